Background: an optimization exercise with open tools, aiming at small area and few clock cycles per item. Do not read the settings as production practice.
At most, simulation tests tie the RTL to the original design; equivalence was not proved.
Runs are listed by start time; runs that overlapped did not see each other's results, and the first one shown may already differ from the original design.
Not every run is shown, and edits may drop behaviour that the tests do not exercise.
No functional check of the RTL was part of runs 3 to 9, 12, 13, 19, 20, 26, 27 and 31.
The flow treats the clock pin as an ideal source, which a real chip does not have.
Power and IR drop assume default switching activity.

===== flow/design.v =====
module rs_pair_enc (
    input  wire       clk,
    input  wire       rst,
    input  wire       in_valid,
    output wire       in_ready,
    input  wire [9:0] in_sym,
    output wire       out_valid,
    input  wire       out_ready,
    output wire [9:0] out_sym,
    output wire       out_last
);
    localparam NMSG = 1040;               
    localparam NSYM = 1088;               
    localparam [239:0] GEN = {
        10'h008, 10'h038, 10'h058, 10'h058, 10'h221, 10'h037, 10'h116, 10'h23c,
        10'h1e5, 10'h138, 10'h2ca, 10'h0f1, 10'h022, 10'h161, 10'h25a, 10'h020,
        10'h016, 10'h1de, 10'h166, 10'h214, 10'h1cc, 10'h0b4, 10'h10e, 10'h21e
    };
    function [9:0] gf_mul;
        input [9:0] a;
        input [9:0] b;
        integer i;
        reg [9:0] acc;
        reg [9:0] sh;
        begin
            acc = 10'd0;
            sh  = a;
            for (i = 0; i < 10; i = i + 1) begin
                if (b[i])
                    acc = acc ^ sh;
                sh = {sh[8:0], 1'b0} ^ (sh[9] ? 10'h009 : 10'h000);
            end
            gf_mul = acc;
        end
    endfunction
    reg  [10:0]  cnt;                     
    reg  [239:0] par_a;                   
    reg  [239:0] par_b;
    wire in_msg   = (cnt < NMSG);
    wire sel_b    = cnt[0];               
    wire xfer     = out_valid && out_ready;
    assign in_ready  = in_msg && out_ready;
    assign out_valid = in_msg ? in_valid : 1'b1;
    assign out_sym   = in_msg ? in_sym : (sel_b ? par_b[239:230] : par_a[239:230]);
    assign out_last  = (cnt == NSYM - 1);
    wire [9:0]   fb_a = in_sym ^ par_a[239:230];
    wire [9:0]   fb_b = in_sym ^ par_b[239:230];
    wire [239:0] next_a;
    wire [239:0] next_b;
    genvar g;
    generate
        for (g = 0; g < 24; g = g + 1) begin : lfsr
            if (g == 0) begin : low
                assign next_a[9:0] = gf_mul(fb_a, GEN[9:0]);
                assign next_b[9:0] = gf_mul(fb_b, GEN[9:0]);
            end else begin : high
                assign next_a[10*g +: 10] = par_a[10*(g-1) +: 10] ^ gf_mul(fb_a, GEN[10*g +: 10]);
                assign next_b[10*g +: 10] = par_b[10*(g-1) +: 10] ^ gf_mul(fb_b, GEN[10*g +: 10]);
            end
        end
    endgenerate
    always @(posedge clk) begin
        if (rst) begin
            cnt   <= 11'd0;
            par_a <= 240'd0;
            par_b <= 240'd0;
        end else if (xfer) begin
            if (in_msg) begin
                if (sel_b) par_b <= next_b;
                else       par_a <= next_a;
            end else begin
                if (sel_b) par_b <= {par_b[229:0], 10'd0};
                else       par_a <= {par_a[229:0], 10'd0};
            end
            cnt <= out_last ? 11'd0 : cnt + 11'd1;
        end
    end
endmodule

===== flow/run.sh =====
#!/bin/bash
# synth_recipe.tcl (not shown) runs the flow's synth.tcl, then flattens the netlist and writes it again
# the make line also repeats each setting of config.mk as NAME=value (left out here)
make -C /OpenROAD-flow-scripts/flow DESIGN_CONFIG=/design/flow/config.mk WORK_HOME=/design/flow/orfs CLKGATE_MAP_FILE= SYNTH_SCRIPT=/design/flow/synth_recipe.tcl finish

===== flow/config.mk =====
export PLATFORM = sky130hd
export DESIGN_NAME = rs_pair_enc
export DESIGN_NICKNAME = rs_pair_enc
export VERILOG_FILES = /design/flow/design.v
export SDC_FILE = /design/flow/constraint.sdc
export NUM_CORES = 4
export LEC_CHECK = 0
export CAP_MARGIN = 20
export CORE_MARGIN = 2
export CORE_UTILIZATION = 45
export SLEW_MARGIN = 20

===== flow/constraint.sdc =====
create_clock -name core_clock -period 5.0 [get_ports {clk}]
set_input_delay 1.0000 -clock core_clock [delete_from_list [all_inputs] [get_ports {clk}]]
set_output_delay 1.0000 -clock core_clock [all_outputs]
set_load 0.01 [all_outputs]

==> results.json, run 1 <==
{
  "outcome": "complete, no violations",
  "synthArstFlopShare": 0,
  "syn_nets": 3222,
  "grt_max_degree": 184,
  "fin_hold_ws_ps": 462,
  "cts_buffers": 55,
  "critPathTopFamily": "buffers and inverters",
  "pwr-share-seq": 0.281,
  "crit_chain": "or4_1, o31ai_4, buf_4, nand2_1, o21ai_0, clkdlybuf4s50_1",
  "cp-end-kind": "output port",
  "clk_pin_slew_ps": 60,
  "powerDensity_nw_per_um2": 484,
  "synth_edf_count": 0,
  "p_switching_w": 0.00580,
  "synth_common_cells": "nor2_1, dfxtp_1, xnor2_1",
  "fmax_ghz": 0.239,
  "cts_tree": "built",
  "r2r_slack_ps": 1620,
  "yosysWarnings": 1,
  "vias": 23400,
  "synthTopCellsByArea": "dfxtp_1, xnor2_1, xnor3_1, nor2_1, a211oi_1",
  "finalCritPeriodShare": 0.835,
  "cp_slowest_cell": "or4_1",
  "ys_seq_area_frac": 0.334,
  "sw_frac_of_total": 0.367,
  "finalHoldViolCount": 0,
  "layout_min_cycle_time_ps": 4180,
  "yosysTopAreaCellShare": 0.334,
  "core_area_um2": 64600,
  "hold_path_depth": 2,
  "relSlewSlack": 0.269,
  "timing.hold.worst.class": "reg -> reg",
  "diodes": 0,
  "nets": 3146,
  "drive_above_1_share": 0.0917,
  "max_cap_viol_count": 0,
  "htreeDepth": 2,
  "ys_ff_latch": 491,
  "layout_setup_ws_ps": 824,
  "final_cell_area_um2": 32700,
  "critPathMaxFanout": 17,
  "grt_usage": 0.268,
  "wirelength_um": 91300,
  "worstReg2RegEnd": "par_a[157]",
  "slew_viol_final": 0,
  "yosysMostFrequentCell": "nor2_1",
  "path_class": "reg -> out",
  "intPower_w": 0.0100,
  "areaGrowthSynthToFinish_pct": 11.1,
  "clk_path_buf_depth": 3,
  "finalWeightedCongestion": 0.903,
  "initial_core_util": 0.456,
  "die_h_um": 260,
  "synth_area_um2": 29400,
  "rows": 93,
  "setup_viol": 0,
  "grt_pass1_wl_um": 138000,
  "ys_types": 48,
  "grt_pass1_vias": 22000,
  "dieArea_um2": 67500,
  "post_cts_resized": 0,
  "rr_startpoint": "cnt[6]",
  "path_buf_inv": 2,
  "routedWlPerCell_um": 22.6,
  "cts-root-buf": "clkbuf_16",
  "rsz0062_at_grt": "no",
  "clock_skew_ps": 19.9,
  "design_power_total_w": 0.0158,
  "postPlaceCellArea_um2": 30800,
  "whs_endpoint": "par_a[9]",
  "die_w_um": 260,
  "pwr-share-clk": 0.268,
  "clock_latency_ps": 630,
  "antenna_found_initial": 0,
  "port_buffers": 26,
  "grt-ovfl-total": 0,
  "startpoint_type": "flop",
  "fillers": 5956,
  "antenna_left": 0,
  "pre_cts_slack_ps": 423,
  "firstDrtPassIters": 5,
  "cp_data_required_time_ps": 4000,
  "ir_drop_mv": 0.267,
  "min_from": "par_a[9]",
  "ys.flop_type": "dfxtp_1",
  "tns_ps": 0,
  "post_cts.repair.setup_buffers": 0,
  "p_leak_nw": 12.5,
  "tightest_slew_ps": 1090,
  "cts-hold-fix-buffers": 0,
  "syn_area_per_cell_um2": 9.18,
  "dp_hpwl_um": 61200,
  "slowest_delay_ps": 610,
  "ios": 27,
  "drtIter0Drc": 2218,
  "drcViolationCount": 0,
  "cts_sinks": 491,
  "synth_top_area_cell": "dfxtp_1",
  "arrival_ps": 3180,
  "viasPerCell": 5.81,
  "rr_worst_depth": 8,
  "syn_inst": 3207,
  "p_comb_frac": 0.451
}
-- power groups by stage --
stage	Clock, W	Sequential, W	Combinational, W
2_1_floorplan	0	0.00444	0.00528
3_3_place_gp	0	0.00451	0.00695
3_5_place_dp	0	0.00452	0.00700
4_1_cts	0.00431	0.00444	0.00705
5_1_grt	0.00445	0.00447	0.00764
6_report	0.00425	0.00444	0.00714
-- worst min-delay path: cells and delay by family (launching register included) --
| family | cells | cell delay (ps) |
|---|---|---|
| and+or+nand+nor | 1 | 50 |
| DFF | 1 | 310 |
| AOI/OAI and AO/OA | 1 | 50 |
-- state kept, by name (all words and copies together) (netlist names) --
register and cells:
cnt 11, par_a 240, par_b 240
-- routing by layer --
layer | up-vias | track usage | routed length (um)
met5 | - | 0 | 0
met4 | 0 | 0.0787 | 2550
met3 | 154 | 0.0430 | 7860
met2 | 882 | 0.388 | 37800
met1 | 11300 | 0.406 | 43000
li1 | 11000 | - | -
-- worst max-delay path by stage --
stage | start | to | slack [ps] | cells after the start
final | cnt[6] | out_sym[8] | 820 | 6
after global routing | cnt[6] | out_sym[8] | 620 | 6
after global placement | in_sym[3] | par_b[95] | 410 | 7
after floorplan | in_sym[3] | par_b[99] | 1740 | 9
after detailed placement | in_sym[3] | par_b[95] | 420 | 7
after CTS | cnt[6] | out_sym[8] | 770 | 6
-- cells by family after synthesis --
kind of cell               share of synthesized area
buffers and inverters                         0.0384
and+or+nand+nor                                0.134
AOI/OAI and AO/OA                              0.162
DFF                                            0.334
adders and majority gates                   0.000425
xor gates and xnor gates                       0.316
muxes                                         0.0154
-- stage by stage --
stage / util / std cells
finish: 0.507 / 4030
global route: 0.507 / 4030
CTS: 0.507 / 4030
detailed placement: 0.478 / 3929
global placement: 0.478 / 3929
floorplan: - / 3207
-- final cells by class --
type                    instances  area (um2)  area share
clock buffers                  78        1600      0.0490
clock inverters                23         264     0.00807
inverters                       2        7.51    0.000229
multi-input cells            2437       18600       0.570
flip-flops and latches        491        9830       0.300
well taps                     855        1070      0.0327
repair buffers                144        1300      0.0398
-- cell usage in the layout, fill, tap and decap left out, drive strengths merged, types with 23 or more instances in the layout --
cell type / count
nand2: 110
clkdlybuf4s50: 25
or3: 158
a211oi: 284
mux2i: 42
dfxtp: 491
a311oi: 147
o21ai: 196
xor2: 146
a21oi: 23
xnor2: 513
buf: 119
nor2: 590
clkbuf: 78
xnor3: 130
Testbench counts, summed over its fixed seeds: cycles 19,584, items 18.
==> run 2: changes to the inputs <==
==> flow/design.v (replaced) <==
module rs_pair_enc (
    input  wire       clk,
    input  wire       rst,
    input  wire       in_valid,
    output wire       in_ready,
    input  wire [9:0] in_sym,
    output wire       out_valid,
    input  wire       out_ready,
    output wire [9:0] out_sym,
    output wire       out_last
);
    localparam NMSG = 1040;               
    localparam NSYM = 1088;               
    localparam SEG  = 24;                 
    reg  [10:0]  cnt;                     
    reg  [5:0]   rot;                     
    reg          clr;                     
    reg  [479:0] r;                       
    wire in_msg = (cnt < NMSG);
    wire last   = (cnt == NSYM - 1);
    wire idle   = clr || (rot != 6'd0);
    assign in_ready  = !idle && in_msg && out_ready;
    assign out_valid = !idle && (in_msg ? in_valid : 1'b1);
    wire   xfer      = !rst && out_valid && out_ready;
    wire   rot_m     = !rst && !clr && !xfer;       
    wire   step_msg  = xfer && in_msg;              
    wire [9:0] top = r[479:470];
    wire [9:0] top_std = top;
    assign out_sym  = in_msg ? in_sym : top_std;
    assign out_last = last;
    wire [9:0] fb = (in_sym ^ top_std) & {10{step_msg}};
    wire pm_t0 = fb[1] ^ fb[8];
    wire pm_t1 = fb[2] ^ fb[9];
    wire pm_t2 = fb[0] ^ fb[7];
    wire pm_t3 = fb[5] ^ fb[6];
    wire pm_t4 = fb[3] ^ fb[4];
    wire pm_t5 = fb[4] ^ fb[9];
    wire pm_t6 = fb[5] ^ fb[8];
    wire pm_t7 = fb[3] ^ pm_t1;
    wire pm_t8 = fb[6] ^ pm_t0;
    wire pm_t9 = fb[0] ^ pm_t3;
    wire pm_t10 = fb[6] ^ fb[8];
    wire pm_t11 = fb[2] ^ fb[7];
    wire pm_t12 = fb[4] ^ pm_t1;
    wire pm_t13 = fb[3] ^ fb[9];
    wire pm_t14 = fb[1] ^ pm_t3;
    wire pm_t15 = fb[9] ^ pm_t4;
    wire pm_t16 = fb[5] ^ pm_t2;
    wire pm_t17 = pm_t1 ^ pm_t4;
    wire pm_t18 = fb[1] ^ fb[6];
    wire pm_t19 = pm_t2 ^ pm_t3;
    wire pm_t20 = fb[4] ^ fb[6];
    wire pm_t21 = fb[2] ^ pm_t2;
    wire pm_t22 = pm_t2 ^ pm_t7;
    wire pm_t23 = fb[0] ^ pm_t0;
    wire pm_t24 = pm_t0 ^ pm_t4;
    wire pm_t25 = fb[7] ^ pm_t5;
    wire pm_t26 = fb[7] ^ pm_t7;
    wire pm_t27 = fb[5] ^ pm_t12;
    wire pm_t28 = fb[0] ^ fb[6];
    wire pm_t29 = fb[1] ^ fb[7];
    wire pm_t30 = fb[2] ^ pm_t8;
    wire pm_t31 = pm_t4 ^ pm_t10;
    wire pm_t32 = pm_t1 ^ pm_t2;
    wire pm_t33 = pm_t0 ^ pm_t9;
    wire pm_t34 = pm_t0 ^ pm_t3;
    wire pm_t35 = fb[9] ^ pm_t2;
    wire pm_t36 = fb[8] ^ pm_t19;
    wire pm_t37 = fb[1] ^ pm_t16;
    wire pm_t38 = fb[7] ^ pm_t6;
    wire pm_t39 = fb[3] ^ pm_t3;
    wire pm_t40 = fb[4] ^ pm_t2;
    wire pm_t41 = fb[8] ^ pm_t17;
    wire pm_t42 = fb[2] ^ pm_t4;
    wire pm_t43 = fb[9] ^ pm_t10;
    wire pm_t44 = fb[2] ^ fb[4];
    wire pm_t45 = pm_t0 ^ pm_t15;
    wire pm_t46 = fb[3] ^ pm_t14;
    wire pm_t47 = fb[8] ^ pm_t9;
    wire pm_t48 = fb[8] ^ pm_t11;
    wire pm_t49 = fb[7] ^ pm_t14;
    wire pm_t50 = fb[7] ^ pm_t18;
    wire pm_t51 = fb[3] ^ fb[7];
    wire pm_t52 = pm_t0 ^ pm_t19;
    wire pm_t53 = fb[7] ^ pm_t20;
    wire pm_t54 = pm_t2 ^ pm_t13;
    wire pm_t55 = fb[1] ^ fb[5];
    wire pm_t56 = pm_t6 ^ pm_t15;
    wire pm_t57 = fb[9] ^ pm_t47;
    wire pm_t58 = fb[7] ^ pm_t1;
    wire pm_t59 = pm_t5 ^ pm_t9;
    wire pm_t60 = fb[0] ^ fb[5];
    wire pm_t61 = pm_t0 ^ pm_t16;
    wire pm_t62 = pm_t3 ^ pm_t48;
    wire pm_t63 = fb[3] ^ pm_t11;
    wire pm_t64 = fb[7] ^ pm_t41;
    wire pm_t65 = fb[0] ^ fb[8];
    wire pm_t66 = pm_t6 ^ pm_t25;
    wire pm_t67 = pm_t5 ^ pm_t28;
    wire pm_t68 = fb[4] ^ pm_t3;
    wire pm_t69 = fb[5] ^ pm_t15;
    wire pm_t70 = pm_t0 ^ pm_t21;
    wire pm_t71 = fb[0] ^ pm_t6;
    wire pm_t72 = fb[5] ^ pm_t0;
    wire pm_t73 = fb[0] ^ pm_t20;
    wire pm_t74 = pm_t18 ^ pm_t35;
    wire pm_t75 = fb[8] ^ pm_t4;
    wire pm_t76 = pm_t23 ^ pm_t69;
    wire pm_t77 = fb[0] ^ pm_t10;
    wire pm_t78 = fb[9] ^ pm_t36;
    wire pm_t79 = pm_t4 ^ pm_t16;
    wire pm_t80 = pm_t17 ^ pm_t33;
    wire pm_t81 = fb[8] ^ pm_t54;
    wire pm_t82 = pm_t4 ^ pm_t14;
    wire pm_t83 = pm_t4 ^ pm_t8;
    wire pm_t84 = fb[4] ^ pm_t9;
    wire pm_t85 = fb[2] ^ pm_t10;
    wire pm_t86 = fb[6] ^ pm_t42;
    wire pm_t87 = fb[3] ^ pm_t37;
    wire pm_t88 = fb[4] ^ fb[7];
    wire pm_t89 = fb[9] ^ pm_t52;
    wire pm_t90 = fb[6] ^ pm_t21;
    wire pm_t91 = fb[7] ^ pm_t45;
    wire pm_t92 = pm_t18 ^ pm_t22;
    wire pm_t93 = fb[7] ^ pm_t27;
    wire pm_t94 = pm_t12 ^ pm_t33;
    wire pm_t95 = fb[6] ^ pm_t1;
    wire pm_t96 = pm_t16 ^ pm_t24;
    wire pm_t97 = pm_t1 ^ pm_t38;
    wire pm_t98 = fb[1] ^ pm_t12;
    wire pm_t99 = fb[3] ^ pm_t61;
    wire pm_t100 = fb[5] ^ pm_t26;
    wire pm_t101 = fb[4] ^ pm_t29;
    wire pm_t102 = pm_t4 ^ pm_t9;
    wire pm_t103 = pm_t15 ^ pm_t77;
    wire pm_t104 = pm_t8 ^ pm_t13;
    wire pm_t105 = pm_t13 ^ pm_t28;
    wire pm_t106 = fb[1] ^ pm_t17;
    wire pm_t107 = fb[8] ^ pm_t22;
    wire pm_t108 = pm_t16 ^ pm_t45;
    wire pm_t109 = fb[8] ^ fb[9];
    wire pm_t110 = fb[0] ^ pm_t8;
    wire pm_t111 = fb[1] ^ pm_t40;
    wire pm_t112 = pm_t11 ^ pm_t20;
    wire pm_t113 = fb[7] ^ pm_t109;
    wire pm_t114 = pm_t8 ^ pm_t11;
    wire pm_t115 = pm_t14 ^ pm_t15;
    wire pm_t116 = pm_t7 ^ pm_t110;
    wire pm_t117 = pm_t4 ^ pm_t29;
    wire pm_t118 = pm_t12 ^ pm_t50;
    wire pm_t119 = pm_t13 ^ pm_t14;
    wire pm_t120 = fb[4] ^ pm_t23;
    wire pm_t121 = pm_t6 ^ pm_t42;
    wire pm_t122 = pm_t14 ^ pm_t40;
    wire pm_t123 = pm_t7 ^ pm_t16;
    wire pm_t124 = fb[5] ^ pm_t23;
    wire pm_t125 = fb[3] ^ pm_t36;
    wire pm_t126 = pm_t10 ^ pm_t51;
    wire pm_t127 = pm_t14 ^ pm_t26;
    wire pm_t128 = fb[8] ^ pm_t12;
    wire pm_t129 = pm_t11 ^ pm_t34;
    wire pm_t130 = pm_t6 ^ pm_t32;
    wire pm_t131 = fb[0] ^ pm_t27;
    wire pm_t132 = fb[7] ^ pm_t31;
    wire pm_t133 = pm_t15 ^ pm_t36;
    wire pm_t134 = fb[2] ^ pm_t46;
    wire pm_t135 = fb[6] ^ pm_t13;
    wire pm_t136 = fb[7] ^ pm_t3;
    wire pm_t137 = fb[5] ^ pm_t29;
    wire pm_t138 = pm_t5 ^ pm_t33;
    wire pm_t139 = fb[1] ^ pm_t22;
    wire pm_t140 = pm_t8 ^ pm_t88;
    wire pm_t141 = pm_t12 ^ pm_t71;
    wire pm_t142 = pm_t6 ^ pm_t63;
    wire pm_t143 = pm_t5 ^ pm_t52;
    wire pm_t144 = pm_t8 ^ pm_t25;
    wire pm_t145 = pm_t4 ^ pm_t90;
    wire pm_t146 = fb[9] ^ pm_t50;
    wire pm_t147 = pm_t8 ^ pm_t35;
    wire pm_t148 = pm_t17 ^ pm_t71;
    wire pm_t149 = fb[0] ^ pm_t5;
    wire pm_t150 = pm_t9 ^ pm_t13;
    wire pm_t151 = pm_t8 ^ pm_t12;
    wire pm_t152 = pm_t2 ^ pm_t5;
    wire pm_t153 = pm_t17 ^ pm_t49;
    wire pm_t154 = pm_t10 ^ pm_t21;
    wire pm_t155 = fb[8] ^ pm_t25;
    wire pm_t156 = pm_t3 ^ pm_t26;
    wire pm_t157 = fb[5] ^ pm_t5;
    wire pm_t158 = pm_t11 ^ pm_t31;
    wire pm_t159 = pm_t6 ^ pm_t44;
    wire pm_t160 = pm_t1 ^ pm_t6;
    wire pm_t161 = pm_t13 ^ pm_t23;
    wire pm_t162 = fb[6] ^ pm_t32;
    wire pm_t163 = fb[7] ^ pm_t10;
    wire pm_t164 = pm_t13 ^ pm_t55;
    wire pm_t165 = pm_t10 ^ pm_t13;
    wire pm_t166 = fb[3] ^ pm_t65;
    wire pm_t167 = fb[8] ^ pm_t39;
    wire pm_t168 = fb[6] ^ fb[9];
    wire pm_t169 = fb[0] ^ pm_t30;
    wire pm_t170 = fb[4] ^ pm_t30;
    wire pm_t171 = pm_t10 ^ pm_t11;
    wire pm_t172 = pm_t5 ^ pm_t37;
    wire pm_t173 = fb[2] ^ pm_t6;
    wire pm_t174 = pm_t19 ^ pm_t44;
    wire pm_t175 = pm_t21 ^ pm_t31;
    wire pm_t176 = pm_t4 ^ pm_t62;
    wire pm_t177 = fb[5] ^ pm_t25;
    wire pm_t178 = fb[9] ^ pm_t34;
    wire pm_t179 = pm_t12 ^ pm_t34;
    wire pm_t180 = pm_t2 ^ pm_t6;
    wire pm_t181 = pm_t0 ^ pm_t32;
    wire pm_t182 = fb[2] ^ pm_t73;
    wire pm_t183 = pm_t13 ^ pm_t65;
    wire pm_t184 = pm_t3 ^ pm_t44;
    wire pm_t185 = pm_t7 ^ pm_t55;
    wire pm_t186 = pm_t12 ^ pm_t23;
    wire pm_t187 = fb[6] ^ pm_t25;
    wire pm_t188 = fb[5] ^ pm_t4;
    wire pm_t189 = pm_t20 ^ pm_t21;
    wire pm_t190 = pm_t1 ^ pm_t18;
    wire pm_t191 = fb[2] ^ pm_t72;
    wire pm_t192 = fb[6] ^ pm_t5;
    wire pm_t193 = pm_t11 ^ pm_t46;
    wire pm_t194 = fb[4] ^ pm_t49;
    wire pm_t195 = pm_t0 ^ pm_t26;
    wire pm_t196 = fb[3] ^ pm_t19;
    wire pm_t197 = fb[1] ^ pm_t149;
    wire pm_t198 = pm_t5 ^ pm_t36;
    wire pm_t199 = pm_t3 ^ pm_t58;
    wire pm_t200 = fb[3] ^ fb[8];
    wire pm_t201 = pm_t4 ^ pm_t55;
    wire pm_t202 = pm_t2 ^ pm_t56;
    wire pm_t203 = fb[5] ^ pm_t42;
    wire pm_t204 = pm_t9 ^ pm_t15;
    wire pm_t205 = pm_t17 ^ pm_t29;
    wire pm_t206 = pm_t10 ^ pm_t22;
    wire pm_t207 = pm_t11 ^ pm_t24;
    wire pm_t208 = pm_t17 ^ pm_t60;
    wire pm_t209 = fb[2] ^ pm_t33;
    wire pm_t210 = pm_t0 ^ pm_t7;
    wire pm_t211 = pm_t1 ^ pm_t52;
    wire pm_t212 = fb[5] ^ fb[9];
    wire pm_t213 = pm_t0 ^ pm_t54;
    wire pm_t214 = pm_t7 ^ pm_t28;
    wire pm_t215 = fb[2] ^ pm_t24;
    wire pm_t216 = fb[8] ^ pm_t21;
    wire pm_t217 = pm_t8 ^ pm_t26;
    wire pm_t218 = pm_t8 ^ pm_t32;
    wire pm_t219 = pm_t2 ^ pm_t14;
    wire pm_t220 = fb[4] ^ fb[8];
    wire pm_t221 = pm_t7 ^ pm_t23;
    wire pm_t222 = pm_t11 ^ pm_t68;
    wire pm_t223 = fb[4] ^ pm_t34;
    wire pm_t224 = pm_t0 ^ pm_t51;
    wire pm_t225 = pm_t9 ^ pm_t98;
    wire pm_t226 = pm_t1 ^ pm_t8;
    wire pm_t227 = pm_t18 ^ pm_t40;
    wire pm_t228 = fb[5] ^ pm_t13;
    wire [239:0] p = {fb[6], fb[5], fb[4], fb[3], pm_t1, pm_t0, pm_t2, fb[9], fb[8], fb[7], pm_t68, pm_t188, pm_t17, pm_t210, pm_t181, pm_t147, pm_t78, pm_t113, pm_t163, pm_t136, pm_t39, pm_t27, pm_t24, pm_t22, pm_t30, pm_t37, pm_t67, pm_t43, pm_t38, pm_t53, pm_t39, pm_t27, pm_t24, pm_t22, pm_t30, pm_t37, pm_t67, pm_t43, pm_t38, pm_t53, pm_t152, pm_t165, pm_t97, pm_t140, pm_t196, pm_t184, pm_t201, pm_t63, pm_t190, pm_t124, pm_t66, pm_t132, pm_t156, pm_t179, pm_t96, pm_t145, pm_t134, pm_t70, pm_t74, pm_t57, pm_t137, pm_t73, pm_t228, pm_t128, pm_t224, pm_t162, pm_t178, pm_t120, pm_t54, pm_t85, pm_t84, pm_t69, pm_t41, pm_t195, pm_t218, pm_t89, pm_t198, pm_t81, pm_t171, pm_t49, pm_t207, pm_t92, pm_t209, pm_t172, pm_t103, pm_t142, pm_t118, pm_t174, pm_t115, pm_t148, pm_t223, pm_t79, pm_t86, pm_t185, pm_t186, pm_t213, pm_t154, pm_t155, pm_t126, pm_t199, pm_t206, pm_t129, pm_t122, pm_t204, pm_t121, pm_t205, pm_t116, pm_t119, pm_t141, pm_t91, pm_t203, pm_t106, pm_t221, pm_t70, pm_t74, pm_t57, pm_t66, pm_t62, pm_t194, pm_t102, pm_t220, pm_t51, pm_t95, pm_t72, pm_t40, pm_t135, pm_t160, pm_t29, pm_t28, pm_t212, pm_t45, pm_t107, pm_t114, pm_t219, pm_t59, pm_t56, pm_t64, pm_t112, pm_t46, pm_t131, pm_t125, pm_t222, pm_t82, pm_t208, pm_t215, pm_t139, pm_t169, pm_t104, pm_t130, pm_t144, fb[4], fb[3], pm_t1, pm_t0, pm_t2, pm_t168, pm_t6, fb[7], fb[6], fb[5], pm_t38, pm_t53, pm_t39, pm_t27, pm_t24, pm_t22, pm_t30, pm_t23, pm_t35, pm_t43, pm_t127, pm_t94, pm_t108, pm_t175, pm_t193, pm_t225, pm_t76, pm_t138, pm_t202, pm_t158, pm_t117, pm_t214, pm_t191, pm_t111, pm_t105, pm_t173, pm_t101, pm_t227, pm_t150, pm_t159, pm_t60, pm_t5, pm_t200, pm_t58, pm_t8, pm_t16, pm_t192, pm_t166, pm_t11, pm_t18, pm_t217, pm_t211, pm_t143, pm_t133, pm_t176, pm_t153, pm_t80, pm_t59, pm_t56, pm_t64, pm_t93, pm_t83, pm_t123, pm_t170, pm_t87, pm_t182, pm_t164, pm_t180, pm_t187, pm_t167, pm_t50, pm_t9, pm_t157, pm_t75, pm_t26, pm_t226, pm_t61, pm_t197, pm_t183, pm_t48, pm_t47, pm_t177, pm_t31, pm_t100, pm_t151, pm_t99, pm_t189, pm_t161, pm_t216, pm_t146};
    wire [479:0] d;
    genvar k;
    generate
        for (k = 0; k < 48; k = k + 1) begin : stage
            if (k % SEG == 0) begin : bottom
                wire [9:0] prev = (k == 0) ? 10'd0 : r[10*k-1 -: 10];
                wire [9:0] segtop = r[10*(k+SEG)-1 -: 10];
                assign d[10*k +: 10] = ((prev & {10{xfer}}) | (segtop & {10{rot_m}})) ^ p[5*k +: 10];
            end else if (k % 2 == 0) begin : tap
                assign d[10*k +: 10] = r[10*k-1 -: 10] ^ p[5*k +: 10];
            end else begin : plain
                assign d[10*k +: 10] = r[10*k-1 -: 10];
            end
        end
    endgenerate
    always @(posedge clk) begin
        r <= d;
        if (rst) begin
            cnt <= 11'd0;
            clr <= 1'b1;
            rot <= 6'd1;
        end else begin
            if (clr || rot != 6'd0)
                rot <= (rot == SEG - 1) ? 6'd0 : rot + 6'd1;
            else if (!xfer)
                rot <= 6'd1;
            if (clr && rot == SEG - 1)
                clr <= 1'b0;
            if (xfer)
                cnt <= last ? 11'd0 : cnt + 11'd1;
        end
    end
endmodule
==> run 2 against run 1 <==
Net effect: still clean; synthesized area down 45%; fmax up 6.5%; setup slack better by 250 ps; global-route usage shrank 6.0 points; wire length is 58% lower; flip-flop and latch count increased by 7; power is 46% lower; critical endpoint is now out_sym[6].
==> results.json, run 2 <==
{
  "outcome": "complete, no violations",
  "grt_max_degree": 40,
  "hold_path_depth": 0,
  "crit_chain": "or4_1, o31a_1, nand2_1, nand2_1, clkdlybuf4s50_1",
  "multi_input_area_um2": 6150,
  "vias": 9132,
  "post_cts_resized": 0,
  "nets": 1482,
  "post_cts.repair.setup_buffers": 0,
  "r2r_slack_ps": 1710,
  "clock_skew_ps": 19.5,
  "cts_tree": "built",
  "initial_core_util": 0.457,
  "diodes": 0,
  "grt_pass1_vias": 9185,
  "drtIter0Drc": 550,
  "wirelength_met1_um": 18200,
  "relSlewSlack": 0.324,
  "syn_inst": 1385,
  "ios": 27,
  "firstDrtPassIters": 5,
  "routed.top_layer": "met4",
  "critPathTopFamily": "simple AND/OR/NAND/NOR gates",
  "slew_viol_final": 0,
  "register_area_um2": 9970,
  "cp-end-kind": "output port",
  "top_register": "r",
  "critPathMaxFanout": 13,
  "layout_commonest_cell": "dfxtp_1",
  "htreeDepth": 2,
  "ys_ff_latch": 498,
  "routedWlPerCell_um": 19.6,
  "dp_hpwl_um": 26600,
  "wirelength_um": 38600,
  "port_buffers": 26,
  "rr_worst_depth": 7,
  "ys.flop_type": "dfxtp_1",
  "drive_above_1_share": 0.114,
  "synth_top_area_cell": "dfxtp_1",
  "fillers": 3120,
  "grt-ovfl-total": 0,
  "antenna_found_initial": 0,
  "cts_buffers": 49,
  "yosysWarnings": 1,
  "syn_nets": 1402,
  "antenna_left": 0,
  "max_cap_viol_count": 0,
  "finalWeightedCongestion": 0.850,
  "cp_slowest_cell": "or4_1",
  "layout_setup_ws_ps": 1080,
  "startpoint_type": "flop",
  "finalHoldViolCount": 0,
  "setup_viol": 0,
  "design_power_total_w": 0.00862,
  "synth_edf_count": 0,
  "clk_pin_slew_ps": 60,
  "largest_register_ffs": 480,
  "powerDensity_nw_per_um2": 451,
  "tightest_slew_ps": 1010,
  "arrival_ps": 2920,
  "dieArea_um2": 37700,
  "clk_path_buf_depth": 3,
  "crit_top_cell": "nand2_1",
  "worstReg2RegEnd": "r[148]",
  "rows": 69,
  "synthArstFlopShare": 0,
  "met3WireLength_um": 2020,
  "core_area_um2": 35600,
  "wl_met2_um": 17100,
  "yosysMostFrequentCell": "dfxtp_1",
  "min_from": "r[204]",
  "ys_types": 44,
  "path_buf_inv": 1,
  "die_w_um": 194,
  "layout_min_cycle_time_ps": 3920,
  "pre_cts_slack_ps": 1020,
  "viasPerCell": 4.65,
  "ir_drop_mv": 0.332,
  "ys_seq_area_frac": 0.613,
  "cts_sinks": 498,
  "synth_common_cells": "dfxtp_1, xnor2_1, nand2_1",
  "yosysTopAreaCellShare": 0.613,
  "drcViolationCount": 0,
  "path_class": "reg -> out",
  "cts-hold-fix-buffers": 0,
  "syn_area_per_cell_um2": 11.7,
  "cp_data_required_time_ps": 4000,
  "clock_latency_ps": 570,
  "rsz0062_at_grt": "no",
  "rr_startpoint": "cnt[6]",
  "slowest_delay_ps": 590,
  "finalCritPeriodShare": 0.784,
  "cts-root-buf": "clkbuf_16",
  "fmax_ghz": 0.255,
  "p_leak_nw": 7.62,
  "tns_ps": 0,
  "timing.hold.worst.class": "reg -> reg",
  "whs_endpoint": "r[214]",
  "reg.largest.list": "r: 480 flops, cnt: 11 flops, rot: 6 flops",
  "grt_usage": 0.208,
  "grt_pass1_wl_um": 57900,
  "die_h_um": 194,
  "synthTopCellsByArea": "dfxtp_1, xnor2_1, xor2_1, nand2_1, nor2_1",
  "mostFrequentLayoutCells": "dfxtp_1, xnor2_1, nand2_1",
  "synth_area_um2": 16300,
  "areaGrowthSynthToFinish_pct": 17.6
}
run 2: routing by layer:
| layer | track usage | up-vias |
|---|---|---|
| met5 | 0 | - |
| met4 | 0.0825 | 0 |
| met3 | 0.0337 | 76 |
| met2 | 0.319 | 227 |
| met1 | 0.292 | 4369 |
| li1 | - | 4460 |
run 2: worst max path at each step:
stage                       to  startpoint  depth (start not counted)  slack (ps)
floorplan               r[266]   in_sym[0]                          6        1960
global placement        r[124]   in_sym[2]                          8         800
detailed placement      r[341]   in_sym[9]                          8        1020
CTS                 out_sym[6]      cnt[6]                          5        1070
global route        out_sym[6]      cnt[6]                          5        1060
finish              out_sym[6]      cnt[6]                          5        1080
run 2: area by class of cell:
cell class                 count  area share
clock buffer                  62      0.0724
clock inverter                27      0.0185
sequential                   498       0.521
inverter                       5    0.000981
tap                          461      0.0302
multi-input combinational    833       0.321
timing repair buffer          78      0.0353
run 2: metrics by stage:
stage | std cells | hold WS (ps) | util | area, um2
finish | 1964 | 311 | 0.538 | 19100
global route | 1964 | 325 | 0.538 | 19100
CTS | 1964 | 317 | 0.538 | 19100
detailed placement | 1875 | 312 | 0.489 | 17400
global placement | 1875 | 310 | 0.488 | 17400
floorplan | 1385 | 310 | - | 16300
run 2: cells by family (layout without fill, tap and decap cells):
| kind of cell | Yosys count | in the layout | synth area share |
|---|---|---|---|
| flip-flops | 498 | 498 | 0.613 |
| XOR/XNOR | 470 | 470 | 0.271 |
| AND/OR/NAND/NOR | 306 | 306 | 0.0788 |
| buffers and inverters | 54 | 172 | 0.0147 |
| AO/OA/AOI/OAI | 48 | 48 | 0.0171 |
| multiplexers | 6 | 6 | 0.00369 |
| adder cells (fa/ha/maj) | 3 | 3 | 0.00231 |
run 2: report_power, final:
group | internal, W | switching [W]
Sequential | 0.00397 | 0.00000350
Clock | 0.00237 | 0.00151
Combinational | 0.000301 | 0.000460
run 2: worst reg2reg max path, stage by stage (launching register included):
cell and delay (ps):
dfxtp_1 350, or4_1 590, o31ai_2 210, buf_4 300, nand4_1 380, buf_4 400, nor2_1 640, xor2_1 230
Testbench counts for the RTL of run 2, summed over its fixed seeds: cycles 19,716, items 18.
--- run 3: outline of the changes from run 2 ---
flow/design.v: 294 -> 531 lines; modules unchanged: 0
  rs_pair_enc: edited, 294 -> 524 lines, shown in part
  rs_xor2: new, 7 lines
==> module rs_pair_enc as of run 3, first 48 of 524 lines <==
module rs_pair_enc (
    input  wire       clk,
    input  wire       rst,
    input  wire       in_valid,
    output wire       in_ready,
    input  wire [9:0] in_sym,
    output wire       out_valid,
    input  wire       out_ready,
    output wire [9:0] out_sym,
    output wire       out_last
);
    localparam NMSG = 1040;               
    localparam NSYM = 1088;               
    localparam SEG  = 24;                 
    reg  [10:0]  cnt;                     
    reg  [5:0]   rot;                     
    reg          clr;                     
    reg  [479:0] r;                       
    wire in_msg = (cnt < NMSG);
    wire last   = (cnt == NSYM - 1);
    wire idle   = clr || (rot != 6'd0);
    assign in_ready  = !idle && in_msg && out_ready;
    assign out_valid = !idle && (in_msg ? in_valid : 1'b1);
    wire   xfer      = !rst && out_valid && out_ready;
    wire   rot_m     = !rst && !clr && !xfer;       
    wire   step_msg  = xfer && in_msg;              
    wire [9:0] top = r[479:470];
    wire [9:0] top_std = top;
    assign out_sym  = in_msg ? in_sym : top_std;
    assign out_last = last;
    wire [9:0] fb = (in_sym ^ top_std) & {10{step_msg}};
    wire pm_t0;
    rs_xor2 x_pm_t0 (.a(fb[1]), .b(fb[8]), .y(pm_t0));
    wire pm_t1;
    rs_xor2 x_pm_t1 (.a(fb[2]), .b(fb[9]), .y(pm_t1));
    wire pm_t2;
    rs_xor2 x_pm_t2 (.a(fb[0]), .b(fb[7]), .y(pm_t2));
    wire pm_t3;
    rs_xor2 x_pm_t3 (.a(fb[5]), .b(fb[6]), .y(pm_t3));
    wire pm_t4;
    rs_xor2 x_pm_t4 (.a(fb[3]), .b(fb[4]), .y(pm_t4));
    wire pm_t5;
    rs_xor2 x_pm_t5 (.a(fb[4]), .b(fb[9]), .y(pm_t5));
    wire pm_t6;
    rs_xor2 x_pm_t6 (.a(fb[5]), .b(fb[8]), .y(pm_t6));
    wire pm_t7;
    rs_xor2 x_pm_t7 (.a(fb[3]), .b(pm_t1), .y(pm_t7));
    wire pm_t8;
==> module rs_xor2 as of run 3 <==
module rs_xor2 #(parameter W = 1) (
    input  wire [W-1:0] a,
    input  wire [W-1:0] b,
    output wire [W-1:0] y
);
    assign y = a ^ b;
endmodule
--- a/flow/config.mk
+++ b/flow/config.mk
@@ -10,2 +10,4 @@
 export CORE_UTILIZATION = 45
 export SLEW_MARGIN = 20
+export SYNTH_HIERARCHICAL = 1
+export SYNTH_MINIMUM_KEEP_SIZE = 0
==> run 3 against run 2 <==
Net effect: still clean on timing, DRC and antenna; setup slack worse by 260 ps; sequential share of layout area up 3.3 points; synthesized area down 7.3%; first-iteration DRC count down 24%; global-route usage down 1.7 points; fmax down 6.2%; highest routed layer unchanged.
==> results.json, run 3 <==
{
  "outcome": "complete, no violations",
  "synth_top_area_cell": "dfxtp_1",
  "yosysMostFrequentCell": "dfxtp_1",
  "drtIter0Drc": 418,
  "post_cts_resized": 0,
  "finalHoldViolCount": 0,
  "layout_min_cycle_time_ps": 4180,
  "clock_skew_ps": 12.3,
  "rows": 67,
  "viasPerCell": 4.44,
  "synth_area_um2": 15100,
  "routedWlPerCell_um": 19.2,
  "drcViolationCount": 0,
  "yosysTopAreaCellShare": 0.661,
  "cts-root-buf": "clkbuf_16",
  "finalWeightedCongestion": 0.813,
  "initial_core_util": 0.453,
  "top_register": "r",
  "grt-ovfl-total": 0,
  "tightest_slew_ps": 1100,
  "die_h_um": 187,
  "reg.largest.list": "r: 480 flops, cnt: 11 flops, rot: 6 flops",
  "path_class": "in -> reg",
  "antenna_left": 0,
  "nets": 1265,
  "post_cts.repair.setup_buffers": 0,
  "startpoint_type": "input pin",
  "synthArstFlopShare": 0,
  "arrival_ps": 4650,
  "vias": 7683,
  "largest_register_ffs": 480,
  "synth_common_cells": "dfxtp_1, xor2_1, nor2_1",
  "ios": 27,
  "cts_tree": "built",
  "critPathMaxFanout": 12,
  "wirelength_um": 33200,
  "syn_inst": 1115,
  "areaGrowthSynthToFinish_pct": 19.3,
  "grt_max_degree": 22,
  "synthTopCellsByArea": "dfxtp_1, xor2_1, mux2_2, xnor2_1, a21o_1",
  "yosysWarnings": 7,
  "antenna_found_initial": 0,
  "ys_ff_latch": 498,
  "finalCritPeriodShare": 0.836,
  "grt_usage": 0.190,
  "relSlewSlack": 0.263,
  "clk_pin_slew_ps": 60,
  "dieArea_um2": 35000,
  "port_buffers": 26,
  "synth_edf_count": 0,
  "grt_pass1_vias": 7573,
  "syn_area_per_cell_um2": 13.5,
  "ys_seq_area_frac": 0.661,
  "syn_nets": 1132,
  "slew_viol_final": 0,
  "firstDrtPassIters": 7,
  "layout_commonest_cell": "dfxtp_1",
  "die_w_um": 187,
  "htreeDepth": 2,
  "grt_pass1_wl_um": 48900,
  "core_area_um2": 33300,
  "max_cap_viol_count": 0,
  "fmax_ghz": 0.239,
  "ys_types": 43,
  "dp_cells": 1646,
  "clock_latency_ps": 550,
  "cts-hold-fix-buffers": 0,
  "cp_data_required_time_ps": 5470,
  "clk_path_buf_depth": 3,
  "cts_buffers": 48,
  "drive_above_1_share": 0.136,
  "setup_viol": 0,
  "cts_sinks": 498,
  "dp_hpwl_um": 22600,
  "cp-end-kind": "flop",
  "diodes": 0,
  "ys.flop_type": "dfxtp_1",
  "mostFrequentLayoutCells": "dfxtp_1, xor2_1, buf_4",
  "final_util": 0.540,
  "fillers": 2825,
  "fin_cells": 1732,
  "timing.hold.worst.class": "reg -> reg",
  "rsz0062_at_grt": "no"
}
==> run 3: layout make-up <==
cell class                 count  area [um2]  area share
clock inverter                15         135     0.00752
sequential                   498        9970       0.555
tap                          448         561      0.0312
multi-input combinational    605        5160       0.287
clock buffer                  71        1390      0.0772
timing repair buffer          92         756      0.0420
inverter                       3        11.3    0.000626
==> run 3: path summary, 6_finish.rpt <==
kind,from,endpoint,slack [ps],cells after the start
max,out_ready,r[65],820,11
min,r[264],r[274],320,0
max reg2reg,rot[0],r[65],1170,12
min reg2reg,r[264],r[274],320,0
==> run 3: through the flow <==
step	area, um2	TNS (ps)	setup slack [ps]	hold WS (ps)
global placement	16500	0	356	310
finish	18000	0	819	319
CTS	18000	0	834	320
floorplan	15100	-1400	-144	310
global route	18000	0	648	321
detailed placement	16500	0	305	312
==> run 3: critical path, cell delays in order <==
cell and delay [ps]:
clkdlybuf4s50_1 460, or4b_1 510, nor2_1 180, nand3_2 340, nor2_2 300, buf_4 330, xor2_1 250, xor2_1 460
xor2_1 420, xor2_1 210, xor2_1 170
==> run 3: logic make-up (layout without fill, tap and decap cells) <==
kind of cell	count (synthesis)	in the layout	synth area share
AO/OA/AOI/OAI	54	54	0.0257
multiplexers	11	11	0.00813
adder cells (fa/ha/maj)	3	3	0.00249
XOR/XNOR	472	472	0.274
AND/OR/NAND/NOR	65	65	0.0243
flip-flops	498	498	0.661
buffers and inverters	12	181	0.00382
==> run 3: routing by layer <==
layer | part of all wire | track usage | vias to the layer above
met5 | 0 | 0 | -
met4 | 0.020 | 0.0495 | 0
met3 | 0.051 | 0.0296 | 50
met2 | 0.45 | 0.301 | 146
met1 | 0.48 | 0.273 | 3681
li1 | - | - | 3806
==> run 3: per-module statistics from Yosys (local to each module, per instance), excerpt <==
module / cells inside / area (um2)
rs_xor2: 1 / 8.76
rs_pair_enc: 656 / 11100
Power of run 3 is not shown: the default activity estimate is doubtful for this run.
==> run 4: changes to the inputs <==
--- a/flow/config.mk
+++ b/flow/config.mk
@@ -8,5 +8,6 @@
 export CAP_MARGIN = 20
 export CORE_MARGIN = 2
-export CORE_UTILIZATION = 45
+export CORE_UTILIZATION = 60
+export CTS_BUF_LIST = sky130_fd_sc_hd__clkbuf_2 sky130_fd_sc_hd__clkbuf_4
 export SLEW_MARGIN = 20
 export SYNTH_HIERARCHICAL = 1
==> run 4 against run 3 <==
Net effect: cell area shrank 1.6%; synthesized cell count is the same; via count grew 7.0%; clock-buffer cell count is 93 higher; final cell count shrank 0.23%; largest cell class unchanged; non-clock buffer count up 1; still clean on timing, DRC and antenna; core utilization rose by 17 points; critical path type is now reg -> out; die area decreased by 25%.
==> results.json, run 4 <==
{
  "outcome": "complete, no violations",
  "synth_area_um2": 15100,
  "drive_above_1_share": 0.197,
  "finalCritPeriodShare": 0.834,
  "die_h_um": 163,
  "yosysTopAreaCellShare": 0.661,
  "grt_pass1_wl_um": 48900,
  "hold_path_depth": 0,
  "startpoint_type": "flop",
  "whs_endpoint": "r[311]",
  "cp_data_required_time_ps": 4000,
  "ys.flop_type": "dfxtp_1",
  "drcViolationCount": 0,
  "fmax_ghz": 0.240,
  "layout_commonest_cell": "dfxtp_1",
  "clock_latency_ps": 740,
  "ios": 27,
  "grt_pass1_vias": 8126,
  "areaGrowthSynthToFinish_pct": 17.4,
  "finalHoldViolCount": 0,
  "cts_buffers": 115,
  "relSlewSlack": 0.429,
  "nets": 1333,
  "routedWlPerCell_um": 19.1,
  "post_cts.repair.setup_buffers": 0,
  "finalWeightedCongestion": 0.819,
  "ys_seq_area_frac": 0.661,
  "r2r_slack_ps": 1010,
  "max_cap_viol_count": 0,
  "clk_pin_slew_ps": 70,
  "yosysWarnings": 7,
  "min_from": "r[301]",
  "reg.largest.list": "r: 480 flops, cnt: 11 flops, rot: 6 flops",
  "arrival_ps": 3170,
  "syn_nets": 1132,
  "cp-end-kind": "output port",
  "layout_min_cycle_time_ps": 4170,
  "cts_tree": "built",
  "mostFrequentLayoutCells": "dfxtp_1, xor2_1, clkbuf_4",
  "yosysMostFrequentCell": "dfxtp_1",
  "htreeDepth": 3,
  "worstReg2RegEnd": "r[123]",
  "synth_top_area_cell": "dfxtp_1",
  "rows": 58,
  "setup_viol": 0,
  "synth_edf_count": 0,
  "clk_path_buf_depth": 3,
  "rsz0062_at_grt": "no",
  "syn_inst": 1115,
  "die_w_um": 163,
  "port_buffers": 26,
  "vias": 8223,
  "slew_viol_final": 0,
  "fillers": 1817,
  "syn_area_per_cell_um2": 13.5,
  "clock_skew_ps": 36.1,
  "synth_common_cells": "dfxtp_1, xor2_1, nor2_1",
  "synthTopCellsByArea": "dfxtp_1, xor2_1, mux2_2, xnor2_1, a21o_1",
  "initial_core_util": 0.606,
  "drtIter0Drc": 507,
  "ys_types": 43,
  "core_area_um2": 24900,
  "top_register": "r",
  "largest_register_ffs": 480,
  "dieArea_um2": 26400,
  "critPathMaxFanout": 11,
  "rr_startpoint": "rot[0]",
  "antenna_left": 0,
  "antenna_found_initial": 1,
  "grt_max_degree": 23,
  "ys_ff_latch": 498,
  "tightest_slew_ps": 856,
  "dp_hpwl_um": 22300,
  "cts-root-buf": "clkbuf_4",
  "grt_usage": 0.257,
  "viasPerCell": 4.76,
  "path_class": "reg -> out",
  "cts_sinks": 498,
  "dp_cells": 1529,
  "cts-hold-fix-buffers": 0,
  "firstDrtPassIters": 5,
  "fin_cells": 1728,
  "timing.hold.worst.class": "reg -> reg",
  "wirelength_um": 33100,
  "rr_worst_depth": 13,
  "post_cts_resized": 0,
  "grt-ovfl-total": 0,
  "synthArstFlopShare": 0
}
==> run 4: cell counts after synthesis <==
No cell type changed its count.
==> run 4: worst max-delay path by stage <==
stage	start	depth (start not counted)	slack, ps	end
after floorplan	rst	9	-140	r[269]
after global placement	out_ready	12	120	r[123]
after detailed placement	out_ready	12	180	r[123]
after CTS	cnt[6]	5	770	out_sym[4]
after global routing	cnt[6]	5	720	out_sym[4]
final	cnt[6]	5	830	out_sym[4]
==> run 4: logic make-up (layout without fill, tap and decap cells) <==
| logic type | count (synthesis) | after routing | synth area share |
|---|---|---|---|
| AO/OA/AOI/OAI | 54 | 54 | 0.0257 |
| XOR/XNOR | 472 | 472 | 0.274 |
| adder cells (fa/ha/maj) | 3 | 3 | 0.00249 |
| buffers and inverters | 12 | 291 | 0.00382 |
| flip-flops | 498 | 498 | 0.661 |
| multiplexers | 11 | 11 | 0.00813 |
| other | 0 | 4 | 0 |
| AND/OR/NAND/NOR | 65 | 65 | 0.0243 |
==> run 4: per-layer routing <==
metal,track usage,wire [um],vias up
li1,-,-,4024
met1,0.358,15600,3925
met2,0.401,15100,219
met3,0.0558,1670,55
met4,0.0889,678,0
met5,0,0,-
==> run 4: through the flow <==
step	setup TNS, ps	instance area, um2	util	worst slack (ps)	hold slack (ps)
after floorplan	-1400	15100	-	-144	310
after global placement	0	16300	0.655	122	310
after detailed placement	0	16300	0.655	185	312
after CTS	0	17700	0.710	769	257
after global routing	0	17700	0.711	721	274
final	0	17700	0.711	829	291
==> run 4: area by class of cell <==
type	instances	area, um2	area share
flip-flops and latches	498	9970	0.563
multi-input cells	605	5150	0.291
clock buffers	164	1230	0.0696
diodes	4	10.0	0.000566
well taps	330	413	0.0233
inverters	3	11.3	0.000636
clock inverters	31	145	0.00820
repair buffers	93	763	0.0431
==> run 4: modules after synthesis, one instance, submodules excluded, a selection <==
module / flip-flops and latches / area (um2)
rs_xor2: 0 / 8.76
rs_pair_enc: 498 / 11100
==> run 4: worst max-delay path: stages, from the launching register on <==
cell and delay [ps]:
dfxtp_1 380, or4_1 610, o31ai_4 230, buf_4 320, mux2_2 410, clkdlybuf4s50_1 480
Power of run 4 is not shown: the default activity estimate is doubtful for this run.
==> run 5: changes to the inputs <==
--- a/flow/design.v
+++ b/flow/design.v
@@ -14,10 +14,11 @@
     localparam SEG  = 24;                 
     reg  [10:0]  cnt;                     
-    reg  [5:0]   rot;                     
+    reg  [4:0]   rot;                     
     reg          clr;                     
     reg  [479:0] r;                       
-    wire in_msg = (cnt < NMSG);
-    wire last   = (cnt == NSYM - 1);
-    wire idle   = clr || (rot != 6'd0);
+    wire in_msg  = !(cnt[10] && (cnt[5] || cnt[4]));      
+    wire last    = cnt[10] && (&cnt[5:0]);                
+    wire rot_end = rot[0] && rot[1] && rot[2] && rot[4];                  
+    wire idle    = clr || (rot != 0);
     assign in_ready  = !idle && in_msg && out_ready;
     assign out_valid = !idle && (in_msg ? in_valid : 1'b1);
@@ -510,11 +511,11 @@
             cnt <= 11'd0;
             clr <= 1'b1;
-            rot <= 6'd1;
+            rot <= 1;
         end else begin
-            if (clr || rot != 6'd0)
-                rot <= (rot == SEG - 1) ? 6'd0 : rot + 6'd1;
+            if (idle)
+                rot <= rot_end ? 0 : rot + 1;
             else if (!xfer)
-                rot <= 6'd1;
-            if (clr && rot == SEG - 1)
+                rot <= 1;
+            if (rot_end)
                 clr <= 1'b0;
             if (xfer)
==> flow/flow/run.sh (new file) <==
#!/bin/bash
# Own flow: the standard layout, with the clock tree built without dummy
# loads and from small clock buffers.
set -euo pipefail
export CTS_ARGS="-sink_clustering_enable -repair_clock_nets -dont_use_dummy_load -buf_list {sky130_fd_sc_hd__clkbuf_2 sky130_fd_sc_hd__clkbuf_4 sky130_fd_sc_hd__clkbuf_8}"
bash standard.sh > flow_make.log 2>&1
==> flow/standard.sh (new file) <==
#!/bin/bash
# synth_recipe.tcl (not shown) runs the flow's synth.tcl, then flattens the netlist and writes it again
# the make line also repeats each setting of config.mk as NAME=value (left out here)
make -C /OpenROAD-flow-scripts/flow DESIGN_CONFIG=/design/flow/config.mk WORK_HOME=/design/flow/orfs CLKGATE_MAP_FILE= SYNTH_SCRIPT=/design/flow/synth_recipe.tcl "${@:-finish}"
--- a/flow/config.mk
+++ b/flow/config.mk
@@ -8,6 +8,6 @@
 export CAP_MARGIN = 20
 export CORE_MARGIN = 2
-export CORE_UTILIZATION = 60
-export CTS_BUF_LIST = sky130_fd_sc_hd__clkbuf_2 sky130_fd_sc_hd__clkbuf_4
+export CORE_UTILIZATION = 65
+export GPL_TIMING_DRIVEN = 0
 export SLEW_MARGIN = 20
 export SYNTH_HIERARCHICAL = 1
removed: flow/run.sh
==> run 5 against run 4 <==
Net effect: sequential share of layout area rose by 0.52 points; register-to-register slack got worse by 530 ps; worst hold slack gained 1.6 ps; via count down 5.5%; critical path depth up 10; first-iteration DRC count shrank 30%; setup slack worse by 540 ps; core utilization rose by 6.2 points; die area fell by 8.2%.
==> results.json, run 5 <==
{
  "critPathMaxFanout": 15,
  "relSlewSlack": 0.316,
  "crit_chain": "clkdlybuf4s50_1, clkbuf_1, nor2_1, nand3_1, or3_1, buf_2, nor2_4, buf_12, xor2_4, buf_4, xor2_2, buf_6, xor2_1, xor2_1, xor2_1",
  "layout_min_cycle_time_ps": 4720,
  "grt_pass1_wl_um": 47100,
  "rr_startpoint": "rot[0]",
  "syn_area_per_cell_um2": 13.5,
  "grt_pass1_vias": 7850,
  "max_cap_viol_count": 0,
  "arrival_ps": 5190,
  "cts_sinks": 497,
  "finalCritPeriodShare": 0.943,
  "setup_viol": 0,
  "die_w_um": 156,
  "clock_latency_ps": 580,
  "tightest_slew_ps": 1020,
  "pre_cts_slack_ps": -1420,
  "ios": 27,
  "port_buffers": 26,
  "largest_register_ffs": 480,
  "synth_common_cells": "dfxtp_1, xor2_1, nor2_1",
  "antenna_found_initial": 1,
  "crit_top_cell": "xor2_1",
  "drcViolationCount": 0,
  "fillers": 1483,
  "drive_above_1_share": 0.129,
  "grt_usage": 0.272,
  "synth_edf_count": 0,
  "synth_area_um2": 15000,
  "cts-root-buf": "clkbuf_8",
  "cp-end-kind": "flop",
  "fin_hold_ws_ps": 293,
  "r2r_slack_ps": 480,
  "min_from": "r[104]",
  "viasPerCell": 5.08,
  "finalHoldViolCount": 0,
  "ys_ff_latch": 497,
  "rr_worst_depth": 15,
  "synthTopCellsByArea": "dfxtp_1, xor2_1, mux2_2, xnor2_1, a22o_1",
  "syn_inst": 1105,
  "whs_endpoint": "r[114]",
  "clock_skew_ps": 54.8,
  "ys_seq_area_frac": 0.665,
  "nets": 1264,
  "initial_core_util": 0.661,
  "top_register": "r",
  "finalWeightedCongestion": 0.822,
  "slowest_delay_ps": 480,
  "clk_path_buf_depth": 3,
  "outcome": "complete, no violations",
  "dieArea_um2": 24300,
  "wirelength_um": 31700,
  "htreeDepth": 3,
  "fin_cells": 1530,
  "synth_top_area_cell": "dfxtp_1",
  "ys_types": 35,
  "cts_buffers": 75,
  "cts-hold-fix-buffers": 0,
  "mostFrequentLayoutCells": "dfxtp_1, xor2_1, clkbuf_8",
  "syn_nets": 1123,
  "yosysMostFrequentCell": "dfxtp_1",
  "worstReg2RegEnd": "r[128]",
  "path_class": "in -> reg",
  "clk_pin_slew_ps": 60,
  "tns_ps": 0,
  "rows": 55,
  "cp_data_required_time_ps": 5480,
  "slew_viol_final": 0,
  "layout_setup_ws_ps": 285,
  "dp_hpwl_um": 20400,
  "dp_cells": 1432,
  "drtIter0Drc": 355,
  "startpoint_type": "input pin",
  "cts_tree": "built",
  "core_area_um2": 22600,
  "antenna_left": 0,
  "reg.largest.list": "r: 480 flops, cnt: 11 flops, rot: 5 flops",
  "rsz0062_at_grt": "no",
  "firstDrtPassIters": 4,
  "grt_max_degree": 16,
  "vias": 7771,
  "grt-ovfl-total": 0,
  "layout_commonest_cell": "dfxtp_1",
  "cp_slowest_cell": "xor2_1",
  "die_h_um": 156,
  "timing.hold.worst.class": "reg -> reg",
  "yosysWarnings": 7,
  "fmax_ghz": 0.212,
  "routedWlPerCell_um": 20.7,
  "yosysTopAreaCellShare": 0.665,
  "areaGrowthSynthToFinish_pct": 16.9,
  "synthArstFlopShare": 0,
  "ys.flop_type": "dfxtp_1",
  "hold_path_depth": 0
}
## run 5: cell count changes after synthesis, sizes merged, moves of 3 or more
cell	previous run	this run
o21ai	2	6
nand2	7	11
or2	3	0
nor3	5	0
inv	3	7
a21oi	14	9
o31ai	7	2
o211ai	0	3
## run 5: logic make-up after synthesis
| group | share of synthesized area |
|---|---|
| muxes | 0.00752 |
| and+or+nand+nor | 0.0190 |
| adders and majority gates | 0.00334 |
| AOI/OAI and AO/OA | 0.0245 |
| buffers and inverters | 0.00410 |
| xor gates and xnor gates | 0.277 |
| DFF | 0.665 |
## run 5: stage by stage
step / cell area (um2) / utilization
3_5_place_dp: 16200 / 0.716
4_1_cts: 17400 / 0.770
3_3_place_gp: 15600 / 0.691
2_1_floorplan: 15000 / -
6_report: 17500 / 0.773
5_1_grt: 17500 / 0.773
## run 5: cell type report
class | count | area, um2 | area share
inverters | 7 | 26.3 | 0.00150
repair buffers | 64 | 764 | 0.0437
plain buffers | 9 | 36.3 | 0.00207
clock buffers | 75 | 1030 | 0.0590
well taps | 285 | 357 | 0.0204
multi-input cells | 592 | 5330 | 0.305
flip-flops and latches | 497 | 9950 | 0.569
diodes | 1 | 2.50 | 0.000143
## run 5: repair_timing
action / 4_1_cts / 5_1_grt
setup buffers: 18 / 4
setup endpoints to repair: 78 / 27
gates resized for setup: 6 / 2
pin swaps: 7 / 2
## run 5: Yosys stat by module (local to each module, per instance), excerpt
module | flops+latches | cells inside | times used | area [um2]
rs_pair_enc | 497 | 646 | 1 | 10900
rs_xor2 | 0 | 1 | 229 | 8.76
## run 5: worst max-delay path by stage
stage               startpoint  slack, ps  endpoint  depth (start not counted)
floorplan                  rst        -40    r[183]                         11
global placement           rst      -3070    r[306]                         12
detailed placement         rst      -1420    r[367]                         12
CTS                        rst          3    r[306]                         13
global route               rst        140    r[324]                         14
finish                     rst        280    r[128]                         15
## run 5: metal layers
metal | vias to the layer above | track usage | part of all wire
li1 | 3717 | - | -
met1 | 3787 | 0.365 | 0.45
met2 | 193 | 0.436 | 0.46
met3 | 74 | 0.0581 | 0.059
met4 | 0 | 0.106 | 0.028
met5 | - | 0 | 0
## run 5: worst max-delay path, delay by kind of cell
kind	cells	cell delay, ps
buffers and inverters	6	1660
and+or+nand+nor	4	1000
xor gates and xnor gates	5	1480
Power of run 5 is not shown: the default activity estimate is doubtful for this run.
==> run 6: changes to the inputs <==
==> flow/run.sh (new file) <==
#!/bin/bash
# synth_recipe.tcl (not shown) runs the flow's synth.tcl, then flattens the netlist and writes it again
# the make line also repeats each setting of config.mk as NAME=value (left out here)
make -C /OpenROAD-flow-scripts/flow DESIGN_CONFIG=/design/flow/config.mk WORK_HOME=/design/flow/orfs CLKGATE_MAP_FILE= SYNTH_SCRIPT=/design/flow/synth_recipe.tcl finish
removed: flow/flow/run.sh
removed: flow/standard.sh
==> run 6 against run 5 <==
Net effect: still clean on timing, DRC and antenna; clock-buffer cell count shrank 9; core utilization increased by 2.6 points; register-to-register slack lost 30 ps; first-iteration DRC count increased by 35%.
==> results.json, run 6 <==
{
  "clk_path_buf_depth": 3,
  "antenna_found_initial": 1,
  "syn_nets": 1123,
  "outcome": "complete, no violations",
  "areaGrowthSynthToFinish_pct": 20.8,
  "startpoint_type": "input pin",
  "syn_area_per_cell_um2": 13.5,
  "rows": 55,
  "synth_top_area_cell": "dfxtp_1",
  "grt-ovfl-total": 0,
  "synth_edf_count": 0,
  "die_h_um": 156,
  "pre_cts_slack_ps": -1420,
  "critPathMaxFanout": 12,
  "cp-end-kind": "flop",
  "mostFrequentLayoutCells": "dfxtp_1, xor2_1, clkbuf_16",
  "drtIter0Drc": 480,
  "synthTopCellsByArea": "dfxtp_1, xor2_1, mux2_2, xnor2_1, a22o_1",
  "dp_hpwl_um": 20400,
  "grt_pass1_vias": 7596,
  "initial_core_util": 0.661,
  "ys_types": 35,
  "finalCritPeriodShare": 0.954,
  "tightest_slew_ps": 1050,
  "final_util": 0.799,
  "cp_data_required_time_ps": 5440,
  "fillers": 1379,
  "drcViolationCount": 0,
  "synth_common_cells": "dfxtp_1, xor2_1, nor2_1",
  "layout_min_cycle_time_ps": 4770,
  "synthArstFlopShare": 0,
  "crit_top_cell": "xor2_1",
  "viasPerCell": 5.05,
  "final_cell_area_um2": 18100,
  "ys_ff_latch": 497,
  "dp_cells": 1432,
  "grt_pass1_wl_um": 47300,
  "relSlewSlack": 0.297,
  "cts_sinks": 497,
  "cts-root-buf": "clkbuf_16",
  "path_class": "in -> reg",
  "yosysWarnings": 7,
  "arrival_ps": 5210,
  "reg.largest.list": "r: 480 flops, cnt: 11 flops, rot: 5 flops",
  "min_from": "r[322]",
  "cts_tree": "built",
  "postPlaceCellArea_um2": 16200,
  "firstDrtPassIters": 5,
  "rr_startpoint": "rot[0]",
  "dieArea_um2": 24300,
  "setup_viol": 0,
  "nets": 1234,
  "rsz0062_at_grt": "no",
  "fin_cells": 1537,
  "crit_chain": "clkdlybuf4s50_1, clkbuf_1, nor2_1, nand3_1, or3_1, buf_2, nor2_4, buf_4, xor2_4, buf_6, xor2_1, xor2_1, xor2_1, xor2_1",
  "critPathTopFamily": "XOR/XNOR gates",
  "diodes": 0,
  "max_cap_viol_count": 0,
  "ys_seq_area_frac": 0.665,
  "finalHoldViolCount": 0,
  "routedWlPerCell_um": 20.8,
  "finalWeightedCongestion": 0.822,
  "grt_max_degree": 16,
  "layout_commonest_cell": "dfxtp_1",
  "vias": 7763,
  "cp_slowest_cell": "xor2_1",
  "top_register": "r",
  "fmax_ghz": 0.210,
  "layout_setup_ws_ps": 231,
  "ys.flop_type": "dfxtp_1",
  "cts_buffers": 47,
  "synth_area_um2": 15000,
  "timing.hold.worst.class": "reg -> reg",
  "drive_above_1_share": 0.132,
  "critPathLaunch": "rst",
  "core_area_um2": 22600,
  "cts-hold-fix-buffers": 0,
  "path_buf_inv": 5,
  "clk_pin_slew_ps": 60,
  "largest_register_ffs": 480,
  "die_w_um": 156,
  "slowest_delay_ps": 470,
  "yosysMostFrequentCell": "dfxtp_1",
  "slew_viol_final": 0,
  "antenna_left": 0,
  "grt_usage": 0.272,
  "port_buffers": 26,
  "htreeDepth": 2,
  "ios": 27,
  "clock_latency_ps": 550,
  "wirelength_um": 32000,
  "syn_inst": 1105,
  "yosysTopAreaCellShare": 0.665,
  "clock_skew_ps": 21.1
}
run 6: final timing paths:
kind	to	slack [ps]	cells past startpoint
setup / recovery	r[65]	230	14
hold / removal	r[332]	320	0
setup reg to reg	r[65]	450	14
hold reg to reg	r[332]	320	0
run 6: what timing repair did:
| item | 4_1_cts | 5_1_grt |
|---|---|---|
| setup buffers | 17 | 3 |
| pin swaps | 8 | 1 |
| resized for setup | 7 | 5 |
| endpoints found under the setup margin | 88 | 24 |
run 6: cell type report:
| cell class | count | area, um2 | share of cell area |
|---|---|---|---|
| Inverter | 7 | 26.3 | 0.00145 |
| Sequential cell | 497 | 9950 | 0.550 |
| Timing Repair Buffer | 62 | 749 | 0.0415 |
| Clock inverter | 19 | 220 | 0.0122 |
| Tap cell | 285 | 357 | 0.0197 |
| Buffer | 9 | 36.3 | 0.00201 |
| Multi-Input combinational cell | 592 | 5360 | 0.297 |
| Clock buffer | 66 | 1380 | 0.0763 |
run 6: stage by stage:
| step | setup TNS (ps) | hold slack [ps] |
|---|---|---|
| finish | 0 | 318 |
| floorplan | -78.6 | 310 |
| detailed placement | -95450 | 312 |
| CTS | -42.1 | 315 |
| global placement | -422000 | 310 |
| global route | 0 | 323 |
run 6: Yosys stat by module (local to each module, per instance), excerpt:
module | flops+latches | cells inside | cell area [um2] | copies in the design
rs_xor2 | 0 | 1 | 8.76 | 229
rs_pair_enc | 497 | 646 | 10900 | 1
run 6: worst register-to-register path: cells and delay by family, from the launching register on:
| kind | cells | cell delay (ps) |
|---|---|---|
| flops | 1 | 340 |
| simple gates | 3 | 1070 |
| xor+xnor | 5 | 1710 |
| buf+inv | 5 | 1210 |
| fa+ha+maj | 1 | 130 |
run 6: logic make-up after synthesis:
kind of cell             count (synthesis)  synth area share
AND/OR/NAND/NOR                         55            0.0190
adder cells (fa/ha/maj)                  4           0.00334
buffers and inverters                   16           0.00410
XOR/XNOR                               473             0.277
flip-flops                             497             0.665
multiplexers                            10           0.00752
AO/OA/AOI/OAI                           50            0.0245
run 6: metal layers:
layer	part of all wire	wire (um)	track usage
met1	0.46	14800	0.377
met2	0.47	15000	0.447
met3	0.045	1430	0.0431
met4	0.025	800	0.0760
met5	0	0	0
Power of run 6 is not shown: the default activity estimate is doubtful for this run.
==> run 7: too many edits to list; what changed since run 6 <==
flow/design.v: 532 -> 474 lines; modules unchanged: 1
  rs_pair_enc: edited, 525 -> 467 lines, shown in part
==> module rs_pair_enc, changes in run 7, first 42 of 664 lines <==
@@ -32,462 +32,404 @@
     wire [9:0] fb = (in_sym ^ top_std) & {10{step_msg}};
     wire pm_t0;
-    rs_xor2 x_pm_t0 (.a(fb[1]), .b(fb[8]), .y(pm_t0));
+    rs_xor2 x_pm_t0 (.a(fb[2]), .b(fb[9]), .y(pm_t0));
     wire pm_t1;
-    rs_xor2 x_pm_t1 (.a(fb[2]), .b(fb[9]), .y(pm_t1));
+    rs_xor2 x_pm_t1 (.a(fb[4]), .b(fb[9]), .y(pm_t1));
     wire pm_t2;
-    rs_xor2 x_pm_t2 (.a(fb[0]), .b(fb[7]), .y(pm_t2));
+    rs_xor2 x_pm_t2 (.a(fb[5]), .b(fb[9]), .y(pm_t2));
     wire pm_t3;
-    rs_xor2 x_pm_t3 (.a(fb[5]), .b(fb[6]), .y(pm_t3));
+    rs_xor2 x_pm_t3 (.a(fb[0]), .b(fb[5]), .y(pm_t3));
     wire pm_t4;
-    rs_xor2 x_pm_t4 (.a(fb[3]), .b(fb[4]), .y(pm_t4));
+    rs_xor2 x_pm_t4 (.a(fb[6]), .b(fb[9]), .y(pm_t4));
     wire pm_t5;
-    rs_xor2 x_pm_t5 (.a(fb[4]), .b(fb[9]), .y(pm_t5));
+    rs_xor2 x_pm_t5 (.a(fb[0]), .b(fb[6]), .y(pm_t5));
     wire pm_t6;
-    rs_xor2 x_pm_t6 (.a(fb[5]), .b(fb[8]), .y(pm_t6));
+    rs_xor2 x_pm_t6 (.a(fb[1]), .b(fb[6]), .y(pm_t6));
     wire pm_t7;
-    rs_xor2 x_pm_t7 (.a(fb[3]), .b(pm_t1), .y(pm_t7));
+    rs_xor2 x_pm_t7 (.a(fb[0]), .b(fb[7]), .y(pm_t7));
     wire pm_t8;
-    rs_xor2 x_pm_t8 (.a(fb[6]), .b(pm_t0), .y(pm_t8));
+    rs_xor2 x_pm_t8 (.a(fb[1]), .b(fb[7]), .y(pm_t8));
     wire pm_t9;
-    rs_xor2 x_pm_t9 (.a(fb[0]), .b(pm_t3), .y(pm_t9));
+    rs_xor2 x_pm_t9 (.a(fb[2]), .b(fb[7]), .y(pm_t9));
     wire pm_t10;
-    rs_xor2 x_pm_t10 (.a(fb[6]), .b(fb[8]), .y(pm_t10));
+    rs_xor2 x_pm_t10 (.a(fb[3]), .b(fb[7]), .y(pm_t10));
     wire pm_t11;
-    rs_xor2 x_pm_t11 (.a(fb[2]), .b(fb[7]), .y(pm_t11));
+    rs_xor2 x_pm_t11 (.a(fb[1]), .b(fb[8]), .y(pm_t11));
     wire pm_t12;
-    rs_xor2 x_pm_t12 (.a(fb[4]), .b(pm_t1), .y(pm_t12));
+    rs_xor2 x_pm_t12 (.a(fb[3]), .b(fb[8]), .y(pm_t12));
     wire pm_t13;
removed: flow/run.sh
==> flow/flow/run.sh (new file) <==
#!/bin/bash
# Own flow: the standard layout (standard.sh), with the clock tree built
# without dummy loads, from one small clock buffer type and larger sink clusters.
set -euo pipefail
export CTS_ARGS="-sink_clustering_enable -repair_clock_nets -dont_use_dummy_load -buf_list {sky130_fd_sc_hd__clkbuf_8} -sink_clustering_size 20 -sink_clustering_max_diameter 50"
bash standard.sh > flow_make.log 2>&1
==> flow/standard.sh (new file) <==
#!/bin/bash
# synth_recipe.tcl (not shown) runs the flow's synth.tcl, then flattens the netlist and writes it again
# the make line also repeats each setting of config.mk as NAME=value (left out here)
make -C /OpenROAD-flow-scripts/flow DESIGN_CONFIG=/design/flow/config.mk WORK_HOME=/design/flow/orfs CLKGATE_MAP_FILE= SYNTH_SCRIPT=/design/flow/synth_recipe.tcl "${@:-finish}"
--- a/flow/config.mk
+++ b/flow/config.mk
@@ -8,6 +8,5 @@
 export CAP_MARGIN = 20
 export CORE_MARGIN = 2
-export CORE_UTILIZATION = 65
-export GPL_TIMING_DRIVEN = 0
+export CORE_UTILIZATION = 60
 export SLEW_MARGIN = 20
 export SYNTH_HIERARCHICAL = 1
==> run 7 against run 6 <==
Net effect: flip-flop and latch count stayed put; sequential share of layout area is 5.7 points higher; wire length is 2.6% lower; global-route usage is 2.3 points lower; die area is 6.3% higher; final cell count is 1.1% lower; cell area is 9.4% lower; clock-buffer cell count is 30 lower; critical path type is now reg -> reg.
==> results.json, run 7 <==
{
  "cts-root-buf": "clkbuf_8",
  "synthTopCellsByArea": "dfxtp_1, xor2_1, mux2_2, xnor2_1, a22o_1",
  "dp_cells": 1484,
  "timing.hold.worst.class": "reg -> reg",
  "critPathMaxFanout": 10,
  "routedWlPerCell_um": 20.5,
  "initial_core_util": 0.609,
  "ys_types": 35,
  "setup_viol": 0,
  "crit_top_cell": "xor2_1",
  "grt_pass1_wl_um": 46200,
  "antenna_left": 0,
  "drtIter0Drc": 418,
  "synth_common_cells": "dfxtp_1, xor2_1, nor2_1",
  "die_h_um": 161,
  "synthArstFlopShare": 0,
  "finalWeightedCongestion": 0.886,
  "wirelength_um": 31200,
  "post_cts.repair.setup_buffers": 0,
  "cp_data_required_time_ps": 5490,
  "clock_skew_ps": 84.2,
  "rows": 57,
  "syn_nets": 1094,
  "areaGrowthSynthToFinish_pct": 11.3,
  "pre_cts_slack_ps": 525,
  "final_cell_area_um2": 16400,
  "diodes": 0,
  "crit_chain": "inv_1, ha_1, or4b_1, or3_1, nor2_1, xor2_1, xor2_1, buf_4, xor2_1, buf_4, xor2_1, xor2_1",
  "htreeDepth": 2,
  "tightest_slew_ps": 1040,
  "clk_path_buf_depth": 3,
  "yosysTopAreaCellShare": 0.676,
  "max_cap_viol_count": 0,
  "synth_top_area_cell": "dfxtp_1",
  "synth_edf_count": 0,
  "fmax_ghz": 0.244,
  "finalCritPeriodShare": 0.821,
  "syn_inst": 1076,
  "grt-ovfl-total": 0,
  "cts_tree": "built",
  "fillers": 1763,
  "rsz0062_at_grt": "no",
  "drcViolationCount": 0,
  "antenna_found_initial": 1,
  "grt_pass1_vias": 7256,
  "synth_area_um2": 14700,
  "top_register": "r",
  "viasPerCell": 4.79,
  "cp_slowest_cell": "or3_1",
  "relSlewSlack": 0.310,
  "dp_hpwl_um": 22300,
  "yosysWarnings": 7,
  "cts_sinks": 497,
  "outcome": "complete, no violations",
  "cp-end-kind": "flop",
  "ys_seq_area_frac": 0.676,
  "largest_register_ffs": 480,
  "startpoint_type": "flop",
  "drive_above_1_share": 0.104,
  "postPlaceCellArea_um2": 15900,
  "syn_area_per_cell_um2": 13.7,
  "fin_cells": 1520,
  "post_cts_resized": 0,
  "critPathLaunch": "rot[0]",
  "layout_setup_ws_ps": 896,
  "reg.largest.list": "r: 480 flops, cnt: 11 flops, rot: 5 flops",
  "ios": 27,
  "firstDrtPassIters": 5,
  "min_from": "r[107]",
  "arrival_ps": 4590,
  "clk_pin_slew_ps": 110,
  "critPathTopFamily": "simple AND/OR/NAND/NOR gates",
  "path_class": "reg -> reg",
  "layout_commonest_cell": "dfxtp_1",
  "vias": 7278,
  "path_buf_inv": 3,
  "slew_viol_final": 0,
  "clock_latency_ps": 570,
  "yosysMostFrequentCell": "dfxtp_1",
  "nets": 1216,
  "rr_startpoint": "rot[0]",
  "layout_min_cycle_time_ps": 4100,
  "ys.flop_type": "dfxtp_1",
  "die_w_um": 161,
  "slowest_delay_ps": 660,
  "dieArea_um2": 25800,
  "port_buffers": 26,
  "grt_usage": 0.249,
  "cts_buffers": 36,
  "core_area_um2": 24200,
  "ys_ff_latch": 497,
  "mostFrequentLayoutCells": "dfxtp_1, xor2_1, buf_4",
  "grt_max_degree": 21,
  "cts-hold-fix-buffers": 0,
  "tns_ps": 0,
  "finalHoldViolCount": 0
}
run 7: path summary, 6_finish.rpt:
| check | cells after the start | slack [ps] | to |
|---|---|---|---|
| max | 12 | 900 | r[201] |
| max reg2reg | 12 | 900 | r[201] |
| min reg2reg | 0 | 290 | r[117] |
| min | 0 | 290 | r[117] |
run 7: final cells by class:
type | count | area, um2 | share of cell area
tap | 324 | 405 | 0.0248
clock buffer | 36 | 495 | 0.0303
sequential | 497 | 9950 | 0.607
timing repair buffer | 93 | 763 | 0.0466
inverter | 7 | 26.3 | 0.00160
multi-input combinational | 563 | 4740 | 0.289
run 7: Yosys stat by module, one instance, submodules excluded, excerpt:
module / area, um2 / cells inside
rs_pair_enc: 10900 / 646
rs_xor2: 8.76 / 1
run 7: routing by layer:
metal | vias to the layer above | GRT usage | wire, um
met5 | - | 0 | 13
met4 | 2 | 0.0680 | 871
met3 | 62 | 0.0398 | 1260
met2 | 151 | 0.392 | 13900
met1 | 3471 | 0.359 | 15200
li1 | 3592 | - | -
run 7: cells by family after synthesis:
kind of cell	share of synthesized area
adder cells (fa/ha/maj)	0.00340
AO/OA/AOI/OAI	0.0249
flip-flops	0.676
multiplexers	0.00765
XOR/XNOR	0.264
AND/OR/NAND/NOR	0.0193
buffers and inverters	0.00417
run 7: metrics by stage:
stage / hold WS (ps) / utilization
6_report: 289 / 0.677
2_1_floorplan: 310 / -
5_1_grt: 278 / 0.677
3_3_place_gp: 310 / 0.657
4_1_cts: 292 / 0.677
3_5_place_dp: 312 / 0.657
Power of run 7 is not shown: the default activity estimate is doubtful for this run.
==> run 8: changes to the inputs <==
==> flow/flow/run.sh (replaced) <==
#!/bin/bash
# Own flow: the standard layout (standard.sh), with
# - the ports buffered with the smallest buffer,
# - the clock tree built without dummy loads, from clkbuf_8 leaf clusters.
set -euo pipefail
export BUFFER_PORTS_ARGS="-buffer_cell sky130_fd_sc_hd__buf_1"
export CTS_ARGS="-sink_clustering_enable -repair_clock_nets -dont_use_dummy_load -buf_list {sky130_fd_sc_hd__clkbuf_8} -sink_clustering_size 20 -sink_clustering_max_diameter 50"
bash standard.sh > flow_make.log 2>&1
--- a/flow/config.mk
+++ b/flow/config.mk
@@ -8,5 +8,5 @@
 export CAP_MARGIN = 20
 export CORE_MARGIN = 2
-export CORE_UTILIZATION = 60
+export CORE_UTILIZATION = 70
 export SLEW_MARGIN = 20
 export SYNTH_HIERARCHICAL = 1
==> run 8 against run 7 <==
Net effect: via count increased by 2.8%; worst hold slack improved by 4.8 ps; die area decreased by 14%; synthesized area is the same; setup slack worse by 300 ps; core utilization is 9.7 points higher; wire length down 0.27%; sequential share of layout area up 0.94 points; non-clock buffer count shrank 2; first-iteration DRC count is 4.1% higher; critical path depth shrank 2.
==> results.json, run 8 <==
{
  "outcome": "complete, no violations",
  "tns_ps": 0,
  "dieArea_um2": 22200,
  "cts-root-buf": "clkbuf_8",
  "antenna_found_initial": 1,
  "firstDrtPassIters": 4,
  "critPathTopFamily": "XOR/XNOR gates",
  "timing.hold.worst.class": "reg -> reg",
  "path_class": "reg -> reg",
  "ys_types": 35,
  "yosysWarnings": 7,
  "drtIter0Drc": 435,
  "rr_worst_depth": 10,
  "clock_latency_ps": 560,
  "reg.largest.list": "r: 480 flops, cnt: 11 flops, rot: 5 flops",
  "grt_use_met1": 0.399,
  "grt_usage": 0.287,
  "synthMuxAreaShare": 0.00765,
  "dp_hpwl_um": 22000,
  "fillers": 1362,
  "synth-xor-area-share": 0.264,
  "setup_viol": 0,
  "slowest_delay_ps": 790,
  "cts-hold-fix-buffers": 0,
  "nets": 1213,
  "finalCritPeriodShare": 0.882,
  "areaGrowthSynthToFinish_pct": 9.62,
  "rows": 53,
  "htreeDepth": 2,
  "startpoint_type": "flop",
  "fmax_ghz": 0.227,
  "slew_viol_final": 0,
  "grt_pass1_vias": 7316,
  "top_usage_layer": "met2",
  "rsz0062_at_grt": "no",
  "synth_edf_count": 0,
  "synth_area_um2": 14700,
  "synthTopCellsByArea": "dfxtp_1, xor2_1, mux2_2, xnor2_1, a22o_1",
  "synthArstFlopShare": 0,
  "yosysMostFrequentCell": "dfxtp_1",
  "routedWlPerCell_um": 21.2,
  "wirelength_um": 31100,
  "max_cap_viol_count": 0,
  "ys_ff_latch": 497,
  "syn_inst": 1076,
  "die_h_um": 149,
  "crit_cells": 10,
  "synth_fa_ha_area_frac": 0.00340,
  "syn_area_per_cell_um2": 13.7,
  "critPathMaxFanout": 10,
  "post_cts_resized": 0,
  "viasPerCell": 5.10,
  "clk_path_buf_depth": 3,
  "port_buffers": 26,
  "syn_nets": 1094,
  "cts_sinks": 497,
  "core_area_um2": 20800,
  "crit_top_cell": "xor2_1",
  "cp_slowest_cell": "xor2_1",
  "cts_buffers": 35,
  "initial_core_util": 0.707,
  "cts_tree": "built",
  "mostFrequentLayoutCells": "dfxtp_1, xor2_1, buf_4",
  "synth_comb_area_leader": "XOR/XNOR gates",
  "synth_simple_gate_area_frac": 0.0193,
  "grt-ovfl-total": 0,
  "crit_chain": "inv_1, ha_1, or4b_1, or3_1, nor2_2, xor2_1, xor2_1, xor2_1, xor2_1, xor2_1",
  "ys.flop_type": "dfxtp_1",
  "arrival_ps": 4870,
  "cp_data_required_time_ps": 5460,
  "yosysTopAreaCellShare": 0.676,
  "drcViolationCount": 0,
  "finalWeightedCongestion": 0.878,
  "ios": 27,
  "finalHoldViolCount": 0,
  "grt_pass1_wl_um": 45200,
  "vias": 7485,
  "grt_use_met3": 0.0474,
  "layout_commonest_cell": "dfxtp_1",
  "synth_common_cells": "dfxtp_1, xor2_1, nor2_1",
  "top_register": "r",
  "largest_register_ffs": 480,
  "drive_above_1_share": 0.101,
  "post_cts.repair.setup_buffers": 0,
  "die_w_um": 149,
  "synth_top_area_cell": "dfxtp_1",
  "grt_max_degree": 21,
  "cp-end-kind": "flop",
  "path_buf_inv": 1,
  "ys_seq_area_frac": 0.676,
  "relSlewSlack": 0.356,
  "tightest_slew_ps": 963,
  "clock_skew_ps": 55.2,
  "clk_pin_slew_ps": 110,
  "use_met2": 0.459,
  "hold_path_depth": 0,
  "synth_compound_gate_area_share": 0.0249,
  "antenna_left": 0,
  "layout_min_cycle_time_ps": 4410
}
-- run 8: cell counts after synthesis --
No cell type changed its count.
-- run 8: final cells by class --
| type | instances | area [um2] | share of cell area |
|---|---|---|---|
| diodes | 1 | 2.50 | 0.000155 |
| multi-input cells | 563 | 4740 | 0.294 |
| clock buffers | 35 | 482 | 0.0299 |
| repair buffers | 91 | 586 | 0.0363 |
| well taps | 275 | 344 | 0.0213 |
| inverters | 7 | 26.3 | 0.00163 |
| flip-flops and latches | 497 | 9950 | 0.617 |
-- run 8: cells by family (layout without fill, tap and decap cells) --
| group | Yosys count | count (layout) |
|---|---|---|
| buffers and inverters | 16 | 133 |
| XOR/XNOR | 444 | 444 |
| flip-flops | 497 | 497 |
| multiplexers | 10 | 10 |
| AND/OR/NAND/NOR | 55 | 55 |
| other | 0 | 1 |
| adder cells (fa/ha/maj) | 4 | 4 |
| AO/OA/AOI/OAI | 50 | 50 |
-- run 8: metal layers --
layer  routed length (um)  vias up
li1                     -     3591
met5                    0        -
met1                14400     3645
met4                 1110        0
met2                14200      186
met3                 1380       63
-- run 8: per-stage QoR --
step / worst slack [ps] / area [um2] / utilization / hold WS (ps) / cells
global placement: 486 / 15600 / 0.751 / 309 / 1433
CTS: 697 / 16100 / 0.774 / 288 / 1468
global route: 444 / 16100 / 0.774 / 282 / 1468
finish: 592 / 16100 / 0.775 / 293 / 1469
detailed placement: 536 / 15600 / 0.751 / 312 / 1433
floorplan: 31.6 / 14700 / - / 310 / 1076
-- run 8: worst register-to-register path, cell delays in order (launching register included) --
cell	delay, ps
dfxtp_1	360
inv_1	80
ha_1	130
or4b_1	630
or3_1	680
nor2_2	580
xor2_1	290
xor2_1	790
xor2_1	450
xor2_1	230
xor2_1	140
-- run 8: worst paths after layout --
kind / startpoint / to / slack [ps]
hold / removal: r[65] / r[75] / 290
setup reg to reg: rot[0] / r[66] / 590
hold reg to reg: r[65] / r[75] / 290
setup / recovery: rot[0] / r[66] / 590
-- run 8: per-module statistics from Yosys, one instance, submodules excluded, a selection --
| module | times used | flip-flops and latches | area, um2 | cells inside |
|---|---|---|---|---|
| rs_pair_enc | 1 | 497 | 10900 | 646 |
| rs_xor2 | 200 | 0 | 8.76 | 1 |
Power of run 8 is not shown: the default activity estimate is doubtful for this run.
==> run 9: changes to the inputs <==
--- a/flow/config.mk
+++ b/flow/config.mk
@@ -6,8 +6,9 @@
 export NUM_CORES = 4
 export LEC_CHECK = 0
-export CAP_MARGIN = 20
+export CAP_MARGIN = 0
 export CORE_MARGIN = 2
 export CORE_UTILIZATION = 70
-export SLEW_MARGIN = 20
+export GPL_TIMING_DRIVEN = 0
+export SLEW_MARGIN = 0
 export SYNTH_HIERARCHICAL = 1
 export SYNTH_MINIMUM_KEEP_SIZE = 0
==> run 9 against run 8 <==
Net effect: critical endpoint is now r[64]; fmax decreased by 8.4%; clock skew decreased by 12 ps; non-clock buffer count decreased by 35; die area unchanged; first-iteration DRC count decreased by 16%; critical path depth increased by 2.
==> results.json, run 9 <==
{
  "outcome": "complete, no violations",
  "diodes": 0,
  "fin_hold_ws_ps": 307,
  "timing.hold.worst.class": "reg -> reg",
  "yosysMostFrequentCell": "dfxtp_1",
  "critPathMaxFanout": 10,
  "ys_ff_latch": 497,
  "synth_edf_count": 0,
  "synth_area_um2": 14700,
  "cts_tree": "built",
  "tightest_slew_ps": 1230,
  "antenna_found_initial": 1,
  "crit_top_cell": "xor2_1",
  "dieArea_um2": 22200,
  "top_register": "r",
  "synth_common_cells": "dfxtp_1, xor2_1, nor2_1",
  "cts_buffers": 37,
  "ios": 27,
  "fmax_ghz": 0.208,
  "startpoint_type": "flop",
  "synthTopCellsByArea": "dfxtp_1, xor2_1, mux2_2, xnor2_1, a22o_1",
  "arrival_ps": 5240,
  "routedWlPerCell_um": 21.1,
  "cp-end-kind": "flop",
  "finalCritPeriodShare": 0.963,
  "postPlaceCellArea_um2": 15500,
  "cts-root-buf": "clkbuf_8",
  "dp_cells": 1390,
  "clk_pin_slew_ps": 100,
  "yosysTopAreaCellShare": 0.676,
  "die_h_um": 149,
  "htreeDepth": 2,
  "yosysWarnings": 7,
  "layout_setup_ws_ps": 186,
  "synthArstFlopShare": 0,
  "drtIter0Drc": 366,
  "grt_pass1_vias": 7375,
  "reg.largest.list": "r: 480 flops, cnt: 11 flops, rot: 5 flops",
  "initial_core_util": 0.707,
  "grt_max_degree": 21,
  "synth_top_area_cell": "dfxtp_1",
  "path_class": "reg -> reg",
  "nets": 1180,
  "setup_viol": 0,
  "fillers": 1301,
  "die_w_um": 149,
  "grt_usage": 0.280,
  "slowest_delay_ps": 770,
  "cts_sinks": 497,
  "rsz0062_at_grt": "no",
  "grt-ovfl-total": 0,
  "multi_input_area_um2": 5100,
  "mostFrequentLayoutCells": "dfxtp_1, xor2_1, clkbuf_8",
  "ys_types": 35,
  "pre_cts_slack_ps": -1640,
  "relSlewSlack": 0.180,
  "core_area_um2": 20800,
  "antenna_left": 0,
  "crit_chain": "inv_1, ha_1, or4b_1, buf_2, or3_2, nor2_4, buf_8, xor2_2, xor2_2, xor2_1, xor2_1, xor2_1",
  "viasPerCell": 5.13,
  "syn_inst": 1076,
  "firstDrtPassIters": 4,
  "rows": 53,
  "slew_viol_final": 0,
  "ys.flop_type": "dfxtp_1",
  "layout_min_cycle_time_ps": 4810,
  "finalHoldViolCount": 0,
  "cp_data_required_time_ps": 5430,
  "clock_latency_ps": 560,
  "layout_commonest_cell": "dfxtp_1",
  "max_cap_viol_count": 0,
  "drcViolationCount": 0,
  "areaGrowthSynthToFinish_pct": 11.1,
  "grt_pass1_wl_um": 44400,
  "finalWeightedCongestion": 0.811,
  "cts-hold-fix-buffers": 0,
  "ys_seq_area_frac": 0.676,
  "syn_area_per_cell_um2": 13.7,
  "wirelength_um": 30200,
  "fin_cells": 1435,
  "cp_slowest_cell": "or3_2",
  "clk_path_buf_depth": 3,
  "largest_register_ffs": 480,
  "dp_hpwl_um": 21000,
  "clock_skew_ps": 42.9,
  "register_area_um2": 9950,
  "vias": 7357,
  "port_buffers": 26,
  "final_cell_area_um2": 16300,
  "drive_above_1_share": 0.0991,
  "syn_nets": 1094
}
-- run 9: routing by layer --
| metal | part of all wire | track usage |
|---|---|---|
| met5 | 0 | 0 |
| met2 | 0.47 | 0.460 |
| met3 | 0.047 | 0.0407 |
| met4 | 0.026 | 0.0876 |
| met1 | 0.46 | 0.386 |
-- run 9: path summary, 6_finish.rpt --
| kind | start | slack [ps] | to | cells after the start |
|---|---|---|---|---|
| max | rot[0] | 190 | r[64] | 12 |
| min | r[84] | 310 | r[94] | 0 |
| min reg2reg | r[84] | 310 | r[94] | 0 |
| max reg2reg | rot[0] | 190 | r[64] | 12 |
-- run 9: final cells by class --
class	instances	area share
inverters	7	0.00161
well taps	275	0.0211
repair buffers	48	0.0233
flip-flops and latches	497	0.609
plain buffers	8	0.00191
clock buffers	37	0.0312
multi-input cells	563	0.312
-- run 9: metrics by stage --
| step | utilization | TNS, ps |
|---|---|---|
| after floorplan | - | 0 |
| after CTS | 0.783 | 0 |
| after global routing | 0.785 | 0 |
| final | 0.785 | 0 |
| after detailed placement | 0.742 | -110970 |
| after global placement | 0.728 | -343060 |
-- run 9: Yosys stat by module (local to each module, per instance), excerpt --
module       cells inside  times used  flops+latches
rs_pair_enc           646           1            497
rs_xor2                 1         200              0
-- run 9: what timing repair did --
action | CTS | global route
gates resized for setup | 37 | 3
setup buffers | 7 | 2
endpoints found under the setup margin | 121 | 12
pin swaps | 3 | 0
-- run 9: cells by family (layout without fill, tap and decap cells) --
| group | Yosys count | count (layout) | share of synthesized area |
|---|---|---|---|
| XOR/XNOR | 444 | 444 | 0.264 |
| flip-flops | 497 | 497 | 0.676 |
| AO/OA/AOI/OAI | 50 | 50 | 0.0249 |
| AND/OR/NAND/NOR | 55 | 55 | 0.0193 |
| adder cells (fa/ha/maj) | 4 | 4 | 0.00340 |
| multiplexers | 10 | 10 | 0.00765 |
| buffers and inverters | 16 | 100 | 0.00417 |
-- run 9: critical path, delay by kind of cell (launching register included) --
kind          cells  cell delay [ps]
simple gates      3             1640
xor+xnor          5             2110
flops             1              350
buf+inv           3              470
fa+ha+maj         1              130
Power of run 9 is not shown: the default activity estimate is doubtful for this run.
==> run 10: changes to the inputs <==
==> flow/design.v (replaced) <==
module rs_pair_enc (
    input  wire       clk,
    input  wire       rst,
    input  wire       in_valid,
    output wire       in_ready,
    input  wire [9:0] in_sym,
    output wire       out_valid,
    input  wire       out_ready,
    output wire [9:0] out_sym,
    output wire       out_last
);
    localparam NMSG = 1040;               
    localparam NSYM = 1088;               
    localparam SEG  = 24;                 
    reg  [10:0]  cnt;                     
    reg  [4:0]   rot;                     
    reg          clr;                     
    reg  [479:0] r;                       
    wire in_msg  = !(cnt[10] && (cnt[5] || cnt[4]));      
    wire last    = cnt[10] && (&cnt[5:0]);                
    wire rot_end = rot[0] && rot[1] && rot[2] && rot[4];                  
    wire idle    = clr || (rot != 0);
    assign in_ready  = !idle && in_msg && out_ready;
    assign out_valid = !idle && (in_msg ? in_valid : 1'b1);
    wire   xfer      = !rst && out_valid && out_ready;
    wire   rot_m     = !rst && !clr && !xfer;       
    wire   step_msg  = xfer && in_msg;              
    wire [9:0] top = r[479:470];
    wire cv_t0;
    rs_xor2 x_cv_t0 (.a(top[0]), .b(top[5]), .y(cv_t0));
    wire cv_t1;
    rs_xor2 x_cv_t1 (.a(top[2]), .b(top[7]), .y(cv_t1));
    wire cv_t2;
    rs_xor2 x_cv_t2 (.a(top[3]), .b(top[7]), .y(cv_t2));
    wire cv_t3;
    rs_xor2 x_cv_t3 (.a(top[3]), .b(top[4]), .y(cv_t3));
    wire cv_t4;
    rs_xor2 x_cv_t4 (.a(top[0]), .b(cv_t3), .y(cv_t4));
    wire cv_t5;
    rs_xor2 x_cv_t5 (.a(top[2]), .b(top[4]), .y(cv_t5));
    wire cv_t6;
    rs_xor2 x_cv_t6 (.a(cv_t5), .b(cv_t0), .y(cv_t6));
    wire cv_t7;
    rs_xor2 x_cv_t7 (.a(top[9]), .b(cv_t0), .y(cv_t7));
    wire cv_t8;
    rs_xor2 x_cv_t8 (.a(cv_t2), .b(cv_t7), .y(cv_t8));
    wire cv_t9;
    rs_xor2 x_cv_t9 (.a(top[5]), .b(top[8]), .y(cv_t9));
    wire cv_t10;
    rs_xor2 x_cv_t10 (.a(cv_t9), .b(cv_t8), .y(cv_t10));
    wire cv_t11;
    rs_xor2 x_cv_t11 (.a(top[2]), .b(cv_t4), .y(cv_t11));
    wire cv_t12;
    rs_xor2 x_cv_t12 (.a(cv_t11), .b(cv_t7), .y(cv_t12));
    wire cv_t13;
    rs_xor2 x_cv_t13 (.a(top[1]), .b(top[9]), .y(cv_t13));
    wire cv_t14;
    rs_xor2 x_cv_t14 (.a(cv_t13), .b(cv_t12), .y(cv_t14));
    wire cv_t15;
    rs_xor2 x_cv_t15 (.a(top[6]), .b(cv_t13), .y(cv_t15));
    wire cv_t16;
    rs_xor2 x_cv_t16 (.a(cv_t12), .b(cv_t15), .y(cv_t16));
    wire [9:0] top_std = {cv_t8, cv_t12, cv_t1, cv_t6, cv_t2, cv_t14, cv_t4, cv_t0, cv_t16, cv_t10};
    assign out_sym  = in_msg ? in_sym : top_std;
    assign out_last = last;
    wire [9:0] fb = (in_sym ^ top_std) & {10{step_msg}};
    wire pm_t0;
    rs_xor2 x_pm_t0 (.a(fb[2]), .b(fb[3]), .y(pm_t0));
    wire pm_t1;
    rs_xor2 x_pm_t1 (.a(fb[0]), .b(fb[4]), .y(pm_t1));
    wire pm_t2;
    rs_xor2 x_pm_t2 (.a(fb[2]), .b(fb[6]), .y(pm_t2));
    wire pm_t3;
    rs_xor2 x_pm_t3 (.a(fb[5]), .b(fb[7]), .y(pm_t3));
    wire pm_t4;
    rs_xor2 x_pm_t4 (.a(pm_t0), .b(fb[4]), .y(pm_t4));
    wire pm_t5;
    rs_xor2 x_pm_t5 (.a(fb[3]), .b(pm_t2), .y(pm_t5));
    wire pm_t6;
    rs_xor2 x_pm_t6 (.a(pm_t1), .b(fb[6]), .y(pm_t6));
    wire pm_t7;
    rs_xor2 x_pm_t7 (.a(fb[4]), .b(pm_t2), .y(pm_t7));
    wire pm_t8;
    rs_xor2 x_pm_t8 (.a(fb[2]), .b(pm_t3), .y(pm_t8));
    wire pm_t9;
    rs_xor2 x_pm_t9 (.a(fb[6]), .b(pm_t3), .y(pm_t9));
    wire pm_t10;
    rs_xor2 x_pm_t10 (.a(pm_t2), .b(fb[8]), .y(pm_t10));
    wire pm_t11;
    rs_xor2 x_pm_t11 (.a(pm_t5), .b(fb[9]), .y(pm_t11));
    wire pm_t12;
    rs_xor2 x_pm_t12 (.a(pm_t0), .b(pm_t7), .y(pm_t12));
    wire pm_t13;
    rs_xor2 x_pm_t13 (.a(pm_t0), .b(pm_t6), .y(pm_t13));
    wire pm_t14;
    rs_xor2 x_pm_t14 (.a(pm_t8), .b(fb[9]), .y(pm_t14));
    wire pm_t15;
    rs_xor2 x_pm_t15 (.a(fb[0]), .b(pm_t8), .y(pm_t15));
    wire pm_t16;
    rs_xor2 x_pm_t16 (.a(pm_t4), .b(pm_t3), .y(pm_t16));
    wire pm_t17;
    rs_xor2 x_pm_t17 (.a(fb[1]), .b(pm_t9), .y(pm_t17));
    wire pm_t18;
    rs_xor2 x_pm_t18 (.a(pm_t1), .b(pm_t9), .y(pm_t18));
    wire pm_t19;
    rs_xor2 x_pm_t19 (.a(fb[3]), .b(pm_t10), .y(pm_t19));
    wire pm_t20;
    rs_xor2 x_pm_t20 (.a(pm_t6), .b(fb[8]), .y(pm_t20));
    wire pm_t21;
    rs_xor2 x_pm_t21 (.a(fb[4]), .b(pm_t10), .y(pm_t21));
    wire pm_t22;
    rs_xor2 x_pm_t22 (.a(pm_t3), .b(pm_t10), .y(pm_t22));
    wire pm_t23;
    rs_xor2 x_pm_t23 (.a(pm_t12), .b(pm_t11), .y(pm_t23));
    wire pm_t24;
    rs_xor2 x_pm_t24 (.a(fb[7]), .b(pm_t15), .y(pm_t24));
    wire pm_t25;
    rs_xor2 x_pm_t25 (.a(fb[4]), .b(pm_t11), .y(pm_t25));
    wire pm_t26;
    rs_xor2 x_pm_t26 (.a(pm_t16), .b(pm_t17), .y(pm_t26));
    wire pm_t27;
    rs_xor2 x_pm_t27 (.a(pm_t1), .b(pm_t11), .y(pm_t27));
    wire pm_t28;
    rs_xor2 x_pm_t28 (.a(fb[1]), .b(pm_t14), .y(pm_t28));
    wire pm_t29;
    rs_xor2 x_pm_t29 (.a(fb[0]), .b(pm_t14), .y(pm_t29));
    wire pm_t30;
    rs_xor2 x_pm_t30 (.a(pm_t17), .b(pm_t11), .y(pm_t30));
    wire pm_t31;
    rs_xor2 x_pm_t31 (.a(pm_t5), .b(pm_t17), .y(pm_t31));
    wire pm_t32;
    rs_xor2 x_pm_t32 (.a(fb[3]), .b(pm_t17), .y(pm_t32));
    wire pm_t33;
    rs_xor2 x_pm_t33 (.a(pm_t4), .b(pm_t18), .y(pm_t33));
    wire pm_t34;
    rs_xor2 x_pm_t34 (.a(pm_t6), .b(pm_t14), .y(pm_t34));
    wire pm_t35;
    rs_xor2 x_pm_t35 (.a(pm_t2), .b(pm_t16), .y(pm_t35));
    wire pm_t36;
    rs_xor2 x_pm_t36 (.a(fb[3]), .b(pm_t18), .y(pm_t36));
    wire pm_t37;
    rs_xor2 x_pm_t37 (.a(pm_t0), .b(pm_t18), .y(pm_t37));
    wire pm_t38;
    rs_xor2 x_pm_t38 (.a(pm_t13), .b(pm_t10), .y(pm_t38));
    wire pm_t39;
    rs_xor2 x_pm_t39 (.a(fb[4]), .b(pm_t20), .y(pm_t39));
    wire pm_t40;
    rs_xor2 x_pm_t40 (.a(fb[0]), .b(pm_t19), .y(pm_t40));
    wire pm_t41;
    rs_xor2 x_pm_t41 (.a(pm_t20), .b(fb[9]), .y(pm_t41));
    wire pm_t42;
    rs_xor2 x_pm_t42 (.a(fb[3]), .b(pm_t20), .y(pm_t42));
    wire pm_t43;
    rs_xor2 x_pm_t43 (.a(fb[5]), .b(pm_t21), .y(pm_t43));
    wire pm_t44;
    rs_xor2 x_pm_t44 (.a(pm_t17), .b(pm_t20), .y(pm_t44));
    wire pm_t45;
    rs_xor2 x_pm_t45 (.a(pm_t6), .b(pm_t22), .y(pm_t45));
    wire pm_t46;
    rs_xor2 x_pm_t46 (.a(pm_t13), .b(pm_t22), .y(pm_t46));
    wire pm_t47;
    rs_xor2 x_pm_t47 (.a(pm_t12), .b(pm_t22), .y(pm_t47));
    wire pm_t48;
    rs_xor2 x_pm_t48 (.a(pm_t22), .b(fb[9]), .y(pm_t48));
    wire pm_t49;
    rs_xor2 x_pm_t49 (.a(pm_t1), .b(pm_t22), .y(pm_t49));
    wire pm_t50;
    rs_xor2 x_pm_t50 (.a(pm_t15), .b(pm_t28), .y(pm_t50));
    wire pm_t51;
    rs_xor2 x_pm_t51 (.a(pm_t32), .b(pm_t33), .y(pm_t51));
    wire pm_t52;
    rs_xor2 x_pm_t52 (.a(pm_t7), .b(pm_t27), .y(pm_t52));
    wire pm_t53;
    rs_xor2 x_pm_t53 (.a(pm_t32), .b(pm_t34), .y(pm_t53));
    wire pm_t54;
    rs_xor2 x_pm_t54 (.a(fb[7]), .b(pm_t31), .y(pm_t54));
    wire pm_t55;
    rs_xor2 x_pm_t55 (.a(pm_t19), .b(pm_t43), .y(pm_t55));
    wire pm_t56;
    rs_xor2 x_pm_t56 (.a(pm_t31), .b(pm_t33), .y(pm_t56));
    wire pm_t57;
    rs_xor2 x_pm_t57 (.a(pm_t33), .b(pm_t30), .y(pm_t57));
    wire pm_t58;
    rs_xor2 x_pm_t58 (.a(pm_t17), .b(pm_t29), .y(pm_t58));
    wire pm_t59;
    rs_xor2 x_pm_t59 (.a(pm_t1), .b(pm_t26), .y(pm_t59));
    wire pm_t60;
    rs_xor2 x_pm_t60 (.a(pm_t0), .b(pm_t26), .y(pm_t60));
    wire pm_t61;
    rs_xor2 x_pm_t61 (.a(fb[2]), .b(pm_t27), .y(pm_t61));
    wire pm_t62;
    rs_xor2 x_pm_t62 (.a(pm_t31), .b(pm_t34), .y(pm_t62));
    wire pm_t63;
    rs_xor2 x_pm_t63 (.a(pm_t24), .b(pm_t5), .y(pm_t63));
    wire pm_t64;
    rs_xor2 x_pm_t64 (.a(fb[7]), .b(pm_t32), .y(pm_t64));
    wire pm_t65;
    rs_xor2 x_pm_t65 (.a(pm_t24), .b(pm_t27), .y(pm_t65));
    wire pm_t66;
    rs_xor2 x_pm_t66 (.a(pm_t24), .b(pm_t14), .y(pm_t66));
    wire pm_t67;
    rs_xor2 x_pm_t67 (.a(fb[5]), .b(pm_t29), .y(pm_t67));
    wire pm_t68;
    rs_xor2 x_pm_t68 (.a(fb[0]), .b(pm_t28), .y(pm_t68));
    wire pm_t69;
    rs_xor2 x_pm_t69 (.a(fb[2]), .b(pm_t30), .y(pm_t69));
    wire pm_t70;
    rs_xor2 x_pm_t70 (.a(fb[0]), .b(pm_t30), .y(pm_t70));
    wire pm_t71;
    rs_xor2 x_pm_t71 (.a(pm_t2), .b(pm_t34), .y(pm_t71));
    wire pm_t72;
    rs_xor2 x_pm_t72 (.a(pm_t24), .b(pm_t33), .y(pm_t72));
    wire pm_t73;
    rs_xor2 x_pm_t73 (.a(fb[4]), .b(pm_t34), .y(pm_t73));
    wire pm_t74;
    rs_xor2 x_pm_t74 (.a(fb[0]), .b(pm_t34), .y(pm_t74));
    wire pm_t75;
    rs_xor2 x_pm_t75 (.a(pm_t26), .b(pm_t21), .y(pm_t75));
    wire pm_t76;
    rs_xor2 x_pm_t76 (.a(pm_t8), .b(pm_t44), .y(pm_t76));
    wire pm_t77;
    rs_xor2 x_pm_t77 (.a(pm_t10), .b(pm_t27), .y(pm_t77));
    wire pm_t78;
    rs_xor2 x_pm_t78 (.a(pm_t45), .b(pm_t30), .y(pm_t78));
    wire pm_t79;
    rs_xor2 x_pm_t79 (.a(pm_t26), .b(pm_t43), .y(pm_t79));
    wire pm_t80;
    rs_xor2 x_pm_t80 (.a(pm_t12), .b(pm_t43), .y(pm_t80));
    wire pm_t81;
    rs_xor2 x_pm_t81 (.a(fb[7]), .b(pm_t47), .y(pm_t81));
    wire pm_t82;
    rs_xor2 x_pm_t82 (.a(pm_t20), .b(pm_t23), .y(pm_t82));
    wire pm_t83;
    rs_xor2 x_pm_t83 (.a(pm_t35), .b(pm_t44), .y(pm_t83));
    wire pm_t84;
    rs_xor2 x_pm_t84 (.a(pm_t4), .b(pm_t41), .y(pm_t84));
    wire pm_t85;
    rs_xor2 x_pm_t85 (.a(pm_t24), .b(pm_t19), .y(pm_t85));
    wire pm_t86;
    rs_xor2 x_pm_t86 (.a(pm_t26), .b(pm_t49), .y(pm_t86));
    wire pm_t87;
    rs_xor2 x_pm_t87 (.a(pm_t13), .b(pm_t48), .y(pm_t87));
    wire pm_t88;
    rs_xor2 x_pm_t88 (.a(pm_t38), .b(pm_t14), .y(pm_t88));
    wire pm_t89;
    rs_xor2 x_pm_t89 (.a(pm_t0), .b(pm_t44), .y(pm_t89));
    wire pm_t90;
    rs_xor2 x_pm_t90 (.a(pm_t16), .b(pm_t43), .y(pm_t90));
    wire pm_t91;
    rs_xor2 x_pm_t91 (.a(pm_t40), .b(pm_t30), .y(pm_t91));
    wire pm_t92;
    rs_xor2 x_pm_t92 (.a(pm_t7), .b(pm_t44), .y(pm_t92));
    wire pm_t93;
    rs_xor2 x_pm_t93 (.a(fb[1]), .b(pm_t49), .y(pm_t93));
    wire pm_t94;
    rs_xor2 x_pm_t94 (.a(fb[1]), .b(fb[5]), .y(pm_t94));
    wire pm_t95;
    rs_xor2 x_pm_t95 (.a(pm_t1), .b(pm_t94), .y(pm_t95));
    wire pm_t96;
    rs_xor2 x_pm_t96 (.a(fb[2]), .b(pm_t95), .y(pm_t96));
    wire pm_t97;
    rs_xor2 x_pm_t97 (.a(fb[3]), .b(pm_t95), .y(pm_t97));
    wire pm_t98;
    rs_xor2 x_pm_t98 (.a(pm_t0), .b(pm_t95), .y(pm_t98));
    wire pm_t99;
    rs_xor2 x_pm_t99 (.a(pm_t94), .b(pm_t6), .y(pm_t99));
    wire pm_t100;
    rs_xor2 x_pm_t100 (.a(pm_t95), .b(pm_t2), .y(pm_t100));
    wire pm_t101;
    rs_xor2 x_pm_t101 (.a(pm_t94), .b(pm_t8), .y(pm_t101));
    wire pm_t102;
    rs_xor2 x_pm_t102 (.a(pm_t95), .b(pm_t9), .y(pm_t102));
    wire pm_t103;
    rs_xor2 x_pm_t103 (.a(pm_t94), .b(pm_t10), .y(pm_t103));
    wire pm_t104;
    rs_xor2 x_pm_t104 (.a(fb[4]), .b(pm_t97), .y(pm_t104));
    wire pm_t105;
    rs_xor2 x_pm_t105 (.a(pm_t94), .b(pm_t11), .y(pm_t105));
    wire pm_t106;
    rs_xor2 x_pm_t106 (.a(pm_t95), .b(pm_t11), .y(pm_t106));
    wire pm_t107;
    rs_xor2 x_pm_t107 (.a(fb[0]), .b(pm_t101), .y(pm_t107));
    wire pm_t108;
    rs_xor2 x_pm_t108 (.a(pm_t96), .b(pm_t14), .y(pm_t108));
    wire pm_t109;
    rs_xor2 x_pm_t109 (.a(pm_t95), .b(pm_t14), .y(pm_t109));
    wire pm_t110;
    rs_xor2 x_pm_t110 (.a(pm_t97), .b(pm_t3), .y(pm_t110));
    wire pm_t111;
    rs_xor2 x_pm_t111 (.a(pm_t94), .b(pm_t16), .y(pm_t111));
    wire pm_t112;
    rs_xor2 x_pm_t112 (.a(fb[3]), .b(pm_t102), .y(pm_t112));
    wire pm_t113;
    rs_xor2 x_pm_t113 (.a(pm_t100), .b(pm_t21), .y(pm_t113));
    wire pm_t114;
    rs_xor2 x_pm_t114 (.a(pm_t12), .b(pm_t103), .y(pm_t114));
    wire pm_t115;
    rs_xor2 x_pm_t115 (.a(pm_t96), .b(pm_t21), .y(pm_t115));
    wire pm_t116;
    rs_xor2 x_pm_t116 (.a(pm_t97), .b(pm_t21), .y(pm_t116));
    wire pm_t117;
    rs_xor2 x_pm_t117 (.a(pm_t94), .b(pm_t20), .y(pm_t117));
    wire pm_t118;
    rs_xor2 x_pm_t118 (.a(pm_t4), .b(pm_t103), .y(pm_t118));
    wire pm_t119;
    rs_xor2 x_pm_t119 (.a(pm_t18), .b(pm_t103), .y(pm_t119));
    wire pm_t120;
    rs_xor2 x_pm_t120 (.a(pm_t103), .b(pm_t14), .y(pm_t120));
    wire pm_t121;
    rs_xor2 x_pm_t121 (.a(pm_t3), .b(pm_t103), .y(pm_t121));
    wire pm_t122;
    rs_xor2 x_pm_t122 (.a(pm_t12), .b(pm_t106), .y(pm_t122));
    wire pm_t123;
    rs_xor2 x_pm_t123 (.a(pm_t107), .b(pm_t30), .y(pm_t123));
    wire pm_t124;
    rs_xor2 x_pm_t124 (.a(pm_t15), .b(pm_t109), .y(pm_t124));
    wire pm_t125;
    rs_xor2 x_pm_t125 (.a(pm_t17), .b(pm_t106), .y(pm_t125));
    wire pm_t126;
    rs_xor2 x_pm_t126 (.a(pm_t95), .b(pm_t31), .y(pm_t126));
    wire pm_t127;
    rs_xor2 x_pm_t127 (.a(pm_t104), .b(fb[7]), .y(pm_t127));
    wire pm_t128;
    rs_xor2 x_pm_t128 (.a(pm_t31), .b(pm_t105), .y(pm_t128));
    wire pm_t129;
    rs_xor2 x_pm_t129 (.a(pm_t7), .b(pm_t108), .y(pm_t129));
    wire pm_t130;
    rs_xor2 x_pm_t130 (.a(pm_t26), .b(pm_t108), .y(pm_t130));
    wire pm_t131;
    rs_xor2 x_pm_t131 (.a(pm_t5), .b(pm_t109), .y(pm_t131));
    wire pm_t132;
    rs_xor2 x_pm_t132 (.a(pm_t104), .b(pm_t34), .y(pm_t132));
    wire pm_t133;
    rs_xor2 x_pm_t133 (.a(fb[5]), .b(pm_t113), .y(pm_t133));
    wire pm_t134;
    rs_xor2 x_pm_t134 (.a(pm_t9), .b(pm_t120), .y(pm_t134));
    wire pm_t135;
    rs_xor2 x_pm_t135 (.a(pm_t40), .b(pm_t106), .y(pm_t135));
    wire pm_t136;
    rs_xor2 x_pm_t136 (.a(pm_t118), .b(pm_t11), .y(pm_t136));
    wire pm_t137;
    rs_xor2 x_pm_t137 (.a(fb[5]), .b(pm_t118), .y(pm_t137));
    wire pm_t138;
    rs_xor2 x_pm_t138 (.a(pm_t107), .b(pm_t48), .y(pm_t138));
    wire pm_t139;
    rs_xor2 x_pm_t139 (.a(fb[8]), .b(pm_t105), .y(pm_t139));
    wire pm_t140;
    rs_xor2 x_pm_t140 (.a(pm_t104), .b(pm_t41), .y(pm_t140));
    wire pm_t141;
    rs_xor2 x_pm_t141 (.a(pm_t113), .b(pm_t30), .y(pm_t141));
    wire pm_t142;
    rs_xor2 x_pm_t142 (.a(fb[8]), .b(pm_t108), .y(pm_t142));
    wire pm_t143;
    rs_xor2 x_pm_t143 (.a(pm_t17), .b(pm_t118), .y(pm_t143));
    wire pm_t144;
    rs_xor2 x_pm_t144 (.a(fb[1]), .b(pm_t120), .y(pm_t144));
    wire pm_t145;
    rs_xor2 x_pm_t145 (.a(fb[0]), .b(pm_t120), .y(pm_t145));
    wire pm_t146;
    rs_xor2 x_pm_t146 (.a(fb[3]), .b(pm_t121), .y(pm_t146));
    wire pm_t147;
    rs_xor2 x_pm_t147 (.a(pm_t118), .b(pm_t30), .y(pm_t147));
    wire pm_t148;
    rs_xor2 x_pm_t148 (.a(pm_t39), .b(pm_t109), .y(pm_t148));
    wire pm_t149;
    rs_xor2 x_pm_t149 (.a(fb[5]), .b(pm_t11), .y(pm_t149));
    wire pm_t150;
    rs_xor2 x_pm_t150 (.a(pm_t100), .b(pm_t149), .y(pm_t150));
    wire pm_t151;
    rs_xor2 x_pm_t151 (.a(fb[3]), .b(pm_t149), .y(pm_t151));
    wire pm_t152;
    rs_xor2 x_pm_t152 (.a(pm_t116), .b(pm_t149), .y(pm_t152));
    wire pm_t153;
    rs_xor2 x_pm_t153 (.a(pm_t39), .b(pm_t149), .y(pm_t153));
    wire pm_t154;
    rs_xor2 x_pm_t154 (.a(pm_t114), .b(pm_t149), .y(pm_t154));
    wire pm_t155;
    rs_xor2 x_pm_t155 (.a(pm_t119), .b(pm_t149), .y(pm_t155));
    wire pm_t156;
    rs_xor2 x_pm_t156 (.a(pm_t12), .b(pm_t17), .y(pm_t156));
    wire pm_t157;
    rs_xor2 x_pm_t157 (.a(pm_t156), .b(pm_t14), .y(pm_t157));
    wire pm_t158;
    rs_xor2 x_pm_t158 (.a(pm_t156), .b(pm_t109), .y(pm_t158));
    wire pm_t159;
    rs_xor2 x_pm_t159 (.a(pm_t156), .b(pm_t18), .y(pm_t159));
    wire pm_t160;
    rs_xor2 x_pm_t160 (.a(pm_t94), .b(pm_t156), .y(pm_t160));
    wire pm_t161;
    rs_xor2 x_pm_t161 (.a(fb[4]), .b(fb[8]), .y(pm_t161));
    wire pm_t162;
    rs_xor2 x_pm_t162 (.a(pm_t161), .b(pm_t149), .y(pm_t162));
    wire pm_t163;
    rs_xor2 x_pm_t163 (.a(pm_t161), .b(pm_t30), .y(pm_t163));
    wire pm_t164;
    rs_xor2 x_pm_t164 (.a(fb[7]), .b(pm_t7), .y(pm_t164));
    wire pm_t165;
    rs_xor2 x_pm_t165 (.a(pm_t164), .b(pm_t27), .y(pm_t165));
    wire pm_t166;
    rs_xor2 x_pm_t166 (.a(pm_t164), .b(pm_t48), .y(pm_t166));
    wire pm_t167;
    rs_xor2 x_pm_t167 (.a(pm_t14), .b(pm_t164), .y(pm_t167));
    wire pm_t168;
    rs_xor2 x_pm_t168 (.a(pm_t19), .b(pm_t167), .y(pm_t168));
    wire pm_t169;
    rs_xor2 x_pm_t169 (.a(pm_t38), .b(pm_t167), .y(pm_t169));
    wire pm_t170;
    rs_xor2 x_pm_t170 (.a(fb[8]), .b(pm_t94), .y(pm_t170));
    wire pm_t171;
    rs_xor2 x_pm_t171 (.a(pm_t170), .b(pm_t30), .y(pm_t171));
    wire [239:0] p = {pm_t2, pm_t27, pm_t34, fb[1], pm_t125, pm_t33, pm_t18, pm_t73, pm_t103, pm_t126, pm_t100, pm_t22, pm_t124, pm_t50, pm_t43, pm_t3, pm_t45, pm_t54, pm_t171, pm_t74, pm_t105, pm_t55, pm_t6, pm_t133, fb[7], pm_t101, pm_t76, pm_t83, pm_t36, pm_t144, pm_t105, pm_t55, pm_t6, pm_t133, fb[7], pm_t101, pm_t76, pm_t83, pm_t36, pm_t144, pm_t74, pm_t76, pm_t30, pm_t124, pm_t29, pm_t7, pm_t58, pm_t75, pm_t90, pm_t123, pm_t171, pm_t111, pm_t20, pm_t157, pm_t59, pm_t19, pm_t32, pm_t88, pm_t165, pm_t90, pm_t97, pm_t124, pm_t95, pm_t5, pm_t147, pm_t4, pm_t46, pm_t150, pm_t70, pm_t129, pm_t98, pm_t96, pm_t115, pm_t122, pm_t8, pm_t65, pm_t14, pm_t106, pm_t22, pm_t153, pm_t124, pm_t35, pm_t87, pm_t148, pm_t62, pm_t160, pm_t9, pm_t132, pm_t20, pm_t30, pm_t49, pm_t136, pm_t82, pm_t57, pm_t3, pm_t68, pm_t60, pm_t77, pm_t129, pm_t166, pm_t110, pm_t31, pm_t127, pm_t86, pm_t36, pm_t159, pm_t119, pm_t12, pm_t91, pm_t108, pm_t78, pm_t163, pm_t26, pm_t142, pm_t155, pm_t135, pm_t125, pm_t41, pm_t151, pm_t53, pm_t133, pm_t91, pm_t63, pm_t52, pm_t102, pm_t141, pm_t35, pm_t158, pm_t145, pm_t6, pm_t89, pm_t92, pm_t16, pm_t154, pm_t72, pm_t40, pm_t130, pm_t118, pm_t75, pm_t4, pm_t88, pm_t24, pm_t114, pm_t79, pm_t157, pm_t95, fb[5], pm_t10, pm_t121, pm_t21, pm_t1, pm_t109, pm_t88, fb[9], pm_t68, pm_t97, pm_t168, pm_t46, pm_t61, pm_t122, pm_t46, pm_t9, pm_t10, pm_t0, fb[9], pm_t150, pm_t26, pm_t80, pm_t48, pm_t152, pm_t117, pm_t66, pm_t93, pm_t146, pm_t44, pm_t17, pm_t38, pm_t11, pm_t99, pm_t128, fb[9], pm_t128, pm_t79, pm_t84, pm_t139, pm_t5, pm_t138, pm_t0, pm_t85, pm_t88, pm_t64, pm_t37, pm_t104, pm_t24, pm_t111, pm_t30, pm_t85, pm_t113, pm_t131, pm_t119, pm_t56, pm_t131, pm_t42, pm_t121, pm_t165, pm_t134, pm_t15, pm_t69, pm_t137, pm_t35, pm_t163, pm_t28, pm_t120, pm_t67, pm_t118, pm_t143, pm_t169, pm_t116, pm_t71, pm_t112, pm_t13, pm_t39, pm_t47, pm_t59, pm_t51, pm_t107, pm_t166, pm_t171, pm_t140, pm_t23, pm_t81, pm_t147, pm_t75, pm_t54, pm_t100, pm_t49, pm_t25, pm_t60, pm_t122, pm_t162};
    wire [479:0] d;
    genvar k;
    generate
        for (k = 0; k < 48; k = k + 1) begin : stage
            if (k == 0) begin : first
                assign d[9:0] = (r[10*SEG-1 -: 10] & {10{rot_m}}) | p[9:0];
            end else if (k % SEG == 0) begin : bottom
                wire [9:0] sel = (r[10*k-1 -: 10] & {10{xfer}}) | (r[10*(k+SEG)-1 -: 10] & {10{rot_m}});
                rs_xor2 #(10) x (.a(sel), .b(p[5*k +: 10]), .y(d[10*k +: 10]));
            end else if (k % 2 == 0) begin : tap
                rs_xor2 #(10) x (.a(r[10*k-1 -: 10]), .b(p[5*k +: 10]), .y(d[10*k +: 10]));
            end else begin : plain
                assign d[10*k +: 10] = r[10*k-1 -: 10];
            end
        end
    endgenerate
    always @(posedge clk) begin
        r <= d;
        if (rst) begin
            cnt <= 11'd0;
            clr <= 1'b1;
            rot <= 1;
        end else begin
            if (idle)
                rot <= rot_end ? 0 : rot + 1;
            else if (!xfer)
                rot <= 1;
            if (rot_end)
                clr <= 1'b0;
            if (xfer)
                cnt <= last ? 11'd0 : cnt + 11'd1;
        end
    end
endmodule
module rs_xor2 #(parameter W = 1) (
    input  wire [W-1:0] a,
    input  wire [W-1:0] b,
    output wire [W-1:0] y
);
    assign y = a ^ b;
endmodule
--- a/flow/config.mk
+++ b/flow/config.mk
@@ -6,9 +6,8 @@
 export NUM_CORES = 4
 export LEC_CHECK = 0
-export CAP_MARGIN = 0
+export CAP_MARGIN = 20
 export CORE_MARGIN = 2
 export CORE_UTILIZATION = 70
-export GPL_TIMING_DRIVEN = 0
-export SLEW_MARGIN = 0
+export SLEW_MARGIN = 20
 export SYNTH_HIERARCHICAL = 1
 export SYNTH_MINIMUM_KEEP_SIZE = 0
==> run 10 against run 9 <==
Net effect: still clean on timing, DRC and antenna; core utilization hardly changed; synthesized cell count is 0.37% higher; critical path depth is 2 higher; final cell count is 1.9% higher; die area is 0.54% lower; worst hold slack worse by 44 ps; clock skew is 29 ps higher; first-iteration DRC count is 38% higher.
==> results.json, run 10 <==
{
  "rsz0062_at_grt": "no",
  "layout_min_cycle_time_ps": 4540,
  "cts_tree": "built",
  "cts_sinks": 497,
  "cp-end-kind": "flop",
  "syn_nets": 1098,
  "ys_types": 36,
  "final_cell_area_um2": 16000,
  "ios": 27,
  "ys_seq_area_frac": 0.680,
  "synth_common_cells": "dfxtp_1, xor2_1, nand2_1",
  "ys.flop_type": "dfxtp_1",
  "syn_area_per_cell_um2": 13.5,
  "pre_cts_slack_ps": 258,
  "relSlewSlack": 0.343,
  "timing.hold.worst.class": "reg -> reg",
  "synth_top_area_cell": "dfxtp_1",
  "rr_startpoint": "r[474]",
  "yosysWarnings": 7,
  "dp_hpwl_um": 21800,
  "layout_setup_ws_ps": 459,
  "port_buffers": 26,
  "viasPerCell": 5.00,
  "fmax_ghz": 0.220,
  "slew_viol_final": 0,
  "synthTopCellsByArea": "dfxtp_1, xor2_1, nand2_1, a22o_1, xnor2_1",
  "finalHoldViolCount": 0,
  "mostFrequentLayoutCells": "dfxtp_1, xor2_1, buf_4",
  "initial_core_util": 0.718,
  "vias": 7315,
  "synth_area_um2": 14600,
  "nets": 1212,
  "drcViolationCount": 0,
  "drive_above_1_share": 0.0906,
  "tightest_slew_ps": 983,
  "die_h_um": 149,
  "r2r_slack_ps": 460,
  "finalWeightedCongestion": 0.913,
  "grt_max_degree": 27,
  "dp_cells": 1428,
  "cts-hold-fix-buffers": 0,
  "worstReg2RegEnd": "r[21]",
  "antenna_found_initial": 1,
  "antenna_left": 0,
  "postPlaceCellArea_um2": 15500,
  "wirelength_um": 29900,
  "ys_ff_latch": 497,
  "syn_inst": 1080,
  "critPathMaxFanout": 9,
  "post_cts_resized": 0,
  "setup_viol": 0,
  "max_cap_viol_count": 0,
  "cts-root-buf": "clkbuf_8",
  "clock_skew_ps": 72.2,
  "reg.largest.list": "r: 480 flops, cnt: 11 flops, rot: 5 flops",
  "firstDrtPassIters": 5,
  "post_cts.repair.setup_buffers": 0,
  "arrival_ps": 4900,
  "outcome": "complete, no violations",
  "top_register": "r",
  "clk_path_buf_depth": 3,
  "drtIter0Drc": 506,
  "yosysTopAreaCellShare": 0.680,
  "rr_worst_depth": 14,
  "htreeDepth": 2,
  "largest_register_ffs": 480,
  "clk_pin_slew_ps": 100,
  "rows": 52,
  "grt_pass1_wl_um": 44400,
  "dieArea_um2": 22100,
  "path_class": "reg -> reg",
  "cp_data_required_time_ps": 5360,
  "synth_edf_count": 0,
  "clock_latency_ps": 550,
  "yosysMostFrequentCell": "dfxtp_1",
  "routedWlPerCell_um": 20.4,
  "diodes": 0,
  "hold_path_depth": 0,
  "core_area_um2": 20400,
  "grt-ovfl-total": 0,
  "finalCritPeriodShare": 0.908,
  "min_from": "r[162]",
  "cts_buffers": 34,
  "areaGrowthSynthToFinish_pct": 9.24,
  "whs_endpoint": "r[172]",
  "startpoint_type": "flop",
  "layout_commonest_cell": "dfxtp_1",
  "fin_cells": 1462,
  "grt_pass1_vias": 7425,
  "grt_usage": 0.280,
  "die_w_um": 149,
  "synthArstFlopShare": 0
}
-- run 10: worst max-delay path by stage --
stage / start / endpoint / slack, ps / cells past startpoint
after global routing: r[474] / r[21] / 130 / 14
final: r[474] / r[21] / 460 / 14
after global placement: in_valid / r[382] / 240 / 11
after CTS: r[474] / r[21] / 500 / 14
after floorplan: rst / r[201] / -140 / 10
after detailed placement: in_valid / r[382] / 260 / 11
-- run 10: worst max-delay path: stages (launching register included) --
cell     delay [ps]
dfxtp_1         410
xor2_1          190
xor2_1          300
xor2_1          210
xor2_1          380
xor2_1          260
xnor2_1         140
nor2_1          180
xor2_1          440
xor2_1          270
buf_4           290
xor2_1          260
xor2_1          590
xor2_1          220
xor2_1          210
-- run 10: modules after synthesis, one instance, submodules excluded, a selection --
| module | copies in the design | flip-flops and latches | cells | cell area, um2 |
|---|---|---|---|---|
| rs_xor2 | 189 | 0 | 1 | 8.76 |
| rs_pair_enc | 1 | 497 | 661 | 11000 |
-- run 10: cell type report --
cell class,count,area [um2]
flip-flops and latches,497,9950
multi-input cells,565,4630
fillers,1288,4380
repair buffers,89,571
clock buffers,34,468
well taps,270,338
inverters,7,26.3
-- run 10: metrics by stage --
| stage | util | hold slack, ps | TNS [ps] |
|---|---|---|---|
| after global placement | 0.762 | 310 | 0 |
| after floorplan | - | 310 | -2200 |
| after CTS | 0.785 | 265 | 0 |
| after detailed placement | 0.762 | 312 | 0 |
| final | 0.785 | 263 | 0 |
| after global routing | 0.785 | 272 | 0 |
-- run 10: metal layers --
layer	global-route usage	share of wire	vias to the layer above
met3	0.0567	0.057	66
li1	-	-	3576
met1	0.388	0.46	3479
met2	0.444	0.45	192
met5	0	0.00044	-
met4	0.0910	0.034	2
-- run 10: cell families after synthesis --
family | Yosys count | share of synthesized area
AO/OA/AOI/OAI | 50 | 0.0253
adder cells (fa/ha/maj) | 4 | 0.00342
AND/OR/NAND/NOR | 80 | 0.0277
XOR/XNOR | 431 | 0.258
buffers and inverters | 18 | 0.00547
flip-flops | 497 | 0.680
Testbench counts for the RTL of run 10, summed over its fixed seeds: cycles 19,716, items 18.
Power of run 10 is not shown: the default activity estimate is doubtful for this run.
==> run 11: changes to the inputs <==
--- a/flow/config.mk
+++ b/flow/config.mk
@@ -6,8 +6,8 @@
 export NUM_CORES = 4
 export LEC_CHECK = 0
-export CAP_MARGIN = 20
+export CAP_MARGIN = 0
 export CORE_MARGIN = 2
 export CORE_UTILIZATION = 70
-export SLEW_MARGIN = 20
+export SLEW_MARGIN = 0
 export SYNTH_HIERARCHICAL = 1
 export SYNTH_MINIMUM_KEEP_SIZE = 0
==> run 11 against run 10 <==
Net effect: fmax is the same; critical endpoint unchanged; largest cell class unchanged; register-to-register slack is essentially flat; non-clock buffer count is the same.
==> results.json, run 11 <==
{
  "synth_fa_ha_area_frac": 0.00342,
  "top_register": "r",
  "rr_worst_depth": 14,
  "vias": 7315,
  "startpoint_type": "flop",
  "hold_path_depth": 0,
  "grt_max_degree": 27,
  "dp_hpwl_um": 21800,
  "synth_simple_gate_area_frac": 0.0277,
  "die_w_um": 149,
  "drive_above_1_share": 0.0906,
  "drtIter0Drc": 506,
  "synth_top_area_cell": "dfxtp_1",
  "fin_hold_ws_ps": 263,
  "grt_pass1_wl_um": 44400,
  "finalCritPeriodShare": 0.908,
  "drcViolationCount": 0,
  "finalHoldViolCount": 0,
  "crit_top_cell": "xor2_1",
  "rr_startpoint": "r[474]",
  "clk_pin_slew_ps": 100,
  "finalWeightedCongestion": 0.913,
  "synth_area_um2": 14600,
  "ys_ff_latch": 497,
  "wirelength_um": 29900,
  "cts_buffers": 34,
  "path_class": "reg -> reg",
  "cts_sinks": 497,
  "layout_min_cycle_time_ps": 4540,
  "largest_register_ffs": 480,
  "cts_tree": "built",
  "whs_endpoint": "r[172]",
  "syn_area_per_cell_um2": 13.5,
  "ios": 27,
  "diodes": 0,
  "viasPerCell": 5.00,
  "antenna_left": 0,
  "htreeDepth": 2,
  "grt-ovfl-total": 0,
  "routedWlPerCell_um": 20.4,
  "post_cts_resized": 0,
  "fmax_ghz": 0.220,
  "synthTopCellsByArea": "dfxtp_1, xor2_1, nand2_1, a22o_1, xnor2_1",
  "cp_slowest_cell": "xor2_1",
  "crit_chain": "xor2_1, xor2_1, xor2_1, xor2_1, xor2_1, xnor2_1, nor2_1, xor2_1, xor2_1, buf_4, xor2_1, xor2_1, xor2_1, xor2_1",
  "dieArea_um2": 22100,
  "initial_core_util": 0.718,
  "slew_viol_final": 0,
  "arrival_ps": 4900,
  "yosysWarnings": 7,
  "yosysTopAreaCellShare": 0.680,
  "clock_skew_ps": 72.2,
  "reg.largest.list": "r: 480 flops, cnt: 11 flops, rot: 5 flops",
  "synth_compound_gate_area_share": 0.0253,
  "post_cts.repair.setup_buffers": 0,
  "ys_seq_area_frac": 0.680,
  "synth-xor-area-share": 0.258,
  "grt_pass1_vias": 7425,
  "timing.hold.worst.class": "reg -> reg",
  "ys.flop_type": "dfxtp_1",
  "cts-hold-fix-buffers": 0,
  "die_h_um": 149,
  "rows": 52,
  "outcome": "complete, no violations",
  "worstReg2RegEnd": "r[21]",
  "relSlewSlack": 0.343,
  "yosysMostFrequentCell": "dfxtp_1",
  "setup_viol": 0,
  "firstDrtPassIters": 5,
  "clock_latency_ps": 550,
  "ys_types": 36,
  "layout_commonest_cell": "dfxtp_1",
  "port_buffers": 26,
  "critPathTopFamily": "XOR/XNOR gates",
  "synth_common_cells": "dfxtp_1, xor2_1, nand2_1",
  "path_buf_inv": 1,
  "rsz0062_at_grt": "no",
  "syn_inst": 1080,
  "min_from": "r[162]",
  "synth_comb_area_leader": "XOR/XNOR gates",
  "antenna_found_initial": 1,
  "core_area_um2": 20400,
  "synth_edf_count": 0,
  "cp_data_required_time_ps": 5360,
  "r2r_slack_ps": 460,
  "slowest_delay_ps": 590,
  "cp-end-kind": "flop",
  "syn_nets": 1098,
  "synthMuxAreaShare": 0,
  "areaGrowthSynthToFinish_pct": 9.24,
  "cts-root-buf": "clkbuf_8",
  "critPathMaxFanout": 9,
  "synthArstFlopShare": 0,
  "clk_path_buf_depth": 3,
  "max_cap_viol_count": 0,
  "mostFrequentLayoutCells": "dfxtp_1, xor2_1, buf_4",
  "final_util": 0.785,
  "grt_usage": 0.280,
  "tightest_slew_ps": 983,
  "nets": 1212
}
run 11: final cells by class:
type                       instances  area, um2
timing repair buffer              89        571
tap                              270        338
fill                            1288       4380
multi-input combinational        565       4630
inverter                           7       26.3
sequential                       497       9950
clock buffer                      34        468
run 11: kinds of logic after synthesis:
group                    count (synthesis)
flip-flops                             497
XOR/XNOR                               431
AND/OR/NAND/NOR                         80
AO/OA/AOI/OAI                           50
buffers and inverters                   18
adder cells (fa/ha/maj)                  4
run 11: metrics by stage:
step | setup TNS [ps] | setup WS, ps | cells | instance area [um2]
final | 0 | 459 | 1462 | 16000
after global routing | 0 | 133 | 1462 | 16000
after CTS | 0 | 495 | 1462 | 16000
after detailed placement | 0 | 258 | 1428 | 15500
after global placement | 0 | 243 | 1428 | 15500
after floorplan | -2200 | -142 | 1080 | 14700
run 11: how the worst max path moves through the flow:
stage,from,to,slack (ps),cells past startpoint
finish,r[474],r[21],460,14
global route,r[474],r[21],130,14
CTS,r[474],r[21],500,14
detailed placement,in_valid,r[382],260,11
global placement,in_valid,r[382],240,11
floorplan,rst,r[201],-140,10
run 11: modules after synthesis (local to each module, per instance), a selection:
module	cell area [um2]	copies in the design
rs_xor2	8.76	189
rs_pair_enc	11000	1
run 11: per-layer routing:
metal	GRT usage	vias to the layer above	wire length (um)
met2	0.444	192	13400
met4	0.0910	2	1010
met3	0.0567	66	1700
li1	-	3576	-
met5	0	-	13
met1	0.388	3479	13700
Power of run 11 is not shown: the default activity estimate is doubtful for this run.
--- run 12: outline of the changes from run 11 ---
flow/design.v: 452 -> 462 lines; modules unchanged: 1
  rs_pair_enc: edited, 445 -> 455 lines, shown in part
==> module rs_pair_enc, changes in run 12, first 38 of 418 lines <==
@@ -42,24 +42,26 @@
     rs_xor2 x_cv_t6 (.a(cv_t5), .b(cv_t0), .y(cv_t6));
     wire cv_t7;
-    rs_xor2 x_cv_t7 (.a(top[9]), .b(cv_t0), .y(cv_t7));
+    rs_xor2 x_cv_t7 (.a(top[9]), .b(cv_t2), .y(cv_t7));
     wire cv_t8;
-    rs_xor2 x_cv_t8 (.a(cv_t2), .b(cv_t7), .y(cv_t8));
+    rs_xor2 x_cv_t8 (.a(cv_t0), .b(cv_t7), .y(cv_t8));
     wire cv_t9;
-    rs_xor2 x_cv_t9 (.a(top[5]), .b(top[8]), .y(cv_t9));
+    rs_xor2 x_cv_t9 (.a(top[0]), .b(top[8]), .y(cv_t9));
     wire cv_t10;
-    rs_xor2 x_cv_t10 (.a(cv_t9), .b(cv_t8), .y(cv_t10));
+    rs_xor2 x_cv_t10 (.a(cv_t9), .b(cv_t7), .y(cv_t10));
     wire cv_t11;
-    rs_xor2 x_cv_t11 (.a(top[2]), .b(cv_t4), .y(cv_t11));
+    rs_xor2 x_cv_t11 (.a(top[1]), .b(top[2]), .y(cv_t11));
     wire cv_t12;
-    rs_xor2 x_cv_t12 (.a(cv_t11), .b(cv_t7), .y(cv_t12));
+    rs_xor2 x_cv_t12 (.a(top[5]), .b(cv_t3), .y(cv_t12));
     wire cv_t13;
-    rs_xor2 x_cv_t13 (.a(top[1]), .b(top[9]), .y(cv_t13));
+    rs_xor2 x_cv_t13 (.a(cv_t11), .b(cv_t12), .y(cv_t13));
     wire cv_t14;
-    rs_xor2 x_cv_t14 (.a(cv_t13), .b(cv_t12), .y(cv_t14));
+    rs_xor2 x_cv_t14 (.a(top[2]), .b(top[9]), .y(cv_t14));
     wire cv_t15;
-    rs_xor2 x_cv_t15 (.a(top[6]), .b(cv_t13), .y(cv_t15));
+    rs_xor2 x_cv_t15 (.a(cv_t12), .b(cv_t14), .y(cv_t15));
     wire cv_t16;
-    rs_xor2 x_cv_t16 (.a(cv_t12), .b(cv_t15), .y(cv_t16));
-    wire [9:0] top_std = {cv_t8, cv_t12, cv_t1, cv_t6, cv_t2, cv_t14, cv_t4, cv_t0, cv_t16, cv_t10};
+    rs_xor2 x_cv_t16 (.a(top[6]), .b(cv_t11), .y(cv_t16));
+    wire cv_t17;
+    rs_xor2 x_cv_t17 (.a(cv_t12), .b(cv_t16), .y(cv_t17));
+    wire [9:0] top_std = {cv_t8, cv_t15, cv_t1, cv_t6, cv_t2, cv_t13, cv_t4, cv_t0, cv_t17, cv_t10};
     assign out_sym  = in_msg ? in_sym : top_std;
     assign out_last = last;
--- a/flow/config.mk
+++ b/flow/config.mk
@@ -6,8 +6,8 @@
 export NUM_CORES = 4
 export LEC_CHECK = 0
-export CAP_MARGIN = 0
+export CAP_MARGIN = 20
 export CORE_MARGIN = 2
 export CORE_UTILIZATION = 70
-export SLEW_MARGIN = 0
+export SLEW_MARGIN = 20
 export SYNTH_HIERARCHICAL = 1
 export SYNTH_MINIMUM_KEEP_SIZE = 0
==> run 12 against run 11 <==
Net effect: synthesized area rose by 0.30%; cell area rose by 0.33%; fmax rose by 3.1%; highest routed layer is now met4; core utilization barely moved; still clean on timing, DRC and antenna; die area rose by 0.29%; critical path depth fell by 2; clock skew fell by 7.4 ps; flip-flop and latch count did not move; setup slack improved by 140 ps.
==> results.json, run 12 <==
{
  "htreeDepth": 2,
  "register_area_um2": 9950,
  "synth_fa_ha_area_frac": 0.00341,
  "rsz0062_at_grt": "no",
  "port_buffers": 26,
  "fmax_ghz": 0.227,
  "layout_commonest_cell": "dfxtp_1",
  "outcome": "complete, no violations",
  "synth_comb_area_leader": "XOR/XNOR gates",
  "synthMuxAreaShare": 0,
  "grt_max_degree": 27,
  "synth_area_um2": 14700,
  "timing.hold.worst.class": "reg -> reg",
  "drtIter0Drc": 389,
  "clock_latency_ps": 550,
  "ys.flop_type": "dfxtp_1",
  "finalCritPeriodShare": 0.881,
  "post_cts.repair.setup_buffers": 0,
  "cts_buffers": 37,
  "cp_slowest_cell": "xor2_1",
  "synth_compound_gate_area_share": 0.0252,
  "tightest_slew_ps": 863,
  "crit_top_cell": "xor2_1",
  "cp_data_required_time_ps": 5460,
  "yosysTopAreaCellShare": 0.678,
  "cts-hold-fix-buffers": 0,
  "viasPerCell": 5.09,
  "grt_pass1_vias": 7438,
  "reg.largest.list": "r: 480 flops, cnt: 11 flops, rot: 5 flops",
  "synth_top_area_cell": "dfxtp_1",
  "syn_area_per_cell_um2": 13.5,
  "rows": 52,
  "finalHoldViolCount": 0,
  "startpoint_type": "flop",
  "dieArea_um2": 22100,
  "path_class": "reg -> reg",
  "setup_viol": 0,
  "nets": 1218,
  "syn_nets": 1103,
  "cts-root-buf": "clkbuf_8",
  "slew_viol_final": 0,
  "initial_core_util": 0.718,
  "slowest_delay_ps": 630,
  "max_cap_viol_count": 0,
  "relSlewSlack": 0.424,
  "synth_edf_count": 0,
  "drive_above_1_share": 0.0885,
  "synth_common_cells": "dfxtp_1, xor2_1, nand2_1",
  "synth-xor-area-share": 0.260,
  "critPathTopFamily": "XOR/XNOR gates",
  "ys_types": 36,
  "die_w_um": 149,
  "vias": 7467,
  "clock_skew_ps": 64.9,
  "multi_input_area_um2": 4660,
  "firstDrtPassIters": 4,
  "synthTopCellsByArea": "dfxtp_1, xor2_1, nand2_1, a22o_1, xnor2_1",
  "clk_pin_slew_ps": 110,
  "drcViolationCount": 0,
  "diodes": 0,
  "top_register": "r",
  "fin_hold_ws_ps": 250,
  "crit_chain": "xor2_1, xor2_1, xor2_1, xnor2_1, nor2_1, xor2_1, buf_4, xor2_1, xor2_1, buf_4, xor2_1, xor2_1",
  "yosysWarnings": 7,
  "wirelength_um": 30100,
  "grt-ovfl-total": 0,
  "antenna_found_initial": 1,
  "routedWlPerCell_um": 20.5,
  "post_cts_resized": 0,
  "fillers": 1278,
  "cts_sinks": 497,
  "synthArstFlopShare": 0,
  "tns_ps": 0,
  "path_buf_inv": 2,
  "finalWeightedCongestion": 0.909,
  "ys_ff_latch": 497,
  "largest_register_ffs": 480,
  "mostFrequentLayoutCells": "dfxtp_1, xor2_1, buf_4",
  "layout_min_cycle_time_ps": 4410,
  "yosysMostFrequentCell": "dfxtp_1",
  "areaGrowthSynthToFinish_pct": 9.28,
  "synth_simple_gate_area_frac": 0.0276,
  "arrival_ps": 4860,
  "grt_pass1_wl_um": 44800,
  "ios": 27,
  "dp_hpwl_um": 21700,
  "syn_inst": 1085,
  "grt_usage": 0.281,
  "cts_tree": "built",
  "core_area_um2": 20400,
  "antenna_left": 0,
  "ys_seq_area_frac": 0.678,
  "critPathMaxFanout": 9,
  "die_h_um": 149,
  "clk_path_buf_depth": 3,
  "cp-end-kind": "flop"
}
run 12: cell count changes after synthesis, sizes merged:
cell / change
xor2: +5
run 12: final timing paths:
path,from,end,slack [ps],cells after the start
max,r[473],r[361],590,12
min,r[322],r[332],250,0
max reg2reg,r[473],r[361],590,12
min reg2reg,r[322],r[332],250,0
run 12: per-module statistics from Yosys, one instance, submodules excluded, a selection:
| module | flip-flops and latches | copies in the design |
|---|---|---|
| rs_pair_enc | 497 | 1 |
| rs_xor2 | 0 | 194 |
run 12: metrics by stage:
stage | area (um2) | setup WS [ps] | utilization | cells
floorplan | 14700 | 105 | - | 1085
global placement | 15500 | 443 | 0.760 | 1431
detailed placement | 15500 | 374 | 0.760 | 1431
CTS | 16000 | 714 | 0.785 | 1468
global route | 16000 | 513 | 0.785 | 1468
finish | 16000 | 595 | 0.785 | 1468
run 12: area by class of cell:
| cell class | instances | share of cell area |
|---|---|---|
| Tap cell | 270 | 0.0211 |
| Timing Repair Buffer | 87 | 0.0346 |
| Sequential cell | 497 | 0.620 |
| Clock buffer | 37 | 0.0318 |
| Multi-Input combinational cell | 570 | 0.290 |
| Inverter | 7 | 0.00164 |
run 12: kinds of logic after synthesis:
family                     after synthesis
and+or+nand+nor                         80
AOI/OAI and AO/OA                       50
adders and majority gates                4
DFF                                    497
xor gates and xnor gates               436
buffers and inverters                   18
run 12: per-layer routing:
layer,vias up,GRT usage,wire (um),share of wire
li1,3600,-,-,-
met1,3606,0.400,14000,0.47
met2,208,0.454,13800,0.46
met3,53,0.0401,1500,0.050
met4,0,0.0786,782,0.026
met5,-,0,0,0
run 12: worst reg2reg max path, stage by stage (launching register included):
cell     delay (ps)
dfxtp_1         490
xor2_1          270
xor2_1          370
xor2_1          250
xnor2_1         150
nor2_1          440
xor2_1          300
buf_4           320
xor2_1          630
xor2_1          210
buf_4           250
xor2_1          410
xor2_1          230
Power of run 12 is not shown: the default activity estimate is doubtful for this run.
==> run 13: changes to the inputs <==
==> flow/design.v (replaced) <==
module rs_pair_enc (
    input  wire       clk,
    input  wire       rst,
    input  wire       in_valid,
    output wire       in_ready,
    input  wire [9:0] in_sym,
    output wire       out_valid,
    input  wire       out_ready,
    output wire [9:0] out_sym,
    output wire       out_last
);
    localparam NMSG = 1040;               
    localparam NSYM = 1088;               
    localparam SEG  = 24;                 
    reg  [10:0]  cnt;                     
    reg  [4:0]   rot;                     
    reg          clr;                     
    reg  [479:0] r;                       
    wire in_msg  = !(cnt[10] && (cnt[5] || cnt[4]));      
    wire last    = cnt[10] && (&cnt[5:0]);                
    wire rot_end = rot[0] && rot[1] && rot[2] && rot[4];                  
    wire idle    = clr || (rot != 0);
    assign in_ready  = !idle && in_msg && out_ready;
    assign out_valid = !idle && (in_msg ? in_valid : 1'b1);
    wire   xfer      = !rst && out_valid && out_ready;
    wire   rot_m     = !rst && !clr && !xfer;       
    wire   step_msg  = xfer && in_msg;              
    wire [9:0] top = r[479:470];
    wire cv_t0;
    rs_xor2 x_cv_t0 (.a(top[0]), .b(top[5]), .y(cv_t0));
    wire cv_t1;
    rs_xor2 x_cv_t1 (.a(top[2]), .b(top[7]), .y(cv_t1));
    wire cv_t2;
    rs_xor2 x_cv_t2 (.a(top[3]), .b(top[7]), .y(cv_t2));
    wire cv_t3;
    rs_xor2 x_cv_t3 (.a(top[3]), .b(top[4]), .y(cv_t3));
    wire cv_t4;
    rs_xor2 x_cv_t4 (.a(top[0]), .b(cv_t3), .y(cv_t4));
    wire cv_t5;
    rs_xor2 x_cv_t5 (.a(top[2]), .b(top[4]), .y(cv_t5));
    wire cv_t6;
    rs_xor2 x_cv_t6 (.a(cv_t5), .b(cv_t0), .y(cv_t6));
    wire cv_t7;
    rs_xor2 x_cv_t7 (.a(top[9]), .b(cv_t2), .y(cv_t7));
    wire cv_t8;
    rs_xor2 x_cv_t8 (.a(cv_t0), .b(cv_t7), .y(cv_t8));
    wire cv_t9;
    rs_xor2 x_cv_t9 (.a(top[0]), .b(top[8]), .y(cv_t9));
    wire cv_t10;
    rs_xor2 x_cv_t10 (.a(cv_t9), .b(cv_t7), .y(cv_t10));
    wire cv_t11;
    rs_xor2 x_cv_t11 (.a(top[1]), .b(top[2]), .y(cv_t11));
    wire cv_t12;
    rs_xor2 x_cv_t12 (.a(top[5]), .b(cv_t3), .y(cv_t12));
    wire cv_t13;
    rs_xor2 x_cv_t13 (.a(cv_t11), .b(cv_t12), .y(cv_t13));
    wire cv_t14;
    rs_xor2 x_cv_t14 (.a(top[2]), .b(top[9]), .y(cv_t14));
    wire cv_t15;
    rs_xor2 x_cv_t15 (.a(cv_t12), .b(cv_t14), .y(cv_t15));
    wire cv_t16;
    rs_xor2 x_cv_t16 (.a(top[6]), .b(cv_t11), .y(cv_t16));
    wire cv_t17;
    rs_xor2 x_cv_t17 (.a(cv_t12), .b(cv_t16), .y(cv_t17));
    wire [9:0] top_std = {cv_t8, cv_t15, cv_t1, cv_t6, cv_t2, cv_t13, cv_t4, cv_t0, cv_t17, cv_t10};
    assign out_sym  = in_msg ? in_sym : top_std;
    assign out_last = last;
    wire [9:0] fb = (in_sym ^ top_std) & {10{step_msg}};
    wire pm_t0;
    rs_xor2 x_pm_t0 (.a(fb[2]), .b(fb[3]), .y(pm_t0));
    wire pm_t1;
    rs_xor2 x_pm_t1 (.a(fb[0]), .b(fb[4]), .y(pm_t1));
    wire pm_t2;
    rs_xor2 x_pm_t2 (.a(fb[2]), .b(fb[6]), .y(pm_t2));
    wire pm_t3;
    rs_xor2 x_pm_t3 (.a(fb[5]), .b(fb[7]), .y(pm_t3));
    wire pm_t4;
    rs_xor2 x_pm_t4 (.a(pm_t0), .b(fb[4]), .y(pm_t4));
    wire pm_t5;
    rs_xor2 x_pm_t5 (.a(fb[3]), .b(pm_t2), .y(pm_t5));
    wire pm_t6;
    rs_xor2 x_pm_t6 (.a(pm_t1), .b(fb[6]), .y(pm_t6));
    wire pm_t7;
    rs_xor2 x_pm_t7 (.a(fb[4]), .b(pm_t2), .y(pm_t7));
    wire pm_t8;
    rs_xor2 x_pm_t8 (.a(fb[2]), .b(pm_t3), .y(pm_t8));
    wire pm_t9;
    rs_xor2 x_pm_t9 (.a(fb[6]), .b(pm_t3), .y(pm_t9));
    wire pm_t10;
    rs_xor2 x_pm_t10 (.a(pm_t2), .b(fb[8]), .y(pm_t10));
    wire pm_t11;
    rs_xor2 x_pm_t11 (.a(pm_t5), .b(fb[9]), .y(pm_t11));
    wire pm_t12;
    rs_xor2 x_pm_t12 (.a(pm_t0), .b(pm_t7), .y(pm_t12));
    wire pm_t13;
    rs_xor2 x_pm_t13 (.a(pm_t0), .b(pm_t6), .y(pm_t13));
    wire pm_t14;
    rs_xor2 x_pm_t14 (.a(pm_t8), .b(fb[9]), .y(pm_t14));
    wire pm_t15;
    rs_xor2 x_pm_t15 (.a(fb[0]), .b(pm_t8), .y(pm_t15));
    wire pm_t16;
    rs_xor2 x_pm_t16 (.a(pm_t4), .b(pm_t3), .y(pm_t16));
    wire pm_t17;
    rs_xor2 x_pm_t17 (.a(fb[1]), .b(pm_t9), .y(pm_t17));
    wire pm_t18;
    rs_xor2 x_pm_t18 (.a(pm_t1), .b(pm_t9), .y(pm_t18));
    wire pm_t19;
    rs_xor2 x_pm_t19 (.a(fb[3]), .b(pm_t10), .y(pm_t19));
    wire pm_t20;
    rs_xor2 x_pm_t20 (.a(pm_t6), .b(fb[8]), .y(pm_t20));
    wire pm_t21;
    rs_xor2 x_pm_t21 (.a(fb[4]), .b(pm_t10), .y(pm_t21));
    wire pm_t22;
    rs_xor2 x_pm_t22 (.a(pm_t3), .b(pm_t10), .y(pm_t22));
    wire pm_t23;
    rs_xor2 x_pm_t23 (.a(pm_t12), .b(pm_t11), .y(pm_t23));
    wire pm_t24;
    rs_xor2 x_pm_t24 (.a(fb[7]), .b(pm_t15), .y(pm_t24));
    wire pm_t25;
    rs_xor2 x_pm_t25 (.a(fb[4]), .b(pm_t11), .y(pm_t25));
    wire pm_t26;
    rs_xor2 x_pm_t26 (.a(pm_t16), .b(pm_t17), .y(pm_t26));
    wire pm_t27;
    rs_xor2 x_pm_t27 (.a(pm_t1), .b(pm_t11), .y(pm_t27));
    wire pm_t28;
    rs_xor2 x_pm_t28 (.a(fb[1]), .b(pm_t14), .y(pm_t28));
    wire pm_t29;
    rs_xor2 x_pm_t29 (.a(fb[0]), .b(pm_t14), .y(pm_t29));
    wire pm_t30;
    rs_xor2 x_pm_t30 (.a(pm_t17), .b(pm_t11), .y(pm_t30));
    wire pm_t31;
    rs_xor2 x_pm_t31 (.a(pm_t5), .b(pm_t17), .y(pm_t31));
    wire pm_t32;
    rs_xor2 x_pm_t32 (.a(fb[3]), .b(pm_t17), .y(pm_t32));
    wire pm_t33;
    rs_xor2 x_pm_t33 (.a(pm_t4), .b(pm_t18), .y(pm_t33));
    wire pm_t34;
    rs_xor2 x_pm_t34 (.a(pm_t6), .b(pm_t14), .y(pm_t34));
    wire pm_t35;
    rs_xor2 x_pm_t35 (.a(pm_t2), .b(pm_t16), .y(pm_t35));
    wire pm_t36;
    rs_xor2 x_pm_t36 (.a(fb[3]), .b(pm_t18), .y(pm_t36));
    wire pm_t37;
    rs_xor2 x_pm_t37 (.a(pm_t0), .b(pm_t18), .y(pm_t37));
    wire pm_t38;
    rs_xor2 x_pm_t38 (.a(pm_t13), .b(pm_t10), .y(pm_t38));
    wire pm_t39;
    rs_xor2 x_pm_t39 (.a(fb[4]), .b(pm_t20), .y(pm_t39));
    wire pm_t40;
    rs_xor2 x_pm_t40 (.a(fb[0]), .b(pm_t19), .y(pm_t40));
    wire pm_t41;
    rs_xor2 x_pm_t41 (.a(pm_t20), .b(fb[9]), .y(pm_t41));
    wire pm_t42;
    rs_xor2 x_pm_t42 (.a(fb[3]), .b(pm_t20), .y(pm_t42));
    wire pm_t43;
    rs_xor2 x_pm_t43 (.a(fb[5]), .b(pm_t21), .y(pm_t43));
    wire pm_t44;
    rs_xor2 x_pm_t44 (.a(pm_t17), .b(pm_t20), .y(pm_t44));
    wire pm_t45;
    rs_xor2 x_pm_t45 (.a(pm_t6), .b(pm_t22), .y(pm_t45));
    wire pm_t46;
    rs_xor2 x_pm_t46 (.a(pm_t13), .b(pm_t22), .y(pm_t46));
    wire pm_t47;
    rs_xor2 x_pm_t47 (.a(pm_t12), .b(pm_t22), .y(pm_t47));
    wire pm_t48;
    rs_xor2 x_pm_t48 (.a(pm_t22), .b(fb[9]), .y(pm_t48));
    wire pm_t49;
    rs_xor2 x_pm_t49 (.a(pm_t1), .b(pm_t22), .y(pm_t49));
    wire pm_t50;
    rs_xor2 x_pm_t50 (.a(pm_t15), .b(pm_t28), .y(pm_t50));
    wire pm_t51;
    rs_xor2 x_pm_t51 (.a(pm_t32), .b(pm_t33), .y(pm_t51));
    wire pm_t52;
    rs_xor2 x_pm_t52 (.a(pm_t7), .b(pm_t27), .y(pm_t52));
    wire pm_t53;
    rs_xor2 x_pm_t53 (.a(pm_t32), .b(pm_t34), .y(pm_t53));
    wire pm_t54;
    rs_xor2 x_pm_t54 (.a(fb[7]), .b(pm_t31), .y(pm_t54));
    wire pm_t55;
    rs_xor2 x_pm_t55 (.a(pm_t19), .b(pm_t43), .y(pm_t55));
    wire pm_t56;
    rs_xor2 x_pm_t56 (.a(pm_t31), .b(pm_t33), .y(pm_t56));
    wire pm_t57;
    rs_xor2 x_pm_t57 (.a(pm_t33), .b(pm_t30), .y(pm_t57));
    wire pm_t58;
    rs_xor2 x_pm_t58 (.a(pm_t17), .b(pm_t29), .y(pm_t58));
    wire pm_t59;
    rs_xor2 x_pm_t59 (.a(pm_t1), .b(pm_t26), .y(pm_t59));
    wire pm_t60;
    rs_xor2 x_pm_t60 (.a(pm_t0), .b(pm_t26), .y(pm_t60));
    wire pm_t61;
    rs_xor2 x_pm_t61 (.a(fb[2]), .b(pm_t27), .y(pm_t61));
    wire pm_t62;
    rs_xor2 x_pm_t62 (.a(pm_t31), .b(pm_t34), .y(pm_t62));
    wire pm_t63;
    rs_xor2 x_pm_t63 (.a(pm_t24), .b(pm_t5), .y(pm_t63));
    wire pm_t64;
    rs_xor2 x_pm_t64 (.a(fb[7]), .b(pm_t32), .y(pm_t64));
    wire pm_t65;
    rs_xor2 x_pm_t65 (.a(pm_t24), .b(pm_t27), .y(pm_t65));
    wire pm_t66;
    rs_xor2 x_pm_t66 (.a(pm_t24), .b(pm_t14), .y(pm_t66));
    wire pm_t67;
    rs_xor2 x_pm_t67 (.a(fb[5]), .b(pm_t29), .y(pm_t67));
    wire pm_t68;
    rs_xor2 x_pm_t68 (.a(fb[0]), .b(pm_t28), .y(pm_t68));
    wire pm_t69;
    rs_xor2 x_pm_t69 (.a(fb[2]), .b(pm_t30), .y(pm_t69));
    wire pm_t70;
    rs_xor2 x_pm_t70 (.a(fb[0]), .b(pm_t30), .y(pm_t70));
    wire pm_t71;
    rs_xor2 x_pm_t71 (.a(pm_t2), .b(pm_t34), .y(pm_t71));
    wire pm_t72;
    rs_xor2 x_pm_t72 (.a(pm_t24), .b(pm_t33), .y(pm_t72));
    wire pm_t73;
    rs_xor2 x_pm_t73 (.a(fb[4]), .b(pm_t34), .y(pm_t73));
    wire pm_t74;
    rs_xor2 x_pm_t74 (.a(fb[0]), .b(pm_t34), .y(pm_t74));
    wire pm_t75;
    rs_xor2 x_pm_t75 (.a(pm_t26), .b(pm_t21), .y(pm_t75));
    wire pm_t76;
    rs_xor2 x_pm_t76 (.a(pm_t8), .b(pm_t44), .y(pm_t76));
    wire pm_t77;
    rs_xor2 x_pm_t77 (.a(pm_t10), .b(pm_t27), .y(pm_t77));
    wire pm_t78;
    rs_xor2 x_pm_t78 (.a(pm_t45), .b(pm_t30), .y(pm_t78));
    wire pm_t79;
    rs_xor2 x_pm_t79 (.a(pm_t26), .b(pm_t43), .y(pm_t79));
    wire pm_t80;
    rs_xor2 x_pm_t80 (.a(pm_t12), .b(pm_t43), .y(pm_t80));
    wire pm_t81;
    rs_xor2 x_pm_t81 (.a(fb[7]), .b(pm_t47), .y(pm_t81));
    wire pm_t82;
    rs_xor2 x_pm_t82 (.a(pm_t20), .b(pm_t23), .y(pm_t82));
    wire pm_t83;
    rs_xor2 x_pm_t83 (.a(pm_t35), .b(pm_t44), .y(pm_t83));
    wire pm_t84;
    rs_xor2 x_pm_t84 (.a(pm_t4), .b(pm_t41), .y(pm_t84));
    wire pm_t85;
    rs_xor2 x_pm_t85 (.a(pm_t24), .b(pm_t19), .y(pm_t85));
    wire pm_t86;
    rs_xor2 x_pm_t86 (.a(pm_t26), .b(pm_t49), .y(pm_t86));
    wire pm_t87;
    rs_xor2 x_pm_t87 (.a(pm_t13), .b(pm_t48), .y(pm_t87));
    wire pm_t88;
    rs_xor2 x_pm_t88 (.a(pm_t38), .b(pm_t14), .y(pm_t88));
    wire pm_t89;
    rs_xor2 x_pm_t89 (.a(pm_t0), .b(pm_t44), .y(pm_t89));
    wire pm_t90;
    rs_xor2 x_pm_t90 (.a(pm_t16), .b(pm_t43), .y(pm_t90));
    wire pm_t91;
    rs_xor2 x_pm_t91 (.a(pm_t40), .b(pm_t30), .y(pm_t91));
    wire pm_t92;
    rs_xor2 x_pm_t92 (.a(pm_t7), .b(pm_t44), .y(pm_t92));
    wire pm_t93;
    rs_xor2 x_pm_t93 (.a(fb[1]), .b(pm_t49), .y(pm_t93));
    wire pm_t94;
    rs_xor2 x_pm_t94 (.a(fb[1]), .b(fb[5]), .y(pm_t94));
    wire pm_t95;
    rs_xor2 x_pm_t95 (.a(pm_t1), .b(pm_t94), .y(pm_t95));
    wire pm_t96;
    rs_xor2 x_pm_t96 (.a(fb[2]), .b(pm_t95), .y(pm_t96));
    wire pm_t97;
    rs_xor2 x_pm_t97 (.a(fb[3]), .b(pm_t95), .y(pm_t97));
    wire pm_t98;
    rs_xor2 x_pm_t98 (.a(pm_t0), .b(pm_t95), .y(pm_t98));
    wire pm_t99;
    rs_xor2 x_pm_t99 (.a(pm_t94), .b(pm_t6), .y(pm_t99));
    wire pm_t100;
    rs_xor2 x_pm_t100 (.a(pm_t95), .b(pm_t2), .y(pm_t100));
    wire pm_t101;
    rs_xor2 x_pm_t101 (.a(pm_t94), .b(pm_t8), .y(pm_t101));
    wire pm_t102;
    rs_xor2 x_pm_t102 (.a(pm_t95), .b(pm_t9), .y(pm_t102));
    wire pm_t103;
    rs_xor2 x_pm_t103 (.a(pm_t94), .b(pm_t10), .y(pm_t103));
    wire pm_t104;
    rs_xor2 x_pm_t104 (.a(fb[4]), .b(pm_t97), .y(pm_t104));
    wire pm_t105;
    rs_xor2 x_pm_t105 (.a(pm_t94), .b(pm_t11), .y(pm_t105));
    wire pm_t106;
    rs_xor2 x_pm_t106 (.a(pm_t95), .b(pm_t11), .y(pm_t106));
    wire pm_t107;
    rs_xor2 x_pm_t107 (.a(fb[0]), .b(pm_t101), .y(pm_t107));
    wire pm_t108;
    rs_xor2 x_pm_t108 (.a(pm_t96), .b(pm_t14), .y(pm_t108));
    wire pm_t109;
    rs_xor2 x_pm_t109 (.a(pm_t95), .b(pm_t14), .y(pm_t109));
    wire pm_t110;
    rs_xor2 x_pm_t110 (.a(pm_t97), .b(pm_t3), .y(pm_t110));
    wire pm_t111;
    rs_xor2 x_pm_t111 (.a(pm_t94), .b(pm_t16), .y(pm_t111));
    wire pm_t112;
    rs_xor2 x_pm_t112 (.a(fb[3]), .b(pm_t102), .y(pm_t112));
    wire pm_t113;
    rs_xor2 x_pm_t113 (.a(pm_t100), .b(pm_t21), .y(pm_t113));
    wire pm_t114;
    rs_xor2 x_pm_t114 (.a(pm_t12), .b(pm_t103), .y(pm_t114));
    wire pm_t115;
    rs_xor2 x_pm_t115 (.a(pm_t96), .b(pm_t21), .y(pm_t115));
    wire pm_t116;
    rs_xor2 x_pm_t116 (.a(pm_t97), .b(pm_t21), .y(pm_t116));
    wire pm_t117;
    rs_xor2 x_pm_t117 (.a(pm_t94), .b(pm_t20), .y(pm_t117));
    wire pm_t118;
    rs_xor2 x_pm_t118 (.a(pm_t4), .b(pm_t103), .y(pm_t118));
    wire pm_t119;
    rs_xor2 x_pm_t119 (.a(pm_t18), .b(pm_t103), .y(pm_t119));
    wire pm_t120;
    rs_xor2 x_pm_t120 (.a(pm_t103), .b(pm_t14), .y(pm_t120));
    wire pm_t121;
    rs_xor2 x_pm_t121 (.a(pm_t3), .b(pm_t103), .y(pm_t121));
    wire pm_t122;
    rs_xor2 x_pm_t122 (.a(pm_t12), .b(pm_t106), .y(pm_t122));
    wire pm_t123;
    rs_xor2 x_pm_t123 (.a(pm_t107), .b(pm_t30), .y(pm_t123));
    wire pm_t124;
    rs_xor2 x_pm_t124 (.a(pm_t15), .b(pm_t109), .y(pm_t124));
    wire pm_t125;
    rs_xor2 x_pm_t125 (.a(pm_t17), .b(pm_t106), .y(pm_t125));
    wire pm_t126;
    rs_xor2 x_pm_t126 (.a(pm_t95), .b(pm_t31), .y(pm_t126));
    wire pm_t127;
    rs_xor2 x_pm_t127 (.a(pm_t104), .b(fb[7]), .y(pm_t127));
    wire pm_t128;
    rs_xor2 x_pm_t128 (.a(pm_t31), .b(pm_t105), .y(pm_t128));
    wire pm_t129;
    rs_xor2 x_pm_t129 (.a(pm_t7), .b(pm_t108), .y(pm_t129));
    wire pm_t130;
    rs_xor2 x_pm_t130 (.a(pm_t26), .b(pm_t108), .y(pm_t130));
    wire pm_t131;
    rs_xor2 x_pm_t131 (.a(pm_t5), .b(pm_t109), .y(pm_t131));
    wire pm_t132;
    rs_xor2 x_pm_t132 (.a(pm_t104), .b(pm_t34), .y(pm_t132));
    wire pm_t133;
    rs_xor2 x_pm_t133 (.a(fb[5]), .b(pm_t113), .y(pm_t133));
    wire pm_t134;
    rs_xor2 x_pm_t134 (.a(pm_t9), .b(pm_t120), .y(pm_t134));
    wire pm_t135;
    rs_xor2 x_pm_t135 (.a(pm_t40), .b(pm_t106), .y(pm_t135));
    wire pm_t136;
    rs_xor2 x_pm_t136 (.a(pm_t118), .b(pm_t11), .y(pm_t136));
    wire pm_t137;
    rs_xor2 x_pm_t137 (.a(fb[5]), .b(pm_t118), .y(pm_t137));
    wire pm_t138;
    rs_xor2 x_pm_t138 (.a(pm_t107), .b(pm_t48), .y(pm_t138));
    wire pm_t139;
    rs_xor2 x_pm_t139 (.a(fb[8]), .b(pm_t105), .y(pm_t139));
    wire pm_t140;
    rs_xor2 x_pm_t140 (.a(pm_t104), .b(pm_t41), .y(pm_t140));
    wire pm_t141;
    rs_xor2 x_pm_t141 (.a(pm_t113), .b(pm_t30), .y(pm_t141));
    wire pm_t142;
    rs_xor2 x_pm_t142 (.a(fb[8]), .b(pm_t108), .y(pm_t142));
    wire pm_t143;
    rs_xor2 x_pm_t143 (.a(pm_t17), .b(pm_t118), .y(pm_t143));
    wire pm_t144;
    rs_xor2 x_pm_t144 (.a(fb[1]), .b(pm_t120), .y(pm_t144));
    wire pm_t145;
    rs_xor2 x_pm_t145 (.a(fb[0]), .b(pm_t120), .y(pm_t145));
    wire pm_t146;
    rs_xor2 x_pm_t146 (.a(fb[3]), .b(pm_t121), .y(pm_t146));
    wire pm_t147;
    rs_xor2 x_pm_t147 (.a(pm_t118), .b(pm_t30), .y(pm_t147));
    wire pm_t148;
    rs_xor2 x_pm_t148 (.a(pm_t39), .b(pm_t109), .y(pm_t148));
    wire pm_t149;
    rs_xor2 x_pm_t149 (.a(fb[5]), .b(pm_t11), .y(pm_t149));
    wire pm_t150;
    rs_xor2 x_pm_t150 (.a(pm_t100), .b(pm_t149), .y(pm_t150));
    wire pm_t151;
    rs_xor2 x_pm_t151 (.a(fb[3]), .b(pm_t149), .y(pm_t151));
    wire pm_t152;
    rs_xor2 x_pm_t152 (.a(pm_t116), .b(pm_t149), .y(pm_t152));
    wire pm_t153;
    rs_xor2 x_pm_t153 (.a(pm_t39), .b(pm_t149), .y(pm_t153));
    wire pm_t154;
    rs_xor2 x_pm_t154 (.a(pm_t114), .b(pm_t149), .y(pm_t154));
    wire pm_t155;
    rs_xor2 x_pm_t155 (.a(pm_t119), .b(pm_t149), .y(pm_t155));
    wire pm_t156;
    rs_xor2 x_pm_t156 (.a(pm_t12), .b(pm_t17), .y(pm_t156));
    wire pm_t157;
    rs_xor2 x_pm_t157 (.a(pm_t156), .b(pm_t14), .y(pm_t157));
    wire pm_t158;
    rs_xor2 x_pm_t158 (.a(pm_t156), .b(pm_t109), .y(pm_t158));
    wire pm_t159;
    rs_xor2 x_pm_t159 (.a(pm_t156), .b(pm_t18), .y(pm_t159));
    wire pm_t160;
    rs_xor2 x_pm_t160 (.a(pm_t94), .b(pm_t156), .y(pm_t160));
    wire pm_t161;
    rs_xor2 x_pm_t161 (.a(fb[4]), .b(fb[8]), .y(pm_t161));
    wire pm_t162;
    rs_xor2 x_pm_t162 (.a(pm_t161), .b(pm_t149), .y(pm_t162));
    wire pm_t163;
    rs_xor2 x_pm_t163 (.a(pm_t161), .b(pm_t30), .y(pm_t163));
    wire pm_t164;
    rs_xor2 x_pm_t164 (.a(fb[7]), .b(pm_t7), .y(pm_t164));
    wire pm_t165;
    rs_xor2 x_pm_t165 (.a(pm_t164), .b(pm_t27), .y(pm_t165));
    wire pm_t166;
    rs_xor2 x_pm_t166 (.a(pm_t164), .b(pm_t48), .y(pm_t166));
    wire pm_t167;
    rs_xor2 x_pm_t167 (.a(pm_t14), .b(pm_t164), .y(pm_t167));
    wire pm_t168;
    rs_xor2 x_pm_t168 (.a(pm_t19), .b(pm_t167), .y(pm_t168));
    wire pm_t169;
    rs_xor2 x_pm_t169 (.a(pm_t38), .b(pm_t167), .y(pm_t169));
    wire pm_t170;
    rs_xor2 x_pm_t170 (.a(fb[8]), .b(pm_t94), .y(pm_t170));
    wire pm_t171;
    rs_xor2 x_pm_t171 (.a(pm_t170), .b(pm_t30), .y(pm_t171));
    wire [239:0] p = {pm_t2, pm_t27, pm_t34, fb[1], pm_t125, pm_t33, pm_t18, pm_t73, pm_t103, pm_t126, pm_t100, pm_t22, pm_t124, pm_t50, pm_t43, pm_t3, pm_t45, pm_t54, pm_t171, pm_t74, pm_t105, pm_t55, pm_t6, pm_t133, fb[7], pm_t101, pm_t76, pm_t83, pm_t36, pm_t144, pm_t105, pm_t55, pm_t6, pm_t133, fb[7], pm_t101, pm_t76, pm_t83, pm_t36, pm_t144, pm_t74, pm_t76, pm_t30, pm_t124, pm_t29, pm_t7, pm_t58, pm_t75, pm_t90, pm_t123, pm_t171, pm_t111, pm_t20, pm_t157, pm_t59, pm_t19, pm_t32, pm_t88, pm_t165, pm_t90, pm_t97, pm_t124, pm_t95, pm_t5, pm_t147, pm_t4, pm_t46, pm_t150, pm_t70, pm_t129, pm_t98, pm_t96, pm_t115, pm_t122, pm_t8, pm_t65, pm_t14, pm_t106, pm_t22, pm_t153, pm_t124, pm_t35, pm_t87, pm_t148, pm_t62, pm_t160, pm_t9, pm_t132, pm_t20, pm_t30, pm_t49, pm_t136, pm_t82, pm_t57, pm_t3, pm_t68, pm_t60, pm_t77, pm_t129, pm_t166, pm_t110, pm_t31, pm_t127, pm_t86, pm_t36, pm_t159, pm_t119, pm_t12, pm_t91, pm_t108, pm_t78, pm_t163, pm_t26, pm_t142, pm_t155, pm_t135, pm_t125, pm_t41, pm_t151, pm_t53, pm_t133, pm_t91, pm_t63, pm_t52, pm_t102, pm_t141, pm_t35, pm_t158, pm_t145, pm_t6, pm_t89, pm_t92, pm_t16, pm_t154, pm_t72, pm_t40, pm_t130, pm_t118, pm_t75, pm_t4, pm_t88, pm_t24, pm_t114, pm_t79, pm_t157, pm_t95, fb[5], pm_t10, pm_t121, pm_t21, pm_t1, pm_t109, pm_t88, fb[9], pm_t68, pm_t97, pm_t168, pm_t46, pm_t61, pm_t122, pm_t46, pm_t9, pm_t10, pm_t0, fb[9], pm_t150, pm_t26, pm_t80, pm_t48, pm_t152, pm_t117, pm_t66, pm_t93, pm_t146, pm_t44, pm_t17, pm_t38, pm_t11, pm_t99, pm_t128, fb[9], pm_t128, pm_t79, pm_t84, pm_t139, pm_t5, pm_t138, pm_t0, pm_t85, pm_t88, pm_t64, pm_t37, pm_t104, pm_t24, pm_t111, pm_t30, pm_t85, pm_t113, pm_t131, pm_t119, pm_t56, pm_t131, pm_t42, pm_t121, pm_t165, pm_t134, pm_t15, pm_t69, pm_t137, pm_t35, pm_t163, pm_t28, pm_t120, pm_t67, pm_t118, pm_t143, pm_t169, pm_t116, pm_t71, pm_t112, pm_t13, pm_t39, pm_t47, pm_t59, pm_t51, pm_t107, pm_t166, pm_t171, pm_t140, pm_t23, pm_t81, pm_t147, pm_t75, pm_t54, pm_t100, pm_t49, pm_t25, pm_t60, pm_t122, pm_t162};
    wire [479:0] d;
    genvar k;
    generate
        for (k = 0; k < 48; k = k + 1) begin : stage
            if (k == 0) begin : first
                assign d[9:0] = (r[10*SEG-1 -: 10] & {10{rot_m}}) | p[9:0];
            end else if (k % SEG == 0) begin : bottom
                wire [9:0] sel = (r[10*k-1 -: 10] & {10{xfer}}) | (r[10*(k+SEG)-1 -: 10] & {10{rot_m}});
                rs_xor2 #(10) x (.a(sel), .b(p[5*k +: 10]), .y(d[10*k +: 10]));
            end else if (k % 2 == 0) begin : tap
                rs_xor2 #(10) x (.a(r[10*k-1 -: 10]), .b(p[5*k +: 10]), .y(d[10*k +: 10]));
            end else begin : plain
                assign d[10*k +: 10] = r[10*k-1 -: 10];
            end
        end
    endgenerate
    always @(posedge clk) begin
        r <= d;
        if (rst) begin
            cnt <= 11'd0;
            clr <= 1'b1;
            rot <= 1;
        end else begin
            if (idle)
                rot <= rot_end ? 0 : rot + 1;
            else if (!xfer)
                rot <= 1;
            if (rot_end)
                clr <= 1'b0;
            if (xfer)
                cnt <= last ? 11'd0 : cnt + 11'd1;
        end
    end
endmodule
module rs_xor2 #(parameter W = 1) (
    input  wire [W-1:0] a,
    input  wire [W-1:0] b,
    output wire [W-1:0] y
);
    assign y = a ^ b;
endmodule
==> run 13 against run 12 <==
Net effect: clock skew increased by 6.0 ps; non-clock buffer count up 3; fmax shrank 1.9%; first-iteration DRC count increased by 26%; final cell count stayed put; global-route usage up 0.43 points; die area shrank 0.24%; clock-buffer cell count is the same; synthesized cell count down 0.37%; setup slack worse by 86 ps; wire length up 2.1%; cell area hardly changed.
==> results.json, run 13 <==
{
  "outcome": "complete, no violations",
  "post_cts_resized": 0,
  "critPathMaxFanout": 8,
  "max_cap_viol_count": 0,
  "cts_tree": "built",
  "ys.flop_type": "dfxtp_1",
  "ys_ff_latch": 497,
  "ios": 27,
  "dieArea_um2": 22100,
  "largest_register_ffs": 480,
  "final_cell_area_um2": 16000,
  "synthTopCellsByArea": "dfxtp_1, xor2_1, nand2_1, a22o_1, xnor2_1",
  "yosysTopAreaCellShare": 0.680,
  "clk_path_buf_depth": 3,
  "startpoint_type": "flop",
  "grt_pass1_vias": 7472,
  "top_register": "r",
  "cts_sinks": 497,
  "viasPerCell": 5.04,
  "rsz0062_at_grt": "no",
  "core_area_um2": 20400,
  "fillers": 1225,
  "finalHoldViolCount": 0,
  "port_buffers": 26,
  "wirelength_um": 30700,
  "antenna_left": 0,
  "reg.largest.list": "r: 480 flops, cnt: 11 flops, rot: 5 flops",
  "grt_max_degree": 27,
  "post_cts.repair.setup_buffers": 0,
  "clock_skew_ps": 70.9,
  "firstDrtPassIters": 5,
  "multi_input_area_um2": 4640,
  "yosysWarnings": 7,
  "mostFrequentLayoutCells": "dfxtp_1, xor2_1, buf_4",
  "grt-ovfl-total": 0,
  "clock_latency_ps": 560,
  "fmax_ghz": 0.223,
  "grt_usage": 0.285,
  "die_h_um": 149,
  "whs_endpoint": "r[294]",
  "cts-root-buf": "clkbuf_8",
  "syn_inst": 1081,
  "antenna_found_initial": 0,
  "synth_edf_count": 0,
  "finalWeightedCongestion": 0.916,
  "die_w_um": 149,
  "layout_min_cycle_time_ps": 4490,
  "relSlewSlack": 0.394,
  "r2r_slack_ps": 510,
  "drtIter0Drc": 491,
  "min_from": "r[284]",
  "vias": 7400,
  "synthArstFlopShare": 0,
  "register_area_um2": 9950,
  "dp_hpwl_um": 22200,
  "synth_top_area_cell": "dfxtp_1",
  "hold_path_depth": 0,
  "synth_area_um2": 14600,
  "ys_seq_area_frac": 0.680,
  "setup_viol": 0,
  "ys_types": 36,
  "cp_data_required_time_ps": 5370,
  "layout_commonest_cell": "dfxtp_1",
  "path_class": "reg -> reg",
  "rr_worst_depth": 13,
  "htreeDepth": 2,
  "cp-end-kind": "flop",
  "rr_startpoint": "r[474]",
  "cts_buffers": 37,
  "arrival_ps": 4860,
  "postPlaceCellArea_um2": 15500,
  "timing.hold.worst.class": "reg -> reg",
  "slew_viol_final": 0,
  "syn_area_per_cell_um2": 13.5,
  "grt_pass1_wl_um": 45100,
  "routedWlPerCell_um": 20.9,
  "nets": 1217,
  "syn_nets": 1099,
  "cts-hold-fix-buffers": 0,
  "tightest_slew_ps": 906,
  "drive_above_1_share": 0.0936,
  "drcViolationCount": 0,
  "worstReg2RegEnd": "r[100]",
  "yosysMostFrequentCell": "dfxtp_1",
  "fin_hold_ws_ps": 299,
  "areaGrowthSynthToFinish_pct": 9.59,
  "synth_common_cells": "dfxtp_1, xor2_1, nand2_1",
  "clk_pin_slew_ps": 110,
  "rows": 52,
  "initial_core_util": 0.719,
  "finalCritPeriodShare": 0.898
}
==> run 13: changes by cell type after synthesis <==
cell	delta
xor2_1	-4
==> run 13: per-module statistics from Yosys, one instance, submodules excluded, a selection <==
module	flops+latches	area, um2	cells inside	copies in the design
rs_pair_enc	497	11000	661	1
rs_xor2	0	8.76	1	190
==> run 13: per-stage QoR <==
step,cells,setup slack [ps],utilization,setup TNS [ps]
2_1_floorplan,1081,-142,-,-2200
3_3_place_gp,1430,324,0.763,0
3_5_place_dp,1430,284,0.763,0
4_1_cts,1467,590,0.788,0
5_1_grt,1467,334,0.788,0
6_report,1468,509,0.788,0
==> run 13: per-layer routing <==
layer,vias up,wire length (um),GRT usage
met5,-,0,0
met4,0,1060,0.104
met2,197,14200,0.466
met3,72,1340,0.0451
li1,3588,-,-
met1,3543,14100,0.389
==> run 13: logic make-up after synthesis <==
group                      synth area share
and+or+nand+nor                      0.0277
AOI/OAI and AO/OA                    0.0253
xor gates and xnor gates              0.258
DFF                                   0.680
adders and majority gates           0.00342
buffers and inverters               0.00547
==> run 13: worst max path at each step <==
stage	startpoint	to
6_report	r[474]	r[100]
5_1_grt	rot[0]	r[100]
4_1_cts	rot[0]	r[100]
3_5_place_dp	in_valid	r[362]
3_3_place_gp	in_valid	r[362]
2_1_floorplan	rst	r[201]
==> run 13: critical path, cell delays in order (launching register included) <==
cell     delay [ps]
dfxtp_1         490
xor2_1          290
xor2_1          330
xor2_1          280
xnor2_1         160
nor2_1          210
xor2_1          470
xor2_1          200
buf_4           210
xor2_1          200
buf_4           190
xor2_1          370
xor2_1          760
xor2_1          140
==> run 13: final cells by class <==
cell class                 count  share of cell area
timing repair buffer          90              0.0360
multi-input combinational    566               0.289
inverter                       7             0.00164
tap                          270              0.0211
clock buffer                  37              0.0317
sequential                   497               0.620
antenna                        1            0.000156
Power of run 13 is not shown: the default activity estimate is doubtful for this run.
==> run 14: changes to the inputs <==
--- a/flow/design.v
+++ b/flow/design.v
@@ -42,26 +42,24 @@
     rs_xor2 x_cv_t6 (.a(cv_t5), .b(cv_t0), .y(cv_t6));
     wire cv_t7;
-    rs_xor2 x_cv_t7 (.a(top[9]), .b(cv_t2), .y(cv_t7));
+    rs_xor2 x_cv_t7 (.a(top[9]), .b(cv_t0), .y(cv_t7));
     wire cv_t8;
-    rs_xor2 x_cv_t8 (.a(cv_t0), .b(cv_t7), .y(cv_t8));
+    rs_xor2 x_cv_t8 (.a(cv_t2), .b(cv_t7), .y(cv_t8));
     wire cv_t9;
-    rs_xor2 x_cv_t9 (.a(top[0]), .b(top[8]), .y(cv_t9));
+    rs_xor2 x_cv_t9 (.a(top[5]), .b(top[8]), .y(cv_t9));
     wire cv_t10;
-    rs_xor2 x_cv_t10 (.a(cv_t9), .b(cv_t7), .y(cv_t10));
+    rs_xor2 x_cv_t10 (.a(cv_t9), .b(cv_t8), .y(cv_t10));
     wire cv_t11;
-    rs_xor2 x_cv_t11 (.a(top[1]), .b(top[2]), .y(cv_t11));
+    rs_xor2 x_cv_t11 (.a(top[2]), .b(cv_t4), .y(cv_t11));
     wire cv_t12;
-    rs_xor2 x_cv_t12 (.a(top[5]), .b(cv_t3), .y(cv_t12));
+    rs_xor2 x_cv_t12 (.a(cv_t11), .b(cv_t7), .y(cv_t12));
     wire cv_t13;
-    rs_xor2 x_cv_t13 (.a(cv_t11), .b(cv_t12), .y(cv_t13));
+    rs_xor2 x_cv_t13 (.a(top[1]), .b(top[9]), .y(cv_t13));
     wire cv_t14;
-    rs_xor2 x_cv_t14 (.a(top[2]), .b(top[9]), .y(cv_t14));
+    rs_xor2 x_cv_t14 (.a(cv_t13), .b(cv_t12), .y(cv_t14));
     wire cv_t15;
-    rs_xor2 x_cv_t15 (.a(cv_t12), .b(cv_t14), .y(cv_t15));
+    rs_xor2 x_cv_t15 (.a(top[6]), .b(cv_t13), .y(cv_t15));
     wire cv_t16;
-    rs_xor2 x_cv_t16 (.a(top[6]), .b(cv_t11), .y(cv_t16));
-    wire cv_t17;
-    rs_xor2 x_cv_t17 (.a(cv_t12), .b(cv_t16), .y(cv_t17));
-    wire [9:0] top_std = {cv_t8, cv_t15, cv_t1, cv_t6, cv_t2, cv_t13, cv_t4, cv_t0, cv_t17, cv_t10};
+    rs_xor2 x_cv_t16 (.a(cv_t12), .b(cv_t15), .y(cv_t16));
+    wire [9:0] top_std = {cv_t8, cv_t12, cv_t1, cv_t6, cv_t2, cv_t14, cv_t4, cv_t0, cv_t16, cv_t10};
     assign out_sym  = in_msg ? in_sym : top_std;
     assign out_last = last;
--- a/flow/config.mk
+++ b/flow/config.mk
@@ -8,5 +8,5 @@
 export CAP_MARGIN = 20
 export CORE_MARGIN = 2
-export CORE_UTILIZATION = 70
+export CORE_UTILIZATION = 80
 export SLEW_MARGIN = 20
 export SYNTH_HIERARCHICAL = 1
==> run 14 against run 13 <==
Net effect: global-route usage grew 5.3 points; register-to-register slack lost 140 ps; clock-buffer cell count shrank 2; critical path type unchanged; die area shrank 12%; wire length grew 5.7%; setup slack lost 140 ps; critical endpoint is now r[423]; fmax shrank 3.1%; non-clock buffer count shrank 9; final cell count shrank 3.6%; clock skew shrank 4.2 ps; critical path depth grew 1.
==> results.json, run 14 <==
{
  "outcome": "complete, no violations",
  "grt_use_met3": 0.0785,
  "syn_nets": 1098,
  "slowest_delay_ps": 620,
  "tightest_slew_ps": 861,
  "grt_usage": 0.339,
  "top_usage_layer": "met2",
  "startpoint_type": "flop",
  "crit_path_end": "r[423]",
  "dieArea_um2": 19400,
  "mostFrequentLayoutCells": "dfxtp_1, xor2_1, buf_4",
  "initial_core_util": 0.814,
  "syn_area_per_cell_um2": 13.5,
  "synthArstFlopShare": 0,
  "cp-end-kind": "flop",
  "antenna_found_initial": 2,
  "worstReg2RegEnd": "r[423]",
  "clk_path_buf_depth": 3,
  "clk_pin_slew_ps": 100,
  "finalHoldViolCount": 0,
  "htreeDepth": 2,
  "cts_tree": "built",
  "yosysMostFrequentCell": "dfxtp_1",
  "layout_commonest_cell": "dfxtp_1",
  "fmax_ghz": 0.216,
  "layout_min_cycle_time_ps": 4630,
  "slew_viol_final": 0,
  "vias": 7708,
  "crit_chain": "xor2_1, xor2_1, xor2_1, xor2_1, xnor2_1, nor2_1, xor2_1, xor2_1, xor2_1, buf_4, xor2_1, buf_4, xor2_1, xor2_1",
  "timing.hold.worst.class": "reg -> reg",
  "arrival_ps": 5030,
  "rr_worst_depth": 14,
  "drtIter0Drc": 560,
  "die_w_um": 139,
  "nets": 1205,
  "ys_types": 36,
  "path_class": "reg -> reg",
  "dp_hpwl_um": 22100,
  "crit_cells": 14,
  "clock_latency_ps": 560,
  "critPathMaxFanout": 8,
  "rows": 49,
  "setup_viol": 0,
  "grt_max_degree": 27,
  "critPathLaunch": "r[470]",
  "top_register": "r",
  "synth_area_um2": 14600,
  "relSlewSlack": 0.424,
  "antenna_left": 0,
  "max_cap_viol_count": 0,
  "cts-hold-fix-buffers": 0,
  "r2r_slack_ps": 370,
  "ys_ff_latch": 497,
  "ys.flop_type": "dfxtp_1",
  "synth_common_cells": "dfxtp_1, xor2_1, nand2_1",
  "yosysWarnings": 7,
  "hold_path_depth": 0,
  "grt_use_met1": 0.439,
  "use_met2": 0.561,
  "wirelength_um": 32500,
  "path_buf_inv": 2,
  "rsz0062_at_grt": "no",
  "die_h_um": 139,
  "cp_slowest_cell": "xor2_1",
  "grt_pass1_vias": 7954,
  "fin_hold_ws_ps": 282,
  "cp_data_required_time_ps": 5400,
  "core_area_um2": 18000,
  "synthTopCellsByArea": "dfxtp_1, xor2_1, nand2_1, a22o_1, xnor2_1",
  "finalWeightedCongestion": 0.922,
  "cts-root-buf": "clkbuf_8",
  "firstDrtPassIters": 7,
  "drive_above_1_share": 0.0869,
  "post_cts_resized": 0,
  "cts_buffers": 35,
  "clock_skew_ps": 66.7,
  "crit_top_cell": "xor2_1",
  "port_buffers": 26,
  "routedWlPerCell_um": 22.9,
  "yosysTopAreaCellShare": 0.680,
  "largest_register_ffs": 480,
  "synth_edf_count": 0,
  "drcViolationCount": 0,
  "reg.largest.list": "r: 480 flops, cnt: 11 flops, rot: 5 flops",
  "areaGrowthSynthToFinish_pct": 8.70,
  "critPathTopFamily": "XOR/XNOR gates",
  "finalCritPeriodShare": 0.927,
  "grt-ovfl-total": 0,
  "rr_startpoint": "r[470]",
  "post_cts.repair.setup_buffers": 0,
  "syn_inst": 1080,
  "ys_seq_area_frac": 0.680,
  "ios": 27,
  "synth_top_area_cell": "dfxtp_1",
  "grt_pass1_wl_um": 47900,
  "viasPerCell": 5.45,
  "cts_sinks": 497
}
run 14: cell count changes in the layout (fill, tap and decap cells not counted):
cell,change
xor2_2,+2
buf_4,-9
xor2_1,-3
clkbuf_8,-2
run 14: worst min path at each step:
stage            from      to  slack (ps)
3_3_place_gp    r[88]   r[98]         310
6_report        r[82]   r[92]         280
3_5_place_dp   r[164]  r[174]         310
4_1_cts         r[82]   r[92]         280
5_1_grt        r[465]  r[475]         290
2_1_floorplan    r[0]   r[10]         310
run 14: per-module statistics from Yosys (local to each module, per instance), a selection:
module / area [um2] / copies in the design
rs_pair_enc: 11000 / 1
rs_xor2: 8.76 / 189
run 14: cell type report:
class                           count  area (um2)
Antenna cell                        1        2.50
Tap cell                          229         287
Multi-Input combinational cell    565        4650
Timing Repair Buffer               81         510
Fill cell                         790        2060
Sequential cell                   497        9950
Clock buffer                       35         482
Inverter                            7        26.3
run 14: logic make-up after synthesis:
group	Yosys count	synth area share
flip-flops	497	0.680
XOR/XNOR	431	0.258
AND/OR/NAND/NOR	80	0.0277
AO/OA/AOI/OAI	50	0.0253
buffers and inverters	18	0.00547
adder cells (fa/ha/maj)	4	0.00342
run 14: per-layer routing:
metal,wire [um],part of all wire
met5,0,0
met1,13300,0.41
met4,1180,0.036
met3,2450,0.075
met2,15500,0.48
run 14: through the flow:
stage	setup WS, ps	instance area [um2]	setup TNS, ps	util	cells
final	366	15900	0	0.885	1415
after detailed placement	254	15400	0	0.857	1379
after CTS	213	15900	0	0.884	1414
after floorplan	-142	14700	-2200	-	1080
after global placement	301	15400	0	0.857	1379
after global routing	48.2	15900	0	0.885	1414
Testbench counts for the RTL of run 14, summed over its fixed seeds: cycles 19,716, items 18.
Power of run 14 is not shown: the default activity estimate is doubtful for this run.
==> run 15: changes to the inputs <==
--- a/flow/config.mk
+++ b/flow/config.mk
@@ -8,5 +8,5 @@
 export CAP_MARGIN = 20
 export CORE_MARGIN = 2
-export CORE_UTILIZATION = 80
+export CORE_UTILIZATION = 88
 export SLEW_MARGIN = 20
 export SYNTH_HIERARCHICAL = 1
==> run 15 against run 14 <==
Net effect: the flow now stops in clock tree synthesis (4_1_cts); synthesized cell count unchanged; synthesized area did not move.
==> results.json, run 15 <==
{
  "rows": 47,
  "ys.flop_type": "dfxtp_1",
  "syn_area_per_cell_um2": 13.5,
  "outcome": "did not finish",
  "finalWeightedCongestion": 0.973,
  "yosysMostFrequentCell": "dfxtp_1",
  "lastStage": "clock tree synthesis (4_1_cts)",
  "ios": 27,
  "synth_edf_count": 0,
  "synth_common_cells": "dfxtp_1, xor2_1, nand2_1",
  "cts_sinks": 497,
  "yosysTopAreaCellShare": 0.680,
  "syn_inst": 1080,
  "synthArstFlopShare": 0,
  "initial_core_util": 0.892,
  "synth_area_um2": 14600,
  "die_w_um": 133,
  "htreeDepth": 2,
  "tool.error": "[ERROR DPL-0033] detailed placement checks failed during check placement.",
  "dp_hpwl_um": 26000,
  "pre_cts_slack_ps": -215,
  "ys_types": 36,
  "post_cts.repair.setup_buffers": 0,
  "die_h_um": 133,
  "cts-hold-fix-buffers": 0,
  "syn_nets": 1098,
  "cts-root-buf": "clkbuf_8",
  "ys_seq_area_frac": 0.680,
  "clk_path_buf_depth": 3,
  "yosysWarnings": 7,
  "ys_ff_latch": 497,
  "synth_top_area_cell": "dfxtp_1",
  "cts_buffers": 34,
  "postPlaceCellArea_um2": 15400,
  "synthTopCellsByArea": "dfxtp_1, xor2_1, nand2_1, a22o_1, xnor2_1",
  "port_buffers": 26,
  "post_cts_resized": 12
}
==> run 15: cell counts after synthesis <==
No cell type changed its count.
==> run 15: cells by family after synthesis <==
family,count (synthesis),synth area share
DFF,497,0.680
adders and majority gates,4,0.00342
xor gates and xnor gates,431,0.258
and+or+nand+nor,80,0.0277
AOI/OAI and AO/OA,50,0.0253
buffers and inverters,18,0.00547
==> run 15: worst max-delay path by stage <==
stage / start / endpoint / slack, ps / cells after the start
floorplan: rst / r[201] / -140 / 10
global placement: in_valid / r[420] / 410 / 11
detailed placement: r[473] / r[281] / -210 / 14
==> run 15: modules after synthesis, one instance, submodules excluded, excerpt <==
module       area, um2  flip-flops and latches  times used  cells
rs_pair_enc      11000                     497           1    661
rs_xor2           8.76                       0         189      1
==> run 15: power by group through the flow <==
stage	clock, W	sequential (W)	combinational [W]
2_1_floorplan	0	0.00405	0.0000236
3_5_place_dp	0	0.00406	0.0000411
3_3_place_gp	0	0.00405	0.0000358
==> run 15: per-stage QoR <==
stage | total power [W] | utilization | std cells
after detailed placement | 0.00410 | 0.941 | 1377
after global placement | 0.00409 | 0.941 | 1377
after floorplan | 0.00408 | - | 1080
==> run 16: changes to the inputs <==
==> flow/design.v (replaced) <==
module rs_pair_enc (
    input  wire       clk,
    input  wire       rst,
    input  wire       in_valid,
    output wire       in_ready,
    input  wire [9:0] in_sym,
    output wire       out_valid,
    input  wire       out_ready,
    output wire [9:0] out_sym,
    output wire       out_last
);
    localparam NMSG = 1040;               
    localparam NSYM = 1088;               
    localparam SEG  = 24;                 
    reg  [10:0]  cnt;                     
    reg  [4:0]   rot;                     
    reg          clr;                     
    reg  [479:0] r;                       
    wire in_msg  = !(cnt[10] && (cnt[5] || cnt[4]));      
    wire last    = cnt[10] && (&cnt[5:0]);                
    wire rot_end = rot[0] && rot[1] && rot[2] && rot[4];                  
    wire idle    = clr || (rot != 0);
    assign in_ready  = !idle && in_msg && out_ready;
    assign out_valid = !idle && (in_msg ? in_valid : 1'b1);
    wire   xfer      = !rst && out_valid && out_ready;
    wire   rot_m     = !rst && !clr && !xfer;       
    wire   step_msg  = xfer && in_msg;              
    wire [9:0] top = r[479:470];
    wire [9:0] top_std = top;
    assign out_sym  = in_msg ? in_sym : top_std;
    assign out_last = last;
    wire [9:0] fb = (in_sym ^ top_std) & {10{step_msg}};
    wire [9:0] s23 = r[239:230];
    wire cv_t0;
    rs_xor2 x_cv_t0 (.a(s23[5]), .b(s23[9]), .y(cv_t0));
    wire cv_t1;
    rs_xor2 x_cv_t1 (.a(s23[2]), .b(s23[4]), .y(cv_t1));
    wire cv_t2;
    rs_xor2 x_cv_t2 (.a(s23[8]), .b(s23[9]), .y(cv_t2));
    wire cv_t3;
    rs_xor2 x_cv_t3 (.a(s23[1]), .b(cv_t2), .y(cv_t3));
    wire cv_t4;
    rs_xor2 x_cv_t4 (.a(s23[7]), .b(cv_t2), .y(cv_t4));
    wire cv_t5;
    rs_xor2 x_cv_t5 (.a(s23[6]), .b(s23[7]), .y(cv_t5));
    wire cv_t6;
    rs_xor2 x_cv_t6 (.a(cv_t5), .b(s23[9]), .y(cv_t6));
    wire cv_t7;
    rs_xor2 x_cv_t7 (.a(cv_t1), .b(cv_t5), .y(cv_t7));
    wire cv_t8;
    rs_xor2 x_cv_t8 (.a(s23[0]), .b(s23[5]), .y(cv_t8));
    wire cv_t9;
    rs_xor2 x_cv_t9 (.a(s23[3]), .b(cv_t8), .y(cv_t9));
    wire cv_t10;
    rs_xor2 x_cv_t10 (.a(s23[3]), .b(s23[9]), .y(cv_t10));
    wire cv_t11;
    rs_xor2 x_cv_t11 (.a(s23[6]), .b(cv_t10), .y(cv_t11));
    wire cv_t12;
    rs_xor2 x_cv_t12 (.a(s23[4]), .b(cv_t8), .y(cv_t12));
    wire cv_t13;
    rs_xor2 x_cv_t13 (.a(cv_t12), .b(cv_t5), .y(cv_t13));
    wire cv_t14;
    rs_xor2 x_cv_t14 (.a(cv_t13), .b(cv_t10), .y(cv_t14));
    wire [9:0] s23_std = {cv_t11, cv_t13, cv_t4, cv_t0, cv_t1, cv_t6, cv_t9, cv_t3, cv_t7, cv_t14};
    wire pm_t0;
    rs_xor2 x_pm_t0 (.a(fb[2]), .b(fb[9]), .y(pm_t0));
    wire pm_t1;
    rs_xor2 x_pm_t1 (.a(fb[1]), .b(fb[3]), .y(pm_t1));
    wire pm_t2;
    rs_xor2 x_pm_t2 (.a(fb[4]), .b(fb[5]), .y(pm_t2));
    wire pm_t3;
    rs_xor2 x_pm_t3 (.a(fb[0]), .b(fb[6]), .y(pm_t3));
    wire pm_t4;
    rs_xor2 x_pm_t4 (.a(fb[0]), .b(fb[7]), .y(pm_t4));
    wire pm_t5;
    rs_xor2 x_pm_t5 (.a(fb[1]), .b(fb[7]), .y(pm_t5));
    wire pm_t6;
    rs_xor2 x_pm_t6 (.a(fb[4]), .b(fb[7]), .y(pm_t6));
    wire pm_t7;
    rs_xor2 x_pm_t7 (.a(fb[6]), .b(fb[7]), .y(pm_t7));
    wire pm_t8;
    rs_xor2 x_pm_t8 (.a(fb[1]), .b(fb[8]), .y(pm_t8));
    wire pm_t9;
    rs_xor2 x_pm_t9 (.a(fb[2]), .b(fb[8]), .y(pm_t9));
    wire pm_t10;
    rs_xor2 x_pm_t10 (.a(fb[5]), .b(fb[8]), .y(pm_t10));
    wire pm_t11;
    rs_xor2 x_pm_t11 (.a(pm_t1), .b(fb[4]), .y(pm_t11));
    wire pm_t12;
    rs_xor2 x_pm_t12 (.a(pm_t2), .b(fb[9]), .y(pm_t12));
    wire pm_t13;
    rs_xor2 x_pm_t13 (.a(fb[2]), .b(pm_t2), .y(pm_t13));
    wire pm_t14;
    rs_xor2 x_pm_t14 (.a(pm_t2), .b(pm_t0), .y(pm_t14));
    wire pm_t15;
    rs_xor2 x_pm_t15 (.a(fb[3]), .b(pm_t2), .y(pm_t15));
    wire pm_t16;
    rs_xor2 x_pm_t16 (.a(pm_t1), .b(pm_t2), .y(pm_t16));
    wire pm_t17;
    rs_xor2 x_pm_t17 (.a(fb[2]), .b(pm_t3), .y(pm_t17));
    wire pm_t18;
    rs_xor2 x_pm_t18 (.a(fb[4]), .b(pm_t3), .y(pm_t18));
    wire pm_t19;
    rs_xor2 x_pm_t19 (.a(pm_t2), .b(fb[6]), .y(pm_t19));
    wire pm_t20;
    rs_xor2 x_pm_t20 (.a(pm_t2), .b(pm_t3), .y(pm_t20));
    wire pm_t21;
    rs_xor2 x_pm_t21 (.a(pm_t4), .b(fb[9]), .y(pm_t21));
    wire pm_t22;
    rs_xor2 x_pm_t22 (.a(pm_t5), .b(pm_t0), .y(pm_t22));
    wire pm_t23;
    rs_xor2 x_pm_t23 (.a(pm_t1), .b(pm_t4), .y(pm_t23));
    wire pm_t24;
    rs_xor2 x_pm_t24 (.a(fb[5]), .b(pm_t5), .y(pm_t24));
    wire pm_t25;
    rs_xor2 x_pm_t25 (.a(fb[4]), .b(pm_t7), .y(pm_t25));
    wire pm_t26;
    rs_xor2 x_pm_t26 (.a(fb[5]), .b(pm_t7), .y(pm_t26));
    wire pm_t27;
    rs_xor2 x_pm_t27 (.a(fb[6]), .b(pm_t9), .y(pm_t27));
    wire pm_t28;
    rs_xor2 x_pm_t28 (.a(fb[7]), .b(pm_t10), .y(pm_t28));
    wire pm_t29;
    rs_xor2 x_pm_t29 (.a(pm_t7), .b(fb[8]), .y(pm_t29));
    wire pm_t30;
    rs_xor2 x_pm_t30 (.a(pm_t7), .b(pm_t9), .y(pm_t30));
    wire pm_t31;
    rs_xor2 x_pm_t31 (.a(pm_t7), .b(pm_t10), .y(pm_t31));
    wire pm_t32;
    rs_xor2 x_pm_t32 (.a(pm_t11), .b(pm_t0), .y(pm_t32));
    wire pm_t33;
    rs_xor2 x_pm_t33 (.a(pm_t11), .b(pm_t14), .y(pm_t33));
    wire pm_t34;
    rs_xor2 x_pm_t34 (.a(fb[1]), .b(pm_t14), .y(pm_t34));
    wire pm_t35;
    rs_xor2 x_pm_t35 (.a(fb[3]), .b(pm_t12), .y(pm_t35));
    wire pm_t36;
    rs_xor2 x_pm_t36 (.a(fb[2]), .b(pm_t15), .y(pm_t36));
    wire pm_t37;
    rs_xor2 x_pm_t37 (.a(pm_t7), .b(pm_t22), .y(pm_t37));
    wire pm_t38;
    rs_xor2 x_pm_t38 (.a(fb[3]), .b(pm_t17), .y(pm_t38));
    wire pm_t39;
    rs_xor2 x_pm_t39 (.a(pm_t18), .b(fb[9]), .y(pm_t39));
    wire pm_t40;
    rs_xor2 x_pm_t40 (.a(fb[2]), .b(pm_t19), .y(pm_t40));
    wire pm_t41;
    rs_xor2 x_pm_t41 (.a(fb[3]), .b(pm_t20), .y(pm_t41));
    wire pm_t42;
    rs_xor2 x_pm_t42 (.a(fb[3]), .b(pm_t21), .y(pm_t42));
    wire pm_t43;
    rs_xor2 x_pm_t43 (.a(fb[4]), .b(pm_t21), .y(pm_t43));
    wire pm_t44;
    rs_xor2 x_pm_t44 (.a(fb[4]), .b(pm_t23), .y(pm_t44));
    wire pm_t45;
    rs_xor2 x_pm_t45 (.a(pm_t24), .b(fb[9]), .y(pm_t45));
    wire pm_t46;
    rs_xor2 x_pm_t46 (.a(fb[0]), .b(pm_t24), .y(pm_t46));
    wire pm_t47;
    rs_xor2 x_pm_t47 (.a(pm_t15), .b(pm_t4), .y(pm_t47));
    wire pm_t48;
    rs_xor2 x_pm_t48 (.a(pm_t17), .b(pm_t22), .y(pm_t48));
    wire pm_t49;
    rs_xor2 x_pm_t49 (.a(pm_t3), .b(pm_t22), .y(pm_t49));
    wire pm_t50;
    rs_xor2 x_pm_t50 (.a(pm_t17), .b(pm_t6), .y(pm_t50));
    wire pm_t51;
    rs_xor2 x_pm_t51 (.a(fb[1]), .b(pm_t26), .y(pm_t51));
    wire pm_t52;
    rs_xor2 x_pm_t52 (.a(pm_t25), .b(pm_t14), .y(pm_t52));
    wire pm_t53;
    rs_xor2 x_pm_t53 (.a(pm_t1), .b(pm_t26), .y(pm_t53));
    wire pm_t54;
    rs_xor2 x_pm_t54 (.a(pm_t19), .b(pm_t5), .y(pm_t54));
    wire pm_t55;
    rs_xor2 x_pm_t55 (.a(pm_t18), .b(pm_t24), .y(pm_t55));
    wire pm_t56;
    rs_xor2 x_pm_t56 (.a(pm_t10), .b(pm_t14), .y(pm_t56));
    wire pm_t57;
    rs_xor2 x_pm_t57 (.a(pm_t11), .b(fb[8]), .y(pm_t57));
    wire pm_t58;
    rs_xor2 x_pm_t58 (.a(pm_t28), .b(pm_t22), .y(pm_t58));
    wire pm_t59;
    rs_xor2 x_pm_t59 (.a(pm_t15), .b(pm_t9), .y(pm_t59));
    wire pm_t60;
    rs_xor2 x_pm_t60 (.a(pm_t27), .b(pm_t0), .y(pm_t60));
    wire pm_t61;
    rs_xor2 x_pm_t61 (.a(pm_t27), .b(fb[9]), .y(pm_t61));
    wire pm_t62;
    rs_xor2 x_pm_t62 (.a(fb[1]), .b(pm_t27), .y(pm_t62));
    wire pm_t63;
    rs_xor2 x_pm_t63 (.a(pm_t11), .b(pm_t27), .y(pm_t63));
    wire pm_t64;
    rs_xor2 x_pm_t64 (.a(pm_t31), .b(pm_t21), .y(pm_t64));
    wire pm_t65;
    rs_xor2 x_pm_t65 (.a(pm_t18), .b(pm_t10), .y(pm_t65));
    wire pm_t66;
    rs_xor2 x_pm_t66 (.a(pm_t19), .b(pm_t8), .y(pm_t66));
    wire pm_t67;
    rs_xor2 x_pm_t67 (.a(pm_t8), .b(pm_t21), .y(pm_t67));
    wire pm_t68;
    rs_xor2 x_pm_t68 (.a(pm_t23), .b(pm_t8), .y(pm_t68));
    wire pm_t69;
    rs_xor2 x_pm_t69 (.a(pm_t28), .b(pm_t12), .y(pm_t69));
    wire pm_t70;
    rs_xor2 x_pm_t70 (.a(pm_t18), .b(pm_t29), .y(pm_t70));
    wire pm_t71;
    rs_xor2 x_pm_t71 (.a(pm_t28), .b(pm_t0), .y(pm_t71));
    wire pm_t72;
    rs_xor2 x_pm_t72 (.a(pm_t23), .b(pm_t10), .y(pm_t72));
    wire pm_t73;
    rs_xor2 x_pm_t73 (.a(pm_t29), .b(fb[9]), .y(pm_t73));
    wire pm_t74;
    rs_xor2 x_pm_t74 (.a(fb[0]), .b(pm_t30), .y(pm_t74));
    wire pm_t75;
    rs_xor2 x_pm_t75 (.a(fb[3]), .b(pm_t29), .y(pm_t75));
    wire pm_t76;
    rs_xor2 x_pm_t76 (.a(pm_t25), .b(pm_t8), .y(pm_t76));
    wire pm_t77;
    rs_xor2 x_pm_t77 (.a(fb[4]), .b(pm_t30), .y(pm_t77));
    wire pm_t78;
    rs_xor2 x_pm_t78 (.a(pm_t15), .b(pm_t31), .y(pm_t78));
    wire pm_t79;
    rs_xor2 x_pm_t79 (.a(fb[2]), .b(pm_t31), .y(pm_t79));
    wire pm_t80;
    rs_xor2 x_pm_t80 (.a(pm_t24), .b(pm_t27), .y(pm_t80));
    wire pm_t81;
    rs_xor2 x_pm_t81 (.a(fb[7]), .b(pm_t42), .y(pm_t81));
    wire pm_t82;
    rs_xor2 x_pm_t82 (.a(pm_t5), .b(pm_t42), .y(pm_t82));
    wire pm_t83;
    rs_xor2 x_pm_t83 (.a(fb[1]), .b(pm_t32), .y(pm_t83));
    wire pm_t84;
    rs_xor2 x_pm_t84 (.a(pm_t44), .b(pm_t22), .y(pm_t84));
    wire pm_t85;
    rs_xor2 x_pm_t85 (.a(fb[4]), .b(pm_t35), .y(pm_t85));
    wire pm_t86;
    rs_xor2 x_pm_t86 (.a(pm_t8), .b(pm_t63), .y(pm_t86));
    wire pm_t87;
    rs_xor2 x_pm_t87 (.a(pm_t5), .b(pm_t53), .y(pm_t87));
    wire pm_t88;
    rs_xor2 x_pm_t88 (.a(pm_t40), .b(pm_t32), .y(pm_t88));
    wire pm_t89;
    rs_xor2 x_pm_t89 (.a(pm_t11), .b(pm_t40), .y(pm_t89));
    wire pm_t90;
    rs_xor2 x_pm_t90 (.a(pm_t17), .b(pm_t34), .y(pm_t90));
    wire pm_t91;
    rs_xor2 x_pm_t91 (.a(pm_t3), .b(pm_t35), .y(pm_t91));
    wire pm_t92;
    rs_xor2 x_pm_t92 (.a(pm_t36), .b(pm_t37), .y(pm_t92));
    wire pm_t93;
    rs_xor2 x_pm_t93 (.a(fb[3]), .b(pm_t40), .y(pm_t93));
    wire pm_t94;
    rs_xor2 x_pm_t94 (.a(pm_t17), .b(pm_t35), .y(pm_t94));
    wire pm_t95;
    rs_xor2 x_pm_t95 (.a(pm_t1), .b(pm_t40), .y(pm_t95));
    wire pm_t96;
    rs_xor2 x_pm_t96 (.a(pm_t27), .b(pm_t75), .y(pm_t96));
    wire pm_t97;
    rs_xor2 x_pm_t97 (.a(fb[2]), .b(pm_t42), .y(pm_t97));
    wire pm_t98;
    rs_xor2 x_pm_t98 (.a(pm_t16), .b(pm_t45), .y(pm_t98));
    wire pm_t99;
    rs_xor2 x_pm_t99 (.a(fb[7]), .b(pm_t32), .y(pm_t99));
    wire pm_t100;
    rs_xor2 x_pm_t100 (.a(fb[5]), .b(pm_t42), .y(pm_t100));
    wire pm_t101;
    rs_xor2 x_pm_t101 (.a(pm_t16), .b(pm_t42), .y(pm_t101));
    wire pm_t102;
    rs_xor2 x_pm_t102 (.a(fb[7]), .b(pm_t35), .y(pm_t102));
    wire pm_t103;
    rs_xor2 x_pm_t103 (.a(fb[1]), .b(pm_t49), .y(pm_t103));
    wire pm_t104;
    rs_xor2 x_pm_t104 (.a(fb[3]), .b(pm_t48), .y(pm_t104));
    wire pm_t105;
    rs_xor2 x_pm_t105 (.a(fb[3]), .b(pm_t49), .y(pm_t105));
    wire pm_t106;
    rs_xor2 x_pm_t106 (.a(pm_t6), .b(pm_t37), .y(pm_t106));
    wire pm_t107;
    rs_xor2 x_pm_t107 (.a(fb[3]), .b(pm_t50), .y(pm_t107));
    wire pm_t108;
    rs_xor2 x_pm_t108 (.a(pm_t11), .b(pm_t55), .y(pm_t108));
    wire pm_t109;
    rs_xor2 x_pm_t109 (.a(fb[3]), .b(pm_t52), .y(pm_t109));
    wire pm_t110;
    rs_xor2 x_pm_t110 (.a(fb[5]), .b(pm_t50), .y(pm_t110));
    wire pm_t111;
    rs_xor2 x_pm_t111 (.a(fb[6]), .b(pm_t47), .y(pm_t111));
    wire pm_t112;
    rs_xor2 x_pm_t112 (.a(pm_t59), .b(pm_t34), .y(pm_t112));
    wire pm_t113;
    rs_xor2 x_pm_t113 (.a(pm_t10), .b(pm_t33), .y(pm_t113));
    wire pm_t114;
    rs_xor2 x_pm_t114 (.a(pm_t63), .b(pm_t39), .y(pm_t114));
    wire pm_t115;
    rs_xor2 x_pm_t115 (.a(pm_t5), .b(pm_t69), .y(pm_t115));
    wire pm_t116;
    rs_xor2 x_pm_t116 (.a(pm_t5), .b(pm_t70), .y(pm_t116));
    wire pm_t117;
    rs_xor2 x_pm_t117 (.a(pm_t12), .b(pm_t58), .y(pm_t117));
    wire pm_t118;
    rs_xor2 x_pm_t118 (.a(pm_t62), .b(pm_t39), .y(pm_t118));
    wire pm_t119;
    rs_xor2 x_pm_t119 (.a(fb[3]), .b(pm_t56), .y(pm_t119));
    wire pm_t120;
    rs_xor2 x_pm_t120 (.a(fb[2]), .b(pm_t58), .y(pm_t120));
    wire pm_t121;
    rs_xor2 x_pm_t121 (.a(pm_t18), .b(pm_t66), .y(pm_t121));
    wire pm_t122;
    rs_xor2 x_pm_t122 (.a(pm_t37), .b(pm_t64), .y(pm_t122));
    wire pm_t123;
    rs_xor2 x_pm_t123 (.a(pm_t20), .b(pm_t61), .y(pm_t123));
    wire pm_t124;
    rs_xor2 x_pm_t124 (.a(pm_t41), .b(pm_t61), .y(pm_t124));
    wire pm_t125;
    rs_xor2 x_pm_t125 (.a(fb[3]), .b(pm_t60), .y(pm_t125));
    wire pm_t126;
    rs_xor2 x_pm_t126 (.a(fb[3]), .b(pm_t61), .y(pm_t126));
    wire pm_t127;
    rs_xor2 x_pm_t127 (.a(pm_t1), .b(pm_t61), .y(pm_t127));
    wire pm_t128;
    rs_xor2 x_pm_t128 (.a(pm_t72), .b(pm_t52), .y(pm_t128));
    wire pm_t129;
    rs_xor2 x_pm_t129 (.a(pm_t15), .b(pm_t64), .y(pm_t129));
    wire pm_t130;
    rs_xor2 x_pm_t130 (.a(pm_t24), .b(pm_t73), .y(pm_t130));
    wire pm_t131;
    rs_xor2 x_pm_t131 (.a(pm_t4), .b(pm_t80), .y(pm_t131));
    wire pm_t132;
    rs_xor2 x_pm_t132 (.a(pm_t62), .b(pm_t33), .y(pm_t132));
    wire pm_t133;
    rs_xor2 x_pm_t133 (.a(pm_t62), .b(pm_t12), .y(pm_t133));
    wire pm_t134;
    rs_xor2 x_pm_t134 (.a(pm_t15), .b(pm_t60), .y(pm_t134));
    wire pm_t135;
    rs_xor2 x_pm_t135 (.a(fb[4]), .b(pm_t69), .y(pm_t135));
    wire pm_t136;
    rs_xor2 x_pm_t136 (.a(pm_t0), .b(pm_t67), .y(pm_t136));
    wire pm_t137;
    rs_xor2 x_pm_t137 (.a(fb[2]), .b(pm_t67), .y(pm_t137));
    wire pm_t138;
    rs_xor2 x_pm_t138 (.a(fb[8]), .b(pm_t42), .y(pm_t138));
    wire pm_t139;
    rs_xor2 x_pm_t139 (.a(fb[3]), .b(pm_t67), .y(pm_t139));
    wire pm_t140;
    rs_xor2 x_pm_t140 (.a(pm_t6), .b(pm_t57), .y(pm_t140));
    wire pm_t141;
    rs_xor2 x_pm_t141 (.a(pm_t28), .b(pm_t33), .y(pm_t141));
    wire pm_t142;
    rs_xor2 x_pm_t142 (.a(fb[1]), .b(pm_t70), .y(pm_t142));
    wire pm_t143;
    rs_xor2 x_pm_t143 (.a(pm_t17), .b(pm_t76), .y(pm_t143));
    wire pm_t144;
    rs_xor2 x_pm_t144 (.a(pm_t1), .b(pm_t69), .y(pm_t144));
    wire pm_t145;
    rs_xor2 x_pm_t145 (.a(pm_t7), .b(pm_t63), .y(pm_t145));
    wire pm_t146;
    rs_xor2 x_pm_t146 (.a(pm_t6), .b(pm_t59), .y(pm_t146));
    wire pm_t147;
    rs_xor2 x_pm_t147 (.a(pm_t53), .b(pm_t27), .y(pm_t147));
    wire pm_t148;
    rs_xor2 x_pm_t148 (.a(fb[5]), .b(pm_t69), .y(pm_t148));
    wire pm_t149;
    rs_xor2 x_pm_t149 (.a(fb[4]), .b(pm_t71), .y(pm_t149));
    wire pm_t150;
    rs_xor2 x_pm_t150 (.a(pm_t59), .b(pm_t42), .y(pm_t150));
    wire pm_t151;
    rs_xor2 x_pm_t151 (.a(pm_t57), .b(pm_t45), .y(pm_t151));
    wire pm_t152;
    rs_xor2 x_pm_t152 (.a(pm_t59), .b(pm_t22), .y(pm_t152));
    wire pm_t153;
    rs_xor2 x_pm_t153 (.a(fb[4]), .b(pm_t72), .y(pm_t153));
    wire pm_t154;
    rs_xor2 x_pm_t154 (.a(fb[0]), .b(pm_t73), .y(pm_t154));
    wire pm_t155;
    rs_xor2 x_pm_t155 (.a(fb[6]), .b(pm_t67), .y(pm_t155));
    wire pm_t156;
    rs_xor2 x_pm_t156 (.a(fb[8]), .b(pm_t49), .y(pm_t156));
    wire pm_t157;
    rs_xor2 x_pm_t157 (.a(pm_t27), .b(pm_t42), .y(pm_t157));
    wire pm_t158;
    rs_xor2 x_pm_t158 (.a(pm_t11), .b(pm_t73), .y(pm_t158));
    wire pm_t159;
    rs_xor2 x_pm_t159 (.a(pm_t44), .b(pm_t60), .y(pm_t159));
    wire pm_t160;
    rs_xor2 x_pm_t160 (.a(pm_t38), .b(pm_t69), .y(pm_t160));
    wire pm_t161;
    rs_xor2 x_pm_t161 (.a(fb[7]), .b(pm_t64), .y(pm_t161));
    wire pm_t162;
    rs_xor2 x_pm_t162 (.a(pm_t5), .b(pm_t64), .y(pm_t162));
    wire pm_t163;
    rs_xor2 x_pm_t163 (.a(pm_t38), .b(pm_t28), .y(pm_t163));
    wire pm_t164;
    rs_xor2 x_pm_t164 (.a(pm_t6), .b(pm_t64), .y(pm_t164));
    wire pm_t165;
    rs_xor2 x_pm_t165 (.a(fb[2]), .b(fb[6]), .y(pm_t165));
    wire pm_t166;
    rs_xor2 x_pm_t166 (.a(pm_t165), .b(pm_t53), .y(pm_t166));
    wire pm_t167;
    rs_xor2 x_pm_t167 (.a(pm_t165), .b(pm_t47), .y(pm_t167));
    wire pm_t168;
    rs_xor2 x_pm_t168 (.a(fb[3]), .b(fb[4]), .y(pm_t168));
    wire pm_t169;
    rs_xor2 x_pm_t169 (.a(pm_t168), .b(pm_t71), .y(pm_t169));
    wire [239:0] p = {fb[6], fb[5], fb[4], fb[3], pm_t0, pm_t8, pm_t4, fb[9], fb[8], fb[7], pm_t19, pm_t15, pm_t83, pm_t113, pm_t137, pm_t155, pm_t161, pm_t135, pm_t29, pm_t26, pm_t87, pm_t14, pm_t57, pm_t97, pm_t62, pm_t46, pm_t39, pm_t60, pm_t28, pm_t25, pm_t87, pm_t14, pm_t57, pm_t97, pm_t62, pm_t46, pm_t39, pm_t60, pm_t28, pm_t25, pm_t43, pm_t125, pm_t71, pm_t76, pm_t108, pm_t40, pm_t16, pm_t96, pm_t37, pm_t121, pm_t148, pm_t78, pm_t109, pm_t133, pm_t153, pm_t107, pm_t89, pm_t136, pm_t48, pm_t64, pm_t24, pm_t18, pm_t85, pm_t56, pm_t140, pm_t103, pm_t130, pm_t116, pm_t42, pm_t27, pm_t20, pm_t35, pm_t119, pm_t141, pm_t156, pm_t162, pm_t164, pm_t138, pm_t30, pm_t51, pm_t145, pm_t105, pm_t131, pm_t101, pm_t129, pm_t146, pm_t106, pm_t110, pm_t92, pm_t124, pm_t66, pm_t47, pm_t86, pm_t33, pm_t118, pm_t139, pm_t74, pm_t69, pm_t75, pm_t52, pm_t157, pm_t80, pm_t55, pm_t91, pm_t59, pm_t99, pm_t128, pm_t88, pm_t123, pm_t144, pm_t36, pm_t32, pm_t114, pm_t136, pm_t48, pm_t64, pm_t148, pm_t79, pm_t54, pm_t41, pm_t98, pm_t149, pm_t132, pm_t151, pm_t152, pm_t126, pm_t2, pm_t160, pm_t147, pm_t166, pm_t121, pm_t86, pm_t47, pm_t45, pm_t29, pm_t43, pm_t44, pm_t26, pm_t72, pm_t49, pm_t13, pm_t16, pm_t40, pm_t105, pm_t81, pm_t11, pm_t115, pm_t9, pm_t61, pm_t86, pm_t21, pm_t93, pm_t111, pm_t15, pm_t67, pm_t60, pm_t100, pm_t154, pm_t94, pm_t1, pm_t117, pm_t50, pm_t72, pm_t12, pm_t120, pm_t23, pm_t22, pm_t70, pm_t7, pm_t51, pm_t10, pm_t68, pm_t115, pm_t17, pm_t167, pm_t6, pm_t139, pm_t95, pm_t158, pm_t38, pm_t9, pm_t161, pm_t155, pm_t162, pm_t143, pm_t5, pm_t94, pm_t104, pm_t34, pm_t134, pm_t131, pm_t158, pm_t150, pm_t90, pm_t162, pm_t101, pm_t123, pm_t164, pm_t149, pm_t22, pm_t16, pm_t102, pm_t65, pm_t150, pm_t155, pm_t84, pm_t3, pm_t161, pm_t55, pm_t167, pm_t33, pm_t95, pm_t167, pm_t22, pm_t134, pm_t118, pm_t83, pm_t169, pm_t164, pm_t127, pm_t48, pm_t18, pm_t24, pm_t122, pm_t159, pm_t64, pm_t58, pm_t163, pm_t4, pm_t63, pm_t134, pm_t31, pm_t73, pm_t116, pm_t77, pm_t169, pm_t112, pm_t53, pm_t142, pm_t82};
    wire [479:0] d;
    genvar k;
    generate
        for (k = 0; k < 48; k = k + 1) begin : stage
            if (k == 0) begin : first
                assign d[9:0] = (r[10*SEG-1 -: 10] & {10{rot_m}}) | p[9:0];
            end else if (k % SEG == 0) begin : bottom
                wire [9:0] sel = (s23_std & {10{xfer}}) | (r[10*(k+SEG)-1 -: 10] & {10{rot_m}});
                rs_xor2 #(10) x (.a(sel), .b(p[5*k +: 10]), .y(d[10*k +: 10]));
            end else if (k % 2 == 0) begin : tap
                rs_xor2 #(10) x (.a(r[10*k-1 -: 10]), .b(p[5*k +: 10]), .y(d[10*k +: 10]));
            end else begin : plain
                assign d[10*k +: 10] = r[10*k-1 -: 10];
            end
        end
    endgenerate
    always @(posedge clk) begin
        r <= d;
        if (rst) begin
            cnt <= 11'd0;
            clr <= 1'b1;
            rot <= 1;
        end else begin
            if (idle)
                rot <= rot_end ? 0 : rot + 1;
            else if (!xfer)
                rot <= 1;
            if (rot_end)
                clr <= 1'b0;
            if (xfer)
                cnt <= last ? 11'd0 : cnt + 11'd1;
        end
    end
endmodule
module rs_xor2 #(parameter W = 1) (
    input  wire [W-1:0] a,
    input  wire [W-1:0] b,
    output wire [W-1:0] y
);
    assign y = a ^ b;
endmodule
--- a/flow/config.mk
+++ b/flow/config.mk
@@ -8,5 +8,5 @@
 export CAP_MARGIN = 20
 export CORE_MARGIN = 2
-export CORE_UTILIZATION = 88
+export CORE_UTILIZATION = 70
 export SLEW_MARGIN = 20
 export SYNTH_HIERARCHICAL = 1
==> run 16 against run 15 <==
Net effect: now clean on timing, DRC and antenna; synthesized area fell by 0.24%; synthesized cell count fell by 0.37%.
==> results.json, run 16 <==
{
  "vias": 7351,
  "startpoint_type": "flop",
  "die_h_um": 148,
  "synth_top_area_cell": "dfxtp_1",
  "critPathLaunch": "rot[1]",
  "reg.largest.list": "r: 480 flops, cnt: 11 flops, rot: 5 flops",
  "max_cap_viol_count": 0,
  "path_class": "reg -> reg",
  "yosysMostFrequentCell": "dfxtp_1",
  "clk_path_buf_depth": 3,
  "synthTopCellsByArea": "dfxtp_1, xor2_1, nand2_1, a22o_1, xnor2_1",
  "grt-ovfl-total": 0,
  "antenna_found_initial": 0,
  "outcome": "complete, no violations",
  "clock_latency_ps": 610,
  "rows": 52,
  "antenna_left": 0,
  "setup_viol": 0,
  "dieArea_um2": 22000,
  "ys.flop_type": "dfxtp_1",
  "rr_worst_depth": 13,
  "dp_hpwl_um": 21700,
  "drtIter0Drc": 490,
  "mostFrequentLayoutCells": "dfxtp_1, xor2_1, buf_4",
  "cts_sinks": 497,
  "arrival_ps": 4590,
  "viasPerCell": 5.10,
  "rr_startpoint": "rot[1]",
  "areaGrowthSynthToFinish_pct": 8.08,
  "ys_types": 36,
  "clock_skew_ps": 55.8,
  "routedWlPerCell_um": 20.6,
  "yosysTopAreaCellShare": 0.682,
  "syn_area_per_cell_um2": 13.6,
  "port_buffers": 26,
  "cts-hold-fix-buffers": 0,
  "layout_min_cycle_time_ps": 4070,
  "cts_tree": "built",
  "tightest_slew_ps": 1070,
  "timing.hold.worst.class": "reg -> reg",
  "nets": 1189,
  "r2r_slack_ps": 930,
  "core_area_um2": 20400,
  "relSlewSlack": 0.286,
  "cts_buffers": 31,
  "finalHoldViolCount": 0,
  "crit_path_end": "r[88]",
  "grt_usage": 0.277,
  "worstReg2RegEnd": "r[88]",
  "tns_ps": 0,
  "synth_common_cells": "dfxtp_1, xor2_1, nand2_1",
  "post_cts_resized": 0,
  "synth_area_um2": 14600,
  "syn_inst": 1076,
  "post_cts.repair.setup_buffers": 0,
  "synth_edf_count": 0,
  "largest_register_ffs": 480,
  "ios": 27,
  "grt_pass1_wl_um": 44000,
  "syn_nets": 1094,
  "htreeDepth": 1,
  "critPathMaxFanout": 10,
  "cp-end-kind": "flop",
  "clk_pin_slew_ps": 110,
  "rsz0062_at_grt": "no",
  "fmax_ghz": 0.246,
  "firstDrtPassIters": 5,
  "cts-root-buf": "clkbuf_8",
  "grt_pass1_vias": 7336,
  "slew_viol_final": 0,
  "grt_max_degree": 27,
  "top_register": "r",
  "finalCritPeriodShare": 0.814,
  "layout_commonest_cell": "dfxtp_1",
  "ys_seq_area_frac": 0.682,
  "wirelength_um": 29800,
  "die_w_um": 148,
  "finalWeightedCongestion": 0.929,
  "cp_data_required_time_ps": 5520,
  "drcViolationCount": 0,
  "drive_above_1_share": 0.0744,
  "synthArstFlopShare": 0,
  "initial_core_util": 0.717,
  "ys_ff_latch": 497,
  "yosysWarnings": 7
}
==> run 16: worst min-delay path by stage <==
stage / from / to / slack, ps / cells after the start
after floorplan: r[0] / r[10] / 310 / 0
final: r[25] / r[35] / 300 / 0
after detailed placement: r[120] / r[130] / 310 / 0
after CTS: r[469] / r[479] / 300 / 0
after global placement: r[288] / r[298] / 310 / 0
after global routing: r[469] / r[479] / 300 / 0
==> run 16: critical path, cell delays in order (launching register included) <==
cell	delay [ps]
dfxtp_1	340
inv_1	70
ha_1	130
and2b_1	170
and2_1	230
nand4_1	110
buf_4	200
nor2_1	520
xor2_1	200
buf_4	210
xor2_1	680
xor2_1	610
xor2_1	330
xor2_1	190
==> run 16: per-stage QoR <==
step / hold WS (ps) / setup WS, ps / utilization / instances / cell area (um2)
final: 304 / 928 / 0.775 / 1442 / 15800
after global routing: 302 / 775 / 0.774 / 1439 / 15800
after CTS: 303 / 1020 / 0.774 / 1439 / 15800
after detailed placement: 312 / 642 / 0.753 / 1408 / 15300
after global placement: 310 / 634 / 0.753 / 1408 / 15300
after floorplan: 310 / 78.7 / - / 1076 / 14600
==> run 16: per-layer routing <==
| metal | wire, um | GRT usage | vias up | share of wire |
|---|---|---|---|---|
| met5 | 0 | 0 | - | 0 |
| li1 | - | - | 3542 | - |
| met2 | 13900 | 0.452 | 172 | 0.47 |
| met1 | 13700 | 0.389 | 3574 | 0.46 |
| met3 | 1280 | 0.0383 | 63 | 0.043 |
| met4 | 946 | 0.0824 | 0 | 0.032 |
==> run 16: cell families (layout without fill, tap and decap cells) <==
logic type	count (synthesis)	count (layout)	share of synthesized area
flip-flops	497	497	0.682
AO/OA/AOI/OAI	50	50	0.0254
AND/OR/NAND/NOR	80	80	0.0278
buffers and inverters	18	111	0.00549
other	0	3	0
XOR/XNOR	427	427	0.256
adder cells (fa/ha/maj)	4	4	0.00343
==> run 16: Yosys stat by module, one instance, submodules excluded, excerpt <==
module / copies in the design / cells inside
rs_pair_enc: 1 / 661
rs_xor2: 185 / 1
==> run 16: layout make-up <==
cell class | count | area (um2)
well taps | 270 | 338
fillers | 1313 | 4590
clock buffers | 31 | 427
diodes | 3 | 7.51
flip-flops and latches | 497 | 9950
repair buffers | 73 | 450
multi-input cells | 561 | 4580
inverters | 7 | 26.3
Testbench counts for the RTL of run 16, summed over its fixed seeds: cycles 19,716, items 18.
Power of run 16 is not shown: the default activity estimate is doubtful for this run.
==> run 17: changes to the inputs <==
--- a/flow/flow/run.sh
+++ b/flow/flow/run.sh
@@ -6,3 +6,4 @@
 export BUFFER_PORTS_ARGS="-buffer_cell sky130_fd_sc_hd__buf_1"
 export CTS_ARGS="-sink_clustering_enable -repair_clock_nets -dont_use_dummy_load -buf_list {sky130_fd_sc_hd__clkbuf_8} -sink_clustering_size 20 -sink_clustering_max_diameter 50"
+export GPL_KEEP_OVERFLOW=0
 bash standard.sh > flow_make.log 2>&1
==> run 17 against run 16 <==
Net effect: still clean on timing, DRC and antenna; synthesized area did not move; clock skew is 13 ps lower; fmax down 15%; via count decreased by 2.9%; critical path type is now in -> reg; largest cell class unchanged.
==> results.json, run 17 <==
{
  "cts_tree": "built",
  "clk_pin_slew_ps": 110,
  "finalWeightedCongestion": 0.855,
  "dp_hpwl_um": 21100,
  "yosysTopAreaCellShare": 0.682,
  "crit_chain": "buf_1, nor2b_1, nand4_1, buf_4, buf_12, nor2_2, xor2_2, xor2_2, xor2_2, xor2_1, xor2_1",
  "drcViolationCount": 0,
  "die_w_um": 148,
  "ys_ff_latch": 497,
  "fin_cells": 1402,
  "routedWlPerCell_um": 21.2,
  "viasPerCell": 5.09,
  "synth_top_area_cell": "dfxtp_1",
  "dp_cells": 1364,
  "cts-root-buf": "clkbuf_8",
  "htreeDepth": 2,
  "grt_usage": 0.278,
  "setup_viol": 0,
  "path_buf_inv": 3,
  "diodes": 0,
  "core_area_um2": 20400,
  "areaGrowthSynthToFinish_pct": 8.37,
  "slowest_delay_ps": 740,
  "initial_core_util": 0.717,
  "drive_above_1_share": 0.0724,
  "critPathMaxFanout": 24,
  "top_register": "r",
  "rows": 52,
  "die_h_um": 148,
  "dieArea_um2": 22000,
  "layout_commonest_cell": "dfxtp_1",
  "max_cap_viol_count": 0,
  "timing.hold.worst.class": "reg -> reg",
  "tightest_slew_ps": 1170,
  "rsz0062_at_grt": "no",
  "ys.flop_type": "dfxtp_1",
  "grt_pass1_vias": 7228,
  "cp-end-kind": "flop",
  "largest_register_ffs": 480,
  "cts_buffers": 35,
  "syn_nets": 1094,
  "cp_data_required_time_ps": 5460,
  "finalCritPeriodShare": 0.958,
  "syn_area_per_cell_um2": 13.6,
  "ys_types": 36,
  "antenna_left": 0,
  "yosysWarnings": 7,
  "fmax_ghz": 0.209,
  "synth_edf_count": 0,
  "crit_top_cell": "xor2_2",
  "nets": 1152,
  "syn_inst": 1076,
  "vias": 7136,
  "port_buffers": 26,
  "cts_sinks": 497,
  "synth_area_um2": 14600,
  "clock_latency_ps": 550,
  "clock_skew_ps": 42.3,
  "synthTopCellsByArea": "dfxtp_1, xor2_1, nand2_1, a22o_1, xnor2_1",
  "finalHoldViolCount": 0,
  "outcome": "complete, no violations",
  "ios": 27,
  "firstDrtPassIters": 5,
  "wirelength_um": 29700,
  "synthArstFlopShare": 0,
  "antenna_found_initial": 1,
  "grt_max_degree": 27,
  "relSlewSlack": 0.220,
  "drtIter0Drc": 465,
  "arrival_ps": 5250,
  "mostFrequentLayoutCells": "dfxtp_1, xor2_1, clkbuf_8",
  "synth_common_cells": "dfxtp_1, xor2_1, nand2_1",
  "grt_pass1_wl_um": 44000,
  "ys_seq_area_frac": 0.682,
  "layout_min_cycle_time_ps": 4790,
  "startpoint_type": "input pin",
  "clk_path_buf_depth": 3,
  "grt-ovfl-total": 0,
  "cp_slowest_cell": "xor2_2",
  "yosysMostFrequentCell": "dfxtp_1",
  "slew_viol_final": 0,
  "critPathTopFamily": "XOR/XNOR gates",
  "reg.largest.list": "r: 480 flops, cnt: 11 flops, rot: 5 flops",
  "path_class": "in -> reg"
}
[run 17: final cells by class]
type                       instances  area (um2)
clock buffer                      35         482
fill                            1279        4550
inverter                           7        26.3
multi-input combinational        561        4850
sequential                       497        9950
tap                              270         338
timing repair buffer              32         168
[run 17: per-stage QoR]
stage	setup slack (ps)	instance area, um2	hold slack [ps]	setup TNS, ps	util
2_1_floorplan	78.7	14600	310	0	-
3_3_place_gp	-2740	15000	310	-334920	0.735
3_5_place_dp	-1430	15100	312	-158300	0.743
4_1_cts	78.5	15700	293	0	0.771
5_1_grt	19.1	15800	291	0	0.777
6_report	210	15800	293	0	0.777
[run 17: logic make-up after synthesis]
| logic type | share of synthesized area |
|---|---|
| compound gates | 0.0254 |
| buf+inv | 0.00549 |
| flops | 0.682 |
| simple gates | 0.0278 |
| xor+xnor | 0.256 |
| fa+ha+maj | 0.00343 |
[run 17: final timing paths]
path / startpoint / endpoint / slack [ps] / depth (start not counted)
max: rst / r[44] / 210 / 11
max reg2reg: rot[0] / r[44] / 290 / 13
min: r[269] / r[279] / 290 / 0
min reg2reg: r[269] / r[279] / 290 / 0
[run 17: routing by layer]
layer  global-route usage  share of wire
met5                    0        0.00037
met4               0.0829          0.024
met3               0.0408          0.049
met2                0.451           0.47
met1                0.392           0.46
[run 17: what timing repair did]
action / in CTS / in global routing
pin swaps: 1 / 0
resized for setup: 12 / 13
setup buffers: 3 / 0
hold buffers: 0 / 0
endpoints found under the setup margin: 181 / 48
[run 17: Yosys stat by module (local to each module, per instance), excerpt]
| module | cell area, um2 | times used |
|---|---|---|
| rs_pair_enc | 11000 | 1 |
| rs_xor2 | 8.76 | 185 |
Power of run 17 is not shown: the default activity estimate is doubtful for this run.
==> run 18: changes to the inputs <==
==> flow/flow/run.sh (replaced) <==
#!/bin/bash
# Own flow: the standard layout (standard.sh), with
# - the ports buffered with the smallest buffer,
# - the clock tree built without dummy loads, from clkbuf_8 leaf clusters.
set -euo pipefail
export BUFFER_PORTS_ARGS="-buffer_cell sky130_fd_sc_hd__buf_1"
export CTS_ARGS="-sink_clustering_enable -repair_clock_nets -dont_use_dummy_load -buf_list {sky130_fd_sc_hd__clkbuf_8} -sink_clustering_size 20 -sink_clustering_max_diameter 60"
bash standard.sh > flow_make.log 2>&1
--- a/flow/config.mk
+++ b/flow/config.mk
@@ -9,4 +9,5 @@
 export CORE_MARGIN = 2
 export CORE_UTILIZATION = 70
+export GPL_ROUTABILITY_DRIVEN = 0
 export SLEW_MARGIN = 20
 export SYNTH_HIERARCHICAL = 1
==> run 18 against run 17 <==
Net effect: synthesized area unchanged; critical path type is now reg -> reg; die area unchanged; global-route usage about the same; synthesized cell count unchanged; first-iteration DRC count down 18%; critical endpoint is now r[344]; clock skew up 22 ps; still clean on timing, DRC and antenna; via count up 2.7%; sequential share of layout area up 0.30 points; critical path depth up 2; clock-buffer cell count down 6; flip-flop and latch count unchanged.
==> results.json, run 18 <==
{
  "tns_ps": 0,
  "yosysTopAreaCellShare": 0.682,
  "cp_data_required_time_ps": 5540,
  "postPlaceCellArea_um2": 15300,
  "fmax_ghz": 0.244,
  "clock_skew_ps": 64.7,
  "drtIter0Drc": 383,
  "syn_inst": 1076,
  "ios": 27,
  "fillers": 1311,
  "path_class": "reg -> reg",
  "timing.hold.worst.class": "reg -> reg",
  "synth_edf_count": 0,
  "viasPerCell": 5.10,
  "final_cell_area_um2": 15700,
  "ys_seq_area_frac": 0.682,
  "yosysMostFrequentCell": "dfxtp_1",
  "syn_area_per_cell_um2": 13.6,
  "clk_pin_slew_ps": 110,
  "rsz0062_at_grt": "no",
  "ys.flop_type": "dfxtp_1",
  "clock_latency_ps": 620,
  "dp_hpwl_um": 21700,
  "multi_input_area_um2": 4580,
  "relSlewSlack": 0.291,
  "layout_min_cycle_time_ps": 4110,
  "arrival_ps": 4650,
  "final_util": 0.773,
  "dieArea_um2": 22000,
  "cts-hold-fix-buffers": 0,
  "tightest_slew_ps": 1060,
  "post_cts_resized": 0,
  "startpoint_type": "flop",
  "synthTopCellsByArea": "dfxtp_1, xor2_1, nand2_1, a22o_1, xnor2_1",
  "die_h_um": 148,
  "layout_commonest_cell": "dfxtp_1",
  "antenna_found_initial": 0,
  "largest_register_ffs": 480,
  "nets": 1187,
  "die_w_um": 148,
  "port_buffers": 26,
  "syn_nets": 1094,
  "cts_buffers": 29,
  "setup_viol": 0,
  "grt_use_met1": 0.387,
  "rows": 52,
  "cts-root-buf": "clkbuf_8",
  "post_cts.repair.setup_buffers": 0,
  "finalHoldViolCount": 0,
  "max_cap_viol_count": 0,
  "clk_path_buf_depth": 3,
  "cts_sinks": 497,
  "synthArstFlopShare": 0,
  "grt_use_met3": 0.0433,
  "grt_usage": 0.278,
  "htreeDepth": 1,
  "top_register": "r",
  "antenna_left": 0,
  "mostFrequentLayoutCells": "dfxtp_1, xor2_1, buf_4",
  "grt_pass1_vias": 7385,
  "reg.largest.list": "r: 480 flops, cnt: 11 flops, rot: 5 flops",
  "initial_core_util": 0.717,
  "grt_pass1_wl_um": 44100,
  "register_area_um2": 9950,
  "cts_tree": "built",
  "use_met2": 0.450,
  "top_usage_layer": "met2",
  "wirelength_um": 29900,
  "critPathMaxFanout": 10,
  "ys_ff_latch": 497,
  "yosysWarnings": 7,
  "ys_types": 36,
  "routedWlPerCell_um": 20.8,
  "drcViolationCount": 0,
  "outcome": "complete, no violations",
  "core_area_um2": 20400,
  "firstDrtPassIters": 4,
  "cp-end-kind": "flop",
  "areaGrowthSynthToFinish_pct": 7.85,
  "drive_above_1_share": 0.0728,
  "vias": 7331,
  "grt_max_degree": 27,
  "synth_common_cells": "dfxtp_1, xor2_1, nand2_1",
  "synth_area_um2": 14600,
  "slew_viol_final": 0,
  "synth_top_area_cell": "dfxtp_1",
  "grt-ovfl-total": 0,
  "finalCritPeriodShare": 0.821
}
==> run 18: cell counts after synthesis <==
Identical to the previous run, type by type.
==> run 18: cells by family (layout without fill, tap and decap cells) <==
logic type,Yosys count,count (layout),synth area share
other,0,1,0
xor gates and xnor gates,427,427,0.256
adders and majority gates,4,4,0.00343
DFF,497,497,0.682
AOI/OAI and AO/OA,50,50,0.0254
buffers and inverters,18,109,0.00549
and+or+nand+nor,80,80,0.0278
==> run 18: worst paths after layout <==
kind / startpoint / endpoint / cells past startpoint / slack, ps
setup / recovery: rot[0] / r[344] / 13 / 890
setup reg to reg: rot[0] / r[344] / 13 / 890
hold / removal: r[388] / r[398] / 0 / 260
hold reg to reg: r[388] / r[398] / 0 / 260
==> run 18: stage by stage <==
step / std cells / setup WS, ps / hold WS [ps]
2_1_floorplan: 1076 / 78.7 / 310
3_3_place_gp: 1408 / 634 / 310
3_5_place_dp: 1408 / 642 / 312
4_1_cts: 1437 / 1000 / 262
5_1_grt: 1437 / 765 / 259
6_report: 1438 / 893 / 262
==> run 18: worst max-delay path, cell delays in order, from the launching register on <==
cell and delay (ps):
dfxtp_1 370, inv_1 70, ha_1 130, and2b_1 170
and2_1 220, nand4_1 110, buf_4 200, nor2_1 510
buf_4 280, xor2_1 250, xor2_1 500, xor2_1 610
xor2_1 420, xor2_1 210
==> run 18: per-module statistics from Yosys (local to each module, per instance), a selection <==
module	flops+latches	cells inside	area, um2
rs_pair_enc	497	661	11000
rs_xor2	0	1	8.76
==> run 18: final cells by class <==
class	count	share of cell area
repair buffers	73	0.0286
multi-input cells	561	0.291
clock buffers	29	0.0254
flip-flops and latches	497	0.632
well taps	270	0.0215
inverters	7	0.00167
diodes	1	0.000159
==> run 18: per-layer routing <==
metal  vias to the layer above  wire length [um]  part of all wire
met4                         0              1110             0.037
met5                         -                 0                 0
met1                      3565             13900              0.47
li1                       3542                 -                 -
met3                        73              1280             0.043
met2                       151             13600              0.45
Power of run 18 is not shown: the default activity estimate is doubtful for this run.
==> run 19: changes to the inputs <==
--- a/flow/design.v
+++ b/flow/design.v
@@ -23,6 +23,6 @@
     assign in_ready  = !idle && in_msg && out_ready;
     assign out_valid = !idle && (in_msg ? in_valid : 1'b1);
-    wire   xfer      = !rst && out_valid && out_ready;
-    wire   rot_m     = !rst && !clr && !xfer;       
+    wire   xfer      = out_valid && out_ready;
+    wire   rot_m     = !clr && !xfer;               
     wire   step_msg  = xfer && in_msg;              
     wire [9:0] top = r[479:470];
@@ -425,5 +425,5 @@
             cnt <= 11'd0;
             clr <= 1'b1;
-            rot <= 1;
+            rot <= 0;
         end else begin
             if (idle)
==> flow/flow/run.sh (replaced) <==
#!/bin/bash
# Own flow: the standard layout (standard.sh), with
# - the ports buffered with the smallest buffer,
# - the clock tree built without dummy loads, from clkbuf_8 leaf clusters.
set -euo pipefail
export BUFFER_PORTS_ARGS="-buffer_cell sky130_fd_sc_hd__buf_1"
export CTS_ARGS="-sink_clustering_enable -repair_clock_nets -dont_use_dummy_load -buf_list {sky130_fd_sc_hd__clkbuf_8} -sink_clustering_size 20 -sink_clustering_max_diameter 50"
bash standard.sh > flow_make.log 2>&1
--- a/flow/config.mk
+++ b/flow/config.mk
@@ -9,5 +9,4 @@
 export CORE_MARGIN = 2
 export CORE_UTILIZATION = 70
-export GPL_ROUTABILITY_DRIVEN = 0
 export SLEW_MARGIN = 20
 export SYNTH_HIERARCHICAL = 1
==> run 19 against run 18 <==
Net effect: still clean; register-to-register slack got worse by 310 ps; non-clock buffer count increased by 6; setup slack worse by 310 ps; die area increased by 0.30%; critical path type unchanged; highest routed layer is now met5.
==> results.json, run 19 <==
{
  "worstReg2RegEnd": "r[385]",
  "synthTopCellsByArea": "dfxtp_1, xor2_1, nand2_1, nand3b_1, xnor2_1",
  "die_h_um": 149,
  "post_cts.repair.setup_buffers": 0,
  "finalHoldViolCount": 0,
  "diodes": 0,
  "grt-ovfl-total": 0,
  "rr_worst_depth": 12,
  "crit_cells": 12,
  "syn_area_per_cell_um2": 13.3,
  "finalWeightedCongestion": 0.886,
  "startpoint_type": "flop",
  "nets": 1223,
  "viasPerCell": 5.02,
  "rr_startpoint": "clr",
  "firstDrtPassIters": 5,
  "ios": 27,
  "crit_chain": "nor4_4, and4_2, nand2_1, nor2_1, buf_4, xor2_1, buf_4, xor2_1, buf_4, xor2_1, xor2_1, xor2_1",
  "areaGrowthSynthToFinish_pct": 8.79,
  "synth_top_area_cell": "dfxtp_1",
  "htreeDepth": 2,
  "grt_pass1_wl_um": 45600,
  "fillers": 1292,
  "drcViolationCount": 0,
  "layout_commonest_cell": "dfxtp_1",
  "cp_slowest_cell": "xor2_1",
  "clock_skew_ps": 53.3,
  "grt_usage": 0.286,
  "critPathLaunch": "clr",
  "synth_edf_count": 0,
  "final_cell_area_um2": 15900,
  "grt_pass1_vias": 7568,
  "synth_area_um2": 14600,
  "synth_common_cells": "dfxtp_1, xor2_1, nand2_1",
  "fmax_ghz": 0.227,
  "dp_cells": 1437,
  "synthArstFlopShare": 0,
  "tns_ps": 0,
  "cp-end-kind": "flop",
  "yosysTopAreaCellShare": 0.680,
  "cts_buffers": 36,
  "clk_path_buf_depth": 3,
  "ys_seq_area_frac": 0.680,
  "crit_top_cell": "xor2_1",
  "antenna_found_initial": 2,
  "ys_types": 37,
  "min_from": "r[5]",
  "core_area_um2": 20400,
  "crit_path_end": "r[385]",
  "slew_viol_final": 0,
  "initial_core_util": 0.719,
  "drive_above_1_share": 0.0781,
  "top_register": "r",
  "routedWlPerCell_um": 20.9,
  "max_cap_viol_count": 0,
  "wirelength_um": 30800,
  "critPathMaxFanout": 13,
  "finalCritPeriodShare": 0.882,
  "yosysWarnings": 7,
  "dieArea_um2": 22100,
  "ys_ff_latch": 497,
  "relSlewSlack": 0.282,
  "clk_pin_slew_ps": 110,
  "slowest_delay_ps": 710,
  "critPathTopFamily": "XOR/XNOR gates",
  "rows": 52,
  "rsz0062_at_grt": "no",
  "cts_sinks": 497,
  "antenna_left": 0,
  "cts-root-buf": "clkbuf_8",
  "ys.flop_type": "dfxtp_1",
  "layout_min_cycle_time_ps": 4410,
  "drtIter0Drc": 478,
  "arrival_ps": 4900,
  "syn_inst": 1099,
  "reg.largest.list": "r: 480 flops, cnt: 11 flops, rot: 5 flops",
  "post_cts_resized": 0,
  "syn_nets": 1117,
  "path_buf_inv": 3,
  "cts_tree": "built",
  "outcome": "complete, no violations",
  "grt_max_degree": 24,
  "postPlaceCellArea_um2": 15400,
  "dp_hpwl_um": 22400,
  "largest_register_ffs": 480,
  "fin_cells": 1473,
  "tightest_slew_ps": 1070,
  "cts-hold-fix-buffers": 0,
  "port_buffers": 26,
  "path_class": "reg -> reg",
  "cp_data_required_time_ps": 5490,
  "hold_path_depth": 0,
  "timing.hold.worst.class": "reg -> reg",
  "yosysMostFrequentCell": "dfxtp_1",
  "die_w_um": 149,
  "vias": 7395,
  "setup_viol": 0,
  "clock_latency_ps": 550,
  "mostFrequentLayoutCells": "dfxtp_1, xor2_1, nand2_1",
  "r2r_slack_ps": 590
}
## run 19: cells by family after synthesis
family | Yosys count | synth area share
multiplexers | 1 | 0.000769
XOR/XNOR | 427 | 0.255
AO/OA/AOI/OAI | 38 | 0.0176
AND/OR/NAND/NOR | 115 | 0.0384
buffers and inverters | 17 | 0.00479
adder cells (fa/ha/maj) | 4 | 0.00342
flip-flops | 497 | 0.680
## run 19: layout make-up
class                   count  area [um2]  area share
clock buffers              36         495      0.0311
inverters                   6        22.5     0.00141
multi-input cells         585        4630       0.290
flip-flops and latches    497        9950       0.625
well taps                 270         338      0.0212
repair buffers             79         495      0.0311
## run 19: through the flow
stage               hold WS (ps)   util  worst slack, ps
CTS                          270  0.782              639
detailed placement           312  0.758              404
floorplan                    310      -              256
global route                 267  0.782              382
finish                       269  0.782              588
global placement             310  0.758              468
## run 19: per-module statistics from Yosys (local to each module, per instance), excerpt
module       cells inside  times used
rs_xor2                 1         185
rs_pair_enc           684           1
## run 19: worst min-delay path by stage
stage,slack [ps],to
finish,270,r[15]
global placement,310,r[370]
floorplan,310,r[10]
detailed placement,310,r[156]
global route,270,r[55]
CTS,270,r[15]
## run 19: metal layers
| layer | up-vias | global-route usage | routed length, um |
|---|---|---|---|
| met4 | 2 | 0.106 | 1040 |
| met1 | 3514 | 0.395 | 13900 |
| li1 | 3607 | - | - |
| met5 | - | 0 | 13 |
| met2 | 215 | 0.460 | 14200 |
| met3 | 57 | 0.0466 | 1690 |
Power of run 19 is not shown: the default activity estimate is doubtful for this run.
==> run 20: changes to the inputs <==
==> flow/design.v (replaced) <==
module rs_pair_enc (
    input  wire       clk,
    input  wire       rst,
    input  wire       in_valid,
    output wire       in_ready,
    input  wire [9:0] in_sym,
    output wire       out_valid,
    input  wire       out_ready,
    output wire [9:0] out_sym,
    output wire       out_last
);
    localparam NMSG = 1040;               
    localparam NSYM = 1088;               
    localparam SEG  = 24;                 
    reg  [10:0]  cnt;                     
    reg  [4:0]   rot;                     
    reg          clr;                     
    reg  [479:0] r;                       
    wire in_msg  = !(cnt[10] && (cnt[5] || cnt[4]));      
    wire last    = cnt[10] && (&cnt[5:0]);                
    wire rot_end = rot[0] && rot[1] && rot[2] && rot[4];                  
    wire idle    = clr || (rot != 0);
    assign in_ready  = !idle && in_msg && out_ready;
    assign out_valid = !idle && (in_msg ? in_valid : 1'b1);
    wire   xfer      = out_valid && out_ready;
    wire   rot_m     = !clr && !xfer;               
    wire   step_msg  = xfer && in_msg;              
    wire [9:0] top = r[479:470];
    wire [9:0] top_std = top;
    assign out_sym  = in_msg ? in_sym : top_std;
    assign out_last = last;
    wire [9:0] fb = (in_sym ^ top_std) & {10{step_msg}};
    wire [9:0] s23 = r[239:230];
    wire cv_t0;
    rs_xor2 x_cv_t0 (.a(s23[5]), .b(s23[9]), .y(cv_t0));
    wire cv_t1;
    rs_xor2 x_cv_t1 (.a(s23[2]), .b(s23[4]), .y(cv_t1));
    wire cv_t2;
    rs_xor2 x_cv_t2 (.a(s23[8]), .b(s23[9]), .y(cv_t2));
    wire cv_t3;
    rs_xor2 x_cv_t3 (.a(s23[1]), .b(cv_t2), .y(cv_t3));
    wire cv_t4;
    rs_xor2 x_cv_t4 (.a(s23[7]), .b(cv_t2), .y(cv_t4));
    wire cv_t5;
    rs_xor2 x_cv_t5 (.a(s23[6]), .b(s23[7]), .y(cv_t5));
    wire cv_t6;
    rs_xor2 x_cv_t6 (.a(cv_t1), .b(cv_t5), .y(cv_t6));
    wire cv_t7;
    rs_xor2 x_cv_t7 (.a(cv_t5), .b(s23[9]), .y(cv_t7));
    wire cv_t8;
    rs_xor2 x_cv_t8 (.a(s23[0]), .b(s23[5]), .y(cv_t8));
    wire cv_t9;
    rs_xor2 x_cv_t9 (.a(s23[3]), .b(cv_t8), .y(cv_t9));
    wire cv_t10;
    rs_xor2 x_cv_t10 (.a(s23[3]), .b(s23[9]), .y(cv_t10));
    wire cv_t11;
    rs_xor2 x_cv_t11 (.a(s23[6]), .b(cv_t10), .y(cv_t11));
    wire cv_t12;
    rs_xor2 x_cv_t12 (.a(s23[4]), .b(cv_t8), .y(cv_t12));
    wire cv_t13;
    rs_xor2 x_cv_t13 (.a(cv_t12), .b(cv_t5), .y(cv_t13));
    wire cv_t14;
    rs_xor2 x_cv_t14 (.a(cv_t13), .b(cv_t10), .y(cv_t14));
    wire [9:0] s23_std = {cv_t11, cv_t13, cv_t4, cv_t0, cv_t1, cv_t7, cv_t9, cv_t3, cv_t6, cv_t14};
    wire pm_t0;
    rs_xor2 x_pm_t0 (.a(fb[2]), .b(fb[9]), .y(pm_t0));
    wire pm_t1;
    rs_xor2 x_pm_t1 (.a(fb[1]), .b(fb[3]), .y(pm_t1));
    wire pm_t2;
    rs_xor2 x_pm_t2 (.a(fb[4]), .b(fb[5]), .y(pm_t2));
    wire pm_t3;
    rs_xor2 x_pm_t3 (.a(fb[0]), .b(fb[6]), .y(pm_t3));
    wire pm_t4;
    rs_xor2 x_pm_t4 (.a(fb[0]), .b(fb[7]), .y(pm_t4));
    wire pm_t5;
    rs_xor2 x_pm_t5 (.a(fb[1]), .b(fb[7]), .y(pm_t5));
    wire pm_t6;
    rs_xor2 x_pm_t6 (.a(fb[2]), .b(fb[8]), .y(pm_t6));
    wire pm_t7;
    rs_xor2 x_pm_t7 (.a(fb[5]), .b(fb[8]), .y(pm_t7));
    wire pm_t8;
    rs_xor2 x_pm_t8 (.a(fb[4]), .b(fb[7]), .y(pm_t8));
    wire pm_t9;
    rs_xor2 x_pm_t9 (.a(fb[1]), .b(fb[8]), .y(pm_t9));
    wire pm_t10;
    rs_xor2 x_pm_t10 (.a(fb[6]), .b(fb[7]), .y(pm_t10));
    wire pm_t11;
    rs_xor2 x_pm_t11 (.a(pm_t2), .b(pm_t0), .y(pm_t11));
    wire pm_t12;
    rs_xor2 x_pm_t12 (.a(pm_t1), .b(pm_t4), .y(pm_t12));
    wire pm_t13;
    rs_xor2 x_pm_t13 (.a(pm_t10), .b(pm_t6), .y(pm_t13));
    wire pm_t14;
    rs_xor2 x_pm_t14 (.a(pm_t2), .b(fb[9]), .y(pm_t14));
    wire pm_t15;
    rs_xor2 x_pm_t15 (.a(pm_t5), .b(pm_t0), .y(pm_t15));
    wire pm_t16;
    rs_xor2 x_pm_t16 (.a(pm_t10), .b(pm_t7), .y(pm_t16));
    wire pm_t17;
    rs_xor2 x_pm_t17 (.a(pm_t1), .b(fb[4]), .y(pm_t17));
    wire pm_t18;
    rs_xor2 x_pm_t18 (.a(fb[2]), .b(pm_t2), .y(pm_t18));
    wire pm_t19;
    rs_xor2 x_pm_t19 (.a(pm_t4), .b(fb[9]), .y(pm_t19));
    wire pm_t20;
    rs_xor2 x_pm_t20 (.a(fb[5]), .b(pm_t5), .y(pm_t20));
    wire pm_t21;
    rs_xor2 x_pm_t21 (.a(fb[6]), .b(pm_t8), .y(pm_t21));
    wire pm_t22;
    rs_xor2 x_pm_t22 (.a(fb[3]), .b(pm_t2), .y(pm_t22));
    wire pm_t23;
    rs_xor2 x_pm_t23 (.a(fb[2]), .b(pm_t3), .y(pm_t23));
    wire pm_t24;
    rs_xor2 x_pm_t24 (.a(fb[4]), .b(pm_t3), .y(pm_t24));
    wire pm_t25;
    rs_xor2 x_pm_t25 (.a(fb[5]), .b(pm_t10), .y(pm_t25));
    wire pm_t26;
    rs_xor2 x_pm_t26 (.a(fb[6]), .b(pm_t6), .y(pm_t26));
    wire pm_t27;
    rs_xor2 x_pm_t27 (.a(pm_t10), .b(fb[8]), .y(pm_t27));
    wire pm_t28;
    rs_xor2 x_pm_t28 (.a(pm_t1), .b(pm_t2), .y(pm_t28));
    wire pm_t29;
    rs_xor2 x_pm_t29 (.a(fb[7]), .b(pm_t7), .y(pm_t29));
    wire pm_t30;
    rs_xor2 x_pm_t30 (.a(pm_t2), .b(fb[6]), .y(pm_t30));
    wire pm_t31;
    rs_xor2 x_pm_t31 (.a(pm_t2), .b(pm_t3), .y(pm_t31));
    wire pm_t32;
    rs_xor2 x_pm_t32 (.a(pm_t17), .b(pm_t11), .y(pm_t32));
    wire pm_t33;
    rs_xor2 x_pm_t33 (.a(pm_t21), .b(pm_t19), .y(pm_t33));
    wire pm_t34;
    rs_xor2 x_pm_t34 (.a(pm_t23), .b(pm_t15), .y(pm_t34));
    wire pm_t35;
    rs_xor2 x_pm_t35 (.a(pm_t9), .b(pm_t16), .y(pm_t35));
    wire pm_t36;
    rs_xor2 x_pm_t36 (.a(pm_t24), .b(pm_t20), .y(pm_t36));
    wire pm_t37;
    rs_xor2 x_pm_t37 (.a(pm_t29), .b(pm_t14), .y(pm_t37));
    wire pm_t38;
    rs_xor2 x_pm_t38 (.a(pm_t23), .b(pm_t8), .y(pm_t38));
    wire pm_t39;
    rs_xor2 x_pm_t39 (.a(pm_t21), .b(pm_t11), .y(pm_t39));
    wire pm_t40;
    rs_xor2 x_pm_t40 (.a(pm_t29), .b(pm_t15), .y(pm_t40));
    wire pm_t41;
    rs_xor2 x_pm_t41 (.a(pm_t17), .b(pm_t26), .y(pm_t41));
    wire pm_t42;
    rs_xor2 x_pm_t42 (.a(pm_t16), .b(pm_t19), .y(pm_t42));
    wire pm_t43;
    rs_xor2 x_pm_t43 (.a(pm_t30), .b(pm_t9), .y(pm_t43));
    wire pm_t44;
    rs_xor2 x_pm_t44 (.a(pm_t24), .b(pm_t27), .y(pm_t44));
    wire pm_t45;
    rs_xor2 x_pm_t45 (.a(pm_t20), .b(pm_t26), .y(pm_t45));
    wire pm_t46;
    rs_xor2 x_pm_t46 (.a(pm_t17), .b(pm_t0), .y(pm_t46));
    wire pm_t47;
    rs_xor2 x_pm_t47 (.a(fb[3]), .b(pm_t14), .y(pm_t47));
    wire pm_t48;
    rs_xor2 x_pm_t48 (.a(fb[0]), .b(pm_t20), .y(pm_t48));
    wire pm_t49;
    rs_xor2 x_pm_t49 (.a(pm_t22), .b(pm_t4), .y(pm_t49));
    wire pm_t50;
    rs_xor2 x_pm_t50 (.a(pm_t28), .b(pm_t21), .y(pm_t50));
    wire pm_t51;
    rs_xor2 x_pm_t51 (.a(pm_t30), .b(pm_t5), .y(pm_t51));
    wire pm_t52;
    rs_xor2 x_pm_t52 (.a(pm_t7), .b(pm_t11), .y(pm_t52));
    wire pm_t53;
    rs_xor2 x_pm_t53 (.a(pm_t22), .b(pm_t6), .y(pm_t53));
    wire pm_t54;
    rs_xor2 x_pm_t54 (.a(pm_t9), .b(pm_t19), .y(pm_t54));
    wire pm_t55;
    rs_xor2 x_pm_t55 (.a(pm_t8), .b(pm_t26), .y(pm_t55));
    wire pm_t56;
    rs_xor2 x_pm_t56 (.a(pm_t22), .b(pm_t16), .y(pm_t56));
    wire pm_t57;
    rs_xor2 x_pm_t57 (.a(fb[1]), .b(pm_t11), .y(pm_t57));
    wire pm_t58;
    rs_xor2 x_pm_t58 (.a(fb[3]), .b(pm_t18), .y(pm_t58));
    wire pm_t59;
    rs_xor2 x_pm_t59 (.a(pm_t22), .b(pm_t3), .y(pm_t59));
    wire pm_t60;
    rs_xor2 x_pm_t60 (.a(pm_t17), .b(pm_t4), .y(pm_t60));
    wire pm_t61;
    rs_xor2 x_pm_t61 (.a(pm_t20), .b(fb[9]), .y(pm_t61));
    wire pm_t62;
    rs_xor2 x_pm_t62 (.a(pm_t28), .b(pm_t7), .y(pm_t62));
    wire pm_t63;
    rs_xor2 x_pm_t63 (.a(pm_t26), .b(pm_t0), .y(pm_t63));
    wire pm_t64;
    rs_xor2 x_pm_t64 (.a(pm_t5), .b(pm_t13), .y(pm_t64));
    wire pm_t65;
    rs_xor2 x_pm_t65 (.a(pm_t12), .b(pm_t9), .y(pm_t65));
    wire pm_t66;
    rs_xor2 x_pm_t66 (.a(fb[0]), .b(pm_t13), .y(pm_t66));
    wire pm_t67;
    rs_xor2 x_pm_t67 (.a(pm_t25), .b(pm_t6), .y(pm_t67));
    wire pm_t68;
    rs_xor2 x_pm_t68 (.a(pm_t10), .b(pm_t15), .y(pm_t68));
    wire pm_t69;
    rs_xor2 x_pm_t69 (.a(fb[3]), .b(pm_t23), .y(pm_t69));
    wire pm_t70;
    rs_xor2 x_pm_t70 (.a(fb[2]), .b(pm_t30), .y(pm_t70));
    wire pm_t71;
    rs_xor2 x_pm_t71 (.a(fb[4]), .b(pm_t19), .y(pm_t71));
    wire pm_t72;
    rs_xor2 x_pm_t72 (.a(pm_t3), .b(pm_t15), .y(pm_t72));
    wire pm_t73;
    rs_xor2 x_pm_t73 (.a(pm_t26), .b(fb[9]), .y(pm_t73));
    wire pm_t74;
    rs_xor2 x_pm_t74 (.a(pm_t24), .b(pm_t7), .y(pm_t74));
    wire pm_t75;
    rs_xor2 x_pm_t75 (.a(pm_t29), .b(pm_t0), .y(pm_t75));
    wire pm_t76;
    rs_xor2 x_pm_t76 (.a(pm_t21), .b(pm_t9), .y(pm_t76));
    wire pm_t77;
    rs_xor2 x_pm_t77 (.a(fb[3]), .b(pm_t19), .y(pm_t77));
    wire pm_t78;
    rs_xor2 x_pm_t78 (.a(pm_t12), .b(pm_t7), .y(pm_t78));
    wire pm_t79;
    rs_xor2 x_pm_t79 (.a(pm_t13), .b(pm_t0), .y(pm_t79));
    wire pm_t80;
    rs_xor2 x_pm_t80 (.a(fb[3]), .b(pm_t27), .y(pm_t80));
    wire pm_t81;
    rs_xor2 x_pm_t81 (.a(pm_t69), .b(pm_t68), .y(pm_t81));
    wire pm_t82;
    rs_xor2 x_pm_t82 (.a(pm_t49), .b(pm_t71), .y(pm_t82));
    wire pm_t83;
    rs_xor2 x_pm_t83 (.a(pm_t62), .b(pm_t64), .y(pm_t83));
    wire pm_t84;
    rs_xor2 x_pm_t84 (.a(pm_t60), .b(pm_t36), .y(pm_t84));
    wire pm_t85;
    rs_xor2 x_pm_t85 (.a(pm_t70), .b(pm_t46), .y(pm_t85));
    wire pm_t86;
    rs_xor2 x_pm_t86 (.a(pm_t78), .b(pm_t66), .y(pm_t86));
    wire pm_t87;
    rs_xor2 x_pm_t87 (.a(pm_t32), .b(pm_t61), .y(pm_t87));
    wire pm_t88;
    rs_xor2 x_pm_t88 (.a(pm_t53), .b(pm_t75), .y(pm_t88));
    wire pm_t89;
    rs_xor2 x_pm_t89 (.a(pm_t41), .b(pm_t79), .y(pm_t89));
    wire pm_t90;
    rs_xor2 x_pm_t90 (.a(pm_t80), .b(pm_t42), .y(pm_t90));
    wire pm_t91;
    rs_xor2 x_pm_t91 (.a(pm_t35), .b(pm_t33), .y(pm_t91));
    wire pm_t92;
    rs_xor2 x_pm_t92 (.a(pm_t58), .b(pm_t38), .y(pm_t92));
    wire pm_t93;
    rs_xor2 x_pm_t93 (.a(pm_t57), .b(pm_t34), .y(pm_t93));
    wire pm_t94;
    rs_xor2 x_pm_t94 (.a(pm_t51), .b(pm_t67), .y(pm_t94));
    wire pm_t95;
    rs_xor2 x_pm_t95 (.a(pm_t31), .b(pm_t73), .y(pm_t95));
    wire pm_t96;
    rs_xor2 x_pm_t96 (.a(pm_t65), .b(pm_t72), .y(pm_t96));
    wire pm_t97;
    rs_xor2 x_pm_t97 (.a(pm_t39), .b(pm_t54), .y(pm_t97));
    wire pm_t98;
    rs_xor2 x_pm_t98 (.a(pm_t48), .b(pm_t63), .y(pm_t98));
    wire pm_t99;
    rs_xor2 x_pm_t99 (.a(pm_t69), .b(pm_t33), .y(pm_t99));
    wire pm_t100;
    rs_xor2 x_pm_t100 (.a(pm_t35), .b(pm_t71), .y(pm_t100));
    wire pm_t101;
    rs_xor2 x_pm_t101 (.a(pm_t36), .b(pm_t77), .y(pm_t101));
    wire pm_t102;
    rs_xor2 x_pm_t102 (.a(pm_t47), .b(pm_t68), .y(pm_t102));
    wire pm_t103;
    rs_xor2 x_pm_t103 (.a(pm_t48), .b(pm_t32), .y(pm_t103));
    wire pm_t104;
    rs_xor2 x_pm_t104 (.a(pm_t64), .b(pm_t54), .y(pm_t104));
    wire pm_t105;
    rs_xor2 x_pm_t105 (.a(pm_t38), .b(pm_t46), .y(pm_t105));
    wire pm_t106;
    rs_xor2 x_pm_t106 (.a(pm_t25), .b(pm_t57), .y(pm_t106));
    wire pm_t107;
    rs_xor2 x_pm_t107 (.a(pm_t53), .b(pm_t66), .y(pm_t107));
    wire pm_t108;
    rs_xor2 x_pm_t108 (.a(pm_t80), .b(pm_t72), .y(pm_t108));
    wire pm_t109;
    rs_xor2 x_pm_t109 (.a(pm_t18), .b(pm_t40), .y(pm_t109));
    wire pm_t110;
    rs_xor2 x_pm_t110 (.a(pm_t55), .b(pm_t34), .y(pm_t110));
    wire pm_t111;
    rs_xor2 x_pm_t111 (.a(pm_t62), .b(pm_t47), .y(pm_t111));
    wire pm_t112;
    rs_xor2 x_pm_t112 (.a(pm_t59), .b(pm_t41), .y(pm_t112));
    wire pm_t113;
    rs_xor2 x_pm_t113 (.a(pm_t59), .b(pm_t73), .y(pm_t113));
    wire pm_t114;
    rs_xor2 x_pm_t114 (.a(pm_t78), .b(pm_t39), .y(pm_t114));
    wire pm_t115;
    rs_xor2 x_pm_t115 (.a(pm_t51), .b(pm_t37), .y(pm_t115));
    wire pm_t116;
    rs_xor2 x_pm_t116 (.a(pm_t55), .b(pm_t61), .y(pm_t116));
    wire pm_t117;
    rs_xor2 x_pm_t117 (.a(pm_t50), .b(pm_t42), .y(pm_t117));
    wire pm_t118;
    rs_xor2 x_pm_t118 (.a(pm_t31), .b(pm_t45), .y(pm_t118));
    wire pm_t119;
    rs_xor2 x_pm_t119 (.a(pm_t70), .b(pm_t56), .y(pm_t119));
    wire pm_t120;
    rs_xor2 x_pm_t120 (.a(pm_t60), .b(pm_t63), .y(pm_t120));
    wire pm_t121;
    rs_xor2 x_pm_t121 (.a(pm_t69), .b(pm_t14), .y(pm_t121));
    wire pm_t122;
    rs_xor2 x_pm_t122 (.a(pm_t46), .b(pm_t34), .y(pm_t122));
    wire pm_t123;
    rs_xor2 x_pm_t123 (.a(pm_t53), .b(pm_t57), .y(pm_t123));
    wire pm_t124;
    rs_xor2 x_pm_t124 (.a(pm_t28), .b(pm_t40), .y(pm_t124));
    wire pm_t125;
    rs_xor2 x_pm_t125 (.a(pm_t66), .b(pm_t77), .y(pm_t125));
    wire pm_t126;
    rs_xor2 x_pm_t126 (.a(pm_t80), .b(pm_t71), .y(pm_t126));
    wire pm_t127;
    rs_xor2 x_pm_t127 (.a(pm_t64), .b(pm_t32), .y(pm_t127));
    wire pm_t128;
    rs_xor2 x_pm_t128 (.a(pm_t58), .b(pm_t73), .y(pm_t128));
    wire pm_t129;
    rs_xor2 x_pm_t129 (.a(pm_t72), .b(pm_t63), .y(pm_t129));
    wire pm_t130;
    rs_xor2 x_pm_t130 (.a(pm_t56), .b(pm_t33), .y(pm_t130));
    wire pm_t131;
    rs_xor2 x_pm_t131 (.a(pm_t35), .b(pm_t74), .y(pm_t131));
    wire pm_t132;
    rs_xor2 x_pm_t132 (.a(pm_t38), .b(pm_t42), .y(pm_t132));
    wire pm_t133;
    rs_xor2 x_pm_t133 (.a(pm_t62), .b(pm_t61), .y(pm_t133));
    wire pm_t134;
    rs_xor2 x_pm_t134 (.a(pm_t41), .b(pm_t39), .y(pm_t134));
    wire pm_t135;
    rs_xor2 x_pm_t135 (.a(pm_t47), .b(pm_t54), .y(pm_t135));
    wire pm_t136;
    rs_xor2 x_pm_t136 (.a(pm_t59), .b(pm_t75), .y(pm_t136));
    wire pm_t137;
    rs_xor2 x_pm_t137 (.a(pm_t31), .b(pm_t37), .y(pm_t137));
    wire pm_t138;
    rs_xor2 x_pm_t138 (.a(pm_t51), .b(pm_t46), .y(pm_t138));
    wire pm_t139;
    rs_xor2 x_pm_t139 (.a(pm_t36), .b(pm_t16), .y(pm_t139));
    wire pm_t140;
    rs_xor2 x_pm_t140 (.a(pm_t24), .b(pm_t43), .y(pm_t140));
    wire pm_t141;
    rs_xor2 x_pm_t141 (.a(pm_t8), .b(pm_t62), .y(pm_t141));
    wire pm_t142;
    rs_xor2 x_pm_t142 (.a(pm_t29), .b(pm_t32), .y(pm_t142));
    wire pm_t143;
    rs_xor2 x_pm_t143 (.a(pm_t1), .b(pm_t37), .y(pm_t143));
    wire pm_t144;
    rs_xor2 x_pm_t144 (.a(pm_t30), .b(pm_t79), .y(pm_t144));
    wire pm_t145;
    rs_xor2 x_pm_t145 (.a(pm_t43), .b(pm_t72), .y(pm_t145));
    wire pm_t146;
    rs_xor2 x_pm_t146 (.a(pm_t38), .b(pm_t52), .y(pm_t146));
    wire pm_t147;
    rs_xor2 x_pm_t147 (.a(pm_t60), .b(pm_t15), .y(pm_t147));
    wire pm_t148;
    rs_xor2 x_pm_t148 (.a(pm_t69), .b(pm_t11), .y(pm_t148));
    wire pm_t149;
    rs_xor2 x_pm_t149 (.a(pm_t17), .b(pm_t61), .y(pm_t149));
    wire pm_t150;
    rs_xor2 x_pm_t150 (.a(pm_t20), .b(pm_t53), .y(pm_t150));
    wire pm_t151;
    rs_xor2 x_pm_t151 (.a(fb[8]), .b(pm_t34), .y(pm_t151));
    wire pm_t152;
    rs_xor2 x_pm_t152 (.a(pm_t6), .b(pm_t34), .y(pm_t152));
    wire pm_t153;
    rs_xor2 x_pm_t153 (.a(pm_t13), .b(pm_t46), .y(pm_t153));
    wire pm_t154;
    rs_xor2 x_pm_t154 (.a(pm_t69), .b(pm_t29), .y(pm_t154));
    wire pm_t155;
    rs_xor2 x_pm_t155 (.a(pm_t8), .b(pm_t42), .y(pm_t155));
    wire pm_t156;
    rs_xor2 x_pm_t156 (.a(fb[7]), .b(pm_t77), .y(pm_t156));
    wire pm_t157;
    rs_xor2 x_pm_t157 (.a(pm_t58), .b(fb[6]), .y(pm_t157));
    wire pm_t158;
    rs_xor2 x_pm_t158 (.a(pm_t17), .b(pm_t52), .y(pm_t158));
    wire pm_t159;
    rs_xor2 x_pm_t159 (.a(fb[4]), .b(pm_t37), .y(pm_t159));
    wire pm_t160;
    rs_xor2 x_pm_t160 (.a(fb[2]), .b(pm_t54), .y(pm_t160));
    wire pm_t161;
    rs_xor2 x_pm_t161 (.a(pm_t50), .b(pm_t26), .y(pm_t161));
    wire pm_t162;
    rs_xor2 x_pm_t162 (.a(pm_t26), .b(pm_t77), .y(pm_t162));
    wire pm_t163;
    rs_xor2 x_pm_t163 (.a(fb[3]), .b(pm_t72), .y(pm_t163));
    wire pm_t164;
    rs_xor2 x_pm_t164 (.a(fb[3]), .b(pm_t63), .y(pm_t164));
    wire pm_t165;
    rs_xor2 x_pm_t165 (.a(fb[7]), .b(fb[9]), .y(pm_t165));
    wire pm_t166;
    rs_xor2 x_pm_t166 (.a(pm_t32), .b(pm_t165), .y(pm_t166));
    wire pm_t167;
    rs_xor2 x_pm_t167 (.a(pm_t53), .b(pm_t165), .y(pm_t167));
    wire pm_t168;
    rs_xor2 x_pm_t168 (.a(fb[3]), .b(fb[5]), .y(pm_t168));
    wire pm_t169;
    rs_xor2 x_pm_t169 (.a(pm_t168), .b(pm_t38), .y(pm_t169));
    wire [239:0] p = {fb[6], fb[5], fb[4], fb[3], pm_t0, pm_t9, pm_t4, fb[9], fb[8], fb[7], pm_t30, pm_t22, pm_t99, pm_t158, pm_t160, pm_t151, pm_t137, pm_t159, pm_t27, pm_t25, pm_t84, pm_t11, pm_t62, pm_t103, pm_t64, pm_t48, pm_t33, pm_t63, pm_t29, pm_t21, pm_t84, pm_t11, pm_t62, pm_t103, pm_t64, pm_t48, pm_t33, pm_t63, pm_t29, pm_t21, pm_t71, pm_t164, pm_t75, pm_t76, pm_t92, pm_t70, pm_t28, pm_t87, pm_t68, pm_t140, pm_t144, pm_t56, pm_t138, pm_t116, pm_t135, pm_t122, pm_t86, pm_t129, pm_t34, pm_t42, pm_t20, pm_t24, pm_t82, pm_t52, pm_t141, pm_t104, pm_t115, pm_t139, pm_t77, pm_t26, pm_t31, pm_t47, pm_t124, pm_t142, pm_t152, pm_t98, pm_t155, pm_t130, pm_t13, pm_t35, pm_t150, pm_t163, pm_t97, pm_t91, pm_t126, pm_t119, pm_t106, pm_t93, pm_t101, pm_t113, pm_t43, pm_t49, pm_t83, pm_t32, pm_t110, pm_t117, pm_t66, pm_t37, pm_t80, pm_t39, pm_t162, pm_t45, pm_t36, pm_t148, pm_t53, pm_t89, pm_t114, pm_t85, pm_t95, pm_t143, pm_t58, pm_t46, pm_t108, pm_t129, pm_t34, pm_t42, pm_t144, pm_t67, pm_t51, pm_t59, pm_t88, pm_t132, pm_t127, pm_t133, pm_t134, pm_t125, pm_t2, pm_t136, pm_t161, pm_t166, pm_t140, pm_t83, pm_t49, pm_t61, pm_t27, pm_t71, pm_t60, pm_t25, pm_t78, pm_t72, pm_t18, pm_t28, pm_t70, pm_t163, pm_t156, pm_t17, pm_t109, pm_t6, pm_t73, pm_t83, pm_t19, pm_t157, pm_t107, pm_t22, pm_t54, pm_t63, pm_t90, pm_t146, pm_t121, pm_t1, pm_t94, pm_t38, pm_t78, pm_t14, pm_t111, pm_t12, pm_t15, pm_t44, pm_t10, pm_t35, pm_t7, pm_t65, pm_t109, pm_t23, pm_t169, pm_t8, pm_t117, pm_t102, pm_t153, pm_t69, pm_t6, pm_t137, pm_t151, pm_t98, pm_t118, pm_t5, pm_t121, pm_t105, pm_t57, pm_t128, pm_t97, pm_t153, pm_t145, pm_t100, pm_t98, pm_t91, pm_t95, pm_t155, pm_t132, pm_t15, pm_t28, pm_t149, pm_t74, pm_t145, pm_t151, pm_t147, pm_t3, pm_t137, pm_t36, pm_t169, pm_t32, pm_t102, pm_t169, pm_t15, pm_t128, pm_t110, pm_t99, pm_t167, pm_t155, pm_t96, pm_t34, pm_t24, pm_t20, pm_t112, pm_t120, pm_t42, pm_t40, pm_t154, pm_t4, pm_t41, pm_t128, pm_t16, pm_t79, pm_t139, pm_t55, pm_t167, pm_t123, pm_t50, pm_t131, pm_t81};
    wire [479:0] d;
    genvar k;
    generate
        for (k = 0; k < 48; k = k + 1) begin : stage
            if (k == 0) begin : first
                assign d[9:0] = (r[10*SEG-1 -: 10] & {10{rot_m}}) | p[9:0];
            end else if (k % SEG == 0) begin : bottom
                wire [9:0] sel = (s23_std & {10{xfer}}) | (r[10*(k+SEG)-1 -: 10] & {10{rot_m}});
                rs_xor2 #(10) x (.a(sel), .b(p[5*k +: 10]), .y(d[10*k +: 10]));
            end else if (k % 2 == 0) begin : tap
                rs_xor2 #(10) x (.a(r[10*k-1 -: 10]), .b(p[5*k +: 10]), .y(d[10*k +: 10]));
            end else begin : plain
                assign d[10*k +: 10] = r[10*k-1 -: 10];
            end
        end
    endgenerate
    always @(posedge clk) begin
        r <= d;
        if (rst) begin
            cnt <= 11'd0;
            clr <= 1'b1;
            rot <= 0;
        end else begin
            if (idle)
                rot <= rot_end ? 0 : rot + 1;
            else if (!xfer)
                rot <= 1;
            if (rot_end)
                clr <= 1'b0;
            if (xfer)
                cnt <= last ? 11'd0 : cnt + 11'd1;
        end
    end
endmodule
module rs_xor2 #(parameter W = 1) (
    input  wire [W-1:0] a,
    input  wire [W-1:0] b,
    output wire [W-1:0] y
);
    assign y = a ^ b;
endmodule
==> run 20 against run 19 <==
Net effect: fmax rose by 0.23%; global-route usage rose by 0.93 points; via count rose by 2.5%; wire length rose by 2.6%; synthesized cell count did not move; core utilization rose by 0.18 points; cell area rose by 0.23%; die area did not move; synthesized area did not move; clock skew fell by 6.8 ps; first-iteration DRC count rose by 4.8%.
==> results.json, run 20 <==
{
  "multi_input_area_um2": 4630,
  "arrival_ps": 4880,
  "fmax_ghz": 0.227,
  "vias": 7581,
  "ios": 27,
  "core_area_um2": 20400,
  "clk_pin_slew_ps": 120,
  "post_cts_resized": 0,
  "path_class": "reg -> reg",
  "synth_area_um2": 14600,
  "grt_use_met1": 0.410,
  "register_area_um2": 9950,
  "wirelength_um": 31600,
  "yosysMostFrequentCell": "dfxtp_1",
  "grt_pass1_vias": 7626,
  "outcome": "complete, no violations",
  "cp-end-kind": "flop",
  "tightest_slew_ps": 1030,
  "tns_ps": 0,
  "htreeDepth": 2,
  "drive_above_1_share": 0.0811,
  "ys.flop_type": "dfxtp_1",
  "antenna_found_initial": 2,
  "yosysTopAreaCellShare": 0.680,
  "fin_hold_ws_ps": 289,
  "top_register": "r",
  "max_cap_viol_count": 0,
  "grt_pass1_wl_um": 46700,
  "synth_common_cells": "dfxtp_1, xor2_1, nand2_1",
  "yosysWarnings": 7,
  "clock_latency_ps": 550,
  "slew_viol_final": 0,
  "setup_viol": 0,
  "use_met2": 0.477,
  "grt_max_degree": 24,
  "die_h_um": 149,
  "antenna_left": 0,
  "viasPerCell": 5.13,
  "rsz0062_at_grt": "no",
  "r2r_slack_ps": 600,
  "cts-hold-fix-buffers": 0,
  "syn_inst": 1099,
  "cp_data_required_time_ps": 5480,
  "grt_usage": 0.296,
  "finalCritPeriodShare": 0.880,
  "initial_core_util": 0.719,
  "ys_ff_latch": 497,
  "drcViolationCount": 0,
  "clock_skew_ps": 46.6,
  "areaGrowthSynthToFinish_pct": 9.03,
  "grt-ovfl-total": 0,
  "dp_hpwl_um": 23100,
  "dieArea_um2": 22100,
  "routedWlPerCell_um": 21.4,
  "mostFrequentLayoutCells": "dfxtp_1, xor2_1, buf_4",
  "startpoint_type": "flop",
  "reg.largest.list": "r: 480 flops, cnt: 11 flops, rot: 5 flops",
  "rr_worst_depth": 11,
  "synth_top_area_cell": "dfxtp_1",
  "firstDrtPassIters": 5,
  "drtIter0Drc": 501,
  "finalHoldViolCount": 0,
  "clk_path_buf_depth": 3,
  "layout_min_cycle_time_ps": 4400,
  "synth_edf_count": 0,
  "syn_area_per_cell_um2": 13.3,
  "cts_tree": "built",
  "layout_commonest_cell": "dfxtp_1",
  "nets": 1228,
  "cts_buffers": 35,
  "grt_use_met3": 0.0525,
  "synthTopCellsByArea": "dfxtp_1, xor2_1, nand2_1, nand3b_1, xnor2_1",
  "critPathMaxFanout": 13,
  "timing.hold.worst.class": "reg -> reg",
  "ys_types": 37,
  "port_buffers": 26,
  "rr_startpoint": "clr",
  "syn_nets": 1117,
  "min_from": "r[204]",
  "relSlewSlack": 0.312,
  "cts-root-buf": "clkbuf_8",
  "finalWeightedCongestion": 0.931,
  "post_cts.repair.setup_buffers": 0,
  "largest_register_ffs": 480,
  "rows": 52,
  "hold_path_depth": 0,
  "top_usage_layer": "met2",
  "die_w_um": 149,
  "ys_seq_area_frac": 0.680,
  "worstReg2RegEnd": "r[88]",
  "fillers": 1308,
  "whs_endpoint": "r[214]",
  "cts_sinks": 497,
  "synthArstFlopShare": 0
}
[run 20: cell count changes in the layout (fill, tap and decap cells not counted), sizes merged]
cell    change
diode       +1
clkbuf      -1
buf         +6
[run 20: modules after synthesis (local to each module, per instance), a selection]
| module | flip-flops and latches | area [um2] |
|---|---|---|
| rs_xor2 | 0 | 8.76 |
| rs_pair_enc | 497 | 11000 |
[run 20: worst max-delay path by stage]
stage | depth (start not counted) | endpoint | start | slack, ps
2_1_floorplan | 8 | r[107] | out_ready | 640
3_3_place_gp | 11 | r[246] | out_ready | 440
3_5_place_dp | 11 | r[88] | out_ready | 450
4_1_cts | 11 | r[88] | clr | 710
5_1_grt | 11 | r[88] | clr | 400
6_report | 11 | r[88] | clr | 600
[run 20: final cells by class]
class | count | share of cell area
well taps | 270 | 0.0212
clock buffers | 35 | 0.0302
inverters | 6 | 0.00141
repair buffers | 85 | 0.0339
diodes | 1 | 0.000157
multi-input cells | 585 | 0.290
flip-flops and latches | 497 | 0.623
[run 20: through the flow]
stage / setup slack, ps / instances / instance area [um2] / util
floorplan: 641 / 1099 / 14600 / -
finish: 598 / 1479 / 16000 / 0.784
CTS: 705 / 1478 / 16000 / 0.783
detailed placement: 449 / 1443 / 15500 / 0.760
global route: 398 / 1478 / 16000 / 0.784
global placement: 441 / 1443 / 15500 / 0.760
[run 20: layer usage]
metal	vias to the layer above	part of all wire
li1	3622	-
met2	249	0.46
met4	0	0.034
met5	-	0
met3	73	0.059
met1	3637	0.45
[run 20: worst max-delay path, stage by stage, from the launching register on]
cell     delay [ps]
dfxtp_1         450
nor4_4          370
and4_2          280
nand2_1         240
nor2_1          520
xor2_1          210
buf_4           230
xor2_1          540
xor2_1          740
buf_4           270
xor2_1          320
xor2_1          200
[run 20: cell families (layout without fill, tap and decap cells)]
family,count (synthesis),count (layout),share of synthesized area
and+or+nand+nor,115,115,0.0384
DFF,497,497,0.680
AOI/OAI and AO/OA,38,38,0.0176
muxes,1,1,0.000769
buffers and inverters,17,126,0.00479
xor gates and xnor gates,427,427,0.255
other,0,1,0
adders and majority gates,4,4,0.00342
Power of run 20 is not shown: the default activity estimate is doubtful for this run.
==> run 21: changes to the inputs <==
==> flow/design.v: back to that of run 16 <==
==> flow/flow/run.sh (replaced) <==
#!/bin/bash
# Own flow: the standard layout (standard.sh), with
# - the ports buffered with the smallest buffer,
# - the clock tree built without dummy loads, from clkbuf_8 leaf clusters.
set -euo pipefail
export BUFFER_PORTS_ARGS="-buffer_cell sky130_fd_sc_hd__buf_1"
export CTS_ARGS="-sink_clustering_enable -repair_clock_nets -dont_use_dummy_load -buf_list {sky130_fd_sc_hd__clkbuf_8} -sink_clustering_size 20 -sink_clustering_max_diameter 60"
export RECOVER_POWER=100
bash standard.sh > flow_make.log 2>&1
--- a/flow/config.mk
+++ b/flow/config.mk
@@ -9,4 +9,5 @@
 export CORE_MARGIN = 2
 export CORE_UTILIZATION = 70
+export GPL_ROUTABILITY_DRIVEN = 0
 export SLEW_MARGIN = 20
 export SYNTH_HIERARCHICAL = 1
==> run 21 against run 20 <==
Net effect: the layout now fails its checks (capacitance limit, slew limit); flip-flop and latch count unchanged; critical path depth up 4; global-route usage down 1.8 points; wire length down 5.4%; worst hold slack worse by 26 ps; die area down 0.30%; core utilization down 1.7 points; via count down 2.6%.
==> results.json, run 21 <==
{
  "outcome": "complete, but fails checks",
  "failed_checks": "capacitance limit, slew limit",
  "grt_usage": 0.278,
  "critPathMaxFanout": 10,
  "firstDrtPassIters": 5,
  "final_cell_area_um2": 15600,
  "yosysTopAreaCellShare": 0.682,
  "layout_setup_ws_ps": 549,
  "cts_sinks": 497,
  "largest_register_ffs": 480,
  "cp_slowest_cell": "xor2_1",
  "antenna_found_initial": 0,
  "timing.hold.worst.class": "reg -> reg",
  "initial_core_util": 0.717,
  "layout_min_cycle_time_ps": 4450,
  "die_h_um": 148,
  "setup_viol": 0,
  "fillers": 1339,
  "areaGrowthSynthToFinish_pct": 7.03,
  "port_buffers": 26,
  "postPlaceCellArea_um2": 15300,
  "pre_cts_slack_ps": 642,
  "max_cap_viol_count": 1,
  "cts-hold-fix-buffers": 0,
  "rsz0062_at_grt": "no",
  "mostFrequentLayoutCells": "dfxtp_1, xor2_1, nand2_1",
  "ys_types": 36,
  "die_w_um": 148,
  "wirelength_um": 29900,
  "synthTopCellsByArea": "dfxtp_1, xor2_1, nand2_1, a22o_1, xnor2_1",
  "viasPerCell": 5.14,
  "syn_inst": 1076,
  "ys.flop_type": "dfxtp_1",
  "register_area_um2": 9950,
  "yosysMostFrequentCell": "dfxtp_1",
  "synth_area_um2": 14600,
  "ys_ff_latch": 497,
  "routedWlPerCell_um": 20.8,
  "grt_pass1_wl_um": 44100,
  "post_cts.repair.setup_buffers": 0,
  "dieArea_um2": 22000,
  "antenna_left": 0,
  "synth_top_area_cell": "dfxtp_1",
  "clock_latency_ps": 620,
  "relSlewSlack": -0.136,
  "arrival_ps": 5010,
  "multi_input_area_um2": 4550,
  "top_register": "r",
  "grt_max_degree": 27,
  "tightest_slew_ps": 1700,
  "slowest_delay_ps": 570,
  "synth_common_cells": "dfxtp_1, xor2_1, nand2_1",
  "tns_ps": 0,
  "drive_above_1_share": 0.0480,
  "path_buf_inv": 5,
  "dp_hpwl_um": 21700,
  "crit_top_cell": "xor2_1",
  "clock_skew_ps": 64.4,
  "grt-ovfl-total": 0,
  "cts_tree": "built",
  "grt_pass1_vias": 7385,
  "nets": 1187,
  "startpoint_type": "flop",
  "cts_buffers": 29,
  "finalHoldViolCount": 0,
  "cp-end-kind": "flop",
  "cp_data_required_time_ps": 5560,
  "ys_seq_area_frac": 0.682,
  "synthArstFlopShare": 0,
  "post_cts_resized": 0,
  "yosysWarnings": 7,
  "clk_path_buf_depth": 3,
  "core_area_um2": 20400,
  "clk_pin_slew_ps": 110,
  "vias": 7385,
  "critPathTopFamily": "XOR/XNOR gates",
  "drcViolationCount": 0,
  "crit_chain": "inv_1, ha_1, and2b_1, and2_0, nand4_1, clkbuf_1, nor2_1, buf_4, xor2_1, buf_4, xor2_1, clkbuf_1, xor2_1, xor2_1, xor2_1",
  "slew_viol_final": 27,
  "htreeDepth": 1,
  "synth_edf_count": 0,
  "layout_commonest_cell": "dfxtp_1",
  "cts-root-buf": "clkbuf_8",
  "ios": 27,
  "syn_area_per_cell_um2": 13.6,
  "fmax_ghz": 0.225,
  "reg.largest.list": "r: 480 flops, cnt: 11 flops, rot: 5 flops",
  "finalCritPeriodShare": 0.890,
  "rows": 52,
  "syn_nets": 1094,
  "drtIter0Drc": 380,
  "path_class": "reg -> reg"
}
[run 21: cell types whose count changed in the layout (fill, tap and decap cells not counted), sizes merged, moves of 3 or more]
cell    previous run  this run
buf               85        48
clkbuf            35        54
or4                2         9
o21ai              6         3
o31ai              0         8
nand2             58        34
a31oi              3         0
nand3b            13         1
a21oi              8        12
a22o               0        10
nor2              18        15
[run 21: logic make-up (layout without fill, tap and decap cells)]
logic type / Yosys count / in the layout / synth area share
flip-flops: 497 / 497 / 0.682
XOR/XNOR: 427 / 427 / 0.256
adder cells (fa/ha/maj): 4 / 4 / 0.00343
AND/OR/NAND/NOR: 80 / 80 / 0.0278
buffers and inverters: 18 / 109 / 0.00549
other: 0 / 1 / 0
AO/OA/AOI/OAI: 50 / 50 / 0.0254
[run 21: path summary, 6_finish.rpt]
kind | slack [ps] | cells past startpoint | from | end
setup reg to reg | 550 | 15 | rot[0] | r[86]
hold / removal | 260 | 0 | r[388] | r[398]
hold reg to reg | 260 | 0 | r[388] | r[398]
setup / recovery | 550 | 15 | rot[0] | r[86]
[run 21: area by class of cell]
| class | count | share of cell area |
|---|---|---|
| diodes | 1 | 0.000160 |
| flip-flops and latches | 497 | 0.637 |
| inverters | 7 | 0.00168 |
| clock buffers | 29 | 0.0256 |
| multi-input cells | 561 | 0.291 |
| well taps | 270 | 0.0216 |
| repair buffers | 73 | 0.0228 |
[run 21: Yosys stat by module (local to each module, per instance), excerpt]
| module | cells inside | flops+latches |
|---|---|---|
| rs_pair_enc | 661 | 497 |
| rs_xor2 | 1 | 0 |
[run 21: per-layer routing]
layer | global-route usage | wire, um | share of wire
met3 | 0.0433 | 1350 | 0.045
met5 | 0 | 0 | 0
met4 | 0.0938 | 1090 | 0.036
met1 | 0.387 | 13800 | 0.46
met2 | 0.450 | 13600 | 0.46
[run 21: per-stage QoR]
step,utilization,hold slack [ps],cells
floorplan,-,310,1076
finish,0.767,263,1438
detailed placement,0.753,312,1408
CTS,0.773,262,1437
global placement,0.753,310,1408
global route,0.767,259,1437
Testbench counts for the RTL of run 21, summed over its fixed seeds: cycles 19,716, items 18.
Power of run 21 is not shown: the default activity estimate is doubtful for this run.
==> run 22: changes to the inputs <==
==> flow/flow/run.sh (replaced) <==
#!/bin/bash
# Own flow: the standard layout (standard.sh), with
# - the ports buffered with the smallest buffer,
# - the clock tree built without dummy loads, from clkbuf_8 leaf clusters,
# - after global routing, gates and buffers off the critical paths downsized
#   (flow/post_grt.tcl), then slew and capacitance repaired again.
# ORFS writes each step's full log under orfs/logs; make's own output goes to
# flow_make.log here.
set -euo pipefail
export BUFFER_PORTS_ARGS="-buffer_cell sky130_fd_sc_hd__buf_1"
export CTS_ARGS="-sink_clustering_enable -repair_clock_nets -dont_use_dummy_load -buf_list {sky130_fd_sc_hd__clkbuf_8} -sink_clustering_size 20 -sink_clustering_max_diameter 60"
export POST_GLOBAL_ROUTE_TCL="$(pwd)/flow/post_grt.tcl"
bash standard.sh > flow_make.log 2>&1
==> flow/flow/post_grt.tcl (new file) <==
# After global routing: downsize gates and buffers on paths with slack to spare,
# fix any slew or capacitance this leaves over the margins, re-legalise, and
# write the route guides again for the detailed router.
global_route -start_incremental
repair_timing -recover_power 100 -verbose
estimate_parasitics -global_routing
repair_design -slew_margin 20 -cap_margin 20 -verbose
detailed_placement
global_route -end_incremental
estimate_parasitics -global_routing
report_worst_slack -max
report_check_types -max_slew -max_capacitance
write_guides $::env(RESULTS_DIR)/route.guide
==> run 22 against run 21 <==
Net effect: synthesized cell count did not move; non-clock buffer count rose by 1; first-iteration DRC count fell by 5.3%; sequential share of layout area fell by 0.071 points; the run now finishes clean; cell area rose by 0.11%; die area did not move; flip-flop and latch count did not move; critical endpoint is now r[446]; via count fell by 0.50%; core utilization rose by 0.086 points; synthesized area did not move; critical path depth rose by 1.
==> results.json, run 22 <==
{
  "outcome": "complete, no violations",
  "mostFrequentLayoutCells": "dfxtp_1, xor2_1, nand2_1",
  "largest_register_ffs": 480,
  "grt_pass1_wl_um": 44100,
  "cts_buffers": 29,
  "setup_viol": 0,
  "crit_top_cell": "xor2_1",
  "synth_simple_gate_area_frac": 0.0278,
  "synth_edf_count": 0,
  "crit_chain": "inv_1, ha_1, and2b_1, and2_0, nand4_1, clkbuf_1, nor2_1, buf_4, xor2_1, buf_4, xor2_1, clkbuf_1, xor2_1, buf_4, xor2_1, xor2_1",
  "register_area_um2": 9950,
  "finalHoldViolCount": 0,
  "synth_top_area_cell": "dfxtp_1",
  "cp_slowest_cell": "clkbuf_1",
  "synth_comb_area_leader": "XOR/XNOR gates",
  "synth_area_um2": 14600,
  "die_h_um": 148,
  "timing.hold.worst.class": "reg -> reg",
  "rr_worst_depth": 16,
  "slew_viol_final": 0,
  "initial_core_util": 0.717,
  "clk_path_buf_depth": 3,
  "clock_latency_ps": 620,
  "drcViolationCount": 0,
  "antenna_left": 0,
  "layout_setup_ws_ps": 575,
  "fillers": 1336,
  "grt_max_degree": 27,
  "rows": 52,
  "port_buffers": 26,
  "startpoint_type": "flop",
  "whs_endpoint": "r[398]",
  "fmax_ghz": 0.226,
  "yosysTopAreaCellShare": 0.682,
  "rr_startpoint": "rot[0]",
  "pre_cts_slack_ps": 642,
  "grt_pass1_vias": 7385,
  "htreeDepth": 1,
  "dp_hpwl_um": 21700,
  "clock_skew_ps": 64.9,
  "synthMuxAreaShare": 0,
  "top_register": "r",
  "critPathTopFamily": "buffers and inverters",
  "layout_commonest_cell": "dfxtp_1",
  "dieArea_um2": 22000,
  "drive_above_1_share": 0.0497,
  "slowest_delay_ps": 480,
  "cts-root-buf": "clkbuf_8",
  "grt_usage": 0.278,
  "min_from": "r[388]",
  "critPathMaxFanout": 10,
  "wirelength_um": 29900,
  "ios": 27,
  "yosysWarnings": 7,
  "firstDrtPassIters": 4,
  "ys.flop_type": "dfxtp_1",
  "vias": 7348,
  "synth_common_cells": "dfxtp_1, xor2_1, nand2_1",
  "antenna_found_initial": 0,
  "yosysMostFrequentCell": "dfxtp_1",
  "cts_tree": "built",
  "hold_path_depth": 0,
  "post_cts.repair.setup_buffers": 0,
  "synth-xor-area-share": 0.256,
  "drtIter0Drc": 360,
  "final_util": 0.768,
  "areaGrowthSynthToFinish_pct": 7.15,
  "synth_compound_gate_area_share": 0.0254,
  "worstReg2RegEnd": "r[446]",
  "grt-ovfl-total": 0,
  "tns_ps": 0,
  "routedWlPerCell_um": 20.8,
  "die_w_um": 148,
  "r2r_slack_ps": 570,
  "synthTopCellsByArea": "dfxtp_1, xor2_1, nand2_1, a22o_1, xnor2_1",
  "viasPerCell": 5.11,
  "nets": 1188,
  "ys_ff_latch": 497,
  "syn_area_per_cell_um2": 13.6,
  "reg.largest.list": "r: 480 flops, cnt: 11 flops, rot: 5 flops",
  "layout_min_cycle_time_ps": 4430,
  "path_class": "reg -> reg",
  "arrival_ps": 4930,
  "syn_inst": 1076,
  "clk_pin_slew_ps": 110,
  "tightest_slew_ps": 1030,
  "core_area_um2": 20400,
  "synth_fa_ha_area_frac": 0.00343,
  "cts_sinks": 497,
  "multi_input_area_um2": 4560,
  "ys_seq_area_frac": 0.682,
  "ys_types": 36,
  "cp-end-kind": "flop",
  "cp_data_required_time_ps": 5510,
  "cts-hold-fix-buffers": 0,
  "relSlewSlack": 0.313,
  "max_cap_viol_count": 0,
  "path_buf_inv": 6,
  "finalCritPeriodShare": 0.885,
  "synthArstFlopShare": 0,
  "syn_nets": 1094,
  "post_cts_resized": 0
}
run 22: worst max-delay path by stage:
stage / start / endpoint / slack, ps / cells after the start
floorplan: rst / r[180] / 80 / 9
global placement: in_valid / r[88] / 630 / 11
detailed placement: in_valid / r[344] / 640 / 11
CTS: rot[0] / r[88] / 1000 / 13
finish: rot[0] / r[446] / 570 / 16
run 22: routing by layer:
| metal | GRT usage | vias to the layer above | part of all wire |
|---|---|---|---|
| li1 | - | 3534 | - |
| met1 | 0.387 | 3571 | 0.46 |
| met2 | 0.450 | 166 | 0.46 |
| met3 | 0.0433 | 77 | 0.042 |
| met4 | 0.0938 | 0 | 0.036 |
| met5 | 0 | - | 0 |
run 22: cell families (layout without fill, tap and decap cells):
logic type | Yosys count | in the layout
flops | 497 | 497
xor+xnor | 427 | 427
simple gates | 80 | 80
compound gates | 50 | 50
buf+inv | 18 | 110
fa+ha+maj | 4 | 4
other cells | 0 | 1
run 22: final cells by class:
type                       count  area share
sequential                   497       0.636
multi-input combinational    561       0.291
clock buffer                  29      0.0255
timing repair buffer          74      0.0235
tap                          270      0.0216
inverter                       7     0.00168
antenna                        1    0.000160
run 22: stage by stage:
step                hold WS (ps)  instance area [um2]  instances
floorplan                    310                14600       1076
global placement             310                15300       1408
detailed placement           312                15300       1408
CTS                          262                15700       1437
finish                       263                15600       1439
run 22: worst register-to-register path: stages, from the launching register on:
cell	delay, ps
dfxtp_1	430
inv_1	70
ha_1	180
and2b_1	170
and2_0	230
nand4_1	120
clkbuf_1	480
nor2_1	200
buf_4	240
xor2_1	240
buf_4	240
xor2_1	400
clkbuf_1	400
xor2_1	240
buf_4	210
xor2_1	200
xor2_1	310
run 22: Yosys stat by module (local to each module, per instance), a selection:
module	area, um2	cells inside	flip-flops and latches	times used
rs_xor2	8.76	1	0	185
rs_pair_enc	11000	661	497	1
Power of run 22 is not shown: the default activity estimate is doubtful for this run.
==> run 23: changes to the inputs <==
--- a/flow/flow/run.sh
+++ b/flow/flow/run.sh
@@ -5,4 +5,6 @@
 # - after global routing, gates and buffers off the critical paths downsized
 #   (flow/post_grt.tcl), then slew and capacitance repaired again.
+# - after clock tree synthesis, the data-net buffers left by timing-driven
+#   placement replaced by a fresh repair (flow/post_cts.tcl).
 # ORFS writes each step's full log under orfs/logs; make's own output goes to
 # flow_make.log here.
@@ -10,4 +12,5 @@
 export BUFFER_PORTS_ARGS="-buffer_cell sky130_fd_sc_hd__buf_1"
 export CTS_ARGS="-sink_clustering_enable -repair_clock_nets -dont_use_dummy_load -buf_list {sky130_fd_sc_hd__clkbuf_8} -sink_clustering_size 20 -sink_clustering_max_diameter 60"
+export POST_CTS_TCL="$(pwd)/flow/post_cts.tcl"
 export POST_GLOBAL_ROUTE_TCL="$(pwd)/flow/post_grt.tcl"
 bash standard.sh > flow_make.log 2>&1
==> flow/flow/post_cts.tcl (new file) <==
# After clock tree synthesis: take out the buf_4 buffers that timing-driven
# placement left on data nets (not the port buffers or the clock tree), then
# repair slew, capacitance and setup again with today's placement, and
# re-legalise.
proc unbuffer_cells { cells } {
  set n 0
  foreach inst $cells {
    set in_pin [get_pins -of_objects $inst -filter "direction == input"]
    set out_pin [get_pins -of_objects $inst -filter "direction == output"]
    set in_net [get_nets -of_objects $in_pin]
    set out_net [get_nets -of_objects $out_pin]
    if { [llength [get_ports -quiet [get_full_name $out_net]]] ||
         [llength [get_ports -quiet [get_full_name $in_net]]] } {
      continue
    }
    set loads [get_pins -of_objects $out_net -filter "direction == input"]
    disconnect_pin $out_net $out_pin
    disconnect_pin $in_net $in_pin
    foreach p $loads {
      disconnect_pin $out_net $p
      connect_pin $in_net $p
    }
    delete_instance $inst
    delete_net $out_net
    incr n
  }
  return $n
}
set bufs {}
foreach i [get_cells *] {
  if { [string match *__buf_4 [get_property $i ref_name]] } { lappend bufs $i }
}
puts "post_cts: removed [unbuffer_cells $bufs] buffers"
estimate_parasitics -placement
repair_design -slew_margin 20 -cap_margin 20 -verbose
repair_timing -setup -setup_margin 0.2 -verbose
detailed_placement
check_placement -verbose
estimate_parasitics -placement
report_worst_slack -max
report_worst_slack -min
==> run 23 against run 22 <==
Net effect: still clean on timing, DRC and antenna; sequential share of layout area increased by 0.066 points; register-to-register slack got worse by 350 ps; fmax decreased by 7.4%; synthesized area unchanged; die area unchanged; final cell count decreased by 2.9%; critical endpoint unchanged.
==> results.json, run 23 <==
{
  "syn_nets": 1094,
  "cp_data_required_time_ps": 5500,
  "worstReg2RegEnd": "r[446]",
  "routedWlPerCell_um": 21.3,
  "port_buffers": 26,
  "viasPerCell": 5.14,
  "layout_commonest_cell": "dfxtp_1",
  "whs_endpoint": "r[398]",
  "wirelength_um": 29700,
  "ios": 27,
  "antenna_found_initial": 0,
  "r2r_slack_ps": 220,
  "grt-ovfl-total": 0,
  "firstDrtPassIters": 4,
  "clock_latency_ps": 620,
  "rr_startpoint": "rot[0]",
  "register_area_um2": 9950,
  "slew_viol_final": 0,
  "finalHoldViolCount": 0,
  "die_h_um": 148,
  "setup_viol": 0,
  "cts_tree": "built",
  "dp_hpwl_um": 21700,
  "ys_types": 36,
  "top_register": "r",
  "multi_input_area_um2": 4740,
  "final_util": 0.767,
  "fillers": 1323,
  "clk_pin_slew_ps": 110,
  "drcViolationCount": 0,
  "areaGrowthSynthToFinish_pct": 7.04,
  "diodes": 0,
  "clock_skew_ps": 65.0,
  "rows": 52,
  "arrival_ps": 5280,
  "rr_worst_depth": 12,
  "synth_common_cells": "dfxtp_1, xor2_1, nand2_1",
  "max_cap_viol_count": 0,
  "synth_edf_count": 0,
  "grt_pass1_vias": 7251,
  "die_w_um": 148,
  "finalCritPeriodShare": 0.956,
  "tightest_slew_ps": 1190,
  "syn_area_per_cell_um2": 13.6,
  "grt_pass1_wl_um": 44000,
  "largest_register_ffs": 480,
  "ys.flop_type": "dfxtp_1",
  "cts_sinks": 497,
  "tns_ps": 0,
  "drive_above_1_share": 0.0586,
  "syn_inst": 1076,
  "cp-end-kind": "flop",
  "hold_path_depth": 0,
  "dieArea_um2": 22000,
  "startpoint_type": "flop",
  "drtIter0Drc": 356,
  "yosysTopAreaCellShare": 0.682,
  "path_class": "reg -> reg",
  "relSlewSlack": 0.205,
  "outcome": "complete, no violations",
  "min_from": "r[388]",
  "mostFrequentLayoutCells": "dfxtp_1, xor2_1, nand2_1",
  "grt_max_degree": 27,
  "synth_top_area_cell": "dfxtp_1",
  "ys_seq_area_frac": 0.682,
  "initial_core_util": 0.717,
  "timing.hold.worst.class": "reg -> reg",
  "ys_ff_latch": 497,
  "antenna_left": 0,
  "reg.largest.list": "r: 480 flops, cnt: 11 flops, rot: 5 flops",
  "layout_min_cycle_time_ps": 4780,
  "yosysWarnings": 7,
  "fmax_ghz": 0.209,
  "vias": 7184,
  "synthArstFlopShare": 0,
  "yosysMostFrequentCell": "dfxtp_1",
  "synth_area_um2": 14600,
  "nets": 1147,
  "synthTopCellsByArea": "dfxtp_1, xor2_1, nand2_1, a22o_1, xnor2_1",
  "fin_hold_ws_ps": 263,
  "critPathMaxFanout": 10,
  "grt_usage": 0.278,
  "core_area_um2": 20400
}
## run 23: cell types whose count changed in the layout (fill, tap and decap cells not counted), moves of 8 or more
cell and change:
xor2_1 -16, clkbuf_1 -22, xor2_2 +15, buf_4 -20, nor2_1 -8
## run 23: metal layers
layer	GRT usage	routed length, um	vias to the layer above
met2	0.453	13800	159
met5	0	0	-
met4	0.0881	997	0
met1	0.384	13500	3527
li1	-	-	3431
met3	0.0463	1400	67
## run 23: per-module statistics from Yosys, one instance, submodules excluded, a selection
module | cell area [um2] | cells inside | copies in the design
rs_pair_enc | 11000 | 661 | 1
rs_xor2 | 8.76 | 1 | 185
## run 23: final cells by class
class / count / area share
clock buffers: 29 / 0.0255
inverters: 7 / 0.00168
multi-input cells: 561 / 0.303
flip-flops and latches: 497 / 0.637
well taps: 270 / 0.0216
repair buffers: 33 / 0.0111
## run 23: worst max-delay path by stage
| stage | start | endpoint | slack, ps |
|---|---|---|---|
| 2_1_floorplan | rst | r[180] | 80 |
| 3_3_place_gp | in_valid | r[88] | 630 |
| 3_5_place_dp | in_valid | r[344] | 640 |
| 6_report | rot[0] | r[446] | 220 |
## run 23: per-stage QoR
step | cell area (um2) | worst slack, ps | instances
final | 15600 | 221 | 1397
after detailed placement | 15300 | 642 | 1408
after global placement | 15300 | 634 | 1408
after floorplan | 14600 | 78.7 | 1076
## run 23: critical path: stages (launching register included)
cell	delay, ps
dfxtp_1	380
inv_1	70
ha_1	130
and2b_1	140
and2_0	270
nand4_1	130
buf_4	240
nor2_2	640
xor2_2	730
xor2_2	660
xor2_1	710
xor2_1	250
xor2_1	340
## run 23: logic make-up (layout without fill, tap and decap cells)
kind of cell | after synthesis | in the layout | synth area share
DFF | 497 | 497 | 0.682
xor gates and xnor gates | 427 | 427 | 0.256
AOI/OAI and AO/OA | 50 | 50 | 0.0254
buffers and inverters | 18 | 69 | 0.00549
and+or+nand+nor | 80 | 80 | 0.0278
adders and majority gates | 4 | 4 | 0.00343
Power of run 23 is not shown: the default activity estimate is doubtful for this run.
==> run 24: changes to the inputs <==
==> flow/flow/run.sh (replaced) <==
#!/bin/bash
# Own flow: the standard layout (standard.sh), with
# - the ports buffered with the smallest buffer,
# - the clock tree built without dummy loads, from clkbuf_8 leaf clusters,
# - after global routing, gates and buffers off the critical paths downsized
#   (flow/post_grt.tcl), then slew and capacitance repaired again.
# ORFS writes each step's full log under orfs/logs; make's own output goes to
# flow_make.log here.
set -euo pipefail
export BUFFER_PORTS_ARGS="-buffer_cell sky130_fd_sc_hd__buf_1"
export CTS_ARGS="-sink_clustering_enable -repair_clock_nets -dont_use_dummy_load -buf_list {sky130_fd_sc_hd__clkbuf_8} -sink_clustering_size 20 -sink_clustering_max_diameter 60"
export POST_GLOBAL_ROUTE_TCL="$(pwd)/flow/post_grt.tcl"
bash standard.sh > flow_make.log 2>&1
--- a/flow/config.mk
+++ b/flow/config.mk
@@ -8,5 +8,5 @@
 export CAP_MARGIN = 20
 export CORE_MARGIN = 2
-export CORE_UTILIZATION = 70
+export CORE_UTILIZATION = 76
 export GPL_ROUTABILITY_DRIVEN = 0
 export SLEW_MARGIN = 20
removed: flow/flow/post_cts.tcl
==> run 24 against run 23 <==
Net effect: critical endpoint is now r[365]; via count rose by 3.4%; synthesized area is the same; fmax rose by 6.2%; critical path depth rose by 2; final cell count rose by 0.64%; setup slack improved by 280 ps; non-clock buffer count is 45 higher; critical path type unchanged; largest cell class unchanged; sequential share of layout area about the same; die area down 7.7%.
==> results.json, run 24 <==
{
  "path_class": "reg -> reg",
  "drtIter0Drc": 431,
  "finalHoldViolCount": 0,
  "post_cts_resized": 0,
  "crit_path_end": "r[365]",
  "synth_fa_ha_area_frac": 0.00343,
  "top_register": "r",
  "largest_register_ffs": 480,
  "ys.flop_type": "dfxtp_1",
  "grt_pass1_wl_um": 44700,
  "cp_slowest_cell": "xor2_1",
  "fmax_ghz": 0.222,
  "nets": 1192,
  "syn_nets": 1094,
  "yosysTopAreaCellShare": 0.682,
  "reg.largest.list": "r: 480 flops, cnt: 11 flops, rot: 5 flops",
  "port_buffers": 26,
  "grt_max_degree": 27,
  "grt-ovfl-total": 0,
  "viasPerCell": 5.29,
  "r2r_slack_ps": 500,
  "wirelength_um": 30500,
  "die_w_um": 143,
  "core_area_um2": 18800,
  "wl_met2_um": 14500,
  "finalCritPeriodShare": 0.900,
  "vias": 7431,
  "routed.top_layer": "met5",
  "max_cap_viol_count": 0,
  "wirelength_met1_um": 13300,
  "grt_usage": 0.305,
  "synthArstFlopShare": 0,
  "yosysWarnings": 7,
  "met3WireLength_um": 1630,
  "drcViolationCount": 0,
  "rr_worst_depth": 14,
  "synthMuxAreaShare": 0,
  "ys_seq_area_frac": 0.682,
  "post_cts.repair.setup_buffers": 0,
  "grt_pass1_vias": 7491,
  "ys_ff_latch": 497,
  "fin_hold_ws_ps": 286,
  "initial_core_util": 0.778,
  "synth_comb_area_leader": "XOR/XNOR gates",
  "areaGrowthSynthToFinish_pct": 6.98,
  "dieArea_um2": 20300,
  "rows": 50,
  "setup_viol": 0,
  "ys_types": 36,
  "yosysMostFrequentCell": "dfxtp_1",
  "synth_common_cells": "dfxtp_1, xor2_1, nand2_1",
  "layout_commonest_cell": "dfxtp_1",
  "dp_hpwl_um": 22400,
  "synth-xor-area-share": 0.256,
  "outcome": "complete, no violations",
  "antenna_left": 0,
  "htreeDepth": 1,
  "layout_min_cycle_time_ps": 4500,
  "tightest_slew_ps": 1130,
  "synth_compound_gate_area_share": 0.0254,
  "critPathLaunch": "rot[0]",
  "die_h_um": 143,
  "cts_tree": "built",
  "rr_startpoint": "rot[0]",
  "antenna_found_initial": 1,
  "synth_simple_gate_area_frac": 0.0278,
  "clock_skew_ps": 43.8,
  "routedWlPerCell_um": 21.7,
  "syn_inst": 1076,
  "critPathMaxFanout": 8,
  "crit_chain": "inv_1, ha_1, and2b_1, and2_0, nand4_1, clkbuf_1, nor2_1, xor2_1, buf_4, xor2_1, buf_4, xor2_1, xor2_1, xor2_1",
  "arrival_ps": 4980,
  "drive_above_1_share": 0.0512,
  "tns_ps": 0,
  "startpoint_type": "flop",
  "slew_viol_final": 0,
  "cts_sinks": 497,
  "clk_pin_slew_ps": 110,
  "cp-end-kind": "flop",
  "clk_path_buf_depth": 3,
  "cts-hold-fix-buffers": 0,
  "firstDrtPassIters": 5,
  "synth_top_area_cell": "dfxtp_1",
  "worstReg2RegEnd": "r[365]",
  "cp_data_required_time_ps": 5480,
  "timing.hold.worst.class": "reg -> reg",
  "synthTopCellsByArea": "dfxtp_1, xor2_1, nand2_1, a22o_1, xnor2_1",
  "synth_area_um2": 14600,
  "relSlewSlack": 0.247,
  "synth_edf_count": 0,
  "syn_area_per_cell_um2": 13.6,
  "ios": 27,
  "clock_latency_ps": 600,
  "cts_buffers": 29,
  "mostFrequentLayoutCells": "dfxtp_1, xor2_1, nand2_1",
  "diodes": 0,
  "crit_top_cell": "xor2_1",
  "cts-root-buf": "clkbuf_8",
  "slowest_delay_ps": 880,
  "fillers": 1036
}
[run 24: cell counts after synthesis]
No cell type changed its count.
[run 24: worst max-delay path: cells and delay by family (launching register included)]
family	cells	cell delay, ps
flip-flops	1	360
AND/OR/NAND/NOR	4	1090
adder cells (fa/ha/maj)	1	130
buffers and inverters	4	830
XOR/XNOR	5	1970
[run 24: cell families after synthesis]
logic type                 count (synthesis)
adders and majority gates                  4
AOI/OAI and AO/OA                         50
buffers and inverters                     18
DFF                                      497
xor gates and xnor gates                 427
and+or+nand+nor                           80
[run 24: how the worst min path moves through the flow]
stage,start,endpoint,depth (start not counted)
3_3_place_gp,r[346],r[356],0
6_report,r[63],r[73],0
3_5_place_dp,r[168],r[178],0
2_1_floorplan,r[0],r[10],0
4_1_cts,r[63],r[73],0
[run 24: final cells by class]
class	count	area, um2	share of cell area
flip-flops and latches	497	9950	0.637
multi-input cells	561	4560	0.292
clock buffers	29	399	0.0256
repair buffers	78	388	0.0248
well taps	234	293	0.0188
inverters	7	26.3	0.00168
[run 24: metal layers]
layer  up-vias  track usage
met5         -            0
met4         2        0.113
met3        70       0.0616
met2       199        0.503
met1      3627        0.403
li1       3533            -
[run 24: per-module statistics from Yosys, one instance, submodules excluded, a selection]
module / cells / times used / area (um2)
rs_pair_enc: 661 / 1 / 11000
rs_xor2: 1 / 185 / 8.76
[run 24: stage by stage]
stage | instance area, um2 | util | std cells | setup slack [ps]
floorplan | 14600 | - | 1076 | 78.7
global placement | 15300 | 0.817 | 1376 | 370
detailed placement | 15300 | 0.817 | 1376 | 376
finish | 15600 | 0.832 | 1406 | 499
CTS | 15700 | 0.838 | 1405 | 704
Power of run 24 is not shown: the default activity estimate is doubtful for this run.
==> run 25: changes to the inputs <==
--- a/flow/flow/run.sh
+++ b/flow/flow/run.sh
@@ -9,5 +9,5 @@
 set -euo pipefail
 export BUFFER_PORTS_ARGS="-buffer_cell sky130_fd_sc_hd__buf_1"
-export CTS_ARGS="-sink_clustering_enable -repair_clock_nets -dont_use_dummy_load -buf_list {sky130_fd_sc_hd__clkbuf_8} -sink_clustering_size 20 -sink_clustering_max_diameter 60"
+export CTS_ARGS="-sink_clustering_enable -repair_clock_nets -dont_use_dummy_load -buf_list {sky130_fd_sc_hd__clkbuf_8} -sink_clustering_size 22 -sink_clustering_max_diameter 55"
 export POST_GLOBAL_ROUTE_TCL="$(pwd)/flow/post_grt.tcl"
 bash standard.sh > flow_make.log 2>&1
--- a/flow/config.mk
+++ b/flow/config.mk
@@ -8,5 +8,5 @@
 export CAP_MARGIN = 20
 export CORE_MARGIN = 2
-export CORE_UTILIZATION = 76
+export CORE_UTILIZATION = 70
 export GPL_ROUTABILITY_DRIVEN = 0
 export SLEW_MARGIN = 20
==> run 25 against run 24 <==
Net effect: clock-buffer cell count down 1; critical path depth up 2; flip-flop and latch count unchanged; register-to-register slack better by 30 ps; clock skew up 25 ps; worst hold slack better by 18 ps; setup slack better by 28 ps; critical endpoint is now r[446]; largest cell class unchanged.
==> results.json, run 25 <==
{
  "synth_common_cells": "dfxtp_1, xor2_1, nand2_1",
  "final_util": 0.767,
  "tns_ps": 0,
  "timing.hold.worst.class": "reg -> reg",
  "top_register": "r",
  "synth_edf_count": 0,
  "cp-end-kind": "flop",
  "critPathMaxFanout": 10,
  "firstDrtPassIters": 4,
  "crit_chain": "inv_1, ha_1, and2b_1, and2_0, nand4_1, clkbuf_1, nor2_1, buf_4, xor2_1, buf_4, xor2_1, clkbuf_1, xor2_1, buf_4, xor2_1, xor2_1",
  "ios": 27,
  "routedWlPerCell_um": 20.8,
  "syn_inst": 1076,
  "synth_top_area_cell": "dfxtp_1",
  "cts_sinks": 497,
  "ys.flop_type": "dfxtp_1",
  "setup_viol": 0,
  "dieArea_um2": 22000,
  "clk_path_buf_depth": 3,
  "fmax_ghz": 0.224,
  "reg.largest.list": "r: 480 flops, cnt: 11 flops, rot: 5 flops",
  "arrival_ps": 4960,
  "hold_path_depth": 0,
  "die_h_um": 148,
  "clock_skew_ps": 69.3,
  "synthArstFlopShare": 0,
  "rows": 52,
  "port_buffers": 26,
  "outcome": "complete, no violations",
  "slowest_delay_ps": 480,
  "grt_pass1_wl_um": 44000,
  "crit_top_cell": "xor2_1",
  "grt_pass1_vias": 7321,
  "drtIter0Drc": 385,
  "synth_area_um2": 14600,
  "clock_latency_ps": 620,
  "post_cts_resized": 0,
  "antenna_found_initial": 0,
  "syn_area_per_cell_um2": 13.6,
  "cts_tree": "built",
  "grt-ovfl-total": 0,
  "antenna_left": 0,
  "drcViolationCount": 0,
  "synthTopCellsByArea": "dfxtp_1, xor2_1, nand2_1, a22o_1, xnor2_1",
  "cts-hold-fix-buffers": 0,
  "layout_min_cycle_time_ps": 4470,
  "dp_cells": 1408,
  "syn_nets": 1094,
  "mostFrequentLayoutCells": "dfxtp_1, xor2_1, nand2_1",
  "cts-root-buf": "clkbuf_8",
  "yosysWarnings": 7,
  "vias": 7333,
  "viasPerCell": 5.10,
  "yosysTopAreaCellShare": 0.682,
  "core_area_um2": 20400,
  "drive_above_1_share": 0.0488,
  "cts_buffers": 28,
  "startpoint_type": "flop",
  "rr_worst_depth": 16,
  "yosysMostFrequentCell": "dfxtp_1",
  "relSlewSlack": 0.295,
  "nets": 1187,
  "crit_cells": 16,
  "path_buf_inv": 6,
  "areaGrowthSynthToFinish_pct": 7.06,
  "cp_data_required_time_ps": 5490,
  "ys_types": 36,
  "initial_core_util": 0.717,
  "dp_hpwl_um": 21700,
  "die_w_um": 148,
  "grt_max_degree": 27,
  "htreeDepth": 1,
  "grt_usage": 0.277,
  "path_class": "reg -> reg",
  "cp_slowest_cell": "clkbuf_1",
  "fillers": 1333,
  "finalCritPeriodShare": 0.895,
  "largest_register_ffs": 480,
  "layout_commonest_cell": "dfxtp_1",
  "finalHoldViolCount": 0,
  "fin_cells": 1438,
  "clk_pin_slew_ps": 120,
  "ys_ff_latch": 497,
  "tightest_slew_ps": 1050,
  "critPathTopFamily": "buffers and inverters",
  "wirelength_um": 29900,
  "post_cts.repair.setup_buffers": 0,
  "ys_seq_area_frac": 0.682,
  "slew_viol_final": 0,
  "max_cap_viol_count": 0
}
## run 25: cell counts after synthesis
No cell type changed its count.
## run 25: cell families (layout without fill, tap and decap cells)
logic type	count (synthesis)	in the layout	share of synthesized area
compound gates	50	50	0.0254
xor+xnor	427	427	0.256
fa+ha+maj	4	4	0.00343
buf+inv	18	109	0.00549
flops	497	497	0.682
other cells	0	1	0
simple gates	80	80	0.0278
## run 25: routing by layer
| metal | vias to the layer above | GRT usage | routed length (um) |
|---|---|---|---|
| met4 | 0 | 0.103 | 1170 |
| met1 | 3541 | 0.386 | 13700 |
| met2 | 196 | 0.442 | 13400 |
| met3 | 68 | 0.0439 | 1500 |
| met5 | - | 0 | 0 |
| li1 | 3528 | - | - |
## run 25: cell type report
type	count	area (um2)	share of cell area
flip-flops and latches	497	9950	0.637
multi-input cells	561	4560	0.292
clock buffers	28	385	0.0247
repair buffers	74	368	0.0235
well taps	270	338	0.0216
inverters	7	26.3	0.00168
diodes	1	2.50	0.000160
## run 25: per-module statistics from Yosys, one instance, submodules excluded, a selection
module	copies in the design	cells	flops+latches	cell area, um2
rs_pair_enc	1	661	497	11000
rs_xor2	185	1	0	8.76
## run 25: stage by stage
stage | hold WS [ps] | instance area (um2) | setup WS, ps
CTS | 302 | 15700 | 1000
detailed placement | 312 | 15300 | 642
global placement | 310 | 15300 | 634
floorplan | 310 | 14600 | 78.7
finish | 304 | 15600 | 527
## run 25: final timing paths
kind                            slack, ps     end  startpoint
worst max-delay path                  530  r[446]      rot[0]
worst min-delay path                  300  r[359]      r[349]
worst max register to register        530  r[446]      rot[0]
worst min register to register        300  r[359]      r[349]
Power of run 25 is not shown: the default activity estimate is doubtful for this run.
==> run 26: changes to the inputs <==
==> flow/design.v (replaced) <==
module rs_pair_enc (
    input  wire       clk,
    input  wire       rst,
    input  wire       in_valid,
    output wire       in_ready,
    input  wire [9:0] in_sym,
    output wire       out_valid,
    input  wire       out_ready,
    output wire [9:0] out_sym,
    output wire       out_last
);
    localparam NMSG = 1040;               
    localparam NSYM = 1088;               
    localparam SEG  = 24;                 
    reg  [10:0]  cnt;                     
    reg  [4:0]   rot;                     
    reg          clr;                     
    reg  [479:0] r;                       
    wire in_msg  = !(cnt[10] && (cnt[5] || cnt[4]));      
    wire last    = cnt[10] && (&cnt[5:0]);                
    wire rot_end = rot[0] && rot[1] && rot[2] && rot[4];                  
    wire idle    = clr || (rot != 0);
    assign in_ready  = !idle && in_msg && out_ready;
    assign out_valid = !idle && (in_msg ? in_valid : 1'b1);
    wire   xfer      = !rst && out_valid && out_ready;
    wire   rot_m     = !rst && !clr && !xfer;       
    wire   step_msg  = xfer && in_msg;              
    wire [9:0] top = r[479:470];
    wire [9:0] top_std = top;
    assign out_sym  = in_msg ? in_sym : top_std;
    assign out_last = last;
    wire [9:0] fb = (in_sym ^ top_std) & {10{step_msg}};
    wire [9:0] s23 = r[239:230];
    wire cv_t0;
    rs_xor2 x_cv_t0 (.a(s23[5]), .b(s23[9]), .y(cv_t0));
    wire cv_t1;
    rs_xor2 x_cv_t1 (.a(s23[2]), .b(s23[4]), .y(cv_t1));
    wire cv_t2;
    rs_xor2 x_cv_t2 (.a(s23[8]), .b(s23[9]), .y(cv_t2));
    wire cv_t3;
    rs_xor2 x_cv_t3 (.a(s23[1]), .b(cv_t2), .y(cv_t3));
    wire cv_t4;
    rs_xor2 x_cv_t4 (.a(s23[7]), .b(cv_t2), .y(cv_t4));
    wire cv_t5;
    rs_xor2 x_cv_t5 (.a(s23[6]), .b(s23[7]), .y(cv_t5));
    wire cv_t6;
    rs_xor2 x_cv_t6 (.a(cv_t1), .b(cv_t5), .y(cv_t6));
    wire cv_t7;
    rs_xor2 x_cv_t7 (.a(cv_t5), .b(s23[9]), .y(cv_t7));
    wire cv_t8;
    rs_xor2 x_cv_t8 (.a(s23[0]), .b(s23[5]), .y(cv_t8));
    wire cv_t9;
    rs_xor2 x_cv_t9 (.a(s23[3]), .b(cv_t8), .y(cv_t9));
    wire cv_t10;
    rs_xor2 x_cv_t10 (.a(s23[3]), .b(s23[9]), .y(cv_t10));
    wire cv_t11;
    rs_xor2 x_cv_t11 (.a(s23[6]), .b(cv_t10), .y(cv_t11));
    wire cv_t12;
    rs_xor2 x_cv_t12 (.a(s23[4]), .b(cv_t8), .y(cv_t12));
    wire cv_t13;
    rs_xor2 x_cv_t13 (.a(cv_t12), .b(cv_t5), .y(cv_t13));
    wire cv_t14;
    rs_xor2 x_cv_t14 (.a(cv_t13), .b(cv_t10), .y(cv_t14));
    wire [9:0] s23_std = {cv_t11, cv_t13, cv_t4, cv_t0, cv_t1, cv_t7, cv_t9, cv_t3, cv_t6, cv_t14};
    wire pm_t0;
    rs_xor2 x_pm_t0 (.a(fb[2]), .b(fb[9]), .y(pm_t0));
    wire pm_t1;
    rs_xor2 x_pm_t1 (.a(fb[1]), .b(fb[3]), .y(pm_t1));
    wire pm_t2;
    rs_xor2 x_pm_t2 (.a(fb[4]), .b(fb[5]), .y(pm_t2));
    wire pm_t3;
    rs_xor2 x_pm_t3 (.a(fb[0]), .b(fb[6]), .y(pm_t3));
    wire pm_t4;
    rs_xor2 x_pm_t4 (.a(fb[0]), .b(fb[7]), .y(pm_t4));
    wire pm_t5;
    rs_xor2 x_pm_t5 (.a(fb[1]), .b(fb[7]), .y(pm_t5));
    wire pm_t6;
    rs_xor2 x_pm_t6 (.a(fb[2]), .b(fb[8]), .y(pm_t6));
    wire pm_t7;
    rs_xor2 x_pm_t7 (.a(fb[5]), .b(fb[8]), .y(pm_t7));
    wire pm_t8;
    rs_xor2 x_pm_t8 (.a(fb[4]), .b(fb[7]), .y(pm_t8));
    wire pm_t9;
    rs_xor2 x_pm_t9 (.a(fb[1]), .b(fb[8]), .y(pm_t9));
    wire pm_t10;
    rs_xor2 x_pm_t10 (.a(fb[6]), .b(fb[7]), .y(pm_t10));
    wire pm_t11;
    rs_xor2 x_pm_t11 (.a(pm_t2), .b(pm_t0), .y(pm_t11));
    wire pm_t12;
    rs_xor2 x_pm_t12 (.a(pm_t1), .b(pm_t4), .y(pm_t12));
    wire pm_t13;
    rs_xor2 x_pm_t13 (.a(pm_t10), .b(pm_t6), .y(pm_t13));
    wire pm_t14;
    rs_xor2 x_pm_t14 (.a(pm_t2), .b(fb[9]), .y(pm_t14));
    wire pm_t15;
    rs_xor2 x_pm_t15 (.a(pm_t5), .b(pm_t0), .y(pm_t15));
    wire pm_t16;
    rs_xor2 x_pm_t16 (.a(pm_t10), .b(pm_t7), .y(pm_t16));
    wire pm_t17;
    rs_xor2 x_pm_t17 (.a(pm_t1), .b(fb[4]), .y(pm_t17));
    wire pm_t18;
    rs_xor2 x_pm_t18 (.a(fb[2]), .b(pm_t2), .y(pm_t18));
    wire pm_t19;
    rs_xor2 x_pm_t19 (.a(pm_t4), .b(fb[9]), .y(pm_t19));
    wire pm_t20;
    rs_xor2 x_pm_t20 (.a(fb[5]), .b(pm_t5), .y(pm_t20));
    wire pm_t21;
    rs_xor2 x_pm_t21 (.a(fb[6]), .b(pm_t8), .y(pm_t21));
    wire pm_t22;
    rs_xor2 x_pm_t22 (.a(fb[3]), .b(pm_t2), .y(pm_t22));
    wire pm_t23;
    rs_xor2 x_pm_t23 (.a(fb[2]), .b(pm_t3), .y(pm_t23));
    wire pm_t24;
    rs_xor2 x_pm_t24 (.a(fb[4]), .b(pm_t3), .y(pm_t24));
    wire pm_t25;
    rs_xor2 x_pm_t25 (.a(fb[5]), .b(pm_t10), .y(pm_t25));
    wire pm_t26;
    rs_xor2 x_pm_t26 (.a(fb[6]), .b(pm_t6), .y(pm_t26));
    wire pm_t27;
    rs_xor2 x_pm_t27 (.a(pm_t10), .b(fb[8]), .y(pm_t27));
    wire pm_t28;
    rs_xor2 x_pm_t28 (.a(pm_t1), .b(pm_t2), .y(pm_t28));
    wire pm_t29;
    rs_xor2 x_pm_t29 (.a(fb[7]), .b(pm_t7), .y(pm_t29));
    wire pm_t30;
    rs_xor2 x_pm_t30 (.a(pm_t2), .b(fb[6]), .y(pm_t30));
    wire pm_t31;
    rs_xor2 x_pm_t31 (.a(pm_t2), .b(pm_t3), .y(pm_t31));
    wire pm_t32;
    rs_xor2 x_pm_t32 (.a(pm_t17), .b(pm_t11), .y(pm_t32));
    wire pm_t33;
    rs_xor2 x_pm_t33 (.a(pm_t21), .b(pm_t19), .y(pm_t33));
    wire pm_t34;
    rs_xor2 x_pm_t34 (.a(pm_t23), .b(pm_t15), .y(pm_t34));
    wire pm_t35;
    rs_xor2 x_pm_t35 (.a(pm_t9), .b(pm_t16), .y(pm_t35));
    wire pm_t36;
    rs_xor2 x_pm_t36 (.a(pm_t24), .b(pm_t20), .y(pm_t36));
    wire pm_t37;
    rs_xor2 x_pm_t37 (.a(pm_t29), .b(pm_t14), .y(pm_t37));
    wire pm_t38;
    rs_xor2 x_pm_t38 (.a(pm_t23), .b(pm_t8), .y(pm_t38));
    wire pm_t39;
    rs_xor2 x_pm_t39 (.a(pm_t21), .b(pm_t11), .y(pm_t39));
    wire pm_t40;
    rs_xor2 x_pm_t40 (.a(pm_t29), .b(pm_t15), .y(pm_t40));
    wire pm_t41;
    rs_xor2 x_pm_t41 (.a(pm_t17), .b(pm_t26), .y(pm_t41));
    wire pm_t42;
    rs_xor2 x_pm_t42 (.a(pm_t16), .b(pm_t19), .y(pm_t42));
    wire pm_t43;
    rs_xor2 x_pm_t43 (.a(pm_t30), .b(pm_t9), .y(pm_t43));
    wire pm_t44;
    rs_xor2 x_pm_t44 (.a(pm_t24), .b(pm_t27), .y(pm_t44));
    wire pm_t45;
    rs_xor2 x_pm_t45 (.a(pm_t20), .b(pm_t26), .y(pm_t45));
    wire pm_t46;
    rs_xor2 x_pm_t46 (.a(pm_t17), .b(pm_t0), .y(pm_t46));
    wire pm_t47;
    rs_xor2 x_pm_t47 (.a(fb[3]), .b(pm_t14), .y(pm_t47));
    wire pm_t48;
    rs_xor2 x_pm_t48 (.a(fb[0]), .b(pm_t20), .y(pm_t48));
    wire pm_t49;
    rs_xor2 x_pm_t49 (.a(pm_t22), .b(pm_t4), .y(pm_t49));
    wire pm_t50;
    rs_xor2 x_pm_t50 (.a(pm_t28), .b(pm_t21), .y(pm_t50));
    wire pm_t51;
    rs_xor2 x_pm_t51 (.a(pm_t30), .b(pm_t5), .y(pm_t51));
    wire pm_t52;
    rs_xor2 x_pm_t52 (.a(pm_t7), .b(pm_t11), .y(pm_t52));
    wire pm_t53;
    rs_xor2 x_pm_t53 (.a(pm_t22), .b(pm_t6), .y(pm_t53));
    wire pm_t54;
    rs_xor2 x_pm_t54 (.a(pm_t9), .b(pm_t19), .y(pm_t54));
    wire pm_t55;
    rs_xor2 x_pm_t55 (.a(pm_t8), .b(pm_t26), .y(pm_t55));
    wire pm_t56;
    rs_xor2 x_pm_t56 (.a(pm_t22), .b(pm_t16), .y(pm_t56));
    wire pm_t57;
    rs_xor2 x_pm_t57 (.a(fb[1]), .b(pm_t11), .y(pm_t57));
    wire pm_t58;
    rs_xor2 x_pm_t58 (.a(fb[3]), .b(pm_t18), .y(pm_t58));
    wire pm_t59;
    rs_xor2 x_pm_t59 (.a(pm_t22), .b(pm_t3), .y(pm_t59));
    wire pm_t60;
    rs_xor2 x_pm_t60 (.a(pm_t17), .b(pm_t4), .y(pm_t60));
    wire pm_t61;
    rs_xor2 x_pm_t61 (.a(pm_t20), .b(fb[9]), .y(pm_t61));
    wire pm_t62;
    rs_xor2 x_pm_t62 (.a(pm_t28), .b(pm_t7), .y(pm_t62));
    wire pm_t63;
    rs_xor2 x_pm_t63 (.a(pm_t26), .b(pm_t0), .y(pm_t63));
    wire pm_t64;
    rs_xor2 x_pm_t64 (.a(pm_t5), .b(pm_t13), .y(pm_t64));
    wire pm_t65;
    rs_xor2 x_pm_t65 (.a(pm_t12), .b(pm_t9), .y(pm_t65));
    wire pm_t66;
    rs_xor2 x_pm_t66 (.a(fb[0]), .b(pm_t13), .y(pm_t66));
    wire pm_t67;
    rs_xor2 x_pm_t67 (.a(pm_t25), .b(pm_t6), .y(pm_t67));
    wire pm_t68;
    rs_xor2 x_pm_t68 (.a(pm_t10), .b(pm_t15), .y(pm_t68));
    wire pm_t69;
    rs_xor2 x_pm_t69 (.a(fb[3]), .b(pm_t23), .y(pm_t69));
    wire pm_t70;
    rs_xor2 x_pm_t70 (.a(fb[2]), .b(pm_t30), .y(pm_t70));
    wire pm_t71;
    rs_xor2 x_pm_t71 (.a(fb[4]), .b(pm_t19), .y(pm_t71));
    wire pm_t72;
    rs_xor2 x_pm_t72 (.a(pm_t3), .b(pm_t15), .y(pm_t72));
    wire pm_t73;
    rs_xor2 x_pm_t73 (.a(pm_t26), .b(fb[9]), .y(pm_t73));
    wire pm_t74;
    rs_xor2 x_pm_t74 (.a(pm_t24), .b(pm_t7), .y(pm_t74));
    wire pm_t75;
    rs_xor2 x_pm_t75 (.a(pm_t29), .b(pm_t0), .y(pm_t75));
    wire pm_t76;
    rs_xor2 x_pm_t76 (.a(pm_t21), .b(pm_t9), .y(pm_t76));
    wire pm_t77;
    rs_xor2 x_pm_t77 (.a(fb[3]), .b(pm_t19), .y(pm_t77));
    wire pm_t78;
    rs_xor2 x_pm_t78 (.a(pm_t12), .b(pm_t7), .y(pm_t78));
    wire pm_t79;
    rs_xor2 x_pm_t79 (.a(pm_t13), .b(pm_t0), .y(pm_t79));
    wire pm_t80;
    rs_xor2 x_pm_t80 (.a(fb[3]), .b(pm_t27), .y(pm_t80));
    wire pm_t81;
    rs_xor2 x_pm_t81 (.a(pm_t69), .b(pm_t68), .y(pm_t81));
    wire pm_t82;
    rs_xor2 x_pm_t82 (.a(pm_t49), .b(pm_t71), .y(pm_t82));
    wire pm_t83;
    rs_xor2 x_pm_t83 (.a(pm_t62), .b(pm_t64), .y(pm_t83));
    wire pm_t84;
    rs_xor2 x_pm_t84 (.a(pm_t60), .b(pm_t36), .y(pm_t84));
    wire pm_t85;
    rs_xor2 x_pm_t85 (.a(pm_t70), .b(pm_t46), .y(pm_t85));
    wire pm_t86;
    rs_xor2 x_pm_t86 (.a(pm_t78), .b(pm_t66), .y(pm_t86));
    wire pm_t87;
    rs_xor2 x_pm_t87 (.a(pm_t32), .b(pm_t61), .y(pm_t87));
    wire pm_t88;
    rs_xor2 x_pm_t88 (.a(pm_t53), .b(pm_t75), .y(pm_t88));
    wire pm_t89;
    rs_xor2 x_pm_t89 (.a(pm_t41), .b(pm_t79), .y(pm_t89));
    wire pm_t90;
    rs_xor2 x_pm_t90 (.a(pm_t80), .b(pm_t42), .y(pm_t90));
    wire pm_t91;
    rs_xor2 x_pm_t91 (.a(pm_t35), .b(pm_t33), .y(pm_t91));
    wire pm_t92;
    rs_xor2 x_pm_t92 (.a(pm_t58), .b(pm_t38), .y(pm_t92));
    wire pm_t93;
    rs_xor2 x_pm_t93 (.a(pm_t57), .b(pm_t34), .y(pm_t93));
    wire pm_t94;
    rs_xor2 x_pm_t94 (.a(pm_t51), .b(pm_t67), .y(pm_t94));
    wire pm_t95;
    rs_xor2 x_pm_t95 (.a(pm_t31), .b(pm_t73), .y(pm_t95));
    wire pm_t96;
    rs_xor2 x_pm_t96 (.a(pm_t65), .b(pm_t72), .y(pm_t96));
    wire pm_t97;
    rs_xor2 x_pm_t97 (.a(pm_t39), .b(pm_t54), .y(pm_t97));
    wire pm_t98;
    rs_xor2 x_pm_t98 (.a(pm_t48), .b(pm_t63), .y(pm_t98));
    wire pm_t99;
    rs_xor2 x_pm_t99 (.a(pm_t69), .b(pm_t33), .y(pm_t99));
    wire pm_t100;
    rs_xor2 x_pm_t100 (.a(pm_t35), .b(pm_t71), .y(pm_t100));
    wire pm_t101;
    rs_xor2 x_pm_t101 (.a(pm_t36), .b(pm_t77), .y(pm_t101));
    wire pm_t102;
    rs_xor2 x_pm_t102 (.a(pm_t47), .b(pm_t68), .y(pm_t102));
    wire pm_t103;
    rs_xor2 x_pm_t103 (.a(pm_t48), .b(pm_t32), .y(pm_t103));
    wire pm_t104;
    rs_xor2 x_pm_t104 (.a(pm_t64), .b(pm_t54), .y(pm_t104));
    wire pm_t105;
    rs_xor2 x_pm_t105 (.a(pm_t38), .b(pm_t46), .y(pm_t105));
    wire pm_t106;
    rs_xor2 x_pm_t106 (.a(pm_t25), .b(pm_t57), .y(pm_t106));
    wire pm_t107;
    rs_xor2 x_pm_t107 (.a(pm_t53), .b(pm_t66), .y(pm_t107));
    wire pm_t108;
    rs_xor2 x_pm_t108 (.a(pm_t80), .b(pm_t72), .y(pm_t108));
    wire pm_t109;
    rs_xor2 x_pm_t109 (.a(pm_t18), .b(pm_t40), .y(pm_t109));
    wire pm_t110;
    rs_xor2 x_pm_t110 (.a(pm_t55), .b(pm_t34), .y(pm_t110));
    wire pm_t111;
    rs_xor2 x_pm_t111 (.a(pm_t62), .b(pm_t47), .y(pm_t111));
    wire pm_t112;
    rs_xor2 x_pm_t112 (.a(pm_t59), .b(pm_t41), .y(pm_t112));
    wire pm_t113;
    rs_xor2 x_pm_t113 (.a(pm_t59), .b(pm_t73), .y(pm_t113));
    wire pm_t114;
    rs_xor2 x_pm_t114 (.a(pm_t78), .b(pm_t39), .y(pm_t114));
    wire pm_t115;
    rs_xor2 x_pm_t115 (.a(pm_t51), .b(pm_t37), .y(pm_t115));
    wire pm_t116;
    rs_xor2 x_pm_t116 (.a(pm_t55), .b(pm_t61), .y(pm_t116));
    wire pm_t117;
    rs_xor2 x_pm_t117 (.a(pm_t50), .b(pm_t42), .y(pm_t117));
    wire pm_t118;
    rs_xor2 x_pm_t118 (.a(pm_t31), .b(pm_t45), .y(pm_t118));
    wire pm_t119;
    rs_xor2 x_pm_t119 (.a(pm_t70), .b(pm_t56), .y(pm_t119));
    wire pm_t120;
    rs_xor2 x_pm_t120 (.a(pm_t60), .b(pm_t63), .y(pm_t120));
    wire pm_t121;
    rs_xor2 x_pm_t121 (.a(pm_t69), .b(pm_t14), .y(pm_t121));
    wire pm_t122;
    rs_xor2 x_pm_t122 (.a(pm_t46), .b(pm_t34), .y(pm_t122));
    wire pm_t123;
    rs_xor2 x_pm_t123 (.a(pm_t53), .b(pm_t57), .y(pm_t123));
    wire pm_t124;
    rs_xor2 x_pm_t124 (.a(pm_t28), .b(pm_t40), .y(pm_t124));
    wire pm_t125;
    rs_xor2 x_pm_t125 (.a(pm_t66), .b(pm_t77), .y(pm_t125));
    wire pm_t126;
    rs_xor2 x_pm_t126 (.a(pm_t80), .b(pm_t71), .y(pm_t126));
    wire pm_t127;
    rs_xor2 x_pm_t127 (.a(pm_t64), .b(pm_t32), .y(pm_t127));
    wire pm_t128;
    rs_xor2 x_pm_t128 (.a(pm_t58), .b(pm_t73), .y(pm_t128));
    wire pm_t129;
    rs_xor2 x_pm_t129 (.a(pm_t72), .b(pm_t63), .y(pm_t129));
    wire pm_t130;
    rs_xor2 x_pm_t130 (.a(pm_t56), .b(pm_t33), .y(pm_t130));
    wire pm_t131;
    rs_xor2 x_pm_t131 (.a(pm_t35), .b(pm_t74), .y(pm_t131));
    wire pm_t132;
    rs_xor2 x_pm_t132 (.a(pm_t38), .b(pm_t42), .y(pm_t132));
    wire pm_t133;
    rs_xor2 x_pm_t133 (.a(pm_t62), .b(pm_t61), .y(pm_t133));
    wire pm_t134;
    rs_xor2 x_pm_t134 (.a(pm_t41), .b(pm_t39), .y(pm_t134));
    wire pm_t135;
    rs_xor2 x_pm_t135 (.a(pm_t47), .b(pm_t54), .y(pm_t135));
    wire pm_t136;
    rs_xor2 x_pm_t136 (.a(pm_t59), .b(pm_t75), .y(pm_t136));
    wire pm_t137;
    rs_xor2 x_pm_t137 (.a(pm_t31), .b(pm_t37), .y(pm_t137));
    wire pm_t138;
    rs_xor2 x_pm_t138 (.a(pm_t51), .b(pm_t46), .y(pm_t138));
    wire pm_t139;
    rs_xor2 x_pm_t139 (.a(pm_t36), .b(pm_t16), .y(pm_t139));
    wire pm_t140;
    rs_xor2 x_pm_t140 (.a(pm_t24), .b(pm_t43), .y(pm_t140));
    wire pm_t141;
    rs_xor2 x_pm_t141 (.a(pm_t8), .b(pm_t62), .y(pm_t141));
    wire pm_t142;
    rs_xor2 x_pm_t142 (.a(pm_t29), .b(pm_t32), .y(pm_t142));
    wire pm_t143;
    rs_xor2 x_pm_t143 (.a(pm_t1), .b(pm_t37), .y(pm_t143));
    wire pm_t144;
    rs_xor2 x_pm_t144 (.a(pm_t30), .b(pm_t79), .y(pm_t144));
    wire pm_t145;
    rs_xor2 x_pm_t145 (.a(pm_t43), .b(pm_t72), .y(pm_t145));
    wire pm_t146;
    rs_xor2 x_pm_t146 (.a(pm_t38), .b(pm_t52), .y(pm_t146));
    wire pm_t147;
    rs_xor2 x_pm_t147 (.a(pm_t60), .b(pm_t15), .y(pm_t147));
    wire pm_t148;
    rs_xor2 x_pm_t148 (.a(pm_t69), .b(pm_t11), .y(pm_t148));
    wire pm_t149;
    rs_xor2 x_pm_t149 (.a(pm_t17), .b(pm_t61), .y(pm_t149));
    wire pm_t150;
    rs_xor2 x_pm_t150 (.a(pm_t20), .b(pm_t53), .y(pm_t150));
    wire pm_t151;
    rs_xor2 x_pm_t151 (.a(fb[8]), .b(pm_t34), .y(pm_t151));
    wire pm_t152;
    rs_xor2 x_pm_t152 (.a(pm_t6), .b(pm_t34), .y(pm_t152));
    wire pm_t153;
    rs_xor2 x_pm_t153 (.a(pm_t13), .b(pm_t46), .y(pm_t153));
    wire pm_t154;
    rs_xor2 x_pm_t154 (.a(pm_t69), .b(pm_t29), .y(pm_t154));
    wire pm_t155;
    rs_xor2 x_pm_t155 (.a(pm_t8), .b(pm_t42), .y(pm_t155));
    wire pm_t156;
    rs_xor2 x_pm_t156 (.a(fb[7]), .b(pm_t77), .y(pm_t156));
    wire pm_t157;
    rs_xor2 x_pm_t157 (.a(pm_t58), .b(fb[6]), .y(pm_t157));
    wire pm_t158;
    rs_xor2 x_pm_t158 (.a(pm_t17), .b(pm_t52), .y(pm_t158));
    wire pm_t159;
    rs_xor2 x_pm_t159 (.a(fb[4]), .b(pm_t37), .y(pm_t159));
    wire pm_t160;
    rs_xor2 x_pm_t160 (.a(fb[2]), .b(pm_t54), .y(pm_t160));
    wire pm_t161;
    rs_xor2 x_pm_t161 (.a(pm_t50), .b(pm_t26), .y(pm_t161));
    wire pm_t162;
    rs_xor2 x_pm_t162 (.a(pm_t26), .b(pm_t77), .y(pm_t162));
    wire pm_t163;
    rs_xor2 x_pm_t163 (.a(fb[3]), .b(pm_t72), .y(pm_t163));
    wire pm_t164;
    rs_xor2 x_pm_t164 (.a(fb[3]), .b(pm_t63), .y(pm_t164));
    wire pm_t165;
    rs_xor2 x_pm_t165 (.a(fb[7]), .b(fb[9]), .y(pm_t165));
    wire pm_t166;
    rs_xor2 x_pm_t166 (.a(pm_t32), .b(pm_t165), .y(pm_t166));
    wire pm_t167;
    rs_xor2 x_pm_t167 (.a(pm_t53), .b(pm_t165), .y(pm_t167));
    wire pm_t168;
    rs_xor2 x_pm_t168 (.a(fb[3]), .b(fb[5]), .y(pm_t168));
    wire pm_t169;
    rs_xor2 x_pm_t169 (.a(pm_t168), .b(pm_t38), .y(pm_t169));
    wire [239:0] p = {fb[6], fb[5], fb[4], fb[3], pm_t0, pm_t9, pm_t4, fb[9], fb[8], fb[7], pm_t30, pm_t22, pm_t99, pm_t158, pm_t160, pm_t151, pm_t137, pm_t159, pm_t27, pm_t25, pm_t84, pm_t11, pm_t62, pm_t103, pm_t64, pm_t48, pm_t33, pm_t63, pm_t29, pm_t21, pm_t84, pm_t11, pm_t62, pm_t103, pm_t64, pm_t48, pm_t33, pm_t63, pm_t29, pm_t21, pm_t71, pm_t164, pm_t75, pm_t76, pm_t92, pm_t70, pm_t28, pm_t87, pm_t68, pm_t140, pm_t144, pm_t56, pm_t138, pm_t116, pm_t135, pm_t122, pm_t86, pm_t129, pm_t34, pm_t42, pm_t20, pm_t24, pm_t82, pm_t52, pm_t141, pm_t104, pm_t115, pm_t139, pm_t77, pm_t26, pm_t31, pm_t47, pm_t124, pm_t142, pm_t152, pm_t98, pm_t155, pm_t130, pm_t13, pm_t35, pm_t150, pm_t163, pm_t97, pm_t91, pm_t126, pm_t119, pm_t106, pm_t93, pm_t101, pm_t113, pm_t43, pm_t49, pm_t83, pm_t32, pm_t110, pm_t117, pm_t66, pm_t37, pm_t80, pm_t39, pm_t162, pm_t45, pm_t36, pm_t148, pm_t53, pm_t89, pm_t114, pm_t85, pm_t95, pm_t143, pm_t58, pm_t46, pm_t108, pm_t129, pm_t34, pm_t42, pm_t144, pm_t67, pm_t51, pm_t59, pm_t88, pm_t132, pm_t127, pm_t133, pm_t134, pm_t125, pm_t2, pm_t136, pm_t161, pm_t166, pm_t140, pm_t83, pm_t49, pm_t61, pm_t27, pm_t71, pm_t60, pm_t25, pm_t78, pm_t72, pm_t18, pm_t28, pm_t70, pm_t163, pm_t156, pm_t17, pm_t109, pm_t6, pm_t73, pm_t83, pm_t19, pm_t157, pm_t107, pm_t22, pm_t54, pm_t63, pm_t90, pm_t146, pm_t121, pm_t1, pm_t94, pm_t38, pm_t78, pm_t14, pm_t111, pm_t12, pm_t15, pm_t44, pm_t10, pm_t35, pm_t7, pm_t65, pm_t109, pm_t23, pm_t169, pm_t8, pm_t117, pm_t102, pm_t153, pm_t69, pm_t6, pm_t137, pm_t151, pm_t98, pm_t118, pm_t5, pm_t121, pm_t105, pm_t57, pm_t128, pm_t97, pm_t153, pm_t145, pm_t100, pm_t98, pm_t91, pm_t95, pm_t155, pm_t132, pm_t15, pm_t28, pm_t149, pm_t74, pm_t145, pm_t151, pm_t147, pm_t3, pm_t137, pm_t36, pm_t169, pm_t32, pm_t102, pm_t169, pm_t15, pm_t128, pm_t110, pm_t99, pm_t167, pm_t155, pm_t96, pm_t34, pm_t24, pm_t20, pm_t112, pm_t120, pm_t42, pm_t40, pm_t154, pm_t4, pm_t41, pm_t128, pm_t16, pm_t79, pm_t139, pm_t55, pm_t167, pm_t123, pm_t50, pm_t131, pm_t81};
    wire [479:0] d;
    genvar k;
    generate
        for (k = 0; k < 48; k = k + 1) begin : stage
            if (k == 0) begin : first
                assign d[9:0] = (r[10*SEG-1 -: 10] & {10{rot_m}}) | p[9:0];
            end else if (k % SEG == 0) begin : bottom
                wire [9:0] sel = (s23_std & {10{xfer}}) | (r[10*(k+SEG)-1 -: 10] & {10{rot_m}});
                rs_xor2 #(10) x (.a(sel), .b(p[5*k +: 10]), .y(d[10*k +: 10]));
            end else if (k % 2 == 0) begin : tap
                rs_xor2 #(10) x (.a(r[10*k-1 -: 10]), .b(p[5*k +: 10]), .y(d[10*k +: 10]));
            end else begin : plain
                assign d[10*k +: 10] = r[10*k-1 -: 10];
            end
        end
    endgenerate
    always @(posedge clk) begin
        r <= d;
        if (rst) begin
            cnt <= 11'd0;
            clr <= 1'b1;
            rot <= 1;
        end else begin
            if (idle)
                rot <= rot_end ? 0 : rot + 1;
            else if (!xfer)
                rot <= 1;
            if (rot_end)
                clr <= 1'b0;
            if (xfer)
                cnt <= last ? 11'd0 : cnt + 11'd1;
        end
    end
endmodule
module rs_xor2 #(parameter W = 1) (
    input  wire [W-1:0] a,
    input  wire [W-1:0] b,
    output wire [W-1:0] y
);
    assign y = a ^ b;
endmodule
--- a/flow/flow/run.sh
+++ b/flow/flow/run.sh
@@ -9,5 +9,5 @@
 set -euo pipefail
 export BUFFER_PORTS_ARGS="-buffer_cell sky130_fd_sc_hd__buf_1"
-export CTS_ARGS="-sink_clustering_enable -repair_clock_nets -dont_use_dummy_load -buf_list {sky130_fd_sc_hd__clkbuf_8} -sink_clustering_size 22 -sink_clustering_max_diameter 55"
+export CTS_ARGS="-sink_clustering_enable -repair_clock_nets -dont_use_dummy_load -buf_list {sky130_fd_sc_hd__clkbuf_8} -sink_clustering_size 20 -sink_clustering_max_diameter 60"
 export POST_GLOBAL_ROUTE_TCL="$(pwd)/flow/post_grt.tcl"
 bash standard.sh > flow_make.log 2>&1
==> run 26 against run 25 <==
Net effect: flip-flop and latch count is the same; via count grew 1.1%; clock skew shrank 24 ps; worst hold slack lost 7.6 ps; synthesized area is the same; register-to-register slack lost 100 ps; sequential share of layout area shrank 0.56 points; cell area grew 0.89%.
==> results.json, run 26 <==
{
  "mostFrequentLayoutCells": "dfxtp_1, xor2_1, clkbuf_1",
  "cts-hold-fix-buffers": 0,
  "grt_max_degree": 27,
  "layout_commonest_cell": "dfxtp_1",
  "viasPerCell": 5.07,
  "drcViolationCount": 0,
  "grt_usage": 0.281,
  "path_class": "reg -> reg",
  "tightest_slew_ps": 1000,
  "synth_simple_gate_area_frac": 0.0278,
  "drtIter0Drc": 388,
  "grt_pass1_wl_um": 44700,
  "finalCritPeriodShare": 0.915,
  "relSlewSlack": 0.333,
  "top_register": "r",
  "yosysWarnings": 7,
  "yosysTopAreaCellShare": 0.682,
  "slew_viol_final": 0,
  "core_area_um2": 20400,
  "fillers": 1322,
  "synth_comb_area_leader": "XOR/XNOR gates",
  "max_cap_viol_count": 0,
  "synth_fa_ha_area_frac": 0.00343,
  "yosysMostFrequentCell": "dfxtp_1",
  "register_area_um2": 9950,
  "cts_sinks": 497,
  "critPathMaxFanout": 10,
  "largest_register_ffs": 480,
  "rows": 52,
  "syn_nets": 1094,
  "ios": 27,
  "synth_common_cells": "dfxtp_1, xor2_1, nand2_1",
  "ys.flop_type": "dfxtp_1",
  "dieArea_um2": 22000,
  "areaGrowthSynthToFinish_pct": 8.01,
  "timing.hold.worst.class": "reg -> reg",
  "cts_buffers": 29,
  "multi_input_area_um2": 4550,
  "antenna_left": 0,
  "drive_above_1_share": 0.0580,
  "synth_area_um2": 14600,
  "antenna_found_initial": 1,
  "htreeDepth": 1,
  "cts_tree": "built",
  "ys_types": 36,
  "arrival_ps": 5030,
  "tns_ps": 0,
  "cts-root-buf": "clkbuf_8",
  "layout_min_cycle_time_ps": 4580,
  "ys_seq_area_frac": 0.682,
  "die_h_um": 148,
  "clock_skew_ps": 45.1,
  "setup_viol": 0,
  "synth-xor-area-share": 0.256,
  "clock_latency_ps": 600,
  "firstDrtPassIters": 5,
  "synthTopCellsByArea": "dfxtp_1, xor2_1, nand2_1, a22o_1, xnor2_1",
  "synth_compound_gate_area_share": 0.0254,
  "port_buffers": 26,
  "fmax_ghz": 0.219,
  "nets": 1210,
  "post_cts.repair.setup_buffers": 0,
  "die_w_um": 148,
  "finalHoldViolCount": 0,
  "grt_pass1_vias": 7276,
  "synth_edf_count": 0,
  "synthArstFlopShare": 0,
  "cp_data_required_time_ps": 5460,
  "initial_core_util": 0.717,
  "reg.largest.list": "r: 480 flops, cnt: 11 flops, rot: 5 flops",
  "synthMuxAreaShare": 0,
  "wirelength_um": 30400,
  "dp_hpwl_um": 22600,
  "ys_ff_latch": 497,
  "post_cts_resized": 0,
  "startpoint_type": "flop",
  "clk_pin_slew_ps": 120,
  "clk_path_buf_depth": 3,
  "syn_area_per_cell_um2": 13.6,
  "vias": 7410,
  "synth_top_area_cell": "dfxtp_1",
  "outcome": "complete, no violations",
  "syn_inst": 1076,
  "cp-end-kind": "flop",
  "routedWlPerCell_um": 20.8,
  "grt-ovfl-total": 0
}
==> run 26: per-stage QoR <==
step	instance area, um2	setup WS, ps	hold WS (ps)	std cells	utilization
floorplan	14600	463	310	1076	-
global placement	15500	485	309	1430	0.761
detailed placement	15500	474	312	1430	0.761
CTS	15900	768	284	1459	0.781
finish	15800	424	297	1461	0.774
==> run 26: kinds of logic (layout without fill, tap and decap cells) <==
kind of cell             after synthesis  count (layout)
AO/OA/AOI/OAI                         50              50
XOR/XNOR                             427             427
buffers and inverters                 18             132
AND/OR/NAND/NOR                       80              80
adder cells (fa/ha/maj)                4               4
flip-flops                           497             497
other                                  0               1
==> run 26: final cells by class <==
cell class,instances,share of cell area
clock buffers,29,0.0253
repair buffers,96,0.0314
flip-flops and latches,497,0.631
multi-input cells,561,0.289
well taps,270,0.0214
inverters,7,0.00167
diodes,1,0.000159
==> run 26: per-module statistics from Yosys (local to each module, per instance), excerpt <==
module       flip-flops and latches  area, um2  times used  cells
rs_xor2                           0       8.76         185      1
rs_pair_enc                     497      11000           1    661
==> run 26: critical path, cell delays in order (launching register included) <==
cell	delay, ps
dfxtp_1	380
inv_1	80
ha_1	130
and2b_1	150
and2_0	280
nand4_1	520
nor2_1	240
clkbuf_1	450
xor2_1	190
clkbuf_1	560
xor2_1	270
xor2_1	350
buf_4	240
xor2_1	250
xor2_1	330
==> run 26: per-layer routing <==
| metal | up-vias | routed length, um | global-route usage | part of all wire |
|---|---|---|---|---|
| met5 | - | 0 | 0 | 0 |
| met3 | 50 | 1460 | 0.0457 | 0.048 |
| met2 | 185 | 13900 | 0.450 | 0.46 |
| li1 | 3576 | - | - | - |
| met4 | 0 | 864 | 0.0810 | 0.028 |
| met1 | 3599 | 14200 | 0.399 | 0.47 |
==> run 26: path summary, 6_finish.rpt <==
path / startpoint / slack [ps] / end / cells past startpoint
setup / recovery: rot[0] / 420 / r[284] / 14
hold / removal: r[465] / 300 / r[475] / 0
setup reg to reg: rot[0] / 420 / r[284] / 14
hold reg to reg: r[465] / 300 / r[475] / 0
Power of run 26 is not shown: the default activity estimate is doubtful for this run.
==> run 27: changes to the inputs <==
==> flow/design.v (replaced) <==
module rs_pair_enc (
    input  wire       clk,
    input  wire       rst,
    input  wire       in_valid,
    output wire       in_ready,
    input  wire [9:0] in_sym,
    output wire       out_valid,
    input  wire       out_ready,
    output wire [9:0] out_sym,
    output wire       out_last
);
    localparam NMSG = 1040;               
    localparam NSYM = 1088;               
    localparam SEG  = 24;                 
    reg  [10:0]  cnt;                     
    reg  [4:0]   rot;                     
    reg          clr;                     
    reg  [479:0] r;                       
    wire in_msg  = !(cnt[10] && (cnt[5] || cnt[4]));      
    wire last    = cnt[10] && (&cnt[5:0]);                
    wire rot_end = rot[0] && rot[1] && rot[2] && rot[4];                  
    wire idle    = clr || (rot != 0);
    assign in_ready  = !idle && in_msg && out_ready;
    assign out_valid = !idle && (in_msg ? in_valid : 1'b1);
    wire   xfer      = !rst && out_valid && out_ready;
    wire   rot_m     = !rst && !clr && !xfer;       
    wire   step_msg  = xfer && in_msg;              
    wire [9:0] top = r[479:470];
    wire [9:0] top_std = top;
    assign out_sym  = in_msg ? in_sym : top_std;
    assign out_last = last;
    wire [9:0] fb = (in_sym ^ top_std) & {10{step_msg}};
    wire [9:0] s23 = r[239:230];
    wire cv_t0;
    rs_xor2 x_cv_t0 (.a(s23[5]), .b(s23[9]), .y(cv_t0));
    wire cv_t1;
    rs_xor2 x_cv_t1 (.a(s23[2]), .b(s23[4]), .y(cv_t1));
    wire cv_t2;
    rs_xor2 x_cv_t2 (.a(s23[8]), .b(s23[9]), .y(cv_t2));
    wire cv_t3;
    rs_xor2 x_cv_t3 (.a(s23[1]), .b(cv_t2), .y(cv_t3));
    wire cv_t4;
    rs_xor2 x_cv_t4 (.a(s23[7]), .b(cv_t2), .y(cv_t4));
    wire cv_t5;
    rs_xor2 x_cv_t5 (.a(s23[6]), .b(s23[7]), .y(cv_t5));
    wire cv_t6;
    rs_xor2 x_cv_t6 (.a(cv_t5), .b(s23[9]), .y(cv_t6));
    wire cv_t7;
    rs_xor2 x_cv_t7 (.a(cv_t1), .b(cv_t5), .y(cv_t7));
    wire cv_t8;
    rs_xor2 x_cv_t8 (.a(s23[0]), .b(s23[5]), .y(cv_t8));
    wire cv_t9;
    rs_xor2 x_cv_t9 (.a(s23[3]), .b(cv_t8), .y(cv_t9));
    wire cv_t10;
    rs_xor2 x_cv_t10 (.a(s23[3]), .b(s23[9]), .y(cv_t10));
    wire cv_t11;
    rs_xor2 x_cv_t11 (.a(s23[6]), .b(cv_t10), .y(cv_t11));
    wire cv_t12;
    rs_xor2 x_cv_t12 (.a(s23[4]), .b(cv_t8), .y(cv_t12));
    wire cv_t13;
    rs_xor2 x_cv_t13 (.a(cv_t12), .b(cv_t5), .y(cv_t13));
    wire cv_t14;
    rs_xor2 x_cv_t14 (.a(cv_t13), .b(cv_t10), .y(cv_t14));
    wire [9:0] s23_std = {cv_t11, cv_t13, cv_t4, cv_t0, cv_t1, cv_t6, cv_t9, cv_t3, cv_t7, cv_t14};
    wire pm_t0;
    rs_xor2 x_pm_t0 (.a(fb[2]), .b(fb[9]), .y(pm_t0));
    wire pm_t1;
    rs_xor2 x_pm_t1 (.a(fb[1]), .b(fb[3]), .y(pm_t1));
    wire pm_t2;
    rs_xor2 x_pm_t2 (.a(fb[4]), .b(fb[5]), .y(pm_t2));
    wire pm_t3;
    rs_xor2 x_pm_t3 (.a(fb[0]), .b(fb[6]), .y(pm_t3));
    wire pm_t4;
    rs_xor2 x_pm_t4 (.a(fb[0]), .b(fb[7]), .y(pm_t4));
    wire pm_t5;
    rs_xor2 x_pm_t5 (.a(fb[1]), .b(fb[7]), .y(pm_t5));
    wire pm_t6;
    rs_xor2 x_pm_t6 (.a(fb[4]), .b(fb[7]), .y(pm_t6));
    wire pm_t7;
    rs_xor2 x_pm_t7 (.a(fb[6]), .b(fb[7]), .y(pm_t7));
    wire pm_t8;
    rs_xor2 x_pm_t8 (.a(fb[1]), .b(fb[8]), .y(pm_t8));
    wire pm_t9;
    rs_xor2 x_pm_t9 (.a(fb[2]), .b(fb[8]), .y(pm_t9));
    wire pm_t10;
    rs_xor2 x_pm_t10 (.a(fb[5]), .b(fb[8]), .y(pm_t10));
    wire pm_t11;
    rs_xor2 x_pm_t11 (.a(pm_t1), .b(fb[4]), .y(pm_t11));
    wire pm_t12;
    rs_xor2 x_pm_t12 (.a(pm_t2), .b(fb[9]), .y(pm_t12));
    wire pm_t13;
    rs_xor2 x_pm_t13 (.a(fb[2]), .b(pm_t2), .y(pm_t13));
    wire pm_t14;
    rs_xor2 x_pm_t14 (.a(pm_t2), .b(pm_t0), .y(pm_t14));
    wire pm_t15;
    rs_xor2 x_pm_t15 (.a(fb[3]), .b(pm_t2), .y(pm_t15));
    wire pm_t16;
    rs_xor2 x_pm_t16 (.a(pm_t1), .b(pm_t2), .y(pm_t16));
    wire pm_t17;
    rs_xor2 x_pm_t17 (.a(fb[2]), .b(pm_t3), .y(pm_t17));
    wire pm_t18;
    rs_xor2 x_pm_t18 (.a(fb[4]), .b(pm_t3), .y(pm_t18));
    wire pm_t19;
    rs_xor2 x_pm_t19 (.a(pm_t2), .b(fb[6]), .y(pm_t19));
    wire pm_t20;
    rs_xor2 x_pm_t20 (.a(pm_t2), .b(pm_t3), .y(pm_t20));
    wire pm_t21;
    rs_xor2 x_pm_t21 (.a(pm_t4), .b(fb[9]), .y(pm_t21));
    wire pm_t22;
    rs_xor2 x_pm_t22 (.a(pm_t5), .b(pm_t0), .y(pm_t22));
    wire pm_t23;
    rs_xor2 x_pm_t23 (.a(pm_t1), .b(pm_t4), .y(pm_t23));
    wire pm_t24;
    rs_xor2 x_pm_t24 (.a(fb[5]), .b(pm_t5), .y(pm_t24));
    wire pm_t25;
    rs_xor2 x_pm_t25 (.a(fb[4]), .b(pm_t7), .y(pm_t25));
    wire pm_t26;
    rs_xor2 x_pm_t26 (.a(fb[5]), .b(pm_t7), .y(pm_t26));
    wire pm_t27;
    rs_xor2 x_pm_t27 (.a(fb[6]), .b(pm_t9), .y(pm_t27));
    wire pm_t28;
    rs_xor2 x_pm_t28 (.a(fb[7]), .b(pm_t10), .y(pm_t28));
    wire pm_t29;
    rs_xor2 x_pm_t29 (.a(pm_t7), .b(fb[8]), .y(pm_t29));
    wire pm_t30;
    rs_xor2 x_pm_t30 (.a(pm_t7), .b(pm_t9), .y(pm_t30));
    wire pm_t31;
    rs_xor2 x_pm_t31 (.a(pm_t7), .b(pm_t10), .y(pm_t31));
    wire pm_t32;
    rs_xor2 x_pm_t32 (.a(pm_t11), .b(pm_t0), .y(pm_t32));
    wire pm_t33;
    rs_xor2 x_pm_t33 (.a(pm_t11), .b(pm_t14), .y(pm_t33));
    wire pm_t34;
    rs_xor2 x_pm_t34 (.a(fb[1]), .b(pm_t14), .y(pm_t34));
    wire pm_t35;
    rs_xor2 x_pm_t35 (.a(fb[3]), .b(pm_t12), .y(pm_t35));
    wire pm_t36;
    rs_xor2 x_pm_t36 (.a(fb[2]), .b(pm_t15), .y(pm_t36));
    wire pm_t37;
    rs_xor2 x_pm_t37 (.a(pm_t7), .b(pm_t22), .y(pm_t37));
    wire pm_t38;
    rs_xor2 x_pm_t38 (.a(fb[3]), .b(pm_t17), .y(pm_t38));
    wire pm_t39;
    rs_xor2 x_pm_t39 (.a(pm_t18), .b(fb[9]), .y(pm_t39));
    wire pm_t40;
    rs_xor2 x_pm_t40 (.a(fb[2]), .b(pm_t19), .y(pm_t40));
    wire pm_t41;
    rs_xor2 x_pm_t41 (.a(fb[3]), .b(pm_t20), .y(pm_t41));
    wire pm_t42;
    rs_xor2 x_pm_t42 (.a(fb[3]), .b(pm_t21), .y(pm_t42));
    wire pm_t43;
    rs_xor2 x_pm_t43 (.a(fb[4]), .b(pm_t21), .y(pm_t43));
    wire pm_t44;
    rs_xor2 x_pm_t44 (.a(fb[4]), .b(pm_t23), .y(pm_t44));
    wire pm_t45;
    rs_xor2 x_pm_t45 (.a(pm_t24), .b(fb[9]), .y(pm_t45));
    wire pm_t46;
    rs_xor2 x_pm_t46 (.a(fb[0]), .b(pm_t24), .y(pm_t46));
    wire pm_t47;
    rs_xor2 x_pm_t47 (.a(pm_t15), .b(pm_t4), .y(pm_t47));
    wire pm_t48;
    rs_xor2 x_pm_t48 (.a(pm_t17), .b(pm_t22), .y(pm_t48));
    wire pm_t49;
    rs_xor2 x_pm_t49 (.a(pm_t3), .b(pm_t22), .y(pm_t49));
    wire pm_t50;
    rs_xor2 x_pm_t50 (.a(pm_t17), .b(pm_t6), .y(pm_t50));
    wire pm_t51;
    rs_xor2 x_pm_t51 (.a(fb[1]), .b(pm_t26), .y(pm_t51));
    wire pm_t52;
    rs_xor2 x_pm_t52 (.a(pm_t25), .b(pm_t14), .y(pm_t52));
    wire pm_t53;
    rs_xor2 x_pm_t53 (.a(pm_t1), .b(pm_t26), .y(pm_t53));
    wire pm_t54;
    rs_xor2 x_pm_t54 (.a(pm_t19), .b(pm_t5), .y(pm_t54));
    wire pm_t55;
    rs_xor2 x_pm_t55 (.a(pm_t18), .b(pm_t24), .y(pm_t55));
    wire pm_t56;
    rs_xor2 x_pm_t56 (.a(pm_t10), .b(pm_t14), .y(pm_t56));
    wire pm_t57;
    rs_xor2 x_pm_t57 (.a(pm_t11), .b(fb[8]), .y(pm_t57));
    wire pm_t58;
    rs_xor2 x_pm_t58 (.a(pm_t28), .b(pm_t22), .y(pm_t58));
    wire pm_t59;
    rs_xor2 x_pm_t59 (.a(pm_t15), .b(pm_t9), .y(pm_t59));
    wire pm_t60;
    rs_xor2 x_pm_t60 (.a(pm_t27), .b(pm_t0), .y(pm_t60));
    wire pm_t61;
    rs_xor2 x_pm_t61 (.a(pm_t27), .b(fb[9]), .y(pm_t61));
    wire pm_t62;
    rs_xor2 x_pm_t62 (.a(fb[1]), .b(pm_t27), .y(pm_t62));
    wire pm_t63;
    rs_xor2 x_pm_t63 (.a(pm_t11), .b(pm_t27), .y(pm_t63));
    wire pm_t64;
    rs_xor2 x_pm_t64 (.a(pm_t31), .b(pm_t21), .y(pm_t64));
    wire pm_t65;
    rs_xor2 x_pm_t65 (.a(pm_t18), .b(pm_t10), .y(pm_t65));
    wire pm_t66;
    rs_xor2 x_pm_t66 (.a(pm_t19), .b(pm_t8), .y(pm_t66));
    wire pm_t67;
    rs_xor2 x_pm_t67 (.a(pm_t8), .b(pm_t21), .y(pm_t67));
    wire pm_t68;
    rs_xor2 x_pm_t68 (.a(pm_t23), .b(pm_t8), .y(pm_t68));
    wire pm_t69;
    rs_xor2 x_pm_t69 (.a(pm_t28), .b(pm_t12), .y(pm_t69));
    wire pm_t70;
    rs_xor2 x_pm_t70 (.a(pm_t18), .b(pm_t29), .y(pm_t70));
    wire pm_t71;
    rs_xor2 x_pm_t71 (.a(pm_t28), .b(pm_t0), .y(pm_t71));
    wire pm_t72;
    rs_xor2 x_pm_t72 (.a(pm_t23), .b(pm_t10), .y(pm_t72));
    wire pm_t73;
    rs_xor2 x_pm_t73 (.a(pm_t29), .b(fb[9]), .y(pm_t73));
    wire pm_t74;
    rs_xor2 x_pm_t74 (.a(fb[0]), .b(pm_t30), .y(pm_t74));
    wire pm_t75;
    rs_xor2 x_pm_t75 (.a(fb[3]), .b(pm_t29), .y(pm_t75));
    wire pm_t76;
    rs_xor2 x_pm_t76 (.a(pm_t25), .b(pm_t8), .y(pm_t76));
    wire pm_t77;
    rs_xor2 x_pm_t77 (.a(fb[4]), .b(pm_t30), .y(pm_t77));
    wire pm_t78;
    rs_xor2 x_pm_t78 (.a(pm_t15), .b(pm_t31), .y(pm_t78));
    wire pm_t79;
    rs_xor2 x_pm_t79 (.a(fb[2]), .b(pm_t31), .y(pm_t79));
    wire pm_t80;
    rs_xor2 x_pm_t80 (.a(pm_t24), .b(pm_t27), .y(pm_t80));
    wire pm_t81;
    rs_xor2 x_pm_t81 (.a(fb[7]), .b(pm_t42), .y(pm_t81));
    wire pm_t82;
    rs_xor2 x_pm_t82 (.a(pm_t5), .b(pm_t42), .y(pm_t82));
    wire pm_t83;
    rs_xor2 x_pm_t83 (.a(fb[1]), .b(pm_t32), .y(pm_t83));
    wire pm_t84;
    rs_xor2 x_pm_t84 (.a(pm_t44), .b(pm_t22), .y(pm_t84));
    wire pm_t85;
    rs_xor2 x_pm_t85 (.a(fb[4]), .b(pm_t35), .y(pm_t85));
    wire pm_t86;
    rs_xor2 x_pm_t86 (.a(pm_t8), .b(pm_t63), .y(pm_t86));
    wire pm_t87;
    rs_xor2 x_pm_t87 (.a(pm_t5), .b(pm_t53), .y(pm_t87));
    wire pm_t88;
    rs_xor2 x_pm_t88 (.a(pm_t40), .b(pm_t32), .y(pm_t88));
    wire pm_t89;
    rs_xor2 x_pm_t89 (.a(pm_t11), .b(pm_t40), .y(pm_t89));
    wire pm_t90;
    rs_xor2 x_pm_t90 (.a(pm_t17), .b(pm_t34), .y(pm_t90));
    wire pm_t91;
    rs_xor2 x_pm_t91 (.a(pm_t3), .b(pm_t35), .y(pm_t91));
    wire pm_t92;
    rs_xor2 x_pm_t92 (.a(pm_t36), .b(pm_t37), .y(pm_t92));
    wire pm_t93;
    rs_xor2 x_pm_t93 (.a(fb[3]), .b(pm_t40), .y(pm_t93));
    wire pm_t94;
    rs_xor2 x_pm_t94 (.a(pm_t17), .b(pm_t35), .y(pm_t94));
    wire pm_t95;
    rs_xor2 x_pm_t95 (.a(pm_t1), .b(pm_t40), .y(pm_t95));
    wire pm_t96;
    rs_xor2 x_pm_t96 (.a(pm_t27), .b(pm_t75), .y(pm_t96));
    wire pm_t97;
    rs_xor2 x_pm_t97 (.a(fb[2]), .b(pm_t42), .y(pm_t97));
    wire pm_t98;
    rs_xor2 x_pm_t98 (.a(pm_t16), .b(pm_t45), .y(pm_t98));
    wire pm_t99;
    rs_xor2 x_pm_t99 (.a(fb[7]), .b(pm_t32), .y(pm_t99));
    wire pm_t100;
    rs_xor2 x_pm_t100 (.a(fb[5]), .b(pm_t42), .y(pm_t100));
    wire pm_t101;
    rs_xor2 x_pm_t101 (.a(pm_t16), .b(pm_t42), .y(pm_t101));
    wire pm_t102;
    rs_xor2 x_pm_t102 (.a(fb[7]), .b(pm_t35), .y(pm_t102));
    wire pm_t103;
    rs_xor2 x_pm_t103 (.a(fb[1]), .b(pm_t49), .y(pm_t103));
    wire pm_t104;
    rs_xor2 x_pm_t104 (.a(fb[3]), .b(pm_t48), .y(pm_t104));
    wire pm_t105;
    rs_xor2 x_pm_t105 (.a(fb[3]), .b(pm_t49), .y(pm_t105));
    wire pm_t106;
    rs_xor2 x_pm_t106 (.a(pm_t6), .b(pm_t37), .y(pm_t106));
    wire pm_t107;
    rs_xor2 x_pm_t107 (.a(fb[3]), .b(pm_t50), .y(pm_t107));
    wire pm_t108;
    rs_xor2 x_pm_t108 (.a(pm_t11), .b(pm_t55), .y(pm_t108));
    wire pm_t109;
    rs_xor2 x_pm_t109 (.a(fb[3]), .b(pm_t52), .y(pm_t109));
    wire pm_t110;
    rs_xor2 x_pm_t110 (.a(fb[5]), .b(pm_t50), .y(pm_t110));
    wire pm_t111;
    rs_xor2 x_pm_t111 (.a(fb[6]), .b(pm_t47), .y(pm_t111));
    wire pm_t112;
    rs_xor2 x_pm_t112 (.a(pm_t59), .b(pm_t34), .y(pm_t112));
    wire pm_t113;
    rs_xor2 x_pm_t113 (.a(pm_t10), .b(pm_t33), .y(pm_t113));
    wire pm_t114;
    rs_xor2 x_pm_t114 (.a(pm_t63), .b(pm_t39), .y(pm_t114));
    wire pm_t115;
    rs_xor2 x_pm_t115 (.a(pm_t5), .b(pm_t69), .y(pm_t115));
    wire pm_t116;
    rs_xor2 x_pm_t116 (.a(pm_t5), .b(pm_t70), .y(pm_t116));
    wire pm_t117;
    rs_xor2 x_pm_t117 (.a(pm_t12), .b(pm_t58), .y(pm_t117));
    wire pm_t118;
    rs_xor2 x_pm_t118 (.a(pm_t62), .b(pm_t39), .y(pm_t118));
    wire pm_t119;
    rs_xor2 x_pm_t119 (.a(fb[3]), .b(pm_t56), .y(pm_t119));
    wire pm_t120;
    rs_xor2 x_pm_t120 (.a(fb[2]), .b(pm_t58), .y(pm_t120));
    wire pm_t121;
    rs_xor2 x_pm_t121 (.a(pm_t18), .b(pm_t66), .y(pm_t121));
    wire pm_t122;
    rs_xor2 x_pm_t122 (.a(pm_t37), .b(pm_t64), .y(pm_t122));
    wire pm_t123;
    rs_xor2 x_pm_t123 (.a(pm_t20), .b(pm_t61), .y(pm_t123));
    wire pm_t124;
    rs_xor2 x_pm_t124 (.a(pm_t41), .b(pm_t61), .y(pm_t124));
    wire pm_t125;
    rs_xor2 x_pm_t125 (.a(fb[3]), .b(pm_t60), .y(pm_t125));
    wire pm_t126;
    rs_xor2 x_pm_t126 (.a(fb[3]), .b(pm_t61), .y(pm_t126));
    wire pm_t127;
    rs_xor2 x_pm_t127 (.a(pm_t1), .b(pm_t61), .y(pm_t127));
    wire pm_t128;
    rs_xor2 x_pm_t128 (.a(pm_t72), .b(pm_t52), .y(pm_t128));
    wire pm_t129;
    rs_xor2 x_pm_t129 (.a(pm_t15), .b(pm_t64), .y(pm_t129));
    wire pm_t130;
    rs_xor2 x_pm_t130 (.a(pm_t24), .b(pm_t73), .y(pm_t130));
    wire pm_t131;
    rs_xor2 x_pm_t131 (.a(pm_t4), .b(pm_t80), .y(pm_t131));
    wire pm_t132;
    rs_xor2 x_pm_t132 (.a(pm_t62), .b(pm_t33), .y(pm_t132));
    wire pm_t133;
    rs_xor2 x_pm_t133 (.a(pm_t62), .b(pm_t12), .y(pm_t133));
    wire pm_t134;
    rs_xor2 x_pm_t134 (.a(pm_t15), .b(pm_t60), .y(pm_t134));
    wire pm_t135;
    rs_xor2 x_pm_t135 (.a(fb[4]), .b(pm_t69), .y(pm_t135));
    wire pm_t136;
    rs_xor2 x_pm_t136 (.a(pm_t0), .b(pm_t67), .y(pm_t136));
    wire pm_t137;
    rs_xor2 x_pm_t137 (.a(fb[2]), .b(pm_t67), .y(pm_t137));
    wire pm_t138;
    rs_xor2 x_pm_t138 (.a(fb[8]), .b(pm_t42), .y(pm_t138));
    wire pm_t139;
    rs_xor2 x_pm_t139 (.a(fb[3]), .b(pm_t67), .y(pm_t139));
    wire pm_t140;
    rs_xor2 x_pm_t140 (.a(pm_t6), .b(pm_t57), .y(pm_t140));
    wire pm_t141;
    rs_xor2 x_pm_t141 (.a(pm_t28), .b(pm_t33), .y(pm_t141));
    wire pm_t142;
    rs_xor2 x_pm_t142 (.a(fb[1]), .b(pm_t70), .y(pm_t142));
    wire pm_t143;
    rs_xor2 x_pm_t143 (.a(pm_t17), .b(pm_t76), .y(pm_t143));
    wire pm_t144;
    rs_xor2 x_pm_t144 (.a(pm_t1), .b(pm_t69), .y(pm_t144));
    wire pm_t145;
    rs_xor2 x_pm_t145 (.a(pm_t7), .b(pm_t63), .y(pm_t145));
    wire pm_t146;
    rs_xor2 x_pm_t146 (.a(pm_t6), .b(pm_t59), .y(pm_t146));
    wire pm_t147;
    rs_xor2 x_pm_t147 (.a(pm_t53), .b(pm_t27), .y(pm_t147));
    wire pm_t148;
    rs_xor2 x_pm_t148 (.a(fb[5]), .b(pm_t69), .y(pm_t148));
    wire pm_t149;
    rs_xor2 x_pm_t149 (.a(fb[4]), .b(pm_t71), .y(pm_t149));
    wire pm_t150;
    rs_xor2 x_pm_t150 (.a(pm_t59), .b(pm_t42), .y(pm_t150));
    wire pm_t151;
    rs_xor2 x_pm_t151 (.a(pm_t57), .b(pm_t45), .y(pm_t151));
    wire pm_t152;
    rs_xor2 x_pm_t152 (.a(pm_t59), .b(pm_t22), .y(pm_t152));
    wire pm_t153;
    rs_xor2 x_pm_t153 (.a(fb[4]), .b(pm_t72), .y(pm_t153));
    wire pm_t154;
    rs_xor2 x_pm_t154 (.a(fb[0]), .b(pm_t73), .y(pm_t154));
    wire pm_t155;
    rs_xor2 x_pm_t155 (.a(fb[6]), .b(pm_t67), .y(pm_t155));
    wire pm_t156;
    rs_xor2 x_pm_t156 (.a(fb[8]), .b(pm_t49), .y(pm_t156));
    wire pm_t157;
    rs_xor2 x_pm_t157 (.a(pm_t27), .b(pm_t42), .y(pm_t157));
    wire pm_t158;
    rs_xor2 x_pm_t158 (.a(pm_t11), .b(pm_t73), .y(pm_t158));
    wire pm_t159;
    rs_xor2 x_pm_t159 (.a(pm_t44), .b(pm_t60), .y(pm_t159));
    wire pm_t160;
    rs_xor2 x_pm_t160 (.a(pm_t38), .b(pm_t69), .y(pm_t160));
    wire pm_t161;
    rs_xor2 x_pm_t161 (.a(fb[7]), .b(pm_t64), .y(pm_t161));
    wire pm_t162;
    rs_xor2 x_pm_t162 (.a(pm_t5), .b(pm_t64), .y(pm_t162));
    wire pm_t163;
    rs_xor2 x_pm_t163 (.a(pm_t38), .b(pm_t28), .y(pm_t163));
    wire pm_t164;
    rs_xor2 x_pm_t164 (.a(pm_t6), .b(pm_t64), .y(pm_t164));
    wire pm_t165;
    rs_xor2 x_pm_t165 (.a(fb[8]), .b(pm_t147), .y(pm_t165));
    wire pm_t166;
    rs_xor2 x_pm_t166 (.a(fb[2]), .b(pm_t111), .y(pm_t166));
    wire pm_t167;
    rs_xor2 x_pm_t167 (.a(fb[2]), .b(pm_t151), .y(pm_t167));
    wire [239:0] p = {fb[6], fb[5], fb[4], fb[3], pm_t0, pm_t8, pm_t4, fb[9], fb[8], fb[7], pm_t19, pm_t15, pm_t83, pm_t113, pm_t137, pm_t155, pm_t161, pm_t135, pm_t29, pm_t26, pm_t87, pm_t14, pm_t57, pm_t97, pm_t62, pm_t46, pm_t39, pm_t60, pm_t28, pm_t25, pm_t87, pm_t14, pm_t57, pm_t97, pm_t62, pm_t46, pm_t39, pm_t60, pm_t28, pm_t25, pm_t43, pm_t125, pm_t71, pm_t76, pm_t108, pm_t40, pm_t16, pm_t96, pm_t37, pm_t121, pm_t148, pm_t78, pm_t109, pm_t133, pm_t153, pm_t107, pm_t89, pm_t136, pm_t48, pm_t64, pm_t24, pm_t18, pm_t85, pm_t56, pm_t140, pm_t103, pm_t130, pm_t116, pm_t42, pm_t27, pm_t20, pm_t35, pm_t119, pm_t141, pm_t156, pm_t162, pm_t164, pm_t138, pm_t30, pm_t51, pm_t145, pm_t105, pm_t131, pm_t101, pm_t129, pm_t146, pm_t106, pm_t110, pm_t92, pm_t124, pm_t66, pm_t47, pm_t86, pm_t33, pm_t118, pm_t139, pm_t74, pm_t69, pm_t75, pm_t52, pm_t157, pm_t80, pm_t55, pm_t91, pm_t59, pm_t99, pm_t128, pm_t88, pm_t123, pm_t144, pm_t36, pm_t32, pm_t114, pm_t136, pm_t48, pm_t64, pm_t148, pm_t79, pm_t54, pm_t41, pm_t98, pm_t149, pm_t132, pm_t151, pm_t152, pm_t126, pm_t2, pm_t160, pm_t147, pm_t165, pm_t121, pm_t86, pm_t47, pm_t45, pm_t29, pm_t43, pm_t44, pm_t26, pm_t72, pm_t49, pm_t13, pm_t16, pm_t40, pm_t105, pm_t81, pm_t11, pm_t115, pm_t9, pm_t61, pm_t86, pm_t21, pm_t93, pm_t111, pm_t15, pm_t67, pm_t60, pm_t100, pm_t154, pm_t94, pm_t1, pm_t117, pm_t50, pm_t72, pm_t12, pm_t120, pm_t23, pm_t22, pm_t70, pm_t7, pm_t51, pm_t10, pm_t68, pm_t115, pm_t17, pm_t166, pm_t6, pm_t139, pm_t95, pm_t158, pm_t38, pm_t9, pm_t161, pm_t155, pm_t162, pm_t143, pm_t5, pm_t94, pm_t104, pm_t34, pm_t134, pm_t131, pm_t158, pm_t150, pm_t90, pm_t162, pm_t101, pm_t123, pm_t164, pm_t149, pm_t22, pm_t16, pm_t102, pm_t65, pm_t150, pm_t155, pm_t84, pm_t3, pm_t161, pm_t55, pm_t166, pm_t33, pm_t95, pm_t166, pm_t22, pm_t134, pm_t118, pm_t83, pm_t167, pm_t164, pm_t127, pm_t48, pm_t18, pm_t24, pm_t122, pm_t159, pm_t64, pm_t58, pm_t163, pm_t4, pm_t63, pm_t134, pm_t31, pm_t73, pm_t116, pm_t77, pm_t167, pm_t112, pm_t53, pm_t142, pm_t82};
    wire [479:0] d;
    genvar k;
    generate
        for (k = 0; k < 48; k = k + 1) begin : stage
            if (k == 0) begin : first
                assign d[9:0] = (r[10*SEG-1 -: 10] & {10{rot_m}}) | p[9:0];
            end else if (k % SEG == 0) begin : bottom
                wire [9:0] sel = (s23_std & {10{xfer}}) | (r[10*(k+SEG)-1 -: 10] & {10{rot_m}});
                rs_xor2 #(10) x (.a(sel), .b(p[5*k +: 10]), .y(d[10*k +: 10]));
            end else if (k % 2 == 0) begin : tap
                rs_xor2 #(10) x (.a(r[10*k-1 -: 10]), .b(p[5*k +: 10]), .y(d[10*k +: 10]));
            end else begin : plain
                assign d[10*k +: 10] = r[10*k-1 -: 10];
            end
        end
    endgenerate
    always @(posedge clk) begin
        r <= d;
        if (rst) begin
            cnt <= 11'd0;
            clr <= 1'b1;
            rot <= 1;
        end else begin
            if (idle)
                rot <= rot_end ? 0 : rot + 1;
            else if (!xfer)
                rot <= 1;
            if (rot_end)
                clr <= 1'b0;
            if (xfer)
                cnt <= last ? 11'd0 : cnt + 11'd1;
        end
    end
endmodule
module rs_xor2 #(parameter W = 1) (
    input  wire [W-1:0] a,
    input  wire [W-1:0] b,
    output wire [W-1:0] y
);
    assign y = a ^ b;
endmodule
==> run 27 against run 26 <==
Net effect: via count down 1.3%; critical endpoint is now r[263]; critical path depth down 1; die area down 0.11%; fmax about the same; worst hold slack better by 11 ps; final cell count down 1.3%; synthesized area down 0.12%; sequential share of layout area up 0.40 points; clock-buffer cell count unchanged.
==> results.json, run 27 <==
{
  "critPathMaxFanout": 10,
  "grt_usage": 0.278,
  "fin_cells": 1442,
  "min_from": "r[164]",
  "crit_chain": "inv_1, ha_1, and2b_1, and2_0, nand4_1, nor2_1, xor2_1, clkbuf_1, xor2_1, xor2_1, clkbuf_1, xor2_1, xor2_1",
  "clk_pin_slew_ps": 110,
  "syn_area_per_cell_um2": 13.6,
  "finalHoldViolCount": 0,
  "vias": 7314,
  "routedWlPerCell_um": 20.7,
  "nets": 1191,
  "max_cap_viol_count": 0,
  "cts-hold-fix-buffers": 0,
  "cp_slowest_cell": "nor2_1",
  "dieArea_um2": 22000,
  "synth_area_um2": 14600,
  "finalCritPeriodShare": 0.916,
  "ys.flop_type": "dfxtp_1",
  "cp-end-kind": "flop",
  "cts_tree": "built",
  "top_register": "r",
  "synth_top_area_cell": "dfxtp_1",
  "ys_seq_area_frac": 0.683,
  "die_h_um": 148,
  "initial_core_util": 0.716,
  "synthArstFlopShare": 0,
  "slowest_delay_ps": 660,
  "critPathTopFamily": "simple AND/OR/NAND/NOR gates",
  "layout_commonest_cell": "dfxtp_1",
  "rr_startpoint": "rot[0]",
  "largest_register_ffs": 480,
  "ys_types": 36,
  "slew_viol_final": 0,
  "synthTopCellsByArea": "dfxtp_1, xor2_1, nand2_1, a22o_1, xnor2_1",
  "antenna_found_initial": 0,
  "syn_inst": 1074,
  "fmax_ghz": 0.218,
  "htreeDepth": 1,
  "setup_viol": 0,
  "areaGrowthSynthToFinish_pct": 7.46,
  "grt-ovfl-total": 0,
  "grt_pass1_vias": 7420,
  "cp_data_required_time_ps": 5500,
  "syn_nets": 1092,
  "antenna_left": 0,
  "tns_ps": 0,
  "routed.top_layer": "met4",
  "post_cts.repair.setup_buffers": 0,
  "cts_buffers": 29,
  "path_buf_inv": 3,
  "critPathLaunch": "rot[0]",
  "clock_skew_ps": 37.2,
  "drive_above_1_share": 0.0547,
  "met3WireLength_um": 1330,
  "arrival_ps": 5080,
  "layout_min_cycle_time_ps": 4580,
  "synth_common_cells": "dfxtp_1, xor2_1, nand2_1",
  "wirelength_met1_um": 13800,
  "mostFrequentLayoutCells": "dfxtp_1, xor2_1, nand2_1",
  "cts-root-buf": "clkbuf_8",
  "clk_path_buf_depth": 3,
  "firstDrtPassIters": 5,
  "clock_latency_ps": 600,
  "yosysWarnings": 7,
  "wl_met2_um": 13700,
  "reg.largest.list": "r: 480 flops, cnt: 11 flops, rot: 5 flops",
  "relSlewSlack": 0.456,
  "post_cts_resized": 0,
  "rows": 52,
  "yosysTopAreaCellShare": 0.683,
  "viasPerCell": 5.07,
  "startpoint_type": "flop",
  "drtIter0Drc": 595,
  "core_area_um2": 20400,
  "grt_pass1_wl_um": 44500,
  "drcViolationCount": 0,
  "cts_sinks": 497,
  "timing.hold.worst.class": "reg -> reg",
  "final_util": 0.769,
  "dp_hpwl_um": 21700,
  "outcome": "complete, no violations",
  "dp_cells": 1411,
  "ys_ff_latch": 497,
  "crit_top_cell": "xor2_1",
  "yosysMostFrequentCell": "dfxtp_1",
  "wirelength_um": 29900,
  "synth_edf_count": 0,
  "tightest_slew_ps": 813,
  "path_class": "reg -> reg",
  "ios": 27,
  "fin_hold_ws_ps": 308,
  "port_buffers": 26,
  "die_w_um": 148,
  "grt_max_degree": 27
}
==> run 27: cell count changes in the layout (fill, tap and decap cells not counted) <==
cell	change
xor2_1	-2
o21ai_1	-1
clkbuf_1	-11
o21ai_0	+1
nor3b_1	-1
nor3b_2	+1
buf_4	-6
==> run 27: final cells by class <==
type	count	area, um2
multi-input cells	559	4540
well taps	270	338
inverters	7	26.3
flip-flops and latches	497	9950
repair buffers	79	409
diodes	1	2.50
fillers	1345	4700
clock buffers	29	399
==> run 27: cell families after synthesis <==
group / synth area share
flops: 0.683
xor+xnor: 0.255
simple gates: 0.0278
compound gates: 0.0254
buf+inv: 0.00549
fa+ha+maj: 0.00343
==> run 27: worst paths after layout <==
| check | to | slack [ps] | cells after the start |
|---|---|---|---|
| worst min register to register | r[174] | 310 | 0 |
| worst max-delay path | r[263] | 420 | 13 |
| worst min-delay path | r[174] | 310 | 0 |
| worst max register to register | r[263] | 420 | 13 |
==> run 27: per-layer routing <==
metal	track usage	up-vias
met2	0.451	177
li1	-	3536
met5	0	-
met3	0.0322	55
met4	0.0919	0
met1	0.394	3546
==> run 27: per-module statistics from Yosys (local to each module, per instance), excerpt <==
module	times used	flip-flops and latches
rs_pair_enc	1	497
rs_xor2	183	0
==> run 27: metrics by stage <==
step / instance area, um2 / setup WS, ps
2_1_floorplan: 14600 / 141
3_3_place_gp: 15400 / 482
3_5_place_dp: 15400 / 349
4_1_cts: 15800 / 647
6_report: 15700 / 422
Power of run 27 is not shown: the default activity estimate is doubtful for this run.
==> run 28: changes to the inputs <==
==> flow/design.v: back to that of run 16 <==
--- a/flow/flow/run.sh
+++ b/flow/flow/run.sh
@@ -10,4 +10,5 @@
 export BUFFER_PORTS_ARGS="-buffer_cell sky130_fd_sc_hd__buf_1"
 export CTS_ARGS="-sink_clustering_enable -repair_clock_nets -dont_use_dummy_load -buf_list {sky130_fd_sc_hd__clkbuf_8} -sink_clustering_size 20 -sink_clustering_max_diameter 60"
+export POST_CTS_TCL="$(pwd)/flow/post_cts.tcl"
 export POST_GLOBAL_ROUTE_TCL="$(pwd)/flow/post_grt.tcl"
 bash standard.sh > flow_make.log 2>&1
==> flow/flow/post_cts.tcl (new file) <==
# After clock tree synthesis: downsize gates and buffers on paths with slack
# to spare, then re-legalise.
estimate_parasitics -placement
repair_timing -recover_power 100 -verbose
repair_design -slew_margin 20 -cap_margin 20 -verbose
detailed_placement
estimate_parasitics -placement
report_worst_slack -max
==> run 28 against run 27 <==
Net effect: global-route usage shrank 0.068 points; synthesized cell count grew 0.19%; clock skew grew 29 ps; die area grew 0.11%; flip-flop and latch count is the same; fmax shrank 1.6%; sequential share of layout area grew 0.26 points; cell area shrank 0.41%; synthesized area grew 0.12%; register-to-register slack lost 70 ps; largest cell class unchanged; highest routed layer unchanged.
==> results.json, run 28 <==
{
  "antenna_found_initial": 0,
  "critPathMaxFanout": 10,
  "yosysWarnings": 7,
  "crit_path_end": "r[86]",
  "cp_data_required_time_ps": 5550,
  "rows": 52,
  "grt_max_degree": 24,
  "syn_inst": 1076,
  "final_cell_area_um2": 15600,
  "routed.top_layer": "met4",
  "grt-ovfl-total": 0,
  "largest_register_ffs": 480,
  "nets": 1188,
  "met3WireLength_um": 1360,
  "initial_core_util": 0.717,
  "syn_area_per_cell_um2": 13.6,
  "drcViolationCount": 0,
  "synth_area_um2": 14600,
  "worstReg2RegEnd": "r[86]",
  "finalHoldViolCount": 0,
  "synth_common_cells": "dfxtp_1, xor2_1, nand2_1",
  "rr_worst_depth": 15,
  "cp-end-kind": "flop",
  "arrival_ps": 5210,
  "tns_ps": 0,
  "outcome": "complete, no violations",
  "core_area_um2": 20400,
  "dieArea_um2": 22000,
  "firstDrtPassIters": 4,
  "wirelength_um": 29900,
  "clock_latency_ps": 620,
  "r2r_slack_ps": 350,
  "viasPerCell": 5.11,
  "vias": 7362,
  "slew_viol_final": 0,
  "antenna_left": 0,
  "yosysTopAreaCellShare": 0.682,
  "grt_pass1_vias": 7372,
  "top_register": "r",
  "min_from": "r[388]",
  "timing.hold.worst.class": "reg -> reg",
  "reg.largest.list": "r: 480 flops, cnt: 11 flops, rot: 5 flops",
  "cts_sinks": 497,
  "dp_hpwl_um": 21700,
  "layout_commonest_cell": "dfxtp_1",
  "yosysMostFrequentCell": "dfxtp_1",
  "synthArstFlopShare": 0,
  "final_util": 0.766,
  "fin_hold_ws_ps": 263,
  "drtIter0Drc": 494,
  "tightest_slew_ps": 1060,
  "ys_ff_latch": 497,
  "clock_skew_ps": 66.3,
  "synthTopCellsByArea": "dfxtp_1, xor2_1, nand2_1, a22o_1, xnor2_1",
  "drive_above_1_share": 0.0420,
  "path_class": "reg -> reg",
  "synth_top_area_cell": "dfxtp_1",
  "cts_tree": "built",
  "port_buffers": 26,
  "ys_types": 36,
  "wl_met2_um": 13600,
  "grt_pass1_wl_um": 44100,
  "die_w_um": 148,
  "critPathLaunch": "rot[0]",
  "postPlaceCellArea_um2": 15300,
  "syn_nets": 1094,
  "max_cap_viol_count": 0,
  "setup_viol": 0,
  "fmax_ghz": 0.215,
  "startpoint_type": "flop",
  "mostFrequentLayoutCells": "dfxtp_1, xor2_1, nand2_1",
  "rr_startpoint": "rot[0]",
  "finalCritPeriodShare": 0.930,
  "die_h_um": 148,
  "grt_usage": 0.278,
  "ys_seq_area_frac": 0.682,
  "synth_edf_count": 0,
  "ys.flop_type": "dfxtp_1",
  "ios": 27,
  "routedWlPerCell_um": 20.7,
  "areaGrowthSynthToFinish_pct": 6.89,
  "layout_min_cycle_time_ps": 4650,
  "wirelength_met1_um": 13800,
  "clk_pin_slew_ps": 110,
  "relSlewSlack": 0.289
}
## run 28: cells by family (layout without fill, tap and decap cells)
group,count (synthesis),after routing,share of synthesized area
AOI/OAI and AO/OA,50,50,0.0254
other,0,2,0
buffers and inverters,18,110,0.00549
adders and majority gates,4,4,0.00343
and+or+nand+nor,80,80,0.0278
xor gates and xnor gates,427,427,0.256
DFF,497,497,0.682
## run 28: cell type report
| type | count | area [um2] |
|---|---|---|
| diodes | 2 | 5.00 |
| clock buffers | 29 | 399 |
| fillers | 1343 | 4760 |
| inverters | 7 | 26.3 |
| multi-input cells | 561 | 4550 |
| flip-flops and latches | 497 | 9950 |
| well taps | 270 | 338 |
| repair buffers | 74 | 334 |
## run 28: through the flow
stage / setup slack, ps / std cells
2_1_floorplan: 78.7 / 1076
3_3_place_gp: 634 / 1408
3_5_place_dp: 642 / 1408
6_report: 348 / 1440
## run 28: how the worst min path moves through the flow
stage / end / slack [ps] / cells past startpoint
2_1_floorplan: r[10] / 310 / 0
6_report: r[398] / 260 / 0
3_3_place_gp: r[298] / 310 / 0
3_5_place_dp: r[130] / 310 / 0
## run 28: critical path, stage by stage, from the launching register on
cell	delay [ps]
dfxtp_1	430
inv_1	70
ha_1	180
and2b_1	160
and2_0	230
nand4_1	120
clkbuf_1	450
nor2_1	190
clkbuf_1	360
xor2_1	340
buf_4	250
xor2_1	410
clkbuf_1	410
xor2_1	560
xor2_1	290
xor2_1	170
## run 28: routing by layer
layer	vias to the layer above	GRT usage
met3	74	0.0387
met4	0	0.0924
met5	-	0
li1	3541	-
met2	155	0.452
met1	3592	0.388
## run 28: Yosys stat by module, one instance, submodules excluded, excerpt
module | cells inside | flops+latches | times used | area (um2)
rs_xor2 | 1 | 0 | 185 | 8.76
rs_pair_enc | 661 | 497 | 1 | 11000
Testbench counts for the RTL of run 28, summed over its fixed seeds: cycles 19,716, items 18.
Power of run 28 is not shown: the default activity estimate is doubtful for this run.
==> run 29: changes to the inputs <==
--- a/flow/flow/run.sh
+++ b/flow/flow/run.sh
@@ -3,6 +3,7 @@
 # - the ports buffered with the smallest buffer,
 # - the clock tree built without dummy loads, from clkbuf_8 leaf clusters,
-# - after global routing, gates and buffers off the critical paths downsized
-#   (flow/post_grt.tcl), then slew and capacitance repaired again.
+# - after clock tree synthesis and again after global routing, gates and
+#   buffers off the critical paths downsized, then slew and capacitance
+#   repaired (flow/post_cts.tcl, flow/post_grt.tcl).
 # ORFS writes each step's full log under orfs/logs; make's own output goes to
 # flow_make.log here.
==> run 29 against run 28 <==
Net effect: largest cell class unchanged; synthesized cell count unchanged; flip-flop and latch count unchanged; first-iteration DRC count is the same; fmax unchanged; worst hold slack stayed put; clock skew unchanged; setup slack stayed put; still clean on timing, DRC and antenna; global-route usage unchanged.
==> results.json, run 29 <==
{
  "outcome": "complete, no violations",
  "register_area_um2": 9950,
  "tightest_slew_ps": 1060,
  "die_h_um": 148,
  "fin_cells": 1440,
  "syn_nets": 1094,
  "grt_max_degree": 24,
  "antenna_found_initial": 0,
  "fmax_ghz": 0.215,
  "ys.flop_type": "dfxtp_1",
  "clk_pin_slew_ps": 110,
  "antenna_left": 0,
  "syn_area_per_cell_um2": 13.6,
  "tns_ps": 0,
  "wirelength_met1_um": 13800,
  "syn_inst": 1076,
  "ios": 27,
  "grt_usage": 0.278,
  "synth_edf_count": 0,
  "synthArstFlopShare": 0,
  "mostFrequentLayoutCells": "dfxtp_1, xor2_1, nand2_1",
  "dp_hpwl_um": 21700,
  "reg.largest.list": "r: 480 flops, cnt: 11 flops, rot: 5 flops",
  "dp_cells": 1408,
  "viasPerCell": 5.11,
  "met3WireLength_um": 1360,
  "slew_viol_final": 0,
  "critPathTopFamily": "XOR/XNOR gates",
  "wl_met2_um": 13600,
  "arrival_ps": 5210,
  "drtIter0Drc": 494,
  "layout_min_cycle_time_ps": 4650,
  "cts_tree": "built",
  "cp_data_required_time_ps": 5550,
  "routed.top_layer": "met4",
  "vias": 7362,
  "yosysWarnings": 7,
  "finalHoldViolCount": 0,
  "top_register": "r",
  "crit_chain": "inv_1, ha_1, and2b_1, and2_0, nand4_1, clkbuf_1, nor2_1, clkbuf_1, xor2_1, buf_4, xor2_1, clkbuf_1, xor2_1, xor2_1, xor2_1",
  "ys_seq_area_frac": 0.682,
  "grt_pass1_vias": 7372,
  "max_cap_viol_count": 0,
  "grt-ovfl-total": 0,
  "drcViolationCount": 0,
  "largest_register_ffs": 480,
  "clock_skew_ps": 66.3,
  "fillers": 1343,
  "startpoint_type": "flop",
  "rows": 52,
  "setup_viol": 0,
  "drive_above_1_share": 0.0420,
  "synth_top_area_cell": "dfxtp_1",
  "crit_top_cell": "xor2_1",
  "cp_slowest_cell": "xor2_1",
  "areaGrowthSynthToFinish_pct": 6.89,
  "dieArea_um2": 22000,
  "yosysTopAreaCellShare": 0.682,
  "layout_commonest_cell": "dfxtp_1",
  "yosysMostFrequentCell": "dfxtp_1",
  "r2r_slack_ps": 350,
  "ys_ff_latch": 497,
  "die_w_um": 148,
  "rr_startpoint": "rot[0]",
  "timing.hold.worst.class": "reg -> reg",
  "cp-end-kind": "flop",
  "critPathLaunch": "rot[0]",
  "firstDrtPassIters": 4,
  "routedWlPerCell_um": 20.7,
  "clock_latency_ps": 620,
  "synth_common_cells": "dfxtp_1, xor2_1, nand2_1",
  "pre_cts_slack_ps": 642,
  "relSlewSlack": 0.289,
  "ys_types": 36,
  "initial_core_util": 0.717,
  "cts_sinks": 497,
  "layout_setup_ws_ps": 348,
  "finalCritPeriodShare": 0.930,
  "synth_area_um2": 14600,
  "port_buffers": 26,
  "grt_pass1_wl_um": 44100,
  "min_from": "r[388]",
  "synthTopCellsByArea": "dfxtp_1, xor2_1, nand2_1, a22o_1, xnor2_1",
  "wirelength_um": 29900,
  "critPathMaxFanout": 10,
  "nets": 1188,
  "path_class": "reg -> reg",
  "core_area_um2": 20400,
  "slowest_delay_ps": 560,
  "path_buf_inv": 5,
  "multi_input_area_um2": 4550
}
[run 29: cell counts after synthesis]
No cell type changed its count.
[run 29: cells by family (layout without fill, tap and decap cells)]
family          count (synthesis)  after routing  share of synthesized area
compound gates                 50             50                     0.0254
xor+xnor                      427            427                      0.256
fa+ha+maj                       4              4                    0.00343
buf+inv                        18            110                    0.00549
flops                         497            497                      0.682
other cells                     0              2                          0
simple gates                   80             80                     0.0278
[run 29: stage by stage]
stage / utilization / hold WS [ps] / area, um2
global placement: 0.753 / 310 / 15300
finish: 0.766 / 263 / 15600
detailed placement: 0.753 / 312 / 15300
floorplan: - / 310 / 14600
[run 29: worst paths after layout]
| kind | cells after the start | end |
|---|---|---|
| max | 15 | r[86] |
| min | 0 | r[398] |
| max reg2reg | 15 | r[86] |
| min reg2reg | 0 | r[398] |
[run 29: layout make-up]
cell class / count / area share
sequential: 497 / 0.638
multi-input combinational: 561 / 0.292
clock buffer: 29 / 0.0256
tap: 270 / 0.0217
timing repair buffer: 74 / 0.0214
inverter: 7 / 0.00168
antenna: 2 / 0.000321
[run 29: worst register-to-register path: stages (launching register included)]
cell and delay [ps]:
dfxtp_1 430, inv_1 70, ha_1 180, and2b_1 160, and2_0 230, nand4_1 130
clkbuf_1 450, nor2_1 190, clkbuf_1 360, xor2_1 340, buf_4 250, xor2_1 410
clkbuf_1 410, xor2_1 560, xor2_1 290, xor2_1 170
[run 29: routing by layer]
layer | track usage | vias up
met4 | 0.0924 | 0
met5 | 0 | -
met3 | 0.0387 | 74
li1 | - | 3541
met2 | 0.452 | 155
met1 | 0.388 | 3592
[run 29: per-module statistics from Yosys, one instance, submodules excluded, excerpt]
module,cell area [um2],cells,flip-flops and latches
rs_xor2,8.76,1,0
rs_pair_enc,11000,661,497
Power of run 29 is not shown: the default activity estimate is doubtful for this run.
==> run 30: changes to the inputs <==
--- a/flow/design.v
+++ b/flow/design.v
@@ -17,6 +17,8 @@
     reg          clr;                     
     reg  [479:0] r;                       
-    wire in_msg  = !(cnt[10] && (cnt[5] || cnt[4]));      
-    wire last    = cnt[10] && (&cnt[5:0]);                
+    reg          msg;
+    wire in_msg  = msg;
+    wire last    = !msg && !cnt[0] && !cnt[3] && !cnt[4];    
+    wire end_msg = cnt[0] && !cnt[1] && cnt[2] && cnt[3] && cnt[4] && cnt[5] && cnt[7] && cnt[9] && !cnt[10];    
     wire rot_end = rot[0] && rot[1] && rot[2] && rot[4];                  
     wire idle    = clr || (rot != 0);
@@ -424,4 +426,5 @@
         if (rst) begin
             cnt <= 11'd0;
+            msg <= 1'b1;
             clr <= 1'b1;
             rot <= 1;
@@ -433,6 +436,11 @@
             if (rot_end)
                 clr <= 1'b0;
-            if (xfer)
-                cnt <= last ? 11'd0 : cnt + 11'd1;
+            if (xfer) begin
+                cnt <= last ? 11'd0 : {cnt[9:0], ~(cnt[10] ^ cnt[8])};
+                if (last)
+                    msg <= 1'b1;
+                else if (end_msg)
+                    msg <= 1'b0;
+            end
         end
     end
==> run 30 against run 29 <==
Net effect: still clean; sequential share of layout area is 0.44 points higher; clock skew is 9.8 ps lower; register-to-register slack worse by 20 ps; via count is 3.7% lower; non-clock buffer count is 7 higher; critical path depth stayed put; fmax is 0.42% lower; worst hold slack better by 22 ps; die area is 0.46% lower; global-route usage is 0.42 points lower; critical path type unchanged.
==> results.json, run 30 <==
{
  "outcome": "complete, no violations",
  "crit_top_cell": "xor2_1",
  "ios": 27,
  "register_area_um2": 9970,
  "syn_nets": 1066,
  "yosysMostFrequentCell": "dfxtp_1",
  "grt_pass1_wl_um": 43400,
  "arrival_ps": 5180,
  "routedWlPerCell_um": 20.7,
  "path_class": "reg -> reg",
  "layout_min_cycle_time_ps": 4670,
  "slowest_delay_ps": 560,
  "critPathMaxFanout": 8,
  "critPathLaunch": "rot[0]",
  "port_buffers": 26,
  "grt_usage": 0.273,
  "min_from": "r[260]",
  "cp-end-kind": "flop",
  "timing.hold.worst.class": "reg -> reg",
  "rr_startpoint": "rot[0]",
  "mostFrequentLayoutCells": "dfxtp_1, xor2_1, clkbuf_1",
  "path_buf_inv": 5,
  "areaGrowthSynthToFinish_pct": 6.88,
  "viasPerCell": 4.98,
  "initial_core_util": 0.716,
  "startpoint_type": "flop",
  "max_cap_viol_count": 0,
  "synth_top_area_cell": "dfxtp_1",
  "cp_slowest_cell": "clkbuf_1",
  "syn_inst": 1049,
  "yosysTopAreaCellShare": 0.686,
  "drtIter0Drc": 489,
  "drcViolationCount": 0,
  "rows": 52,
  "grt_pass1_vias": 7220,
  "yosysWarnings": 7,
  "clk_pin_slew_ps": 120,
  "clock_skew_ps": 56.6,
  "grt-ovfl-total": 0,
  "tightest_slew_ps": 1110,
  "synthArstFlopShare": 0,
  "largest_register_ffs": 480,
  "synth_area_um2": 14500,
  "ys_seq_area_frac": 0.686,
  "dieArea_um2": 21900,
  "wirelength_um": 29400,
  "crit_chain": "inv_1, ha_1, and4bb_2, and3_1, nand3_1, clkbuf_1, nor2_1, xor2_1, clkbuf_1, xor2_1, clkbuf_1, xor2_1, clkbuf_1, xor2_1, xor2_1",
  "die_w_um": 148,
  "cp_data_required_time_ps": 5510,
  "setup_viol": 0,
  "finalHoldViolCount": 0,
  "relSlewSlack": 0.255,
  "synthTopCellsByArea": "dfxtp_1, xor2_1, mux2_2, a22o_1, xnor2_1",
  "cts_sinks": 498,
  "dp_hpwl_um": 21900,
  "drive_above_1_share": 0.0460,
  "critPathTopFamily": "buffers and inverters",
  "crit_cells": 15,
  "ys_ff_latch": 498,
  "hold_path_depth": 0,
  "clock_latency_ps": 610,
  "finalCritPeriodShare": 0.934,
  "slew_viol_final": 0,
  "grt_use_met1": 0.386,
  "antenna_left": 0,
  "top_register": "r",
  "fillers": 1369,
  "ys.flop_type": "dfxtp_1",
  "layout_commonest_cell": "dfxtp_1",
  "fmax_ghz": 0.214,
  "core_area_um2": 20300,
  "vias": 7087,
  "tns_ps": 0,
  "cts_tree": "built",
  "die_h_um": 148,
  "top_usage_layer": "met2",
  "ys_types": 32,
  "antenna_found_initial": 1,
  "synth_edf_count": 0,
  "firstDrtPassIters": 5,
  "nets": 1170,
  "syn_area_per_cell_um2": 13.8,
  "multi_input_area_um2": 4450,
  "use_met2": 0.441,
  "grt_use_met3": 0.0494,
  "grt_max_degree": 21,
  "rr_worst_depth": 15,
  "synth_common_cells": "dfxtp_1, xor2_1, nand2_1",
  "reg.largest.list": "r: 480 flops, cnt: 11 flops, rot: 5 flops"
}
## run 30: kinds of logic after synthesis
family                   synth area share
AO/OA/AOI/OAI                      0.0179
XOR/XNOR                            0.258
buffers and inverters             0.00655
AND/OR/NAND/NOR                    0.0208
adder cells (fa/ha/maj)           0.00258
multiplexers                      0.00775
flip-flops                          0.686
## run 30: per-layer routing
layer  routed length, um  vias to the layer above
met5                   0                        -
met4                 692                        0
met3                1450                       47
met2               13600                      173
met1               13700                     3419
li1                    -                     3448
## run 30: modules after synthesis, one instance, submodules excluded, a selection
module / flops+latches / copies in the design
rs_xor2: 0 / 185
rs_pair_enc: 498 / 1
## run 30: final cells by class
cell class / instances / share of cell area
multi-input cells: 537 / 0.286
flip-flops and latches: 498 / 0.642
diodes: 1 / 0.000161
inverters: 5 / 0.00129
clock buffers: 30 / 0.0266
well taps: 270 / 0.0218
repair buffers: 81 / 0.0217
## run 30: path summary, 6_finish.rpt
check,end,slack (ps)
worst max-delay path,r[243],330
worst min-delay path,r[270],280
worst max register to register,r[243],330
worst min register to register,r[270],280
## run 30: through the flow
stage               setup slack, ps   util  hold slack (ps)  cell area (um2)  std cells
detailed placement              378  0.754              312            15300       1391
global placement                512  0.754              309            15300       1391
finish                          328  0.765              285            15500       1422
floorplan                      29.8      -              310            14500       1049
## run 30: worst reg2reg max path: stages, from the launching register on
cell and delay [ps]:
dfxtp_1 350, inv_1 100, ha_1 180, and4bb_2 260
and3_1 180, nand3_1 200, clkbuf_1 240, nor2_1 490
xor2_1 190, clkbuf_1 430, xor2_1 300, clkbuf_1 370
xor2_1 180, clkbuf_1 560, xor2_1 350, xor2_1 210
Testbench counts for the RTL of run 30, summed over its fixed seeds: cycles 19,716, items 18.
Power of run 30 is not shown: the default activity estimate is doubtful for this run.
==> run 31: changes to the inputs <==
--- a/flow/design.v
+++ b/flow/design.v
@@ -21,5 +21,5 @@
     wire last    = !msg && !cnt[0] && !cnt[3] && !cnt[4];    
     wire end_msg = cnt[0] && !cnt[1] && cnt[2] && cnt[3] && cnt[4] && cnt[5] && cnt[7] && cnt[9] && !cnt[10];    
-    wire rot_end = rot[0] && rot[1] && rot[2] && rot[4];                  
+    wire rot_end = !rot[0] && !rot[2] && rot[3] && rot[4];                  
     wire idle    = clr || (rot != 0);
     assign in_ready  = !idle && in_msg && out_ready;
@@ -431,5 +431,5 @@
         end else begin
             if (idle)
-                rot <= rot_end ? 0 : rot + 1;
+                rot <= rot_end ? 0 : {rot[3:0], ~(rot[4] ^ rot[2])};
             else if (!xfer)
                 rot <= 1;
==> run 31 against run 30 <==
Net effect: setup slack got worse by 48 ps; critical path type unchanged; sequential share of layout area decreased by 0.083 points; register-to-register slack got worse by 50 ps.
==> results.json, run 31 <==
{
  "outcome": "complete, no violations",
  "antenna_found_initial": 1,
  "syn_inst": 1032,
  "clock_skew_ps": 43.9,
  "wirelength_um": 29200,
  "yosysWarnings": 7,
  "drtIter0Drc": 382,
  "cts_sinks": 498,
  "arrival_ps": 5210,
  "synthTopCellsByArea": "dfxtp_1, xor2_1, mux2_2, xnor2_1, a22o_1",
  "cp_data_required_time_ps": 5490,
  "ys.flop_type": "dfxtp_1",
  "port_buffers": 26,
  "largest_register_ffs": 480,
  "ios": 27,
  "firstDrtPassIters": 5,
  "vias": 6990,
  "reg.largest.list": "r: 480 flops, cnt: 11 flops, rot: 5 flops",
  "drcViolationCount": 0,
  "critPathMaxFanout": 16,
  "relSlewSlack": 0.328,
  "yosysMostFrequentCell": "dfxtp_1",
  "cp-end-kind": "flop",
  "synth_edf_count": 0,
  "core_area_um2": 20300,
  "nets": 1152,
  "top_register": "r",
  "fmax_ghz": 0.212,
  "drive_above_1_share": 0.0493,
  "clock_latency_ps": 600,
  "grt_usage": 0.273,
  "finalHoldViolCount": 0,
  "antenna_left": 0,
  "yosysTopAreaCellShare": 0.688,
  "ys_seq_area_frac": 0.688,
  "startpoint_type": "flop",
  "cts_tree": "built",
  "syn_area_per_cell_um2": 14.0,
  "diodes": 0,
  "grt-ovfl-total": 0,
  "slew_viol_final": 0,
  "grt_pass1_wl_um": 43000,
  "dieArea_um2": 21900,
  "rows": 52,
  "synth_common_cells": "dfxtp_1, xor2_1, mux2_2",
  "die_w_um": 148,
  "grt_pass1_vias": 7055,
  "tns_ps": 0,
  "setup_viol": 0,
  "areaGrowthSynthToFinish_pct": 7.23,
  "routedWlPerCell_um": 20.8,
  "layout_commonest_cell": "dfxtp_1",
  "max_cap_viol_count": 0,
  "dp_hpwl_um": 21300,
  "viasPerCell": 4.97,
  "synthArstFlopShare": 0,
  "grt_max_degree": 23,
  "mostFrequentLayoutCells": "dfxtp_1, xor2_1, clkbuf_1",
  "die_h_um": 148,
  "initial_core_util": 0.714,
  "layout_min_cycle_time_ps": 4720,
  "syn_nets": 1046,
  "path_class": "reg -> reg",
  "timing.hold.worst.class": "reg -> reg",
  "ys_ff_latch": 498,
  "synth_top_area_cell": "dfxtp_1",
  "finalCritPeriodShare": 0.944,
  "clk_pin_slew_ps": 110,
  "synth_area_um2": 14500,
  "tightest_slew_ps": 1010,
  "ys_types": 32
}
## run 31: final timing paths
| check | startpoint | to | slack, ps | cells past startpoint |
|---|---|---|---|---|
| worst max register to register | msg | r[229] | 280 | 9 |
| worst min-delay path | r[289] | r[299] | 300 | 0 |
| worst min register to register | r[289] | r[299] | 300 | 0 |
| worst max-delay path | msg | r[229] | 280 | 9 |
## run 31: layout make-up
class                           count  area (um2)
Fill cell                        1367        4750
Clock buffer                       29         399
Multi-Input combinational cell    523        4470
Timing Repair Buffer               85         360
Inverter                            1        3.75
Tap cell                          270         338
Sequential cell                   498        9970
## run 31: critical path, stage by stage, from the launching register on
cell	delay [ps]
dfxtp_1	770
nand4_1	600
nor2_1	250
clkbuf_1	770
xor2_1	550
xor2_1	190
clkbuf_1	560
xor2_1	440
xor2_1	310
xor2_1	170
## run 31: kinds of logic (layout without fill, tap and decap cells)
group           count (synthesis)  in the layout  synth area share
compound gates                 26             26            0.0144
xor+xnor                      427            427             0.258
buf+inv                        11            115           0.00423
flops                         498            498             0.688
mux                            21             21            0.0156
simple gates                   49             49            0.0200
## run 31: stage by stage
stage	utilization	instance area, um2	cells	setup slack (ps)	hold slack, ps
floorplan	-	14500	1032	55.7	310
detailed placement	0.755	15300	1377	433	312
finish	0.766	15500	1406	280	303
global placement	0.755	15300	1377	461	310
## run 31: routing by layer
layer / GRT usage / vias to the layer above / wire [um]
met1: 0.391 / 3369 / 13700
li1: - / 3386 / -
met2: 0.436 / 177 / 13100
met4: 0.0819 / 0 / 799
met3: 0.0404 / 58 / 1610
met5: 0 / - / 0
## run 31: modules after synthesis, one instance, submodules excluded, excerpt
module | cells | copies in the design | flops+latches
rs_pair_enc | 617 | 1 | 498
rs_xor2 | 1 | 185 | 0
Power of run 31 is not shown: the default activity estimate is doubtful for this run.
==> run 32: changes to the inputs <==
--- a/flow/design.v
+++ b/flow/design.v
@@ -21,5 +21,5 @@
     wire last    = !msg && !cnt[0] && !cnt[3] && !cnt[4];    
     wire end_msg = cnt[0] && !cnt[1] && cnt[2] && cnt[3] && cnt[4] && cnt[5] && cnt[7] && cnt[9] && !cnt[10];    
-    wire rot_end = !rot[0] && !rot[2] && rot[3] && rot[4];                  
+    wire rot_end = rot[0] && rot[1] && rot[2] && rot[4];                  
     wire idle    = clr || (rot != 0);
     assign in_ready  = !idle && in_msg && out_ready;
@@ -431,5 +431,5 @@
         end else begin
             if (idle)
-                rot <= rot_end ? 0 : {rot[3:0], ~(rot[4] ^ rot[2])};
+                rot <= rot_end ? 0 : rot + 1;
             else if (!xfer)
                 rot <= 1;
--- a/flow/config.mk
+++ b/flow/config.mk
@@ -8,5 +8,5 @@
 export CAP_MARGIN = 20
 export CORE_MARGIN = 2
-export CORE_UTILIZATION = 70
+export CORE_UTILIZATION = 64
 export GPL_ROUTABILITY_DRIVEN = 0
 export SLEW_MARGIN = 20
==> run 32 against run 31 <==
Net effect: fmax down 1.2%; critical path depth up 5; via count up 0.23%; still clean; core utilization down 7.1 points; first-iteration DRC count up 24%; worst hold slack better by 15 ps; synthesized area up 0.20%; non-clock buffer count up 2; setup slack worse by 59 ps.
==> results.json, run 32 <==
{
  "reg.largest.list": "r: 480 flops, cnt: 11 flops, rot: 5 flops",
  "yosysMostFrequentCell": "dfxtp_1",
  "cts_tree": "built",
  "initial_core_util": 0.647,
  "startpoint_type": "flop",
  "grt_pass1_wl_um": 43200,
  "largest_register_ffs": 480,
  "clock_skew_ps": 39.1,
  "yosysWarnings": 7,
  "drcViolationCount": 0,
  "wirelength_met1_um": 14300,
  "port_buffers": 26,
  "yosysTopAreaCellShare": 0.686,
  "grt_max_degree": 21,
  "layout_min_cycle_time_ps": 4780,
  "die_w_um": 155,
  "antenna_found_initial": 0,
  "rows": 55,
  "critPathMaxFanout": 9,
  "firstDrtPassIters": 5,
  "timing.hold.worst.class": "reg -> reg",
  "clock_latency_ps": 620,
  "synth_compound_gate_area_share": 0.0179,
  "synthTopCellsByArea": "dfxtp_1, xor2_1, mux2_2, a22o_1, xnor2_1",
  "synth_top_area_cell": "dfxtp_1",
  "multi_input_area_um2": 4460,
  "core_area_um2": 22400,
  "synthArstFlopShare": 0,
  "wirelength_um": 29200,
  "dp_hpwl_um": 21200,
  "relSlewSlack": 0.323,
  "ys_seq_area_frac": 0.686,
  "fin_hold_ws_ps": 318,
  "synth_common_cells": "dfxtp_1, xor2_1, nand2_1",
  "wl_met2_um": 13200,
  "outcome": "complete, no violations",
  "syn_inst": 1049,
  "tns_ps": 0,
  "clk_pin_slew_ps": 110,
  "grt-ovfl-total": 0,
  "syn_area_per_cell_um2": 13.8,
  "fmax_ghz": 0.209,
  "ys_ff_latch": 498,
  "mostFrequentLayoutCells": "dfxtp_1, xor2_1, clkbuf_1",
  "setup_viol": 0,
  "drtIter0Drc": 473,
  "synth_comb_area_leader": "XOR/XNOR gates",
  "cp_data_required_time_ps": 5530,
  "viasPerCell": 4.86,
  "max_cap_viol_count": 0,
  "path_class": "reg -> reg",
  "grt_usage": 0.249,
  "synth_edf_count": 0,
  "r2r_slack_ps": 220,
  "grt_pass1_vias": 7029,
  "finalCritPeriodShare": 0.956,
  "synthMuxAreaShare": 0.00775,
  "ios": 27,
  "diodes": 0,
  "ys.flop_type": "dfxtp_1",
  "synth_simple_gate_area_frac": 0.0208,
  "syn_nets": 1066,
  "synth-xor-area-share": 0.258,
  "register_area_um2": 9970,
  "finalHoldViolCount": 0,
  "synth_area_um2": 14500,
  "top_register": "r",
  "cp-end-kind": "flop",
  "met3WireLength_um": 996,
  "die_h_um": 155,
  "layout_commonest_cell": "dfxtp_1",
  "tightest_slew_ps": 1010,
  "areaGrowthSynthToFinish_pct": 7.27,
  "antenna_left": 0,
  "routedWlPerCell_um": 20.3,
  "vias": 7006,
  "dieArea_um2": 23900,
  "cts_sinks": 498,
  "synth_fa_ha_area_frac": 0.00258,
  "nets": 1177,
  "arrival_ps": 5310,
  "ys_types": 32,
  "drive_above_1_share": 0.0458,
  "routed.top_layer": "met4",
  "fillers": 1685,
  "slew_viol_final": 0
}
==> run 32: changes by cell type after synthesis, moves of 2 or more <==
cell | previous run | this run
nor2b_1 | 6 | 1
mux2_2 | 12 | 10
buf_2 | 1 | 3
inv_1 | 1 | 4
mux2i_1 | 8 | 0
ha_1 | 0 | 3
a21oi_1 | 1 | 12
clkbuf_1 | 6 | 1
nand2b_1 | 10 | 1
nor2_1 | 11 | 15
buf_6 | 2 | 4
nand2_1 | 8 | 20
nand3_1 | 3 | 12
==> run 32: path summary, 6_finish.rpt <==
check / startpoint / end / depth (start not counted)
max: rot[0] / r[45] / 14
min: r[461] / r[471] / 0
max reg2reg: rot[0] / r[45] / 14
min reg2reg: r[461] / r[471] / 0
==> run 32: area by class of cell <==
class,count,share of cell area
sequential,498,0.640
multi-input combinational,537,0.286
clock buffer,31,0.0274
tap,285,0.0229
timing repair buffer,87,0.0225
inverter,5,0.00128
==> run 32: kinds of logic after synthesis <==
group / Yosys count
mux: 10
buf+inv: 14
compound gates: 36
flops: 498
xor+xnor: 428
simple gates: 60
fa+ha+maj: 3
==> run 32: critical path, stage by stage (launching register included) <==
cell and delay [ps]:
dfxtp_1 350, inv_1 90, ha_1 180, and4bb_1 260
and3_1 200, nand3_1 130, clkbuf_1 250, nor2_1 300
clkbuf_1 590, xor2_1 300, clkbuf_1 570, xor2_1 190
clkbuf_1 570, xor2_1 510, xor2_1 190
==> run 32: per-stage QoR <==
step	setup slack [ps]	cell area, um2	instances	util
detailed placement	248	15400	1412	0.685
finish	221	15600	1443	0.695
floorplan	29.8	14500	1049	-
global placement	278	15400	1412	0.685
==> run 32: layer usage <==
layer | up-vias | GRT usage
met2 | 118 | 0.399
met3 | 43 | 0.0342
met5 | - | 0
met1 | 3384 | 0.356
li1 | 3461 | -
met4 | 0 | 0.0701
==> run 32: Yosys stat by module, one instance, submodules excluded, excerpt <==
module,cells,copies in the design
rs_pair_enc,634,1
rs_xor2,1,185
Testbench counts for the RTL of run 32, summed over its fixed seeds: cycles 19,716, items 18.
Power of run 32 is not shown: the default activity estimate is doubtful for this run.
==> run 33: changes to the inputs <==
--- a/flow/config.mk
+++ b/flow/config.mk
@@ -8,5 +8,5 @@
 export CAP_MARGIN = 20
 export CORE_MARGIN = 2
-export CORE_UTILIZATION = 64
+export CORE_UTILIZATION = 78
 export GPL_ROUTABILITY_DRIVEN = 0
 export SLEW_MARGIN = 20
==> run 33 against run 32 <==
Net effect: still clean; flip-flop and latch count is the same; synthesized cell count is the same; clock skew grew 48 ps; via count grew 4.1%; wire length grew 3.4%; fmax grew 0.69%; critical path depth grew 2.
==> results.json, run 33 <==
{
  "tns_ps": 0,
  "layout_commonest_cell": "dfxtp_1",
  "grt_usage": 0.309,
  "dieArea_um2": 19700,
  "fin_cells": 1380,
  "outcome": "complete, no violations",
  "grt_pass1_vias": 7426,
  "routedWlPerCell_um": 21.9,
  "synth_common_cells": "dfxtp_1, xor2_1, nand2_1",
  "max_cap_viol_count": 0,
  "ys.flop_type": "dfxtp_1",
  "clk_pin_slew_ps": 110,
  "startpoint_type": "flop",
  "slew_viol_final": 0,
  "dp_cells": 1351,
  "relSlewSlack": 0.282,
  "vias": 7295,
  "drtIter0Drc": 598,
  "setup_viol": 0,
  "synth_area_um2": 14500,
  "clock_skew_ps": 86.9,
  "core_area_um2": 18100,
  "tightest_slew_ps": 1070,
  "finalCritPeriodShare": 0.949,
  "finalHoldViolCount": 0,
  "drcViolationCount": 0,
  "viasPerCell": 5.29,
  "antenna_found_initial": 0,
  "ys_seq_area_frac": 0.686,
  "arrival_ps": 5280,
  "synth_edf_count": 0,
  "reg.largest.list": "r: 480 flops, cnt: 11 flops, rot: 5 flops",
  "layout_min_cycle_time_ps": 4750,
  "largest_register_ffs": 480,
  "nets": 1170,
  "firstDrtPassIters": 4,
  "grt_pass1_wl_um": 44100,
  "syn_area_per_cell_um2": 13.8,
  "top_register": "r",
  "cts_tree": "built",
  "ys_types": 32,
  "ys_ff_latch": 498,
  "diodes": 0,
  "initial_core_util": 0.800,
  "wirelength_um": 30200,
  "ios": 27,
  "cp-end-kind": "flop",
  "yosysWarnings": 7,
  "grt_max_degree": 21,
  "drive_above_1_share": 0.0452,
  "antenna_left": 0,
  "port_buffers": 26,
  "syn_nets": 1066,
  "clock_latency_ps": 620,
  "die_w_um": 140,
  "synthTopCellsByArea": "dfxtp_1, xor2_1, mux2_2, a22o_1, xnor2_1",
  "synthArstFlopShare": 0,
  "path_class": "reg -> reg",
  "syn_inst": 1049,
  "rows": 49,
  "grt-ovfl-total": 0,
  "yosysTopAreaCellShare": 0.686,
  "synth_top_area_cell": "dfxtp_1",
  "cts_sinks": 498,
  "timing.hold.worst.class": "reg -> reg",
  "dp_hpwl_um": 21800,
  "yosysMostFrequentCell": "dfxtp_1",
  "fmax_ghz": 0.211,
  "areaGrowthSynthToFinish_pct": 6.45,
  "mostFrequentLayoutCells": "dfxtp_1, xor2_1, clkbuf_1",
  "critPathMaxFanout": 9,
  "die_h_um": 140,
  "cp_data_required_time_ps": 5530
}
-- run 33: cell types whose count changed in the layout (fill, tap and decap cells not counted) --
cell      delta
nor2_2       -2
clkbuf_4     -1
clkbuf_8     -2
buf_4        +3
xor2_2       -1
clkbuf_2     +2
xor2_1       +1
clkbuf_1     -9
nor2_1       +2
-- run 33: cell families (layout without fill, tap and decap cells) --
| group | count (synthesis) | count (layout) | share of synthesized area |
|---|---|---|---|
| buf+inv | 14 | 116 | 0.00655 |
| xor+xnor | 428 | 428 | 0.258 |
| fa+ha+maj | 3 | 3 | 0.00258 |
| flops | 498 | 498 | 0.686 |
| mux | 10 | 10 | 0.00775 |
| compound gates | 36 | 36 | 0.0179 |
| simple gates | 60 | 60 | 0.0208 |
-- run 33: stage by stage --
stage | util | hold WS, ps | setup WS, ps | area [um2]
floorplan | - | 310 | 29.8 | 14500
global placement | 0.841 | 310 | 417 | 15300
detailed placement | 0.841 | 312 | 263 | 15300
finish | 0.852 | 270 | 253 | 15500
-- run 33: worst max-delay path, stage by stage (launching register included) --
cell	delay, ps
dfxtp_1	360
inv_1	100
ha_1	170
and4bb_1	250
and3_1	200
nand3_1	140
clkbuf_1	240
nor2_1	300
clkbuf_1	510
xor2_1	200
clkbuf_2	350
xor2_1	270
clkbuf_1	630
xor2_1	220
buf_4	190
xor2_1	340
xor2_1	250
-- run 33: layer usage --
metal	track usage	routed length (um)	up-vias
met2	0.514	14400	194
met1	0.424	13300	3593
li1	-	-	3444
met4	0.0974	970	0
met5	0	0	-
met3	0.0465	1530	64
-- run 33: path summary, 6_finish.rpt --
kind / slack (ps) / endpoint / depth (start not counted) / start
worst max-delay path: 250 / r[66] / 16 / rot[0]
worst min-delay path: 270 / r[391] / 0 / r[381]
worst max register to register: 250 / r[66] / 16 / rot[0]
worst min register to register: 270 / r[391] / 0 / r[381]
-- run 33: final cells by class --
class | instances | area, um2
clock buffers | 29 | 399
fillers | 944 | 2690
inverters | 5 | 20.0
multi-input cells | 537 | 4450
flip-flops and latches | 498 | 9970
well taps | 229 | 287
repair buffers | 82 | 342
-- run 33: Yosys stat by module (local to each module, per instance), excerpt --
module | cells inside | cell area [um2] | flops+latches | copies in the design
rs_pair_enc | 634 | 10900 | 498 | 1
rs_xor2 | 1 | 8.76 | 0 | 185
Power of run 33 is not shown: the default activity estimate is doubtful for this run.

## what the ideal ports hide
The flow's constraints put no driver on any port. The routed layouts listed below were extracted and timed again, unchanged, in two steps.
Step 1 (the two cells are an assumption about what drives the block):
set clk [get_ports {clk}]
set_driving_cell -lib_cell sky130_fd_sc_hd__clkbuf_16 $clk
set_driving_cell -lib_cell sky130_fd_sc_hd__buf_2 [delete_from_list [all_inputs] $clk]
Step 2 also shifts input and output timing later by t, the mid clock arrival at the registers, as if the neighbouring blocks saw the same clock.
a / b / c = ideal ports / drivers / drivers and shift; a / b = the first two.
run | shift t [ns] | setup WS [ns] | worst hold slack (ns)
run 1 | 0.683 | 0.824 / 0.758 / 0.308 | 0.462 / 0.462 / 0.462
run 2 | 0.615 | 1.078 / 1.026 / 0.982 | 0.311 / 0.311 / 0.311
run 3 | 0.593 | 0.819 / 0.848 / 0.256 | 0.319 / 0.319 / 0.319
run 4 | 0.768 | 0.829 / 0.785 / 0.104 | 0.291 / 0.291 / 0.291
run 5 | 0.597 | 0.285 / 0.304 / -0.292 | 0.293 / 0.293 / 0.293
run 6 | 0.584 | 0.231 / 0.254 / -0.330 | 0.318 / 0.318 / 0.318
run 7 | 0.569 | 0.896 / 0.896 / 0.479 | 0.289 / 0.289 / 0.289
run 8 | 0.579 | 0.592 / 0.592 / 0.382 | 0.293 / 0.293 / 0.293
run 9 | 0.579 | 0.186 / 0.186 / -0.235 | 0.307 / 0.307 / 0.307
run 10 | 0.560 | 0.459 / 0.459 / 0.200 | 0.263 / 0.263 / 0.263
run 11 | 0.560 | 0.459 / 0.459 / 0.200 | 0.263 / 0.263 / 0.263
run 12 | 0.565 | 0.595 / 0.595 / 0.231 | 0.250 / 0.250 / 0.250
run 13 | 0.573 | 0.509 / 0.509 / 0.160 | 0.299 / 0.299 / 0.299
run 14 | 0.569 | 0.366 / 0.366 / 0.051 | 0.282 / 0.282 / 0.282
run 16 | 0.623 | 0.928 / 0.928 / 0.524 | 0.304 / 0.304 / 0.304
run 17 | 0.574 | 0.210 / 0.232 / -0.342 | 0.293 / 0.293 / 0.293
run 18 | 0.632 | 0.893 / 0.893 / 0.497 | 0.262 / 0.262 / 0.262
run 19 | 0.572 | 0.588 / 0.588 / 0.356 | 0.269 / 0.269 / 0.269
run 20 | 0.572 | 0.598 / 0.598 / 0.330 | 0.289 / 0.289 / 0.289
run 21 | 0.631 | 0.549 / 0.549 / 0.356 | 0.263 / 0.263 / 0.263
run 22 | 0.631 | 0.575 / 0.575 / 0.345 | 0.263 / 0.263 / 0.263
run 23 | 0.631 | 0.221 / 0.221 / -0.377 | 0.263 / 0.263 / 0.263
run 24 | 0.625 | 0.499 / 0.499 / 0.224 | 0.286 / 0.286 / 0.286
run 25 | 0.625 | 0.527 / 0.527 / 0.308 | 0.304 / 0.304 / 0.304
run 26 | 0.624 | 0.424 / 0.424 / 0.180 | 0.297 / 0.297 / 0.297
run 27 | 0.627 | 0.422 / 0.422 / 0.107 | 0.308 / 0.308 / 0.308
run 28 | 0.631 | 0.348 / 0.348 / 0.020 | 0.263 / 0.263 / 0.263
run 29 | 0.631 | 0.348 / 0.348 / 0.020 | 0.263 / 0.263 / 0.263
run 30 | 0.625 | 0.328 / 0.328 / -0.120 | 0.285 / 0.285 / 0.285
run 31 | 0.626 | 0.280 / 0.280 / -0.281 | 0.303 / 0.303 / 0.303
run 32 | 0.641 | 0.221 / 0.221 / -0.233 | 0.318 / 0.318 / 0.318
run 33 | 0.619 | 0.253 / 0.253 / -0.234 | 0.270 / 0.270 / 0.270
Met with ideal ports but missed after step 2: setup timing in 9 of these runs. For run 4, which loses most, drivers alone change the setup slack by -0.044 ns; drivers and shift together by -0.725 ns.
